Context: an optimization exercise on an open-source flow, tuned for small area, a short achievable clock period and few clock cycles. The choices shown serve that exercise and are no tape-out recipe.
The RTL was checked by simulation tests, not by an equivalence proof against the original design.
Order is by start time. A run may have started before the one above it ended, and the first run may already hold edits.
Some runs may be left out. An edit can pass the tests and still lose a function that they never use.
No activity file was given, so power comes from the tool's default toggle rates.

==> flow/design.v <==
module ro_decide (
    input  wire         clk,
    input  wire         rst,
    input  wire         in_valid,
    output wire         in_ready,
    input  wire         in_first,
    input  wire         in_last,
    input  wire [15:0]  in_yi,
    input  wire [15:0]  in_yq,
    input  wire [31:0]  in_w,           
    input  wire [4:0]   cfg_int_shift,
    input  wire [2:0]   cfg_plane_en,
    input  wire [15:0]  cfg_state_map,
    input  wire [47:0]  cfg_a,          
    input  wire [47:0]  cfg_b,
    input  wire [95:0]  cfg_c,          
    input  wire [47:0]  cfg_k,
    input  wire [14:0]  cfg_k_sh,       
    output reg          res_valid,
    output reg  [31:0]  res_i,
    output reg  [31:0]  res_q,
    output reg          res_sat,
    output reg  [2:0]   res_sides,
    output reg  [1:0]   res_state,
    output reg  [15:0]  res_quality
);
    reg  [3:0] ph;                       
    wire       free     = (ph == 4'd0) | (ph == 4'd10);
    wire       acc_beat = in_valid & free;
    assign in_ready = free;
    always @(posedge clk) begin
        if (rst)
            ph <= 4'd0;
        else if (acc_beat & in_last)
            ph <= 4'd1;
        else if (ph == 4'd10)
            ph <= 4'd0;
        else if (ph != 4'd0)
            ph <= ph + 4'd1;
    end
    reg [4:0]  int_shift;
    reg [2:0]  plane_en;
    reg [15:0] state_map;
    reg [47:0] ca, cb, ck;
    reg [95:0] cc;
    reg [14:0] k_sh;
    always @(posedge clk)
        if (acc_beat & in_first) begin
            int_shift <= cfg_int_shift;
            plane_en  <= cfg_plane_en;
            state_map <= cfg_state_map;
            ca        <= cfg_a;
            cb        <= cfg_b;
            cc        <= cfg_c;
            ck        <= cfg_k;
            k_sh      <= cfg_k_sh;
        end
    reg  [16:0] ra0, rb0, ra1, rb1;      
    reg  [16:0] ia0, ib0, ia1, ib1;      
    reg         first0;
    reg  [49:0] acc0, acc1;
    wire        s0 = acc0[49];
    wire        s1 = acc1[49];
    wire [47:0] u0 = acc0[47:0] ^ {48{s0}};
    wire [47:0] u1 = acc1[47:0] ^ {48{s1}};
    wire ph_da = (ph == 4'd3) | (ph == 4'd7);
    wire ph_db = (ph == 4'd4) | (ph == 4'd8);
    wire ph_ta = (ph == 4'd5) | (ph == 4'd9);
    wire ph_tb = (ph == 4'd6) | (ph == 4'd10);
    wire t0_dec = (ph >= 4'd3);
    wire t1_dec = (ph >= 4'd3) & (ph <= 4'd6);
    wire        p2     = ph[3] | (ph == 4'd7);
    wire [15:0] t0_k   = p2 ? ck[47:32] : ck[15:0];
    wire [31:0] t0_c   = p2 ? cc[95:64] : cc[31:0];
    wire [15:0] t1_k   = ck[31:16];
    wire [31:0] t1_c   = cc[63:32];
    reg  [49:0] fb0, fb1;
    reg         cin0, cin1;
    always @(*) begin
        cin0 = 1'b0;
        if (!t0_dec)
            fb0 = first0 ? 50'd0 : acc0;
        else if (ph_da) begin
            fb0  = ~{{19{t0_c[31]}}, t0_c[31:1]};
            cin0 = ~t0_c[0];
        end else if (ph_db)
            fb0 = {acc0[33:0], t0_c[0], 15'd0};
        else if (ph_ta)
            fb0 = s0 ? {34'd0, t0_k} : 50'd0;
        else
            fb0 = {16'd0, acc0[49:16]};
    end
    always @(*) begin
        cin1 = 1'b0;
        if (!t1_dec)
            fb1 = first0 ? 50'd0 : acc1;
        else if (ph == 4'd3) begin
            fb1  = ~{{19{t1_c[31]}}, t1_c[31:1]};
            cin1 = ~t1_c[0];
        end else if (ph == 4'd4)
            fb1 = {acc1[33:0], t1_c[0], 15'd0};
        else if (ph == 4'd5)
            fb1 = s1 ? {34'd0, t1_k} : 50'd0;
        else
            fb1 = {16'd0, acc1[49:16]};
    end
    wire [16:0] rb0_e = ph_ta ? {1'b0, u0[15:0]}  : rb0;
    wire [16:0] rb1_e = ph_ta ? {1'b0, u0[31:16]} : rb1;
    wire [16:0] ib0_e = (ph == 4'd5) ? {1'b0, u1[15:0]}  : ib0;
    wire [16:0] ib1_e = (ph == 4'd5) ? {1'b0, u1[31:16]} : ib1;
    wire [49:0] y0, y1;
    rd_tree u_t0 (.a0(ra0), .b0(rb0_e), .a1(ra1), .b1(rb1_e),
                  .sh1(ph_ta | ph_tb), .fb(fb0), .cin(cin0), .y(y0));
    rd_tree u_t1 (.a0(ia0), .b0(ib0_e), .a1(ia1), .b1(ib1_e),
                  .sh1((ph == 4'd5) | (ph == 4'd6)), .fb(fb1), .cin(cin1), .y(y1));
    always @(posedge clk) begin
        acc0 <= y0;
        acc1 <= y1;
    end
    wire signed [45:0] sh_re = $signed(acc0[45:0]) >>> int_shift;
    wire signed [45:0] sh_im = $signed(acc1[45:0]) >>> int_shift;
    function [32:0] sat32;               
        input signed [45:0] x;
        begin
            if (x > 46'sh0000_7FFF_FFFF)
                sat32 = {1'b1, 32'h7FFF_FFFF};
            else if (x < -46'sh0000_8000_0000)
                sat32 = {1'b1, 32'h8000_0000};
            else
                sat32 = {1'b0, x[31:0]};
        end
    endfunction
    wire [32:0] sat_re = sat32(sh_re);
    wire [32:0] sat_im = sat32(sh_im);
    wire [15:0] ih = (ph == 4'd2) ? sat_re[31:16] : res_i[31:16];
    wire [15:0] qh = (ph == 4'd2) ? sat_im[31:16] : res_q[31:16];
    wire        p2n   = (ph >= 4'd6);
    wire [16:0] p2n_a = p2n ? {ca[47], ca[47:32]} : {ca[15], ca[15:0]};
    wire [16:0] p2n_b = p2n ? {cb[47], cb[47:32]} : {cb[15], cb[15:0]};
    wire [15:0] wi = in_w[15:0];
    wire [15:0] wq = in_w[31:16];
    always @(posedge clk) begin
        first0 <= acc_beat & in_first;
        if (free) begin
            if (acc_beat) begin
                ra0 <= {wi[15], wi};
                rb0 <= {in_yi[15], in_yi};
                ra1 <= {wq[15], wq};
                rb1 <= -{in_yq[15], in_yq};
                ia0 <= {wi[15], wi};
                ib0 <= {in_yq[15], in_yq};
                ia1 <= {wq[15], wq};
                ib1 <= {in_yi[15], in_yi};
            end else begin
                ra0 <= 17'd0; rb0 <= 17'd0; ra1 <= 17'd0; rb1 <= 17'd0;
                ia0 <= 17'd0; ib0 <= 17'd0; ia1 <= 17'd0; ib1 <= 17'd0;
            end
        end else begin
            case (ph)
                4'd2, 4'd6: begin        
                    ra0 <= p2n_a; rb0 <= {ih[15], ih};
                    ra1 <= p2n_b; rb1 <= {qh[15], qh};
                end
                4'd3, 4'd7: begin        
                    ra0 <= p2n_a; rb0 <= {1'b0, res_i[15:0]};
                    ra1 <= p2n_b; rb1 <= {1'b0, res_q[15:0]};
                end
                4'd4, 4'd8: begin        
                    ra0 <= {1'b0, t0_k}; rb0 <= 17'd0;
                    ra1 <= {1'b0, t0_k}; rb1 <= 17'd0;
                end
                4'd5, 4'd9: begin        
                    ra0 <= 17'd0;        rb0 <= 17'd0;
                    ra1 <= {1'b0, t0_k}; rb1 <= {1'b0, u0[47:32]};
                end
                default: begin
                    ra0 <= 17'd0; rb0 <= 17'd0; ra1 <= 17'd0; rb1 <= 17'd0;
                end
            endcase
            case (ph)
                4'd2: begin
                    ia0 <= {ca[31], ca[31:16]}; ib0 <= {ih[15], ih};
                    ia1 <= {cb[31], cb[31:16]}; ib1 <= {qh[15], qh};
                end
                4'd3: begin
                    ia0 <= {ca[31], ca[31:16]}; ib0 <= {1'b0, res_i[15:0]};
                    ia1 <= {cb[31], cb[31:16]}; ib1 <= {1'b0, res_q[15:0]};
                end
                4'd4: begin
                    ia0 <= {1'b0, t1_k}; ib0 <= 17'd0;
                    ia1 <= {1'b0, t1_k}; ib1 <= 17'd0;
                end
                4'd5: begin
                    ia0 <= 17'd0;        ib0 <= 17'd0;
                    ia1 <= {1'b0, t1_k}; ib1 <= {1'b0, u1[47:32]};
                end
                default: begin
                    ia0 <= 17'd0; ib0 <= 17'd0; ia1 <= 17'd0; ib1 <= 17'd0;
                end
            endcase
        end
    end
    reg        sgn0, sgn1;
    reg        t15_0, t15_1;
    reg        fin2;
    reg [4:0]  ksh2;
    reg        en2;
    wire        q_from1 = (ph == 4'd8);
    wire [48:0] qy   = q_from1 ? {acc1[47:0], t15_1} : {acc0[47:0], t15_0};
    wire [4:0]  qsh  = fin2 ? ksh2 : (q_from1 ? k_sh[9:5] : k_sh[4:0]);
    wire        qen  = fin2 ? en2  : (q_from1 ? plane_en[1] : plane_en[0]);
    wire [48:0] qys  = qy >> qsh;
    wire [15:0] term = (|qys[48:16]) ? 16'hFFFF : qys[15:0];
    always @(posedge clk) begin
        if (ph == 4'd2) begin
            res_i   <= sat_re[31:0];
            res_q   <= sat_im[31:0];
            res_sat <= sat_re[32] | sat_im[32];
        end
        if (ph == 4'd5) begin
            sgn0 <= s0;
            sgn1 <= s1;
        end
        if (ph_tb)
            t15_0 <= acc0[15];
        if (ph == 4'd6)
            t15_1 <= acc1[15];
        if (ph == 4'd9) begin
            res_sides <= {plane_en[2] & ~s0, plane_en[1] & ~sgn1, plane_en[0] & ~sgn0};
            res_state <= state_map[2*{~s0 & plane_en[2], ~sgn1 & plane_en[1], ~sgn0 & plane_en[0]} +: 2];
        end
        if (ph == 4'd10) begin
            ksh2 <= k_sh[14:10];
            en2  <= plane_en[2];
        end
        if (ph == 4'd7)
            res_quality <= qen ? term : 16'hFFFF;
        else if ((ph == 4'd8) | fin2)
            if (qen && term < res_quality)
                res_quality <= term;
    end
    always @(posedge clk) begin
        if (rst) begin
            fin2      <= 1'b0;
            res_valid <= 1'b0;
        end else begin
            fin2      <= (ph == 4'd10);
            res_valid <= fin2;
        end
    end
endmodule
module rd_tree (
    input  wire [16:0] a0, b0, a1, b1,
    input  wire        sh1,
    input  wire [49:0] fb,
    input  wire        cin,
    output wire [49:0] y
);
    wire q_0_0 = a1[0] & b1[0];
    wire q_0_1 = a1[1] & b1[0];
    wire q_0_2 = a1[2] & b1[0];
    wire q_0_3 = a1[3] & b1[0];
    wire q_0_4 = a1[4] & b1[0];
    wire q_0_5 = a1[5] & b1[0];
    wire q_0_6 = a1[6] & b1[0];
    wire q_0_7 = a1[7] & b1[0];
    wire q_0_8 = a1[8] & b1[0];
    wire q_0_9 = a1[9] & b1[0];
    wire q_0_10 = a1[10] & b1[0];
    wire q_0_11 = a1[11] & b1[0];
    wire q_0_12 = a1[12] & b1[0];
    wire q_0_13 = a1[13] & b1[0];
    wire q_0_14 = a1[14] & b1[0];
    wire q_0_15 = a1[15] & b1[0];
    wire q_0_16 = ~(a1[16] & b1[0]);
    wire q_1_0 = a1[0] & b1[1];
    wire q_1_1 = a1[1] & b1[1];
    wire q_1_2 = a1[2] & b1[1];
    wire q_1_3 = a1[3] & b1[1];
    wire q_1_4 = a1[4] & b1[1];
    wire q_1_5 = a1[5] & b1[1];
    wire q_1_6 = a1[6] & b1[1];
    wire q_1_7 = a1[7] & b1[1];
    wire q_1_8 = a1[8] & b1[1];
    wire q_1_9 = a1[9] & b1[1];
    wire q_1_10 = a1[10] & b1[1];
    wire q_1_11 = a1[11] & b1[1];
    wire q_1_12 = a1[12] & b1[1];
    wire q_1_13 = a1[13] & b1[1];
    wire q_1_14 = a1[14] & b1[1];
    wire q_1_15 = a1[15] & b1[1];
    wire q_1_16 = ~(a1[16] & b1[1]);
    wire q_2_0 = a1[0] & b1[2];
    wire q_2_1 = a1[1] & b1[2];
    wire q_2_2 = a1[2] & b1[2];
    wire q_2_3 = a1[3] & b1[2];
    wire q_2_4 = a1[4] & b1[2];
    wire q_2_5 = a1[5] & b1[2];
    wire q_2_6 = a1[6] & b1[2];
    wire q_2_7 = a1[7] & b1[2];
    wire q_2_8 = a1[8] & b1[2];
    wire q_2_9 = a1[9] & b1[2];
    wire q_2_10 = a1[10] & b1[2];
    wire q_2_11 = a1[11] & b1[2];
    wire q_2_12 = a1[12] & b1[2];
    wire q_2_13 = a1[13] & b1[2];
    wire q_2_14 = a1[14] & b1[2];
    wire q_2_15 = a1[15] & b1[2];
    wire q_2_16 = ~(a1[16] & b1[2]);
    wire q_3_0 = a1[0] & b1[3];
    wire q_3_1 = a1[1] & b1[3];
    wire q_3_2 = a1[2] & b1[3];
    wire q_3_3 = a1[3] & b1[3];
    wire q_3_4 = a1[4] & b1[3];
    wire q_3_5 = a1[5] & b1[3];
    wire q_3_6 = a1[6] & b1[3];
    wire q_3_7 = a1[7] & b1[3];
    wire q_3_8 = a1[8] & b1[3];
    wire q_3_9 = a1[9] & b1[3];
    wire q_3_10 = a1[10] & b1[3];
    wire q_3_11 = a1[11] & b1[3];
    wire q_3_12 = a1[12] & b1[3];
    wire q_3_13 = a1[13] & b1[3];
    wire q_3_14 = a1[14] & b1[3];
    wire q_3_15 = a1[15] & b1[3];
    wire q_3_16 = ~(a1[16] & b1[3]);
    wire q_4_0 = a1[0] & b1[4];
    wire q_4_1 = a1[1] & b1[4];
    wire q_4_2 = a1[2] & b1[4];
    wire q_4_3 = a1[3] & b1[4];
    wire q_4_4 = a1[4] & b1[4];
    wire q_4_5 = a1[5] & b1[4];
    wire q_4_6 = a1[6] & b1[4];
    wire q_4_7 = a1[7] & b1[4];
    wire q_4_8 = a1[8] & b1[4];
    wire q_4_9 = a1[9] & b1[4];
    wire q_4_10 = a1[10] & b1[4];
    wire q_4_11 = a1[11] & b1[4];
    wire q_4_12 = a1[12] & b1[4];
    wire q_4_13 = a1[13] & b1[4];
    wire q_4_14 = a1[14] & b1[4];
    wire q_4_15 = a1[15] & b1[4];
    wire q_4_16 = ~(a1[16] & b1[4]);
    wire q_5_0 = a1[0] & b1[5];
    wire q_5_1 = a1[1] & b1[5];
    wire q_5_2 = a1[2] & b1[5];
    wire q_5_3 = a1[3] & b1[5];
    wire q_5_4 = a1[4] & b1[5];
    wire q_5_5 = a1[5] & b1[5];
    wire q_5_6 = a1[6] & b1[5];
    wire q_5_7 = a1[7] & b1[5];
    wire q_5_8 = a1[8] & b1[5];
    wire q_5_9 = a1[9] & b1[5];
    wire q_5_10 = a1[10] & b1[5];
    wire q_5_11 = a1[11] & b1[5];
    wire q_5_12 = a1[12] & b1[5];
    wire q_5_13 = a1[13] & b1[5];
    wire q_5_14 = a1[14] & b1[5];
    wire q_5_15 = a1[15] & b1[5];
    wire q_5_16 = ~(a1[16] & b1[5]);
    wire q_6_0 = a1[0] & b1[6];
    wire q_6_1 = a1[1] & b1[6];
    wire q_6_2 = a1[2] & b1[6];
    wire q_6_3 = a1[3] & b1[6];
    wire q_6_4 = a1[4] & b1[6];
    wire q_6_5 = a1[5] & b1[6];
    wire q_6_6 = a1[6] & b1[6];
    wire q_6_7 = a1[7] & b1[6];
    wire q_6_8 = a1[8] & b1[6];
    wire q_6_9 = a1[9] & b1[6];
    wire q_6_10 = a1[10] & b1[6];
    wire q_6_11 = a1[11] & b1[6];
    wire q_6_12 = a1[12] & b1[6];
    wire q_6_13 = a1[13] & b1[6];
    wire q_6_14 = a1[14] & b1[6];
    wire q_6_15 = a1[15] & b1[6];
    wire q_6_16 = ~(a1[16] & b1[6]);
    wire q_7_0 = a1[0] & b1[7];
    wire q_7_1 = a1[1] & b1[7];
    wire q_7_2 = a1[2] & b1[7];
    wire q_7_3 = a1[3] & b1[7];
    wire q_7_4 = a1[4] & b1[7];
    wire q_7_5 = a1[5] & b1[7];
    wire q_7_6 = a1[6] & b1[7];
    wire q_7_7 = a1[7] & b1[7];
    wire q_7_8 = a1[8] & b1[7];
    wire q_7_9 = a1[9] & b1[7];
    wire q_7_10 = a1[10] & b1[7];
    wire q_7_11 = a1[11] & b1[7];
    wire q_7_12 = a1[12] & b1[7];
    wire q_7_13 = a1[13] & b1[7];
    wire q_7_14 = a1[14] & b1[7];
    wire q_7_15 = a1[15] & b1[7];
    wire q_7_16 = ~(a1[16] & b1[7]);
    wire q_8_0 = a1[0] & b1[8];
    wire q_8_1 = a1[1] & b1[8];
    wire q_8_2 = a1[2] & b1[8];
    wire q_8_3 = a1[3] & b1[8];
    wire q_8_4 = a1[4] & b1[8];
    wire q_8_5 = a1[5] & b1[8];
    wire q_8_6 = a1[6] & b1[8];
    wire q_8_7 = a1[7] & b1[8];
    wire q_8_8 = a1[8] & b1[8];
    wire q_8_9 = a1[9] & b1[8];
    wire q_8_10 = a1[10] & b1[8];
    wire q_8_11 = a1[11] & b1[8];
    wire q_8_12 = a1[12] & b1[8];
    wire q_8_13 = a1[13] & b1[8];
    wire q_8_14 = a1[14] & b1[8];
    wire q_8_15 = a1[15] & b1[8];
    wire q_8_16 = ~(a1[16] & b1[8]);
    wire q_9_0 = a1[0] & b1[9];
    wire q_9_1 = a1[1] & b1[9];
    wire q_9_2 = a1[2] & b1[9];
    wire q_9_3 = a1[3] & b1[9];
    wire q_9_4 = a1[4] & b1[9];
    wire q_9_5 = a1[5] & b1[9];
    wire q_9_6 = a1[6] & b1[9];
    wire q_9_7 = a1[7] & b1[9];
    wire q_9_8 = a1[8] & b1[9];
    wire q_9_9 = a1[9] & b1[9];
    wire q_9_10 = a1[10] & b1[9];
    wire q_9_11 = a1[11] & b1[9];
    wire q_9_12 = a1[12] & b1[9];
    wire q_9_13 = a1[13] & b1[9];
    wire q_9_14 = a1[14] & b1[9];
    wire q_9_15 = a1[15] & b1[9];
    wire q_9_16 = ~(a1[16] & b1[9]);
    wire q_10_0 = a1[0] & b1[10];
    wire q_10_1 = a1[1] & b1[10];
    wire q_10_2 = a1[2] & b1[10];
    wire q_10_3 = a1[3] & b1[10];
    wire q_10_4 = a1[4] & b1[10];
    wire q_10_5 = a1[5] & b1[10];
    wire q_10_6 = a1[6] & b1[10];
    wire q_10_7 = a1[7] & b1[10];
    wire q_10_8 = a1[8] & b1[10];
    wire q_10_9 = a1[9] & b1[10];
    wire q_10_10 = a1[10] & b1[10];
    wire q_10_11 = a1[11] & b1[10];
    wire q_10_12 = a1[12] & b1[10];
    wire q_10_13 = a1[13] & b1[10];
    wire q_10_14 = a1[14] & b1[10];
    wire q_10_15 = a1[15] & b1[10];
    wire q_10_16 = ~(a1[16] & b1[10]);
    wire q_11_0 = a1[0] & b1[11];
    wire q_11_1 = a1[1] & b1[11];
    wire q_11_2 = a1[2] & b1[11];
    wire q_11_3 = a1[3] & b1[11];
    wire q_11_4 = a1[4] & b1[11];
    wire q_11_5 = a1[5] & b1[11];
    wire q_11_6 = a1[6] & b1[11];
    wire q_11_7 = a1[7] & b1[11];
    wire q_11_8 = a1[8] & b1[11];
    wire q_11_9 = a1[9] & b1[11];
    wire q_11_10 = a1[10] & b1[11];
    wire q_11_11 = a1[11] & b1[11];
    wire q_11_12 = a1[12] & b1[11];
    wire q_11_13 = a1[13] & b1[11];
    wire q_11_14 = a1[14] & b1[11];
    wire q_11_15 = a1[15] & b1[11];
    wire q_11_16 = ~(a1[16] & b1[11]);
    wire q_12_0 = a1[0] & b1[12];
    wire q_12_1 = a1[1] & b1[12];
    wire q_12_2 = a1[2] & b1[12];
    wire q_12_3 = a1[3] & b1[12];
    wire q_12_4 = a1[4] & b1[12];
    wire q_12_5 = a1[5] & b1[12];
    wire q_12_6 = a1[6] & b1[12];
    wire q_12_7 = a1[7] & b1[12];
    wire q_12_8 = a1[8] & b1[12];
    wire q_12_9 = a1[9] & b1[12];
    wire q_12_10 = a1[10] & b1[12];
    wire q_12_11 = a1[11] & b1[12];
    wire q_12_12 = a1[12] & b1[12];
    wire q_12_13 = a1[13] & b1[12];
    wire q_12_14 = a1[14] & b1[12];
    wire q_12_15 = a1[15] & b1[12];
    wire q_12_16 = ~(a1[16] & b1[12]);
    wire q_13_0 = a1[0] & b1[13];
    wire q_13_1 = a1[1] & b1[13];
    wire q_13_2 = a1[2] & b1[13];
    wire q_13_3 = a1[3] & b1[13];
    wire q_13_4 = a1[4] & b1[13];
    wire q_13_5 = a1[5] & b1[13];
    wire q_13_6 = a1[6] & b1[13];
    wire q_13_7 = a1[7] & b1[13];
    wire q_13_8 = a1[8] & b1[13];
    wire q_13_9 = a1[9] & b1[13];
    wire q_13_10 = a1[10] & b1[13];
    wire q_13_11 = a1[11] & b1[13];
    wire q_13_12 = a1[12] & b1[13];
    wire q_13_13 = a1[13] & b1[13];
    wire q_13_14 = a1[14] & b1[13];
    wire q_13_15 = a1[15] & b1[13];
    wire q_13_16 = ~(a1[16] & b1[13]);
    wire q_14_0 = a1[0] & b1[14];
    wire q_14_1 = a1[1] & b1[14];
    wire q_14_2 = a1[2] & b1[14];
    wire q_14_3 = a1[3] & b1[14];
    wire q_14_4 = a1[4] & b1[14];
    wire q_14_5 = a1[5] & b1[14];
    wire q_14_6 = a1[6] & b1[14];
    wire q_14_7 = a1[7] & b1[14];
    wire q_14_8 = a1[8] & b1[14];
    wire q_14_9 = a1[9] & b1[14];
    wire q_14_10 = a1[10] & b1[14];
    wire q_14_11 = a1[11] & b1[14];
    wire q_14_12 = a1[12] & b1[14];
    wire q_14_13 = a1[13] & b1[14];
    wire q_14_14 = a1[14] & b1[14];
    wire q_14_15 = a1[15] & b1[14];
    wire q_14_16 = ~(a1[16] & b1[14]);
    wire q_15_0 = a1[0] & b1[15];
    wire q_15_1 = a1[1] & b1[15];
    wire q_15_2 = a1[2] & b1[15];
    wire q_15_3 = a1[3] & b1[15];
    wire q_15_4 = a1[4] & b1[15];
    wire q_15_5 = a1[5] & b1[15];
    wire q_15_6 = a1[6] & b1[15];
    wire q_15_7 = a1[7] & b1[15];
    wire q_15_8 = a1[8] & b1[15];
    wire q_15_9 = a1[9] & b1[15];
    wire q_15_10 = a1[10] & b1[15];
    wire q_15_11 = a1[11] & b1[15];
    wire q_15_12 = a1[12] & b1[15];
    wire q_15_13 = a1[13] & b1[15];
    wire q_15_14 = a1[14] & b1[15];
    wire q_15_15 = a1[15] & b1[15];
    wire q_15_16 = ~(a1[16] & b1[15]);
    wire q_16_0 = ~(a1[0] & b1[16]);
    wire q_16_1 = ~(a1[1] & b1[16]);
    wire q_16_2 = ~(a1[2] & b1[16]);
    wire q_16_3 = ~(a1[3] & b1[16]);
    wire q_16_4 = ~(a1[4] & b1[16]);
    wire q_16_5 = ~(a1[5] & b1[16]);
    wire q_16_6 = ~(a1[6] & b1[16]);
    wire q_16_7 = ~(a1[7] & b1[16]);
    wire q_16_8 = ~(a1[8] & b1[16]);
    wire q_16_9 = ~(a1[9] & b1[16]);
    wire q_16_10 = ~(a1[10] & b1[16]);
    wire q_16_11 = ~(a1[11] & b1[16]);
    wire q_16_12 = ~(a1[12] & b1[16]);
    wire q_16_13 = ~(a1[13] & b1[16]);
    wire q_16_14 = ~(a1[14] & b1[16]);
    wire q_16_15 = ~(a1[15] & b1[16]);
    wire q_16_16 = a1[16] & b1[16];
    wire us0 = q_0_13 ^ q_1_12;
    wire uc0 = q_0_13 & q_1_12;
    wire us1 = q_0_14 ^ q_1_13 ^ q_2_12;
    wire uc1 = (q_0_14 & q_1_13) | (q_0_14 & q_2_12) | (q_1_13 & q_2_12);
    wire us2 = q_3_11 ^ q_4_10;
    wire uc2 = q_3_11 & q_4_10;
    wire us3 = q_0_15 ^ q_1_14 ^ q_2_13;
    wire uc3 = (q_0_15 & q_1_14) | (q_0_15 & q_2_13) | (q_1_14 & q_2_13);
    wire us4 = q_3_12 ^ q_4_11 ^ q_5_10;
    wire uc4 = (q_3_12 & q_4_11) | (q_3_12 & q_5_10) | (q_4_11 & q_5_10);
    wire us5 = q_6_9 ^ q_7_8;
    wire uc5 = q_6_9 & q_7_8;
    wire us6 = q_0_16 ^ q_1_15 ^ q_2_14;
    wire uc6 = (q_0_16 & q_1_15) | (q_0_16 & q_2_14) | (q_1_15 & q_2_14);
    wire us7 = q_3_13 ^ q_4_12 ^ q_5_11;
    wire uc7 = (q_3_13 & q_4_12) | (q_3_13 & q_5_11) | (q_4_12 & q_5_11);
    wire us8 = q_6_10 ^ q_7_9 ^ q_8_8;
    wire uc8 = (q_6_10 & q_7_9) | (q_6_10 & q_8_8) | (q_7_9 & q_8_8);
    wire us9 = q_9_7 ^ q_10_6;
    wire uc9 = q_9_7 & q_10_6;
    wire us10 = 1'b1 ^ q_1_16 ^ q_2_15;
    wire uc10 = (1'b1 & q_1_16) | (1'b1 & q_2_15) | (q_1_16 & q_2_15);
    wire us11 = q_3_14 ^ q_4_13 ^ q_5_12;
    wire uc11 = (q_3_14 & q_4_13) | (q_3_14 & q_5_12) | (q_4_13 & q_5_12);
    wire us12 = q_6_11 ^ q_7_10 ^ q_8_9;
    wire uc12 = (q_6_11 & q_7_10) | (q_6_11 & q_8_9) | (q_7_10 & q_8_9);
    wire us13 = q_9_8 ^ q_10_7 ^ q_11_6;
    wire uc13 = (q_9_8 & q_10_7) | (q_9_8 & q_11_6) | (q_10_7 & q_11_6);
    wire us14 = q_2_16 ^ q_3_15 ^ q_4_14;
    wire uc14 = (q_2_16 & q_3_15) | (q_2_16 & q_4_14) | (q_3_15 & q_4_14);
    wire us15 = q_5_13 ^ q_6_12 ^ q_7_11;
    wire uc15 = (q_5_13 & q_6_12) | (q_5_13 & q_7_11) | (q_6_12 & q_7_11);
    wire us16 = q_8_10 ^ q_9_9 ^ q_10_8;
    wire uc16 = (q_8_10 & q_9_9) | (q_8_10 & q_10_8) | (q_9_9 & q_10_8);
    wire us17 = q_3_16 ^ q_4_15 ^ q_5_14;
    wire uc17 = (q_3_16 & q_4_15) | (q_3_16 & q_5_14) | (q_4_15 & q_5_14);
    wire us18 = q_6_13 ^ q_7_12 ^ q_8_11;
    wire uc18 = (q_6_13 & q_7_12) | (q_6_13 & q_8_11) | (q_7_12 & q_8_11);
    wire us19 = q_4_16 ^ q_5_15 ^ q_6_14;
    wire uc19 = (q_4_16 & q_5_15) | (q_4_16 & q_6_14) | (q_5_15 & q_6_14);
    wire us20 = q_0_9 ^ q_1_8;
    wire uc20 = q_0_9 & q_1_8;
    wire us21 = q_0_10 ^ q_1_9 ^ q_2_8;
    wire uc21 = (q_0_10 & q_1_9) | (q_0_10 & q_2_8) | (q_1_9 & q_2_8);
    wire us22 = q_3_7 ^ q_4_6;
    wire uc22 = q_3_7 & q_4_6;
    wire us23 = q_0_11 ^ q_1_10 ^ q_2_9;
    wire uc23 = (q_0_11 & q_1_10) | (q_0_11 & q_2_9) | (q_1_10 & q_2_9);
    wire us24 = q_3_8 ^ q_4_7 ^ q_5_6;
    wire uc24 = (q_3_8 & q_4_7) | (q_3_8 & q_5_6) | (q_4_7 & q_5_6);
    wire us25 = q_6_5 ^ q_7_4;
    wire uc25 = q_6_5 & q_7_4;
    wire us26 = q_0_12 ^ q_1_11 ^ q_2_10;
    wire uc26 = (q_0_12 & q_1_11) | (q_0_12 & q_2_10) | (q_1_11 & q_2_10);
    wire us27 = q_3_9 ^ q_4_8 ^ q_5_7;
    wire uc27 = (q_3_9 & q_4_8) | (q_3_9 & q_5_7) | (q_4_8 & q_5_7);
    wire us28 = q_6_6 ^ q_7_5 ^ q_8_4;
    wire uc28 = (q_6_6 & q_7_5) | (q_6_6 & q_8_4) | (q_7_5 & q_8_4);
    wire us29 = q_9_3 ^ q_10_2;
    wire uc29 = q_9_3 & q_10_2;
    wire us30 = q_2_11 ^ q_3_10 ^ q_4_9;
    wire uc30 = (q_2_11 & q_3_10) | (q_2_11 & q_4_9) | (q_3_10 & q_4_9);
    wire us31 = q_5_8 ^ q_6_7 ^ q_7_6;
    wire uc31 = (q_5_8 & q_6_7) | (q_5_8 & q_7_6) | (q_6_7 & q_7_6);
    wire us32 = q_8_5 ^ q_9_4 ^ q_10_3;
    wire uc32 = (q_8_5 & q_9_4) | (q_8_5 & q_10_3) | (q_9_4 & q_10_3);
    wire us33 = q_11_2 ^ q_12_1 ^ q_13_0;
    wire uc33 = (q_11_2 & q_12_1) | (q_11_2 & q_13_0) | (q_12_1 & q_13_0);
    wire us34 = q_5_9 ^ q_6_8 ^ q_7_7;
    wire uc34 = (q_5_9 & q_6_8) | (q_5_9 & q_7_7) | (q_6_8 & q_7_7);
    wire us35 = q_8_6 ^ q_9_5 ^ q_10_4;
    wire uc35 = (q_8_6 & q_9_5) | (q_8_6 & q_10_4) | (q_9_5 & q_10_4);
    wire us36 = q_11_3 ^ q_12_2 ^ q_13_1;
    wire uc36 = (q_11_3 & q_12_2) | (q_11_3 & q_13_1) | (q_12_2 & q_13_1);
    wire us37 = q_14_0 ^ uc0 ^ us1;
    wire uc37 = (q_14_0 & uc0) | (q_14_0 & us1) | (uc0 & us1);
    wire us38 = q_8_7 ^ q_9_6 ^ q_10_5;
    wire uc38 = (q_8_7 & q_9_6) | (q_8_7 & q_10_5) | (q_9_6 & q_10_5);
    wire us39 = q_11_4 ^ q_12_3 ^ q_13_2;
    wire uc39 = (q_11_4 & q_12_3) | (q_11_4 & q_13_2) | (q_12_3 & q_13_2);
    wire us40 = q_14_1 ^ q_15_0 ^ uc1;
    wire uc40 = (q_14_1 & q_15_0) | (q_14_1 & uc1) | (q_15_0 & uc1);
    wire us41 = uc2 ^ us3 ^ us4;
    wire uc41 = (uc2 & us3) | (uc2 & us4) | (us3 & us4);
    wire us42 = q_11_5 ^ q_12_4 ^ q_13_3;
    wire uc42 = (q_11_5 & q_12_4) | (q_11_5 & q_13_3) | (q_12_4 & q_13_3);
    wire us43 = q_14_2 ^ q_15_1 ^ q_16_0;
    wire uc43 = (q_14_2 & q_15_1) | (q_14_2 & q_16_0) | (q_15_1 & q_16_0);
    wire us44 = uc3 ^ uc4 ^ uc5;
    wire uc44 = (uc3 & uc4) | (uc3 & uc5) | (uc4 & uc5);
    wire us45 = us6 ^ us7 ^ us8;
    wire uc45 = (us6 & us7) | (us6 & us8) | (us7 & us8);
    wire us46 = q_12_5 ^ q_13_4 ^ q_14_3;
    wire uc46 = (q_12_5 & q_13_4) | (q_12_5 & q_14_3) | (q_13_4 & q_14_3);
    wire us47 = q_15_2 ^ q_16_1 ^ uc6;
    wire uc47 = (q_15_2 & q_16_1) | (q_15_2 & uc6) | (q_16_1 & uc6);
    wire us48 = uc7 ^ uc8 ^ uc9;
    wire uc48 = (uc7 & uc8) | (uc7 & uc9) | (uc8 & uc9);
    wire us49 = us10 ^ us11 ^ us12;
    wire uc49 = (us10 & us11) | (us10 & us12) | (us11 & us12);
    wire us50 = q_11_7 ^ q_12_6 ^ q_13_5;
    wire uc50 = (q_11_7 & q_12_6) | (q_11_7 & q_13_5) | (q_12_6 & q_13_5);
    wire us51 = q_14_4 ^ q_15_3 ^ q_16_2;
    wire uc51 = (q_14_4 & q_15_3) | (q_14_4 & q_16_2) | (q_15_3 & q_16_2);
    wire us52 = uc10 ^ uc11 ^ uc12;
    wire uc52 = (uc10 & uc11) | (uc10 & uc12) | (uc11 & uc12);
    wire us53 = uc13 ^ us14 ^ us15;
    wire uc53 = (uc13 & us14) | (uc13 & us15) | (us14 & us15);
    wire us54 = q_9_10 ^ q_10_9 ^ q_11_8;
    wire uc54 = (q_9_10 & q_10_9) | (q_9_10 & q_11_8) | (q_10_9 & q_11_8);
    wire us55 = q_12_7 ^ q_13_6 ^ q_14_5;
    wire uc55 = (q_12_7 & q_13_6) | (q_12_7 & q_14_5) | (q_13_6 & q_14_5);
    wire us56 = q_15_4 ^ q_16_3 ^ uc14;
    wire uc56 = (q_15_4 & q_16_3) | (q_15_4 & uc14) | (q_16_3 & uc14);
    wire us57 = uc15 ^ uc16 ^ us17;
    wire uc57 = (uc15 & uc16) | (uc15 & us17) | (uc16 & us17);
    wire us58 = q_7_13 ^ q_8_12 ^ q_9_11;
    wire uc58 = (q_7_13 & q_8_12) | (q_7_13 & q_9_11) | (q_8_12 & q_9_11);
    wire us59 = q_10_10 ^ q_11_9 ^ q_12_8;
    wire uc59 = (q_10_10 & q_11_9) | (q_10_10 & q_12_8) | (q_11_9 & q_12_8);
    wire us60 = q_13_7 ^ q_14_6 ^ q_15_5;
    wire uc60 = (q_13_7 & q_14_6) | (q_13_7 & q_15_5) | (q_14_6 & q_15_5);
    wire us61 = q_16_4 ^ uc17 ^ uc18;
    wire uc61 = (q_16_4 & uc17) | (q_16_4 & uc18) | (uc17 & uc18);
    wire us62 = q_5_16 ^ q_6_15 ^ q_7_14;
    wire uc62 = (q_5_16 & q_6_15) | (q_5_16 & q_7_14) | (q_6_15 & q_7_14);
    wire us63 = q_8_13 ^ q_9_12 ^ q_10_11;
    wire uc63 = (q_8_13 & q_9_12) | (q_8_13 & q_10_11) | (q_9_12 & q_10_11);
    wire us64 = q_11_10 ^ q_12_9 ^ q_13_8;
    wire uc64 = (q_11_10 & q_12_9) | (q_11_10 & q_13_8) | (q_12_9 & q_13_8);
    wire us65 = q_14_7 ^ q_15_6 ^ q_16_5;
    wire uc65 = (q_14_7 & q_15_6) | (q_14_7 & q_16_5) | (q_15_6 & q_16_5);
    wire us66 = q_6_16 ^ q_7_15 ^ q_8_14;
    wire uc66 = (q_6_16 & q_7_15) | (q_6_16 & q_8_14) | (q_7_15 & q_8_14);
    wire us67 = q_9_13 ^ q_10_12 ^ q_11_11;
    wire uc67 = (q_9_13 & q_10_12) | (q_9_13 & q_11_11) | (q_10_12 & q_11_11);
    wire us68 = q_12_10 ^ q_13_9 ^ q_14_8;
    wire uc68 = (q_12_10 & q_13_9) | (q_12_10 & q_14_8) | (q_13_9 & q_14_8);
    wire us69 = q_7_16 ^ q_8_15 ^ q_9_14;
    wire uc69 = (q_7_16 & q_8_15) | (q_7_16 & q_9_14) | (q_8_15 & q_9_14);
    wire us70 = q_10_13 ^ q_11_12 ^ q_12_11;
    wire uc70 = (q_10_13 & q_11_12) | (q_10_13 & q_12_11) | (q_11_12 & q_12_11);
    wire us71 = q_8_16 ^ q_9_15 ^ q_10_14;
    wire uc71 = (q_8_16 & q_9_15) | (q_8_16 & q_10_14) | (q_9_15 & q_10_14);
    wire us72 = q_0_6 ^ q_1_5;
    wire uc72 = q_0_6 & q_1_5;
    wire us73 = q_0_7 ^ q_1_6 ^ q_2_5;
    wire uc73 = (q_0_7 & q_1_6) | (q_0_7 & q_2_5) | (q_1_6 & q_2_5);
    wire us74 = q_3_4 ^ q_4_3;
    wire uc74 = q_3_4 & q_4_3;
    wire us75 = q_0_8 ^ q_1_7 ^ q_2_6;
    wire uc75 = (q_0_8 & q_1_7) | (q_0_8 & q_2_6) | (q_1_7 & q_2_6);
    wire us76 = q_3_5 ^ q_4_4 ^ q_5_3;
    wire uc76 = (q_3_5 & q_4_4) | (q_3_5 & q_5_3) | (q_4_4 & q_5_3);
    wire us77 = q_6_2 ^ q_7_1;
    wire uc77 = q_6_2 & q_7_1;
    wire us78 = q_2_7 ^ q_3_6 ^ q_4_5;
    wire uc78 = (q_2_7 & q_3_6) | (q_2_7 & q_4_5) | (q_3_6 & q_4_5);
    wire us79 = q_5_4 ^ q_6_3 ^ q_7_2;
    wire uc79 = (q_5_4 & q_6_3) | (q_5_4 & q_7_2) | (q_6_3 & q_7_2);
    wire us80 = q_8_1 ^ q_9_0 ^ us20;
    wire uc80 = (q_8_1 & q_9_0) | (q_8_1 & us20) | (q_9_0 & us20);
    wire us81 = q_5_5 ^ q_6_4 ^ q_7_3;
    wire uc81 = (q_5_5 & q_6_4) | (q_5_5 & q_7_3) | (q_6_4 & q_7_3);
    wire us82 = q_8_2 ^ q_9_1 ^ q_10_0;
    wire uc82 = (q_8_2 & q_9_1) | (q_8_2 & q_10_0) | (q_9_1 & q_10_0);
    wire us83 = uc20 ^ us21 ^ us22;
    wire uc83 = (uc20 & us21) | (uc20 & us22) | (us21 & us22);
    wire us84 = q_8_3 ^ q_9_2 ^ q_10_1;
    wire uc84 = (q_8_3 & q_9_2) | (q_8_3 & q_10_1) | (q_9_2 & q_10_1);
    wire us85 = q_11_0 ^ uc21 ^ uc22;
    wire uc85 = (q_11_0 & uc21) | (q_11_0 & uc22) | (uc21 & uc22);
    wire us86 = us23 ^ us24 ^ us25;
    wire uc86 = (us23 & us24) | (us23 & us25) | (us24 & us25);
    wire us87 = q_11_1 ^ q_12_0 ^ uc23;
    wire uc87 = (q_11_1 & q_12_0) | (q_11_1 & uc23) | (q_12_0 & uc23);
    wire us88 = uc24 ^ uc25 ^ us26;
    wire uc88 = (uc24 & uc25) | (uc24 & us26) | (uc25 & us26);
    wire us89 = us27 ^ us28 ^ us29;
    wire uc89 = (us27 & us28) | (us27 & us29) | (us28 & us29);
    wire us90 = uc26 ^ uc27 ^ uc28;
    wire uc90 = (uc26 & uc27) | (uc26 & uc28) | (uc27 & uc28);
    wire us91 = uc29 ^ us30 ^ us31;
    wire uc91 = (uc29 & us30) | (uc29 & us31) | (us30 & us31);
    wire us92 = us32 ^ us33 ^ us0;
    wire uc92 = (us32 & us33) | (us32 & us0) | (us33 & us0);
    wire us93 = uc30 ^ uc31 ^ uc32;
    wire uc93 = (uc30 & uc31) | (uc30 & uc32) | (uc31 & uc32);
    wire us94 = uc33 ^ us34 ^ us35;
    wire uc94 = (uc33 & us34) | (uc33 & us35) | (us34 & us35);
    wire us95 = us36 ^ us2 ^ us37;
    wire uc95 = (us36 & us2) | (us36 & us37) | (us2 & us37);
    wire us96 = uc34 ^ uc35 ^ uc36;
    wire uc96 = (uc34 & uc35) | (uc34 & uc36) | (uc35 & uc36);
    wire us97 = us38 ^ us39 ^ us5;
    wire uc97 = (us38 & us39) | (us38 & us5) | (us39 & us5);
    wire us98 = uc37 ^ us40 ^ us41;
    wire uc98 = (uc37 & us40) | (uc37 & us41) | (us40 & us41);
    wire us99 = uc38 ^ uc39 ^ us42;
    wire uc99 = (uc38 & uc39) | (uc38 & us42) | (uc39 & us42);
    wire us100 = us43 ^ us9 ^ uc40;
    wire uc100 = (us43 & us9) | (us43 & uc40) | (us9 & uc40);
    wire us101 = uc41 ^ us44 ^ us45;
    wire uc101 = (uc41 & us44) | (uc41 & us45) | (us44 & us45);
    wire us102 = uc42 ^ uc43 ^ us46;
    wire uc102 = (uc42 & uc43) | (uc42 & us46) | (uc43 & us46);
    wire us103 = us13 ^ uc44 ^ uc45;
    wire uc103 = (us13 & uc44) | (us13 & uc45) | (uc44 & uc45);
    wire us104 = us47 ^ us48 ^ us49;
    wire uc104 = (us47 & us48) | (us47 & us49) | (us48 & us49);
    wire us105 = uc46 ^ us50 ^ us51;
    wire uc105 = (uc46 & us50) | (uc46 & us51) | (us50 & us51);
    wire us106 = us16 ^ uc47 ^ uc48;
    wire uc106 = (us16 & uc47) | (us16 & uc48) | (uc47 & uc48);
    wire us107 = uc49 ^ us52 ^ us53;
    wire uc107 = (uc49 & us52) | (uc49 & us53) | (us52 & us53);
    wire us108 = uc50 ^ uc51 ^ us54;
    wire uc108 = (uc50 & uc51) | (uc50 & us54) | (uc51 & us54);
    wire us109 = us55 ^ us18 ^ uc52;
    wire uc109 = (us55 & us18) | (us55 & uc52) | (us18 & uc52);
    wire us110 = uc53 ^ us56 ^ us57;
    wire uc110 = (uc53 & us56) | (uc53 & us57) | (us56 & us57);
    wire us111 = uc54 ^ uc55 ^ us58;
    wire uc111 = (uc54 & uc55) | (uc54 & us58) | (uc55 & us58);
    wire us112 = us59 ^ us60 ^ us19;
    wire uc112 = (us59 & us60) | (us59 & us19) | (us60 & us19);
    wire us113 = uc56 ^ uc57 ^ us61;
    wire uc113 = (uc56 & uc57) | (uc56 & us61) | (uc57 & us61);
    wire us114 = uc58 ^ uc59 ^ uc60;
    wire uc114 = (uc58 & uc59) | (uc58 & uc60) | (uc59 & uc60);
    wire us115 = us62 ^ us63 ^ us64;
    wire uc115 = (us62 & us63) | (us62 & us64) | (us63 & us64);
    wire us116 = us65 ^ uc19 ^ uc61;
    wire uc116 = (us65 & uc19) | (us65 & uc61) | (uc19 & uc61);
    wire us117 = q_15_7 ^ q_16_6 ^ uc62;
    wire uc117 = (q_15_7 & q_16_6) | (q_15_7 & uc62) | (q_16_6 & uc62);
    wire us118 = uc63 ^ uc64 ^ uc65;
    wire uc118 = (uc63 & uc64) | (uc63 & uc65) | (uc64 & uc65);
    wire us119 = us66 ^ us67 ^ us68;
    wire uc119 = (us66 & us67) | (us66 & us68) | (us67 & us68);
    wire us120 = q_13_10 ^ q_14_9 ^ q_15_8;
    wire uc120 = (q_13_10 & q_14_9) | (q_13_10 & q_15_8) | (q_14_9 & q_15_8);
    wire us121 = q_16_7 ^ uc66 ^ uc67;
    wire uc121 = (q_16_7 & uc66) | (q_16_7 & uc67) | (uc66 & uc67);
    wire us122 = uc68 ^ us69 ^ us70;
    wire uc122 = (uc68 & us69) | (uc68 & us70) | (us69 & us70);
    wire us123 = q_11_13 ^ q_12_12 ^ q_13_11;
    wire uc123 = (q_11_13 & q_12_12) | (q_11_13 & q_13_11) | (q_12_12 & q_13_11);
    wire us124 = q_14_10 ^ q_15_9 ^ q_16_8;
    wire uc124 = (q_14_10 & q_15_9) | (q_14_10 & q_16_8) | (q_15_9 & q_16_8);
    wire us125 = uc69 ^ uc70 ^ us71;
    wire uc125 = (uc69 & uc70) | (uc69 & us71) | (uc70 & us71);
    wire us126 = q_9_16 ^ q_10_15 ^ q_11_14;
    wire uc126 = (q_9_16 & q_10_15) | (q_9_16 & q_11_14) | (q_10_15 & q_11_14);
    wire us127 = q_12_13 ^ q_13_12 ^ q_14_11;
    wire uc127 = (q_12_13 & q_13_12) | (q_12_13 & q_14_11) | (q_13_12 & q_14_11);
    wire us128 = q_15_10 ^ q_16_9 ^ uc71;
    wire uc128 = (q_15_10 & q_16_9) | (q_15_10 & uc71) | (q_16_9 & uc71);
    wire us129 = q_10_16 ^ q_11_15 ^ q_12_14;
    wire uc129 = (q_10_16 & q_11_15) | (q_10_16 & q_12_14) | (q_11_15 & q_12_14);
    wire us130 = q_13_13 ^ q_14_12 ^ q_15_11;
    wire uc130 = (q_13_13 & q_14_12) | (q_13_13 & q_15_11) | (q_14_12 & q_15_11);
    wire us131 = q_11_16 ^ q_12_15 ^ q_13_14;
    wire uc131 = (q_11_16 & q_12_15) | (q_11_16 & q_13_14) | (q_12_15 & q_13_14);
    wire us132 = q_0_4 ^ q_1_3;
    wire uc132 = q_0_4 & q_1_3;
    wire us133 = q_0_5 ^ q_1_4 ^ q_2_3;
    wire uc133 = (q_0_5 & q_1_4) | (q_0_5 & q_2_3) | (q_1_4 & q_2_3);
    wire us134 = q_3_2 ^ q_4_1;
    wire uc134 = q_3_2 & q_4_1;
    wire us135 = q_2_4 ^ q_3_3 ^ q_4_2;
    wire uc135 = (q_2_4 & q_3_3) | (q_2_4 & q_4_2) | (q_3_3 & q_4_2);
    wire us136 = q_5_1 ^ q_6_0 ^ us72;
    wire uc136 = (q_5_1 & q_6_0) | (q_5_1 & us72) | (q_6_0 & us72);
    wire us137 = q_5_2 ^ q_6_1 ^ q_7_0;
    wire uc137 = (q_5_2 & q_6_1) | (q_5_2 & q_7_0) | (q_6_1 & q_7_0);
    wire us138 = uc72 ^ us73 ^ us74;
    wire uc138 = (uc72 & us73) | (uc72 & us74) | (us73 & us74);
    wire us139 = q_8_0 ^ uc73 ^ uc74;
    wire uc139 = (q_8_0 & uc73) | (q_8_0 & uc74) | (uc73 & uc74);
    wire us140 = us75 ^ us76 ^ us77;
    wire uc140 = (us75 & us76) | (us75 & us77) | (us76 & us77);
    wire us141 = uc75 ^ uc76 ^ uc77;
    wire uc141 = (uc75 & uc76) | (uc75 & uc77) | (uc76 & uc77);
    wire us142 = us78 ^ us79 ^ us80;
    wire uc142 = (us78 & us79) | (us78 & us80) | (us79 & us80);
    wire us143 = uc78 ^ uc79 ^ us81;
    wire uc143 = (uc78 & uc79) | (uc78 & us81) | (uc79 & us81);
    wire us144 = us82 ^ uc80 ^ us83;
    wire uc144 = (us82 & uc80) | (us82 & us83) | (uc80 & us83);
    wire us145 = uc81 ^ uc82 ^ us84;
    wire uc145 = (uc81 & uc82) | (uc81 & us84) | (uc82 & us84);
    wire us146 = uc83 ^ us85 ^ us86;
    wire uc146 = (uc83 & us85) | (uc83 & us86) | (us85 & us86);
    wire us147 = uc84 ^ uc85 ^ uc86;
    wire uc147 = (uc84 & uc85) | (uc84 & uc86) | (uc85 & uc86);
    wire us148 = us87 ^ us88 ^ us89;
    wire uc148 = (us87 & us88) | (us87 & us89) | (us88 & us89);
    wire us149 = uc87 ^ uc88 ^ uc89;
    wire uc149 = (uc87 & uc88) | (uc87 & uc89) | (uc88 & uc89);
    wire us150 = us90 ^ us91 ^ us92;
    wire uc150 = (us90 & us91) | (us90 & us92) | (us91 & us92);
    wire us151 = uc90 ^ uc91 ^ uc92;
    wire uc151 = (uc90 & uc91) | (uc90 & uc92) | (uc91 & uc92);
    wire us152 = us93 ^ us94 ^ us95;
    wire uc152 = (us93 & us94) | (us93 & us95) | (us94 & us95);
    wire us153 = uc93 ^ uc94 ^ us96;
    wire uc153 = (uc93 & uc94) | (uc93 & us96) | (uc94 & us96);
    wire us154 = us97 ^ uc95 ^ us98;
    wire uc154 = (us97 & uc95) | (us97 & us98) | (uc95 & us98);
    wire us155 = uc96 ^ uc97 ^ us99;
    wire uc155 = (uc96 & uc97) | (uc96 & us99) | (uc97 & us99);
    wire us156 = uc98 ^ us100 ^ us101;
    wire uc156 = (uc98 & us100) | (uc98 & us101) | (us100 & us101);
    wire us157 = uc99 ^ us102 ^ uc100;
    wire uc157 = (uc99 & us102) | (uc99 & uc100) | (us102 & uc100);
    wire us158 = uc101 ^ us103 ^ us104;
    wire uc158 = (uc101 & us103) | (uc101 & us104) | (us103 & us104);
    wire us159 = uc102 ^ us105 ^ uc103;
    wire uc159 = (uc102 & us105) | (uc102 & uc103) | (us105 & uc103);
    wire us160 = uc104 ^ us106 ^ us107;
    wire uc160 = (uc104 & us106) | (uc104 & us107) | (us106 & us107);
    wire us161 = uc105 ^ us108 ^ uc106;
    wire uc161 = (uc105 & us108) | (uc105 & uc106) | (us108 & uc106);
    wire us162 = uc107 ^ us109 ^ us110;
    wire uc162 = (uc107 & us109) | (uc107 & us110) | (us109 & us110);
    wire us163 = uc108 ^ us111 ^ us112;
    wire uc163 = (uc108 & us111) | (uc108 & us112) | (us111 & us112);
    wire us164 = uc109 ^ uc110 ^ us113;
    wire uc164 = (uc109 & uc110) | (uc109 & us113) | (uc110 & us113);
    wire us165 = uc111 ^ uc112 ^ us114;
    wire uc165 = (uc111 & uc112) | (uc111 & us114) | (uc112 & us114);
    wire us166 = us115 ^ uc113 ^ us116;
    wire uc166 = (us115 & uc113) | (us115 & us116) | (uc113 & us116);
    wire us167 = uc114 ^ uc115 ^ us117;
    wire uc167 = (uc114 & uc115) | (uc114 & us117) | (uc115 & us117);
    wire us168 = us118 ^ us119 ^ uc116;
    wire uc168 = (us118 & us119) | (us118 & uc116) | (us119 & uc116);
    wire us169 = us120 ^ uc117 ^ uc118;
    wire uc169 = (us120 & uc117) | (us120 & uc118) | (uc117 & uc118);
    wire us170 = uc119 ^ us121 ^ us122;
    wire uc170 = (uc119 & us121) | (uc119 & us122) | (us121 & us122);
    wire us171 = uc120 ^ us123 ^ us124;
    wire uc171 = (uc120 & us123) | (uc120 & us124) | (us123 & us124);
    wire us172 = uc121 ^ uc122 ^ us125;
    wire uc172 = (uc121 & uc122) | (uc121 & us125) | (uc122 & us125);
    wire us173 = uc123 ^ uc124 ^ us126;
    wire uc173 = (uc123 & uc124) | (uc123 & us126) | (uc124 & us126);
    wire us174 = us127 ^ uc125 ^ us128;
    wire uc174 = (us127 & uc125) | (us127 & us128) | (uc125 & us128);
    wire us175 = q_16_10 ^ uc126 ^ uc127;
    wire uc175 = (q_16_10 & uc126) | (q_16_10 & uc127) | (uc126 & uc127);
    wire us176 = us129 ^ us130 ^ uc128;
    wire uc176 = (us129 & us130) | (us129 & uc128) | (us130 & uc128);
    wire us177 = q_14_13 ^ q_15_12 ^ q_16_11;
    wire uc177 = (q_14_13 & q_15_12) | (q_14_13 & q_16_11) | (q_15_12 & q_16_11);
    wire us178 = uc129 ^ uc130 ^ us131;
    wire uc178 = (uc129 & uc130) | (uc129 & us131) | (uc130 & us131);
    wire us179 = q_12_16 ^ q_13_15 ^ q_14_14;
    wire uc179 = (q_12_16 & q_13_15) | (q_12_16 & q_14_14) | (q_13_15 & q_14_14);
    wire us180 = q_15_13 ^ q_16_12 ^ uc131;
    wire uc180 = (q_15_13 & q_16_12) | (q_15_13 & uc131) | (q_16_12 & uc131);
    wire us181 = q_13_16 ^ q_14_15 ^ q_15_14;
    wire uc181 = (q_13_16 & q_14_15) | (q_13_16 & q_15_14) | (q_14_15 & q_15_14);
    wire us182 = q_0_3 ^ q_1_2;
    wire uc182 = q_0_3 & q_1_2;
    wire us183 = q_2_2 ^ q_3_1 ^ q_4_0;
    wire uc183 = (q_2_2 & q_3_1) | (q_2_2 & q_4_0) | (q_3_1 & q_4_0);
    wire us184 = q_5_0 ^ uc132 ^ us133;
    wire uc184 = (q_5_0 & uc132) | (q_5_0 & us133) | (uc132 & us133);
    wire us185 = uc133 ^ uc134 ^ us135;
    wire uc185 = (uc133 & uc134) | (uc133 & us135) | (uc134 & us135);
    wire us186 = uc135 ^ us137 ^ uc136;
    wire uc186 = (uc135 & us137) | (uc135 & uc136) | (us137 & uc136);
    wire us187 = uc137 ^ uc138 ^ us139;
    wire uc187 = (uc137 & uc138) | (uc137 & us139) | (uc138 & us139);
    wire us188 = uc139 ^ uc140 ^ us141;
    wire uc188 = (uc139 & uc140) | (uc139 & us141) | (uc140 & us141);
    wire us189 = uc141 ^ us143 ^ uc142;
    wire uc189 = (uc141 & us143) | (uc141 & uc142) | (us143 & uc142);
    wire us190 = uc143 ^ us145 ^ uc144;
    wire uc190 = (uc143 & us145) | (uc143 & uc144) | (us145 & uc144);
    wire us191 = uc145 ^ uc146 ^ us147;
    wire uc191 = (uc145 & uc146) | (uc145 & us147) | (uc146 & us147);
    wire us192 = uc147 ^ uc148 ^ us149;
    wire uc192 = (uc147 & uc148) | (uc147 & us149) | (uc148 & us149);
    wire us193 = uc149 ^ uc150 ^ us151;
    wire uc193 = (uc149 & uc150) | (uc149 & us151) | (uc150 & us151);
    wire us194 = uc151 ^ us153 ^ uc152;
    wire uc194 = (uc151 & us153) | (uc151 & uc152) | (us153 & uc152);
    wire us195 = uc153 ^ us155 ^ uc154;
    wire uc195 = (uc153 & us155) | (uc153 & uc154) | (us155 & uc154);
    wire us196 = uc155 ^ uc156 ^ us157;
    wire uc196 = (uc155 & uc156) | (uc155 & us157) | (uc156 & us157);
    wire us197 = uc157 ^ uc158 ^ us159;
    wire uc197 = (uc157 & uc158) | (uc157 & us159) | (uc158 & us159);
    wire us198 = uc159 ^ uc160 ^ us161;
    wire uc198 = (uc159 & uc160) | (uc159 & us161) | (uc160 & us161);
    wire us199 = us163 ^ uc161 ^ uc162;
    wire uc199 = (us163 & uc161) | (us163 & uc162) | (uc161 & uc162);
    wire us200 = uc163 ^ us165 ^ uc164;
    wire uc200 = (uc163 & us165) | (uc163 & uc164) | (us165 & uc164);
    wire us201 = uc165 ^ us167 ^ uc166;
    wire uc201 = (uc165 & us167) | (uc165 & uc166) | (us167 & uc166);
    wire us202 = uc167 ^ us169 ^ us170;
    wire uc202 = (uc167 & us169) | (uc167 & us170) | (us169 & us170);
    wire us203 = us171 ^ uc169 ^ uc170;
    wire uc203 = (us171 & uc169) | (us171 & uc170) | (uc169 & uc170);
    wire us204 = uc171 ^ us173 ^ uc172;
    wire uc204 = (uc171 & us173) | (uc171 & uc172) | (us173 & uc172);
    wire us205 = uc173 ^ us175 ^ uc174;
    wire uc205 = (uc173 & us175) | (uc173 & uc174) | (us175 & uc174);
    wire us206 = us177 ^ uc175 ^ us178;
    wire uc206 = (us177 & uc175) | (us177 & us178) | (uc175 & us178);
    wire us207 = uc177 ^ us179 ^ uc178;
    wire uc207 = (uc177 & us179) | (uc177 & uc178) | (us179 & uc178);
    wire us208 = q_16_13 ^ uc179 ^ us181;
    wire uc208 = (q_16_13 & uc179) | (q_16_13 & us181) | (uc179 & us181);
    wire us209 = q_14_16 ^ q_15_15 ^ q_16_14;
    wire uc209 = (q_14_16 & q_15_15) | (q_14_16 & q_16_14) | (q_15_15 & q_16_14);
    wire us210 = q_0_2 ^ q_1_1;
    wire uc210 = q_0_2 & q_1_1;
    wire us211 = q_2_1 ^ q_3_0 ^ us182;
    wire uc211 = (q_2_1 & q_3_0) | (q_2_1 & us182) | (q_3_0 & us182);
    wire us212 = uc182 ^ us183 ^ us132;
    wire uc212 = (uc182 & us183) | (uc182 & us132) | (us183 & us132);
    wire us213 = uc183 ^ us134 ^ us184;
    wire uc213 = (uc183 & us134) | (uc183 & us184) | (us134 & us184);
    wire us214 = uc184 ^ us185 ^ us136;
    wire uc214 = (uc184 & us185) | (uc184 & us136) | (us185 & us136);
    wire us215 = uc185 ^ us138 ^ us186;
    wire uc215 = (uc185 & us138) | (uc185 & us186) | (us138 & us186);
    wire us216 = us140 ^ uc186 ^ us187;
    wire uc216 = (us140 & uc186) | (us140 & us187) | (uc186 & us187);
    wire us217 = uc187 ^ us188 ^ us142;
    wire uc217 = (uc187 & us188) | (uc187 & us142) | (us188 & us142);
    wire us218 = uc188 ^ us144 ^ us189;
    wire uc218 = (uc188 & us144) | (uc188 & us189) | (us144 & us189);
    wire us219 = us146 ^ uc189 ^ us190;
    wire uc219 = (us146 & uc189) | (us146 & us190) | (uc189 & us190);
    wire us220 = us148 ^ uc190 ^ us191;
    wire uc220 = (us148 & uc190) | (us148 & us191) | (uc190 & us191);
    wire us221 = us150 ^ uc191 ^ us192;
    wire uc221 = (us150 & uc191) | (us150 & us192) | (uc191 & us192);
    wire us222 = uc192 ^ us193 ^ us152;
    wire uc222 = (uc192 & us193) | (uc192 & us152) | (us193 & us152);
    wire us223 = uc193 ^ us154 ^ us194;
    wire uc223 = (uc193 & us154) | (uc193 & us194) | (us154 & us194);
    wire us224 = us156 ^ uc194 ^ us195;
    wire uc224 = (us156 & uc194) | (us156 & us195) | (uc194 & us195);
    wire us225 = us158 ^ uc195 ^ us196;
    wire uc225 = (us158 & uc195) | (us158 & us196) | (uc195 & us196);
    wire us226 = us160 ^ uc196 ^ us197;
    wire uc226 = (us160 & uc196) | (us160 & us197) | (uc196 & us197);
    wire us227 = us162 ^ uc197 ^ us198;
    wire uc227 = (us162 & uc197) | (us162 & us198) | (uc197 & us198);
    wire us228 = us164 ^ uc198 ^ us199;
    wire uc228 = (us164 & uc198) | (us164 & us199) | (uc198 & us199);
    wire us229 = us166 ^ uc199 ^ us200;
    wire uc229 = (us166 & uc199) | (us166 & us200) | (uc199 & us200);
    wire us230 = us168 ^ uc200 ^ us201;
    wire uc230 = (us168 & uc200) | (us168 & us201) | (uc200 & us201);
    wire us231 = us202 ^ uc168 ^ uc201;
    wire uc231 = (us202 & uc168) | (us202 & uc201) | (uc168 & uc201);
    wire us232 = us172 ^ uc202 ^ us203;
    wire uc232 = (us172 & uc202) | (us172 & us203) | (uc202 & us203);
    wire us233 = us174 ^ uc203 ^ us204;
    wire uc233 = (us174 & uc203) | (us174 & us204) | (uc203 & us204);
    wire us234 = us176 ^ uc204 ^ us205;
    wire uc234 = (us176 & uc204) | (us176 & us205) | (uc204 & us205);
    wire us235 = us206 ^ uc176 ^ uc205;
    wire uc235 = (us206 & uc176) | (us206 & uc205) | (uc176 & uc205);
    wire us236 = us180 ^ uc206 ^ us207;
    wire uc236 = (us180 & uc206) | (us180 & us207) | (uc206 & us207);
    wire us237 = us208 ^ uc180 ^ uc207;
    wire uc237 = (us208 & uc180) | (us208 & uc207) | (uc180 & uc207);
    wire us238 = us209 ^ uc181 ^ uc208;
    wire uc238 = (us209 & uc181) | (us209 & uc208) | (uc181 & uc208);
    wire us239 = q_15_16 ^ q_16_15 ^ uc209;
    wire uc239 = (q_15_16 & q_16_15) | (q_15_16 & uc209) | (q_16_15 & uc209);
    wire [49:0] r1a = {1'b1, 1'b1, 1'b1, 1'b1, 1'b1, 1'b1, 1'b1, 1'b1, 1'b1, 1'b1, 1'b1, 1'b1, 1'b1, 1'b1, 1'b1, 1'b1, 1'b1, uc239, uc238, uc237, uc236, uc235, uc234, uc233, uc232, uc231, uc230, uc229, uc228, uc227, uc226, uc225, uc224, uc223, uc222, uc221, uc220, uc219, uc218, uc217, uc216, uc215, uc214, uc213, uc212, uc211, uc210, us210, q_0_1, q_0_0};
    wire [49:0] r1b = {1'b0, 1'b0, 1'b0, 1'b0, 1'b0, 1'b0, 1'b0, 1'b0, 1'b0, 1'b0, 1'b0, 1'b0, 1'b0, 1'b0, 1'b0, 1'b0, 1'b0, q_16_16, us239, us238, us237, us236, us235, us234, us233, us232, us231, us230, us229, us228, us227, us226, us225, us224, us223, us222, us221, us220, us219, us218, us217, us216, us215, us214, us213, us212, us211, q_2_0, q_1_0, 1'b0};
    wire [49:0] x1a = sh1 ? {r1a[33:0], 16'd0} : r1a;
    wire [49:0] x1b = sh1 ? {r1b[33:0], 16'd0} : r1b;
    wire p_0_0 = a0[0] & b0[0];
    wire p_0_1 = a0[1] & b0[0];
    wire p_0_2 = a0[2] & b0[0];
    wire p_0_3 = a0[3] & b0[0];
    wire p_0_4 = a0[4] & b0[0];
    wire p_0_5 = a0[5] & b0[0];
    wire p_0_6 = a0[6] & b0[0];
    wire p_0_7 = a0[7] & b0[0];
    wire p_0_8 = a0[8] & b0[0];
    wire p_0_9 = a0[9] & b0[0];
    wire p_0_10 = a0[10] & b0[0];
    wire p_0_11 = a0[11] & b0[0];
    wire p_0_12 = a0[12] & b0[0];
    wire p_0_13 = a0[13] & b0[0];
    wire p_0_14 = a0[14] & b0[0];
    wire p_0_15 = a0[15] & b0[0];
    wire p_0_16 = ~(a0[16] & b0[0]);
    wire p_1_0 = a0[0] & b0[1];
    wire p_1_1 = a0[1] & b0[1];
    wire p_1_2 = a0[2] & b0[1];
    wire p_1_3 = a0[3] & b0[1];
    wire p_1_4 = a0[4] & b0[1];
    wire p_1_5 = a0[5] & b0[1];
    wire p_1_6 = a0[6] & b0[1];
    wire p_1_7 = a0[7] & b0[1];
    wire p_1_8 = a0[8] & b0[1];
    wire p_1_9 = a0[9] & b0[1];
    wire p_1_10 = a0[10] & b0[1];
    wire p_1_11 = a0[11] & b0[1];
    wire p_1_12 = a0[12] & b0[1];
    wire p_1_13 = a0[13] & b0[1];
    wire p_1_14 = a0[14] & b0[1];
    wire p_1_15 = a0[15] & b0[1];
    wire p_1_16 = ~(a0[16] & b0[1]);
    wire p_2_0 = a0[0] & b0[2];
    wire p_2_1 = a0[1] & b0[2];
    wire p_2_2 = a0[2] & b0[2];
    wire p_2_3 = a0[3] & b0[2];
    wire p_2_4 = a0[4] & b0[2];
    wire p_2_5 = a0[5] & b0[2];
    wire p_2_6 = a0[6] & b0[2];
    wire p_2_7 = a0[7] & b0[2];
    wire p_2_8 = a0[8] & b0[2];
    wire p_2_9 = a0[9] & b0[2];
    wire p_2_10 = a0[10] & b0[2];
    wire p_2_11 = a0[11] & b0[2];
    wire p_2_12 = a0[12] & b0[2];
    wire p_2_13 = a0[13] & b0[2];
    wire p_2_14 = a0[14] & b0[2];
    wire p_2_15 = a0[15] & b0[2];
    wire p_2_16 = ~(a0[16] & b0[2]);
    wire p_3_0 = a0[0] & b0[3];
    wire p_3_1 = a0[1] & b0[3];
    wire p_3_2 = a0[2] & b0[3];
    wire p_3_3 = a0[3] & b0[3];
    wire p_3_4 = a0[4] & b0[3];
    wire p_3_5 = a0[5] & b0[3];
    wire p_3_6 = a0[6] & b0[3];
    wire p_3_7 = a0[7] & b0[3];
    wire p_3_8 = a0[8] & b0[3];
    wire p_3_9 = a0[9] & b0[3];
    wire p_3_10 = a0[10] & b0[3];
    wire p_3_11 = a0[11] & b0[3];
    wire p_3_12 = a0[12] & b0[3];
    wire p_3_13 = a0[13] & b0[3];
    wire p_3_14 = a0[14] & b0[3];
    wire p_3_15 = a0[15] & b0[3];
    wire p_3_16 = ~(a0[16] & b0[3]);
    wire p_4_0 = a0[0] & b0[4];
    wire p_4_1 = a0[1] & b0[4];
    wire p_4_2 = a0[2] & b0[4];
    wire p_4_3 = a0[3] & b0[4];
    wire p_4_4 = a0[4] & b0[4];
    wire p_4_5 = a0[5] & b0[4];
    wire p_4_6 = a0[6] & b0[4];
    wire p_4_7 = a0[7] & b0[4];
    wire p_4_8 = a0[8] & b0[4];
    wire p_4_9 = a0[9] & b0[4];
    wire p_4_10 = a0[10] & b0[4];
    wire p_4_11 = a0[11] & b0[4];
    wire p_4_12 = a0[12] & b0[4];
    wire p_4_13 = a0[13] & b0[4];
    wire p_4_14 = a0[14] & b0[4];
    wire p_4_15 = a0[15] & b0[4];
    wire p_4_16 = ~(a0[16] & b0[4]);
    wire p_5_0 = a0[0] & b0[5];
    wire p_5_1 = a0[1] & b0[5];
    wire p_5_2 = a0[2] & b0[5];
    wire p_5_3 = a0[3] & b0[5];
    wire p_5_4 = a0[4] & b0[5];
    wire p_5_5 = a0[5] & b0[5];
    wire p_5_6 = a0[6] & b0[5];
    wire p_5_7 = a0[7] & b0[5];
    wire p_5_8 = a0[8] & b0[5];
    wire p_5_9 = a0[9] & b0[5];
    wire p_5_10 = a0[10] & b0[5];
    wire p_5_11 = a0[11] & b0[5];
    wire p_5_12 = a0[12] & b0[5];
    wire p_5_13 = a0[13] & b0[5];
    wire p_5_14 = a0[14] & b0[5];
    wire p_5_15 = a0[15] & b0[5];
    wire p_5_16 = ~(a0[16] & b0[5]);
    wire p_6_0 = a0[0] & b0[6];
    wire p_6_1 = a0[1] & b0[6];
    wire p_6_2 = a0[2] & b0[6];
    wire p_6_3 = a0[3] & b0[6];
    wire p_6_4 = a0[4] & b0[6];
    wire p_6_5 = a0[5] & b0[6];
    wire p_6_6 = a0[6] & b0[6];
    wire p_6_7 = a0[7] & b0[6];
    wire p_6_8 = a0[8] & b0[6];
    wire p_6_9 = a0[9] & b0[6];
    wire p_6_10 = a0[10] & b0[6];
    wire p_6_11 = a0[11] & b0[6];
    wire p_6_12 = a0[12] & b0[6];
    wire p_6_13 = a0[13] & b0[6];
    wire p_6_14 = a0[14] & b0[6];
    wire p_6_15 = a0[15] & b0[6];
    wire p_6_16 = ~(a0[16] & b0[6]);
    wire p_7_0 = a0[0] & b0[7];
    wire p_7_1 = a0[1] & b0[7];
    wire p_7_2 = a0[2] & b0[7];
    wire p_7_3 = a0[3] & b0[7];
    wire p_7_4 = a0[4] & b0[7];
    wire p_7_5 = a0[5] & b0[7];
    wire p_7_6 = a0[6] & b0[7];
    wire p_7_7 = a0[7] & b0[7];
    wire p_7_8 = a0[8] & b0[7];
    wire p_7_9 = a0[9] & b0[7];
    wire p_7_10 = a0[10] & b0[7];
    wire p_7_11 = a0[11] & b0[7];
    wire p_7_12 = a0[12] & b0[7];
    wire p_7_13 = a0[13] & b0[7];
    wire p_7_14 = a0[14] & b0[7];
    wire p_7_15 = a0[15] & b0[7];
    wire p_7_16 = ~(a0[16] & b0[7]);
    wire p_8_0 = a0[0] & b0[8];
    wire p_8_1 = a0[1] & b0[8];
    wire p_8_2 = a0[2] & b0[8];
    wire p_8_3 = a0[3] & b0[8];
    wire p_8_4 = a0[4] & b0[8];
    wire p_8_5 = a0[5] & b0[8];
    wire p_8_6 = a0[6] & b0[8];
    wire p_8_7 = a0[7] & b0[8];
    wire p_8_8 = a0[8] & b0[8];
    wire p_8_9 = a0[9] & b0[8];
    wire p_8_10 = a0[10] & b0[8];
    wire p_8_11 = a0[11] & b0[8];
    wire p_8_12 = a0[12] & b0[8];
    wire p_8_13 = a0[13] & b0[8];
    wire p_8_14 = a0[14] & b0[8];
    wire p_8_15 = a0[15] & b0[8];
    wire p_8_16 = ~(a0[16] & b0[8]);
    wire p_9_0 = a0[0] & b0[9];
    wire p_9_1 = a0[1] & b0[9];
    wire p_9_2 = a0[2] & b0[9];
    wire p_9_3 = a0[3] & b0[9];
    wire p_9_4 = a0[4] & b0[9];
    wire p_9_5 = a0[5] & b0[9];
    wire p_9_6 = a0[6] & b0[9];
    wire p_9_7 = a0[7] & b0[9];
    wire p_9_8 = a0[8] & b0[9];
    wire p_9_9 = a0[9] & b0[9];
    wire p_9_10 = a0[10] & b0[9];
    wire p_9_11 = a0[11] & b0[9];
    wire p_9_12 = a0[12] & b0[9];
    wire p_9_13 = a0[13] & b0[9];
    wire p_9_14 = a0[14] & b0[9];
    wire p_9_15 = a0[15] & b0[9];
    wire p_9_16 = ~(a0[16] & b0[9]);
    wire p_10_0 = a0[0] & b0[10];
    wire p_10_1 = a0[1] & b0[10];
    wire p_10_2 = a0[2] & b0[10];
    wire p_10_3 = a0[3] & b0[10];
    wire p_10_4 = a0[4] & b0[10];
    wire p_10_5 = a0[5] & b0[10];
    wire p_10_6 = a0[6] & b0[10];
    wire p_10_7 = a0[7] & b0[10];
    wire p_10_8 = a0[8] & b0[10];
    wire p_10_9 = a0[9] & b0[10];
    wire p_10_10 = a0[10] & b0[10];
    wire p_10_11 = a0[11] & b0[10];
    wire p_10_12 = a0[12] & b0[10];
    wire p_10_13 = a0[13] & b0[10];
    wire p_10_14 = a0[14] & b0[10];
    wire p_10_15 = a0[15] & b0[10];
    wire p_10_16 = ~(a0[16] & b0[10]);
    wire p_11_0 = a0[0] & b0[11];
    wire p_11_1 = a0[1] & b0[11];
    wire p_11_2 = a0[2] & b0[11];
    wire p_11_3 = a0[3] & b0[11];
    wire p_11_4 = a0[4] & b0[11];
    wire p_11_5 = a0[5] & b0[11];
    wire p_11_6 = a0[6] & b0[11];
    wire p_11_7 = a0[7] & b0[11];
    wire p_11_8 = a0[8] & b0[11];
    wire p_11_9 = a0[9] & b0[11];
    wire p_11_10 = a0[10] & b0[11];
    wire p_11_11 = a0[11] & b0[11];
    wire p_11_12 = a0[12] & b0[11];
    wire p_11_13 = a0[13] & b0[11];
    wire p_11_14 = a0[14] & b0[11];
    wire p_11_15 = a0[15] & b0[11];
    wire p_11_16 = ~(a0[16] & b0[11]);
    wire p_12_0 = a0[0] & b0[12];
    wire p_12_1 = a0[1] & b0[12];
    wire p_12_2 = a0[2] & b0[12];
    wire p_12_3 = a0[3] & b0[12];
    wire p_12_4 = a0[4] & b0[12];
    wire p_12_5 = a0[5] & b0[12];
    wire p_12_6 = a0[6] & b0[12];
    wire p_12_7 = a0[7] & b0[12];
    wire p_12_8 = a0[8] & b0[12];
    wire p_12_9 = a0[9] & b0[12];
    wire p_12_10 = a0[10] & b0[12];
    wire p_12_11 = a0[11] & b0[12];
    wire p_12_12 = a0[12] & b0[12];
    wire p_12_13 = a0[13] & b0[12];
    wire p_12_14 = a0[14] & b0[12];
    wire p_12_15 = a0[15] & b0[12];
    wire p_12_16 = ~(a0[16] & b0[12]);
    wire p_13_0 = a0[0] & b0[13];
    wire p_13_1 = a0[1] & b0[13];
    wire p_13_2 = a0[2] & b0[13];
    wire p_13_3 = a0[3] & b0[13];
    wire p_13_4 = a0[4] & b0[13];
    wire p_13_5 = a0[5] & b0[13];
    wire p_13_6 = a0[6] & b0[13];
    wire p_13_7 = a0[7] & b0[13];
    wire p_13_8 = a0[8] & b0[13];
    wire p_13_9 = a0[9] & b0[13];
    wire p_13_10 = a0[10] & b0[13];
    wire p_13_11 = a0[11] & b0[13];
    wire p_13_12 = a0[12] & b0[13];
    wire p_13_13 = a0[13] & b0[13];
    wire p_13_14 = a0[14] & b0[13];
    wire p_13_15 = a0[15] & b0[13];
    wire p_13_16 = ~(a0[16] & b0[13]);
    wire p_14_0 = a0[0] & b0[14];
    wire p_14_1 = a0[1] & b0[14];
    wire p_14_2 = a0[2] & b0[14];
    wire p_14_3 = a0[3] & b0[14];
    wire p_14_4 = a0[4] & b0[14];
    wire p_14_5 = a0[5] & b0[14];
    wire p_14_6 = a0[6] & b0[14];
    wire p_14_7 = a0[7] & b0[14];
    wire p_14_8 = a0[8] & b0[14];
    wire p_14_9 = a0[9] & b0[14];
    wire p_14_10 = a0[10] & b0[14];
    wire p_14_11 = a0[11] & b0[14];
    wire p_14_12 = a0[12] & b0[14];
    wire p_14_13 = a0[13] & b0[14];
    wire p_14_14 = a0[14] & b0[14];
    wire p_14_15 = a0[15] & b0[14];
    wire p_14_16 = ~(a0[16] & b0[14]);
    wire p_15_0 = a0[0] & b0[15];
    wire p_15_1 = a0[1] & b0[15];
    wire p_15_2 = a0[2] & b0[15];
    wire p_15_3 = a0[3] & b0[15];
    wire p_15_4 = a0[4] & b0[15];
    wire p_15_5 = a0[5] & b0[15];
    wire p_15_6 = a0[6] & b0[15];
    wire p_15_7 = a0[7] & b0[15];
    wire p_15_8 = a0[8] & b0[15];
    wire p_15_9 = a0[9] & b0[15];
    wire p_15_10 = a0[10] & b0[15];
    wire p_15_11 = a0[11] & b0[15];
    wire p_15_12 = a0[12] & b0[15];
    wire p_15_13 = a0[13] & b0[15];
    wire p_15_14 = a0[14] & b0[15];
    wire p_15_15 = a0[15] & b0[15];
    wire p_15_16 = ~(a0[16] & b0[15]);
    wire p_16_0 = ~(a0[0] & b0[16]);
    wire p_16_1 = ~(a0[1] & b0[16]);
    wire p_16_2 = ~(a0[2] & b0[16]);
    wire p_16_3 = ~(a0[3] & b0[16]);
    wire p_16_4 = ~(a0[4] & b0[16]);
    wire p_16_5 = ~(a0[5] & b0[16]);
    wire p_16_6 = ~(a0[6] & b0[16]);
    wire p_16_7 = ~(a0[7] & b0[16]);
    wire p_16_8 = ~(a0[8] & b0[16]);
    wire p_16_9 = ~(a0[9] & b0[16]);
    wire p_16_10 = ~(a0[10] & b0[16]);
    wire p_16_11 = ~(a0[11] & b0[16]);
    wire p_16_12 = ~(a0[12] & b0[16]);
    wire p_16_13 = ~(a0[13] & b0[16]);
    wire p_16_14 = ~(a0[14] & b0[16]);
    wire p_16_15 = ~(a0[15] & b0[16]);
    wire p_16_16 = a0[16] & b0[16];
    wire vs0 = p_0_12 ^ p_1_11;
    wire vc0 = p_0_12 & p_1_11;
    wire vs1 = p_0_13 ^ p_1_12 ^ p_2_11;
    wire vc1 = (p_0_13 & p_1_12) | (p_0_13 & p_2_11) | (p_1_12 & p_2_11);
    wire vs2 = p_3_10 ^ p_4_9;
    wire vc2 = p_3_10 & p_4_9;
    wire vs3 = p_0_14 ^ p_1_13 ^ p_2_12;
    wire vc3 = (p_0_14 & p_1_13) | (p_0_14 & p_2_12) | (p_1_13 & p_2_12);
    wire vs4 = p_3_11 ^ p_4_10 ^ p_5_9;
    wire vc4 = (p_3_11 & p_4_10) | (p_3_11 & p_5_9) | (p_4_10 & p_5_9);
    wire vs5 = p_6_8 ^ p_7_7;
    wire vc5 = p_6_8 & p_7_7;
    wire vs6 = p_0_15 ^ p_1_14 ^ p_2_13;
    wire vc6 = (p_0_15 & p_1_14) | (p_0_15 & p_2_13) | (p_1_14 & p_2_13);
    wire vs7 = p_3_12 ^ p_4_11 ^ p_5_10;
    wire vc7 = (p_3_12 & p_4_11) | (p_3_12 & p_5_10) | (p_4_11 & p_5_10);
    wire vs8 = p_6_9 ^ p_7_8 ^ p_8_7;
    wire vc8 = (p_6_9 & p_7_8) | (p_6_9 & p_8_7) | (p_7_8 & p_8_7);
    wire vs9 = p_9_6 ^ p_10_5;
    wire vc9 = p_9_6 & p_10_5;
    wire vs10 = p_0_16 ^ p_1_15 ^ p_2_14;
    wire vc10 = (p_0_16 & p_1_15) | (p_0_16 & p_2_14) | (p_1_15 & p_2_14);
    wire vs11 = p_3_13 ^ p_4_12 ^ p_5_11;
    wire vc11 = (p_3_13 & p_4_12) | (p_3_13 & p_5_11) | (p_4_12 & p_5_11);
    wire vs12 = p_6_10 ^ p_7_9 ^ p_8_8;
    wire vc12 = (p_6_10 & p_7_9) | (p_6_10 & p_8_8) | (p_7_9 & p_8_8);
    wire vs13 = p_9_7 ^ p_10_6 ^ p_11_5;
    wire vc13 = (p_9_7 & p_10_6) | (p_9_7 & p_11_5) | (p_10_6 & p_11_5);
    wire vs14 = p_12_4 ^ p_13_3;
    wire vc14 = p_12_4 & p_13_3;
    wire vs15 = 1'b1 ^ p_1_16 ^ p_2_15;
    wire vc15 = (1'b1 & p_1_16) | (1'b1 & p_2_15) | (p_1_16 & p_2_15);
    wire vs16 = p_3_14 ^ p_4_13 ^ p_5_12;
    wire vc16 = (p_3_14 & p_4_13) | (p_3_14 & p_5_12) | (p_4_13 & p_5_12);
    wire vs17 = p_6_11 ^ p_7_10 ^ p_8_9;
    wire vc17 = (p_6_11 & p_7_10) | (p_6_11 & p_8_9) | (p_7_10 & p_8_9);
    wire vs18 = p_9_8 ^ p_10_7 ^ p_11_6;
    wire vc18 = (p_9_8 & p_10_7) | (p_9_8 & p_11_6) | (p_10_7 & p_11_6);
    wire vs19 = p_12_5 ^ p_13_4 ^ p_14_3;
    wire vc19 = (p_12_5 & p_13_4) | (p_12_5 & p_14_3) | (p_13_4 & p_14_3);
    wire vs20 = p_2_16 ^ p_3_15 ^ p_4_14;
    wire vc20 = (p_2_16 & p_3_15) | (p_2_16 & p_4_14) | (p_3_15 & p_4_14);
    wire vs21 = p_5_13 ^ p_6_12 ^ p_7_11;
    wire vc21 = (p_5_13 & p_6_12) | (p_5_13 & p_7_11) | (p_6_12 & p_7_11);
    wire vs22 = p_8_10 ^ p_9_9 ^ p_10_8;
    wire vc22 = (p_8_10 & p_9_9) | (p_8_10 & p_10_8) | (p_9_9 & p_10_8);
    wire vs23 = p_11_7 ^ p_12_6 ^ p_13_5;
    wire vc23 = (p_11_7 & p_12_6) | (p_11_7 & p_13_5) | (p_12_6 & p_13_5);
    wire vs24 = p_3_16 ^ p_4_15 ^ p_5_14;
    wire vc24 = (p_3_16 & p_4_15) | (p_3_16 & p_5_14) | (p_4_15 & p_5_14);
    wire vs25 = p_6_13 ^ p_7_12 ^ p_8_11;
    wire vc25 = (p_6_13 & p_7_12) | (p_6_13 & p_8_11) | (p_7_12 & p_8_11);
    wire vs26 = p_9_10 ^ p_10_9 ^ p_11_8;
    wire vc26 = (p_9_10 & p_10_9) | (p_9_10 & p_11_8) | (p_10_9 & p_11_8);
    wire vs27 = p_4_16 ^ p_5_15 ^ p_6_14;
    wire vc27 = (p_4_16 & p_5_15) | (p_4_16 & p_6_14) | (p_5_15 & p_6_14);
    wire vs28 = p_7_13 ^ p_8_12 ^ p_9_11;
    wire vc28 = (p_7_13 & p_8_12) | (p_7_13 & p_9_11) | (p_8_12 & p_9_11);
    wire vs29 = p_5_16 ^ p_6_15 ^ p_7_14;
    wire vc29 = (p_5_16 & p_6_15) | (p_5_16 & p_7_14) | (p_6_15 & p_7_14);
    wire vs30 = p_0_8 ^ p_1_7;
    wire vc30 = p_0_8 & p_1_7;
    wire vs31 = p_0_9 ^ p_1_8 ^ p_2_7;
    wire vc31 = (p_0_9 & p_1_8) | (p_0_9 & p_2_7) | (p_1_8 & p_2_7);
    wire vs32 = p_3_6 ^ p_4_5;
    wire vc32 = p_3_6 & p_4_5;
    wire vs33 = p_0_10 ^ p_1_9 ^ p_2_8;
    wire vc33 = (p_0_10 & p_1_9) | (p_0_10 & p_2_8) | (p_1_9 & p_2_8);
    wire vs34 = p_3_7 ^ p_4_6 ^ p_5_5;
    wire vc34 = (p_3_7 & p_4_6) | (p_3_7 & p_5_5) | (p_4_6 & p_5_5);
    wire vs35 = p_6_4 ^ p_7_3;
    wire vc35 = p_6_4 & p_7_3;
    wire vs36 = p_0_11 ^ p_1_10 ^ p_2_9;
    wire vc36 = (p_0_11 & p_1_10) | (p_0_11 & p_2_9) | (p_1_10 & p_2_9);
    wire vs37 = p_3_8 ^ p_4_7 ^ p_5_6;
    wire vc37 = (p_3_8 & p_4_7) | (p_3_8 & p_5_6) | (p_4_7 & p_5_6);
    wire vs38 = p_6_5 ^ p_7_4 ^ p_8_3;
    wire vc38 = (p_6_5 & p_7_4) | (p_6_5 & p_8_3) | (p_7_4 & p_8_3);
    wire vs39 = p_9_2 ^ p_10_1;
    wire vc39 = p_9_2 & p_10_1;
    wire vs40 = p_2_10 ^ p_3_9 ^ p_4_8;
    wire vc40 = (p_2_10 & p_3_9) | (p_2_10 & p_4_8) | (p_3_9 & p_4_8);
    wire vs41 = p_5_7 ^ p_6_6 ^ p_7_5;
    wire vc41 = (p_5_7 & p_6_6) | (p_5_7 & p_7_5) | (p_6_6 & p_7_5);
    wire vs42 = p_8_4 ^ p_9_3 ^ p_10_2;
    wire vc42 = (p_8_4 & p_9_3) | (p_8_4 & p_10_2) | (p_9_3 & p_10_2);
    wire vs43 = p_11_1 ^ p_12_0 ^ fb[12];
    wire vc43 = (p_11_1 & p_12_0) | (p_11_1 & fb[12]) | (p_12_0 & fb[12]);
    wire vs44 = p_5_8 ^ p_6_7 ^ p_7_6;
    wire vc44 = (p_5_8 & p_6_7) | (p_5_8 & p_7_6) | (p_6_7 & p_7_6);
    wire vs45 = p_8_5 ^ p_9_4 ^ p_10_3;
    wire vc45 = (p_8_5 & p_9_4) | (p_8_5 & p_10_3) | (p_9_4 & p_10_3);
    wire vs46 = p_11_2 ^ p_12_1 ^ p_13_0;
    wire vc46 = (p_11_2 & p_12_1) | (p_11_2 & p_13_0) | (p_12_1 & p_13_0);
    wire vs47 = fb[13] ^ vc0 ^ vs1;
    wire vc47 = (fb[13] & vc0) | (fb[13] & vs1) | (vc0 & vs1);
    wire vs48 = p_8_6 ^ p_9_5 ^ p_10_4;
    wire vc48 = (p_8_6 & p_9_5) | (p_8_6 & p_10_4) | (p_9_5 & p_10_4);
    wire vs49 = p_11_3 ^ p_12_2 ^ p_13_1;
    wire vc49 = (p_11_3 & p_12_2) | (p_11_3 & p_13_1) | (p_12_2 & p_13_1);
    wire vs50 = p_14_0 ^ fb[14] ^ vc1;
    wire vc50 = (p_14_0 & fb[14]) | (p_14_0 & vc1) | (fb[14] & vc1);
    wire vs51 = vc2 ^ vs3 ^ vs4;
    wire vc51 = (vc2 & vs3) | (vc2 & vs4) | (vs3 & vs4);
    wire vs52 = p_11_4 ^ p_12_3 ^ p_13_2;
    wire vc52 = (p_11_4 & p_12_3) | (p_11_4 & p_13_2) | (p_12_3 & p_13_2);
    wire vs53 = p_14_1 ^ p_15_0 ^ fb[15];
    wire vc53 = (p_14_1 & p_15_0) | (p_14_1 & fb[15]) | (p_15_0 & fb[15]);
    wire vs54 = vc3 ^ vc4 ^ vc5;
    wire vc54 = (vc3 & vc4) | (vc3 & vc5) | (vc4 & vc5);
    wire vs55 = vs6 ^ vs7 ^ vs8;
    wire vc55 = (vs6 & vs7) | (vs6 & vs8) | (vs7 & vs8);
    wire vs56 = p_14_2 ^ p_15_1 ^ p_16_0;
    wire vc56 = (p_14_2 & p_15_1) | (p_14_2 & p_16_0) | (p_15_1 & p_16_0);
    wire vs57 = fb[16] ^ vc6 ^ vc7;
    wire vc57 = (fb[16] & vc6) | (fb[16] & vc7) | (vc6 & vc7);
    wire vs58 = vc8 ^ vc9 ^ vs10;
    wire vc58 = (vc8 & vc9) | (vc8 & vs10) | (vc9 & vs10);
    wire vs59 = vs11 ^ vs12 ^ vs13;
    wire vc59 = (vs11 & vs12) | (vs11 & vs13) | (vs12 & vs13);
    wire vs60 = p_15_2 ^ p_16_1 ^ fb[17];
    wire vc60 = (p_15_2 & p_16_1) | (p_15_2 & fb[17]) | (p_16_1 & fb[17]);
    wire vs61 = vc10 ^ vc11 ^ vc12;
    wire vc61 = (vc10 & vc11) | (vc10 & vc12) | (vc11 & vc12);
    wire vs62 = vc13 ^ vc14 ^ vs15;
    wire vc62 = (vc13 & vc14) | (vc13 & vs15) | (vc14 & vs15);
    wire vs63 = vs16 ^ vs17 ^ vs18;
    wire vc63 = (vs16 & vs17) | (vs16 & vs18) | (vs17 & vs18);
    wire vs64 = p_14_4 ^ p_15_3 ^ p_16_2;
    wire vc64 = (p_14_4 & p_15_3) | (p_14_4 & p_16_2) | (p_15_3 & p_16_2);
    wire vs65 = fb[18] ^ vc15 ^ vc16;
    wire vc65 = (fb[18] & vc15) | (fb[18] & vc16) | (vc15 & vc16);
    wire vs66 = vc17 ^ vc18 ^ vc19;
    wire vc66 = (vc17 & vc18) | (vc17 & vc19) | (vc18 & vc19);
    wire vs67 = vs20 ^ vs21 ^ vs22;
    wire vc67 = (vs20 & vs21) | (vs20 & vs22) | (vs21 & vs22);
    wire vs68 = p_12_7 ^ p_13_6 ^ p_14_5;
    wire vc68 = (p_12_7 & p_13_6) | (p_12_7 & p_14_5) | (p_13_6 & p_14_5);
    wire vs69 = p_15_4 ^ p_16_3 ^ fb[19];
    wire vc69 = (p_15_4 & p_16_3) | (p_15_4 & fb[19]) | (p_16_3 & fb[19]);
    wire vs70 = vc20 ^ vc21 ^ vc22;
    wire vc70 = (vc20 & vc21) | (vc20 & vc22) | (vc21 & vc22);
    wire vs71 = vc23 ^ vs24 ^ vs25;
    wire vc71 = (vc23 & vs24) | (vc23 & vs25) | (vs24 & vs25);
    wire vs72 = p_10_10 ^ p_11_9 ^ p_12_8;
    wire vc72 = (p_10_10 & p_11_9) | (p_10_10 & p_12_8) | (p_11_9 & p_12_8);
    wire vs73 = p_13_7 ^ p_14_6 ^ p_15_5;
    wire vc73 = (p_13_7 & p_14_6) | (p_13_7 & p_15_5) | (p_14_6 & p_15_5);
    wire vs74 = p_16_4 ^ fb[20] ^ vc24;
    wire vc74 = (p_16_4 & fb[20]) | (p_16_4 & vc24) | (fb[20] & vc24);
    wire vs75 = vc25 ^ vc26 ^ vs27;
    wire vc75 = (vc25 & vc26) | (vc25 & vs27) | (vc26 & vs27);
    wire vs76 = p_8_13 ^ p_9_12 ^ p_10_11;
    wire vc76 = (p_8_13 & p_9_12) | (p_8_13 & p_10_11) | (p_9_12 & p_10_11);
    wire vs77 = p_11_10 ^ p_12_9 ^ p_13_8;
    wire vc77 = (p_11_10 & p_12_9) | (p_11_10 & p_13_8) | (p_12_9 & p_13_8);
    wire vs78 = p_14_7 ^ p_15_6 ^ p_16_5;
    wire vc78 = (p_14_7 & p_15_6) | (p_14_7 & p_16_5) | (p_15_6 & p_16_5);
    wire vs79 = fb[21] ^ vc27 ^ vc28;
    wire vc79 = (fb[21] & vc27) | (fb[21] & vc28) | (vc27 & vc28);
    wire vs80 = p_6_16 ^ p_7_15 ^ p_8_14;
    wire vc80 = (p_6_16 & p_7_15) | (p_6_16 & p_8_14) | (p_7_15 & p_8_14);
    wire vs81 = p_9_13 ^ p_10_12 ^ p_11_11;
    wire vc81 = (p_9_13 & p_10_12) | (p_9_13 & p_11_11) | (p_10_12 & p_11_11);
    wire vs82 = p_12_10 ^ p_13_9 ^ p_14_8;
    wire vc82 = (p_12_10 & p_13_9) | (p_12_10 & p_14_8) | (p_13_9 & p_14_8);
    wire vs83 = p_15_7 ^ p_16_6 ^ fb[22];
    wire vc83 = (p_15_7 & p_16_6) | (p_15_7 & fb[22]) | (p_16_6 & fb[22]);
    wire vs84 = p_7_16 ^ p_8_15 ^ p_9_14;
    wire vc84 = (p_7_16 & p_8_15) | (p_7_16 & p_9_14) | (p_8_15 & p_9_14);
    wire vs85 = p_10_13 ^ p_11_12 ^ p_12_11;
    wire vc85 = (p_10_13 & p_11_12) | (p_10_13 & p_12_11) | (p_11_12 & p_12_11);
    wire vs86 = p_13_10 ^ p_14_9 ^ p_15_8;
    wire vc86 = (p_13_10 & p_14_9) | (p_13_10 & p_15_8) | (p_14_9 & p_15_8);
    wire vs87 = p_8_16 ^ p_9_15 ^ p_10_14;
    wire vc87 = (p_8_16 & p_9_15) | (p_8_16 & p_10_14) | (p_9_15 & p_10_14);
    wire vs88 = p_11_13 ^ p_12_12 ^ p_13_11;
    wire vc88 = (p_11_13 & p_12_12) | (p_11_13 & p_13_11) | (p_12_12 & p_13_11);
    wire vs89 = p_9_16 ^ p_10_15 ^ p_11_14;
    wire vc89 = (p_9_16 & p_10_15) | (p_9_16 & p_11_14) | (p_10_15 & p_11_14);
    wire vs90 = p_0_5 ^ p_1_4;
    wire vc90 = p_0_5 & p_1_4;
    wire vs91 = p_0_6 ^ p_1_5 ^ p_2_4;
    wire vc91 = (p_0_6 & p_1_5) | (p_0_6 & p_2_4) | (p_1_5 & p_2_4);
    wire vs92 = p_3_3 ^ p_4_2;
    wire vc92 = p_3_3 & p_4_2;
    wire vs93 = p_0_7 ^ p_1_6 ^ p_2_5;
    wire vc93 = (p_0_7 & p_1_6) | (p_0_7 & p_2_5) | (p_1_6 & p_2_5);
    wire vs94 = p_3_4 ^ p_4_3 ^ p_5_2;
    wire vc94 = (p_3_4 & p_4_3) | (p_3_4 & p_5_2) | (p_4_3 & p_5_2);
    wire vs95 = p_6_1 ^ p_7_0;
    wire vc95 = p_6_1 & p_7_0;
    wire vs96 = p_2_6 ^ p_3_5 ^ p_4_4;
    wire vc96 = (p_2_6 & p_3_5) | (p_2_6 & p_4_4) | (p_3_5 & p_4_4);
    wire vs97 = p_5_3 ^ p_6_2 ^ p_7_1;
    wire vc97 = (p_5_3 & p_6_2) | (p_5_3 & p_7_1) | (p_6_2 & p_7_1);
    wire vs98 = p_8_0 ^ fb[8] ^ vs30;
    wire vc98 = (p_8_0 & fb[8]) | (p_8_0 & vs30) | (fb[8] & vs30);
    wire vs99 = p_5_4 ^ p_6_3 ^ p_7_2;
    wire vc99 = (p_5_4 & p_6_3) | (p_5_4 & p_7_2) | (p_6_3 & p_7_2);
    wire vs100 = p_8_1 ^ p_9_0 ^ fb[9];
    wire vc100 = (p_8_1 & p_9_0) | (p_8_1 & fb[9]) | (p_9_0 & fb[9]);
    wire vs101 = vc30 ^ vs31 ^ vs32;
    wire vc101 = (vc30 & vs31) | (vc30 & vs32) | (vs31 & vs32);
    wire vs102 = p_8_2 ^ p_9_1 ^ p_10_0;
    wire vc102 = (p_8_2 & p_9_1) | (p_8_2 & p_10_0) | (p_9_1 & p_10_0);
    wire vs103 = fb[10] ^ vc31 ^ vc32;
    wire vc103 = (fb[10] & vc31) | (fb[10] & vc32) | (vc31 & vc32);
    wire vs104 = vs33 ^ vs34 ^ vs35;
    wire vc104 = (vs33 & vs34) | (vs33 & vs35) | (vs34 & vs35);
    wire vs105 = p_11_0 ^ fb[11] ^ vc33;
    wire vc105 = (p_11_0 & fb[11]) | (p_11_0 & vc33) | (fb[11] & vc33);
    wire vs106 = vc34 ^ vc35 ^ vs36;
    wire vc106 = (vc34 & vc35) | (vc34 & vs36) | (vc35 & vs36);
    wire vs107 = vs37 ^ vs38 ^ vs39;
    wire vc107 = (vs37 & vs38) | (vs37 & vs39) | (vs38 & vs39);
    wire vs108 = vc36 ^ vc37 ^ vc38;
    wire vc108 = (vc36 & vc37) | (vc36 & vc38) | (vc37 & vc38);
    wire vs109 = vc39 ^ vs40 ^ vs41;
    wire vc109 = (vc39 & vs40) | (vc39 & vs41) | (vs40 & vs41);
    wire vs110 = vs42 ^ vs43 ^ vs0;
    wire vc110 = (vs42 & vs43) | (vs42 & vs0) | (vs43 & vs0);
    wire vs111 = vc40 ^ vc41 ^ vc42;
    wire vc111 = (vc40 & vc41) | (vc40 & vc42) | (vc41 & vc42);
    wire vs112 = vc43 ^ vs44 ^ vs45;
    wire vc112 = (vc43 & vs44) | (vc43 & vs45) | (vs44 & vs45);
    wire vs113 = vs46 ^ vs2 ^ vs47;
    wire vc113 = (vs46 & vs2) | (vs46 & vs47) | (vs2 & vs47);
    wire vs114 = vc44 ^ vc45 ^ vc46;
    wire vc114 = (vc44 & vc45) | (vc44 & vc46) | (vc45 & vc46);
    wire vs115 = vs48 ^ vs49 ^ vs5;
    wire vc115 = (vs48 & vs49) | (vs48 & vs5) | (vs49 & vs5);
    wire vs116 = vc47 ^ vs50 ^ vs51;
    wire vc116 = (vc47 & vs50) | (vc47 & vs51) | (vs50 & vs51);
    wire vs117 = vc48 ^ vc49 ^ vs52;
    wire vc117 = (vc48 & vc49) | (vc48 & vs52) | (vc49 & vs52);
    wire vs118 = vs53 ^ vs9 ^ vc50;
    wire vc118 = (vs53 & vs9) | (vs53 & vc50) | (vs9 & vc50);
    wire vs119 = vc51 ^ vs54 ^ vs55;
    wire vc119 = (vc51 & vs54) | (vc51 & vs55) | (vs54 & vs55);
    wire vs120 = vc52 ^ vc53 ^ vs56;
    wire vc120 = (vc52 & vc53) | (vc52 & vs56) | (vc53 & vs56);
    wire vs121 = vs14 ^ vc54 ^ vc55;
    wire vc121 = (vs14 & vc54) | (vs14 & vc55) | (vc54 & vc55);
    wire vs122 = vs57 ^ vs58 ^ vs59;
    wire vc122 = (vs57 & vs58) | (vs57 & vs59) | (vs58 & vs59);
    wire vs123 = vc56 ^ vs60 ^ vs19;
    wire vc123 = (vc56 & vs60) | (vc56 & vs19) | (vs60 & vs19);
    wire vs124 = vc57 ^ vc58 ^ vc59;
    wire vc124 = (vc57 & vc58) | (vc57 & vc59) | (vc58 & vc59);
    wire vs125 = vs61 ^ vs62 ^ vs63;
    wire vc125 = (vs61 & vs62) | (vs61 & vs63) | (vs62 & vs63);
    wire vs126 = vc60 ^ vs64 ^ vs23;
    wire vc126 = (vc60 & vs64) | (vc60 & vs23) | (vs64 & vs23);
    wire vs127 = vc61 ^ vc62 ^ vc63;
    wire vc127 = (vc61 & vc62) | (vc61 & vc63) | (vc62 & vc63);
    wire vs128 = vs65 ^ vs66 ^ vs67;
    wire vc128 = (vs65 & vs66) | (vs65 & vs67) | (vs66 & vs67);
    wire vs129 = vc64 ^ vs68 ^ vs69;
    wire vc129 = (vc64 & vs68) | (vc64 & vs69) | (vs68 & vs69);
    wire vs130 = vs26 ^ vc65 ^ vc66;
    wire vc130 = (vs26 & vc65) | (vs26 & vc66) | (vc65 & vc66);
    wire vs131 = vc67 ^ vs70 ^ vs71;
    wire vc131 = (vc67 & vs70) | (vc67 & vs71) | (vs70 & vs71);
    wire vs132 = vc68 ^ vc69 ^ vs72;
    wire vc132 = (vc68 & vc69) | (vc68 & vs72) | (vc69 & vs72);
    wire vs133 = vs73 ^ vs28 ^ vc70;
    wire vc133 = (vs73 & vs28) | (vs73 & vc70) | (vs28 & vc70);
    wire vs134 = vc71 ^ vs74 ^ vs75;
    wire vc134 = (vc71 & vs74) | (vc71 & vs75) | (vs74 & vs75);
    wire vs135 = vc72 ^ vc73 ^ vs76;
    wire vc135 = (vc72 & vc73) | (vc72 & vs76) | (vc73 & vs76);
    wire vs136 = vs77 ^ vs78 ^ vs29;
    wire vc136 = (vs77 & vs78) | (vs77 & vs29) | (vs78 & vs29);
    wire vs137 = vc74 ^ vc75 ^ vs79;
    wire vc137 = (vc74 & vc75) | (vc74 & vs79) | (vc75 & vs79);
    wire vs138 = vc76 ^ vc77 ^ vc78;
    wire vc138 = (vc76 & vc77) | (vc76 & vc78) | (vc77 & vc78);
    wire vs139 = vs80 ^ vs81 ^ vs82;
    wire vc139 = (vs80 & vs81) | (vs80 & vs82) | (vs81 & vs82);
    wire vs140 = vs83 ^ vc29 ^ vc79;
    wire vc140 = (vs83 & vc29) | (vs83 & vc79) | (vc29 & vc79);
    wire vs141 = p_16_7 ^ fb[23] ^ vc80;
    wire vc141 = (p_16_7 & fb[23]) | (p_16_7 & vc80) | (fb[23] & vc80);
    wire vs142 = vc81 ^ vc82 ^ vc83;
    wire vc142 = (vc81 & vc82) | (vc81 & vc83) | (vc82 & vc83);
    wire vs143 = vs84 ^ vs85 ^ vs86;
    wire vc143 = (vs84 & vs85) | (vs84 & vs86) | (vs85 & vs86);
    wire vs144 = p_14_10 ^ p_15_9 ^ p_16_8;
    wire vc144 = (p_14_10 & p_15_9) | (p_14_10 & p_16_8) | (p_15_9 & p_16_8);
    wire vs145 = fb[24] ^ vc84 ^ vc85;
    wire vc145 = (fb[24] & vc84) | (fb[24] & vc85) | (vc84 & vc85);
    wire vs146 = vc86 ^ vs87 ^ vs88;
    wire vc146 = (vc86 & vs87) | (vc86 & vs88) | (vs87 & vs88);
    wire vs147 = p_12_13 ^ p_13_12 ^ p_14_11;
    wire vc147 = (p_12_13 & p_13_12) | (p_12_13 & p_14_11) | (p_13_12 & p_14_11);
    wire vs148 = p_15_10 ^ p_16_9 ^ fb[25];
    wire vc148 = (p_15_10 & p_16_9) | (p_15_10 & fb[25]) | (p_16_9 & fb[25]);
    wire vs149 = vc87 ^ vc88 ^ vs89;
    wire vc149 = (vc87 & vc88) | (vc87 & vs89) | (vc88 & vs89);
    wire vs150 = p_10_16 ^ p_11_15 ^ p_12_14;
    wire vc150 = (p_10_16 & p_11_15) | (p_10_16 & p_12_14) | (p_11_15 & p_12_14);
    wire vs151 = p_13_13 ^ p_14_12 ^ p_15_11;
    wire vc151 = (p_13_13 & p_14_12) | (p_13_13 & p_15_11) | (p_14_12 & p_15_11);
    wire vs152 = p_16_10 ^ fb[26] ^ vc89;
    wire vc152 = (p_16_10 & fb[26]) | (p_16_10 & vc89) | (fb[26] & vc89);
    wire vs153 = p_11_16 ^ p_12_15 ^ p_13_14;
    wire vc153 = (p_11_16 & p_12_15) | (p_11_16 & p_13_14) | (p_12_15 & p_13_14);
    wire vs154 = p_14_13 ^ p_15_12 ^ p_16_11;
    wire vc154 = (p_14_13 & p_15_12) | (p_14_13 & p_16_11) | (p_15_12 & p_16_11);
    wire vs155 = p_12_16 ^ p_13_15 ^ p_14_14;
    wire vc155 = (p_12_16 & p_13_15) | (p_12_16 & p_14_14) | (p_13_15 & p_14_14);
    wire vs156 = p_0_3 ^ p_1_2;
    wire vc156 = p_0_3 & p_1_2;
    wire vs157 = p_0_4 ^ p_1_3 ^ p_2_2;
    wire vc157 = (p_0_4 & p_1_3) | (p_0_4 & p_2_2) | (p_1_3 & p_2_2);
    wire vs158 = p_3_1 ^ p_4_0;
    wire vc158 = p_3_1 & p_4_0;
    wire vs159 = p_2_3 ^ p_3_2 ^ p_4_1;
    wire vc159 = (p_2_3 & p_3_2) | (p_2_3 & p_4_1) | (p_3_2 & p_4_1);
    wire vs160 = p_5_0 ^ fb[5] ^ vs90;
    wire vc160 = (p_5_0 & fb[5]) | (p_5_0 & vs90) | (fb[5] & vs90);
    wire vs161 = p_5_1 ^ p_6_0 ^ fb[6];
    wire vc161 = (p_5_1 & p_6_0) | (p_5_1 & fb[6]) | (p_6_0 & fb[6]);
    wire vs162 = vc90 ^ vs91 ^ vs92;
    wire vc162 = (vc90 & vs91) | (vc90 & vs92) | (vs91 & vs92);
    wire vs163 = fb[7] ^ vc91 ^ vc92;
    wire vc163 = (fb[7] & vc91) | (fb[7] & vc92) | (vc91 & vc92);
    wire vs164 = vs93 ^ vs94 ^ vs95;
    wire vc164 = (vs93 & vs94) | (vs93 & vs95) | (vs94 & vs95);
    wire vs165 = vc93 ^ vc94 ^ vc95;
    wire vc165 = (vc93 & vc94) | (vc93 & vc95) | (vc94 & vc95);
    wire vs166 = vs96 ^ vs97 ^ vs98;
    wire vc166 = (vs96 & vs97) | (vs96 & vs98) | (vs97 & vs98);
    wire vs167 = vc96 ^ vc97 ^ vs99;
    wire vc167 = (vc96 & vc97) | (vc96 & vs99) | (vc97 & vs99);
    wire vs168 = vs100 ^ vc98 ^ vs101;
    wire vc168 = (vs100 & vc98) | (vs100 & vs101) | (vc98 & vs101);
    wire vs169 = vc99 ^ vc100 ^ vs102;
    wire vc169 = (vc99 & vc100) | (vc99 & vs102) | (vc100 & vs102);
    wire vs170 = vc101 ^ vs103 ^ vs104;
    wire vc170 = (vc101 & vs103) | (vc101 & vs104) | (vs103 & vs104);
    wire vs171 = vc102 ^ vc103 ^ vc104;
    wire vc171 = (vc102 & vc103) | (vc102 & vc104) | (vc103 & vc104);
    wire vs172 = vs105 ^ vs106 ^ vs107;
    wire vc172 = (vs105 & vs106) | (vs105 & vs107) | (vs106 & vs107);
    wire vs173 = vc105 ^ vc106 ^ vc107;
    wire vc173 = (vc105 & vc106) | (vc105 & vc107) | (vc106 & vc107);
    wire vs174 = vs108 ^ vs109 ^ vs110;
    wire vc174 = (vs108 & vs109) | (vs108 & vs110) | (vs109 & vs110);
    wire vs175 = vc108 ^ vc109 ^ vc110;
    wire vc175 = (vc108 & vc109) | (vc108 & vc110) | (vc109 & vc110);
    wire vs176 = vs111 ^ vs112 ^ vs113;
    wire vc176 = (vs111 & vs112) | (vs111 & vs113) | (vs112 & vs113);
    wire vs177 = vc111 ^ vc112 ^ vs114;
    wire vc177 = (vc111 & vc112) | (vc111 & vs114) | (vc112 & vs114);
    wire vs178 = vs115 ^ vc113 ^ vs116;
    wire vc178 = (vs115 & vc113) | (vs115 & vs116) | (vc113 & vs116);
    wire vs179 = vc114 ^ vc115 ^ vs117;
    wire vc179 = (vc114 & vc115) | (vc114 & vs117) | (vc115 & vs117);
    wire vs180 = vc116 ^ vs118 ^ vs119;
    wire vc180 = (vc116 & vs118) | (vc116 & vs119) | (vs118 & vs119);
    wire vs181 = vc117 ^ vs120 ^ vc118;
    wire vc181 = (vc117 & vs120) | (vc117 & vc118) | (vs120 & vc118);
    wire vs182 = vc119 ^ vs121 ^ vs122;
    wire vc182 = (vc119 & vs121) | (vc119 & vs122) | (vs121 & vs122);
    wire vs183 = vc120 ^ vs123 ^ vc121;
    wire vc183 = (vc120 & vs123) | (vc120 & vc121) | (vs123 & vc121);
    wire vs184 = vc122 ^ vs124 ^ vs125;
    wire vc184 = (vc122 & vs124) | (vc122 & vs125) | (vs124 & vs125);
    wire vs185 = vc123 ^ vs126 ^ vc124;
    wire vc185 = (vc123 & vs126) | (vc123 & vc124) | (vs126 & vc124);
    wire vs186 = vc125 ^ vs127 ^ vs128;
    wire vc186 = (vc125 & vs127) | (vc125 & vs128) | (vs127 & vs128);
    wire vs187 = vc126 ^ vs129 ^ vc127;
    wire vc187 = (vc126 & vs129) | (vc126 & vc127) | (vs129 & vc127);
    wire vs188 = vc128 ^ vs130 ^ vs131;
    wire vc188 = (vc128 & vs130) | (vc128 & vs131) | (vs130 & vs131);
    wire vs189 = vc129 ^ vs132 ^ vc130;
    wire vc189 = (vc129 & vs132) | (vc129 & vc130) | (vs132 & vc130);
    wire vs190 = vc131 ^ vs133 ^ vs134;
    wire vc190 = (vc131 & vs133) | (vc131 & vs134) | (vs133 & vs134);
    wire vs191 = vc132 ^ vs135 ^ vs136;
    wire vc191 = (vc132 & vs135) | (vc132 & vs136) | (vs135 & vs136);
    wire vs192 = vc133 ^ vc134 ^ vs137;
    wire vc192 = (vc133 & vc134) | (vc133 & vs137) | (vc134 & vs137);
    wire vs193 = vc135 ^ vc136 ^ vs138;
    wire vc193 = (vc135 & vc136) | (vc135 & vs138) | (vc136 & vs138);
    wire vs194 = vs139 ^ vc137 ^ vs140;
    wire vc194 = (vs139 & vc137) | (vs139 & vs140) | (vc137 & vs140);
    wire vs195 = vc138 ^ vc139 ^ vs141;
    wire vc195 = (vc138 & vc139) | (vc138 & vs141) | (vc139 & vs141);
    wire vs196 = vs142 ^ vs143 ^ vc140;
    wire vc196 = (vs142 & vs143) | (vs142 & vc140) | (vs143 & vc140);
    wire vs197 = vs144 ^ vc141 ^ vc142;
    wire vc197 = (vs144 & vc141) | (vs144 & vc142) | (vc141 & vc142);
    wire vs198 = vc143 ^ vs145 ^ vs146;
    wire vc198 = (vc143 & vs145) | (vc143 & vs146) | (vs145 & vs146);
    wire vs199 = vc144 ^ vs147 ^ vs148;
    wire vc199 = (vc144 & vs147) | (vc144 & vs148) | (vs147 & vs148);
    wire vs200 = vc145 ^ vc146 ^ vs149;
    wire vc200 = (vc145 & vc146) | (vc145 & vs149) | (vc146 & vs149);
    wire vs201 = vc147 ^ vc148 ^ vs150;
    wire vc201 = (vc147 & vc148) | (vc147 & vs150) | (vc148 & vs150);
    wire vs202 = vs151 ^ vc149 ^ vs152;
    wire vc202 = (vs151 & vc149) | (vs151 & vs152) | (vc149 & vs152);
    wire vs203 = fb[27] ^ vc150 ^ vc151;
    wire vc203 = (fb[27] & vc150) | (fb[27] & vc151) | (vc150 & vc151);
    wire vs204 = vs153 ^ vs154 ^ vc152;
    wire vc204 = (vs153 & vs154) | (vs153 & vc152) | (vs154 & vc152);
    wire vs205 = p_15_13 ^ p_16_12 ^ fb[28];
    wire vc205 = (p_15_13 & p_16_12) | (p_15_13 & fb[28]) | (p_16_12 & fb[28]);
    wire vs206 = vc153 ^ vc154 ^ vs155;
    wire vc206 = (vc153 & vc154) | (vc153 & vs155) | (vc154 & vs155);
    wire vs207 = p_13_16 ^ p_14_15 ^ p_15_14;
    wire vc207 = (p_13_16 & p_14_15) | (p_13_16 & p_15_14) | (p_14_15 & p_15_14);
    wire vs208 = p_16_13 ^ fb[29] ^ vc155;
    wire vc208 = (p_16_13 & fb[29]) | (p_16_13 & vc155) | (fb[29] & vc155);
    wire vs209 = p_14_16 ^ p_15_15 ^ p_16_14;
    wire vc209 = (p_14_16 & p_15_15) | (p_14_16 & p_16_14) | (p_15_15 & p_16_14);
    wire vs210 = p_0_2 ^ p_1_1;
    wire vc210 = p_0_2 & p_1_1;
    wire vs211 = p_2_1 ^ p_3_0 ^ fb[3];
    wire vc211 = (p_2_1 & p_3_0) | (p_2_1 & fb[3]) | (p_3_0 & fb[3]);
    wire vs212 = fb[4] ^ vc156 ^ vs157;
    wire vc212 = (fb[4] & vc156) | (fb[4] & vs157) | (vc156 & vs157);
    wire vs213 = vc157 ^ vc158 ^ vs159;
    wire vc213 = (vc157 & vc158) | (vc157 & vs159) | (vc158 & vs159);
    wire vs214 = vc159 ^ vs161 ^ vc160;
    wire vc214 = (vc159 & vs161) | (vc159 & vc160) | (vs161 & vc160);
    wire vs215 = vc161 ^ vc162 ^ vs163;
    wire vc215 = (vc161 & vc162) | (vc161 & vs163) | (vc162 & vs163);
    wire vs216 = vc163 ^ vc164 ^ vs165;
    wire vc216 = (vc163 & vc164) | (vc163 & vs165) | (vc164 & vs165);
    wire vs217 = vc165 ^ vs167 ^ vc166;
    wire vc217 = (vc165 & vs167) | (vc165 & vc166) | (vs167 & vc166);
    wire vs218 = vc167 ^ vs169 ^ vc168;
    wire vc218 = (vc167 & vs169) | (vc167 & vc168) | (vs169 & vc168);
    wire vs219 = vc169 ^ vc170 ^ vs171;
    wire vc219 = (vc169 & vc170) | (vc169 & vs171) | (vc170 & vs171);
    wire vs220 = vc171 ^ vc172 ^ vs173;
    wire vc220 = (vc171 & vc172) | (vc171 & vs173) | (vc172 & vs173);
    wire vs221 = vc173 ^ vc174 ^ vs175;
    wire vc221 = (vc173 & vc174) | (vc173 & vs175) | (vc174 & vs175);
    wire vs222 = vc175 ^ vs177 ^ vc176;
    wire vc222 = (vc175 & vs177) | (vc175 & vc176) | (vs177 & vc176);
    wire vs223 = vc177 ^ vs179 ^ vc178;
    wire vc223 = (vc177 & vs179) | (vc177 & vc178) | (vs179 & vc178);
    wire vs224 = vc179 ^ vc180 ^ vs181;
    wire vc224 = (vc179 & vc180) | (vc179 & vs181) | (vc180 & vs181);
    wire vs225 = vc181 ^ vc182 ^ vs183;
    wire vc225 = (vc181 & vc182) | (vc181 & vs183) | (vc182 & vs183);
    wire vs226 = vc183 ^ vc184 ^ vs185;
    wire vc226 = (vc183 & vc184) | (vc183 & vs185) | (vc184 & vs185);
    wire vs227 = vc185 ^ vc186 ^ vs187;
    wire vc227 = (vc185 & vc186) | (vc185 & vs187) | (vc186 & vs187);
    wire vs228 = vc187 ^ vc188 ^ vs189;
    wire vc228 = (vc187 & vc188) | (vc187 & vs189) | (vc188 & vs189);
    wire vs229 = vs191 ^ vc189 ^ vc190;
    wire vc229 = (vs191 & vc189) | (vs191 & vc190) | (vc189 & vc190);
    wire vs230 = vc191 ^ vs193 ^ vc192;
    wire vc230 = (vc191 & vs193) | (vc191 & vc192) | (vs193 & vc192);
    wire vs231 = vc193 ^ vs195 ^ vc194;
    wire vc231 = (vc193 & vs195) | (vc193 & vc194) | (vs195 & vc194);
    wire vs232 = vc195 ^ vs197 ^ vs198;
    wire vc232 = (vc195 & vs197) | (vc195 & vs198) | (vs197 & vs198);
    wire vs233 = vs199 ^ vc197 ^ vc198;
    wire vc233 = (vs199 & vc197) | (vs199 & vc198) | (vc197 & vc198);
    wire vs234 = vc199 ^ vs201 ^ vc200;
    wire vc234 = (vc199 & vs201) | (vc199 & vc200) | (vs201 & vc200);
    wire vs235 = vc201 ^ vs203 ^ vc202;
    wire vc235 = (vc201 & vs203) | (vc201 & vc202) | (vs203 & vc202);
    wire vs236 = vs205 ^ vc203 ^ vs206;
    wire vc236 = (vs205 & vc203) | (vs205 & vs206) | (vc203 & vs206);
    wire vs237 = vc205 ^ vs207 ^ vc206;
    wire vc237 = (vc205 & vs207) | (vc205 & vc206) | (vs207 & vc206);
    wire vs238 = fb[30] ^ vc207 ^ vs209;
    wire vc238 = (fb[30] & vc207) | (fb[30] & vs209) | (vc207 & vs209);
    wire vs239 = p_15_16 ^ p_16_15 ^ fb[31];
    wire vc239 = (p_15_16 & p_16_15) | (p_15_16 & fb[31]) | (p_16_15 & fb[31]);
    wire vs240 = p_0_0 ^ fb[0];
    wire vc240 = p_0_0 & fb[0];
    wire vs241 = p_0_1 ^ p_1_0 ^ fb[1];
    wire vc241 = (p_0_1 & p_1_0) | (p_0_1 & fb[1]) | (p_1_0 & fb[1]);
    wire vs242 = p_2_0 ^ fb[2] ^ vs210;
    wire vc242 = (p_2_0 & fb[2]) | (p_2_0 & vs210) | (fb[2] & vs210);
    wire vs243 = vc210 ^ vs211 ^ vs156;
    wire vc243 = (vc210 & vs211) | (vc210 & vs156) | (vs211 & vs156);
    wire vs244 = vc211 ^ vs158 ^ vs212;
    wire vc244 = (vc211 & vs158) | (vc211 & vs212) | (vs158 & vs212);
    wire vs245 = vc212 ^ vs213 ^ vs160;
    wire vc245 = (vc212 & vs213) | (vc212 & vs160) | (vs213 & vs160);
    wire vs246 = vc213 ^ vs162 ^ vs214;
    wire vc246 = (vc213 & vs162) | (vc213 & vs214) | (vs162 & vs214);
    wire vs247 = vs164 ^ vc214 ^ vs215;
    wire vc247 = (vs164 & vc214) | (vs164 & vs215) | (vc214 & vs215);
    wire vs248 = vc215 ^ vs216 ^ vs166;
    wire vc248 = (vc215 & vs216) | (vc215 & vs166) | (vs216 & vs166);
    wire vs249 = vc216 ^ vs168 ^ vs217;
    wire vc249 = (vc216 & vs168) | (vc216 & vs217) | (vs168 & vs217);
    wire vs250 = vs170 ^ vc217 ^ vs218;
    wire vc250 = (vs170 & vc217) | (vs170 & vs218) | (vc217 & vs218);
    wire vs251 = vs172 ^ vc218 ^ vs219;
    wire vc251 = (vs172 & vc218) | (vs172 & vs219) | (vc218 & vs219);
    wire vs252 = vs174 ^ vc219 ^ vs220;
    wire vc252 = (vs174 & vc219) | (vs174 & vs220) | (vc219 & vs220);
    wire vs253 = vc220 ^ vs221 ^ vs176;
    wire vc253 = (vc220 & vs221) | (vc220 & vs176) | (vs221 & vs176);
    wire vs254 = vc221 ^ vs178 ^ vs222;
    wire vc254 = (vc221 & vs178) | (vc221 & vs222) | (vs178 & vs222);
    wire vs255 = vs180 ^ vc222 ^ vs223;
    wire vc255 = (vs180 & vc222) | (vs180 & vs223) | (vc222 & vs223);
    wire vs256 = vs182 ^ vc223 ^ vs224;
    wire vc256 = (vs182 & vc223) | (vs182 & vs224) | (vc223 & vs224);
    wire vs257 = vs184 ^ vc224 ^ vs225;
    wire vc257 = (vs184 & vc224) | (vs184 & vs225) | (vc224 & vs225);
    wire vs258 = vs186 ^ vc225 ^ vs226;
    wire vc258 = (vs186 & vc225) | (vs186 & vs226) | (vc225 & vs226);
    wire vs259 = vs188 ^ vc226 ^ vs227;
    wire vc259 = (vs188 & vc226) | (vs188 & vs227) | (vc226 & vs227);
    wire vs260 = vs190 ^ vc227 ^ vs228;
    wire vc260 = (vs190 & vc227) | (vs190 & vs228) | (vc227 & vs228);
    wire vs261 = vs192 ^ vc228 ^ vs229;
    wire vc261 = (vs192 & vc228) | (vs192 & vs229) | (vc228 & vs229);
    wire vs262 = vs194 ^ vc229 ^ vs230;
    wire vc262 = (vs194 & vc229) | (vs194 & vs230) | (vc229 & vs230);
    wire vs263 = vs196 ^ vc230 ^ vs231;
    wire vc263 = (vs196 & vc230) | (vs196 & vs231) | (vc230 & vs231);
    wire vs264 = vs232 ^ vc196 ^ vc231;
    wire vc264 = (vs232 & vc196) | (vs232 & vc231) | (vc196 & vc231);
    wire vs265 = vs200 ^ vc232 ^ vs233;
    wire vc265 = (vs200 & vc232) | (vs200 & vs233) | (vc232 & vs233);
    wire vs266 = vs202 ^ vc233 ^ vs234;
    wire vc266 = (vs202 & vc233) | (vs202 & vs234) | (vc233 & vs234);
    wire vs267 = vs204 ^ vc234 ^ vs235;
    wire vc267 = (vs204 & vc234) | (vs204 & vs235) | (vc234 & vs235);
    wire vs268 = vs236 ^ vc204 ^ vc235;
    wire vc268 = (vs236 & vc204) | (vs236 & vc235) | (vc204 & vc235);
    wire vs269 = vs208 ^ vc236 ^ vs237;
    wire vc269 = (vs208 & vc236) | (vs208 & vs237) | (vc236 & vs237);
    wire vs270 = vs238 ^ vc208 ^ vc237;
    wire vc270 = (vs238 & vc208) | (vs238 & vc237) | (vc208 & vc237);
    wire vs271 = vs239 ^ vc209 ^ vc238;
    wire vc271 = (vs239 & vc209) | (vs239 & vc238) | (vc209 & vc238);
    wire vs272 = p_16_16 ^ fb[32] ^ vc239;
    wire vc272 = (p_16_16 & fb[32]) | (p_16_16 & vc239) | (fb[32] & vc239);
    wire vs273 = 1'b1 ^ fb[33];
    wire vc273 = 1'b1 & fb[33];
    wire vs274 = 1'b1 ^ fb[34];
    wire vc274 = 1'b1 & fb[34];
    wire vs275 = 1'b1 ^ fb[35];
    wire vc275 = 1'b1 & fb[35];
    wire vs276 = 1'b1 ^ fb[36];
    wire vc276 = 1'b1 & fb[36];
    wire vs277 = 1'b1 ^ fb[37];
    wire vc277 = 1'b1 & fb[37];
    wire vs278 = 1'b1 ^ fb[38];
    wire vc278 = 1'b1 & fb[38];
    wire vs279 = 1'b1 ^ fb[39];
    wire vc279 = 1'b1 & fb[39];
    wire vs280 = 1'b1 ^ fb[40];
    wire vc280 = 1'b1 & fb[40];
    wire vs281 = 1'b1 ^ fb[41];
    wire vc281 = 1'b1 & fb[41];
    wire vs282 = 1'b1 ^ fb[42];
    wire vc282 = 1'b1 & fb[42];
    wire vs283 = 1'b1 ^ fb[43];
    wire vc283 = 1'b1 & fb[43];
    wire vs284 = 1'b1 ^ fb[44];
    wire vc284 = 1'b1 & fb[44];
    wire vs285 = 1'b1 ^ fb[45];
    wire vc285 = 1'b1 & fb[45];
    wire vs286 = 1'b1 ^ fb[46];
    wire vc286 = 1'b1 & fb[46];
    wire vs287 = 1'b1 ^ fb[47];
    wire vc287 = 1'b1 & fb[47];
    wire vs288 = 1'b1 ^ fb[48];
    wire vc288 = 1'b1 & fb[48];
    wire vs289 = 1'b1 ^ fb[49];
    wire vc289 = 1'b1 & fb[49];
    wire ws0 = cin ^ vs240;
    wire wc0 = cin & vs240;
    wire ws1 = vc240 ^ vs241 ^ x1a[1];
    wire wc1 = (vc240 & vs241) | (vc240 & x1a[1]) | (vs241 & x1a[1]);
    wire ws2 = vc241 ^ vs242 ^ x1a[2];
    wire wc2 = (vc241 & vs242) | (vc241 & x1a[2]) | (vs242 & x1a[2]);
    wire ws3 = vc242 ^ vs243 ^ x1a[3];
    wire wc3 = (vc242 & vs243) | (vc242 & x1a[3]) | (vs243 & x1a[3]);
    wire ws4 = vc243 ^ vs244 ^ x1a[4];
    wire wc4 = (vc243 & vs244) | (vc243 & x1a[4]) | (vs244 & x1a[4]);
    wire ws5 = vc244 ^ vs245 ^ x1a[5];
    wire wc5 = (vc244 & vs245) | (vc244 & x1a[5]) | (vs245 & x1a[5]);
    wire ws6 = vc245 ^ vs246 ^ x1a[6];
    wire wc6 = (vc245 & vs246) | (vc245 & x1a[6]) | (vs246 & x1a[6]);
    wire ws7 = vc246 ^ vs247 ^ x1a[7];
    wire wc7 = (vc246 & vs247) | (vc246 & x1a[7]) | (vs247 & x1a[7]);
    wire ws8 = vc247 ^ vs248 ^ x1a[8];
    wire wc8 = (vc247 & vs248) | (vc247 & x1a[8]) | (vs248 & x1a[8]);
    wire ws9 = vc248 ^ vs249 ^ x1a[9];
    wire wc9 = (vc248 & vs249) | (vc248 & x1a[9]) | (vs249 & x1a[9]);
    wire ws10 = vc249 ^ vs250 ^ x1a[10];
    wire wc10 = (vc249 & vs250) | (vc249 & x1a[10]) | (vs250 & x1a[10]);
    wire ws11 = vc250 ^ vs251 ^ x1a[11];
    wire wc11 = (vc250 & vs251) | (vc250 & x1a[11]) | (vs251 & x1a[11]);
    wire ws12 = vc251 ^ vs252 ^ x1a[12];
    wire wc12 = (vc251 & vs252) | (vc251 & x1a[12]) | (vs252 & x1a[12]);
    wire ws13 = vc252 ^ vs253 ^ x1a[13];
    wire wc13 = (vc252 & vs253) | (vc252 & x1a[13]) | (vs253 & x1a[13]);
    wire ws14 = vc253 ^ vs254 ^ x1a[14];
    wire wc14 = (vc253 & vs254) | (vc253 & x1a[14]) | (vs254 & x1a[14]);
    wire ws15 = vc254 ^ vs255 ^ x1a[15];
    wire wc15 = (vc254 & vs255) | (vc254 & x1a[15]) | (vs255 & x1a[15]);
    wire ws16 = vc255 ^ vs256 ^ x1a[16];
    wire wc16 = (vc255 & vs256) | (vc255 & x1a[16]) | (vs256 & x1a[16]);
    wire ws17 = vc256 ^ vs257 ^ x1a[17];
    wire wc17 = (vc256 & vs257) | (vc256 & x1a[17]) | (vs257 & x1a[17]);
    wire ws18 = vc257 ^ vs258 ^ x1a[18];
    wire wc18 = (vc257 & vs258) | (vc257 & x1a[18]) | (vs258 & x1a[18]);
    wire ws19 = vc258 ^ vs259 ^ x1a[19];
    wire wc19 = (vc258 & vs259) | (vc258 & x1a[19]) | (vs259 & x1a[19]);
    wire ws20 = vc259 ^ vs260 ^ x1a[20];
    wire wc20 = (vc259 & vs260) | (vc259 & x1a[20]) | (vs260 & x1a[20]);
    wire ws21 = vc260 ^ vs261 ^ x1a[21];
    wire wc21 = (vc260 & vs261) | (vc260 & x1a[21]) | (vs261 & x1a[21]);
    wire ws22 = vc261 ^ vs262 ^ x1a[22];
    wire wc22 = (vc261 & vs262) | (vc261 & x1a[22]) | (vs262 & x1a[22]);
    wire ws23 = vc262 ^ vs263 ^ x1a[23];
    wire wc23 = (vc262 & vs263) | (vc262 & x1a[23]) | (vs263 & x1a[23]);
    wire ws24 = vc263 ^ vs264 ^ x1a[24];
    wire wc24 = (vc263 & vs264) | (vc263 & x1a[24]) | (vs264 & x1a[24]);
    wire ws25 = vs265 ^ vc264 ^ x1a[25];
    wire wc25 = (vs265 & vc264) | (vs265 & x1a[25]) | (vc264 & x1a[25]);
    wire ws26 = vc265 ^ vs266 ^ x1a[26];
    wire wc26 = (vc265 & vs266) | (vc265 & x1a[26]) | (vs266 & x1a[26]);
    wire ws27 = vc266 ^ vs267 ^ x1a[27];
    wire wc27 = (vc266 & vs267) | (vc266 & x1a[27]) | (vs267 & x1a[27]);
    wire ws28 = vc267 ^ vs268 ^ x1a[28];
    wire wc28 = (vc267 & vs268) | (vc267 & x1a[28]) | (vs268 & x1a[28]);
    wire ws29 = vs269 ^ vc268 ^ x1a[29];
    wire wc29 = (vs269 & vc268) | (vs269 & x1a[29]) | (vc268 & x1a[29]);
    wire ws30 = vc269 ^ vs270 ^ x1a[30];
    wire wc30 = (vc269 & vs270) | (vc269 & x1a[30]) | (vs270 & x1a[30]);
    wire ws31 = vs271 ^ vc270 ^ x1a[31];
    wire wc31 = (vs271 & vc270) | (vs271 & x1a[31]) | (vc270 & x1a[31]);
    wire ws32 = vs272 ^ vc271 ^ x1a[32];
    wire wc32 = (vs272 & vc271) | (vs272 & x1a[32]) | (vc271 & x1a[32]);
    wire ws33 = vs273 ^ vc272 ^ x1a[33];
    wire wc33 = (vs273 & vc272) | (vs273 & x1a[33]) | (vc272 & x1a[33]);
    wire ws34 = vc273 ^ vs274 ^ x1a[34];
    wire wc34 = (vc273 & vs274) | (vc273 & x1a[34]) | (vs274 & x1a[34]);
    wire ws35 = vc274 ^ vs275 ^ x1a[35];
    wire wc35 = (vc274 & vs275) | (vc274 & x1a[35]) | (vs275 & x1a[35]);
    wire ws36 = vc275 ^ vs276 ^ x1a[36];
    wire wc36 = (vc275 & vs276) | (vc275 & x1a[36]) | (vs276 & x1a[36]);
    wire ws37 = vc276 ^ vs277 ^ x1a[37];
    wire wc37 = (vc276 & vs277) | (vc276 & x1a[37]) | (vs277 & x1a[37]);
    wire ws38 = vc277 ^ vs278 ^ x1a[38];
    wire wc38 = (vc277 & vs278) | (vc277 & x1a[38]) | (vs278 & x1a[38]);
    wire ws39 = vc278 ^ vs279 ^ x1a[39];
    wire wc39 = (vc278 & vs279) | (vc278 & x1a[39]) | (vs279 & x1a[39]);
    wire ws40 = vc279 ^ vs280 ^ x1a[40];
    wire wc40 = (vc279 & vs280) | (vc279 & x1a[40]) | (vs280 & x1a[40]);
    wire ws41 = vc280 ^ vs281 ^ x1a[41];
    wire wc41 = (vc280 & vs281) | (vc280 & x1a[41]) | (vs281 & x1a[41]);
    wire ws42 = vc281 ^ vs282 ^ x1a[42];
    wire wc42 = (vc281 & vs282) | (vc281 & x1a[42]) | (vs282 & x1a[42]);
    wire ws43 = vc282 ^ vs283 ^ x1a[43];
    wire wc43 = (vc282 & vs283) | (vc282 & x1a[43]) | (vs283 & x1a[43]);
    wire ws44 = vc283 ^ vs284 ^ x1a[44];
    wire wc44 = (vc283 & vs284) | (vc283 & x1a[44]) | (vs284 & x1a[44]);
    wire ws45 = vc284 ^ vs285 ^ x1a[45];
    wire wc45 = (vc284 & vs285) | (vc284 & x1a[45]) | (vs285 & x1a[45]);
    wire ws46 = vc285 ^ vs286 ^ x1a[46];
    wire wc46 = (vc285 & vs286) | (vc285 & x1a[46]) | (vs286 & x1a[46]);
    wire ws47 = vc286 ^ vs287 ^ x1a[47];
    wire wc47 = (vc286 & vs287) | (vc286 & x1a[47]) | (vs287 & x1a[47]);
    wire ws48 = vc287 ^ vs288 ^ x1a[48];
    wire wc48 = (vc287 & vs288) | (vc287 & x1a[48]) | (vs288 & x1a[48]);
    wire ws49 = vc288 ^ vs289 ^ x1a[49];
    wire wc49 = (vc288 & vs289) | (vc288 & x1a[49]) | (vs289 & x1a[49]);
    wire ws50 = ws0 ^ x1a[0];
    wire wc50 = ws0 & x1a[0];
    wire ws51 = wc0 ^ x1b[1] ^ ws1;
    wire wc51 = (wc0 & x1b[1]) | (wc0 & ws1) | (x1b[1] & ws1);
    wire ws52 = x1b[2] ^ wc1 ^ ws2;
    wire wc52 = (x1b[2] & wc1) | (x1b[2] & ws2) | (wc1 & ws2);
    wire ws53 = x1b[3] ^ wc2 ^ ws3;
    wire wc53 = (x1b[3] & wc2) | (x1b[3] & ws3) | (wc2 & ws3);
    wire ws54 = x1b[4] ^ wc3 ^ ws4;
    wire wc54 = (x1b[4] & wc3) | (x1b[4] & ws4) | (wc3 & ws4);
    wire ws55 = x1b[5] ^ wc4 ^ ws5;
    wire wc55 = (x1b[5] & wc4) | (x1b[5] & ws5) | (wc4 & ws5);
    wire ws56 = x1b[6] ^ wc5 ^ ws6;
    wire wc56 = (x1b[6] & wc5) | (x1b[6] & ws6) | (wc5 & ws6);
    wire ws57 = x1b[7] ^ wc6 ^ ws7;
    wire wc57 = (x1b[7] & wc6) | (x1b[7] & ws7) | (wc6 & ws7);
    wire ws58 = x1b[8] ^ wc7 ^ ws8;
    wire wc58 = (x1b[8] & wc7) | (x1b[8] & ws8) | (wc7 & ws8);
    wire ws59 = x1b[9] ^ wc8 ^ ws9;
    wire wc59 = (x1b[9] & wc8) | (x1b[9] & ws9) | (wc8 & ws9);
    wire ws60 = x1b[10] ^ wc9 ^ ws10;
    wire wc60 = (x1b[10] & wc9) | (x1b[10] & ws10) | (wc9 & ws10);
    wire ws61 = x1b[11] ^ wc10 ^ ws11;
    wire wc61 = (x1b[11] & wc10) | (x1b[11] & ws11) | (wc10 & ws11);
    wire ws62 = x1b[12] ^ wc11 ^ ws12;
    wire wc62 = (x1b[12] & wc11) | (x1b[12] & ws12) | (wc11 & ws12);
    wire ws63 = x1b[13] ^ wc12 ^ ws13;
    wire wc63 = (x1b[13] & wc12) | (x1b[13] & ws13) | (wc12 & ws13);
    wire ws64 = x1b[14] ^ wc13 ^ ws14;
    wire wc64 = (x1b[14] & wc13) | (x1b[14] & ws14) | (wc13 & ws14);
    wire ws65 = x1b[15] ^ wc14 ^ ws15;
    wire wc65 = (x1b[15] & wc14) | (x1b[15] & ws15) | (wc14 & ws15);
    wire ws66 = x1b[16] ^ wc15 ^ ws16;
    wire wc66 = (x1b[16] & wc15) | (x1b[16] & ws16) | (wc15 & ws16);
    wire ws67 = x1b[17] ^ wc16 ^ ws17;
    wire wc67 = (x1b[17] & wc16) | (x1b[17] & ws17) | (wc16 & ws17);
    wire ws68 = x1b[18] ^ wc17 ^ ws18;
    wire wc68 = (x1b[18] & wc17) | (x1b[18] & ws18) | (wc17 & ws18);
    wire ws69 = x1b[19] ^ wc18 ^ ws19;
    wire wc69 = (x1b[19] & wc18) | (x1b[19] & ws19) | (wc18 & ws19);
    wire ws70 = x1b[20] ^ wc19 ^ ws20;
    wire wc70 = (x1b[20] & wc19) | (x1b[20] & ws20) | (wc19 & ws20);
    wire ws71 = x1b[21] ^ wc20 ^ ws21;
    wire wc71 = (x1b[21] & wc20) | (x1b[21] & ws21) | (wc20 & ws21);
    wire ws72 = x1b[22] ^ wc21 ^ ws22;
    wire wc72 = (x1b[22] & wc21) | (x1b[22] & ws22) | (wc21 & ws22);
    wire ws73 = x1b[23] ^ wc22 ^ ws23;
    wire wc73 = (x1b[23] & wc22) | (x1b[23] & ws23) | (wc22 & ws23);
    wire ws74 = x1b[24] ^ wc23 ^ ws24;
    wire wc74 = (x1b[24] & wc23) | (x1b[24] & ws24) | (wc23 & ws24);
    wire ws75 = x1b[25] ^ wc24 ^ ws25;
    wire wc75 = (x1b[25] & wc24) | (x1b[25] & ws25) | (wc24 & ws25);
    wire ws76 = x1b[26] ^ wc25 ^ ws26;
    wire wc76 = (x1b[26] & wc25) | (x1b[26] & ws26) | (wc25 & ws26);
    wire ws77 = x1b[27] ^ wc26 ^ ws27;
    wire wc77 = (x1b[27] & wc26) | (x1b[27] & ws27) | (wc26 & ws27);
    wire ws78 = x1b[28] ^ wc27 ^ ws28;
    wire wc78 = (x1b[28] & wc27) | (x1b[28] & ws28) | (wc27 & ws28);
    wire ws79 = x1b[29] ^ wc28 ^ ws29;
    wire wc79 = (x1b[29] & wc28) | (x1b[29] & ws29) | (wc28 & ws29);
    wire ws80 = x1b[30] ^ wc29 ^ ws30;
    wire wc80 = (x1b[30] & wc29) | (x1b[30] & ws30) | (wc29 & ws30);
    wire ws81 = x1b[31] ^ wc30 ^ ws31;
    wire wc81 = (x1b[31] & wc30) | (x1b[31] & ws31) | (wc30 & ws31);
    wire ws82 = x1b[32] ^ wc31 ^ ws32;
    wire wc82 = (x1b[32] & wc31) | (x1b[32] & ws32) | (wc31 & ws32);
    wire ws83 = x1b[33] ^ wc32 ^ ws33;
    wire wc83 = (x1b[33] & wc32) | (x1b[33] & ws33) | (wc32 & ws33);
    wire ws84 = x1b[34] ^ wc33 ^ ws34;
    wire wc84 = (x1b[34] & wc33) | (x1b[34] & ws34) | (wc33 & ws34);
    wire ws85 = x1b[35] ^ wc34 ^ ws35;
    wire wc85 = (x1b[35] & wc34) | (x1b[35] & ws35) | (wc34 & ws35);
    wire ws86 = x1b[36] ^ wc35 ^ ws36;
    wire wc86 = (x1b[36] & wc35) | (x1b[36] & ws36) | (wc35 & ws36);
    wire ws87 = x1b[37] ^ wc36 ^ ws37;
    wire wc87 = (x1b[37] & wc36) | (x1b[37] & ws37) | (wc36 & ws37);
    wire ws88 = x1b[38] ^ wc37 ^ ws38;
    wire wc88 = (x1b[38] & wc37) | (x1b[38] & ws38) | (wc37 & ws38);
    wire ws89 = x1b[39] ^ wc38 ^ ws39;
    wire wc89 = (x1b[39] & wc38) | (x1b[39] & ws39) | (wc38 & ws39);
    wire ws90 = x1b[40] ^ wc39 ^ ws40;
    wire wc90 = (x1b[40] & wc39) | (x1b[40] & ws40) | (wc39 & ws40);
    wire ws91 = x1b[41] ^ wc40 ^ ws41;
    wire wc91 = (x1b[41] & wc40) | (x1b[41] & ws41) | (wc40 & ws41);
    wire ws92 = x1b[42] ^ wc41 ^ ws42;
    wire wc92 = (x1b[42] & wc41) | (x1b[42] & ws42) | (wc41 & ws42);
    wire ws93 = x1b[43] ^ wc42 ^ ws43;
    wire wc93 = (x1b[43] & wc42) | (x1b[43] & ws43) | (wc42 & ws43);
    wire ws94 = x1b[44] ^ wc43 ^ ws44;
    wire wc94 = (x1b[44] & wc43) | (x1b[44] & ws44) | (wc43 & ws44);
    wire ws95 = x1b[45] ^ wc44 ^ ws45;
    wire wc95 = (x1b[45] & wc44) | (x1b[45] & ws45) | (wc44 & ws45);
    wire ws96 = x1b[46] ^ wc45 ^ ws46;
    wire wc96 = (x1b[46] & wc45) | (x1b[46] & ws46) | (wc45 & ws46);
    wire ws97 = x1b[47] ^ wc46 ^ ws47;
    wire wc97 = (x1b[47] & wc46) | (x1b[47] & ws47) | (wc46 & ws47);
    wire ws98 = x1b[48] ^ wc47 ^ ws48;
    wire wc98 = (x1b[48] & wc47) | (x1b[48] & ws48) | (wc47 & ws48);
    wire ws99 = x1b[49] ^ wc48 ^ ws49;
    wire wc99 = (x1b[49] & wc48) | (x1b[49] & ws49) | (wc48 & ws49);
    wire [49:0] ya = {wc98, wc97, wc96, wc95, wc94, wc93, wc92, wc91, wc90, wc89, wc88, wc87, wc86, wc85, wc84, wc83, wc82, wc81, wc80, wc79, wc78, wc77, wc76, wc75, wc74, wc73, wc72, wc71, wc70, wc69, wc68, wc67, wc66, wc65, wc64, wc63, wc62, wc61, wc60, wc59, wc58, wc57, wc56, wc55, wc54, wc53, wc52, wc51, wc50, ws50};
    wire [49:0] yb = {ws99, ws98, ws97, ws96, ws95, ws94, ws93, ws92, ws91, ws90, ws89, ws88, ws87, ws86, ws85, ws84, ws83, ws82, ws81, ws80, ws79, ws78, ws77, ws76, ws75, ws74, ws73, ws72, ws71, ws70, ws69, ws68, ws67, ws66, ws65, ws64, ws63, ws62, ws61, ws60, ws59, ws58, ws57, ws56, ws55, ws54, ws53, ws52, ws51, x1b[0]};
    assign y = ya + yb;
endmodule
==> flow/run.sh <==
#!/bin/bash
# synth_recipe.tcl (not shown) runs the flow's synth.tcl, then flattens the netlist and writes it again
# the make line also repeats each setting of config.mk as NAME=value (left out here)
make -C /OpenROAD-flow-scripts/flow DESIGN_CONFIG=/design/flow/config.mk WORK_HOME=/design/flow/orfs CLKGATE_MAP_FILE= SYNTH_SCRIPT=/design/flow/synth_recipe.tcl finish
==> flow/config.mk <==
export PLATFORM = sky130hd
export DESIGN_NAME = ro_decide
export DESIGN_NICKNAME = ro_decide
export VERILOG_FILES = /design/flow/design.v
export SDC_FILE = /design/flow/constraint.sdc
export NUM_CORES = 4
export LEC_CHECK = 0
export CAP_MARGIN = 20
export CORE_MARGIN = 2
export CORE_UTILIZATION = 40
export SLEW_MARGIN = 20
==> flow/constraint.sdc <==
create_clock -name core_clock -period 11.0 [get_ports {clk}]
set_input_delay 2.2000 -clock core_clock [delete_from_list [all_inputs] [get_ports {clk}]]
set_output_delay 2.2000 -clock core_clock [all_outputs]
set_load 0.01 [all_outputs]
==> results of run 1 <==
==> Yosys cell counts, types with 36 or more instances <==
master,count,area [sq um]
a21o_1,59,443
a21oi_1,291,1460
a221o_1,59,591
a221oi_1,51,447
a31oi_1,61,382
and2_1,609,3810
and3_1,90,563
buf_1,42,158
clkbuf_1,447,1680
dfxtp_1,243,4860
edfxtp_1,375,11300
fa_1,1153,23100
ha_1,188,2350
inv_1,1216,4560
mux2_2,36,405
mux2i_1,201,2010
mux4_2,78,1760
nand2_1,1184,4440
nand2b_1,43,269
nand3_1,140,701
nor2_1,298,1120
nor3_1,65,325
o211ai_1,36,270
o21a_1,50,375
o21ai_0,285,1430
o21ai_1,60,300
o22ai_1,54,338
xnor2_1,156,1370
xor2_1,42,368
==> state kept, by name, summed over array words and instances, names as in the netlist, 32 cells and up <==
signal / flops
res_q: 32
acc1: 50
ca: 48
cc: 96
ck: 48
res_i: 32
acc0: 50
cb: 48
==> through the flow <==
step	cells	area, sq um	setup WS (ns)
4_1_cts	10900	85100	0.586
5_1_grt	10900	85100	0.219
3_5_place_dp	10800	82500	0.670
3_3_place_gp	10800	82500	0.862
6_report	10900	85200	0.777
2_1_floorplan	8092	74900	1.01
==> final cells by class <==
cell class                      instances  area [sq um]
Clock inverter                         51           598
Timing Repair Buffer                  723          6540
Clock buffer                           87          1960
Multi-Input combinational cell       5710         52200
Sequential cell                       618         16100
Tap cell                             2480          3100
Inverter                             1226          4600
Antenna cell                           25          62.6
Fill cell                           18000        100000
==> cells by family after synthesis <==
kind of cell | count (synthesis)
AND/OR/NAND/NOR | 2560
buffers and inverters | 1764
adder cells (fa/ha/maj) | 1341
AO/OA/AOI/OAI | 1295
flip-flops | 618
multiplexers | 316
XOR/XNOR | 198
==> worst min-delay path by stage <==
stage                              to               start
floorplan           ksh2[0]$_DFFE_PP_  k_sh[10]$_DFFE_PP_
CTS                 ksh2[4]$_DFFE_PP_  k_sh[14]$_DFFE_PP_
global placement    ksh2[1]$_DFFE_PP_  k_sh[11]$_DFFE_PP_
finish              ksh2[4]$_DFFE_PP_  k_sh[14]$_DFFE_PP_
global route        ksh2[0]$_DFFE_PP_  k_sh[10]$_DFFE_PP_
detailed placement  ksh2[4]$_DFFE_PP_  k_sh[14]$_DFFE_PP_
==> layer usage <==
metal,track usage,vias to the layer above
li1,-,26900
met1,0.416,32500
met3,0.0745,1023
met5,0,-
met2,0.559,3759
met4,0.262,10
==> critical path, delay by kind of cell, from the launching register on <==
family	cells	cell delay, ns
AOI/OAI and AO/OA	11	2.64
xor gates and xnor gates	1	0.15
adders and majority gates	9	4.07
buffers and inverters	6	0.75
DFF	1	0.45
and+or+nand+nor	7	1.96
==> what timing repair did <==
action	4_1_cts	5_1_grt
resized for setup	0	1
setup buffers	0	2
setup endpoints to repair	0	2
==> flow_metrics.tcl, run 1 <==
set metrics [dict create \
    status "complete, no violations" \
    grt_pass1_vias 65300 \
    synthArstFlopShare 0 \
    io_pins 436 \
    ys.flop_type "edfxtp_1" \
    drt-total-wl_um 336000 \
    timing.rr.end "acc0[47]$_DFF_P_" \
    synth_cell_types 87 \
    drt-met1-wl_um 119000 \
    final-setup-viol-count 0 \
    min_period_ns 10.22 \
    ctsHoldBuffers 0 \
    synth_xor_xnor_area_share 0.0232 \
    startpoint "ph[1]$_SDFFE_PP0N_" \
    place.gp.congestion 1.03 \
    r2r_start "ph[1]$_SDFFE_PP0N_" \
    hold_viol_final 0 \
    grt_pass1_wl_um 479000 \
    cts_tree "done" \
    ys_ff_latch 618 \
    synth-edff-count 375 \
    skew_ns 0.0645 \
    fp.dieW_um 437 \
    hold_path.class "flip-flop to flip-flop" \
    highest_layer "met5" \
    dr_wl_met3_um 30400 \
    synth_simple_gate_area_frac 0.162 \
    initial_core_util 0.403 \
    synth_area_per_cell_sq_um 9.25 \
    syn_inst 8092 \
    synth_fa_ha_area_frac 0.340 \
    hold_ws_ns 0.438 \
    fin_crit_sh 0.929 \
    relSlewSlack 0.151 \
    met2WireLength_um 157000 \
    hpwl_um 262000 \
    wl_per_cell_um 30.8 \
    fp.dieH_um 437 \
    ys_warn_count 1 \
    critical_path_class "flip-flop to flip-flop" \
    overflow 0 \
    rsz0062_at_grt "no" \
    drive_gt1_frac 0.0705 \
    cp-end-kind "flip-flop" \
    crit_path_max_fanout 19 \
    clk_pin_slew_ns 0.06 \
    vias_per_cell 5.88 \
    reg2reg_setup_slack_ns 0.78 \
    grt_util_all_layers 0.350 \
    antenna_found_initial 27 \
    arrival_ns 10.80 \
    synthMuxAreaShare 0.0559 \
    fmax_mhz 97.8 \
    layout_common_cells "inv_1 (1216), nand2_1 (1181), fa_1 (1153)" \
    cp.required_ns 11.58 \
    drc 0 \
    core_area_sq_um 186000 \
    port_buffers 435 \
    clock_latency_ns 0.76 \
    drt_iter0_drc 7212 \
    nNetsFinal 10000 \
    worstMarginPinSlew_ns 1.26 \
    synth_compound_area_frac 0.114 \
    cp-start-kind "flip-flop" \
    crit_slowest_cell "nand3_1" \
    cts_max_level 3 \
    synth_comb_area_leader "adder cells" \
    root_buffer "clkbuf_16" \
    drt_first_pass_iters 10 \
    cp_common_cell "fa_1" \
    syn-cell-area_sq_um 74900 \
    final_common_cell "inv_1" \
    synth_nets 9781 \
    vias 64200 \
    syn_to_final_growth_pct 13.8 \
    antenna_left 0 \
    clock-sinks 618 \
    crit_end "acc0[47]$_DFF_P_" \
    yosysSeqAreaShare 0.215 \
    grt_start_max_net_pins 168 \
    cts_buffers 75 \
    hold_depth 0 \
    clockBufferDepth 3 \
    rows 158 \
    cpPeakStageDelay_ns 0.56 \
    finalMaxSlewViolations 0 \
    dieArea_sq_um 191000 \
    reg2reg_depth 34 \
    cap_violations 0 \
    fin_util 0.459 \
    setup_tns_ns 0 \
]
Testbench counts, summed over its fixed seeds: cycles 79,951.
Power of run 1 is not shown: default switching activity piles up to over one toggle a cycle in this logic, so the estimate is an artifact.
==> run 2: changes to the inputs <==
==> flow/design.v (replaced) <==
module ro_decide (
    input  wire         clk,
    input  wire         rst,
    input  wire         in_valid,
    output wire         in_ready,
    input  wire         in_first,
    input  wire         in_last,
    input  wire [15:0]  in_yi,
    input  wire [15:0]  in_yq,
    input  wire [31:0]  in_w,           
    input  wire [4:0]   cfg_int_shift,
    input  wire [2:0]   cfg_plane_en,
    input  wire [15:0]  cfg_state_map,
    input  wire [47:0]  cfg_a,          
    input  wire [47:0]  cfg_b,
    input  wire [95:0]  cfg_c,          
    input  wire [47:0]  cfg_k,
    input  wire [14:0]  cfg_k_sh,       
    output reg          res_valid,
    output reg  [31:0]  res_i,
    output reg  [31:0]  res_q,
    output reg          res_sat,
    output reg  [2:0]   res_sides,
    output reg  [1:0]   res_state,
    output reg  [15:0]  res_quality
);
    reg         busy;
    reg  [15:1] st;                      
    wire        acc_beat = in_valid & ~busy;
    assign in_ready = ~busy;
    always @(posedge clk) begin
        if (rst) begin
            busy <= 1'b0;
            st   <= 15'd0;
        end else begin
            if (acc_beat & in_last)
                busy <= 1'b1;
            else if (st[12])
                busy <= 1'b0;
            st <= {st[14:1], acc_beat & in_last};
        end
    end
    reg [4:0]  int_shift;
    reg [2:0]  plane_en;
    reg [15:0] state_map;
    reg [47:0] ca, cb, ck;
    reg [95:0] cc;
    reg [14:0] k_sh;
    always @(posedge clk)
        if (acc_beat & in_first) begin
            int_shift <= cfg_int_shift;
            plane_en  <= cfg_plane_en;
            state_map <= cfg_state_map;
            ca        <= cfg_a;
            cb        <= cfg_b;
            cc        <= cfg_c;
            ck        <= cfg_k;
            k_sh      <= cfg_k_sh;
        end
    reg  [49:0] acc0, acc1;
    wire signed [45:0] sh_re = $signed(acc0[45:0]) >>> int_shift;
    wire signed [45:0] sh_im = $signed(acc1[45:0]) >>> int_shift;
    function [32:0] sat32;               
        input signed [45:0] x;
        begin
            if (x > 46'sh0000_7FFF_FFFF)
                sat32 = {1'b1, 32'h7FFF_FFFF};
            else if (x < -46'sh0000_8000_0000)
                sat32 = {1'b1, 32'h8000_0000};
            else
                sat32 = {1'b0, x[31:0]};
        end
    endfunction
    wire [32:0] sat_re = sat32(sh_re);
    wire [32:0] sat_im = sat32(sh_im);
    wire [15:0] ih = st[3] ? sat_re[31:16] : res_i[31:16];
    wire [15:0] qh = st[3] ? sat_im[31:16] : res_q[31:16];
    reg  [16:0] ra0, rb0, ra1, rb1;      
    reg  [16:0] ia0, ib0, ia1, ib1;      
    reg         first_m, first_a;
    wire        s0 = acc0[49];
    wire        s1 = acc1[49];
    wire [47:0] u0 = acc0[47:0] ^ {48{s0}};
    wire [47:0] u1 = acc1[47:0] ^ {48{s1}};
    wire [15:0] wi = in_w[15:0];
    wire [15:0] wq = in_w[31:16];
    wire        t0p2_m = st[8] | st[9] | st[11] | st[12];
    wire [16:0] t0_a   = t0p2_m ? {ca[47], ca[47:32]} : {ca[15], ca[15:0]};
    wire [16:0] t0_b   = t0p2_m ? {cb[47], cb[47:32]} : {cb[15], cb[15:0]};
    wire [16:0] t0_km  = t0p2_m ? {1'b0, ck[47:32]}  : {1'b0, ck[15:0]};
    wire [16:0] t1_km  = {1'b0, ck[31:16]};
    always @(posedge clk) begin
        first_m <= acc_beat & in_first;
        if (acc_beat) begin
            ra0 <= {wi[15], wi};
            rb0 <= {in_yi[15], in_yi};
            ra1 <= {wq[15], wq};
            rb1 <= -{in_yq[15], in_yq};
            ia0 <= {wi[15], wi};
            ib0 <= {in_yq[15], in_yq};
            ia1 <= {wq[15], wq};
            ib1 <= {in_yi[15], in_yi};
        end else begin
            ra0 <= 17'd0; rb0 <= 17'd0; ra1 <= 17'd0; rb1 <= 17'd0;
            ia0 <= 17'd0; ib0 <= 17'd0; ia1 <= 17'd0; ib1 <= 17'd0;
            if (st[3] | st[8]) begin             
                ra0 <= t0_a; rb0 <= {ih[15], ih};
                ra1 <= t0_b; rb1 <= {qh[15], qh};
            end
            if (st[4] | st[9]) begin             
                ra0 <= t0_a; rb0 <= {1'b0, res_i[15:0]};
                ra1 <= t0_b; rb1 <= {1'b0, res_q[15:0]};
            end
            if (st[6] | st[11]) begin            
                ra0 <= t0_km;
                ra1 <= t0_km;
            end
            if (st[7] | st[12])                  
                ra1 <= t0_km;
            if (st[3]) begin
                ia0 <= {ca[31], ca[31:16]}; ib0 <= {ih[15], ih};
                ia1 <= {cb[31], cb[31:16]}; ib1 <= {qh[15], qh};
            end
            if (st[4]) begin
                ia0 <= {ca[31], ca[31:16]}; ib0 <= {1'b0, res_i[15:0]};
                ia1 <= {cb[31], cb[31:16]}; ib1 <= {1'b0, res_q[15:0]};
            end
            if (st[6]) begin
                ia0 <= t1_km;
                ia1 <= t1_km;
            end
            if (st[7])
                ia1 <= t1_km;
        end
    end
    wire        t0_tam = st[7] | st[12];
    wire        t0_tbm = st[8] | st[13];
    wire [16:0] rb0_e  = t0_tam ? {1'b0, u0[15:0]} : rb0;
    wire [16:0] rb1_e  = t0_tam ? {1'b0, u0[31:16]} : t0_tbm ? {1'b0, u0[47:32]} : rb1;
    wire [16:0] ib0_e  = st[7] ? {1'b0, u1[15:0]} : ib0;
    wire [16:0] ib1_e  = st[7] ? {1'b0, u1[31:16]} : st[8] ? {1'b0, u1[47:32]} : ib1;
    wire [33:0] m00a, m00b, m01a, m01b, m10a, m10b, m11a, m11b;
    rd_mul u_m00 (.a(ra0), .b(rb0_e), .ra(m00a), .rb(m00b));
    rd_mul u_m01 (.a(ra1), .b(rb1_e), .ra(m01a), .rb(m01b));
    rd_mul u_m10 (.a(ia0), .b(ib0_e), .ra(m10a), .rb(m10b));
    rd_mul u_m11 (.a(ia1), .b(ib1_e), .ra(m11a), .rb(m11b));
    reg  [33:0] p00a, p00b, p01a, p01b, p10a, p10b, p11a, p11b;
    always @(posedge clk) begin
        first_a <= first_m;
        p00a <= m00a; p00b <= m00b; p01a <= m01a; p01b <= m01b;
        p10a <= m10a; p10b <= m10b; p11a <= m11a; p11b <= m11b;
    end
    wire        t0_da = st[5] | st[10];
    wire        t0_db = st[6] | st[11];
    wire        t0_ta = st[8] | st[13];
    wire        t0_tb = st[9] | st[14];
    wire        t0p2  = st[10] | st[11] | st[13];
    wire [31:0] t0_c  = t0p2 ? cc[95:64] : cc[31:0];
    wire [15:0] t0_k  = t0p2 ? ck[47:32] : ck[15:0];
    wire [31:0] t1_c  = cc[63:32];
    wire [15:0] t1_k  = ck[31:16];
    wire [49:0] fb0 =
        t0_da ? ~{{19{t0_c[31]}}, t0_c[31:1]} :
        t0_db ? {acc0[33:0], t0_c[0], 15'd0} :
        t0_ta ? (s0 ? {34'd0, t0_k} : 50'd0) :
        t0_tb ? {16'd0, acc0[49:16]} :
        first_a ? 50'd0 : acc0;
    wire        cin0 = t0_da & ~t0_c[0];
    wire [49:0] fb1 =
        st[5] ? ~{{19{t1_c[31]}}, t1_c[31:1]} :
        st[6] ? {acc1[33:0], t1_c[0], 15'd0} :
        st[8] ? (s1 ? {34'd0, t1_k} : 50'd0) :
        st[9] ? {16'd0, acc1[49:16]} :
        first_a ? 50'd0 : acc1;
    wire        cin1 = st[5] & ~t1_c[0];
    wire [49:0] y0, y1;
    rd_acc u_a0 (.r0a(p00a), .r0b(p00b), .r1a(p01a), .r1b(p01b),
                 .sh1(t0_ta | t0_tb), .fb(fb0), .cin(cin0), .y(y0));
    rd_acc u_a1 (.r0a(p10a), .r0b(p10b), .r1a(p11a), .r1b(p11b),
                 .sh1(st[8] | st[9]), .fb(fb1), .cin(cin1), .y(y1));
    always @(posedge clk) begin
        acc0 <= y0;
        acc1 <= y1;
    end
    reg        sgn0, sgn1;
    reg        t15_0, t15_1;
    reg [4:0]  ksh2;
    reg        en2;
    wire        q_from1 = st[11];
    wire [48:0] qy   = q_from1 ? {acc1[47:0], t15_1} : {acc0[47:0], t15_0};
    wire [4:0]  qsh  = st[15] ? ksh2 : (q_from1 ? k_sh[9:5] : k_sh[4:0]);
    wire        qen  = st[15] ? en2  : (q_from1 ? plane_en[1] : plane_en[0]);
    wire [48:0] qys  = qy >> qsh;
    wire [15:0] term = (|qys[48:16]) ? 16'hFFFF : qys[15:0];
    wire [2:0]  sides = {plane_en[2] & ~s0, plane_en[1] & ~sgn1, plane_en[0] & ~sgn0};
    always @(posedge clk) begin
        if (st[3]) begin
            res_i   <= sat_re[31:0];
            res_q   <= sat_im[31:0];
            res_sat <= sat_re[32] | sat_im[32];
        end
        if (st[7]) begin
            sgn0 <= s0;
            sgn1 <= s1;
        end
        if (st[9] | st[14])
            t15_0 <= acc0[15];
        if (st[9])
            t15_1 <= acc1[15];
        if (st[13]) begin
            res_sides <= sides;
            res_state <= state_map[2*sides +: 2];
            ksh2      <= k_sh[14:10];
            en2       <= plane_en[2];
        end
        if (st[10])
            res_quality <= qen ? term : 16'hFFFF;
        else if ((st[11] | st[15]) && qen && term < res_quality)
            res_quality <= term;
    end
    always @(posedge clk) begin
        if (rst)
            res_valid <= 1'b0;
        else
            res_valid <= st[15];
    end
endmodule
module rd_mul (
    input  wire [16:0] a, b,
    output wire [33:0] ra, rb
);
    wire p_0_0 = a[0] & b[0];
    wire p_0_1 = a[1] & b[0];
    wire p_0_2 = a[2] & b[0];
    wire p_0_3 = a[3] & b[0];
    wire p_0_4 = a[4] & b[0];
    wire p_0_5 = a[5] & b[0];
    wire p_0_6 = a[6] & b[0];
    wire p_0_7 = a[7] & b[0];
    wire p_0_8 = a[8] & b[0];
    wire p_0_9 = a[9] & b[0];
    wire p_0_10 = a[10] & b[0];
    wire p_0_11 = a[11] & b[0];
    wire p_0_12 = a[12] & b[0];
    wire p_0_13 = a[13] & b[0];
    wire p_0_14 = a[14] & b[0];
    wire p_0_15 = a[15] & b[0];
    wire p_0_16 = ~(a[16] & b[0]);
    wire p_1_0 = a[0] & b[1];
    wire p_1_1 = a[1] & b[1];
    wire p_1_2 = a[2] & b[1];
    wire p_1_3 = a[3] & b[1];
    wire p_1_4 = a[4] & b[1];
    wire p_1_5 = a[5] & b[1];
    wire p_1_6 = a[6] & b[1];
    wire p_1_7 = a[7] & b[1];
    wire p_1_8 = a[8] & b[1];
    wire p_1_9 = a[9] & b[1];
    wire p_1_10 = a[10] & b[1];
    wire p_1_11 = a[11] & b[1];
    wire p_1_12 = a[12] & b[1];
    wire p_1_13 = a[13] & b[1];
    wire p_1_14 = a[14] & b[1];
    wire p_1_15 = a[15] & b[1];
    wire p_1_16 = ~(a[16] & b[1]);
    wire p_2_0 = a[0] & b[2];
    wire p_2_1 = a[1] & b[2];
    wire p_2_2 = a[2] & b[2];
    wire p_2_3 = a[3] & b[2];
    wire p_2_4 = a[4] & b[2];
    wire p_2_5 = a[5] & b[2];
    wire p_2_6 = a[6] & b[2];
    wire p_2_7 = a[7] & b[2];
    wire p_2_8 = a[8] & b[2];
    wire p_2_9 = a[9] & b[2];
    wire p_2_10 = a[10] & b[2];
    wire p_2_11 = a[11] & b[2];
    wire p_2_12 = a[12] & b[2];
    wire p_2_13 = a[13] & b[2];
    wire p_2_14 = a[14] & b[2];
    wire p_2_15 = a[15] & b[2];
    wire p_2_16 = ~(a[16] & b[2]);
    wire p_3_0 = a[0] & b[3];
    wire p_3_1 = a[1] & b[3];
    wire p_3_2 = a[2] & b[3];
    wire p_3_3 = a[3] & b[3];
    wire p_3_4 = a[4] & b[3];
    wire p_3_5 = a[5] & b[3];
    wire p_3_6 = a[6] & b[3];
    wire p_3_7 = a[7] & b[3];
    wire p_3_8 = a[8] & b[3];
    wire p_3_9 = a[9] & b[3];
    wire p_3_10 = a[10] & b[3];
    wire p_3_11 = a[11] & b[3];
    wire p_3_12 = a[12] & b[3];
    wire p_3_13 = a[13] & b[3];
    wire p_3_14 = a[14] & b[3];
    wire p_3_15 = a[15] & b[3];
    wire p_3_16 = ~(a[16] & b[3]);
    wire p_4_0 = a[0] & b[4];
    wire p_4_1 = a[1] & b[4];
    wire p_4_2 = a[2] & b[4];
    wire p_4_3 = a[3] & b[4];
    wire p_4_4 = a[4] & b[4];
    wire p_4_5 = a[5] & b[4];
    wire p_4_6 = a[6] & b[4];
    wire p_4_7 = a[7] & b[4];
    wire p_4_8 = a[8] & b[4];
    wire p_4_9 = a[9] & b[4];
    wire p_4_10 = a[10] & b[4];
    wire p_4_11 = a[11] & b[4];
    wire p_4_12 = a[12] & b[4];
    wire p_4_13 = a[13] & b[4];
    wire p_4_14 = a[14] & b[4];
    wire p_4_15 = a[15] & b[4];
    wire p_4_16 = ~(a[16] & b[4]);
    wire p_5_0 = a[0] & b[5];
    wire p_5_1 = a[1] & b[5];
    wire p_5_2 = a[2] & b[5];
    wire p_5_3 = a[3] & b[5];
    wire p_5_4 = a[4] & b[5];
    wire p_5_5 = a[5] & b[5];
    wire p_5_6 = a[6] & b[5];
    wire p_5_7 = a[7] & b[5];
    wire p_5_8 = a[8] & b[5];
    wire p_5_9 = a[9] & b[5];
    wire p_5_10 = a[10] & b[5];
    wire p_5_11 = a[11] & b[5];
    wire p_5_12 = a[12] & b[5];
    wire p_5_13 = a[13] & b[5];
    wire p_5_14 = a[14] & b[5];
    wire p_5_15 = a[15] & b[5];
    wire p_5_16 = ~(a[16] & b[5]);
    wire p_6_0 = a[0] & b[6];
    wire p_6_1 = a[1] & b[6];
    wire p_6_2 = a[2] & b[6];
    wire p_6_3 = a[3] & b[6];
    wire p_6_4 = a[4] & b[6];
    wire p_6_5 = a[5] & b[6];
    wire p_6_6 = a[6] & b[6];
    wire p_6_7 = a[7] & b[6];
    wire p_6_8 = a[8] & b[6];
    wire p_6_9 = a[9] & b[6];
    wire p_6_10 = a[10] & b[6];
    wire p_6_11 = a[11] & b[6];
    wire p_6_12 = a[12] & b[6];
    wire p_6_13 = a[13] & b[6];
    wire p_6_14 = a[14] & b[6];
    wire p_6_15 = a[15] & b[6];
    wire p_6_16 = ~(a[16] & b[6]);
    wire p_7_0 = a[0] & b[7];
    wire p_7_1 = a[1] & b[7];
    wire p_7_2 = a[2] & b[7];
    wire p_7_3 = a[3] & b[7];
    wire p_7_4 = a[4] & b[7];
    wire p_7_5 = a[5] & b[7];
    wire p_7_6 = a[6] & b[7];
    wire p_7_7 = a[7] & b[7];
    wire p_7_8 = a[8] & b[7];
    wire p_7_9 = a[9] & b[7];
    wire p_7_10 = a[10] & b[7];
    wire p_7_11 = a[11] & b[7];
    wire p_7_12 = a[12] & b[7];
    wire p_7_13 = a[13] & b[7];
    wire p_7_14 = a[14] & b[7];
    wire p_7_15 = a[15] & b[7];
    wire p_7_16 = ~(a[16] & b[7]);
    wire p_8_0 = a[0] & b[8];
    wire p_8_1 = a[1] & b[8];
    wire p_8_2 = a[2] & b[8];
    wire p_8_3 = a[3] & b[8];
    wire p_8_4 = a[4] & b[8];
    wire p_8_5 = a[5] & b[8];
    wire p_8_6 = a[6] & b[8];
    wire p_8_7 = a[7] & b[8];
    wire p_8_8 = a[8] & b[8];
    wire p_8_9 = a[9] & b[8];
    wire p_8_10 = a[10] & b[8];
    wire p_8_11 = a[11] & b[8];
    wire p_8_12 = a[12] & b[8];
    wire p_8_13 = a[13] & b[8];
    wire p_8_14 = a[14] & b[8];
    wire p_8_15 = a[15] & b[8];
    wire p_8_16 = ~(a[16] & b[8]);
    wire p_9_0 = a[0] & b[9];
    wire p_9_1 = a[1] & b[9];
    wire p_9_2 = a[2] & b[9];
    wire p_9_3 = a[3] & b[9];
    wire p_9_4 = a[4] & b[9];
    wire p_9_5 = a[5] & b[9];
    wire p_9_6 = a[6] & b[9];
    wire p_9_7 = a[7] & b[9];
    wire p_9_8 = a[8] & b[9];
    wire p_9_9 = a[9] & b[9];
    wire p_9_10 = a[10] & b[9];
    wire p_9_11 = a[11] & b[9];
    wire p_9_12 = a[12] & b[9];
    wire p_9_13 = a[13] & b[9];
    wire p_9_14 = a[14] & b[9];
    wire p_9_15 = a[15] & b[9];
    wire p_9_16 = ~(a[16] & b[9]);
    wire p_10_0 = a[0] & b[10];
    wire p_10_1 = a[1] & b[10];
    wire p_10_2 = a[2] & b[10];
    wire p_10_3 = a[3] & b[10];
    wire p_10_4 = a[4] & b[10];
    wire p_10_5 = a[5] & b[10];
    wire p_10_6 = a[6] & b[10];
    wire p_10_7 = a[7] & b[10];
    wire p_10_8 = a[8] & b[10];
    wire p_10_9 = a[9] & b[10];
    wire p_10_10 = a[10] & b[10];
    wire p_10_11 = a[11] & b[10];
    wire p_10_12 = a[12] & b[10];
    wire p_10_13 = a[13] & b[10];
    wire p_10_14 = a[14] & b[10];
    wire p_10_15 = a[15] & b[10];
    wire p_10_16 = ~(a[16] & b[10]);
    wire p_11_0 = a[0] & b[11];
    wire p_11_1 = a[1] & b[11];
    wire p_11_2 = a[2] & b[11];
    wire p_11_3 = a[3] & b[11];
    wire p_11_4 = a[4] & b[11];
    wire p_11_5 = a[5] & b[11];
    wire p_11_6 = a[6] & b[11];
    wire p_11_7 = a[7] & b[11];
    wire p_11_8 = a[8] & b[11];
    wire p_11_9 = a[9] & b[11];
    wire p_11_10 = a[10] & b[11];
    wire p_11_11 = a[11] & b[11];
    wire p_11_12 = a[12] & b[11];
    wire p_11_13 = a[13] & b[11];
    wire p_11_14 = a[14] & b[11];
    wire p_11_15 = a[15] & b[11];
    wire p_11_16 = ~(a[16] & b[11]);
    wire p_12_0 = a[0] & b[12];
    wire p_12_1 = a[1] & b[12];
    wire p_12_2 = a[2] & b[12];
    wire p_12_3 = a[3] & b[12];
    wire p_12_4 = a[4] & b[12];
    wire p_12_5 = a[5] & b[12];
    wire p_12_6 = a[6] & b[12];
    wire p_12_7 = a[7] & b[12];
    wire p_12_8 = a[8] & b[12];
    wire p_12_9 = a[9] & b[12];
    wire p_12_10 = a[10] & b[12];
    wire p_12_11 = a[11] & b[12];
    wire p_12_12 = a[12] & b[12];
    wire p_12_13 = a[13] & b[12];
    wire p_12_14 = a[14] & b[12];
    wire p_12_15 = a[15] & b[12];
    wire p_12_16 = ~(a[16] & b[12]);
    wire p_13_0 = a[0] & b[13];
    wire p_13_1 = a[1] & b[13];
    wire p_13_2 = a[2] & b[13];
    wire p_13_3 = a[3] & b[13];
    wire p_13_4 = a[4] & b[13];
    wire p_13_5 = a[5] & b[13];
    wire p_13_6 = a[6] & b[13];
    wire p_13_7 = a[7] & b[13];
    wire p_13_8 = a[8] & b[13];
    wire p_13_9 = a[9] & b[13];
    wire p_13_10 = a[10] & b[13];
    wire p_13_11 = a[11] & b[13];
    wire p_13_12 = a[12] & b[13];
    wire p_13_13 = a[13] & b[13];
    wire p_13_14 = a[14] & b[13];
    wire p_13_15 = a[15] & b[13];
    wire p_13_16 = ~(a[16] & b[13]);
    wire p_14_0 = a[0] & b[14];
    wire p_14_1 = a[1] & b[14];
    wire p_14_2 = a[2] & b[14];
    wire p_14_3 = a[3] & b[14];
    wire p_14_4 = a[4] & b[14];
    wire p_14_5 = a[5] & b[14];
    wire p_14_6 = a[6] & b[14];
    wire p_14_7 = a[7] & b[14];
    wire p_14_8 = a[8] & b[14];
    wire p_14_9 = a[9] & b[14];
    wire p_14_10 = a[10] & b[14];
    wire p_14_11 = a[11] & b[14];
    wire p_14_12 = a[12] & b[14];
    wire p_14_13 = a[13] & b[14];
    wire p_14_14 = a[14] & b[14];
    wire p_14_15 = a[15] & b[14];
    wire p_14_16 = ~(a[16] & b[14]);
    wire p_15_0 = a[0] & b[15];
    wire p_15_1 = a[1] & b[15];
    wire p_15_2 = a[2] & b[15];
    wire p_15_3 = a[3] & b[15];
    wire p_15_4 = a[4] & b[15];
    wire p_15_5 = a[5] & b[15];
    wire p_15_6 = a[6] & b[15];
    wire p_15_7 = a[7] & b[15];
    wire p_15_8 = a[8] & b[15];
    wire p_15_9 = a[9] & b[15];
    wire p_15_10 = a[10] & b[15];
    wire p_15_11 = a[11] & b[15];
    wire p_15_12 = a[12] & b[15];
    wire p_15_13 = a[13] & b[15];
    wire p_15_14 = a[14] & b[15];
    wire p_15_15 = a[15] & b[15];
    wire p_15_16 = ~(a[16] & b[15]);
    wire p_16_0 = ~(a[0] & b[16]);
    wire p_16_1 = ~(a[1] & b[16]);
    wire p_16_2 = ~(a[2] & b[16]);
    wire p_16_3 = ~(a[3] & b[16]);
    wire p_16_4 = ~(a[4] & b[16]);
    wire p_16_5 = ~(a[5] & b[16]);
    wire p_16_6 = ~(a[6] & b[16]);
    wire p_16_7 = ~(a[7] & b[16]);
    wire p_16_8 = ~(a[8] & b[16]);
    wire p_16_9 = ~(a[9] & b[16]);
    wire p_16_10 = ~(a[10] & b[16]);
    wire p_16_11 = ~(a[11] & b[16]);
    wire p_16_12 = ~(a[12] & b[16]);
    wire p_16_13 = ~(a[13] & b[16]);
    wire p_16_14 = ~(a[14] & b[16]);
    wire p_16_15 = ~(a[15] & b[16]);
    wire p_16_16 = a[16] & b[16];
    wire ms0, mc0;
    assign {mc0, ms0} = p_0_13 + p_1_12;
    wire ms1, mc1;
    assign {mc1, ms1} = p_0_14 + p_1_13 + p_2_12;
    wire ms2, mc2;
    assign {mc2, ms2} = p_3_11 + p_4_10;
    wire ms3, mc3;
    assign {mc3, ms3} = p_0_15 + p_1_14 + p_2_13;
    wire ms4, mc4;
    assign {mc4, ms4} = p_3_12 + p_4_11 + p_5_10;
    wire ms5, mc5;
    assign {mc5, ms5} = p_6_9 + p_7_8;
    wire ms6, mc6;
    assign {mc6, ms6} = p_0_16 + p_1_15 + p_2_14;
    wire ms7, mc7;
    assign {mc7, ms7} = p_3_13 + p_4_12 + p_5_11;
    wire ms8, mc8;
    assign {mc8, ms8} = p_6_10 + p_7_9 + p_8_8;
    wire ms9, mc9;
    assign {mc9, ms9} = p_9_7 + p_10_6;
    wire ms10, mc10;
    assign {mc10, ms10} = 1'b1 + p_1_16 + p_2_15;
    wire ms11, mc11;
    assign {mc11, ms11} = p_3_14 + p_4_13 + p_5_12;
    wire ms12, mc12;
    assign {mc12, ms12} = p_6_11 + p_7_10 + p_8_9;
    wire ms13, mc13;
    assign {mc13, ms13} = p_9_8 + p_10_7 + p_11_6;
    wire ms14, mc14;
    assign {mc14, ms14} = p_2_16 + p_3_15 + p_4_14;
    wire ms15, mc15;
    assign {mc15, ms15} = p_5_13 + p_6_12 + p_7_11;
    wire ms16, mc16;
    assign {mc16, ms16} = p_8_10 + p_9_9 + p_10_8;
    wire ms17, mc17;
    assign {mc17, ms17} = p_3_16 + p_4_15 + p_5_14;
    wire ms18, mc18;
    assign {mc18, ms18} = p_6_13 + p_7_12 + p_8_11;
    wire ms19, mc19;
    assign {mc19, ms19} = p_4_16 + p_5_15 + p_6_14;
    wire ms20, mc20;
    assign {mc20, ms20} = p_0_9 + p_1_8;
    wire ms21, mc21;
    assign {mc21, ms21} = p_0_10 + p_1_9 + p_2_8;
    wire ms22, mc22;
    assign {mc22, ms22} = p_3_7 + p_4_6;
    wire ms23, mc23;
    assign {mc23, ms23} = p_0_11 + p_1_10 + p_2_9;
    wire ms24, mc24;
    assign {mc24, ms24} = p_3_8 + p_4_7 + p_5_6;
    wire ms25, mc25;
    assign {mc25, ms25} = p_6_5 + p_7_4;
    wire ms26, mc26;
    assign {mc26, ms26} = p_0_12 + p_1_11 + p_2_10;
    wire ms27, mc27;
    assign {mc27, ms27} = p_3_9 + p_4_8 + p_5_7;
    wire ms28, mc28;
    assign {mc28, ms28} = p_6_6 + p_7_5 + p_8_4;
    wire ms29, mc29;
    assign {mc29, ms29} = p_9_3 + p_10_2;
    wire ms30, mc30;
    assign {mc30, ms30} = p_2_11 + p_3_10 + p_4_9;
    wire ms31, mc31;
    assign {mc31, ms31} = p_5_8 + p_6_7 + p_7_6;
    wire ms32, mc32;
    assign {mc32, ms32} = p_8_5 + p_9_4 + p_10_3;
    wire ms33, mc33;
    assign {mc33, ms33} = p_11_2 + p_12_1 + p_13_0;
    wire ms34, mc34;
    assign {mc34, ms34} = p_5_9 + p_6_8 + p_7_7;
    wire ms35, mc35;
    assign {mc35, ms35} = p_8_6 + p_9_5 + p_10_4;
    wire ms36, mc36;
    assign {mc36, ms36} = p_11_3 + p_12_2 + p_13_1;
    wire ms37, mc37;
    assign {mc37, ms37} = p_14_0 + mc0 + ms1;
    wire ms38, mc38;
    assign {mc38, ms38} = p_8_7 + p_9_6 + p_10_5;
    wire ms39, mc39;
    assign {mc39, ms39} = p_11_4 + p_12_3 + p_13_2;
    wire ms40, mc40;
    assign {mc40, ms40} = p_14_1 + p_15_0 + mc1;
    wire ms41, mc41;
    assign {mc41, ms41} = mc2 + ms3 + ms4;
    wire ms42, mc42;
    assign {mc42, ms42} = p_11_5 + p_12_4 + p_13_3;
    wire ms43, mc43;
    assign {mc43, ms43} = p_14_2 + p_15_1 + p_16_0;
    wire ms44, mc44;
    assign {mc44, ms44} = mc3 + mc4 + mc5;
    wire ms45, mc45;
    assign {mc45, ms45} = ms6 + ms7 + ms8;
    wire ms46, mc46;
    assign {mc46, ms46} = p_12_5 + p_13_4 + p_14_3;
    wire ms47, mc47;
    assign {mc47, ms47} = p_15_2 + p_16_1 + mc6;
    wire ms48, mc48;
    assign {mc48, ms48} = mc7 + mc8 + mc9;
    wire ms49, mc49;
    assign {mc49, ms49} = ms10 + ms11 + ms12;
    wire ms50, mc50;
    assign {mc50, ms50} = p_11_7 + p_12_6 + p_13_5;
    wire ms51, mc51;
    assign {mc51, ms51} = p_14_4 + p_15_3 + p_16_2;
    wire ms52, mc52;
    assign {mc52, ms52} = mc10 + mc11 + mc12;
    wire ms53, mc53;
    assign {mc53, ms53} = mc13 + ms14 + ms15;
    wire ms54, mc54;
    assign {mc54, ms54} = p_9_10 + p_10_9 + p_11_8;
    wire ms55, mc55;
    assign {mc55, ms55} = p_12_7 + p_13_6 + p_14_5;
    wire ms56, mc56;
    assign {mc56, ms56} = p_15_4 + p_16_3 + mc14;
    wire ms57, mc57;
    assign {mc57, ms57} = mc15 + mc16 + ms17;
    wire ms58, mc58;
    assign {mc58, ms58} = p_7_13 + p_8_12 + p_9_11;
    wire ms59, mc59;
    assign {mc59, ms59} = p_10_10 + p_11_9 + p_12_8;
    wire ms60, mc60;
    assign {mc60, ms60} = p_13_7 + p_14_6 + p_15_5;
    wire ms61, mc61;
    assign {mc61, ms61} = p_16_4 + mc17 + mc18;
    wire ms62, mc62;
    assign {mc62, ms62} = p_5_16 + p_6_15 + p_7_14;
    wire ms63, mc63;
    assign {mc63, ms63} = p_8_13 + p_9_12 + p_10_11;
    wire ms64, mc64;
    assign {mc64, ms64} = p_11_10 + p_12_9 + p_13_8;
    wire ms65, mc65;
    assign {mc65, ms65} = p_14_7 + p_15_6 + p_16_5;
    wire ms66, mc66;
    assign {mc66, ms66} = p_6_16 + p_7_15 + p_8_14;
    wire ms67, mc67;
    assign {mc67, ms67} = p_9_13 + p_10_12 + p_11_11;
    wire ms68, mc68;
    assign {mc68, ms68} = p_12_10 + p_13_9 + p_14_8;
    wire ms69, mc69;
    assign {mc69, ms69} = p_7_16 + p_8_15 + p_9_14;
    wire ms70, mc70;
    assign {mc70, ms70} = p_10_13 + p_11_12 + p_12_11;
    wire ms71, mc71;
    assign {mc71, ms71} = p_8_16 + p_9_15 + p_10_14;
    wire ms72, mc72;
    assign {mc72, ms72} = p_0_6 + p_1_5;
    wire ms73, mc73;
    assign {mc73, ms73} = p_0_7 + p_1_6 + p_2_5;
    wire ms74, mc74;
    assign {mc74, ms74} = p_3_4 + p_4_3;
    wire ms75, mc75;
    assign {mc75, ms75} = p_0_8 + p_1_7 + p_2_6;
    wire ms76, mc76;
    assign {mc76, ms76} = p_3_5 + p_4_4 + p_5_3;
    wire ms77, mc77;
    assign {mc77, ms77} = p_6_2 + p_7_1;
    wire ms78, mc78;
    assign {mc78, ms78} = p_2_7 + p_3_6 + p_4_5;
    wire ms79, mc79;
    assign {mc79, ms79} = p_5_4 + p_6_3 + p_7_2;
    wire ms80, mc80;
    assign {mc80, ms80} = p_8_1 + p_9_0 + ms20;
    wire ms81, mc81;
    assign {mc81, ms81} = p_5_5 + p_6_4 + p_7_3;
    wire ms82, mc82;
    assign {mc82, ms82} = p_8_2 + p_9_1 + p_10_0;
    wire ms83, mc83;
    assign {mc83, ms83} = mc20 + ms21 + ms22;
    wire ms84, mc84;
    assign {mc84, ms84} = p_8_3 + p_9_2 + p_10_1;
    wire ms85, mc85;
    assign {mc85, ms85} = p_11_0 + mc21 + mc22;
    wire ms86, mc86;
    assign {mc86, ms86} = ms23 + ms24 + ms25;
    wire ms87, mc87;
    assign {mc87, ms87} = p_11_1 + p_12_0 + mc23;
    wire ms88, mc88;
    assign {mc88, ms88} = mc24 + mc25 + ms26;
    wire ms89, mc89;
    assign {mc89, ms89} = ms27 + ms28 + ms29;
    wire ms90, mc90;
    assign {mc90, ms90} = mc26 + mc27 + mc28;
    wire ms91, mc91;
    assign {mc91, ms91} = mc29 + ms30 + ms31;
    wire ms92, mc92;
    assign {mc92, ms92} = ms32 + ms33 + ms0;
    wire ms93, mc93;
    assign {mc93, ms93} = mc30 + mc31 + mc32;
    wire ms94, mc94;
    assign {mc94, ms94} = mc33 + ms34 + ms35;
    wire ms95, mc95;
    assign {mc95, ms95} = ms36 + ms2 + ms37;
    wire ms96, mc96;
    assign {mc96, ms96} = mc34 + mc35 + mc36;
    wire ms97, mc97;
    assign {mc97, ms97} = ms38 + ms39 + ms5;
    wire ms98, mc98;
    assign {mc98, ms98} = mc37 + ms40 + ms41;
    wire ms99, mc99;
    assign {mc99, ms99} = mc38 + mc39 + ms42;
    wire ms100, mc100;
    assign {mc100, ms100} = ms43 + ms9 + mc40;
    wire ms101, mc101;
    assign {mc101, ms101} = mc41 + ms44 + ms45;
    wire ms102, mc102;
    assign {mc102, ms102} = mc42 + mc43 + ms46;
    wire ms103, mc103;
    assign {mc103, ms103} = ms13 + mc44 + mc45;
    wire ms104, mc104;
    assign {mc104, ms104} = ms47 + ms48 + ms49;
    wire ms105, mc105;
    assign {mc105, ms105} = mc46 + ms50 + ms51;
    wire ms106, mc106;
    assign {mc106, ms106} = ms16 + mc47 + mc48;
    wire ms107, mc107;
    assign {mc107, ms107} = mc49 + ms52 + ms53;
    wire ms108, mc108;
    assign {mc108, ms108} = mc50 + mc51 + ms54;
    wire ms109, mc109;
    assign {mc109, ms109} = ms55 + ms18 + mc52;
    wire ms110, mc110;
    assign {mc110, ms110} = mc53 + ms56 + ms57;
    wire ms111, mc111;
    assign {mc111, ms111} = mc54 + mc55 + ms58;
    wire ms112, mc112;
    assign {mc112, ms112} = ms59 + ms60 + ms19;
    wire ms113, mc113;
    assign {mc113, ms113} = mc56 + mc57 + ms61;
    wire ms114, mc114;
    assign {mc114, ms114} = mc58 + mc59 + mc60;
    wire ms115, mc115;
    assign {mc115, ms115} = ms62 + ms63 + ms64;
    wire ms116, mc116;
    assign {mc116, ms116} = ms65 + mc19 + mc61;
    wire ms117, mc117;
    assign {mc117, ms117} = p_15_7 + p_16_6 + mc62;
    wire ms118, mc118;
    assign {mc118, ms118} = mc63 + mc64 + mc65;
    wire ms119, mc119;
    assign {mc119, ms119} = ms66 + ms67 + ms68;
    wire ms120, mc120;
    assign {mc120, ms120} = p_13_10 + p_14_9 + p_15_8;
    wire ms121, mc121;
    assign {mc121, ms121} = p_16_7 + mc66 + mc67;
    wire ms122, mc122;
    assign {mc122, ms122} = mc68 + ms69 + ms70;
    wire ms123, mc123;
    assign {mc123, ms123} = p_11_13 + p_12_12 + p_13_11;
    wire ms124, mc124;
    assign {mc124, ms124} = p_14_10 + p_15_9 + p_16_8;
    wire ms125, mc125;
    assign {mc125, ms125} = mc69 + mc70 + ms71;
    wire ms126, mc126;
    assign {mc126, ms126} = p_9_16 + p_10_15 + p_11_14;
    wire ms127, mc127;
    assign {mc127, ms127} = p_12_13 + p_13_12 + p_14_11;
    wire ms128, mc128;
    assign {mc128, ms128} = p_15_10 + p_16_9 + mc71;
    wire ms129, mc129;
    assign {mc129, ms129} = p_10_16 + p_11_15 + p_12_14;
    wire ms130, mc130;
    assign {mc130, ms130} = p_13_13 + p_14_12 + p_15_11;
    wire ms131, mc131;
    assign {mc131, ms131} = p_11_16 + p_12_15 + p_13_14;
    wire ms132, mc132;
    assign {mc132, ms132} = p_0_4 + p_1_3;
    wire ms133, mc133;
    assign {mc133, ms133} = p_0_5 + p_1_4 + p_2_3;
    wire ms134, mc134;
    assign {mc134, ms134} = p_3_2 + p_4_1;
    wire ms135, mc135;
    assign {mc135, ms135} = p_2_4 + p_3_3 + p_4_2;
    wire ms136, mc136;
    assign {mc136, ms136} = p_5_1 + p_6_0 + ms72;
    wire ms137, mc137;
    assign {mc137, ms137} = p_5_2 + p_6_1 + p_7_0;
    wire ms138, mc138;
    assign {mc138, ms138} = mc72 + ms73 + ms74;
    wire ms139, mc139;
    assign {mc139, ms139} = p_8_0 + mc73 + mc74;
    wire ms140, mc140;
    assign {mc140, ms140} = ms75 + ms76 + ms77;
    wire ms141, mc141;
    assign {mc141, ms141} = mc75 + mc76 + mc77;
    wire ms142, mc142;
    assign {mc142, ms142} = ms78 + ms79 + ms80;
    wire ms143, mc143;
    assign {mc143, ms143} = mc78 + mc79 + ms81;
    wire ms144, mc144;
    assign {mc144, ms144} = ms82 + mc80 + ms83;
    wire ms145, mc145;
    assign {mc145, ms145} = mc81 + mc82 + ms84;
    wire ms146, mc146;
    assign {mc146, ms146} = mc83 + ms85 + ms86;
    wire ms147, mc147;
    assign {mc147, ms147} = mc84 + mc85 + mc86;
    wire ms148, mc148;
    assign {mc148, ms148} = ms87 + ms88 + ms89;
    wire ms149, mc149;
    assign {mc149, ms149} = mc87 + mc88 + mc89;
    wire ms150, mc150;
    assign {mc150, ms150} = ms90 + ms91 + ms92;
    wire ms151, mc151;
    assign {mc151, ms151} = mc90 + mc91 + mc92;
    wire ms152, mc152;
    assign {mc152, ms152} = ms93 + ms94 + ms95;
    wire ms153, mc153;
    assign {mc153, ms153} = mc93 + mc94 + ms96;
    wire ms154, mc154;
    assign {mc154, ms154} = ms97 + mc95 + ms98;
    wire ms155, mc155;
    assign {mc155, ms155} = mc96 + mc97 + ms99;
    wire ms156, mc156;
    assign {mc156, ms156} = mc98 + ms100 + ms101;
    wire ms157, mc157;
    assign {mc157, ms157} = mc99 + ms102 + mc100;
    wire ms158, mc158;
    assign {mc158, ms158} = mc101 + ms103 + ms104;
    wire ms159, mc159;
    assign {mc159, ms159} = mc102 + ms105 + mc103;
    wire ms160, mc160;
    assign {mc160, ms160} = mc104 + ms106 + ms107;
    wire ms161, mc161;
    assign {mc161, ms161} = mc105 + ms108 + mc106;
    wire ms162, mc162;
    assign {mc162, ms162} = mc107 + ms109 + ms110;
    wire ms163, mc163;
    assign {mc163, ms163} = mc108 + ms111 + ms112;
    wire ms164, mc164;
    assign {mc164, ms164} = mc109 + mc110 + ms113;
    wire ms165, mc165;
    assign {mc165, ms165} = mc111 + mc112 + ms114;
    wire ms166, mc166;
    assign {mc166, ms166} = ms115 + mc113 + ms116;
    wire ms167, mc167;
    assign {mc167, ms167} = mc114 + mc115 + ms117;
    wire ms168, mc168;
    assign {mc168, ms168} = ms118 + ms119 + mc116;
    wire ms169, mc169;
    assign {mc169, ms169} = ms120 + mc117 + mc118;
    wire ms170, mc170;
    assign {mc170, ms170} = mc119 + ms121 + ms122;
    wire ms171, mc171;
    assign {mc171, ms171} = mc120 + ms123 + ms124;
    wire ms172, mc172;
    assign {mc172, ms172} = mc121 + mc122 + ms125;
    wire ms173, mc173;
    assign {mc173, ms173} = mc123 + mc124 + ms126;
    wire ms174, mc174;
    assign {mc174, ms174} = ms127 + mc125 + ms128;
    wire ms175, mc175;
    assign {mc175, ms175} = p_16_10 + mc126 + mc127;
    wire ms176, mc176;
    assign {mc176, ms176} = ms129 + ms130 + mc128;
    wire ms177, mc177;
    assign {mc177, ms177} = p_14_13 + p_15_12 + p_16_11;
    wire ms178, mc178;
    assign {mc178, ms178} = mc129 + mc130 + ms131;
    wire ms179, mc179;
    assign {mc179, ms179} = p_12_16 + p_13_15 + p_14_14;
    wire ms180, mc180;
    assign {mc180, ms180} = p_15_13 + p_16_12 + mc131;
    wire ms181, mc181;
    assign {mc181, ms181} = p_13_16 + p_14_15 + p_15_14;
    wire ms182, mc182;
    assign {mc182, ms182} = p_0_3 + p_1_2;
    wire ms183, mc183;
    assign {mc183, ms183} = p_2_2 + p_3_1 + p_4_0;
    wire ms184, mc184;
    assign {mc184, ms184} = p_5_0 + mc132 + ms133;
    wire ms185, mc185;
    assign {mc185, ms185} = mc133 + mc134 + ms135;
    wire ms186, mc186;
    assign {mc186, ms186} = mc135 + ms137 + mc136;
    wire ms187, mc187;
    assign {mc187, ms187} = mc137 + mc138 + ms139;
    wire ms188, mc188;
    assign {mc188, ms188} = mc139 + mc140 + ms141;
    wire ms189, mc189;
    assign {mc189, ms189} = mc141 + ms143 + mc142;
    wire ms190, mc190;
    assign {mc190, ms190} = mc143 + ms145 + mc144;
    wire ms191, mc191;
    assign {mc191, ms191} = mc145 + mc146 + ms147;
    wire ms192, mc192;
    assign {mc192, ms192} = mc147 + mc148 + ms149;
    wire ms193, mc193;
    assign {mc193, ms193} = mc149 + mc150 + ms151;
    wire ms194, mc194;
    assign {mc194, ms194} = mc151 + ms153 + mc152;
    wire ms195, mc195;
    assign {mc195, ms195} = mc153 + ms155 + mc154;
    wire ms196, mc196;
    assign {mc196, ms196} = mc155 + mc156 + ms157;
    wire ms197, mc197;
    assign {mc197, ms197} = mc157 + mc158 + ms159;
    wire ms198, mc198;
    assign {mc198, ms198} = mc159 + mc160 + ms161;
    wire ms199, mc199;
    assign {mc199, ms199} = ms163 + mc161 + mc162;
    wire ms200, mc200;
    assign {mc200, ms200} = mc163 + ms165 + mc164;
    wire ms201, mc201;
    assign {mc201, ms201} = mc165 + ms167 + mc166;
    wire ms202, mc202;
    assign {mc202, ms202} = mc167 + ms169 + ms170;
    wire ms203, mc203;
    assign {mc203, ms203} = ms171 + mc169 + mc170;
    wire ms204, mc204;
    assign {mc204, ms204} = mc171 + ms173 + mc172;
    wire ms205, mc205;
    assign {mc205, ms205} = mc173 + ms175 + mc174;
    wire ms206, mc206;
    assign {mc206, ms206} = ms177 + mc175 + ms178;
    wire ms207, mc207;
    assign {mc207, ms207} = mc177 + ms179 + mc178;
    wire ms208, mc208;
    assign {mc208, ms208} = p_16_13 + mc179 + ms181;
    wire ms209, mc209;
    assign {mc209, ms209} = p_14_16 + p_15_15 + p_16_14;
    wire ms210, mc210;
    assign {mc210, ms210} = p_0_2 + p_1_1;
    wire ms211, mc211;
    assign {mc211, ms211} = p_2_1 + p_3_0 + ms182;
    wire ms212, mc212;
    assign {mc212, ms212} = mc182 + ms183 + ms132;
    wire ms213, mc213;
    assign {mc213, ms213} = mc183 + ms134 + ms184;
    wire ms214, mc214;
    assign {mc214, ms214} = mc184 + ms185 + ms136;
    wire ms215, mc215;
    assign {mc215, ms215} = mc185 + ms138 + ms186;
    wire ms216, mc216;
    assign {mc216, ms216} = ms140 + mc186 + ms187;
    wire ms217, mc217;
    assign {mc217, ms217} = mc187 + ms188 + ms142;
    wire ms218, mc218;
    assign {mc218, ms218} = mc188 + ms144 + ms189;
    wire ms219, mc219;
    assign {mc219, ms219} = ms146 + mc189 + ms190;
    wire ms220, mc220;
    assign {mc220, ms220} = ms148 + mc190 + ms191;
    wire ms221, mc221;
    assign {mc221, ms221} = ms150 + mc191 + ms192;
    wire ms222, mc222;
    assign {mc222, ms222} = mc192 + ms193 + ms152;
    wire ms223, mc223;
    assign {mc223, ms223} = mc193 + ms154 + ms194;
    wire ms224, mc224;
    assign {mc224, ms224} = ms156 + mc194 + ms195;
    wire ms225, mc225;
    assign {mc225, ms225} = ms158 + mc195 + ms196;
    wire ms226, mc226;
    assign {mc226, ms226} = ms160 + mc196 + ms197;
    wire ms227, mc227;
    assign {mc227, ms227} = ms162 + mc197 + ms198;
    wire ms228, mc228;
    assign {mc228, ms228} = ms164 + mc198 + ms199;
    wire ms229, mc229;
    assign {mc229, ms229} = ms166 + mc199 + ms200;
    wire ms230, mc230;
    assign {mc230, ms230} = ms168 + mc200 + ms201;
    wire ms231, mc231;
    assign {mc231, ms231} = ms202 + mc168 + mc201;
    wire ms232, mc232;
    assign {mc232, ms232} = ms172 + mc202 + ms203;
    wire ms233, mc233;
    assign {mc233, ms233} = ms174 + mc203 + ms204;
    wire ms234, mc234;
    assign {mc234, ms234} = ms176 + mc204 + ms205;
    wire ms235, mc235;
    assign {mc235, ms235} = ms206 + mc176 + mc205;
    wire ms236, mc236;
    assign {mc236, ms236} = ms180 + mc206 + ms207;
    wire ms237, mc237;
    assign {mc237, ms237} = ms208 + mc180 + mc207;
    wire ms238, mc238;
    assign {mc238, ms238} = ms209 + mc181 + mc208;
    wire ms239, mc239;
    assign {mc239, ms239} = p_15_16 + p_16_15 + mc209;
    assign ra = {1'b1, mc239, mc238, mc237, mc236, mc235, mc234, mc233, mc232, mc231, mc230, mc229, mc228, mc227, mc226, mc225, mc224, mc223, mc222, mc221, mc220, mc219, mc218, mc217, mc216, mc215, mc214, mc213, mc212, mc211, mc210, ms210, p_0_1, p_0_0};
    assign rb = {1'b0, p_16_16, ms239, ms238, ms237, ms236, ms235, ms234, ms233, ms232, ms231, ms230, ms229, ms228, ms227, ms226, ms225, ms224, ms223, ms222, ms221, ms220, ms219, ms218, ms217, ms216, ms215, ms214, ms213, ms212, ms211, p_2_0, p_1_0, 1'b0};
endmodule
module rd_acc (
    input  wire [33:0] r0a, r0b, r1a, r1b,
    input  wire        sh1,
    input  wire [49:0] fb,
    input  wire        cin,
    output wire [49:0] y
);
    wire x_r1a_0 = (~sh1 & r1a[0]);
    wire x_r1a_1 = (~sh1 & r1a[1]);
    wire x_r1a_2 = (~sh1 & r1a[2]);
    wire x_r1a_3 = (~sh1 & r1a[3]);
    wire x_r1a_4 = (~sh1 & r1a[4]);
    wire x_r1a_5 = (~sh1 & r1a[5]);
    wire x_r1a_6 = (~sh1 & r1a[6]);
    wire x_r1a_7 = (~sh1 & r1a[7]);
    wire x_r1a_8 = (~sh1 & r1a[8]);
    wire x_r1a_9 = (~sh1 & r1a[9]);
    wire x_r1a_10 = (~sh1 & r1a[10]);
    wire x_r1a_11 = (~sh1 & r1a[11]);
    wire x_r1a_12 = (~sh1 & r1a[12]);
    wire x_r1a_13 = (~sh1 & r1a[13]);
    wire x_r1a_14 = (~sh1 & r1a[14]);
    wire x_r1a_15 = (~sh1 & r1a[15]);
    wire x_r1a_16 = (sh1 ? r1a[0] : r1a[16]);
    wire x_r1a_17 = (sh1 ? r1a[1] : r1a[17]);
    wire x_r1a_18 = (sh1 ? r1a[2] : r1a[18]);
    wire x_r1a_19 = (sh1 ? r1a[3] : r1a[19]);
    wire x_r1a_20 = (sh1 ? r1a[4] : r1a[20]);
    wire x_r1a_21 = (sh1 ? r1a[5] : r1a[21]);
    wire x_r1a_22 = (sh1 ? r1a[6] : r1a[22]);
    wire x_r1a_23 = (sh1 ? r1a[7] : r1a[23]);
    wire x_r1a_24 = (sh1 ? r1a[8] : r1a[24]);
    wire x_r1a_25 = (sh1 ? r1a[9] : r1a[25]);
    wire x_r1a_26 = (sh1 ? r1a[10] : r1a[26]);
    wire x_r1a_27 = (sh1 ? r1a[11] : r1a[27]);
    wire x_r1a_28 = (sh1 ? r1a[12] : r1a[28]);
    wire x_r1a_29 = (sh1 ? r1a[13] : r1a[29]);
    wire x_r1a_30 = (sh1 ? r1a[14] : r1a[30]);
    wire x_r1a_31 = (sh1 ? r1a[15] : r1a[31]);
    wire x_r1a_32 = (sh1 ? r1a[16] : r1a[32]);
    wire x_r1a_33 = (sh1 ? r1a[17] : r1a[33]);
    wire x_r1a_34 = (sh1 & r1a[18]);
    wire x_r1a_35 = (sh1 & r1a[19]);
    wire x_r1a_36 = (sh1 & r1a[20]);
    wire x_r1a_37 = (sh1 & r1a[21]);
    wire x_r1a_38 = (sh1 & r1a[22]);
    wire x_r1a_39 = (sh1 & r1a[23]);
    wire x_r1a_40 = (sh1 & r1a[24]);
    wire x_r1a_41 = (sh1 & r1a[25]);
    wire x_r1a_42 = (sh1 & r1a[26]);
    wire x_r1a_43 = (sh1 & r1a[27]);
    wire x_r1a_44 = (sh1 & r1a[28]);
    wire x_r1a_45 = (sh1 & r1a[29]);
    wire x_r1a_46 = (sh1 & r1a[30]);
    wire x_r1a_47 = (sh1 & r1a[31]);
    wire x_r1a_48 = (sh1 & r1a[32]);
    wire x_r1a_49 = (sh1 & r1a[33]);
    wire x_r1b_0 = (~sh1 & r1b[0]);
    wire x_r1b_1 = (~sh1 & r1b[1]);
    wire x_r1b_2 = (~sh1 & r1b[2]);
    wire x_r1b_3 = (~sh1 & r1b[3]);
    wire x_r1b_4 = (~sh1 & r1b[4]);
    wire x_r1b_5 = (~sh1 & r1b[5]);
    wire x_r1b_6 = (~sh1 & r1b[6]);
    wire x_r1b_7 = (~sh1 & r1b[7]);
    wire x_r1b_8 = (~sh1 & r1b[8]);
    wire x_r1b_9 = (~sh1 & r1b[9]);
    wire x_r1b_10 = (~sh1 & r1b[10]);
    wire x_r1b_11 = (~sh1 & r1b[11]);
    wire x_r1b_12 = (~sh1 & r1b[12]);
    wire x_r1b_13 = (~sh1 & r1b[13]);
    wire x_r1b_14 = (~sh1 & r1b[14]);
    wire x_r1b_15 = (~sh1 & r1b[15]);
    wire x_r1b_16 = (sh1 ? r1b[0] : r1b[16]);
    wire x_r1b_17 = (sh1 ? r1b[1] : r1b[17]);
    wire x_r1b_18 = (sh1 ? r1b[2] : r1b[18]);
    wire x_r1b_19 = (sh1 ? r1b[3] : r1b[19]);
    wire x_r1b_20 = (sh1 ? r1b[4] : r1b[20]);
    wire x_r1b_21 = (sh1 ? r1b[5] : r1b[21]);
    wire x_r1b_22 = (sh1 ? r1b[6] : r1b[22]);
    wire x_r1b_23 = (sh1 ? r1b[7] : r1b[23]);
    wire x_r1b_24 = (sh1 ? r1b[8] : r1b[24]);
    wire x_r1b_25 = (sh1 ? r1b[9] : r1b[25]);
    wire x_r1b_26 = (sh1 ? r1b[10] : r1b[26]);
    wire x_r1b_27 = (sh1 ? r1b[11] : r1b[27]);
    wire x_r1b_28 = (sh1 ? r1b[12] : r1b[28]);
    wire x_r1b_29 = (sh1 ? r1b[13] : r1b[29]);
    wire x_r1b_30 = (sh1 ? r1b[14] : r1b[30]);
    wire x_r1b_31 = (sh1 ? r1b[15] : r1b[31]);
    wire x_r1b_32 = (sh1 ? r1b[16] : r1b[32]);
    wire x_r1b_33 = (sh1 ? r1b[17] : r1b[33]);
    wire x_r1b_34 = (sh1 & r1b[18]);
    wire x_r1b_35 = (sh1 & r1b[19]);
    wire x_r1b_36 = (sh1 & r1b[20]);
    wire x_r1b_37 = (sh1 & r1b[21]);
    wire x_r1b_38 = (sh1 & r1b[22]);
    wire x_r1b_39 = (sh1 & r1b[23]);
    wire x_r1b_40 = (sh1 & r1b[24]);
    wire x_r1b_41 = (sh1 & r1b[25]);
    wire x_r1b_42 = (sh1 & r1b[26]);
    wire x_r1b_43 = (sh1 & r1b[27]);
    wire x_r1b_44 = (sh1 & r1b[28]);
    wire x_r1b_45 = (sh1 & r1b[29]);
    wire x_r1b_46 = (sh1 & r1b[30]);
    wire x_r1b_47 = (sh1 & r1b[31]);
    wire x_r1b_48 = (sh1 & r1b[32]);
    wire x_r1b_49 = (sh1 & r1b[33]);
    wire as0, ac0;
    assign {ac0, as0} = fb[0] + cin + r0a[0];
    wire as1, ac1;
    assign {ac1, as1} = fb[1] + r0a[1] + r0b[1];
    wire as2, ac2;
    assign {ac2, as2} = fb[2] + r0a[2] + r0b[2];
    wire as3, ac3;
    assign {ac3, as3} = fb[3] + r0a[3] + r0b[3];
    wire as4, ac4;
    assign {ac4, as4} = fb[4] + r0a[4] + r0b[4];
    wire as5, ac5;
    assign {ac5, as5} = fb[5] + r0a[5] + r0b[5];
    wire as6, ac6;
    assign {ac6, as6} = fb[6] + r0a[6] + r0b[6];
    wire as7, ac7;
    assign {ac7, as7} = fb[7] + r0a[7] + r0b[7];
    wire as8, ac8;
    assign {ac8, as8} = fb[8] + r0a[8] + r0b[8];
    wire as9, ac9;
    assign {ac9, as9} = fb[9] + r0a[9] + r0b[9];
    wire as10, ac10;
    assign {ac10, as10} = fb[10] + r0a[10] + r0b[10];
    wire as11, ac11;
    assign {ac11, as11} = fb[11] + r0a[11] + r0b[11];
    wire as12, ac12;
    assign {ac12, as12} = fb[12] + r0a[12] + r0b[12];
    wire as13, ac13;
    assign {ac13, as13} = fb[13] + r0a[13] + r0b[13];
    wire as14, ac14;
    assign {ac14, as14} = fb[14] + r0a[14] + r0b[14];
    wire as15, ac15;
    assign {ac15, as15} = fb[15] + r0a[15] + r0b[15];
    wire as16, ac16;
    assign {ac16, as16} = fb[16] + r0a[16] + r0b[16];
    wire as17, ac17;
    assign {ac17, as17} = fb[17] + r0a[17] + r0b[17];
    wire as18, ac18;
    assign {ac18, as18} = fb[18] + r0a[18] + r0b[18];
    wire as19, ac19;
    assign {ac19, as19} = fb[19] + r0a[19] + r0b[19];
    wire as20, ac20;
    assign {ac20, as20} = fb[20] + r0a[20] + r0b[20];
    wire as21, ac21;
    assign {ac21, as21} = fb[21] + r0a[21] + r0b[21];
    wire as22, ac22;
    assign {ac22, as22} = fb[22] + r0a[22] + r0b[22];
    wire as23, ac23;
    assign {ac23, as23} = fb[23] + r0a[23] + r0b[23];
    wire as24, ac24;
    assign {ac24, as24} = fb[24] + r0a[24] + r0b[24];
    wire as25, ac25;
    assign {ac25, as25} = fb[25] + r0a[25] + r0b[25];
    wire as26, ac26;
    assign {ac26, as26} = fb[26] + r0a[26] + r0b[26];
    wire as27, ac27;
    assign {ac27, as27} = fb[27] + r0a[27] + r0b[27];
    wire as28, ac28;
    assign {ac28, as28} = fb[28] + r0a[28] + r0b[28];
    wire as29, ac29;
    assign {ac29, as29} = fb[29] + r0a[29] + r0b[29];
    wire as30, ac30;
    assign {ac30, as30} = fb[30] + r0a[30] + r0b[30];
    wire as31, ac31;
    assign {ac31, as31} = fb[31] + r0a[31] + r0b[31];
    wire as32, ac32;
    assign {ac32, as32} = fb[32] + r0a[32] + r0b[32];
    wire as33, ac33;
    assign {ac33, as33} = fb[33] + r0a[33] + r0b[33];
    wire as34, ac34;
    assign {ac34, as34} = fb[34] + sh1;
    wire as35, ac35;
    assign {ac35, as35} = 1'b1 + fb[35];
    wire as36, ac36;
    assign {ac36, as36} = 1'b1 + fb[36];
    wire as37, ac37;
    assign {ac37, as37} = 1'b1 + fb[37];
    wire as38, ac38;
    assign {ac38, as38} = 1'b1 + fb[38];
    wire as39, ac39;
    assign {ac39, as39} = 1'b1 + fb[39];
    wire as40, ac40;
    assign {ac40, as40} = 1'b1 + fb[40];
    wire as41, ac41;
    assign {ac41, as41} = 1'b1 + fb[41];
    wire as42, ac42;
    assign {ac42, as42} = 1'b1 + fb[42];
    wire as43, ac43;
    assign {ac43, as43} = 1'b1 + fb[43];
    wire as44, ac44;
    assign {ac44, as44} = 1'b1 + fb[44];
    wire as45, ac45;
    assign {ac45, as45} = 1'b1 + fb[45];
    wire as46, ac46;
    assign {ac46, as46} = 1'b1 + fb[46];
    wire as47, ac47;
    assign {ac47, as47} = 1'b1 + fb[47];
    wire as48, ac48;
    assign {ac48, as48} = 1'b1 + fb[48];
    wire as49, ac49;
    assign {ac49, as49} = 1'b1 + fb[49];
    wire as50, ac50;
    assign {ac50, as50} = r0b[0] + as0;
    wire as51, ac51;
    assign {ac51, as51} = ac0 + as1 + x_r1a_1;
    wire as52, ac52;
    assign {ac52, as52} = ac1 + as2 + x_r1a_2;
    wire as53, ac53;
    assign {ac53, as53} = ac2 + as3 + x_r1a_3;
    wire as54, ac54;
    assign {ac54, as54} = ac3 + as4 + x_r1a_4;
    wire as55, ac55;
    assign {ac55, as55} = ac4 + as5 + x_r1a_5;
    wire as56, ac56;
    assign {ac56, as56} = ac5 + as6 + x_r1a_6;
    wire as57, ac57;
    assign {ac57, as57} = ac6 + as7 + x_r1a_7;
    wire as58, ac58;
    assign {ac58, as58} = ac7 + as8 + x_r1a_8;
    wire as59, ac59;
    assign {ac59, as59} = ac8 + as9 + x_r1a_9;
    wire as60, ac60;
    assign {ac60, as60} = ac9 + as10 + x_r1a_10;
    wire as61, ac61;
    assign {ac61, as61} = ac10 + as11 + x_r1a_11;
    wire as62, ac62;
    assign {ac62, as62} = ac11 + as12 + x_r1a_12;
    wire as63, ac63;
    assign {ac63, as63} = ac12 + as13 + x_r1a_13;
    wire as64, ac64;
    assign {ac64, as64} = ac13 + as14 + x_r1a_14;
    wire as65, ac65;
    assign {ac65, as65} = ac14 + as15 + x_r1a_15;
    wire as66, ac66;
    assign {ac66, as66} = ac15 + as16 + x_r1a_16;
    wire as67, ac67;
    assign {ac67, as67} = ac16 + as17 + x_r1a_17;
    wire as68, ac68;
    assign {ac68, as68} = ac17 + as18 + x_r1a_18;
    wire as69, ac69;
    assign {ac69, as69} = ac18 + as19 + x_r1a_19;
    wire as70, ac70;
    assign {ac70, as70} = ac19 + as20 + x_r1a_20;
    wire as71, ac71;
    assign {ac71, as71} = ac20 + as21 + x_r1a_21;
    wire as72, ac72;
    assign {ac72, as72} = ac21 + as22 + x_r1a_22;
    wire as73, ac73;
    assign {ac73, as73} = ac22 + as23 + x_r1a_23;
    wire as74, ac74;
    assign {ac74, as74} = ac23 + as24 + x_r1a_24;
    wire as75, ac75;
    assign {ac75, as75} = ac24 + as25 + x_r1a_25;
    wire as76, ac76;
    assign {ac76, as76} = ac25 + as26 + x_r1a_26;
    wire as77, ac77;
    assign {ac77, as77} = ac26 + as27 + x_r1a_27;
    wire as78, ac78;
    assign {ac78, as78} = ac27 + as28 + x_r1a_28;
    wire as79, ac79;
    assign {ac79, as79} = ac28 + as29 + x_r1a_29;
    wire as80, ac80;
    assign {ac80, as80} = ac29 + as30 + x_r1a_30;
    wire as81, ac81;
    assign {ac81, as81} = ac30 + as31 + x_r1a_31;
    wire as82, ac82;
    assign {ac82, as82} = ac31 + as32 + x_r1a_32;
    wire as83, ac83;
    assign {ac83, as83} = ac32 + as33 + x_r1a_33;
    wire as84, ac84;
    assign {ac84, as84} = ac33 + as34 + x_r1a_34;
    wire as85, ac85;
    assign {ac85, as85} = ac34 + as35 + x_r1a_35;
    wire as86, ac86;
    assign {ac86, as86} = ac35 + as36 + x_r1a_36;
    wire as87, ac87;
    assign {ac87, as87} = ac36 + as37 + x_r1a_37;
    wire as88, ac88;
    assign {ac88, as88} = ac37 + as38 + x_r1a_38;
    wire as89, ac89;
    assign {ac89, as89} = ac38 + as39 + x_r1a_39;
    wire as90, ac90;
    assign {ac90, as90} = ac39 + as40 + x_r1a_40;
    wire as91, ac91;
    assign {ac91, as91} = ac40 + as41 + x_r1a_41;
    wire as92, ac92;
    assign {ac92, as92} = ac41 + as42 + x_r1a_42;
    wire as93, ac93;
    assign {ac93, as93} = ac42 + as43 + x_r1a_43;
    wire as94, ac94;
    assign {ac94, as94} = ac43 + as44 + x_r1a_44;
    wire as95, ac95;
    assign {ac95, as95} = ac44 + as45 + x_r1a_45;
    wire as96, ac96;
    assign {ac96, as96} = ac45 + as46 + x_r1a_46;
    wire as97, ac97;
    assign {ac97, as97} = ac46 + as47 + x_r1a_47;
    wire as98, ac98;
    assign {ac98, as98} = ac47 + as48 + x_r1a_48;
    wire as99, ac99;
    assign {ac99, as99} = ac48 + as49 + x_r1a_49;
    wire as100, ac100;
    assign {ac100, as100} = x_r1a_0 + x_r1b_0;
    wire as101, ac101;
    assign {ac101, as101} = x_r1b_1 + ac50 + as51;
    wire as102, ac102;
    assign {ac102, as102} = x_r1b_2 + ac51 + as52;
    wire as103, ac103;
    assign {ac103, as103} = x_r1b_3 + ac52 + as53;
    wire as104, ac104;
    assign {ac104, as104} = x_r1b_4 + ac53 + as54;
    wire as105, ac105;
    assign {ac105, as105} = x_r1b_5 + ac54 + as55;
    wire as106, ac106;
    assign {ac106, as106} = x_r1b_6 + ac55 + as56;
    wire as107, ac107;
    assign {ac107, as107} = x_r1b_7 + ac56 + as57;
    wire as108, ac108;
    assign {ac108, as108} = x_r1b_8 + ac57 + as58;
    wire as109, ac109;
    assign {ac109, as109} = x_r1b_9 + ac58 + as59;
    wire as110, ac110;
    assign {ac110, as110} = x_r1b_10 + ac59 + as60;
    wire as111, ac111;
    assign {ac111, as111} = x_r1b_11 + ac60 + as61;
    wire as112, ac112;
    assign {ac112, as112} = x_r1b_12 + ac61 + as62;
    wire as113, ac113;
    assign {ac113, as113} = x_r1b_13 + ac62 + as63;
    wire as114, ac114;
    assign {ac114, as114} = x_r1b_14 + ac63 + as64;
    wire as115, ac115;
    assign {ac115, as115} = x_r1b_15 + ac64 + as65;
    wire as116, ac116;
    assign {ac116, as116} = x_r1b_16 + ac65 + as66;
    wire as117, ac117;
    assign {ac117, as117} = x_r1b_17 + ac66 + as67;
    wire as118, ac118;
    assign {ac118, as118} = x_r1b_18 + ac67 + as68;
    wire as119, ac119;
    assign {ac119, as119} = x_r1b_19 + ac68 + as69;
    wire as120, ac120;
    assign {ac120, as120} = x_r1b_20 + ac69 + as70;
    wire as121, ac121;
    assign {ac121, as121} = x_r1b_21 + ac70 + as71;
    wire as122, ac122;
    assign {ac122, as122} = x_r1b_22 + ac71 + as72;
    wire as123, ac123;
    assign {ac123, as123} = x_r1b_23 + ac72 + as73;
    wire as124, ac124;
    assign {ac124, as124} = x_r1b_24 + ac73 + as74;
    wire as125, ac125;
    assign {ac125, as125} = x_r1b_25 + ac74 + as75;
    wire as126, ac126;
    assign {ac126, as126} = x_r1b_26 + ac75 + as76;
    wire as127, ac127;
    assign {ac127, as127} = x_r1b_27 + ac76 + as77;
    wire as128, ac128;
    assign {ac128, as128} = x_r1b_28 + ac77 + as78;
    wire as129, ac129;
    assign {ac129, as129} = x_r1b_29 + ac78 + as79;
    wire as130, ac130;
    assign {ac130, as130} = x_r1b_30 + ac79 + as80;
    wire as131, ac131;
    assign {ac131, as131} = x_r1b_31 + ac80 + as81;
    wire as132, ac132;
    assign {ac132, as132} = x_r1b_32 + ac81 + as82;
    wire as133, ac133;
    assign {ac133, as133} = x_r1b_33 + ac82 + as83;
    wire as134, ac134;
    assign {ac134, as134} = x_r1b_34 + ac83 + as84;
    wire as135, ac135;
    assign {ac135, as135} = x_r1b_35 + ac84 + as85;
    wire as136, ac136;
    assign {ac136, as136} = x_r1b_36 + ac85 + as86;
    wire as137, ac137;
    assign {ac137, as137} = x_r1b_37 + ac86 + as87;
    wire as138, ac138;
    assign {ac138, as138} = x_r1b_38 + ac87 + as88;
    wire as139, ac139;
    assign {ac139, as139} = x_r1b_39 + ac88 + as89;
    wire as140, ac140;
    assign {ac140, as140} = x_r1b_40 + ac89 + as90;
    wire as141, ac141;
    assign {ac141, as141} = x_r1b_41 + ac90 + as91;
    wire as142, ac142;
    assign {ac142, as142} = x_r1b_42 + ac91 + as92;
    wire as143, ac143;
    assign {ac143, as143} = x_r1b_43 + ac92 + as93;
    wire as144, ac144;
    assign {ac144, as144} = x_r1b_44 + ac93 + as94;
    wire as145, ac145;
    assign {ac145, as145} = x_r1b_45 + ac94 + as95;
    wire as146, ac146;
    assign {ac146, as146} = x_r1b_46 + ac95 + as96;
    wire as147, ac147;
    assign {ac147, as147} = x_r1b_47 + ac96 + as97;
    wire as148, ac148;
    assign {ac148, as148} = x_r1b_48 + ac97 + as98;
    wire as149, ac149;
    assign {ac149, as149} = x_r1b_49 + ac98 + as99;
    wire [49:0] ya = {ac148, ac147, ac146, ac145, ac144, ac143, ac142, ac141, ac140, ac139, ac138, ac137, ac136, ac135, ac134, ac133, ac132, ac131, ac130, ac129, ac128, ac127, ac126, ac125, ac124, ac123, ac122, ac121, ac120, ac119, ac118, ac117, ac116, ac115, ac114, ac113, ac112, ac111, ac110, ac109, ac108, ac107, ac106, ac105, ac104, ac103, ac102, ac101, ac100, as100};
    wire [49:0] yb = {as149, as148, as147, as146, as145, as144, as143, as142, as141, as140, as139, as138, as137, as136, as135, as134, as133, as132, as131, as130, as129, as128, as127, as126, as125, as124, as123, as122, as121, as120, as119, as118, as117, as116, as115, as114, as113, as112, as111, as110, as109, as108, as107, as106, as105, as104, as103, as102, as101, as50};
    assign y = ya + yb;
endmodule
==> flow_metrics.tcl, run 2 <==
set metrics [dict create \
    finalMaxSlewViolations 0 \
    crit_slowest_cell "mux2i_2" \
    final-setup-viol-count 0 \
    wl_per_cell_um 30.9 \
    root_buffer "clkbuf_16" \
    p_comb_frac 0.656 \
    grt_pass1_vias 64500 \
    power.internal_mw 13.7 \
    reg2reg_setup_slack_ns 3.29 \
    ctsHoldBuffers 0 \
    place.gp.congestion 1.03 \
    rows 165 \
    synth-edff-count 375 \
    synthArstFlopShare 0 \
    yosysSeqAreaShare 0.267 \
    initial_core_util 0.401 \
    vias 64200 \
    synth_nets 9907 \
    drt_first_pass_iters 9 \
    largest_register_ffs 96 \
    fin_util 0.457 \
    cpPeakStageDelay_ns 0.94 \
    synth_top_cells_by_count "inv_1 (1187), fa_1 (1152), nand2_1 (803)" \
    cellPowerDensity_nw_per_um2 300 \
    hpwl_um 267000 \
    fin_crit_sh 0.701 \
    cts_tree "done" \
    io_pins 436 \
    clockPowerShare 0.138 \
    clock-sinks 890 \
    skew_ns 0.107 \
    cts_resized 0 \
    seqPwrFrac 0.206 \
    cap_violations 0 \
    synth_most_common_cell "inv_1" \
    top_register "cc" \
    fp.dieH_um 454 \
    syn_inst 8225 \
    port_buffers 435 \
    crit_path_max_fanout 48 \
    ys_ff_latch 890 \
    reg2reg_depth 21 \
    critical_path_class "flip-flop to flip-flop" \
    hold_viol_final 0 \
    synth_area_per_cell_sq_um 9.83 \
    cp-start-kind "flip-flop" \
    fmax_mhz 130 \
    layout_common_cells "inv_1 (1186), fa_1 (1152), nand2_1 (802)" \
    drt-total-wl_um 347000 \
    arrival_ns 8.41 \
    drc 0 \
    largestRegisters "cc x96, acc0 x50, acc1 x50" \
    fp.dieW_um 454 \
    cp.required_ns 11.71 \
    irDropWorstVdd_mv 0.404 \
    overflow 0 \
    relSlewSlack 0.125 \
    cp_common_cell "fa_1" \
    rsz0062_at_grt "no" \
    final_common_cell "inv_1" \
    clk_pin_slew_ns 0.06 \
    synth_cell_types 86 \
    hold_path.class "flip-flop to flip-flop" \
    ys.flop_type "dfxtp_1" \
    grt_start_max_net_pins 120 \
    antenna_found_initial 41 \
    min_period_ns 7.71 \
    setup_tns_ns 0 \
    p_sw_frac 0.503 \
    cp-end-kind "flip-flop" \
    grt_pass1_wl_um 486000 \
    hold_depth 0 \
    crit_path_cell_trace "nor3_2 -> buf_4 -> mux2i_2 -> o22ai_1 -> a32o_1 -> fa_1 -> fa_1 -> inv_1 -> fa_1 -> inv_1 -> ha_1 -> a21o_1 -> a31o_2 -> o211ai_1 -> a31oi_1 -> nor3_1 -> o21ai_0 -> a31oi_1 -> o21ai_0 -> a221oi_1 -> xnor2_1" \
    dieArea_sq_um 206000 \
    status "complete, no violations" \
    ys_warn_count 1 \
    synth_top_area_cell "fa_1" \
    drive_gt1_frac 0.0687 \
    cts_buffers 109 \
    cts_max_level 3 \
    clockBufferDepth 3 \
    syn-cell-area_sq_um 80900 \
    vias_per_cell 5.71 \
    synth_top_area_frac 0.285 \
    synth_area_leaders "fa_1 (29%), edfxtp_1 (14%), dfxtp_1 (13%), inv_1 (5.5%), and2_1 (5.0%)" \
    core_area_sq_um 201000 \
    clock_latency_ns 0.83 \
    drt_iter0_drc 8169 \
    worstMarginPinSlew_ns 1.31 \
    syn_to_final_growth_pct 13.7 \
    antenna_left 0 \
    cts_setup_buffers 0 \
    p_sw_mw 13.9 \
    grt_util_all_layers 0.335 \
    nNetsFinal 10100 \
    leakage_nw 37.6 \
]
[run 2: cell count changes after synthesis, sizes merged, moves of 47 or more]
cell   previous run  this run
a21oi           291       338
a221o            59        11
and3             90        33
dfxtp           243       515
mux2i           202       317
nand2          1185       803
nand3           140        60
nor2b            26       395
o21ai           345       276
[run 2: power by group through the flow]
stage / clock (mW) / sequential [mW] / combinational [mW]
after detailed placement: 0 / 5.63 / 17.6
final: 3.79 / 5.69 / 18.1
after global routing: 3.95 / 5.63 / 19.8
after floorplan: 0 / 4.65 / 12.6
after CTS: 3.84 / 5.56 / 17.7
after global placement: 0 / 5.63 / 17.6
[run 2: stage by stage]
step	cell area [sq um]	worst slack (ns)	total power, mW	instances	hold WS [ns]
2_1_floorplan	80900	0.521	17.2	8225	0.310
3_3_place_gp	88200	3.19	23.2	11000	0.313
3_5_place_dp	88200	3.22	23.2	11000	0.312
4_1_cts	91900	3.19	27.1	11200	0.325
5_1_grt	92000	3.02	29.4	11200	0.333
6_report	92000	3.29	27.6	11200	0.327
[run 2: per-layer routing]
layer | GRT usage | up-vias | part of all wire
met5 | 0 | - | 0.00012
met4 | 0.180 | 6 | 0.064
met3 | 0.0848 | 810 | 0.11
met2 | 0.484 | 3906 | 0.42
met1 | 0.459 | 32500 | 0.40
li1 | - | 26900 | -
[run 2: worst max-delay path: cells and delay by family, from the launching register on]
family | cells | cell delay [ns]
muxes | 1 | 0.94
buffers and inverters | 3 | 0.77
xor gates and xnor gates | 1 | 0.16
adders and majority gates | 4 | 1.82
AOI/OAI and AO/OA | 10 | 2.60
DFF | 1 | 0.53
and+or+nand+nor | 2 | 0.66
[run 2: logic make-up (layout without fill, tap and decap cells)]
group,count (synthesis),after routing,share of synthesized area
compound gates,1208,1208,0.0955
simple gates,2473,2473,0.157
other cells,0,26,0
buf+inv,1702,2027,0.0807
fa+ha+maj,1334,1334,0.313
flops,890,890,0.267
xor+xnor,175,175,0.0189
mux,443,443,0.0682
[run 2: layout make-up]
type                       count  area, sq um
fill                       19200       109000
antenna                       26         65.1
multi-input combinational   5633        53000
tap                         2672         3340
clock inverter                59          648
timing repair buffer         628         5830
sequential                   890        21600
clock buffer                 148         3090
inverter                    1192         4470
[run 2: path summary, 6_finish.rpt]
check	startpoint	endpoint
setup / recovery	st[10]$_SDFF_PP0_	acc0[48]$_DFF_P_
hold / removal	first_m$_DFF_P_	first_a$_DFF_P_
setup reg to reg	st[10]$_SDFF_PP0_	acc0[48]$_DFF_P_
hold reg to reg	first_m$_DFF_P_	first_a$_DFF_P_
Testbench counts for the RTL of run 2, summed over its fixed seeds: cycles 83,799.
==> run 3: changes to the inputs <==
--- a/flow/design.v
+++ b/flow/design.v
@@ -133,12 +133,11 @@
                 ia1 <= t1_km;
         end
     end
-    wire        t0_tam = st[7] | st[12];
-    wire        t0_tbm = st[8] | st[13];
+    reg         t0_tam, t0_tbm, t1_tam, t1_tbm;
     wire [16:0] rb0_e  = t0_tam ? {1'b0, u0[15:0]} : rb0;
     wire [16:0] rb1_e  = t0_tam ? {1'b0, u0[31:16]} : t0_tbm ? {1'b0, u0[47:32]} : rb1;
-    wire [16:0] ib0_e  = st[7] ? {1'b0, u1[15:0]} : ib0;
-    wire [16:0] ib1_e  = st[7] ? {1'b0, u1[31:16]} : st[8] ? {1'b0, u1[47:32]} : ib1;
+    wire [16:0] ib0_e  = t1_tam ? {1'b0, u1[15:0]} : ib0;
+    wire [16:0] ib1_e  = t1_tam ? {1'b0, u1[31:16]} : t1_tbm ? {1'b0, u1[47:32]} : ib1;
     wire [33:0] m00a, m00b, m01a, m01b, m10a, m10b, m11a, m11b;
     rd_mul u_m00 (.a(ra0), .b(rb0_e), .ra(m00a), .rb(m00b));
     rd_mul u_m01 (.a(ra1), .b(rb1_e), .ra(m01a), .rb(m01b));
@@ -150,34 +149,60 @@
         p00a <= m00a; p00b <= m00b; p01a <= m01a; p01b <= m01b;
         p10a <= m10a; p10b <= m10b; p11a <= m11a; p11b <= m11b;
     end
-    wire        t0_da = st[5] | st[10];
-    wire        t0_db = st[6] | st[11];
-    wire        t0_ta = st[8] | st[13];
-    wire        t0_tb = st[9] | st[14];
-    wire        t0p2  = st[10] | st[11] | st[13];
-    wire [31:0] t0_c  = t0p2 ? cc[95:64] : cc[31:0];
-    wire [15:0] t0_k  = t0p2 ? ck[47:32] : ck[15:0];
-    wire [31:0] t1_c  = cc[63:32];
-    wire [15:0] t1_k  = ck[31:16];
+    reg         c0_acc, c0_da0, c0_da2, c0_db0, c0_db2, c0_tk0, c0_tk2, c0_tb, c0_sh;
+    reg         c1_acc, c1_da, c1_db, c1_tk, c1_tb, c1_sh;
+    always @(posedge clk) begin
+        if (rst) begin
+            t0_tam <= 1'b0; t0_tbm <= 1'b0; t1_tam <= 1'b0; t1_tbm <= 1'b0;
+            c0_acc <= 1'b0; c0_da0 <= 1'b0; c0_da2 <= 1'b0; c0_db0 <= 1'b0; c0_db2 <= 1'b0;
+            c0_tk0 <= 1'b0; c0_tk2 <= 1'b0; c0_tb <= 1'b0; c0_sh <= 1'b0;
+            c1_acc <= 1'b0; c1_da <= 1'b0; c1_db <= 1'b0; c1_tk <= 1'b0; c1_tb <= 1'b0; c1_sh <= 1'b0;
+        end else begin
+            t0_tam <= st[6] | st[11];
+            t0_tbm <= st[7] | st[12];
+            t1_tam <= st[6];
+            t1_tbm <= st[7];
+            c0_da0 <= st[4];
+            c0_da2 <= st[9];
+            c0_db0 <= st[5];
+            c0_db2 <= st[10];
+            c0_tk0 <= st[7] & s0;
+            c0_tk2 <= st[12] & s0;
+            c0_tb  <= st[8] | st[13];
+            c0_sh  <= st[7] | st[8] | st[12] | st[13];
+            c0_acc <= ~first_m & ~(st[4] | st[5] | st[7] | st[8] | st[9] | st[10] | st[12] | st[13]);
+            c1_da  <= st[4];
+            c1_db  <= st[5];
+            c1_tk  <= st[7] & s1;
+            c1_tb  <= st[8];
+            c1_sh  <= st[7] | st[8];
+            c1_acc <= ~first_m & ~(st[4] | st[5] | st[7] | st[8]);
+        end
+    end
+    wire [31:0] c0 = cc[31:0];
+    wire [31:0] c1 = cc[63:32];
+    wire [31:0] c2 = cc[95:64];
     wire [49:0] fb0 =
-        t0_da ? ~{{19{t0_c[31]}}, t0_c[31:1]} :
-        t0_db ? {acc0[33:0], t0_c[0], 15'd0} :
-        t0_ta ? (s0 ? {34'd0, t0_k} : 50'd0) :
-        t0_tb ? {16'd0, acc0[49:16]} :
-        first_a ? 50'd0 : acc0;
-    wire        cin0 = t0_da & ~t0_c[0];
+        ({50{c0_acc}} & acc0) |
+        ({50{c0_da0}} & ~{{19{c0[31]}}, c0[31:1]}) |
+        ({50{c0_da2}} & ~{{19{c2[31]}}, c2[31:1]}) |
+        ({50{c0_db0 | c0_db2}} & {acc0[33:0], 16'd0}) |
+        {34'd0, (c0_db0 & c0[0]) | (c0_db2 & c2[0]), 15'd0} |
+        {34'd0, ({16{c0_tk0}} & ck[15:0]) | ({16{c0_tk2}} & ck[47:32])} |
+        ({50{c0_tb}} & {16'd0, acc0[49:16]});
+    wire        cin0 = (c0_da0 & ~c0[0]) | (c0_da2 & ~c2[0]);
     wire [49:0] fb1 =
-        st[5] ? ~{{19{t1_c[31]}}, t1_c[31:1]} :
-        st[6] ? {acc1[33:0], t1_c[0], 15'd0} :
-        st[8] ? (s1 ? {34'd0, t1_k} : 50'd0) :
-        st[9] ? {16'd0, acc1[49:16]} :
-        first_a ? 50'd0 : acc1;
-    wire        cin1 = st[5] & ~t1_c[0];
+        ({50{c1_acc}} & acc1) |
+        ({50{c1_da}} & ~{{19{c1[31]}}, c1[31:1]}) |
+        ({50{c1_db}} & {acc1[33:0], c1[0], 15'd0}) |
+        {34'd0, {16{c1_tk}} & ck[31:16]} |
+        ({50{c1_tb}} & {16'd0, acc1[49:16]});
+    wire        cin1 = c1_da & ~c1[0];
     wire [49:0] y0, y1;
     rd_acc u_a0 (.r0a(p00a), .r0b(p00b), .r1a(p01a), .r1b(p01b),
-                 .sh1(t0_ta | t0_tb), .fb(fb0), .cin(cin0), .y(y0));
+                 .sh1(c0_sh), .fb(fb0), .cin(cin0), .y(y0));
     rd_acc u_a1 (.r0a(p10a), .r0b(p10b), .r1a(p11a), .r1b(p11b),
-                 .sh1(st[8] | st[9]), .fb(fb1), .cin(cin1), .y(y1));
+                 .sh1(c1_sh), .fb(fb1), .cin(cin1), .y(y1));
     always @(posedge clk) begin
         acc0 <= y0;
         acc1 <= y1;
--- a/flow/config.mk
+++ b/flow/config.mk
@@ -8,4 +8,5 @@
 export CAP_MARGIN = 20
 export CORE_MARGIN = 2
 export CORE_UTILIZATION = 40
+export SETUP_SLACK_MARGIN = 5
 export SLEW_MARGIN = 20
==> flow_metrics.tcl, run 3 <==
set metrics [dict create \
    crit_slowest_cell "fa_1" \
    synth_fa_ha_area_frac 0.312 \
    synth_comb_area_leader "adder cells" \
    min_period_ns 5.91 \
    synth_simple_gate_area_frac 0.148 \
    synth_top_cells_by_count "inv_1 (1191), fa_1 (1152), nand2_1 (659)" \
    io_pins 436 \
    grt_pass1_wl_um 473000 \
    synth_top_area_frac 0.284 \
    overflow 0 \
    seqPwrFrac 0.224 \
    finalMaxSlewViolations 0 \
    cap_violations 0 \
    clk_pin_slew_ns 0.06 \
    synth_area_leaders "fa_1 (28%), edfxtp_1 (14%), dfxtp_1 (13%), inv_1 (5.5%), nor2b_1 (5.0%)" \
    irDropWorstVdd_mv 0.365 \
    final-setup-viol-count 0 \
    cp_top_family "compound AO/OA/AOI/OAI gates" \
    ys.flop_type "dfxtp_1" \
    wl_per_cell_um 30.0 \
    hold_path.class "flip-flop to flip-flop" \
    synth_xor_xnor_area_share 0.0183 \
    skew_ns 0.0709 \
    ys_ff_latch 899 \
    cp.required_ns 11.66 \
    drt-total-wl_um 334000 \
    dp_cells 10900 \
    synth_area_per_cell_sq_um 10.0 \
    fp.dieW_um 455 \
    synth-edff-count 375 \
    largest_register_ffs 96 \
    cp-start-kind "flip-flop" \
    p_sw_frac 0.484 \
    rsz0062_at_grt "yes" \
    clock_latency_ns 0.82 \
    largestRegisters "cc x96, acc0 x50, acc1 x50" \
    fin_crit_sh 0.537 \
    cts_tree "done" \
    grt_util_all_layers 0.321 \
    yosysSeqAreaShare 0.268 \
    final_common_cell "inv_1" \
    clockPowerShare 0.153 \
    core_area_sq_um 202000 \
    power.internal_mw 12.7 \
    vias 62900 \
    grt_start_max_net_pins 156 \
    clockBufferDepth 3 \
    cellPowerDensity_nw_per_um2 264 \
    worstMarginPinSlew_ns 1.24 \
    cp-end-kind "flip-flop" \
    crit_buf_inv 2 \
    status "complete, no violations" \
    nFillCells 19200 \
    arrival_ns 6.56 \
    cts_max_level 3 \
    cpPeakStageDelay_ns 0.53 \
    relSlewSlack 0.175 \
    hold_viol_final 0 \
    p_comb_frac 0.623 \
    p_sw_mw 11.9 \
    initial_core_util 0.402 \
    ctsHoldBuffers 0 \
    critical_path_class "flip-flop to flip-flop" \
    syn_inst 8085 \
    crit_path_max_fanout 17 \
    nNetsFinal 10000 \
    drive_gt1_frac 0.0824 \
    dieArea_sq_um 207000 \
    instances_no_fill 11100 \
    top_register "cc" \
    syn-cell-area_sq_um 81200 \
    antenna_found_initial 29 \
    root_buffer "clkbuf_16" \
    synthArstFlopShare 0 \
    ys_warn_count 1 \
    cts_buffers 107 \
    synth_compound_area_frac 0.0993 \
    drt_iter0_drc 6775 \
    drt_first_pass_iters 6 \
    leakage_nw 37.0 \
    antenna_left 0 \
    vias_per_cell 5.65 \
    drc 0 \
    synthMuxAreaShare 0.0739 \
    hpwl_um 257000 \
    crit_path_cell_trace "clkinv_8 -> buf_16 -> o21ai_0 -> a221oi_1 -> o211ai_1 -> fa_1 -> fa_1 -> fa_1 -> ha_1 -> a21o_1 -> a21o_1 -> a21oi_1 -> a2bb2oi_1 -> a31oi_4 -> o31ai_4 -> a31oi_4 -> a31oi_4 -> nor4_1 -> or4b_1" \
    fmax_mhz 169 \
    fin_util 0.460 \
    setup_tns_ns 0 \
    port_buffers 435 \
    layout_common_cells "inv_1 (1191), fa_1 (1152), nand2_1 (658)" \
    synth_top_area_cell "fa_1" \
    syn_to_final_growth_pct 14.4 \
    rows 165 \
    synth_most_common_cell "inv_1" \
    place.gp.congestion 0.993 \
    synth_nets 9767 \
    synth_cell_types 92 \
    fp.dieH_um 455 \
    clock-sinks 899 \
    grt_pass1_vias 64700 \
]
-- run 3: cell types whose count changed after synthesis, sizes merged, moves of 53 or more --
cell and delta:
nor2b +254, and2 -248, nand2 -144, a21oi -106, o21ai +61, nand2b +53
-- run 3: cell families after synthesis --
family	Yosys count
mux	481
xor+xnor	170
flops	899
fa+ha+maj	1334
simple gates	2295
compound gates	1196
buf+inv	1710
-- run 3: power by group through the flow --
stage	sequential, mW	clock (mW)	combinational, mW
2_1_floorplan	4.60	0	10.7
3_3_place_gp	5.49	0	14.5
3_5_place_dp	5.49	0	14.6
4_1_cts	5.43	3.80	14.9
5_1_grt	5.47	3.92	16.8
6_report	5.50	3.75	15.3
-- run 3: final timing paths --
check | start | endpoint | slack [ns] | cells after the start
worst max register to register | st[5]$_SDFF_PP0_ | acc0[46]$_DFF_P_ | 5.09 | 19
worst min register to register | k_sh[14]$_DFFE_PP_ | ksh2[4]$_DFFE_PP_ | 0.42 | 0
worst min-delay path | k_sh[14]$_DFFE_PP_ | ksh2[4]$_DFFE_PP_ | 0.42 | 0
worst max-delay path | st[5]$_SDFF_PP0_ | acc0[46]$_DFF_P_ | 5.09 | 19
-- run 3: layout make-up --
class | instances | area [sq um] | area share
antenna | 12 | 30.0 | 0.000323
clock buffer | 133 | 2840 | 0.0306
clock inverter | 71 | 816 | 0.00879
inverter | 1198 | 4520 | 0.0487
multi-input combinational | 5476 | 53200 | 0.573
sequential | 899 | 21800 | 0.235
tap | 2672 | 3340 | 0.0360
timing repair buffer | 670 | 6280 | 0.0676
timing repair inverter | 1 | 5.00 | 0.0000539
-- run 3: per-layer routing --
metal	up-vias	track usage	routed length, um
li1	26700	-	-
met1	32100	0.422	132000
met2	3273	0.496	150000
met3	793	0.0620	29000
met4	14	0.185	22800
met5	-	0.00163	102
-- run 3: repair_timing --
action / CTS / global route
gates cloned: 0 / 3
pin swaps: 2 / 8
setup buffers: 3 / 24
endpoints found under the setup margin: 56 / 47
resized for setup: 31 / 51
-- run 3: per-stage QoR --
step / total power [mW] / worst slack (ns) / area [sq um] / hold WS, ns
after floorplan: 15.3 / 5.04 / 81200 / 0.400
after global placement: 20.0 / 3.96 / 88500 / 0.408
after detailed placement: 20.1 / 3.86 / 88500 / 0.405
after CTS: 24.1 / 5.00 / 92400 / 0.418
after global routing: 26.1 / 4.98 / 92800 / 0.429
final: 24.5 / 5.09 / 92800 / 0.419
Testbench counts for the RTL of run 3, summed over its fixed seeds: cycles 83,799.
==> run 4: changes to the inputs <==
--- a/flow/design.v
+++ b/flow/design.v
@@ -25,19 +25,19 @@
     output reg  [15:0]  res_quality
 );
     reg         busy;
-    reg  [15:1] st;                      
+    reg  [12:1] st;                      
     wire        acc_beat = in_valid & ~busy;
     assign in_ready = ~busy;
     always @(posedge clk) begin
         if (rst) begin
             busy <= 1'b0;
-            st   <= 15'd0;
+            st   <= 12'd0;
         end else begin
             if (acc_beat & in_last)
                 busy <= 1'b1;
-            else if (st[12])
+            else if (st[9])
                 busy <= 1'b0;
-            st <= {st[14:1], acc_beat & in_last};
+            st <= {st[11:1], acc_beat & in_last};
         end
     end
     reg [4:0]  int_shift;
@@ -57,6 +57,18 @@
             ck        <= cfg_k;
             k_sh      <= cfg_k_sh;
         end
+    wire [16:0] a0 = {ca[15], ca[15:0]};
+    wire [16:0] a1 = {ca[31], ca[31:16]};
+    wire [16:0] a2 = {ca[47], ca[47:32]};
+    wire [16:0] b0 = {cb[15], cb[15:0]};
+    wire [16:0] b1 = {cb[31], cb[31:16]};
+    wire [16:0] b2 = {cb[47], cb[47:32]};
+    wire [16:0] k0 = {1'b0, ck[15:0]};
+    wire [16:0] k1 = {1'b0, ck[31:16]};
+    wire [16:0] k2 = {1'b0, ck[47:32]};
+    wire [31:0] c0 = cc[31:0];
+    wire [31:0] c1 = cc[63:32];
+    wire [31:0] c2 = cc[95:64];
     reg  [49:0] acc0, acc1;
     wire signed [45:0] sh_re = $signed(acc0[45:0]) >>> int_shift;
     wire signed [45:0] sh_im = $signed(acc1[45:0]) >>> int_shift;
@@ -73,22 +85,19 @@
     endfunction
     wire [32:0] sat_re = sat32(sh_re);
     wire [32:0] sat_im = sat32(sh_im);
-    wire [15:0] ih = st[3] ? sat_re[31:16] : res_i[31:16];
-    wire [15:0] qh = st[3] ? sat_im[31:16] : res_q[31:16];
+    wire [16:0] ih_n = {sat_re[31], sat_re[31:16]};      
+    wire [16:0] qh_n = {sat_im[31], sat_im[31:16]};
+    wire [16:0] ih   = {res_i[31], res_i[31:16]};        
+    wire [16:0] qh   = {res_q[31], res_q[31:16]};
+    wire [16:0] il   = {1'b0, res_i[15:0]};
+    wire [16:0] ql   = {1'b0, res_q[15:0]};
     reg  [16:0] ra0, rb0, ra1, rb1;      
     reg  [16:0] ia0, ib0, ia1, ib1;      
     reg         first_m, first_a;
-    wire        s0 = acc0[49];
-    wire        s1 = acc1[49];
-    wire [47:0] u0 = acc0[47:0] ^ {48{s0}};
-    wire [47:0] u1 = acc1[47:0] ^ {48{s1}};
+    wire [47:0] u0 = acc0[47:0] ^ {48{acc0[49]}};
+    wire [47:0] u1 = acc1[47:0] ^ {48{acc1[49]}};
     wire [15:0] wi = in_w[15:0];
     wire [15:0] wq = in_w[31:16];
-    wire        t0p2_m = st[8] | st[9] | st[11] | st[12];
-    wire [16:0] t0_a   = t0p2_m ? {ca[47], ca[47:32]} : {ca[15], ca[15:0]};
-    wire [16:0] t0_b   = t0p2_m ? {cb[47], cb[47:32]} : {cb[15], cb[15:0]};
-    wire [16:0] t0_km  = t0p2_m ? {1'b0, ck[47:32]}  : {1'b0, ck[15:0]};
-    wire [16:0] t1_km  = {1'b0, ck[31:16]};
     always @(posedge clk) begin
         first_m <= acc_beat & in_first;
         if (acc_beat) begin
@@ -103,41 +112,49 @@
         end else begin
             ra0 <= 17'd0; rb0 <= 17'd0; ra1 <= 17'd0; rb1 <= 17'd0;
             ia0 <= 17'd0; ib0 <= 17'd0; ia1 <= 17'd0; ib1 <= 17'd0;
-            if (st[3] | st[8]) begin             
-                ra0 <= t0_a; rb0 <= {ih[15], ih};
-                ra1 <= t0_b; rb1 <= {qh[15], qh};
-            end
-            if (st[4] | st[9]) begin             
-                ra0 <= t0_a; rb0 <= {1'b0, res_i[15:0]};
-                ra1 <= t0_b; rb1 <= {1'b0, res_q[15:0]};
-            end
-            if (st[6] | st[11]) begin            
-                ra0 <= t0_km;
-                ra1 <= t0_km;
+            if (st[3]) begin
+                ra0 <= a0; rb0 <= ih_n; ra1 <= b0; rb1 <= qh_n;
+            end
+            if (st[4]) begin
+                ra0 <= a0; rb0 <= il;   ra1 <= b0; rb1 <= ql;
+            end
+            if (st[6]) begin
+                ra0 <= a2; rb0 <= il;   ra1 <= a2; rb1 <= ih;
+            end
+            if (st[7]) begin
+                ra0 <= k0; ra1 <= k0;
+            end
+            if (st[8]) begin
+                ra1 <= k0; rb1 <= {1'b0, u0[47:32]};
             end
-            if (st[7] | st[12])                  
-                ra1 <= t0_km;
             if (st[3]) begin
-                ia0 <= {ca[31], ca[31:16]}; ib0 <= {ih[15], ih};
-                ia1 <= {cb[31], cb[31:16]}; ib1 <= {qh[15], qh};
+                ia0 <= a1; ib0 <= ih_n; ia1 <= b1; ib1 <= qh_n;
             end
             if (st[4]) begin
-                ia0 <= {ca[31], ca[31:16]}; ib0 <= {1'b0, res_i[15:0]};
-                ia1 <= {cb[31], cb[31:16]}; ib1 <= {1'b0, res_q[15:0]};
+                ia0 <= a1; ib0 <= il;   ia1 <= b1; ib1 <= ql;
+            end
+            if (st[5]) begin
+                ia0 <= b2; ib0 <= ql;   ia1 <= b2; ib1 <= qh;
             end
             if (st[6]) begin
-                ia0 <= t1_km;
-                ia1 <= t1_km;
+                ia0 <= k1; ia1 <= k1;
+            end
+            if (st[7]) begin
+                ia1 <= k1; ib1 <= {1'b0, u1[47:32]};
+            end
+            if (st[8]) begin
+                ia0 <= k2; ia1 <= k2;
+            end
+            if (st[9]) begin
+                ia1 <= k2; ib1 <= {1'b0, u0[47:32]};
             end
-            if (st[7])
-                ia1 <= t1_km;
         end
     end
-    reg         t0_tam, t0_tbm, t1_tam, t1_tbm;
-    wire [16:0] rb0_e  = t0_tam ? {1'b0, u0[15:0]} : rb0;
-    wire [16:0] rb1_e  = t0_tam ? {1'b0, u0[31:16]} : t0_tbm ? {1'b0, u0[47:32]} : rb1;
-    wire [16:0] ib0_e  = t1_tam ? {1'b0, u1[15:0]} : ib0;
-    wire [16:0] ib1_e  = t1_tam ? {1'b0, u1[31:16]} : t1_tbm ? {1'b0, u1[47:32]} : ib1;
+    reg         m0_ta, m1_ta1, m1_ta2;
+    wire [16:0] rb0_e = m0_ta  ? {1'b0, u0[15:0]}  : rb0;
+    wire [16:0] rb1_e = m0_ta  ? {1'b0, u0[31:16]} : rb1;
+    wire [16:0] ib0_e = m1_ta1 ? {1'b0, u1[15:0]}  : m1_ta2 ? {1'b0, u0[15:0]}  : ib0;
+    wire [16:0] ib1_e = m1_ta1 ? {1'b0, u1[31:16]} : m1_ta2 ? {1'b0, u0[31:16]} : ib1;
     wire [33:0] m00a, m00b, m01a, m01b, m10a, m10b, m11a, m11b;
     rd_mul u_m00 (.a(ra0), .b(rb0_e), .ra(m00a), .rb(m00b));
     rd_mul u_m01 (.a(ra1), .b(rb1_e), .ra(m01a), .rb(m01b));
@@ -149,55 +166,52 @@
         p00a <= m00a; p00b <= m00b; p01a <= m01a; p01b <= m01b;
         p10a <= m10a; p10b <= m10b; p11a <= m11a; p11b <= m11b;
     end
-    reg         c0_acc, c0_da0, c0_da2, c0_db0, c0_db2, c0_tk0, c0_tk2, c0_tb, c0_sh;
-    reg         c1_acc, c1_da, c1_db, c1_tk, c1_tb, c1_sh;
+    reg  c0_acc, c0_da, c0_db, c0_x2, c0_tk, c0_tb, c0_sh;
+    reg  c1_acc, c1_da, c1_db, c1_y2, c1_tk1, c1_tk2, c1_tb, c1_sh;
     always @(posedge clk) begin
         if (rst) begin
-            t0_tam <= 1'b0; t0_tbm <= 1'b0; t1_tam <= 1'b0; t1_tbm <= 1'b0;
-            c0_acc <= 1'b0; c0_da0 <= 1'b0; c0_da2 <= 1'b0; c0_db0 <= 1'b0; c0_db2 <= 1'b0;
-            c0_tk0 <= 1'b0; c0_tk2 <= 1'b0; c0_tb <= 1'b0; c0_sh <= 1'b0;
-            c1_acc <= 1'b0; c1_da <= 1'b0; c1_db <= 1'b0; c1_tk <= 1'b0; c1_tb <= 1'b0; c1_sh <= 1'b0;
+            m0_ta <= 1'b0; m1_ta1 <= 1'b0; m1_ta2 <= 1'b0;
+            c0_acc <= 1'b0; c0_da <= 1'b0; c0_db <= 1'b0; c0_x2 <= 1'b0;
+            c0_tk <= 1'b0; c0_tb <= 1'b0; c0_sh <= 1'b0;
+            c1_acc <= 1'b0; c1_da <= 1'b0; c1_db <= 1'b0; c1_y2 <= 1'b0;
+            c1_tk1 <= 1'b0; c1_tk2 <= 1'b0; c1_tb <= 1'b0; c1_sh <= 1'b0;
         end else begin
-            t0_tam <= st[6] | st[11];
-            t0_tbm <= st[7] | st[12];
-            t1_tam <= st[6];
-            t1_tbm <= st[7];
-            c0_da0 <= st[4];
-            c0_da2 <= st[9];
-            c0_db0 <= st[5];
-            c0_db2 <= st[10];
-            c0_tk0 <= st[7] & s0;
-            c0_tk2 <= st[12] & s0;
-            c0_tb  <= st[8] | st[13];
-            c0_sh  <= st[7] | st[8] | st[12] | st[13];
-            c0_acc <= ~first_m & ~(st[4] | st[5] | st[7] | st[8] | st[9] | st[10] | st[12] | st[13]);
+            m0_ta  <= st[7];
+            m1_ta1 <= st[6];
+            m1_ta2 <= st[8];
+            c0_da  <= st[4];
+            c0_db  <= st[5];
+            c0_x2  <= st[7];
+            c0_tk  <= st[8] & acc0[49];
+            c0_tb  <= st[9];
+            c0_sh  <= st[7] | st[8] | st[9];
+            c0_acc <= ~first_m & ~(st[4] | st[5] | st[7] | st[8] | st[9]);
             c1_da  <= st[4];
             c1_db  <= st[5];
-            c1_tk  <= st[7] & s1;
-            c1_tb  <= st[8];
-            c1_sh  <= st[7] | st[8];
-            c1_acc <= ~first_m & ~(st[4] | st[5] | st[7] | st[8]);
+            c1_y2  <= st[6];
+            c1_tk1 <= st[7] & acc1[49];
+            c1_tk2 <= st[9] & acc0[49];
+            c1_tb  <= st[8] | st[10];
+            c1_sh  <= st[6] | st[7] | st[8] | st[9] | st[10];
+            c1_acc <= ~first_m & ~(st[4] | st[5] | st[6] | st[7] | st[8] | st[9] | st[10]);
         end
     end
-    wire [31:0] c0 = cc[31:0];
-    wire [31:0] c1 = cc[63:32];
-    wire [31:0] c2 = cc[95:64];
     wire [49:0] fb0 =
         ({50{c0_acc}} & acc0) |
-        ({50{c0_da0}} & ~{{19{c0[31]}}, c0[31:1]}) |
-        ({50{c0_da2}} & ~{{19{c2[31]}}, c2[31:1]}) |
-        ({50{c0_db0 | c0_db2}} & {acc0[33:0], 16'd0}) |
-        {34'd0, (c0_db0 & c0[0]) | (c0_db2 & c2[0]), 15'd0} |
-        {34'd0, ({16{c0_tk0}} & ck[15:0]) | ({16{c0_tk2}} & ck[47:32])} |
-        ({50{c0_tb}} & {16'd0, acc0[49:16]});
-    wire        cin0 = (c0_da0 & ~c0[0]) | (c0_da2 & ~c2[0]);
+        ({50{c0_da}}  & ~{{19{c0[31]}}, c0[31:1]}) |
+        ({50{c0_db}}  & {acc0[33:0], c0[0], 15'd0}) |
+        ({50{c0_x2}}  & acc1) |
+        {33'd0, {17{c0_tk}} & k0} |
+        ({50{c0_tb}}  & {16'd0, acc0[49:16]});
+    wire        cin0 = c0_da & ~c0[0];
     wire [49:0] fb1 =
         ({50{c1_acc}} & acc1) |
-        ({50{c1_da}} & ~{{19{c1[31]}}, c1[31:1]}) |
-        ({50{c1_db}} & {acc1[33:0], c1[0], 15'd0}) |
-        {34'd0, {16{c1_tk}} & ck[31:16]} |
-        ({50{c1_tb}} & {16'd0, acc1[49:16]});
-    wire        cin1 = c1_da & ~c1[0];
+        ({50{c1_da}}  & ~{{19{c1[31]}}, c1[31:1]}) |
+        ({50{c1_db}}  & {acc1[33:0], c1[0], 15'd0}) |
+        ({50{c1_y2}}  & {~{{3{c2[31]}}, c2}, 15'h7FFF}) |
+        {33'd0, ({17{c1_tk1}} & k1) | ({17{c1_tk2}} & k2)} |
+        ({50{c1_tb}}  & {16'd0, acc1[49:16]});
+    wire        cin1 = (c1_da & ~c1[0]) | c1_y2;
     wire [49:0] y0, y1;
     rd_acc u_a0 (.r0a(p00a), .r0b(p00b), .r1a(p01a), .r1b(p01b),
                  .sh1(c0_sh), .fb(fb0), .cin(cin0), .y(y0));
@@ -207,47 +221,51 @@
         acc0 <= y0;
         acc1 <= y1;
     end
-    reg        sgn0, sgn1;
+    reg        sgn0, sgn1, sgn2;
     reg        t15_0, t15_1;
-    reg [4:0]  ksh2;
-    reg        en2;
-    wire        q_from1 = st[11];
-    wire [48:0] qy   = q_from1 ? {acc1[47:0], t15_1} : {acc0[47:0], t15_0};
-    wire [4:0]  qsh  = st[15] ? ksh2 : (q_from1 ? k_sh[9:5] : k_sh[4:0]);
-    wire        qen  = st[15] ? en2  : (q_from1 ? plane_en[1] : plane_en[0]);
+    reg [4:0]  ksh0, ksh2;
+    reg        en0, en2;
+    wire        q_from0 = st[11];
+    wire [48:0] qy   = q_from0 ? {acc0[47:0], t15_0} : {acc1[47:0], t15_1};
+    wire [4:0]  qsh  = st[10] ? k_sh[9:5] : st[11] ? ksh0 : ksh2;
+    wire        qen  = st[10] ? plane_en[1] : st[11] ? en0 : en2;
     wire [48:0] qys  = qy >> qsh;
     wire [15:0] term = (|qys[48:16]) ? 16'hFFFF : qys[15:0];
-    wire [2:0]  sides = {plane_en[2] & ~s0, plane_en[1] & ~sgn1, plane_en[0] & ~sgn0};
+    wire [2:0]  sides = {plane_en[2] & ~sgn2, plane_en[1] & ~sgn1, plane_en[0] & ~sgn0};
     always @(posedge clk) begin
         if (st[3]) begin
             res_i   <= sat_re[31:0];
             res_q   <= sat_im[31:0];
             res_sat <= sat_re[32] | sat_im[32];
         end
-        if (st[7]) begin
-            sgn0 <= s0;
-            sgn1 <= s1;
-        end
-        if (st[9] | st[14])
-            t15_0 <= acc0[15];
+        if (st[7])
+            sgn1 <= acc1[49];
+        if (st[8])
+            sgn0 <= acc0[49];
         if (st[9])
+            sgn2 <= acc0[49];
+        if (st[9] | st[11])
             t15_1 <= acc1[15];
-        if (st[13]) begin
+        if (st[10])
+            t15_0 <= acc0[15];
+        if (st[10]) begin
             res_sides <= sides;
             res_state <= state_map[2*sides +: 2];
+            ksh0      <= k_sh[4:0];
+            en0       <= plane_en[0];
             ksh2      <= k_sh[14:10];
             en2       <= plane_en[2];
         end
         if (st[10])
             res_quality <= qen ? term : 16'hFFFF;
-        else if ((st[11] | st[15]) && qen && term < res_quality)
+        else if ((st[11] | st[12]) && qen && term < res_quality)
             res_quality <= term;
     end
     always @(posedge clk) begin
         if (rst)
             res_valid <= 1'b0;
         else
-            res_valid <= st[15];
+            res_valid <= st[12];
     end
 endmodule
 module rd_mul (
==> flow_metrics.tcl, run 4 <==
set metrics [dict create \
    yosysSeqAreaShare 0.262 \
    reg2reg_depth 14 \
    drt-total-wl_um 349000 \
    fin_crit_sh 0.534 \
    setup_tns_ns 0 \
    root_buffer "clkbuf_16" \
    cap_violations 0 \
    cp-start-kind "flip-flop" \
    hold_ws_ns 0.418 \
    grt_pass1_wl_um 495000 \
    drt_first_pass_iters 7 \
    arrival_ns 6.55 \
    clock-sinks 901 \
    top_register "cc" \
    synth_top_area_frac 0.277 \
    cp.depth 14 \
    hold_depth 0 \
    ys_ff_latch 901 \
    nFillCells 19600 \
    largest_register_ffs 96 \
    synth_compound_area_frac 0.101 \
    synth_comb_area_leader "adder cells" \
    core_area_sq_um 207000 \
    fp.dieH_um 461 \
    synth_fa_ha_area_frac 0.304 \
    syn_inst 8508 \
    synthArstFlopShare 0 \
    leakage_nw 37.9 \
    skew_ns 0.0414 \
    synth_most_common_cell "inv_1" \
    synth_top_cells_by_count "inv_1 (1158), fa_1 (1152), nand2_1 (717)" \
    final_common_cell "inv_1" \
    synth_simple_gate_area_frac 0.154 \
    wl_per_cell_um 30.1 \
    initial_core_util 0.403 \
    cp_common_cell "fa_1" \
    dieArea_sq_um 212000 \
    critical_path_class "flip-flop to flip-flop" \
    rows 167 \
    ys.flop_type "dfxtp_1" \
    synth_xor_xnor_area_share 0.0210 \
    largestRegisters "cc x96, acc0 x50, acc1 x50" \
    post-place-ws_ns 4.03 \
    vias_per_cell 5.71 \
    synth-edff-count 382 \
    crit_path_max_fanout 66 \
    finalMaxSlewViolations 0 \
    layout_setup_ws_ns 5.12 \
    ys_warn_count 1 \
    crit_buf_inv 3 \
    multiInputGateArea_sq_um 55300 \
    grt_pass1_vias 68000 \
    hpwl_um 266000 \
    place.gp.congestion 1.00 \
    cpPeakStageDelay_ns 0.60 \
    cellPowerDensity_nw_per_um2 280 \
    seqCellArea_sq_um 21900 \
    clockBufferDepth 3 \
    relSlewSlack 0.189 \
    drt_iter0_drc 7108 \
    final-setup-viol-count 0 \
    hold_path.class "flip-flop to flip-flop" \
    clk_pin_slew_ns 0.06 \
    antenna_found_initial 29 \
    syn-cell-area_sq_um 83400 \
    syn_to_final_growth_pct 13.8 \
    grt_util_all_layers 0.327 \
    fp.dieW_um 461 \
    drive_gt1_frac 0.0771 \
    cp.required_ns 11.67 \
    antenna_left 0 \
    port_buffers 435 \
    fin_util 0.459 \
    synth_cell_types 91 \
    min_period_ns 5.88 \
    clock_latency_ns 0.81 \
    vias 66100 \
    status "complete, no violations" \
    synth_area_leaders "fa_1 (28%), edfxtp_1 (14%), dfxtp_1 (12%), inv_1 (5.2%), and2_1 (4.6%)" \
    hold_viol_final 0 \
    synth_area_per_cell_sq_um 9.80 \
    cts_tree "done" \
    cts_max_level 3 \
    nNetsFinal 10400 \
    crit_path_cell_trace "buf_6 -> nor2_1 -> a21oi_1 -> nor2_1 -> a21oi_4 -> and2_1 -> fa_1 -> fa_1 -> inv_1 -> fa_1 -> fa_1 -> fa_1 -> fa_1 -> inv_1" \
    cp-end-kind "flip-flop" \
    worstMarginPinSlew_ns 1.20 \
    grt_start_max_net_pins 155 \
    crit_slowest_cell "dfxtp_4" \
    irDropWorstVdd_mv 0.394 \
    overflow 0 \
    fmax_mhz 170 \
    cts_buffers 107 \
    layout_common_cells "inv_1 (1154), fa_1 (1152), nand2_1 (716)" \
    rsz0062_at_grt "yes" \
    io_pins 436 \
    synthMuxAreaShare 0.0782 \
    synth_nets 10200 \
    drc 0 \
    synth_top_area_cell "fa_1" \
    cp_top_family "adder cells" \
]
==> run 4: through the flow <==
| stage | instance area, sq um | power (mW) | instances |
|---|---|---|---|
| 6_report | 94900 | 26.6 | 11600 |
| 5_1_grt | 94900 | 28.4 | 11600 |
| 4_1_cts | 94500 | 26.1 | 11600 |
| 3_5_place_dp | 90700 | 22.1 | 11400 |
| 3_3_place_gp | 90700 | 22.1 | 11400 |
| 2_1_floorplan | 83400 | 16.5 | 8508 |
==> run 4: repair_timing <==
item,CTS,global route
cloned,0,2
setup buffers,1,11
resized for setup,35,55
setup endpoints to repair,111,63
hold buffers,0,0
pin swaps,1,5
==> run 4: power breakdown <==
group	leakage (nW)	internal, mW	switching (mW)
clock network	1.78	2.14	1.66
registers	7.88	4.38	1.10
logic	28.3	6.82	10.5
==> run 4: final timing paths <==
check                           slack, ns                end                from
worst max-delay path                 5.12   p11b[16]$_DFF_P_    st[9]$_SDFF_PP0_
worst min-delay path                 0.42  ksh2[4]$_DFFE_PP_  k_sh[14]$_DFFE_PP_
worst max register to register       5.12   p11b[16]$_DFF_P_    st[9]$_SDFF_PP0_
worst min register to register       0.42  ksh2[4]$_DFFE_PP_  k_sh[14]$_DFFE_PP_
==> run 4: cell families (layout without fill, tap and decap cells) <==
group / count (synthesis) / after routing
simple gates: 2506 / 2506
buf+inv: 1736 / 2009
fa+ha+maj: 1334 / 1334
compound gates: 1316 / 1317
flops: 901 / 901
mux: 515 / 515
xor+xnor: 200 / 200
other cells: 0 / 18
==> run 4: final cells by class <==
type | instances | share of cell area
antenna | 18 | 0.000474
clock buffer | 139 | 0.0313
clock inverter | 65 | 0.00727
inverter | 1161 | 0.0461
multi-input combinational | 5872 | 0.583
sequential | 901 | 0.231
tap | 2788 | 0.0367
timing repair buffer | 644 | 0.0646
==> run 4: worst register-to-register path, stage by stage, from the launching register on <==
cell	delay, ns
dfxtp_4	0.60
buf_6	0.52
nor2_1	0.15
a21oi_1	0.40
nor2_1	0.14
a21oi_4	0.57
and2_1	0.27
fa_1	0.44
fa_1	0.55
inv_1	0.06
fa_1	0.51
fa_1	0.47
fa_1	0.51
fa_1	0.54
inv_1	0.04
==> run 4: metal layers <==
layer | part of all wire | up-vias | track usage
met1 | 0.38 | 33800 | 0.412
met4 | 0.072 | 8 | 0.193
met5 | 0.00013 | - | 0
met2 | 0.45 | 3543 | 0.512
met3 | 0.094 | 878 | 0.0763
li1 | - | 27900 | -
Testbench counts for the RTL of run 4, summed over its fixed seeds: cycles 79,959.
==> run 5: changes to the inputs <==
--- a/flow/config.mk
+++ b/flow/config.mk
@@ -7,6 +7,7 @@
 export LEC_CHECK = 0
 export CAP_MARGIN = 20
 export CORE_MARGIN = 2
-export CORE_UTILIZATION = 40
+export CORE_UTILIZATION = 60
+export PLACE_DENSITY = 0.72
 export SETUP_SLACK_MARGIN = 5
 export SLEW_MARGIN = 20
==> flow_metrics.tcl, run 5 <==
set metrics [dict create \
    status "complete, no violations" \
    rsz0062_at_grt "yes" \
    reg2reg_setup_slack_ns 5.06 \
    cpPeakStageDelay_ns 0.64 \
    crit_slowest_cell "buf_6" \
    syn-cell-area_sq_um 83400 \
    port_buffers 435 \
    hpwl_um 266000 \
    busiest_layer "met2" \
    hold_depth 0 \
    relSlewSlack 0.166 \
    leakage_nw 38.0 \
    largest_register_ffs 96 \
    cp-start-kind "flip-flop" \
    fp.dieW_um 377 \
    ys.flop_type "dfxtp_1" \
    hold_path.class "flip-flop to flip-flop" \
    synth_cell_types 91 \
    synth_area_per_cell_sq_um 9.80 \
    syn_to_final_growth_pct 12.3 \
    synth-edff-count 382 \
    cts_tree "done" \
    antenna_left 0 \
    cp_common_cell "fa_1" \
    vias 69400 \
    antenna_found_initial 41 \
    fin_crit_sh 0.540 \
    grt_pass1_wl_um 497000 \
    core_area_sq_um 138000 \
    fin_util 0.680 \
    synth_top_area_cell "fa_1" \
    dp_cells 10400 \
    setup_tns_ns 0 \
    final_common_cell "inv_1" \
    min_period_ns 5.94 \
    drt-total-wl_um 352000 \
    ys_ff_latch 901 \
    cts_buffers 105 \
    cellPowerDensity_nw_per_um2 289 \
    final-setup-viol-count 0 \
    drt_iter0_drc 10200 \
    min_from "k_sh[4]$_DFFE_PP_" \
    drt_first_pass_iters 7 \
    nNetsFinal 10400 \
    worstMarginPinSlew_ns 1.25 \
    synth_area_leaders "fa_1 (28%), edfxtp_1 (14%), dfxtp_1 (12%), inv_1 (5.2%), and2_1 (4.6%)" \
    hold_ws_ns 0.406 \
    clockBufferDepth 3 \
    layout_common_cells "inv_1 (1154), fa_1 (1152), nand2_1 (716)" \
    crit_path_max_fanout 74 \
    fp.dieH_um 377 \
    largestRegisters "cc x96, acc0 x50, acc1 x50" \
    timing.rr.end "p11b[17]$_DFF_P_" \
    synth_nets 10200 \
    synth_top_area_frac 0.277 \
    ctsHoldBuffers 0 \
    finalMaxSlewViolations 0 \
    wl_per_cell_um 33.2 \
    grt_use_met3 0.191 \
    syn_inst 8508 \
    fmax_mhz 168 \
    cp.required_ns 11.66 \
    r2r_start "st[7]$_SDFF_PP0_" \
    clock_latency_ns 0.77 \
    rows 136 \
    place.gp.congestion 1.07 \
    grt_util_all_layers 0.497 \
    skew_ns 0.0237 \
    vias_per_cell 6.55 \
    cts_max_level 3 \
    ys_warn_count 1 \
    use_met1 0.595 \
    postLayoutCellArea_sq_um 93700 \
    initial_core_util 0.606 \
    instances_no_fill 10600 \
    irDropWorstVdd_mv 0.559 \
    cap_violations 0 \
    clk_pin_slew_ns 0.07 \
    grt_start_max_net_pins 112 \
    synth_top_cells_by_count "inv_1 (1158), fa_1 (1152), nand2_1 (717)" \
    top_register "cc" \
    drc 0 \
    cp-end-kind "flip-flop" \
    hold_end "ksh0[4]$_DFFE_PP_" \
    grtUsageMet2 0.719 \
    overflow 0 \
    reg2reg_depth 14 \
    synth_most_common_cell "inv_1" \
    hold_viol_final 0 \
    clock-sinks 901 \
    dieArea_sq_um 142000 \
    post_dp_cell_area_sq_um 89300 \
    crit_path_cell_trace "buf_4 -> buf_6 -> nor2_1 -> a21oi_2 -> buf_4 -> and2_1 -> fa_1 -> inv_1 -> fa_1 -> fa_1 -> fa_1 -> fa_1 -> fa_1 -> inv_1" \
    drive_gt1_frac 0.0764 \
    yosysSeqAreaShare 0.262 \
    grt_pass1_vias 70400 \
    arrival_ns 6.60 \
    critical_path_class "flip-flop to flip-flop" \
    root_buffer "clkbuf_16" \
    io_pins 436 \
    synthArstFlopShare 0 \
]
run 5: cell count changes in the layout (fill, tap and decap cells not counted), moves of 4 or more:
cell and delta:
clkinv_4 +4, clkbuf_16 +7, a211oi_1 +4, clkinv_1 -6, a21oi_4 -5, diode_2 +15, dfxtp_1 -14, clkbuf_1 -7
dfxtp_2 +15, a211oi_2 -5, buf_4 -7, a21oi_1 +7, buf_6 +4
run 5: worst max path at each step:
stage,startpoint,end,slack (ns)
6_report,st[7]$_SDFF_PP0_,p11b[17]$_DFF_P_,5.06
5_1_grt,st[5]$_SDFF_PP0_,acc1[49]$_DFF_P_,4.74
3_5_place_dp,st[10]$_SDFF_PP0_,res_quality[0]$_DFFE_PP_,4.49
3_3_place_gp,st[10]$_SDFF_PP0_,res_quality[11]$_DFFE_PP_,4.56
2_1_floorplan,st[10]$_SDFF_PP0_,acc0[40]$_DFF_P_,5.05
4_1_cts,st[7]$_SDFF_PP0_,p10b[19]$_DFF_P_,5.01
run 5: final cells by class:
cell class / count / area [sq um]
clock buffer: 139 / 3110
multi-input combinational: 5872 / 55200
clock inverter: 59 / 731
tap: 1794 / 2240
sequential: 901 / 21900
fill: 10700 / 44000
inverter: 1161 / 4360
timing repair buffer: 636 / 6040
antenna: 33 / 82.6
run 5: kinds of logic after synthesis:
| logic type | synth area share |
|---|---|
| flip-flops | 0.262 |
| AO/OA/AOI/OAI | 0.101 |
| AND/OR/NAND/NOR | 0.154 |
| XOR/XNOR | 0.0210 |
| adder cells (fa/ha/maj) | 0.304 |
| multiplexers | 0.0782 |
| buffers and inverters | 0.0798 |
run 5: through the flow:
stage / total power, mW / setup WS (ns)
global route: 28.4 / 4.74
floorplan: 16.5 / 5.05
CTS: 26.2 / 5.01
finish: 27.1 / 5.06
global placement: 22.0 / 4.56
detailed placement: 22.2 / 4.49
run 5: power by group:
group | total, mW | internal (mW) | switching [mW]
Clock | 3.92 | 2.29 | 1.63
Sequential | 5.79 | 4.38 | 1.41
Combinational | 17.4 | 6.79 | 10.6
run 5: critical path, delay by kind of cell, from the launching register on:
family | cells | cell delay (ns)
AO/OA/AOI/OAI | 1 | 0.20
adder cells (fa/ha/maj) | 6 | 2.88
buffers and inverters | 5 | 1.65
flip-flops | 1 | 0.44
AND/OR/NAND/NOR | 2 | 0.57
run 5: layer usage:
metal	routed length, um	part of all wire
met2	148000	0.42
met3	51100	0.15
met5	173	0.00049
met4	34800	0.099
met1	118000	0.33
run 5: repair_timing:
action / in CTS / in global routing
gates resized for setup: 20 / 54
endpoints found under the setup margin: 38 / 79
pin swaps: 0 / 4
setup buffers: 1 / 9
gates cloned: 0 / 2
==> run 6: changes to the inputs <==
--- a/flow/design.v
+++ b/flow/design.v
@@ -70,23 +70,24 @@
     wire [31:0] c1 = cc[63:32];
     wire [31:0] c2 = cc[95:64];
     reg  [49:0] acc0, acc1;
-    wire signed [45:0] sh_re = $signed(acc0[45:0]) >>> int_shift;
-    wire signed [45:0] sh_im = $signed(acc1[45:0]) >>> int_shift;
-    function [32:0] sat32;               
-        input signed [45:0] x;
-        begin
-            if (x > 46'sh0000_7FFF_FFFF)
-                sat32 = {1'b1, 32'h7FFF_FFFF};
-            else if (x < -46'sh0000_8000_0000)
-                sat32 = {1'b1, 32'h8000_0000};
-            else
-                sat32 = {1'b0, x[31:0]};
-        end
-    endfunction
-    wire [32:0] sat_re = sat32(sh_re);
-    wire [32:0] sat_im = sat32(sh_im);
-    wire [16:0] ih_n = {sat_re[31], sat_re[31:16]};      
-    wire [16:0] qh_n = {sat_im[31], sat_im[31:16]};
+    wire [45:0] ix = st[3] ? acc0[45:0] : acc1[45:0];
+    wire [46:0] ix8 = {ix[45], ix};
+    wire [38:0] is8 = int_shift[3] ? ix8[46:8] : ix8[38:0];
+    wire [34:0] is4 = int_shift[2] ? is8[38:4] : is8[34:0];
+    wire [32:0] is2 = int_shift[1] ? is4[34:2] : is4[32:0];
+    wire [31:0] is1 = int_shift[0] ? is2[32:1] : is2[31:0];
+    wire [31:0] ish = int_shift[4] ? {{2{ix[45]}}, ix[45:16]} : is1;
+    reg         isat;
+    integer     ij;
+    always @(*) begin
+        isat = 1'b0;
+        for (ij = 31; ij < 45; ij = ij + 1)
+            if (ij >= 31 + int_shift && ix[ij] != ix[45])
+                isat = 1'b1;
+    end
+    wire [32:0] sat_x = isat ? {1'b1, ix[45] ? 32'h8000_0000 : 32'h7FFF_FFFF} : {1'b0, ish};
+    wire [16:0] xh_n = {sat_x[31], sat_x[31:16]};        
+    wire [16:0] xl_n = {1'b0, sat_x[15:0]};
     wire [16:0] ih   = {res_i[31], res_i[31:16]};        
     wire [16:0] qh   = {res_q[31], res_q[31:16]};
     wire [16:0] il   = {1'b0, res_i[15:0]};
@@ -113,10 +114,10 @@
             ra0 <= 17'd0; rb0 <= 17'd0; ra1 <= 17'd0; rb1 <= 17'd0;
             ia0 <= 17'd0; ib0 <= 17'd0; ia1 <= 17'd0; ib1 <= 17'd0;
             if (st[3]) begin
-                ra0 <= a0; rb0 <= ih_n; ra1 <= b0; rb1 <= qh_n;
+                ra0 <= a0; rb0 <= xl_n; ra1 <= a0; rb1 <= xh_n;
             end
             if (st[4]) begin
-                ra0 <= a0; rb0 <= il;   ra1 <= b0; rb1 <= ql;
+                ra0 <= b0; rb0 <= xl_n; ra1 <= b0; rb1 <= xh_n;
             end
             if (st[6]) begin
                 ra0 <= a2; rb0 <= il;   ra1 <= a2; rb1 <= ih;
@@ -128,10 +129,10 @@
                 ra1 <= k0; rb1 <= {1'b0, u0[47:32]};
             end
             if (st[3]) begin
-                ia0 <= a1; ib0 <= ih_n; ia1 <= b1; ib1 <= qh_n;
+                ia0 <= a1; ib0 <= xl_n; ia1 <= a1; ib1 <= xh_n;
             end
             if (st[4]) begin
-                ia0 <= a1; ib0 <= il;   ia1 <= b1; ib1 <= ql;
+                ia0 <= b1; ib0 <= xl_n; ia1 <= b1; ib1 <= xh_n;
             end
             if (st[5]) begin
                 ia0 <= b2; ib0 <= ql;   ia1 <= b2; ib1 <= qh;
@@ -184,7 +185,7 @@
             c0_x2  <= st[7];
             c0_tk  <= st[8] & acc0[49];
             c0_tb  <= st[9];
-            c0_sh  <= st[7] | st[8] | st[9];
+            c0_sh  <= st[4] | st[5] | st[7] | st[8] | st[9];
             c0_acc <= ~first_m & ~(st[4] | st[5] | st[7] | st[8] | st[9]);
             c1_da  <= st[4];
             c1_db  <= st[5];
@@ -192,26 +193,26 @@
             c1_tk1 <= st[7] & acc1[49];
             c1_tk2 <= st[9] & acc0[49];
             c1_tb  <= st[8] | st[10];
-            c1_sh  <= st[6] | st[7] | st[8] | st[9] | st[10];
+            c1_sh  <= st[4] | st[5] | st[6] | st[7] | st[8] | st[9] | st[10];
             c1_acc <= ~first_m & ~(st[4] | st[5] | st[6] | st[7] | st[8] | st[9] | st[10]);
         end
     end
     wire [49:0] fb0 =
         ({50{c0_acc}} & acc0) |
-        ({50{c0_da}}  & ~{{19{c0[31]}}, c0[31:1]}) |
-        ({50{c0_db}}  & {acc0[33:0], c0[0], 15'd0}) |
+        ({50{c0_da}}  & {~{{3{c0[31]}}, c0}, 15'h7FFF}) |
+        ({50{c0_db}}  & acc0) |
         ({50{c0_x2}}  & acc1) |
         {33'd0, {17{c0_tk}} & k0} |
         ({50{c0_tb}}  & {16'd0, acc0[49:16]});
-    wire        cin0 = c0_da & ~c0[0];
+    wire        cin0 = c0_da;
     wire [49:0] fb1 =
         ({50{c1_acc}} & acc1) |
-        ({50{c1_da}}  & ~{{19{c1[31]}}, c1[31:1]}) |
-        ({50{c1_db}}  & {acc1[33:0], c1[0], 15'd0}) |
+        ({50{c1_da}}  & {~{{3{c1[31]}}, c1}, 15'h7FFF}) |
+        ({50{c1_db}}  & acc1) |
         ({50{c1_y2}}  & {~{{3{c2[31]}}, c2}, 15'h7FFF}) |
         {33'd0, ({17{c1_tk1}} & k1) | ({17{c1_tk2}} & k2)} |
         ({50{c1_tb}}  & {16'd0, acc1[49:16]});
-    wire        cin1 = (c1_da & ~c1[0]) | c1_y2;
+    wire        cin1 = c1_da | c1_y2;
     wire [49:0] y0, y1;
     rd_acc u_a0 (.r0a(p00a), .r0b(p00b), .r1a(p01a), .r1b(p01b),
                  .sh1(c0_sh), .fb(fb0), .cin(cin0), .y(y0));
@@ -229,14 +230,29 @@
     wire [48:0] qy   = q_from0 ? {acc0[47:0], t15_0} : {acc1[47:0], t15_1};
     wire [4:0]  qsh  = st[10] ? k_sh[9:5] : st[11] ? ksh0 : ksh2;
     wire        qen  = st[10] ? plane_en[1] : st[11] ? en0 : en2;
-    wire [48:0] qys  = qy >> qsh;
-    wire [15:0] term = (|qys[48:16]) ? 16'hFFFF : qys[15:0];
+    wire [30:0] qs16 = qsh[4] ? qy[46:16] : qy[30:0];
+    wire [22:0] qs8  = qsh[3] ? qs16[30:8] : qs16[22:0];
+    wire [18:0] qs4  = qsh[2] ? qs8[22:4] : qs8[18:0];
+    wire [16:0] qs2  = qsh[1] ? qs4[18:2] : qs4[16:0];
+    wire [15:0] qs1  = qsh[0] ? qs2[16:1] : qs2[15:0];
+    reg         qovf;
+    integer     qj;
+    always @(*) begin
+        qovf = 1'b0;
+        for (qj = 16; qj < 49; qj = qj + 1)
+            if (qj >= 16 + qsh && qy[qj])
+                qovf = 1'b1;
+    end
+    wire [15:0] term = qovf ? 16'hFFFF : qs1;
     wire [2:0]  sides = {plane_en[2] & ~sgn2, plane_en[1] & ~sgn1, plane_en[0] & ~sgn0};
     always @(posedge clk) begin
         if (st[3]) begin
-            res_i   <= sat_re[31:0];
-            res_q   <= sat_im[31:0];
-            res_sat <= sat_re[32] | sat_im[32];
+            res_i   <= sat_x[31:0];
+            res_sat <= sat_x[32];
+        end
+        if (st[4]) begin
+            res_q   <= sat_x[31:0];
+            res_sat <= res_sat | sat_x[32];
         end
         if (st[7])
             sgn1 <= acc1[49];
--- a/flow/config.mk
+++ b/flow/config.mk
@@ -5,9 +5,9 @@
 export SDC_FILE = /design/flow/constraint.sdc
 export NUM_CORES = 4
 export LEC_CHECK = 0
+export ABC_AREA = 1
 export CAP_MARGIN = 20
 export CORE_MARGIN = 2
-export CORE_UTILIZATION = 60
-export PLACE_DENSITY = 0.72
+export CORE_UTILIZATION = 40
 export SETUP_SLACK_MARGIN = 5
 export SLEW_MARGIN = 20
==> flow_metrics.tcl, run 6 <==
set metrics [dict create \
    status "complete, no violations" \
    grt_use_met3 0.124 \
    fin_util 0.460 \
    synth_top_area_cell "fa_1" \
    final_common_cell "inv_1" \
    synth_area_per_cell_sq_um 8.53 \
    post-place-ws_ns 4.59 \
    worstMarginPinSlew_ns 1.22 \
    grt_util_all_layers 0.365 \
    fmax_mhz 171 \
    grt_start_max_net_pins 146 \
    critical_path_class "flip-flop to flip-flop" \
    synth_most_common_cell "inv_1" \
    cp-end-kind "flip-flop" \
    synth_comb_area_leader "adder cells" \
    skew_ns 0.0485 \
    port_buffers 435 \
    largestRegisters "cc x96, acc0 x50, acc1 x50" \
    ys.flop_type "dfxtp_1" \
    fp.dieW_um 442 \
    p_sw_mw 13.5 \
    layout_common_cells "inv_1 (1697), nand2_1 (1547), nor2_1 (1321)" \
    clock-sinks 901 \
    synth_top_area_frac 0.300 \
    grt_pass1_vias 65900 \
    relSlewSlack 0.187 \
    p_comb_frac 0.634 \
    synth_simple_gate_area_frac 0.160 \
    dieArea_sq_um 196000 \
    syn_to_final_growth_pct 14.1 \
    synth_xor_xnor_area_share 0.0182 \
    syn-cell-area_sq_um 76900 \
    crit_path_cell_trace "inv_6 -> buf_4 -> a21oi_1 -> o21ai_0 -> nand2_1 -> clkinvlp_4 -> nand2_1 -> fa_1 -> fa_1 -> fa_1 -> fa_1 -> fa_1 -> inv_1" \
    ctsHoldBuffers 0 \
    synth_area_leaders "fa_1 (30%), edfxtp_1 (15%), dfxtp_1 (14%), inv_1 (8.3%), nand2_1 (7.6%)" \
    total_power_mw 25.4 \
    cts_max_level 3 \
    overflow 0 \
    seqPwrFrac 0.218 \
    hold_path.class "flip-flop to flip-flop" \
    p_sw_frac 0.532 \
    cts_buffers 106 \
    cp-start-kind "flip-flop" \
    use_met1 0.494 \
    clockBufferDepth 3 \
    root_buffer "clkbuf_16" \
    final-setup-viol-count 0 \
    fin_crit_sh 0.533 \
    cellPowerDensity_nw_per_um2 289 \
    antenna_found_initial 37 \
    antenna_left 0 \
    grtUsageMet2 0.517 \
    crit_path_max_fanout 42 \
    drt_first_pass_iters 6 \
    ys_warn_count 1 \
    largest_register_ffs 96 \
    initial_core_util 0.404 \
    drt_iter0_drc 9107 \
    synth_fa_ha_area_frac 0.330 \
    arrival_ns 6.56 \
    busiest_layer "met2" \
    synth_top_cells_by_count "inv_1 (1706), nand2_1 (1556), nor2_1 (1326)" \
    finalMaxSlewViolations 0 \
    cts_tree "done" \
    crit_buf_inv 4 \
    core_area_sq_um 191000 \
    layout_setup_ws_ns 5.14 \
    syn_inst 9014 \
    power.internal_mw 11.9 \
    place.gp.congestion 1.07 \
    yosysSeqAreaShare 0.284 \
    drt-total-wl_um 362000 \
    grt_pass1_wl_um 503000 \
    cp_common_cell "fa_1" \
    wl_per_cell_um 30.4 \
    synthMuxAreaShare 0.00195 \
    leakage_nw 37.4 \
    cpPeakStageDelay_ns 0.72 \
    clockPowerShare 0.148 \
    ys_ff_latch 901 \
    synthArstFlopShare 0 \
    synth_nets 10700 \
    fp.dieH_um 442 \
    rsz0062_at_grt "yes" \
    drc 0 \
    setup_tns_ns 0 \
    io_pins 436 \
    synth_cell_types 62 \
    clk_pin_slew_ns 0.06 \
    crit_slowest_cell "dfxtp_2" \
    hold_viol_final 0 \
    nFillCells 18700 \
    drive_gt1_frac 0.0480 \
    top_register "cc" \
    synth_compound_area_frac 0.0989 \
    rows 160 \
    min_period_ns 5.86 \
    irDropWorstVdd_mv 0.374 \
    cp.required_ns 11.70 \
    nNetsFinal 11000 \
    cap_violations 0 \
    vias 66400 \
    hpwl_um 289000 \
    cp_top_family "adder cells" \
    synth-edff-count 382 \
    vias_per_cell 5.57 \
    clock_latency_ns 0.80 \
]
-- run 6: cell count changes in the layout (fill, tap and decap cells not counted), sizes merged, moves of 339 or more --
| cell | change |
|---|---|
| inv | +554 |
| mux2i | -339 |
| nand2 | +857 |
| nor2b | -441 |
| nor2 | +922 |
| and2 | -606 |
-- run 6: path summary, 6_finish.rpt --
kind	to	from	cells past startpoint	slack, ns
min reg2reg	st[3]$_SDFF_PP0_	st[2]$_SDFF_PP0_	2	0.40
max reg2reg	p11b[18]$_DFF_P_	st[7]$_SDFF_PP0_	13	5.14
max	p11b[18]$_DFF_P_	st[7]$_SDFF_PP0_	13	5.14
min	st[3]$_SDFF_PP0_	st[2]$_SDFF_PP0_	2	0.40
-- run 6: power by group through the flow --
stage,sequential (mW),combinational [mW],clock (mW)
floorplan,4.67,10.3,0
global placement,5.49,15.5,0
detailed placement,5.48,15.5,0
CTS,5.42,15.6,3.77
global route,5.47,17.5,3.90
finish,5.54,16.1,3.75
-- run 6: logic make-up after synthesis --
| group | after synthesis |
|---|---|
| simple gates | 3135 |
| buf+inv | 2151 |
| fa+ha+maj | 1337 |
| compound gates | 1317 |
| flops | 901 |
| xor+xnor | 158 |
| mux | 15 |
-- run 6: timing repair --
action                                  4_1_cts  5_1_grt
endpoints found under the setup margin       43       76
setup buffers                                 0        4
gates resized for setup                      11       64
pin swaps                                     0        0
-- run 6: area by class of cell --
| cell class | count | area (sq um) | share of cell area |
|---|---|---|---|
| multi-input cells | 5962 | 47000 | 0.536 |
| flip-flops and latches | 901 | 21900 | 0.249 |
| inverters | 1750 | 6610 | 0.0753 |
| repair buffers | 568 | 5400 | 0.0615 |
| well taps | 2511 | 3140 | 0.0358 |
| clock buffers | 153 | 3030 | 0.0345 |
| clock inverters | 47 | 569 | 0.00649 |
| diodes | 27 | 67.6 | 0.000770 |
-- run 6: metrics by stage --
step | cell area, sq um | cells | hold slack (ns)
after floorplan | 76900 | 9014 | 0.379
after global placement | 83800 | 11700 | 0.386
after detailed placement | 83800 | 11700 | 0.395
after CTS | 87500 | 11900 | 0.405
after global routing | 87700 | 11900 | 0.426
final | 87700 | 11900 | 0.402
-- run 6: metal layers --
| layer | up-vias | share of wire |
|---|---|---|
| met2 | 4212 | 0.41 |
| met5 | - | 0.00050 |
| li1 | 28300 | - |
| met4 | 26 | 0.059 |
| met1 | 33100 | 0.40 |
| met3 | 732 | 0.13 |
-- run 6: tightest hold or removal path, stage by stage (launching register included) --
cell and delay (ns):
dfxtp_1 0.30, inv_1 0.04, nor2_1 0.03
Testbench counts for the RTL of run 6, summed over its fixed seeds: cycles 79,959.
==> run 7: changes to the inputs <==
==> flow/flow/run.sh (new file) <==
#!/bin/bash
# The standard layout (standard.sh, its synthesis unchanged), with the port
# buffers made of the smallest buffer cell instead of the placer's default, and
# timing repair aiming 5.5 ns below the clock period.
set -euo pipefail
bash standard.sh "BUFFER_PORTS_ARGS=-buffer_cell sky130_fd_sc_hd__buf_1" SETUP_SLACK_MARGIN=5.5 finish > standard.log 2>&1
==> flow/standard.sh (new file) <==
#!/bin/bash
# synth_recipe.tcl (not shown) runs the flow's synth.tcl, then flattens the netlist and writes it again
# the make line also repeats each setting of config.mk as NAME=value (left out here)
make -C /OpenROAD-flow-scripts/flow DESIGN_CONFIG=/design/flow/config.mk WORK_HOME=/design/flow/orfs CLKGATE_MAP_FILE= SYNTH_SCRIPT=/design/flow/synth_recipe.tcl "${@:-finish}"
--- a/flow/config.mk
+++ b/flow/config.mk
@@ -9,5 +9,5 @@
 export CAP_MARGIN = 20
 export CORE_MARGIN = 2
 export CORE_UTILIZATION = 40
-export SETUP_SLACK_MARGIN = 5
+export CTS_BUF_LIST = sky130_fd_sc_hd__clkbuf_4 sky130_fd_sc_hd__clkbuf_8
 export SLEW_MARGIN = 20
removed: flow/run.sh
==> flow_metrics.tcl, run 7 <==
set metrics [dict create \
    cts_max_level 4 \
    root_buffer "clkbuf_8" \
    leakage_nw 36.7 \
    hold_viol_final 0 \
    cp-end-kind "flip-flop" \
    dr_wl_met3_um 48500 \
    layout_common_cells "inv_1 (1683), nand2_1 (1539), nor2_1 (1317)" \
    cp.required_ns 11.92 \
    synth_area_leaders "fa_1 (30%), edfxtp_1 (15%), dfxtp_1 (14%), inv_1 (8.3%), nand2_1 (7.6%)" \
    antenna_found_initial 35 \
    largest_register_ffs 96 \
    ys_ff_latch 901 \
    met2WireLength_um 149000 \
    crit_buf_inv 1 \
    cp_top_family "compound AO/OA/AOI/OAI gates" \
    syn_inst 9014 \
    vias_per_cell 5.61 \
    skew_ns 0.0533 \
    drive_gt1_frac 0.0770 \
    port_buffers 435 \
    synth-edff-count 382 \
    nFillCells 19000 \
    syn-cell-area_sq_um 76900 \
    instances_no_fill 12100 \
    crit_path_max_fanout 4 \
    ys.flop_type "dfxtp_1" \
    grt_pass1_wl_um 508000 \
    crit_slowest_cell "edfxtp_1" \
    dieArea_sq_um 196000 \
    initial_core_util 0.404 \
    top_register "cc" \
    fp.dieW_um 442 \
    place.gp.congestion 1.07 \
    synth_top_cells_by_count "inv_1 (1706), nand2_1 (1556), nor2_1 (1326)" \
    drc 0 \
    cap_violations 0 \
    arrival_ns 6.41 \
    worstMarginPinSlew_ns 1.15 \
    cp_common_cell "fa_1" \
    vias 67600 \
    drt_iter0_drc 8691 \
    finalMaxSlewViolations 0 \
    relSlewSlack 0.229 \
    clockBufferDepth 3 \
    critical_path_class "flip-flop to flip-flop" \
    setup_tns_ns 0 \
    largestRegisters "cc x96, acc0 x50, acc1 x50" \
    min_period_ns 5.49 \
    ys_warn_count 1 \
    synth_top_area_frac 0.300 \
    rows 160 \
    irDropWorstVdd_mv 0.429 \
    grt_start_max_net_pins 149 \
    yosysSeqAreaShare 0.284 \
    multiInputGateArea_sq_um 47600 \
    synthArstFlopShare 0 \
    drt-met1-wl_um 145000 \
    fmax_mhz 182 \
    overflow 0 \
    fp.dieH_um 442 \
    io_pins 436 \
    crit_path_cell_trace "a21oi_1 -> o221ai_1 -> a21oi_1 -> fa_1 -> inv_1 -> fa_1 -> fa_1 -> ha_1 -> nand2_1 -> o211ai_1 -> a21oi_2 -> o21ai_4 -> a21oi_4 -> o21a_1 -> nor2_1 -> xor2_1" \
    clock-sinks 901 \
    synth_cell_types 62 \
    drt_first_pass_iters 6 \
    synth_area_per_cell_sq_um 8.53 \
    core_area_sq_um 191000 \
    wl_per_cell_um 30.5 \
    cp-start-kind "flip-flop" \
    grt_util_all_layers 0.370 \
    seqCellArea_sq_um 21900 \
    status "complete, no violations" \
    fin_crit_sh 0.499 \
    highest_layer "met5" \
    dp_cells 11700 \
    grt_pass1_vias 67300 \
    rsz0062_at_grt "yes" \
    synth_most_common_cell "inv_1" \
    cellPowerDensity_nw_per_um2 305 \
    clock_latency_ns 1.03 \
    antenna_left 0 \
    hpwl_um 292000 \
    nNetsFinal 11100 \
    cpPeakStageDelay_ns 0.71 \
    final_common_cell "inv_1" \
    syn_to_final_growth_pct 12.0 \
    cts_buffers 170 \
    synth_nets 10700 \
    cts_tree "done" \
    drt-total-wl_um 368000 \
    clk_pin_slew_ns 0.08 \
    synth_top_area_cell "fa_1" \
    final-setup-viol-count 0 \
    hold_path.class "flip-flop to flip-flop" \
]
run 7: cell counts after synthesis:
Identical to the previous run, type by type.
run 7: final timing paths:
check / startpoint / to / slack [ns] / cells after the start
setup reg to reg: ck[4]$_DFFE_PP_ / acc0[49]$_DFF_P_ / 5.51 / 16
hold reg to reg: st[2]$_SDFF_PP0_ / st[3]$_SDFF_PP0_ / 0.39 / 2
hold / removal: st[2]$_SDFF_PP0_ / st[3]$_SDFF_PP0_ / 0.39 / 2
setup / recovery: ck[4]$_DFFE_PP_ / acc0[49]$_DFF_P_ / 5.51 / 16
run 7: metrics by stage:
step,hold slack (ns),area [sq um],utilization,setup slack [ns],total power [mW]
CTS,0.396,85200,0.447,5.43,25.1
detailed placement,0.386,81100,0.426,4.48,21.1
global route,0.428,86100,0.452,5.42,27.7
floorplan,0.379,76900,-,3.90,14.9
global placement,0.386,81100,0.426,4.52,21.2
finish,0.394,86100,0.452,5.51,26.3
run 7: metal layers:
| metal | vias to the layer above | global-route usage |
|---|---|---|
| li1 | 28500 | - |
| met1 | 33800 | 0.493 |
| met2 | 4451 | 0.516 |
| met3 | 817 | 0.130 |
| met4 | 32 | 0.214 |
| met5 | - | 0.00220 |
run 7: worst register-to-register path, cell delays in order, from the launching register on:
cell and delay, ns:
edfxtp_1 0.71, a21oi_1 0.42, o221ai_1 0.18, a21oi_1 0.30, fa_1 0.47, inv_1 0.09
fa_1 0.44, fa_1 0.49, ha_1 0.38, nand2_1 0.12, o211ai_1 0.55, a21oi_2 0.23
o21ai_4 0.26, a21oi_4 0.11, o21a_1 0.19, nor2_1 0.25, xor2_1 0.24
run 7: cell families after synthesis:
kind of cell,Yosys count,share of synthesized area
simple gates,3135,0.160
buf+inv,2151,0.107
fa+ha+maj,1337,0.330
compound gates,1317,0.0989
flops,901,0.284
xor+xnor,158,0.0182
mux,15,0.00195
run 7: report_power, final:
| part | switching [mW] | leakage, nW | internal (mW) | total, mW |
|---|---|---|---|---|
| logic | 11.3 | 26.9 | 5.67 | 16.9 |
| clock network | 1.73 | 1.96 | 1.99 | 3.72 |
| registers | 1.26 | 7.82 | 4.36 | 5.62 |
| total | 14.3 | 36.7 | 12.0 | 26.3 |
run 7: final cells by class:
type,instances,area share
Antenna cell,21,0.000610
Clock buffer,243,0.0350
Clock inverter,68,0.00764
Inverter,1750,0.0773
Multi-Input combinational cell,5963,0.553
Sequential cell,901,0.254
Tap cell,2511,0.0365
Timing Repair Buffer,597,0.0357
Timing Repair inverter,1,0.000131
run 7: timing repair:
item	4_1_cts	5_1_grt
endpoints found under the setup margin	148	105
gates resized for setup	98	164
cloned	0	3
setup buffers	8	26
hold buffers	0	0
endpoints found under the hold margin	0	0
pin swaps	2	10
==> run 8: changes to the inputs <==
--- a/flow/design.v
+++ b/flow/design.v
@@ -164,8 +164,8 @@
     reg  [33:0] p00a, p00b, p01a, p01b, p10a, p10b, p11a, p11b;
     always @(posedge clk) begin
         first_a <= first_m;
-        p00a <= m00a; p00b <= m00b; p01a <= m01a; p01b <= m01b;
-        p10a <= m10a; p10b <= m10b; p11a <= m11a; p11b <= m11b;
+        p00a <= ~m00a; p00b <= ~m00b; p01a <= ~m01a; p01b <= ~m01b;
+        p10a <= ~m10a; p10b <= ~m10b; p11a <= ~m11a; p11b <= ~m11b;
     end
     reg  c0_acc, c0_da, c0_db, c0_x2, c0_tk, c0_tb, c0_sh;
     reg  c1_acc, c1_da, c1_db, c1_y2, c1_tk1, c1_tk2, c1_tb, c1_sh;
@@ -214,9 +214,9 @@
         ({50{c1_tb}}  & {16'd0, acc1[49:16]});
     wire        cin1 = c1_da | c1_y2;
     wire [49:0] y0, y1;
-    rd_acc u_a0 (.r0a(p00a), .r0b(p00b), .r1a(p01a), .r1b(p01b),
+    rd_acc u_a0 (.r0a(~p00a), .r0b(~p00b), .r1a(~p01a), .r1b(~p01b),
                  .sh1(c0_sh), .fb(fb0), .cin(cin0), .y(y0));
-    rd_acc u_a1 (.r0a(p10a), .r0b(p10b), .r1a(p11a), .r1b(p11b),
+    rd_acc u_a1 (.r0a(~p10a), .r0b(~p10b), .r1a(~p11a), .r1b(~p11b),
                  .sh1(c1_sh), .fb(fb1), .cin(cin1), .y(y1));
     always @(posedge clk) begin
         acc0 <= y0;
==> flow_metrics.tcl, run 8 <==
set metrics [dict create \
    status "complete, no violations" \
    hold_ws_ns 0.415 \
    relSlewSlack 0.239 \
    crit_slowest_cell "o21ai_2" \
    crit_path_cell_trace "buf_6 -> o21ai_2 -> inv_1 -> nand2_1 -> fa_1 -> fa_1 -> fa_1 -> fa_1 -> fa_1 -> fa_1" \
    instances_no_fill 11900 \
    power.internal_mw 11.7 \
    critical_path_class "flip-flop to flip-flop" \
    hold_viol_final 0 \
    final_common_cell "nand2_1" \
    worstMarginPinSlew_ns 1.13 \
    cp_top_family "adder cells" \
    dieArea_sq_um 193000 \
    drt-total-wl_um 341000 \
    vias 65800 \
    drc 0 \
    crit_buf_inv 2 \
    cpPeakStageDelay_ns 0.93 \
    irDropWorstVdd_mv 0.364 \
    p_sw_mw 12.9 \
    fp.dieH_um 440 \
    synth_cell_types 61 \
    clockBufferDepth 3 \
    crit_path_max_fanout 55 \
    grt_start_max_net_pins 96 \
    ys.flop_type "dfxtp_1" \
    ys_ff_latch 901 \
    root_buffer "clkbuf_8" \
    initial_core_util 0.404 \
    reg2reg_depth 10 \
    rsz0062_at_grt "yes" \
    synth_top_cells_by_count "nand2_1 (1654), inv_1 (1462), nor2_1 (1327)" \
    drive_gt1_frac 0.0687 \
    synth_top_area_frac 0.304 \
    layout_setup_ws_ns 5.53 \
    skew_ns 0.120 \
    cap_violations 0 \
    syn_inst 8862 \
    synth-edff-count 382 \
    drt_first_pass_iters 8 \
    largest_register_ffs 96 \
    wl_per_cell_um 28.7 \
    cp.depth 10 \
    port_buffers 435 \
    clockPowerShare 0.159 \
    synth_nets 10500 \
    reg2reg_setup_slack_ns 5.53 \
    fp.dieW_um 440 \
    io_pins 436 \
    cts_max_level 4 \
    layout_common_cells "nand2_1 (1640), inv_1 (1448), nor2_1 (1320)" \
    largestRegisters "cc x96, acc0 x50, acc1 x50" \
    top_register "cc" \
    cts_buffers 170 \
    seqPwrFrac 0.214 \
    place.gp.congestion 1.07 \
    antenna_left 0 \
    clock-sinks 901 \
    final-setup-viol-count 0 \
    post-place-ws_ns 4.32 \
    cts_tree "done" \
    core_area_sq_um 188000 \
    fmax_mhz 183 \
    fin_crit_sh 0.497 \
    clock_latency_ns 1.04 \
    p_comb_frac 0.627 \
    arrival_ns 6.27 \
    synthArstFlopShare 0 \
    r2r_start "st[8]$_SDFF_PP0_" \
    cp_common_cell "fa_1" \
    syn_to_final_growth_pct 12.1 \
    yosysSeqAreaShare 0.288 \
    synth_top_area_cell "fa_1" \
    dp_cells 11500 \
    overflow 0 \
    hold_end "st[2]$_SDFF_PP0_" \
    synth_area_per_cell_sq_um 8.57 \
    nNetsFinal 10900 \
    min_period_ns 5.47 \
    vias_per_cell 5.55 \
    cp-start-kind "flip-flop" \
    cp.required_ns 11.80 \
    nFillCells 18900 \
    grt_pass1_wl_um 476000 \
    fin_util 0.453 \
    hpwl_um 268000 \
    leakage_nw 35.6 \
    synth_most_common_cell "nand2_1" \
    drt_iter0_drc 8251 \
    antenna_found_initial 14 \
    p_sw_frac 0.525 \
    finalMaxSlewViolations 0 \
    min_from "st[1]$_SDFF_PP0_" \
    cellPowerDensity_nw_per_um2 289 \
    syn-cell-area_sq_um 76000 \
    rows 159 \
    hold_depth 2 \
    clk_pin_slew_ns 0.07 \
    ys_warn_count 1 \
    grt_util_all_layers 0.349 \
    setup_tns_ns 0 \
    synth_area_leaders "fa_1 (30%), edfxtp_1 (15%), dfxtp_1 (14%), nand2_1 (8.2%), inv_1 (7.2%)" \
    grt_pass1_vias 65700 \
    hold_path.class "flip-flop to flip-flop" \
    cp-end-kind "flip-flop" \
    timing.rr.end "p01b[20]$_DFF_P_" \
]
run 8: cell count changes in the layout (fill, tap and decap cells not counted), sizes merged, moves of 22 or more:
cell / delta
nand3: +28
inv: -252
buf: -22
a221oi: -31
nand2: +99
a21oi: +58
o21ai: +35
run 8: layout make-up:
class                   count  area (sq um)  area share
multi-input cells        6060         47500       0.557
flip-flops and latches    901         21900       0.257
inverters                1497          5720      0.0671
well taps                2495          3120      0.0367
clock buffers             234          2980      0.0350
repair buffers            578          2940      0.0345
clock inverters            76           966      0.0113
diodes                     17          42.5    0.000500
repair inverters            4          33.8    0.000397
run 8: worst register-to-register path, stage by stage, from the launching register on:
cell     delay (ns)
dfxtp_4        0.44
buf_6          0.29
o21ai_2        0.97
inv_1          0.36
nand2_1        0.19
fa_1           0.45
fa_1           0.52
fa_1           0.51
fa_1           0.47
fa_1           0.53
fa_1           0.56
run 8: cells by family (layout without fill, tap and decap cells):
family / Yosys count / after routing / share of synthesized area
other: 0 / 17 / 0
xor gates and xnor gates: 156 / 156 / 0.0180
buffers and inverters: 1902 / 2389 / 0.0956
and+or+nand+nor: 3248 / 3249 / 0.167
adders and majority gates: 1337 / 1337 / 0.334
AOI/OAI and AO/OA: 1308 / 1308 / 0.0963
muxes: 10 / 10 / 0.00132
DFF: 901 / 901 / 0.288
run 8: routing by layer:
metal	vias up	global-route usage	routed length (um)
met1	32700	0.463	134000
met4	4	0.218	26000
met5	-	0.00298	102
li1	28100	-	-
met2	4052	0.511	144000
met3	854	0.0864	36900
run 8: what timing repair did:
action                                 in CTS  in global routing
endpoints found under the hold margin       0                  0
resized for setup                         100                 87
cloned                                      3                  4
pin swaps                                   3                  5
setup endpoints to repair                 169                 90
setup buffers                               9                 14
hold buffers                                0                  0
run 8: metrics by stage:
step                      area, sq um  power, mW
after floorplan                 76000       14.6
after global placement          80100       19.9
after detailed placement        80100       19.9
after CTS                       84600       23.9
after global routing            85100       26.1
final                           85200       24.6
run 8: power by group through the flow:
stage	sequential, mW	combinational, mW	clock (mW)
2_1_floorplan	4.67	9.96	0
3_3_place_gp	5.27	14.6	0
3_5_place_dp	5.27	14.6	0
4_1_cts	5.21	14.8	3.95
5_1_grt	5.24	16.7	4.09
6_report	5.27	15.4	3.91
run 8: worst max-delay path by stage:
stage                                start               end
after floorplan                   in_valid   first_m$_DFF_P_
after global placement    st[9]$_SDFF_PP0_  p11b[18]$_DFF_P_
after detailed placement  st[9]$_SDFF_PP0_  p11b[18]$_DFF_P_
after CTS                 st[7]$_SDFF_PP0_  acc1[47]$_DFF_P_
after global routing      st[6]$_SDFF_PP0_  acc1[47]$_DFF_P_
final                     st[8]$_SDFF_PP0_  p01b[20]$_DFF_P_
Testbench counts for the RTL of run 8, summed over its fixed seeds: cycles 79,959.
==> run 9: changes to the inputs <==
==> flow/flow/run.sh (replaced) <==
#!/bin/bash
# The standard layout (standard.sh, its synthesis unchanged), with the port
# buffers made of the smallest buffer cell instead of the placer's default, and
# timing repair aiming 5.8 ns below the clock period.
set -euo pipefail
bash standard.sh "BUFFER_PORTS_ARGS=-buffer_cell sky130_fd_sc_hd__buf_1" SETUP_SLACK_MARGIN=5.8 finish > standard.log 2>&1
==> flow_metrics.tcl, run 9 <==
set metrics [dict create \
    grt_util_all_layers 0.352 \
    rows 159 \
    drive_gt1_frac 0.0782 \
    fin_util 0.457 \
    drt-total-wl_um 343000 \
    drt_iter0_drc 8519 \
    irDropWorstVdd_mv 0.380 \
    syn-cell-area_sq_um 76000 \
    initial_core_util 0.404 \
    setup_tns_ns 0 \
    worstMarginPinSlew_ns 1.12 \
    synth_top_cells_by_count "nand2_1 (1654), inv_1 (1462), nor2_1 (1327)" \
    grt_pass1_vias 66100 \
    ctsHoldBuffers 0 \
    cp.required_ns 11.95 \
    layout_common_cells "nand2_1 (1637), inv_1 (1446), nor2_1 (1317)" \
    antenna_found_initial 24 \
    clock-sinks 901 \
    drt_first_pass_iters 7 \
    synth_comb_area_leader "adder cells" \
    root_buffer "clkbuf_8" \
    fin_crit_sh 0.475 \
    clockBufferDepth 3 \
    cap_violations 0 \
    status "complete, no violations" \
    synth_compound_area_frac 0.0963 \
    rsz0062_at_grt "yes" \
    largestRegisters "cc x96, acc0 x50, acc1 x50" \
    synth-edff-count 382 \
    syn_inst 8862 \
    vias 66100 \
    cp-start-kind "flip-flop" \
    hpwl_um 268000 \
    relSlewSlack 0.250 \
    hold_viol_final 0 \
    drc 0 \
    critical_path_class "flip-flop to flip-flop" \
    syn_to_final_growth_pct 13.2 \
    antenna_left 0 \
    final-setup-viol-count 0 \
    synth_top_area_cell "fa_1" \
    synth_area_per_cell_sq_um 8.57 \
    use_met1 0.468 \
    cellPowerDensity_nw_per_um2 291 \
    ys_warn_count 1 \
    leakage_nw 35.9 \
    nFillCells 18800 \
    synth_most_common_cell "nand2_1" \
    ys.flop_type "dfxtp_1" \
    min_period_ns 5.22 \
    final_common_cell "nand2_1" \
    synth_area_leaders "fa_1 (30%), edfxtp_1 (15%), dfxtp_1 (14%), nand2_1 (8.2%), inv_1 (7.2%)" \
    nNetsFinal 10900 \
    dieArea_sq_um 193000 \
    crit_path_max_fanout 15 \
    port_buffers 435 \
    synth_top_area_frac 0.304 \
    hold_ws_ns 0.409 \
    largest_register_ffs 96 \
    overflow 0 \
    clk_pin_slew_ns 0.06 \
    vias_per_cell 5.55 \
    busiest_layer "met2" \
    wl_per_cell_um 28.8 \
    synth_xor_xnor_area_share 0.0180 \
    top_register "cc" \
    core_area_sq_um 188000 \
    cts_tree "done" \
    fp.dieW_um 440 \
    grt_start_max_net_pins 96 \
    finalMaxSlewViolations 0 \
    synth_cell_types 61 \
    synthArstFlopShare 0 \
    grtUsageMet2 0.512 \
    grt_pass1_wl_um 480000 \
    yosysSeqAreaShare 0.288 \
    total_power_mw 25.0 \
    place.gp.congestion 1.07 \
    fp.dieH_um 440 \
    io_pins 436 \
    clock_latency_ns 1.04 \
    fmax_mhz 191 \
    hold_path.class "flip-flop to flip-flop" \
    grt_use_met3 0.0855 \
    synth_fa_ha_area_frac 0.334 \
    cts_buffers 170 \
    synth_simple_gate_area_frac 0.167 \
    skew_ns 0.121 \
    cts_max_level 4 \
    cp-end-kind "flip-flop" \
    synth_nets 10500 \
    synthMuxAreaShare 0.00132 \
    arrival_ns 6.18 \
    ys_ff_latch 901 \
]
run 9: cell counts after synthesis:
Identical to the previous run, type by type.
run 9: routing by layer:
metal  vias up  part of all wire  routed length, um
li1      28200                 -                  -
met1     32900              0.39             135000
met2      4064              0.42             144000
met3       871              0.11              37200
met4        10             0.078              26700
met5         -           0.00019                 64
run 9: cell families (layout without fill, tap and decap cells):
logic type / count (synthesis) / in the layout
flops: 901 / 901
buf+inv: 1902 / 2432
other cells: 0 / 13
simple gates: 3248 / 3249
compound gates: 1308 / 1308
fa+ha+maj: 1337 / 1337
mux: 10 / 10
xor+xnor: 156 / 156
run 9: final cells by class:
type,count,area (sq um),area share
multi-input combinational,6060,47800,0.556
sequential,901,21900,0.255
inverter,1497,5720,0.0665
timing repair buffer,621,3440,0.0399
tap,2495,3120,0.0363
clock buffer,234,2980,0.0347
clock inverter,76,966,0.0112
antenna,13,32.5,0.000378
timing repair inverter,4,30.0,0.000349
run 9: critical path: stages, from the launching register on:
cell and delay (ns):
dfxtp_1 0.42, clkinvlp_4 0.14, buf_12 0.17, o22ai_4 0.39, a21oi_1 0.09, nand3_1 0.14, fa_1 0.44, fa_1 0.47
fa_1 0.50, ha_1 0.39, nand2_1 0.09, o21ai_0 0.27, nand2_1 0.09, nand3_1 0.22, a21oi_4 0.11, o21ai_1 0.26
a21oi_2 0.13, o21ai_2 0.27, a21oi_2 0.11, o21ai_0 0.21, xor2_1 0.19
run 9: final timing paths:
kind | start | endpoint | slack [ns] | cells past startpoint
hold / removal | st[1]$_SDFF_PP0_ | st[2]$_SDFF_PP0_ | 0.41 | 2
setup / recovery | c1_tk2$_SDFF_PP0_ | acc1[47]$_DFF_P_ | 5.78 | 20
setup reg to reg | c1_tk2$_SDFF_PP0_ | acc1[47]$_DFF_P_ | 5.78 | 20
hold reg to reg | st[1]$_SDFF_PP0_ | st[2]$_SDFF_PP0_ | 0.41 | 2
run 9: where the power goes:
group / total (mW) / switching [mW] / internal, mW
clock network: 3.92 / 1.71 / 2.21
logic: 15.8 / 10.5 / 5.33
registers: 5.27 / 0.925 / 4.35
run 9: stage by stage:
| step | setup slack, ns | cells | instance area, sq um |
|---|---|---|---|
| 2_1_floorplan | 3.89 | 8862 | 76000 |
| 3_3_place_gp | 4.30 | 11500 | 80100 |
| 3_5_place_dp | 4.32 | 11500 | 80100 |
| 4_1_cts | 5.70 | 11900 | 85200 |
| 5_1_grt | 5.61 | 11900 | 86000 |
| 6_report | 5.78 | 11900 | 86000 |
run 9: repair_timing:
| item | 4_1_cts | 5_1_grt |
|---|---|---|
| gates cloned | 5 | 4 |
| setup buffers | 40 | 24 |
| endpoints found under the hold margin | 0 | 0 |
| endpoints found under the setup margin | 218 | 99 |
| pin swaps | 9 | 8 |
| resized for setup | 180 | 111 |
==> run 10: changes to the inputs <==
==> flow/flow/run.sh (replaced) <==
#!/bin/bash
# The standard layout (standard.sh, its synthesis unchanged), with the port
# buffers made of the smallest buffer cell instead of the placer's default, and
# timing repair aiming 6.0 ns below the clock period.
set -euo pipefail
bash standard.sh "BUFFER_PORTS_ARGS=-buffer_cell sky130_fd_sc_hd__buf_1" SETUP_SLACK_MARGIN=6.0 finish > standard.log 2>&1
==> flow_metrics.tcl, run 10 <==
set metrics [dict create \
    ys.flop_type "dfxtp_1" \
    drt_iter0_drc 8454 \
    clk_pin_slew_ns 0.06 \
    cts_tree "done" \
    crit_slowest_cell "fa_1" \
    clock-sinks 901 \
    drc 0 \
    syn-cell-area_sq_um 76000 \
    cap_violations 0 \
    post-place-ws_ns 3.92 \
    synth_comb_area_leader "adder cells" \
    synth_most_common_cell "nand2_1" \
    hold_viol_final 0 \
    drt_first_pass_iters 8 \
    r2r_start "st[6]$_SDFF_PP0_" \
    reg2reg_setup_slack_ns 5.94 \
    cp-end-kind "flip-flop" \
    synth_top_area_frac 0.304 \
    rsz0062_at_grt "yes" \
    ctsHoldBuffers 0 \
    layout_setup_ws_ns 5.94 \
    worstMarginPinSlew_ns 1.14 \
    synth_area_per_cell_sq_um 8.57 \
    antenna_found_initial 22 \
    layout_common_cells "nand2_1 (1596), inv_1 (1434), nor2_1 (1290)" \
    timing.rr.end "acc0[49]$_DFF_P_" \
    yosysSeqAreaShare 0.288 \
    root_buffer "clkbuf_8" \
    synth_cell_types 61 \
    synth_top_cells_by_count "nand2_1 (1654), inv_1 (1462), nor2_1 (1327)" \
    synth-edff-count 382 \
    place.gp.congestion 1.06 \
    nNetsFinal 11100 \
    ys_ff_latch 901 \
    leakage_nw 37.0 \
    synth_area_leaders "fa_1 (30%), edfxtp_1 (15%), dfxtp_1 (14%), nand2_1 (8.2%), inv_1 (7.2%)" \
    ys_warn_count 1 \
    arrival_ns 5.93 \
    min_period_ns 5.06 \
    core_area_sq_um 188000 \
    synth_fa_ha_area_frac 0.334 \
    io_pins 436 \
    crit_path_max_fanout 5 \
    synth_xor_xnor_area_share 0.0180 \
    fin_crit_sh 0.460 \
    cpPeakStageDelay_ns 0.53 \
    largestRegisters "cc x96, acc0 x50, acc1 x50" \
    final_common_cell "nand2_1" \
    top_register "cc" \
    cp.required_ns 11.88 \
    synth_nets 10500 \
    largest_register_ffs 96 \
    cp-start-kind "flip-flop" \
    overflow 0 \
    hold_path.class "flip-flop to flip-flop" \
    initial_core_util 0.404 \
    vias_per_cell 5.58 \
    relSlewSlack 0.238 \
    fmax_mhz 198 \
    synthMuxAreaShare 0.00132 \
    grt_start_max_net_pins 117 \
    cts_max_level 4 \
    drt-total-wl_um 353000 \
    cts_buffers 168 \
    cellPowerDensity_nw_per_um2 321 \
    hpwl_um 272000 \
    port_buffers 435 \
    clock_latency_ns 1.03 \
    finalMaxSlewViolations 0 \
    wl_per_cell_um 29.3 \
    reg2reg_depth 28 \
    syn_to_final_growth_pct 17.5 \
    irDropWorstVdd_mv 0.371 \
    total_power_mw 28.7 \
    rows 159 \
    grt_pass1_vias 67200 \
    synth_top_area_cell "fa_1" \
    crit_end "acc0[49]$_DFF_P_" \
    dieArea_sq_um 193000 \
    antenna_left 0 \
    clockBufferDepth 3 \
    critical_path_class "flip-flop to flip-flop" \
    grt_pass1_wl_um 493000 \
    drive_gt1_frac 0.122 \
    fp.dieW_um 440 \
    syn_inst 8862 \
    grt_util_all_layers 0.362 \
    synth_compound_area_frac 0.0963 \
    final-setup-viol-count 0 \
    synth_simple_gate_area_frac 0.167 \
    setup_tns_ns 0 \
    status "complete, no violations" \
    fp.dieH_um 440 \
    synthArstFlopShare 0 \
    skew_ns 0.0604 \
    vias 67300 \
    startpoint "st[6]$_SDFF_PP0_" \
]
## run 10: cell counts after synthesis
Identical to the previous run, type by type.
## run 10: worst min-delay path by stage
stage | startpoint | end | cells past startpoint
after CTS | first_m$_DFF_P_ | c0_acc$_SDFF_PP0_ | 1
after global placement | first_m$_DFF_P_ | c0_acc$_SDFF_PP0_ | 1
after detailed placement | st[2]$_SDFF_PP0_ | st[3]$_SDFF_PP0_ | 2
after global routing | first_m$_DFF_P_ | c0_acc$_SDFF_PP0_ | 1
after floorplan | first_m$_DFF_P_ | c0_acc$_SDFF_PP0_ | 1
final | first_m$_DFF_P_ | c0_acc$_SDFF_PP0_ | 1
## run 10: critical path: cells and delay by family (launching register included)
kind            cells  cell delay (ns)
simple gates       11             1.10
fa+ha+maj           4             1.77
buf+inv             9             0.97
flops               1             0.39
compound gates      4             0.68
## run 10: through the flow
step | utilization | hold WS (ns) | std cells | area [sq um]
3_3_place_gp | 0.426 | 0.389 | 11500 | 80200
3_5_place_dp | 0.426 | 0.396 | 11500 | 80300
5_1_grt | 0.474 | 0.409 | 12000 | 89300
4_1_cts | 0.460 | 0.388 | 11900 | 86700
2_1_floorplan | - | 0.379 | 8862 | 76000
6_report | 0.474 | 0.382 | 12100 | 89300
## run 10: cells by family (layout without fill, tap and decap cells)
logic type / count (synthesis) / count (layout)
simple gates: 3248 / 3249
other cells: 0 / 15
buf+inv: 1902 / 2581
compound gates: 1308 / 1308
mux: 10 / 10
flops: 901 / 901
xor+xnor: 156 / 156
fa+ha+maj: 1337 / 1337
## run 10: what timing repair did
action                                 4_1_cts  5_1_grt
resized for setup                          395      352
cloned                                      15        5
pin swaps                                   54      138
setup buffers                               68      116
setup endpoints to repair                  246      132
endpoints found under the hold margin        0        0
## run 10: area by class of cell
cell class / instances / area, sq um
Clock buffer: 222 / 2810
Timing Repair inverter: 3 / 30.0
Fill cell: 18500 / 98900
Timing Repair Buffer: 769 / 5090
Inverter: 1497 / 5730
Sequential cell: 901 / 21900
Multi-Input combinational cell: 6060 / 49600
Clock inverter: 90 / 918
Antenna cell: 15 / 37.5
Tap cell: 2495 / 3120
## run 10: routing by layer
layer,part of all wire,vias up,track usage,wire length [um]
li1,-,28500,-,-
met3,0.11,912,0.0975,39900
met5,0.00025,-,0,89
met1,0.39,33700,0.479,137000
met2,0.42,4159,0.520,147000
met4,0.080,14,0.237,28300
## run 10: report_power, final
part           switching (mW)  internal (mW)  total (mW)
Sequential              0.941           4.35        5.29
Combinational            12.1           7.51        19.6
Clock                    1.73           1.99        3.72
==> run 11: changes to the inputs <==
==> flow/flow/run.sh (replaced) <==
#!/bin/bash
# The standard layout (standard.sh, its synthesis unchanged), with the port
# buffers made of the smallest buffer cell instead of the placer's default, and
# timing repair aiming 6.3 ns below the clock period.
set -euo pipefail
bash standard.sh "BUFFER_PORTS_ARGS=-buffer_cell sky130_fd_sc_hd__buf_1" SETUP_SLACK_MARGIN=6.3 finish > standard.log 2>&1
==> flow_metrics.tcl, run 11 <==
set metrics [dict create \
    status "complete, no violations" \
    arrival_ns 5.71 \
    p_comb_frac 0.695 \
    syn_to_final_growth_pct 21.3 \
    hold_ws_ns 0.400 \
    grt_pass1_vias 67400 \
    crit_path_max_fanout 5 \
    largestRegisters "cc x96, acc0 x50, acc1 x50" \
    synth_area_per_cell_sq_um 8.57 \
    synth_cell_types 61 \
    antenna_left 0 \
    ys.flop_type "dfxtp_1" \
    cp.required_ns 11.89 \
    irDropWorstVdd_mv 0.547 \
    cp-end-kind "flip-flop" \
    synth_top_cells_by_count "nand2_1 (1654), inv_1 (1462), nor2_1 (1327)" \
    fp.dieH_um 440 \
    synth_area_leaders "fa_1 (30%), edfxtp_1 (15%), dfxtp_1 (14%), nand2_1 (8.2%), inv_1 (7.2%)" \
    syn-cell-area_sq_um 76000 \
    layout_common_cells "nand2_1 (1590), inv_1 (1411), nor2_1 (1277)" \
    crit_path_cell_trace "nand2_1 -> o2111ai_4 -> fa_1 -> inv_1 -> fa_1 -> fa_1 -> inv_1 -> ha_4 -> a21oi_4 -> nor2_1 -> o21ai_2 -> a21oi_1 -> nor4_2 -> nand3_2 -> nand2_2 -> nand2_2 -> nand3_1 -> o211ai_1 -> buf_4 -> xor2_1" \
    hold_end "st[2]$_SDFF_PP0_" \
    post-place-ws_ns 4.06 \
    finalMaxSlewViolations 0 \
    clk_pin_slew_ns 0.06 \
    synth_nets 10500 \
    hpwl_um 273000 \
    final-setup-viol-count 0 \
    top_register "cc" \
    grt_start_max_net_pins 167 \
    fin_crit_sh 0.438 \
    cp-start-kind "flip-flop" \
    cp_common_cell "fa_1" \
    yosysSeqAreaShare 0.288 \
    place.gp.congestion 1.08 \
    rows 159 \
    nNetsFinal 11200 \
    cts_max_level 4 \
    synth-edff-count 382 \
    clockPowerShare 0.125 \
    reg2reg_setup_slack_ns 6.18 \
    cts_buffers 170 \
    fp.dieW_um 440 \
    grt_util_all_layers 0.367 \
    fmax_mhz 208 \
    hold_path.class "flip-flop to flip-flop" \
    reg2reg_depth 20 \
    leakage_nw 38.0 \
    synthArstFlopShare 0 \
    grt_pass1_wl_um 499000 \
    power.internal_mw 14.6 \
    port_buffers 435 \
    seqCellArea_sq_um 22000 \
    min_from "st[1]$_SDFF_PP0_" \
    nFillCells 18200 \
    drt-total-wl_um 362000 \
    drt_iter0_drc 8260 \
    skew_ns 0.0679 \
    timing.rr.end "acc0[47]$_DFF_P_" \
    core_area_sq_um 188000 \
    overflow 0 \
    vias 68200 \
    r2r_start "acc0[41]$_DFF_P_" \
    critical_path_class "flip-flop to flip-flop" \
    relSlewSlack 0.145 \
    setup_tns_ns 0 \
    multiInputGateArea_sq_um 50900 \
    synth_top_area_frac 0.304 \
    ys_ff_latch 901 \
    postLayoutCellArea_sq_um 92100 \
    p_sw_frac 0.510 \
    clock-sinks 901 \
    clockBufferDepth 3 \
    busiest_layer "met2" \
    drive_gt1_frac 0.150 \
    ys_warn_count 1 \
    io_pins 436 \
    antenna_found_initial 21 \
    total_power_mw 29.7 \
    worstMarginPinSlew_ns 1.27 \
    cpPeakStageDelay_ns 0.71 \
    synth_most_common_cell "nand2_1" \
    grtUsageMet2 0.533 \
    use_met1 0.495 \
    final_common_cell "nand2_1" \
    root_buffer "clkbuf_8" \
    drt_first_pass_iters 7 \
    hold_viol_final 0 \
    ctsHoldBuffers 0 \
    layout_setup_ws_ns 6.18 \
    syn_inst 8862 \
    vias_per_cell 5.60 \
    grt_use_met3 0.0916 \
    crit_slowest_cell "dfxtp_1" \
    post_dp_cell_area_sq_um 80200 \
    seqPwrFrac 0.180 \
    drc 0 \
    cts_tree "done" \
    synth_top_area_cell "fa_1" \
    initial_core_util 0.404 \
    min_period_ns 4.82 \
    wl_per_cell_um 29.7 \
    cellPowerDensity_nw_per_um2 323 \
    dp_cells 11500 \
    clock_latency_ns 1.05 \
    fin_util 0.490 \
    rsz0062_at_grt "yes" \
    dieArea_sq_um 193000 \
    cap_violations 0 \
    instances_no_fill 12200 \
    hold_depth 2 \
    largest_register_ffs 96 \
    p_sw_mw 15.2 \
]
==> run 11: cell counts after synthesis <==
Identical to the previous run, type by type.
==> run 11: logic make-up (layout without fill, tap and decap cells) <==
| family | Yosys count | after routing | share of synthesized area |
|---|---|---|---|
| AO/OA/AOI/OAI | 1308 | 1308 | 0.0963 |
| XOR/XNOR | 156 | 156 | 0.0180 |
| adder cells (fa/ha/maj) | 1337 | 1337 | 0.334 |
| buffers and inverters | 1902 | 2699 | 0.0956 |
| flip-flops | 901 | 901 | 0.288 |
| multiplexers | 10 | 10 | 0.00132 |
| other | 0 | 22 | 0 |
| AND/OR/NAND/NOR | 3248 | 3253 | 0.167 |
==> run 11: routing by layer <==
metal,vias up,part of all wire
met1,34200,0.40
met5,-,0.00013
met4,8,0.074
met3,958,0.11
li1,28800,-
met2,4251,0.42
==> run 11: final cells by class <==
| cell class | instances | area share |
|---|---|---|
| clock buffers | 236 | 0.0321 |
| repair buffers | 880 | 0.0709 |
| multi-input cells | 6064 | 0.552 |
| repair inverters | 6 | 0.000598 |
| well taps | 2495 | 0.0339 |
| inverters | 1497 | 0.0628 |
| flip-flops and latches | 901 | 0.238 |
| clock inverters | 80 | 0.00854 |
| diodes | 22 | 0.000598 |
==> run 11: how the worst max path moves through the flow <==
stage	start	endpoint	slack, ns	cells past startpoint
finish	acc0[41]$_DFF_P_	acc0[47]$_DFF_P_	6.18	20
global route	st[6]$_SDFF_PP0_	acc1[47]$_DFF_P_	6.03	24
CTS	st[5]$_SDFF_PP0_	acc0[49]$_DFF_P_	6.10	25
detailed placement	st[9]$_SDFF_PP0_	p10b[15]$_DFF_P_	4.06	12
global placement	st[9]$_SDFF_PP0_	p10b[15]$_DFF_P_	4.31	12
floorplan	in_valid	first_m$_DFF_P_	3.89	4
==> run 11: worst max-delay path, delay by kind of cell (launching register included) <==
| kind | cells | cell delay (ns) |
|---|---|---|
| adder cells (fa/ha/maj) | 4 | 1.68 |
| AND/OR/NAND/NOR | 7 | 1.14 |
| flip-flops | 1 | 0.71 |
| AO/OA/AOI/OAI | 5 | 0.70 |
| buffers and inverters | 3 | 0.31 |
| XOR/XNOR | 1 | 0.13 |
==> run 11: what timing repair did <==
action,4_1_cts,5_1_grt
endpoints found under the setup margin,311,225
setup buffers,166,135
pin swaps,96,211
gates resized for setup,617,478
hold endpoints to repair,0,0
gates cloned,20,14
==> run 11: power groups by stage <==
stage | Clock [mW] | Combinational [mW] | Sequential (mW)
final | 3.73 | 20.6 | 5.35
after CTS | 3.76 | 17.5 | 5.24
after global placement | 0 | 14.8 | 5.28
after floorplan | 0 | 10.0 | 4.67
after global routing | 3.90 | 22.1 | 5.31
after detailed placement | 0 | 14.7 | 5.27

[static timing again, ports no longer ideal]
The flow's constraints put no driver on any port. The routed layouts listed below were extracted and timed again, unchanged, in two steps. Step 1, drivers: a clkbuf_16 drives clk and a buf_2 each remaining input, both assumed. Step 2 adds t to the input delays and takes it off the output delays; t is the mean of the earliest and latest rising clock arrival at the registers after step 1. Input paths then give back, and output paths get back, about the clock's delay inside the block. Slacks: no drivers / after step 1 / after step 2; pairs: no drivers / after step 1.
run	t, ns	setup WS [ns]	hold slack, ns	worst data-port slew with drivers (ns)	cell pins on the clock port's net
run 1	0.822	0.777 / 0.777 / 0.777	0.438 / 0.438 / 0.438	0.11	1
run 2	0.867	3.294 / 3.294 / 3.294	0.327 / 0.327 / 0.327	0.22	1
run 3	0.877	5.092 / 5.092 / 5.092	0.419 / 0.419 / 0.419	0.18	1
run 4	0.877	5.121 / 5.121 / 5.121	0.418 / 0.418 / 0.418	0.36	1
run 5	0.843	5.060 / 5.060 / 4.745	0.406 / 0.406 / 0.406	0.21	1
run 6	0.877	5.141 / 5.141 / 5.141	0.402 / 0.402 / 0.402	0.13	1
run 7	1.087	5.508 / 5.508 / 5.508	0.394 / 0.394 / 0.394	0.12	1
run 8	1.077	5.534 / 5.534 / 5.189	0.415 / 0.415 / 0.415	0.25	1
run 9	1.067	5.775 / 5.775 / 5.107	0.409 / 0.409 / 0.409	0.24	1
run 10	1.099	5.944 / 5.944 / 5.709	0.382 / 0.382 / 0.382	0.17	1
run 11	1.113	6.184 / 6.184 / 5.805	0.400 / 0.400 / 0.400	0.10	1
After both steps setup and hold are still met in every run listed. The setup slack of run 9, which loses most, moves by 0.000 ns with the drivers and by -0.668 ns with both steps.
